What follows belongs to an exercise in optimizing a design on an open flow for small area, a short achievable clock period and few clock cycles per item; a production flow would make more cautious choices. RTL that was checked went through simulation tests only; none was proved equivalent to the original. Runs are listed by start time; runs that overlapped did not see each other's results, and the first one shown may already differ from the original design. Some runs may be left out. An edit can pass the tests and still lose a function that they never use. For runs 1, 5, 10, 17 to 19, 21 to 25 and 34, only the layout was checked, not whether the RTL still works.

File: flow/design.v
module aes_sbox (
    input  wire [7:0] a,
    output reg  [7:0] y
);
    always @(*) begin
        case (a)
            8'h00: y = 8'h63;
            8'h01: y = 8'h7c;
            8'h02: y = 8'h77;
            8'h03: y = 8'h7b;
            8'h04: y = 8'hf2;
            8'h05: y = 8'h6b;
            8'h06: y = 8'h6f;
            8'h07: y = 8'hc5;
            8'h08: y = 8'h30;
            8'h09: y = 8'h01;
            8'h0a: y = 8'h67;
            8'h0b: y = 8'h2b;
            8'h0c: y = 8'hfe;
            8'h0d: y = 8'hd7;
            8'h0e: y = 8'hab;
            8'h0f: y = 8'h76;
            8'h10: y = 8'hca;
            8'h11: y = 8'h82;
            8'h12: y = 8'hc9;
            8'h13: y = 8'h7d;
            8'h14: y = 8'hfa;
            8'h15: y = 8'h59;
            8'h16: y = 8'h47;
            8'h17: y = 8'hf0;
            8'h18: y = 8'had;
            8'h19: y = 8'hd4;
            8'h1a: y = 8'ha2;
            8'h1b: y = 8'haf;
            8'h1c: y = 8'h9c;
            8'h1d: y = 8'ha4;
            8'h1e: y = 8'h72;
            8'h1f: y = 8'hc0;
            8'h20: y = 8'hb7;
            8'h21: y = 8'hfd;
            8'h22: y = 8'h93;
            8'h23: y = 8'h26;
            8'h24: y = 8'h36;
            8'h25: y = 8'h3f;
            8'h26: y = 8'hf7;
            8'h27: y = 8'hcc;
            8'h28: y = 8'h34;
            8'h29: y = 8'ha5;
            8'h2a: y = 8'he5;
            8'h2b: y = 8'hf1;
            8'h2c: y = 8'h71;
            8'h2d: y = 8'hd8;
            8'h2e: y = 8'h31;
            8'h2f: y = 8'h15;
            8'h30: y = 8'h04;
            8'h31: y = 8'hc7;
            8'h32: y = 8'h23;
            8'h33: y = 8'hc3;
            8'h34: y = 8'h18;
            8'h35: y = 8'h96;
            8'h36: y = 8'h05;
            8'h37: y = 8'h9a;
            8'h38: y = 8'h07;
            8'h39: y = 8'h12;
            8'h3a: y = 8'h80;
            8'h3b: y = 8'he2;
            8'h3c: y = 8'heb;
            8'h3d: y = 8'h27;
            8'h3e: y = 8'hb2;
            8'h3f: y = 8'h75;
            8'h40: y = 8'h09;
            8'h41: y = 8'h83;
            8'h42: y = 8'h2c;
            8'h43: y = 8'h1a;
            8'h44: y = 8'h1b;
            8'h45: y = 8'h6e;
            8'h46: y = 8'h5a;
            8'h47: y = 8'ha0;
            8'h48: y = 8'h52;
            8'h49: y = 8'h3b;
            8'h4a: y = 8'hd6;
            8'h4b: y = 8'hb3;
            8'h4c: y = 8'h29;
            8'h4d: y = 8'he3;
            8'h4e: y = 8'h2f;
            8'h4f: y = 8'h84;
            8'h50: y = 8'h53;
            8'h51: y = 8'hd1;
            8'h52: y = 8'h00;
            8'h53: y = 8'hed;
            8'h54: y = 8'h20;
            8'h55: y = 8'hfc;
            8'h56: y = 8'hb1;
            8'h57: y = 8'h5b;
            8'h58: y = 8'h6a;
            8'h59: y = 8'hcb;
            8'h5a: y = 8'hbe;
            8'h5b: y = 8'h39;
            8'h5c: y = 8'h4a;
            8'h5d: y = 8'h4c;
            8'h5e: y = 8'h58;
            8'h5f: y = 8'hcf;
            8'h60: y = 8'hd0;
            8'h61: y = 8'hef;
            8'h62: y = 8'haa;
            8'h63: y = 8'hfb;
            8'h64: y = 8'h43;
            8'h65: y = 8'h4d;
            8'h66: y = 8'h33;
            8'h67: y = 8'h85;
            8'h68: y = 8'h45;
            8'h69: y = 8'hf9;
            8'h6a: y = 8'h02;
            8'h6b: y = 8'h7f;
            8'h6c: y = 8'h50;
            8'h6d: y = 8'h3c;
            8'h6e: y = 8'h9f;
            8'h6f: y = 8'ha8;
            8'h70: y = 8'h51;
            8'h71: y = 8'ha3;
            8'h72: y = 8'h40;
            8'h73: y = 8'h8f;
            8'h74: y = 8'h92;
            8'h75: y = 8'h9d;
            8'h76: y = 8'h38;
            8'h77: y = 8'hf5;
            8'h78: y = 8'hbc;
            8'h79: y = 8'hb6;
            8'h7a: y = 8'hda;
            8'h7b: y = 8'h21;
            8'h7c: y = 8'h10;
            8'h7d: y = 8'hff;
            8'h7e: y = 8'hf3;
            8'h7f: y = 8'hd2;
            8'h80: y = 8'hcd;
            8'h81: y = 8'h0c;
            8'h82: y = 8'h13;
            8'h83: y = 8'hec;
            8'h84: y = 8'h5f;
            8'h85: y = 8'h97;
            8'h86: y = 8'h44;
            8'h87: y = 8'h17;
            8'h88: y = 8'hc4;
            8'h89: y = 8'ha7;
            8'h8a: y = 8'h7e;
            8'h8b: y = 8'h3d;
            8'h8c: y = 8'h64;
            8'h8d: y = 8'h5d;
            8'h8e: y = 8'h19;
            8'h8f: y = 8'h73;
            8'h90: y = 8'h60;
            8'h91: y = 8'h81;
            8'h92: y = 8'h4f;
            8'h93: y = 8'hdc;
            8'h94: y = 8'h22;
            8'h95: y = 8'h2a;
            8'h96: y = 8'h90;
            8'h97: y = 8'h88;
            8'h98: y = 8'h46;
            8'h99: y = 8'hee;
            8'h9a: y = 8'hb8;
            8'h9b: y = 8'h14;
            8'h9c: y = 8'hde;
            8'h9d: y = 8'h5e;
            8'h9e: y = 8'h0b;
            8'h9f: y = 8'hdb;
            8'ha0: y = 8'he0;
            8'ha1: y = 8'h32;
            8'ha2: y = 8'h3a;
            8'ha3: y = 8'h0a;
            8'ha4: y = 8'h49;
            8'ha5: y = 8'h06;
            8'ha6: y = 8'h24;
            8'ha7: y = 8'h5c;
            8'ha8: y = 8'hc2;
            8'ha9: y = 8'hd3;
            8'haa: y = 8'hac;
            8'hab: y = 8'h62;
            8'hac: y = 8'h91;
            8'had: y = 8'h95;
            8'hae: y = 8'he4;
            8'haf: y = 8'h79;
            8'hb0: y = 8'he7;
            8'hb1: y = 8'hc8;
            8'hb2: y = 8'h37;
            8'hb3: y = 8'h6d;
            8'hb4: y = 8'h8d;
            8'hb5: y = 8'hd5;
            8'hb6: y = 8'h4e;
            8'hb7: y = 8'ha9;
            8'hb8: y = 8'h6c;
            8'hb9: y = 8'h56;
            8'hba: y = 8'hf4;
            8'hbb: y = 8'hea;
            8'hbc: y = 8'h65;
            8'hbd: y = 8'h7a;
            8'hbe: y = 8'hae;
            8'hbf: y = 8'h08;
            8'hc0: y = 8'hba;
            8'hc1: y = 8'h78;
            8'hc2: y = 8'h25;
            8'hc3: y = 8'h2e;
            8'hc4: y = 8'h1c;
            8'hc5: y = 8'ha6;
            8'hc6: y = 8'hb4;
            8'hc7: y = 8'hc6;
            8'hc8: y = 8'he8;
            8'hc9: y = 8'hdd;
            8'hca: y = 8'h74;
            8'hcb: y = 8'h1f;
            8'hcc: y = 8'h4b;
            8'hcd: y = 8'hbd;
            8'hce: y = 8'h8b;
            8'hcf: y = 8'h8a;
            8'hd0: y = 8'h70;
            8'hd1: y = 8'h3e;
            8'hd2: y = 8'hb5;
            8'hd3: y = 8'h66;
            8'hd4: y = 8'h48;
            8'hd5: y = 8'h03;
            8'hd6: y = 8'hf6;
            8'hd7: y = 8'h0e;
            8'hd8: y = 8'h61;
            8'hd9: y = 8'h35;
            8'hda: y = 8'h57;
            8'hdb: y = 8'hb9;
            8'hdc: y = 8'h86;
            8'hdd: y = 8'hc1;
            8'hde: y = 8'h1d;
            8'hdf: y = 8'h9e;
            8'he0: y = 8'he1;
            8'he1: y = 8'hf8;
            8'he2: y = 8'h98;
            8'he3: y = 8'h11;
            8'he4: y = 8'h69;
            8'he5: y = 8'hd9;
            8'he6: y = 8'h8e;
            8'he7: y = 8'h94;
            8'he8: y = 8'h9b;
            8'he9: y = 8'h1e;
            8'hea: y = 8'h87;
            8'heb: y = 8'he9;
            8'hec: y = 8'hce;
            8'hed: y = 8'h55;
            8'hee: y = 8'h28;
            8'hef: y = 8'hdf;
            8'hf0: y = 8'h8c;
            8'hf1: y = 8'ha1;
            8'hf2: y = 8'h89;
            8'hf3: y = 8'h0d;
            8'hf4: y = 8'hbf;
            8'hf5: y = 8'he6;
            8'hf6: y = 8'h42;
            8'hf7: y = 8'h68;
            8'hf8: y = 8'h41;
            8'hf9: y = 8'h99;
            8'hfa: y = 8'h2d;
            8'hfb: y = 8'h0f;
            8'hfc: y = 8'hb0;
            8'hfd: y = 8'h54;
            8'hfe: y = 8'hbb;
            8'hff: y = 8'h16;
            default: y = 8'h00;
        endcase
    end
endmodule
module cipher_aes_core (
    input  wire         clk,
    input  wire         rst,         
    input  wire         in_valid,
    output wire         in_ready,
    input  wire         in_key256,   
    input  wire [255:0] in_key,
    input  wire [127:0] in_block,
    output reg          out_valid,
    output wire [127:0] out_block
);
    function [7:0] xtime(input [7:0] b);
        xtime = {b[6:0], 1'b0} ^ (b[7] ? 8'h1b : 8'h00);
    endfunction
    function [31:0] mix_column(input [31:0] col);
        reg [7:0] a0, a1, a2, a3;
        begin
            a0 = col[31:24];
            a1 = col[23:16];
            a2 = col[15:8];
            a3 = col[7:0];
            mix_column[31:24] = xtime(a0) ^ xtime(a1) ^ a1 ^ a2 ^ a3;
            mix_column[23:16] = a0 ^ xtime(a1) ^ xtime(a2) ^ a2 ^ a3;
            mix_column[15:8]  = a0 ^ a1 ^ xtime(a2) ^ xtime(a3) ^ a3;
            mix_column[7:0]   = xtime(a0) ^ a0 ^ a1 ^ a2 ^ xtime(a3);
        end
    endfunction
    reg         busy;
    reg         key256;
    reg  [3:0]  round;       
    reg  [127:0] state;
    reg  [127:0] key_prev;   
    reg  [127:0] key_cur;    
    reg  [7:0]  rcon;
    wire [3:0] last_round = key256 ? 4'd14 : 4'd10;
    assign in_ready  = !busy;
    assign out_block = state;
    wire accept = in_valid && in_ready;
    wire [127:0] sub;
    genvar gi;
    generate
        for (gi = 0; gi < 16; gi = gi + 1) begin : g_sub
            aes_sbox u_sbox (.a(state[127-8*gi -: 8]), .y(sub[127-8*gi -: 8]));
        end
    endgenerate
    wire [127:0] shifted;
    generate
        for (gi = 0; gi < 16; gi = gi + 1) begin : g_shift
            localparam integer R = gi % 4;
            localparam integer C = gi / 4;
            localparam integer SRC = 4 * ((C + R) % 4) + R;
            assign shifted[127-8*gi -: 8] = sub[127-8*SRC -: 8];
        end
    endgenerate
    wire [127:0] mixed = {mix_column(shifted[127:96]), mix_column(shifted[95:64]),
                          mix_column(shifted[63:32]),  mix_column(shifted[31:0])};
    wire final_round = (round + 4'd1 == last_round);
    wire [127:0] round_out = (final_round ? shifted : mixed) ^ key_cur;
    wire [127:0] kx_base  = accept ? in_key[255:128] : (key256 ? key_prev : key_cur);
    wire [31:0]  kx_last  = accept ? in_key[159:128] : key_cur[31:0];
    wire         kx_rot   = accept ? 1'b1 : (!key256 || !round[0]);
    wire [7:0]   kx_rcon  = accept ? 8'h01 : rcon;
    wire [31:0] kx_word = kx_rot ? {kx_last[23:0], kx_last[31:24]} : kx_last;
    wire [31:0] kx_sub;
    generate
        for (gi = 0; gi < 4; gi = gi + 1) begin : g_ksub
            aes_sbox u_sbox (.a(kx_word[8*gi +: 8]), .y(kx_sub[8*gi +: 8]));
        end
    endgenerate
    wire [31:0] kx_t  = kx_sub ^ (kx_rot ? {kx_rcon, 24'h000000} : 32'h00000000);
    wire [31:0] kx_w0 = kx_base[127:96] ^ kx_t;
    wire [31:0] kx_w1 = kx_base[95:64]  ^ kx_w0;
    wire [31:0] kx_w2 = kx_base[63:32]  ^ kx_w1;
    wire [31:0] kx_w3 = kx_base[31:0]   ^ kx_w2;
    wire [127:0] kx_next = {kx_w0, kx_w1, kx_w2, kx_w3};
    always @(posedge clk) begin
        if (rst) begin
            busy      <= 1'b0;
            out_valid <= 1'b0;
        end else begin
            out_valid <= 1'b0;
            if (accept) begin
                busy <= 1'b1;
            end else if (busy && final_round) begin
                busy      <= 1'b0;
                out_valid <= 1'b1;
            end
        end
    end
    always @(posedge clk) begin
        if (accept) begin
            key256   <= in_key256;
            round    <= 4'd0;
            state    <= in_block ^ in_key[255:128];
            key_prev <= in_key[255:128];
            if (in_key256) begin
                key_cur <= in_key[127:0];
                rcon    <= 8'h01;
            end else begin
                key_cur <= kx_next;
                rcon    <= 8'h02;
            end
        end else if (busy) begin
            round    <= round + 4'd1;
            state    <= round_out;
            key_prev <= key_cur;
            key_cur  <= kx_next;
            if (kx_rot)
                rcon <= xtime(rcon);
        end
    end
endmodule
File: flow/run.sh
#!/bin/bash
# synth_recipe.tcl (not shown) runs the flow's synth.tcl, then flattens the netlist and writes it again
# the make line also repeats each setting of config.mk as NAME=value (left out here)
make -C /OpenROAD-flow-scripts/flow DESIGN_CONFIG=/design/flow/config.mk WORK_HOME=/design/flow/orfs CLKGATE_MAP_FILE= SYNTH_SCRIPT=/design/flow/synth_recipe.tcl finish
File: flow/config.mk
export PLATFORM = sky130hd
export DESIGN_NAME = cipher_aes_core
export DESIGN_NICKNAME = cipher_aes_core
export VERILOG_FILES = /design/flow/design.v
export SDC_FILE = /design/flow/constraint.sdc
export NUM_CORES = 8
export LEC_CHECK = 0
export CAP_MARGIN = 20
export CORE_MARGIN = 2
export CORE_UTILIZATION = 30
export PLACE_DENSITY = 0.5
export SLEW_MARGIN = 20
File: flow/constraint.sdc
create_clock -name core_clock -period 8.0 [get_ports {clk}]
set_input_delay 1.6000 -clock core_clock [delete_from_list [all_inputs] [get_ports {clk}]]
set_output_delay 1.6000 -clock core_clock [all_outputs]
set_load 0.01 [all_outputs]
==> metrics.md, run 1 <==
| Metric | Value |
|---|---|
| Status | finished clean |
| Yosys warns | 2 |
| Pin count of the biggest net entering global routing | roughly 110 |
| Largest cells by area after synthesis | edfxtp_1, o21ai_0, a21oi_1 |
| Post-synth top area cell | edfxtp_1 |
| DP Wirelength | around 570000 um |
| Crit path required time | around 8700 ps |
| Die Span X | between 500 and 600 um |
| Layout Nets | 15500 |
| Yosys reg bits | between 500 and 600 |
| Cell variety after synth | between 100 and 150 |
| Leading cell type in the layout, fill and taps excluded | nand2_1 |
| DIE AREA | 343000 um2 |
| Hold Path Class | register to register |
| Final ANT Viol Nets | 0 |
| Slowest cell delay on critical path | about 830 ps |
| Total CTS buffers | between 80 and 90 |
| Post-route clock period utilization | between 80% and 90% |
| Initial antenna violation count | 49 |
| Final setup fails | 0 |
| Gr usage total | between 40% and 50% |
| Crit path max fanout | 19 |
| Vias | between 100k and 150k |
| Worst setup EP type | register |
| Vias in the first global route | approximately 120k |
| DR vias/cell | approximately 7 |
| CP cell instances | clkdlybuf4s50_1 > buf_4 > xnor2_1 > nor2_1 > a21oi_1 > o221ai_1 > or2_2 > clkinv_1 > ha_1 > nand2_1 > and3_1 > a21oi_1 > o22ai_1 > nor3_1 > nor3_1 > a211oi_1 |
| Top Ports | roughly 520 |
| Most frequent cells in the layout | nand2_1, o21ai_0, nor2_1 |
| Post-synth ARST share | 0% |
| Post-route DRC violation count | 0 |
| Layout Skew | approximately 85 ps |
| Initial drt markers | 25200 |
| Clk slew on worst S/H paths | about 60 ps |
| CP Class | input port to register |
| RSZ-0062 raised after global routing | false |
| Post-cts resize count | 0 |
| Share of layout cells above drive strength 1 | 9.11% |
| Sequential element share of the synthesized area | around 14% |
| Pre-antenna DRT Iters | 13 |
| Max Slew Vio Count | 0 |
| CTS H-tree lvls | 3 |
| Post-CTS Hold Fix Bufs | 0 |
| Final RePlAce weighted congestion | 1.06 |
| FMAX | roughly 140 MHz |
| Syn Nets | approximately 16000 |
| DRT Wirelength | 764000 um |
| Most common flop cell mapped by yosys | edfxtp_1 |
| Utilization after layout | about a third |
| Worst-margin pin slew | about 1300 ps |
| Crit path DAT | 7670 ps |
| Initial Utilization | 30.2% |
| Post-route setup TNS | 0 ps |
| Setup bufs post-CTS | 0 |
| Clock sink total | between 500 and 600 |
| CTS tree | done |
| Min cycle time layout | 6990 ps |
| Floorplan core area | around 340000 um2 |
| Root buffer cell | clkbuf_16 |
| IO Port Bufs | 517 |
| Critical Path Source Type | input port |
| Wire per inst | about 39 um |
| Clock buffer depth | 4 |
| Layout area overhead | 13.9% |
| Max cap viols | 0 |
| Max transition margin | 14.2% |
| First-pass GRT wire length | approximately 1000000 um |
| Global route total overflow | 0 |
| Post-Syn Area | roughly 100000 um2 |
| Slowest-stage cell, CP | ha_1 |
| Clk latency of the worst-skew pair | ~860 ps |
| Endpoints failing hold | 0 |
| Mapped Cells | about 15000 |
| EDFF count, synth | 393 |
| Synth top area share | a little under an eighth |
| Synth Area per Inst | roughly 6.7 um2 |
| Rows | 213 |
| Die Y | 586 um |
routing by layer:
metal,track usage [%],part of all wire [%],up-vias
li1,-,-,57000
met1,55.0,39,66700
met2,61.4,41,11300
met3,10.0,12,2110
met4,29.0,8.5,18
met5,0,0.014,-
through the flow:
stage	area [um2]	setup slack [ps]	hold WS, ps	cells
after global routing	116000	1050	569	19500
after CTS	115000	1250	543	19500
final	116000	1010	544	19500
after global placement	113000	181	512	19300
after floorplan	101000	174	479	15100
after detailed placement	113000	394	535	19300
layout make-up:
type	count	area (um2)
fillers	36900	221000
multi-input cells	12700	80100
inverters	176	697
flip-flops and latches	527	14500
repair buffers	1353	11800
diodes	42	105
clock buffers	106	2270
clock inverters	44	462
well taps	4515	5650
Yosys cell counts, drive strengths merged (42+ instances only):
cell type  count
nand2       1826
o21ai       1495
nor2        1445
a21oi       1404
clkbuf       912
buf          749
xnor2        571
nor3         539
nand3        533
a211oi       429
a31oi        408
edfxtp       393
o211ai       393
mux2i        257
a311oi       215
o311ai       206
ha           187
o22ai        185
a221oi       180
xor2         175
inv          160
o221ai       146
and2         136
dfxtp        134
o31ai        125
nand2b       120
a21o         108
nand4        103
o2111ai       99
a2111oi       87
or3           85
xnor3         80
nor4          79
and3          77
o21a          70
a32oi         68
o32ai         51
a22oi         50
a21boi        47
nor2b         47
nand3b        45
a211o         44
a311o         44
nor3b         44
a31o          42
sequential cells by signal, indices dropped and copies added, names as in the netlist:
name / cells
busy: 1
g_sub.u_sbox.y: 128
key256: 1
key_cur: 128
key_prev: 128
out_valid: 1
rcon: 8
round: 4
state: 128
logic make-up after synthesis:
logic type,count (synthesis),share of synthesized area [%]
AOI/OAI and AO/OA,6214,40.6
xor gates and xnor gates,858,9.01
adders and majority gates,187,2.31
buffers and inverters,1837,7.77
DFF,527,14.3
muxes,295,3.03
and+or+nand+nor,5187,23.0
worst max-delay path, delay by kind of cell:
family                   cells  cell delay (ps)
AO/OA/AOI/OAI                5             1300
adder cells (fa/ha/maj)      1              830
AND/OR/NAND/NOR              6             1790
XOR/XNOR                     1              720
buffers and inverters        3             1400
path summary, 6_finish.rpt:
kind	startpoint	end	slack, ps	cells after the start
hold reg to reg	round[1]	round[1]	540	2
setup reg to reg	busy	key_cur[61]	1070	17
setup / recovery	in_key[145]	g_sub[13].u_sbox.y[7]	1010	16
hold / removal	round[1]	round[1]	540	2
Power of run 1 is left out: the tool's default activity adds up to more than one toggle a clock period on the data nets, which glitch-free logic cannot reach.
==> inputs of run 2 (changes only) <==
==> flow/design.v (replaced) <==
module aes_sbox (
    input  wire [7:0] a,
    output wire [7:0] y
);
    wire T1, T2, T3, T4, T5, T6, T7, T8, T9, T10, T11, T12, T13, T14, T15, T16, T17, T18, T19, T20, T21, T22, T23, T24, T25, T26, T27;
    wire M1, M2, M3, M4, M5, M6, M7, M8, M9, M10, M11, M12, M13, M14, M15, M16, M17, M18, M19, M20, M21, M22, M23, M24, M25, M26, M27, M28, M29, M30, M31, M32, M33, M34, M35, M36, M37, M38, M39, M40, M41, M42, M43, M44, M45, M46, M47, M48, M49, M50, M51, M52, M53, M54, M55, M56, M57, M58, M59, M60, M61, M62, M63;
    wire L0, L1, L2, L3, L4, L5, L6, L7, L8, L9, L10, L11, L12, L13, L14, L15, L16, L17, L18, L19, L20, L21, L22, L23, L24, L25, L26, L27, L28, L29;
    wire U0, U1, U2, U3, U4, U5, U6, U7;
    wire S0, S1, S2, S3, S4, S5, S6, S7;
    assign {U0, U1, U2, U3, U4, U5, U6, U7} = a;
    assign T1 = U0 ^ U3;
    assign T2 = U0 ^ U5;
    assign T3 = U0 ^ U6;
    assign T4 = U3 ^ U5;
    assign T5 = U4 ^ U6;
    assign T6 = T1 ^ T5;
    assign T7 = U1 ^ U2;
    assign T8 = U7 ^ T6;
    assign T9 = U7 ^ T7;
    assign T10 = T6 ^ T7;
    assign T11 = U1 ^ U5;
    assign T12 = U2 ^ U5;
    assign T13 = T3 ^ T4;
    assign T14 = T6 ^ T11;
    assign T15 = T5 ^ T11;
    assign T16 = T5 ^ T12;
    assign T17 = T9 ^ T16;
    assign T18 = U3 ^ U7;
    assign T19 = T7 ^ T18;
    assign T20 = T1 ^ T19;
    assign T21 = U6 ^ U7;
    assign T22 = T7 ^ T21;
    assign T23 = T2 ^ T22;
    assign T24 = T2 ^ T10;
    assign T25 = T20 ^ T17;
    assign T26 = T3 ^ T16;
    assign T27 = T1 ^ T12;
    assign M1 = T13 & T6;
    assign M2 = T23 & T8;
    assign M3 = T14 ^ M1;
    assign M4 = T19 & U7;
    assign M5 = M4 ^ M1;
    assign M6 = T3 & T16;
    assign M7 = T22 & T9;
    assign M8 = T26 ^ M6;
    assign M9 = T20 & T17;
    assign M10 = M9 ^ M6;
    assign M11 = T1 & T15;
    assign M12 = T4 & T27;
    assign M13 = M12 ^ M11;
    assign M14 = T2 & T10;
    assign M15 = M14 ^ M11;
    assign M16 = M3 ^ M2;
    assign M17 = M5 ^ T24;
    assign M18 = M8 ^ M7;
    assign M19 = M10 ^ M15;
    assign M20 = M16 ^ M13;
    assign M21 = M17 ^ M15;
    assign M22 = M18 ^ M13;
    assign M23 = M19 ^ T25;
    assign M24 = M22 ^ M23;
    assign M25 = M22 & M20;
    assign M26 = M21 ^ M25;
    assign M27 = M20 ^ M21;
    assign M28 = M23 ^ M25;
    assign M29 = M28 & M27;
    assign M30 = M26 & M24;
    assign M31 = M20 & M23;
    assign M32 = M27 & M31;
    assign M33 = M27 ^ M25;
    assign M34 = M21 & M22;
    assign M35 = M24 & M34;
    assign M36 = M24 ^ M25;
    assign M37 = M21 ^ M29;
    assign M38 = M32 ^ M33;
    assign M39 = M23 ^ M30;
    assign M40 = M35 ^ M36;
    assign M41 = M38 ^ M40;
    assign M42 = M37 ^ M39;
    assign M43 = M37 ^ M38;
    assign M44 = M39 ^ M40;
    assign M45 = M42 ^ M41;
    assign M46 = M44 & T6;
    assign M47 = M40 & T8;
    assign M48 = M39 & U7;
    assign M49 = M43 & T16;
    assign M50 = M38 & T9;
    assign M51 = M37 & T17;
    assign M52 = M42 & T15;
    assign M53 = M45 & T27;
    assign M54 = M41 & T10;
    assign M55 = M44 & T13;
    assign M56 = M40 & T23;
    assign M57 = M39 & T19;
    assign M58 = M43 & T3;
    assign M59 = M38 & T22;
    assign M60 = M37 & T20;
    assign M61 = M42 & T1;
    assign M62 = M45 & T4;
    assign M63 = M41 & T2;
    assign L0 = M61 ^ M62;
    assign L1 = M50 ^ M56;
    assign L2 = M46 ^ M48;
    assign L3 = M47 ^ M55;
    assign L4 = M54 ^ M58;
    assign L5 = M49 ^ M61;
    assign L6 = M62 ^ L5;
    assign L7 = M46 ^ L3;
    assign L8 = M51 ^ M59;
    assign L9 = M52 ^ M53;
    assign L10 = M53 ^ L4;
    assign L11 = M60 ^ L2;
    assign L12 = M48 ^ M51;
    assign L13 = M50 ^ L0;
    assign L14 = M52 ^ M61;
    assign L15 = M55 ^ L1;
    assign L16 = M56 ^ L0;
    assign L17 = M57 ^ L1;
    assign L18 = M58 ^ L8;
    assign L19 = M63 ^ L4;
    assign L20 = L0 ^ L1;
    assign L21 = L1 ^ L7;
    assign L22 = L3 ^ L12;
    assign L23 = L18 ^ L2;
    assign L24 = L15 ^ L9;
    assign L25 = L6 ^ L10;
    assign L26 = L7 ^ L9;
    assign L27 = L8 ^ L10;
    assign L28 = L11 ^ L14;
    assign L29 = L11 ^ L17;
    assign S0 = L6 ^ L24;
    assign S1 = ~(L16 ^ L26);
    assign S2 = ~(L19 ^ L28);
    assign S3 = L6 ^ L21;
    assign S4 = L20 ^ L22;
    assign S5 = L25 ^ L29;
    assign S6 = ~(L13 ^ L27);
    assign S7 = ~(L6 ^ L23);
    assign y = {S0, S1, S2, S3, S4, S5, S6, S7};
endmodule
module cipher_aes_core (
    input  wire         clk,
    input  wire         rst,         
    input  wire         in_valid,
    output wire         in_ready,
    input  wire         in_key256,   
    input  wire [255:0] in_key,
    input  wire [127:0] in_block,
    output reg          out_valid,
    output wire [127:0] out_block
);
    function [7:0] xtime(input [7:0] b);
        xtime = {b[6:0], 1'b0} ^ (b[7] ? 8'h1b : 8'h00);
    endfunction
    function [31:0] mix_column(input [31:0] col);
        reg [7:0] a0, a1, a2, a3;
        begin
            a0 = col[31:24];
            a1 = col[23:16];
            a2 = col[15:8];
            a3 = col[7:0];
            mix_column[31:24] = xtime(a0 ^ a1) ^ a1 ^ a2 ^ a3;
            mix_column[23:16] = xtime(a1 ^ a2) ^ a2 ^ a3 ^ a0;
            mix_column[15:8]  = xtime(a2 ^ a3) ^ a3 ^ a0 ^ a1;
            mix_column[7:0]   = xtime(a3 ^ a0) ^ a0 ^ a1 ^ a2;
        end
    endfunction
    reg          busy;
    reg          key256;
    reg  [3:0]   round;      
    reg  [127:0] state;
    reg  [127:0] ka;         
    reg  [127:0] kb;         
    reg  [7:0]   rcon;
    assign in_ready  = !busy;
    assign out_block = state;
    wire accept = in_valid && !busy;
    wire final_round = key256 ? (round == 4'd13) : (round == 4'd9);
    wire kx_rot = !key256 || !round[0];
    wire [31:0] kx_s;
    genvar gi;
    generate
        for (gi = 0; gi < 4; gi = gi + 1) begin : g_ksub
            aes_sbox u_sbox (.a(kb[8*gi +: 8]), .y(kx_s[8*gi +: 8]));
        end
    endgenerate
    wire [31:0] kx_t = kx_rot ? ({kx_s[23:0], kx_s[31:24]} ^ {rcon, 24'h000000}) : kx_s;
    wire [127:0] kx_base = key256 ? ka : kb;
    wire [31:0] kx_w0 = kx_base[127:96] ^ kx_t;
    wire [31:0] kx_w1 = kx_base[95:64]  ^ kx_w0;
    wire [31:0] kx_w2 = kx_base[63:32]  ^ kx_w1;
    wire [31:0] kx_w3 = kx_base[31:0]   ^ kx_w2;
    wire [127:0] kx_next = {kx_w0, kx_w1, kx_w2, kx_w3};
    wire [127:0] rkey = key256 ? kb : kx_next;
    wire [127:0] sub;
    generate
        for (gi = 0; gi < 16; gi = gi + 1) begin : g_sub
            aes_sbox u_sbox (.a(state[127-8*gi -: 8]), .y(sub[127-8*gi -: 8]));
        end
    endgenerate
    wire [127:0] shifted;
    generate
        for (gi = 0; gi < 16; gi = gi + 1) begin : g_shift
            localparam integer R = gi % 4;
            localparam integer C = gi / 4;
            localparam integer SRC = 4 * ((C + R) % 4) + R;
            assign shifted[127-8*gi -: 8] = sub[127-8*SRC -: 8];
        end
    endgenerate
    wire [127:0] mixed = {mix_column(shifted[127:96]), mix_column(shifted[95:64]),
                          mix_column(shifted[63:32]),  mix_column(shifted[31:0])};
    wire [127:0] round_out = (final_round ? shifted : mixed) ^ rkey;
    always @(posedge clk) begin
        if (rst) begin
            busy      <= 1'b0;
            out_valid <= 1'b0;
        end else begin
            out_valid <= busy && final_round;
            if (accept)
                busy <= 1'b1;
            else if (final_round)
                busy <= 1'b0;
        end
    end
    always @(posedge clk) begin
        if (accept) begin
            key256 <= in_key256;
            round  <= 4'd0;
            rcon   <= 8'h01;
            state  <= in_block ^ in_key[255:128];
            ka     <= in_key[255:128];
            kb     <= in_key256 ? in_key[127:0] : in_key[255:128];
        end else begin
            round  <= round + 4'd1;
            if (kx_rot)
                rcon <= xtime(rcon);
            state  <= round_out;
            ka     <= kb;
            kb     <= kx_next;
        end
    end
endmodule
==> run 2 against run 1 <==
  * Via count fell by 50%
  * Critical path depth rose by 3
  * First-iteration DRC count fell by 70%
  * Final cell count fell by 38%
  * Sequential share of layout area fell by 2.4 points
  * Non-clock buffer count fell by 294
  * Register-to-register slack got worse by 850 ps
  * Highest routed layer unchanged
==> metrics.md, run 2 <==
| Metric | Value |
|---|---|
| Status | finished clean |
| Initial antenna violation count | 18 (-63%) |
| Worst hold path cell count | 2 (unchanged) |
| Die Span X | 474 um (-19%) |
| Largest regs | ka: 128 flops, kb: 128 flops, state: 128 flops |
| XOR/XNOR Fraction of Synth Area | 38.7% (+30 points) |
| Worst setup EP type | register |
| Floorplan core area | 220000 um2 (-35%) |
| Max Slew Vio Count | 0 (unchanged) |
| Most frequent cells in the layout | xnor2_1, nand2_1, nor2_1 |
| Endpoints failing hold | 0 (unchanged) |
| Rows | 172 (-19%) |
| Post-synthesis compound-gate area fraction | 21.7% (-19 points) |
| Post-Syn Area | 66200 um2 (-35%) |
| Yosys reg bits | 399 (-24%) |
| Final ANT Viol Nets | 0 (unchanged) |
| Critical Path Source Type | register |
| Die Y | 474 um (-19%) |
| Final setup fails | 0 (unchanged) |
| Vias | 68500 (-50%) |
| Worst hold start | kb[88] |
| Total CTS buffers | 57 (-32%) |
| Crit path max fanout | 21 (+2) |
| Initial drt markers | 7446 (-70%) |
| Clk slew on worst S/H paths | 60 ps (about the same) |
| Hold Path Class | register to register |
| EDFF count, synth | 1 (-99.7%) |
| Layout Skew | 106 ps (+20.6 ps) |
| Adder-cell share of the synthesized area | 1.13% (-1.2 points) |
| FMAX | 129 MHz (-10%) |
| Post-synth top area cell | xnor2_1 |
| Post-route setup TNS | 0 ps (unchanged) |
| Layout Nets | 9611 (-38%) |
| Mapped Cells | 8679 (-43%) |
| Most instantiated library cell after synthesis | xnor2_1 |
| DR vias/cell | 5.66 (-19%) |
| Worst-margin pin slew | 1200 ps (-70.0 ps) |
| Top Ports | 518 (unchanged) |
| Pin count of the biggest net entering global routing | 109 (-2.7%) |
| Most common flop cell mapped by yosys | dfxtp_1 |
| Post-route clock period utilization | 97.3% (+9.8 points) |
| Setup bufs post-CTS | 0 (unchanged) |
| Syn Nets | 9109 (-42%) |
| DP Wirelength | 267000 um (-54%) |
| Post-synth ARST share | 0% (unchanged) |
| Largest cells by area after synthesis | xnor2_1, dfxtp_1, xor2_1 |
| Wire per inst | 27.3 um (-30%) |
| Sequential element share of the synthesized area | 12.1% (-2.2 points) |
| Crit path DAT | 8360 ps (+690 ps) |
| Leading cell type in the layout, fill and taps excluded | xnor2_1 |
| Post-route DRC violation count | 0 (unchanged) |
| Pre-antenna DRT Iters | 6 (-7) |
| Final RePlAce weighted congestion | 1.00 (-5.4%) |
| Largest family of logic cells by synthesized area | XOR/XNOR gates |
| Commonest cells post-synth | xnor2_1, nand2_1, nor2_1 |
| Min cycle time layout | 7780 ps (+787 ps) |
| Reg2reg setup slack | 220 ps (-850 ps) |
| RSZ-0062 raised after global routing | false |
| DIE AREA | 224000 um2 (-35%) |
| Root buffer cell | clkbuf_16 |
| Clock sink total | 399 (-24%) |
| CTS H-tree lvls | 2 (-1) |
| Synth Area per Inst | 7.63 um2 (+14%) |
| Max transition margin | 19.3% (+5.1 points) |
| Initial Utilization | 30.2% (about the same) |
| Yosys warns | 1 (-1) |
| DRT Wirelength | 330000 um (-57%) |
| Gr usage total | 28.1% (-14 points) |
| Cell variety after synth | 117 (-12%) |
| Clock buffer depth | 3 (-1) |
| Layout area overhead | 18.9% |
| Vias in the first global route | 64600 (-48%) |
| Reg2reg start | state[14] |
| CTS tree | done |
| R2R depth | 19 (+2) |
| IO Port Bufs | 517 (unchanged) |
| Max cap viols | 0 (unchanged) |
| Worst flop-to-flop path endpoint | state[83] |
| Hold Path Sink | ka[88] |
| Share of layout cells above drive strength 1 | 9.64% (+0.53 points) |
| Clk latency of the worst-skew pair | 760 ps (-100 ps) |
| Fraction of the mapped netlist area in simple logic gates | 17.1% (-5.9 points) |
| Post-synthesis mux area share | 4.96% (+1.9 points) |
| Synth top area share | 18.3% (+6.7 points) |
| First-pass GRT wire length | 468000 um (-55%) |
| Crit path required time | 8580 ps (-90 ps) |
| CP Class | register to register |
| Global route total overflow | 0 (unchanged) |
-- run 2: logic make-up after synthesis --
kind of cell,Yosys count
fa+ha+maj,64
flops,399
mux,319
simple gates,2567
buf+inv,698
compound gates,2199
xor+xnor,2433
-- run 2: layout make-up --
| cell class | count | area (um2) |
|---|---|---|
| clock inverter | 32 | 487 |
| clock buffer | 75 | 1590 |
| multi-input combinational | 7582 | 55400 |
| timing repair buffer | 1059 | 9300 |
| sequential | 399 | 8000 |
| inverter | 82 | 315 |
| fill | 23000 | 141000 |
| antenna | 4 | 10.0 |
| tap | 2871 | 3590 |
-- run 2: how the worst max path moves through the flow --
stage | from | endpoint | depth (start not counted)
2_1_floorplan | state[17] | state[36] | 23
3_3_place_gp | state[74] | state[7] | 21
3_5_place_dp | state[77] | state[7] | 21
4_1_cts | state[77] | state[7] | 21
5_1_grt | state[49] | state[83] | 21
6_report | state[14] | state[83] | 19
-- run 2: stage by stage --
step	instances	hold WS (ps)	utilization (%)	area (um2)	setup WS, ps
floorplan	8679	435	-	66200	2030
global placement	12000	448	34.9	76500	146
detailed placement	12000	451	34.9	76500	90.9
CTS	12100	436	35.8	78600	15.4
global route	12100	457	35.8	78700	17.0
finish	12100	437	35.9	78700	218
-- run 2: metal layers --
layer | track usage, % | routed length [um]
met2 | 44.1 | 146000
met1 | 37.1 | 139000
met4 | 15.7 | 21600
met5 | 0 | 55
met3 | 3.62 | 23600
-- run 2: worst max-delay path, cell delays in order (launching register included) --
cell       delay [ps]
dfxtp_1           820
xor2_1            360
xnor2_1           740
nand2_1           150
nand2_1            90
ha_1              230
xnor2_1           140
xnor2_1           280
xnor3_1           760
nand3_1           450
nand3_1           300
o2111ai_2         210
xnor2_1           370
xor3_1            670
xor2_2            330
xnor3_1           390
xnor2_1           140
a21oi_1           560
xnor2_1           240
o21ai_1           330
-- run 2: timing repair --
item	CTS	global route
gates resized for setup	0	10
hold buffers	0	0
endpoints found under the setup margin	0	9
Testbench counts for the RTL of run 2, summed over its fixed seeds: cycles 26,660, items 2,048.
Power of run 2 is left out for the same reason.
==> inputs of run 3 (changes only) <==
--- a/flow/design.v
+++ b/flow/design.v
@@ -2,11 +2,17 @@
     input  wire [7:0] a,
     output wire [7:0] y
 );
+    wire [17:0] mid;
+    aes_sbox_top u_top (.a(a), .m(mid));
+    aes_sbox_bot u_bot (.m(mid), .y(y));
+endmodule
+module aes_sbox_top (
+    input  wire [7:0]  a,
+    output wire [17:0] m
+);
+    wire U0, U1, U2, U3, U4, U5, U6, U7;
     wire T1, T2, T3, T4, T5, T6, T7, T8, T9, T10, T11, T12, T13, T14, T15, T16, T17, T18, T19, T20, T21, T22, T23, T24, T25, T26, T27;
     wire M1, M2, M3, M4, M5, M6, M7, M8, M9, M10, M11, M12, M13, M14, M15, M16, M17, M18, M19, M20, M21, M22, M23, M24, M25, M26, M27, M28, M29, M30, M31, M32, M33, M34, M35, M36, M37, M38, M39, M40, M41, M42, M43, M44, M45, M46, M47, M48, M49, M50, M51, M52, M53, M54, M55, M56, M57, M58, M59, M60, M61, M62, M63;
-    wire L0, L1, L2, L3, L4, L5, L6, L7, L8, L9, L10, L11, L12, L13, L14, L15, L16, L17, L18, L19, L20, L21, L22, L23, L24, L25, L26, L27, L28, L29;
-    wire U0, U1, U2, U3, U4, U5, U6, U7;
-    wire S0, S1, S2, S3, S4, S5, S6, S7;
     assign {U0, U1, U2, U3, U4, U5, U6, U7} = a;
     assign T1 = U0 ^ U3;
     assign T2 = U0 ^ U5;
@@ -98,6 +104,16 @@
     assign M61 = M42 & T1;
     assign M62 = M45 & T4;
     assign M63 = M41 & T2;
+    assign m = {M46, M47, M48, M49, M50, M51, M52, M53, M54, M55, M56, M57, M58, M59, M60, M61, M62, M63};
+endmodule
+module aes_sbox_bot (
+    input  wire [17:0] m,
+    output wire [7:0]  y
+);
+    wire M46, M47, M48, M49, M50, M51, M52, M53, M54, M55, M56, M57, M58, M59, M60, M61, M62, M63;
+    wire L0, L1, L2, L3, L4, L5, L6, L7, L8, L9, L10, L11, L12, L13, L14, L15, L16, L17, L18, L19, L20, L21, L22, L23, L24, L25, L26, L27, L28, L29;
+    wire S0, S1, S2, S3, S4, S5, S6, S7;
+    assign {M46, M47, M48, M49, M50, M51, M52, M53, M54, M55, M56, M57, M58, M59, M60, M61, M62, M63} = m[17:0];
     assign L0 = M61 ^ M62;
     assign L1 = M50 ^ M56;
     assign L2 = M46 ^ M48;
@@ -147,55 +163,58 @@
     input  wire [255:0] in_key,
     input  wire [127:0] in_block,
     output reg          out_valid,
-    output wire [127:0] out_block
-);
+    output reg  [127:0] out_block
+);
+    localparam integer MW = 18;    
     function [7:0] xtime(input [7:0] b);
         xtime = {b[6:0], 1'b0} ^ (b[7] ? 8'h1b : 8'h00);
     endfunction
-    function [31:0] mix_column(input [31:0] col);
-        reg [7:0] a0, a1, a2, a3;
-        begin
-            a0 = col[31:24];
-            a1 = col[23:16];
-            a2 = col[15:8];
-            a3 = col[7:0];
-            mix_column[31:24] = xtime(a0 ^ a1) ^ a1 ^ a2 ^ a3;
-            mix_column[23:16] = xtime(a1 ^ a2) ^ a2 ^ a3 ^ a0;
-            mix_column[15:8]  = xtime(a2 ^ a3) ^ a3 ^ a0 ^ a1;
-            mix_column[7:0]   = xtime(a3 ^ a0) ^ a0 ^ a1 ^ a2;
-        end
-    endfunction
-    reg          busy;
-    reg          key256;
-    reg  [3:0]   round;      
-    reg  [127:0] state;
-    reg  [127:0] ka;         
-    reg  [127:0] kb;         
-    reg  [7:0]   rcon;
-    assign in_ready  = !busy;
-    assign out_block = state;
-    wire accept = in_valid && !busy;
-    wire final_round = key256 ? (round == 4'd13) : (round == 4'd9);
-    wire kx_rot = !key256 || !round[0];
+    reg          s_valid;
+    reg          s_k256;
+    reg  [3:0]   s_round;    
+    reg  [7:0]   s_rcon;
+    reg  [127:0] s_state;
+    reg  [127:0] s_ka;
+    reg  [127:0] s_kb;
+    reg          m_valid;
+    reg          m_k256;
+    reg  [3:0]   m_round;
+    reg  [7:0]   m_rcon;
+    reg  [16*MW-1:0] m_state;    
+    reg  [4*MW-1:0]  m_kx;       
+    reg  [127:0] m_ka;
+    reg  [127:0] m_kb;
+    wire [16*MW-1:0] s_mid;
+    wire [4*MW-1:0]  s_kmid;
+    genvar gi;
+    generate
+        for (gi = 0; gi < 16; gi = gi + 1) begin : g_top
+            aes_sbox_top u_top (.a(s_state[8*gi +: 8]), .m(s_mid[MW*gi +: MW]));
+        end
+        for (gi = 0; gi < 4; gi = gi + 1) begin : g_ktop
+            aes_sbox_top u_top (.a(s_kb[8*gi +: 8]), .m(s_kmid[MW*gi +: MW]));
+        end
+    endgenerate
+    wire m_final = m_k256 ? (m_round == 4'd13) : (m_round == 4'd9);
     wire [31:0] kx_s;
-    genvar gi;
-    generate
-        for (gi = 0; gi < 4; gi = gi + 1) begin : g_ksub
-            aes_sbox u_sbox (.a(kb[8*gi +: 8]), .y(kx_s[8*gi +: 8]));
-        end
-    endgenerate
-    wire [31:0] kx_t = kx_rot ? ({kx_s[23:0], kx_s[31:24]} ^ {rcon, 24'h000000}) : kx_s;
-    wire [127:0] kx_base = key256 ? ka : kb;
-    wire [31:0] kx_w0 = kx_base[127:96] ^ kx_t;
-    wire [31:0] kx_w1 = kx_base[95:64]  ^ kx_w0;
-    wire [31:0] kx_w2 = kx_base[63:32]  ^ kx_w1;
-    wire [31:0] kx_w3 = kx_base[31:0]   ^ kx_w2;
-    wire [127:0] kx_next = {kx_w0, kx_w1, kx_w2, kx_w3};
-    wire [127:0] rkey = key256 ? kb : kx_next;
+    generate
+        for (gi = 0; gi < 4; gi = gi + 1) begin : g_kbot
+            aes_sbox_bot u_bot (.m(m_kx[MW*gi +: MW]), .y(kx_s[8*gi +: 8]));
+        end
+    endgenerate
+    wire kx_rot = !m_k256 || !m_round[0];
+    wire [31:0] kx_t = kx_rot ? ({kx_s[23:0], kx_s[31:24]} ^ {m_rcon, 24'h000000}) : kx_s;
+    wire [127:0] kx_base = m_k256 ? m_ka : m_kb;
+    wire [31:0] kx_p0 = kx_base[127:96];
+    wire [31:0] kx_p1 = kx_p0 ^ kx_base[95:64];
+    wire [31:0] kx_p2 = kx_p1 ^ kx_base[63:32];
+    wire [31:0] kx_p3 = kx_p2 ^ kx_base[31:0];
+    wire [127:0] kx_next = {kx_p0 ^ kx_t, kx_p1 ^ kx_t, kx_p2 ^ kx_t, kx_p3 ^ kx_t};
+    wire [127:0] rkey = m_k256 ? m_kb : kx_next;
     wire [127:0] sub;
     generate
-        for (gi = 0; gi < 16; gi = gi + 1) begin : g_sub
-            aes_sbox u_sbox (.a(state[127-8*gi -: 8]), .y(sub[127-8*gi -: 8]));
+        for (gi = 0; gi < 16; gi = gi + 1) begin : g_bot
+            aes_sbox_bot u_bot (.m(m_state[MW*gi +: MW]), .y(sub[8*gi +: 8]));
         end
     endgenerate
     wire [127:0] shifted;
@@ -207,36 +226,63 @@
             assign shifted[127-8*gi -: 8] = sub[127-8*SRC -: 8];
         end
     endgenerate
-    wire [127:0] mixed = {mix_column(shifted[127:96]), mix_column(shifted[95:64]),
-                          mix_column(shifted[63:32]),  mix_column(shifted[31:0])};
-    wire [127:0] round_out = (final_round ? shifted : mixed) ^ rkey;
+    wire [127:0] round_out;
+    generate
+        for (gi = 0; gi < 4; gi = gi + 1) begin : g_mix
+            wire [31:0] col = shifted[127-32*gi -: 32];
+            wire [7:0] a0 = col[31:24];
+            wire [7:0] a1 = col[23:16];
+            wire [7:0] a2 = col[15:8];
+            wire [7:0] a3 = col[7:0];
+            wire [7:0] t = a0 ^ a1 ^ a2 ^ a3;
+            wire [31:0] d = {t ^ xtime(a0 ^ a1), t ^ xtime(a1 ^ a2),
+                             t ^ xtime(a2 ^ a3), t ^ xtime(a3 ^ a0)};
+            assign round_out[127-32*gi -: 32] =
+                col ^ (m_final ? 32'h00000000 : d) ^ rkey[127-32*gi -: 32];
+        end
+    endgenerate
+    reg  ready;
+    assign in_ready = ready;
+    wire s_final = s_k256 ? (s_round == 4'd13) : (s_round == 4'd9);
+    wire slot_free_next = !s_valid || s_final;
+    wire no_pass_next = ready ? (!in_valid || !in_key256)
+                              : (!m_valid || m_final || !m_k256 || (m_round >= 4'd3));
     always @(posedge clk) begin
         if (rst) begin
-            busy      <= 1'b0;
+            ready     <= 1'b1;
+            s_valid   <= 1'b0;
+            m_valid   <= 1'b0;
             out_valid <= 1'b0;
         end else begin
-            out_valid <= busy && final_round;
-            if (accept)
-                busy <= 1'b1;
-            else if (final_round)
-                busy <= 1'b0;
+            ready     <= slot_free_next && no_pass_next;
+            s_valid   <= in_ready ? in_valid : (m_valid && !m_final);
+            m_valid   <= s_valid;
+            out_valid <= m_valid && m_final;
         end
     end
     always @(posedge clk) begin
-        if (accept) begin
-            key256 <= in_key256;
-            round  <= 4'd0;
-            rcon   <= 8'h01;
-            state  <= in_block ^ in_key[255:128];
-            ka     <= in_key[255:128];
-            kb     <= in_key256 ? in_key[127:0] : in_key[255:128];
+        m_k256  <= s_k256;
+        m_round <= s_round;
+        m_rcon  <= s_rcon;
+        m_state <= s_mid;
+        m_kx    <= s_kmid;
+        m_ka    <= s_ka;
+        m_kb    <= s_kb;
+        out_block <= round_out;
+        if (ready) begin
+            s_k256  <= in_key256;
+            s_round <= 4'd0;
+            s_rcon  <= 8'h01;
+            s_state <= in_block ^ in_key[255:128];
+            s_ka    <= in_key[255:128];
+            s_kb    <= in_key256 ? in_key[127:0] : in_key[255:128];
         end else begin
-            round  <= round + 4'd1;
-            if (kx_rot)
-                rcon <= xtime(rcon);
-            state  <= round_out;
-            ka     <= kb;
-            kb     <= kx_next;
+            s_k256  <= m_k256;
+            s_round <= m_round + 4'd1;
+            s_rcon  <= kx_rot ? xtime(m_rcon) : m_rcon;
+            s_state <= round_out;
+            s_ka    <= m_kb;
+            s_kb    <= kx_next;
         end
     end
 endmodule
==> flow/flow/run.sh (new file) <==
#!/bin/bash
# Layout flow: the standard flow, except that synthesis maps the logic
# with a different ABC script (flow/abc_map.script) and without Yosys's
# full-adder extraction. Registers are untouched: the flow checks that the
# netlist has the same flip-flops (names and cell types) as the standard
# synthesis and falls back to the standard netlist if not.
set -uo pipefail
W=$(pwd)
RES=$W/orfs/results/$FLOW_PLATFORM/cipher_aes_core/base

# 1. the standard synthesis, for reference
bash standard.sh synth > std_synth.log 2>&1 || exit 1
cp $RES/1_2_yosys.v $W/std_1_2_yosys.v

# 2. our synthesis, in a work area of its own
sed -e "s#@ABC_SCRIPT@#$W/flow/abc_map.script#" flow/synth.tcl > $W/my_synth.tcl
make -C $FLOW_HOME DESIGN_CONFIG=$W/config.mk WORK_HOME=$W/mysyn CLKGATE_MAP_FILE= \
     SYNTH_SCRIPT=$W/my_synth.tcl synth > my_synth.log 2>&1
MYV=$W/mysyn/results/$FLOW_PLATFORM/cipher_aes_core/base/1_2_yosys.v

# 3. same registers?
regs() { grep -oE '^ *sky130_fd_sc_hd__[a-z0-9]*(df|dl)[a-z0-9_]* +[^ ]+' "$1" | sed -E 's/_[0-9]+ +/ /; s/^ *//' | sort; }
if [[ -s $MYV ]] && cmp -s <(regs $W/std_1_2_yosys.v) <(regs $MYV); then
  echo "own synthesis: registers match, using it" > synth_choice.log
  cp $MYV $RES/1_2_yosys.v
  touch $RES/1_2_yosys.v
else
  echo "own synthesis: registers differ or missing, using the standard netlist" > synth_choice.log
fi
regs $W/std_1_2_yosys.v | wc -l >> synth_choice.log
regs $MYV | wc -l >> synth_choice.log

# 4. the rest of the standard flow
bash standard.sh > std_flow.log 2>&1
==> flow/flow/abc_map.script (new file) <==
strash
&get -n
&fraig -x
&put
scorr
dc2
strash
&get -n
&dch -f
&nf
&put
buffer -c
topo
stime -c
upsize -c
dnsize -c
==> flow/flow/synth.tcl (new file) <==
proc synth {args} { yosys synth -nofsm -noshare {*}$args }
proc extract_fa {args} { }
proc abc {args} {
  set i [lsearch $args -script]
  set args [lreplace $args $i [expr {$i + 1}] -script @ABC_SCRIPT@]
  yosys abc {*}$args
}
source $::env(SCRIPTS_DIR)/synth.tcl
# left out here: clear keep_hierarchy, flatten, clean up, hide names made inside functions, write 1_2_yosys.v
==> flow/standard.sh (new file) <==
#!/bin/bash
# synth_recipe.tcl (not shown) runs the flow's synth.tcl, then flattens the netlist and writes it again
# the make line also repeats each setting of config.mk as NAME=value (left out here)
make -C /OpenROAD-flow-scripts/flow DESIGN_CONFIG=/design/flow/config.mk WORK_HOME=/design/flow/orfs CLKGATE_MAP_FILE= SYNTH_SCRIPT=/design/flow/synth_recipe.tcl "${@:-finish}"
--- a/flow/config.mk
+++ b/flow/config.mk
@@ -7,6 +7,7 @@
 export LEC_CHECK = 0
 export CAP_MARGIN = 20
 export CORE_MARGIN = 2
-export CORE_UTILIZATION = 30
-export PLACE_DENSITY = 0.5
+export CORE_UTILIZATION = 40
+export PLACE_DENSITY = 0.6
+export SETUP_SLACK_MARGIN = 4.5
 export SLEW_MARGIN = 20
removed: flow/run.sh
==> run 3 against run 2 <==
  * Still clean on timing, DRC and antenna
  * Final area shrank 4.6%
  * Critical path depth shrank 9
  * Utilization grew 15 points
  * Worst setup slack gained 4300 ps
  * Final cell count shrank 29%
  * Die area shrank 32%
  * Hold slack lost 120 ps
  * Non-clock buffer count shrank 431
  * Largest cell class unchanged
==> metrics.md, run 3 <==
| Metric | Value |
|---|---|
| Status | finished clean |
| Max transition margin | 33.5% (+14 points) |
| Final setup fails | 0 (unchanged) |
| Initial antenna violation count | 8 (-10) |
| Min cycle time layout | 3510 ps (-4270 ps) |
| Worst setup path endpoint | s_state[81] |
| CTS H-tree lvls | 4 (+2) |
| Max reg flops | approximately 290 |
| Final ANT Viol Nets | 0 (unchanged) |
| Clock buffer depth | 3 (unchanged) |
| Setup crit start | m_kx[28] |
| Clk latency of the worst-skew pair | 780 ps (+20 ps) |
| Worst-margin pin slew | 978 ps (-225 ps) |
| Mapped Cells | 5981 (-31%) |
| Die Y | 389 um (-18%) |
| Worst flop-to-flop path endpoint | s_state[81] |
| Reg2reg start | m_kx[28] |
| Syn Nets | 6369 (-30%) |
| Post-route DRC violation count | 0 (unchanged) |
| Final RePlAce weighted congestion | 0.959 (-4.1%) |
| FMAX | 285 MHz (+120%) |
| Root buffer cell | clkbuf_16 |
| Global route total overflow | 0 (unchanged) |
| Crit path required time | 8610 ps (+30 ps) |
| Crit path DAT | 4130 ps (-4230 ps) |
| Critical Path Source Type | register |
| Layout Nets | 6953 (-28%) |
| Crit path max fanout | 3 (-86%) |
| Post-route setup TNS | 0 ps (unchanged) |
| Endpoints failing hold | 0 (unchanged) |
| DP Wirelength | 169000 um (-37%) |
| Reg2reg setup slack | 4490 ps (+4270 ps) |
| Layout Skew | 36.0 ps (-69.6 ps) |
| RSZ-0062 raised after global routing | true |
| Gr usage total | 27.1% (-1.0 points) |
| Floorplan core area | 148000 um2 (-33%) |
| IO Port Bufs | 517 (unchanged) |
| Post-Syn Area | 59400 um2 (-10%) |
| Post-CTS Hold Fix Bufs | 0 (unchanged) |
| DIE AREA | 152000 um2 (-32%) |
| Synth Area per Inst | 9.93 um2 (+30%) |
| Initial drt markers | 4459 (-40%) |
| Largest Register | m_state |
| Design Area, Final | 75100 um2 (-4.6%) |
| Max Slew Vio Count | 0 (unchanged) |
| Wire per inst | 24.8 um (-9.0%) |
| CTS tree | done |
| Rows | 141 (-18%) |
| Pin count of the biggest net entering global routing | 175 (+61%) |
| Leading cell type in the layout, fill and taps excluded | dfxtp_1 |
| Share of layout cells above drive strength 1 | 14.5% (+4.8 points) |
| Hold_ws | 313 ps (-123 ps) |
| Clock sink total | 1158 (+190%) |
| Most frequent cells in the layout | dfxtp_1, xnor2_1, nor2_1 |
| Top Ports | 518 (unchanged) |
| Clk slew on worst S/H paths | 60 ps (about the same) |
| R2R depth | 10 (-9) |
| Post-route clock period utilization | 43.9% (-53 points) |
| Initial Utilization | 40.2% (+10 points) |
| CP Class | register to register |
| Yosys warns | 1 (unchanged) |
| Placed cell area | 66600 um2 (-13%) |
| Worst setup EP type | register |
| Max cap viols | 0 (unchanged) |
| Hold Path Class | register to register |
| Die Span X | 389 um (-18%) |
| Pre-antenna DRT Iters | 6 (unchanged) |
| Vias | 44500 (-35%) |
| Vias in the first global route | 42800 (-34%) |
| Total CTS buffers | 132 (+130%) |
| DRT Wirelength | 213000 um (-35%) |
| First-pass GRT wire length | 297000 um (-36%) |
| DR vias/cell | 5.17 (-8.6%) |
| Layout area overhead | 26.4% |
==> run 3: layer usage <==
metal | up-vias | track usage [%] | wire (um)
li1 | 20800 | - | -
met5 | - | 0 | 13
met1 | 21600 | 36.8 | 92300
met2 | 1754 | 43.4 | 96600
met3 | 346 | 3.70 | 15000
met4 | 2 | 10.8 | 9500
==> run 3: worst max-delay path, cell delays in order (launching register included) <==
cell,delay [ps]
dfxtp_1,400
xnor3_1,470
xnor3_1,500
mux2i_1,150
xnor2_2,340
xor2_2,320
nor2_1,160
a21oi_2,280
xnor2_1,260
nor2_1,80
a21oi_1,390
==> run 3: per-stage QoR <==
| stage | worst slack (ps) | instances | utilization [%] |
|---|---|---|---|
| final | 4490 | 8605 | 50.8 |
| after global routing | 4390 | 8602 | 50.8 |
| after global placement | 3430 | 8280 | 45.1 |
| after floorplan | 4970 | 5981 | - |
| after detailed placement | 3390 | 8280 | 45.1 |
| after CTS | 4340 | 8543 | 49.4 |
==> run 3: layout make-up <==
| cell class | instances | area (um2) |
|---|---|---|
| repair buffers | 628 | 6250 |
| fillers | 13300 | 72600 |
| clock buffers | 192 | 3920 |
| diodes | 3 | 7.51 |
| flip-flops and latches | 1158 | 23200 |
| clock inverters | 49 | 709 |
| multi-input cells | 4601 | 38400 |
| well taps | 1930 | 2410 |
| inverters | 44 | 165 |
==> run 3: repair_timing <==
| item | 4_1_cts | 5_1_grt |
|---|---|---|
| setup buffers | 20 | 59 |
| setup endpoints to repair | 249 | 206 |
| gates cloned | 2 | 0 |
| resized for setup | 221 | 234 |
| pin swaps | 19 | 37 |
==> run 3: worst min-delay path by stage <==
stage,from,to,slack (ps),depth (start not counted)
2_1_floorplan,s_ka[0],m_ka[0],310,0
6_report,s_kb[45],m_kb[45],310,0
3_5_place_dp,s_ka[113],m_ka[113],310,0
4_1_cts,s_kb[45],m_kb[45],310,0
5_1_grt,s_kb[72],m_kb[72],330,0
3_3_place_gp,s_rcon[2],m_rcon[2],310,0
Testbench counts for the RTL of run 3, summed over its fixed seeds: cycles 25,540, items 2,048.
Power of run 3 is left out for the same reason.
==> inputs of run 4 (changes only) <==
--- a/flow/config.mk
+++ b/flow/config.mk
@@ -9,5 +9,5 @@
 export CORE_MARGIN = 2
 export CORE_UTILIZATION = 40
 export PLACE_DENSITY = 0.6
-export SETUP_SLACK_MARGIN = 4.5
+export SETUP_SLACK_MARGIN = 3.5
 export SLEW_MARGIN = 20
==> run 4 against run 3 <==
  * Still clean
  * First-iteration DRC count shrank 8.2%
  * Flip-flop and latch count unchanged
  * Critical path depth unchanged
  * Final cell count is 0.96% lower
  * Critical path type unchanged
  * Largest cell class unchanged
==> metrics.md, run 4 <==
| Metric | Value |
|---|---|
| Worst setup EP type | register |
| Root buffer cell | clkbuf_16 |
| DP Wirelength | 169000 um (unchanged) |
| Slowest cell delay on critical path | 690 ps (+190 ps) |
| Post-route DRC violation count | 0 (unchanged) |
| Die Span X | 389 um (unchanged) |
| Worst-margin pin slew | 1260 ps (+284 ps) |
| Multi-input logic area | 35400 um2 (-7.8%) |
| Largest Register | m_state |
| FMAX | 225 MHz (-21%) |
| Synth Area per Inst | 9.93 um2 (unchanged) |
| Endpoints failing hold | 0 (unchanged) |
| Min cycle time layout | 4440 ps (+925 ps) |
| Pre-antenna DRT Iters | 6 (unchanged) |
| Placed cell area | 66600 um2 (unchanged) |
| Layout Nets | 6872 (-1.2%) |
| Fill cell count | 13800 (+3.2%) |
| Max Slew Vio Count | 0 (unchanged) |
| Final ANT Viol Nets | 0 (unchanged) |
| RSZ-0062 raised after global routing | false |
| Crit path required time | 8680 ps (+70 ps) |
| Wire per inst | 24.6 um (-0.94%) |
| Worst hold start | s_kb[45] |
| CTS H-tree lvls | 4 (unchanged) |
| Post-route setup TNS | 0 ps (unchanged) |
| Final setup fails | 0 (unchanged) |
| CP cell instances | buf_12 > buf_4 > mux2i_1 > xnor2_1 > xnor2_1 > o21ai_0 > xor2_1 > xnor2_1 > nor2_1 > a21oi_1 |
| Register Area | 23200 um2 (-0.13%) |
| Clk slew on worst S/H paths | 60 ps (about the same) |
| Reg2reg start | m_k256 |
| Clock sink total | 1158 (unchanged) |
| Slowest-stage cell, CP | xnor2_1 |
| Clk latency of the worst-skew pair | 780 ps (about the same) |
| Die Y | 389 um (unchanged) |
| Max cap viols | 0 (unchanged) |
| DIE AREA | 152000 um2 (unchanged) |
| DRT Wirelength | 209000 um (-1.9%) |
| Initial drt markers | 4092 (-8.2%) |
| Post-cts resize count | 2 (-99%) |
| Crit path max fanout | 100 (+97) |
| Syn Nets | 6369 (unchanged) |
| CP dominant cell by count | xnor2_1 |
| Crit path setup slack, layout | 3560 ps (-925 ps) |
| Crit path DAT | 5120 ps (+990 ps) |
| Pin count of the biggest net entering global routing | 175 (unchanged) |
| CTS tree | done |
| Max reg flops | 288 (unchanged) |
| DR vias/cell | 5.12 (-0.99%) |
| Gr usage total | 26.7% (-0.38 points) |
| Initial Utilization | 40.2% (unchanged) |
| Setup bufs post-CTS | 0 (-100%) |
| Hold Path Class | register to register |
| Post-route clock period utilization | 55.5% (+12 points) |
| Final RePlAce weighted congestion | 0.959 (unchanged) |
| Buf/Inv on CP | 2 (+2) |
| Top Family by Delay on Critical Path | XOR/XNOR gates |
| Leading cell type in the layout, fill and taps excluded | xnor2_1 |
| Floorplan core area | 148000 um2 (unchanged) |
| Yosys warns | 1 (unchanged) |
| Max transition margin | 15.2% (-18 points) |
| Top Ports | 518 (unchanged) |
| Rows | 141 (unchanged) |
| CP Class | register to register |
| First-pass GRT wire length | 293000 um (-1.3%) |
| Vias | 43700 (-1.9%) |
| Status | finished clean |
| Most frequent cells in the layout | xnor2_1, dfxtp_1, nor2_1 |
| Post-CTS Hold Fix Bufs | 0 (unchanged) |
| Setup crit start | m_k256 |
| IO Port Bufs | 517 (unchanged) |
| Total CTS buffers | 132 (unchanged) |
| Layout area overhead | 19.9% |
| Critical Path Source Type | register |
| Mapped Cells | 5981 (unchanged) |
| Layout Skew | 39.1 ps (+3.09 ps) |
| Post-Syn Area | 59400 um2 (unchanged) |
| Clock buffer depth | 3 (unchanged) |
| Design Area, Final | 71200 um2 (-5.1%) |
| Initial antenna violation count | 4 (-4) |
| Share of layout cells above drive strength 1 | 7.80% (-6.7 points) |
| Global route total overflow | 0 (unchanged) |
| Place WS | 3390 ps (unchanged) |
| Vias in the first global route | 42300 (-1.0%) |
## run 4: cell type report
cell class / instances / share of cell area (%)
flip-flops and latches: 1158 / 32.6
inverters: 44 / 0.232
clock inverters: 49 / 0.996
diodes: 1 / 0.00351
multi-input cells: 4601 / 49.7
well taps: 1930 / 3.39
repair buffers: 547 / 7.66
clock buffers: 192 / 5.50
## run 4: per-layer routing
layer | part of all wire [%] | track usage, % | vias up
met5 | 0.0062 | 0 | -
met4 | 4.1 | 11.0 | 2
met3 | 7.0 | 3.85 | 282
met2 | 45 | 42.7 | 1622
met1 | 44 | 36.1 | 21100
li1 | - | - | 20700
## run 4: path summary, 6_finish.rpt
check / endpoint / slack, ps / cells past startpoint
worst max-delay path: s_state[74] / 3560 / 10
worst min-delay path: m_kb[45] / 310 / 0
worst max register to register: s_state[74] / 3560 / 10
worst min register to register: m_kb[45] / 310 / 0
## run 4: metrics by stage
step,hold slack (ps),util (%),instances
4_1_cts,313,48.2,8521
5_1_grt,327,48.2,8521
6_report,315,48.2,8522
2_1_floorplan,310,-,5981
3_5_place_dp,312,45.1,8280
3_3_place_gp,310,45.1,8280
## run 4: worst register-to-register path: stages (launching register included)
cell	delay [ps]
dfxtp_4	550
buf_12	530
buf_4	710
mux2i_1	330
xnor2_1	100
xnor2_1	690
o21ai_0	290
xor2_1	210
xnor2_1	480
nor2_1	260
a21oi_1	190
Power of run 4 is left out for the same reason.
==> inputs of run 5 (changes only) <==
--- a/flow/design.v
+++ b/flow/design.v
@@ -210,7 +210,11 @@
     wire [31:0] kx_p2 = kx_p1 ^ kx_base[63:32];
     wire [31:0] kx_p3 = kx_p2 ^ kx_base[31:0];
     wire [127:0] kx_next = {kx_p0 ^ kx_t, kx_p1 ^ kx_t, kx_p2 ^ kx_t, kx_p3 ^ kx_t};
-    wire [127:0] rkey = m_k256 ? m_kb : kx_next;
+    wire [31:0]  rk_rcon  = {m_rcon, 24'h000000};
+    wire [127:0] rk_early = m_k256 ? m_kb : {kx_p0 ^ rk_rcon, kx_p1 ^ rk_rcon,
+                                             kx_p2 ^ rk_rcon, kx_p3 ^ rk_rcon};
+    wire [31:0]  rk_sub   = {kx_s[23:0], kx_s[31:24]} & {32{!m_k256}};
+    wire [127:0] rkey     = rk_early ^ {4{rk_sub}};
     wire [127:0] sub;
     generate
         for (gi = 0; gi < 16; gi = gi + 1) begin : g_bot
@@ -238,7 +242,7 @@
             wire [31:0] d = {t ^ xtime(a0 ^ a1), t ^ xtime(a1 ^ a2),
                              t ^ xtime(a2 ^ a3), t ^ xtime(a3 ^ a0)};
             assign round_out[127-32*gi -: 32] =
-                col ^ (m_final ? 32'h00000000 : d) ^ rkey[127-32*gi -: 32];
+                (col ^ rkey[127-32*gi -: 32]) ^ (m_final ? 32'h00000000 : d);
         end
     endgenerate
     reg  ready;
--- a/flow/flow/run.sh
+++ b/flow/flow/run.sh
@@ -1,12 +1,16 @@
 #!/bin/bash
-# Layout flow: the standard flow, except that synthesis maps the logic
-# with a different ABC script (flow/abc_map.script) and without Yosys's
-# full-adder extraction. Registers are untouched: the flow checks that the
-# netlist has the same flip-flops (names and cell types) as the standard
-# synthesis and falls back to the standard netlist if not.
+# Layout flow: the standard flow (standard.sh), except that
+#  - synthesis maps the logic with the ABC script flow/abc_map.script; the
+#    registers are untouched, and the flow checks that the netlist has the
+#    same flip-flops (names and cell types) as the standard synthesis, and
+#    uses the standard netlist if not;
+#  - the make variables in flow/params.sh are added (port buffer cell,
+#    repair margins).
+# Each tool's output goes to a log file in the work folder.
 set -uo pipefail
 W=$(pwd)
 RES=$W/orfs/results/$FLOW_PLATFORM/cipher_aes_core/base
+source flow/params.sh
 
 # 1. the standard synthesis, for reference
 bash standard.sh synth > std_synth.log 2>&1 || exit 1
@@ -31,4 +35,4 @@
 regs $MYV | wc -l >> synth_choice.log
 
 # 4. the rest of the standard flow
-bash standard.sh > std_flow.log 2>&1
+bash standard.sh "${MAKE_ARGS[@]}" finish > std_flow.log 2>&1
==> flow/flow/params.sh (new file) <==
MAKE_ARGS=(SETUP_SLACK_MARGIN=5 "BUFFER_PORTS_ARGS=-buffer_cell sky130_fd_sc_hd__buf_2")
--- a/flow/flow/synth.tcl
+++ b/flow/flow/synth.tcl
@@ -1,5 +1,4 @@
 proc synth {args} { yosys synth -nofsm -noshare {*}$args }
-proc extract_fa {args} { }
 proc abc {args} {
   set i [lsearch $args -script]
   set args [lreplace $args $i [expr {$i + 1}] -script @ABC_SCRIPT@]
--- a/flow/config.mk
+++ b/flow/config.mk
@@ -9,5 +9,4 @@
 export CORE_MARGIN = 2
 export CORE_UTILIZATION = 40
 export PLACE_DENSITY = 0.6
-export SETUP_SLACK_MARGIN = 3.5
 export SLEW_MARGIN = 20
==> run 5 against run 4 <==
  * Still clean
  * Final area up 31%
  * Non-clock buffer count is 859 higher
  * Flip-flop and latch count is the same
  * Global-route usage up 4.5 points
  * Maximum frequency grew 34%
  * Worst setup slack better by 1100 ps
  * Utilization rose by 12 points
  * Synthesized area up 4.6%
  * First-iteration DRC count rose by 26%
==> metrics.md, run 5 <==
| Metric | Value |
|---|---|
| CTS H-tree lvls | 4 (unchanged) |
| Layout area overhead | 50.3% |
| Hold Path Class | register to register |
| Max cap viols | 0 (unchanged) |
| Post-route setup TNS | 0 ps (unchanged) |
| CP dominant cell by count | xor2_2 |
| CP cell instances | xnor3_2 > xor2_2 > inv_2 > ha_4 > xor2_2 > xnor2_2 > buf_4 > xnor2_4 > nor2_2 > o32a_1 > xor3_1 > nor2_1 |
| Wire per inst | 27.1 um (+10%) |
| Post-route clock period utilization | 41.4% (-14 points) |
| RSZ-0062 raised after global routing | true |
| Initial Utilization | 40.3% (+0.087 points) |
| Max transition margin | 14.9% (-0.29 points) |
| Share of layout cells above drive strength 1 | 47.0% (+39 points) |
| Die Span X | 398 um (+2.2%) |
| Critical Path Source Type | register |
| Slowest cell delay on critical path | 530 ps (-160 ps) |
| Floorplan core area | 154000 um2 (+4.3%) |
| DR vias/cell | 5.36 (+4.5%) |
| CTS tree | done |
| Total CTS buffers | 132 (unchanged) |
| Root buffer cell | clkbuf_16 |
| Synth Area per Inst | 9.81 um2 (-1.2%) |
| Yosys warns | 1 (unchanged) |
| Clk slew on worst S/H paths | 60 ps (about the same) |
| DP Wirelength | 195000 um (+15%) |
| DRT Wirelength | 266000 um (+27%) |
| Worst hold path cell count | 0 (unchanged) |
| CP Class | register to register |
| Mapped Cells | 6330 (+5.8%) |
| Post-CTS Hold Fix Bufs | 0 (unchanged) |
| DIE AREA | 158000 um2 (+4.5%) |
| Clock buffer depth | 3 (unchanged) |
| First-pass GRT wire length | 354000 um (+21%) |
| Die Y | 398 um (+2.2%) |
| Max Slew Vio Count | 0 (unchanged) |
| Crit path required time | 8700 ps (+20 ps) |
| Placed cell area | 67800 um2 (+1.9%) |
| Pin count of the biggest net entering global routing | 157 (-10%) |
| Initial antenna violation count | 18 (+14) |
| Pre-antenna DRT Iters | 5 (-1) |
| Rows | 144 (+2.1%) |
| Post-route DRC violation count | 0 (unchanged) |
| Worst setup EP type | register |
| Vias | 52600 (+20%) |
| Crit path DAT | 4020 ps (-1100 ps) |
| Worst-margin pin slew | 1270 ps (+4.88 ps) |
| Final RePlAce weighted congestion | 1.01 (+5.4%) |
| Endpoints failing hold | 0 (unchanged) |
| Leading cell type in the layout, fill and taps excluded | dfxtp_1 |
| Final ANT Viol Nets | 0 (unchanged) |
| Slowest-stage cell, CP | xnor3_2 |
| FMAX | 302 MHz (+34%) |
| Vias in the first global route | 49700 (+17%) |
| Largest Register | m_state |
| Global route total overflow | 0 (unchanged) |
| Min cycle time layout | 3310 ps (-1120 ps) |
| Gr usage total | 31.3% (+4.5 points) |
| Top Ports | 518 (unchanged) |
| IO Port Bufs | 517 (unchanged) |
| Initial drt markers | 5150 (+26%) |
| Crit path max fanout | 5 (-95%) |
| Most frequent cells in the layout | dfxtp_1, xnor2_1, buf_4 |
| Layout Skew | 42.8 ps (+3.65 ps) |
| Clk latency of the worst-skew pair | 800 ps (+20 ps) |
| Place WS | 3670 ps (+279 ps) |
| Syn Nets | 6760 (+6.1%) |
| Design Area, Final | 93300 um2 (+31%) |
| R2R depth | 12 (+2) |
| Max reg flops | 288 (unchanged) |
| Final setup fails | 0 (unchanged) |
| Clock sink total | 1158 (unchanged) |
| Status | finished clean |
| Post-Syn Area | 62100 um2 (+4.6%) |
| Crit path setup slack, layout | 4690 ps (+1120 ps) |
| Layout Nets | 8096 (+18%) |
run 5: cell type report:
class                           instances  area [um2]
Fill cell                           11900       60700
Multi-Input combinational cell       4924       51500
Sequential cell                      1158       23700
Timing Repair Buffer                 1406       10500
Clock buffer                          167        3710
Tap cell                             2044        2560
Clock inverter                         70        1140
Inverter                               44         168
Antenna cell                            7        17.5
run 5: critical path, delay by kind of cell, from the launching register on:
family	cells	cell delay, ps
XOR/XNOR	6	1680
AO/OA/AOI/OAI	1	420
flip-flops	1	390
buffers and inverters	2	250
AND/OR/NAND/NOR	2	240
adder cells (fa/ha/maj)	1	240
run 5: metrics by stage:
step                instances  hold WS (ps)  util [%]
finish                   9820           311      60.6
CTS                      9372           303      54.0
global placement         8768           310      44.0
floorplan                6330           310         -
detailed placement       8768           312      44.0
global route             9814           315      60.6
run 5: final timing paths:
path / from / end / slack [ps]
hold / removal: s_ka[28] / m_ka[28] / 310
setup / recovery: s_state[38] / m_state[82] / 4690
setup reg to reg: s_state[38] / m_state[82] / 4690
hold reg to reg: s_ka[28] / m_ka[28] / 310
run 5: repair_timing:
item | 4_1_cts | 5_1_grt
endpoints found under the setup margin | 726 | 425
setup buffers | 360 | 437
cloned | 7 | 4
gates resized for setup | 1238 | 1076
pin swaps | 325 | 496
run 5: metal layers:
layer	part of all wire, %	vias to the layer above	track usage [%]
met1	39	25800	40.5
met2	44	2677	47.4
met3	10	675	8.23
met4	6.9	6	16.9
li1	-	23500	-
met5	0.015	-	0
Power of run 5 is left out for the same reason.
==> inputs of run 6 (changes only) <==
--- a/flow/design.v
+++ b/flow/design.v
@@ -210,11 +210,7 @@
     wire [31:0] kx_p2 = kx_p1 ^ kx_base[63:32];
     wire [31:0] kx_p3 = kx_p2 ^ kx_base[31:0];
     wire [127:0] kx_next = {kx_p0 ^ kx_t, kx_p1 ^ kx_t, kx_p2 ^ kx_t, kx_p3 ^ kx_t};
-    wire [31:0]  rk_rcon  = {m_rcon, 24'h000000};
-    wire [127:0] rk_early = m_k256 ? m_kb : {kx_p0 ^ rk_rcon, kx_p1 ^ rk_rcon,
-                                             kx_p2 ^ rk_rcon, kx_p3 ^ rk_rcon};
-    wire [31:0]  rk_sub   = {kx_s[23:0], kx_s[31:24]} & {32{!m_k256}};
-    wire [127:0] rkey     = rk_early ^ {4{rk_sub}};
+    wire [127:0] rkey = m_k256 ? m_kb : kx_next;
     wire [127:0] sub;
     generate
         for (gi = 0; gi < 16; gi = gi + 1) begin : g_bot
@@ -242,7 +238,7 @@
             wire [31:0] d = {t ^ xtime(a0 ^ a1), t ^ xtime(a1 ^ a2),
                              t ^ xtime(a2 ^ a3), t ^ xtime(a3 ^ a0)};
             assign round_out[127-32*gi -: 32] =
-                (col ^ rkey[127-32*gi -: 32]) ^ (m_final ? 32'h00000000 : d);
+                col ^ (m_final ? 32'h00000000 : d) ^ rkey[127-32*gi -: 32];
         end
     endgenerate
     reg  ready;
==> run 6 against run 5 <==
  * Still clean on timing, DRC and antenna
  * Count of clock-buffer cells in the layout up 19
  * Clock skew is 4.3 ps lower
  * Register-to-register slack improved by 60 ps
  * Sequential share of layout area increased by 0.17 points
  * Critical path type unchanged
  * Critical endpoint is now m_state[208]
==> metrics.md, run 6 <==
| Metric | Value |
|---|---|
| Status | finished clean |
| Root buffer cell | clkbuf_16 |
| Register Area | 23800 um2 (+0.27%) |
| Initial drt markers | 4677 (-9.2%) |
| Top Ports | 518 (unchanged) |
| Worst setup EP type | register |
| Max transition margin | 22.1% (+7.2 points) |
| Top Family by Delay on Critical Path | XOR/XNOR gates |
| Total CTS buffers | 133 (+0.76%) |
| Fill cell count | 11800 (-0.57%) |
| CP Class | register to register |
| Die Span X | 399 um (+0.16%) |
| Clock sink total | 1158 (unchanged) |
| DR top layer | met5 |
| WL met1 | 100000 um (-2.9%) |
| DR WL met3 | 20400 um (-25%) |
| Clock buffer depth | 3 (unchanged) |
| Worst hold path cell count | 0 (unchanged) |
| DP Wirelength | 179000 um (-8.4%) |
| Critical path depth | 11 (-1) |
| CP dominant cell by count | xnor2_4 |
| Initial Utilization | 40.3% (about the same) |
| Max cap viols | 0 (unchanged) |
| Slowest-stage cell, CP | a221o_1 |
| Vias in the first global route | 47800 (-3.8%) |
| Global route total overflow | 0 (unchanged) |
| Leading cell type in the layout, fill and taps excluded | dfxtp_1 |
| IO Port Bufs | 517 (unchanged) |
| Post-route setup TNS | 0 ps (unchanged) |
| Post-Syn Area | 62300 um2 (+0.32%) |
| Initial antenna violation count | 23 (+5) |
| CTS tree | done |
| Crit path DAT | 3970 ps (-50 ps) |
| Clk slew on worst S/H paths | 60 ps (about the same) |
| Final setup fails | 0 (unchanged) |
| Multi-input logic area | 51200 um2 (-0.67%) |
| Vias | 50900 (-3.2%) |
| Layout Nets | 7766 (-4.1%) |
| Rows | 144 (unchanged) |
| DR vias/cell | 5.36 (+0.17%) |
| Placed Instances | 8432 (-3.8%) |
| Share of layout cells above drive strength 1 | 48.7% (+1.8 points) |
| Crit path max fanout | 7 (+2) |
| Post-route DRC violation count | 0 (unchanged) |
| Final RePlAce weighted congestion | 0.956 (-5.4%) |
| CP cell instances | xnor2_4 > xnor2_2 > xnor2_1 > ha_1 > xor3_2 > xnor2_4 > nand2b_4 > a221o_1 > xor2_2 > xnor3_1 > nor2_1 |
| Largest Register | m_state |
| Critical Path Source Type | register |
| Layout area overhead | 49.2% |
| RSZ-0062 raised after global routing | true |
| Most frequent cells in the layout | dfxtp_1, xnor2_1, buf_4 |
| Buf/Inv on CP | 0 (-2) |
| DIE AREA | 159000 um2 (+0.32%) |
| Hold Path Class | register to register |
| Utilization after layout | 60.2% (-0.38 points) |
| Max reg flops | 288 (unchanged) |
| Mapped Cells | 6026 (-4.8%) |
| DRT Wirelength | 250000 um (-6.0%) |
| Layout Skew | 38.4 ps (-4.35 ps) |
| Endpoints failing hold | 0 (unchanged) |
| Synth Area per Inst | 10.3 um2 (+5.4%) |
| FMAX | 307 MHz (+1.8%) |
| Pre-antenna DRT Iters | 6 (+1) |
| Clk latency of the worst-skew pair | 800 ps (about the same) |
| Wire per inst | 26.4 um (-2.7%) |
| R2R depth | 11 (-1) |
| CTS H-tree lvls | 4 (unchanged) |
| Die Y | 399 um (+0.16%) |
| Worst-margin pin slew | 1170 ps (-101 ps) |
| Pin count of the biggest net entering global routing | 87 (-45%) |
| Syn Nets | 6456 (-4.5%) |
| Yosys warns | 1 (unchanged) |
| First-pass GRT wire length | 330000 um (-6.7%) |
| Final Non-Filler Cells | 9487 (-3.4%) |
| DR WL met2 | 114000 um (-2.9%) |
| Gr usage total | 28.9% (-2.4 points) |
| Max Slew Vio Count | 0 (unchanged) |
| Crit path required time | 8720 ps (+20 ps) |
| Post-route clock period utilization | 40.7% (-0.74 points) |
| Final ANT Viol Nets | 0 (unchanged) |
| Slowest cell delay on critical path | 410 ps (-120 ps) |
| Floorplan core area | 154000 um2 (+0.23%) |
| Min cycle time layout | 3250 ps (-59.0 ps) |
-- run 6: metal layers --
| layer | track usage (%) | vias to the layer above |
|---|---|---|
| met3 | 4.52 | 577 |
| met4 | 13.6 | 8 |
| met2 | 45.8 | 2404 |
| li1 | - | 22700 |
| met5 | 0 | - |
| met1 | 38.6 | 25200 |
-- run 6: timing repair --
action / 4_1_cts / 5_1_grt
pin swaps: 448 / 588
setup buffers: 401 / 401
cloned: 6 / 5
hold buffers: 0 / 0
setup endpoints to repair: 729 / 478
resized for setup: 1437 / 1071
-- run 6: cell type report --
class / count / share of cell area [%]
diodes: 2 / 0.00538
clock buffers: 186 / 4.30
clock inverters: 54 / 0.876
inverters: 49 / 0.198
multi-input cells: 4625 / 55.1
flip-flops and latches: 1158 / 25.6
well taps: 2044 / 2.75
repair buffers: 1369 / 11.2
-- run 6: worst paths after layout --
| check | from | end | slack (ps) |
|---|---|---|---|
| worst max-delay path | s_state[95] | m_state[208] | 4750 |
| worst min-delay path | s_ka[117] | m_ka[117] | 310 |
| worst max register to register | s_state[95] | m_state[208] | 4750 |
| worst min register to register | s_ka[117] | m_ka[117] | 310 |
-- run 6: metrics by stage --
stage                     hold WS, ps  cell area, um2  worst slack (ps)
after floorplan                   310           62900              5000
after global placement            310           67600              3290
after detailed placement          312           67600              3330
after CTS                         308           83800              4750
after global routing              320           92900              4610
final                             306           92900              4750
Testbench counts for the RTL of run 6, summed over its fixed seeds: cycles 25,540, items 2,048.
Power of run 6 is left out for the same reason.
==> inputs of run 7 (changes only) <==
==> flow/flow/params.sh (replaced) <==
MAKE_ARGS=(SETUP_SLACK_MARGIN=4.5 "BUFFER_PORTS_ARGS=-buffer_cell sky130_fd_sc_hd__buf_2")
==> run 7 against run 6 <==
  * Routed wire length is 9.8% lower
  * Clock skew grew 6.7 ps
  * Register-to-register slack got worse by 300 ps
  * Flip-flop and latch count did not move
  * Utilization fell by 11 points
  * Final area shrank 18%
  * Final cell count down 7.7%
  * First-iteration DRC count decreased by 17%
  * Synthesized cell count unchanged
  * Die area is the same
  * Worst setup slack got worse by 300 ps
  * Largest cell class unchanged
==> metrics.md, run 7 <==
| Metric | Value |
|---|---|
| DRT Wirelength | 226000 um (-9.8%) |
| Leading cell type in the layout, fill and taps excluded | dfxtp_1 |
| Clk slew on worst S/H paths | 60 ps (about the same) |
| Wire per inst | 25.8 um (-2.2%) |
| Final RePlAce weighted congestion | 0.959 (+0.28%) |
| CTS tree | done |
| Post-route setup TNS | 0 ps (unchanged) |
| Clk latency of the worst-skew pair | 780 ps (-20 ps) |
| Crit path required time | 8720 ps (about the same) |
| Initial Utilization | 40.3% (unchanged) |
| Endpoints failing hold | 0 (unchanged) |
| Final setup fails | 0 (unchanged) |
| Crit path DAT | 4270 ps (+300 ps) |
| DP Wirelength | 182000 um (+1.6%) |
| Post-route clock period utilization | 44.4% (+3.7 points) |
| Die Span X | 399 um (unchanged) |
| Die Y | 399 um (unchanged) |
| CP Class | register to register |
| Top Ports | 518 (unchanged) |
| Clock buffer depth | 3 (unchanged) |
| CTS H-tree lvls | 3 (-1) |
| Pre-antenna DRT Iters | 8 (+2) |
| FMAX | 282 MHz (-8.4%) |
| Gr usage total | 27.4% (-1.5 points) |
| Hold Path Class | register to register |
| Min cycle time layout | 3550 ps (+297 ps) |
| Final ANT Viol Nets | 0 (unchanged) |
| Mapped Cells | 6026 (unchanged) |
| Synth Area per Inst | 10.3 um2 (unchanged) |
| Setup crit start | m_kx[38] |
| Initial antenna violation count | 18 (-22%) |
| Final Non-Filler Cells | 8755 (-7.7%) |
| Rows | 144 (unchanged) |
| Placed cell area | 67000 um2 (-0.88%) |
| Root buffer cell | clkbuf_16 |
| Largest Register | m_state |
| Pin count of the biggest net entering global routing | 158 (+82%) |
| Utilization after layout | 49.1% (-11 points) |
| Most frequent cells in the layout | dfxtp_1, xnor2_1, nor2_1 |
| DIE AREA | 159000 um2 (unchanged) |
| Worst setup EP type | register |
| Crit path max fanout | 4 (-3) |
| Placed Instances | 8427 (-0.059%) |
| Worst-margin pin slew | 1050 ps (-117 ps) |
| Worst hold start | s_kb[86] |
| Post-Syn Area | 62300 um2 (unchanged) |
| Layout Skew | 45.1 ps (+6.68 ps) |
| IO Port Bufs | 517 (unchanged) |
| DR vias/cell | 5.23 (-2.5%) |
| Yosys warns | 1 (unchanged) |
| RSZ-0062 raised after global routing | true |
| Design Area, Final | 75800 um2 (-18%) |
| Max cap viols | 0 (unchanged) |
| Post-route DRC violation count | 0 (unchanged) |
| Status | finished clean |
| Total CTS buffers | 121 (-9.0%) |
| Critical Path Source Type | register |
| Share of layout cells above drive strength 1 | 24.5% (-24 points) |
| Global route total overflow | 0 (unchanged) |
| Vias | 45800 (-10%) |
| Initial drt markers | 3879 (-17%) |
| Post-CTS Hold Fix Bufs | 0 (unchanged) |
| First-pass GRT wire length | 312000 um (-5.5%) |
| Layout area overhead | 21.6% |
| Floorplan core area | 154000 um2 (unchanged) |
| Max Slew Vio Count | 0 (unchanged) |
| Reg2reg start | m_kx[38] |
| Layout Nets | 7029 (-9.5%) |
| Clock sink total | 1158 (unchanged) |
| Max transition margin | 30.1% (+8.0 points) |
| Vias in the first global route | 43900 (-8.2%) |
| Max reg flops | 288 (unchanged) |
| Syn Nets | 6456 (unchanged) |
-- run 7: worst paths after layout --
| path | to | slack [ps] | depth (start not counted) |
|---|---|---|---|
| setup / recovery | s_state[124] | 4450 | 9 |
| hold / removal | m_kb[86] | 300 | 0 |
| setup reg to reg | s_state[124] | 4450 | 9 |
| hold reg to reg | m_kb[86] | 300 | 0 |
-- run 7: per-layer routing --
metal  track usage, %  routed length [um]
met3             4.49               17100
met1             37.1               96500
met4             11.4               10300
met5                0                  59
met2             43.3              102000
-- run 7: area by class of cell --
type / instances / area [um2]
well taps: 2044 / 2560
inverters: 49 / 185
diodes: 8 / 20.0
repair buffers: 645 / 3700
clock buffers: 172 / 3500
fillers: 14000 / 78600
flip-flops and latches: 1158 / 23300
clock inverters: 55 / 807
multi-input cells: 4624 / 41700
-- run 7: repair_timing --
action	4_1_cts	5_1_grt
hold endpoints to repair	0	0
resized for setup	275	336
pin swaps	37	49
endpoints found under the setup margin	357	233
setup buffers	41	52
-- run 7: metrics by stage --
stage	hold WS, ps	setup slack [ps]
floorplan	310	4640
global placement	310	3350
detailed placement	312	3350
CTS	303	4470
global route	317	4400
finish	299	4450
-- run 7: critical path, cell delays in order, from the launching register on --
cell and delay (ps):
dfxtp_1 440, xnor3_1 450, xor3_1 460, xor2_1 180
mux2i_2 410, xor2_2 390, o21ai_0 220, xnor2_1 170
xnor2_1 500, mux2_2 270
Power of run 7 is left out for the same reason.
==> inputs of run 8 (changes only) <==
==> flow/flow/abc_map.script (replaced) <==
strash
dc2
&get -n
&dch -f
&nf -R 1000
&put
buffer -c
topo
stime -c
upsize -c
dnsize -c
==> run 8 against run 7 <==
  * Non-clock buffer count increased by 41
  * Sequential share of layout area grew 0.85 points
  * Synthesized cell count rose by 0.28%
==> metrics.md, run 8 <==
| Metric | Value |
|---|---|
| Hold Path Class | register to register |
| Fill cell count | 13100 (-6.8%) |
| Final setup fails | 0 (unchanged) |
| Max cap viols | 0 (unchanged) |
| Clk slew on worst S/H paths | 60 ps (about the same) |
| Post-CTS Hold Fix Bufs | 0 (unchanged) |
| Status | finished clean |
| Initial antenna violation count | 31 (+13) |
| Mapped Cells | 6043 (+0.28%) |
| Floorplan core area | 145000 um2 (-6.0%) |
| Yosys warns | 1 (unchanged) |
| Final ANT Viol Nets | 0 (unchanged) |
| CP Class | register to register |
| Most frequent cells in the layout | xnor2_1, dfxtp_1, nor2_1 |
| Clock buffer depth | 3 (unchanged) |
| Syn Nets | 6473 (+0.26%) |
| Largest Register | m_state |
| Crit path DAT | 4120 ps (-150 ps) |
| Layout Skew | 34.4 ps (-10.7 ps) |
| Critical Path Source Type | register |
| Total CTS buffers | 132 (+9.1%) |
| Vias in the first global route | 42700 (-2.6%) |
| IO Port Bufs | 517 (unchanged) |
| Multi-input logic area | 39100 um2 (-6.4%) |
| Initial Utilization | 40.2% (-0.19 points) |
| Crit path max fanout | 8 (+4) |
| Min cycle time layout | 3460 ps (-89.0 ps) |
| Slowest-stage cell, CP | xnor2_2 |
| Post-route DRC violation count | 0 (unchanged) |
| CTS tree | done |
| Gr usage total | 28.1% (+0.75 points) |
| Post-route clock period utilization | 43.3% (-1.1 points) |
| FMAX | 289 MHz (+2.6%) |
| Endpoints failing hold | 0 (unchanged) |
| Die Y | 386 um (-3.2%) |
| CTS H-tree lvls | 4 (+1) |
| Clock sink total | 1158 (unchanged) |
| DP Wirelength | 174000 um (-4.5%) |
| Place WS | 3060 ps (-294 ps) |
| Post-route setup TNS | 0 ps (unchanged) |
| Leading cell type in the layout, fill and taps excluded | xnor2_1 |
| Global route total overflow | 0 (unchanged) |
| Layout area overhead | 26.5% |
| Vias | 44700 (-2.4%) |
| Max Slew Vio Count | 0 (unchanged) |
| CP dominant cell by count | xnor2_1 |
| Root buffer cell | clkbuf_16 |
| DRT Wirelength | 219000 um (-2.9%) |
| First-pass GRT wire length | 299000 um (-4.0%) |
| Clk latency of the worst-skew pair | 790 ps (about the same) |
| Utilization after layout | 50.8% (+1.7 points) |
| RSZ-0062 raised after global routing | true |
| Wire per inst | 25.2 um (-2.4%) |
| Crit path setup slack, layout | 4540 ps (+89.0 ps) |
| Rows | 140 (-2.8%) |
| Synth Area per Inst | 9.65 um2 (-6.7%) |
| Register Area | 23300 um2 (about the same) |
| Pre-antenna DRT Iters | 5 (-3) |
| Layout Nets | 7112 (+1.2%) |
| DIE AREA | 149000 um2 (-6.3%) |
| CP cell instances | xor2_1 > xnor2_1 > xnor2_1 > xnor2_2 > xor2_2 > xnor2_4 > o21ai_0 > a21oi_1 > xor2_1 > xnor2_1 > nor2_1 > a21oi_1 |
| DR vias/cell | 5.13 (-1.9%) |
| Final RePlAce weighted congestion | 0.972 (+1.4%) |
| Worst-margin pin slew | 1110 ps (+56.8 ps) |
| Initial drt markers | 3946 (+1.7%) |
| Worst setup EP type | register |
| Share of layout cells above drive strength 1 | 25.4% (+0.89 points) |
| Die Span X | 386 um (-3.2%) |
| Crit path required time | 8660 ps (-60 ps) |
| Post-Syn Area | 58300 um2 (-6.4%) |
| Slowest cell delay on critical path | 410 ps (-90 ps) |
| Top Ports | 518 (unchanged) |
| Max reg flops | 288 (unchanged) |
| Pin count of the biggest net entering global routing | 210 (+33%) |
| Max transition margin | 26.3% (-3.8 points) |
-- run 8: cell type report --
type	count	share of cell area (%)
Sequential cell	1158	31.6
Inverter	68	0.346
Multi-Input combinational cell	4636	52.9
Timing Repair Buffer	686	5.67
Tap cell	1917	3.25
Clock inverter	51	0.899
Antenna cell	3	0.0102
Clock buffer	188	5.31
-- run 8: worst paths after layout --
path	from	end	slack, ps	cells after the start
min reg2reg	s_ka[90]	m_ka[90]	300	0
max	m_state[215]	s_state[69]	4540	12
min	s_ka[90]	m_ka[90]	300	0
max reg2reg	m_state[215]	s_state[69]	4540	12
-- run 8: routing by layer --
layer	share of wire [%]	vias up	global-route usage (%)
met5	0.084	-	0
met4	5.1	30	12.4
met3	8.0	384	5.14
met2	45	1891	44.9
met1	42	21500	37.1
li1	-	20800	-
-- run 8: stage by stage --
stage | instances | area (um2) | hold WS (ps)
4_1_cts | 8607 | 70200 | 302
6_report | 8707 | 73800 | 301
5_1_grt | 8706 | 73800 | 307
2_1_floorplan | 6043 | 58300 | 310
3_3_place_gp | 8324 | 62900 | 309
3_5_place_dp | 8325 | 62900 | 312
-- run 8: critical path, delay by kind of cell, from the launching register on --
| kind | cells | cell delay (ps) |
|---|---|---|
| AOI/OAI and AO/OA | 3 | 620 |
| xor gates and xnor gates | 8 | 2280 |
| DFF | 1 | 380 |
| and+or+nand+nor | 1 | 80 |
-- run 8: timing repair --
item | CTS | global route
endpoints found under the setup margin | 480 | 289
pin swaps | 40 | 108
resized for setup | 334 | 406
setup buffers | 41 | 96
hold endpoints to repair | 0 | 0
gates cloned | 2 | 1
Power of run 8 is left out for the same reason.
==> inputs of run 9 (changes only) <==
==> flow/flow/params.sh (replaced) <==
MAKE_ARGS=(SETUP_SLACK_MARGIN=4.5 RECOVER_POWER=100 "BUFFER_PORTS_ARGS=-buffer_cell sky130_fd_sc_hd__buf_2")
==> run 9 against run 8 <==
  * Routed wire length about the same
  * Utilization shrank 1.0 points
  * Final cell count barely moved
  * Synthesized area stayed put
  * The layout now fails its checks (capacitance limit, slew limit)
  * Highest routed layer unchanged
  * Largest cell class unchanged
==> metrics.md, run 9 <==
| Metric | Value |
|---|---|
| Hold Path Class | register to register |
| Crit path max fanout | 45 (+37) |
| Pin count of the biggest net entering global routing | 210 (unchanged) |
| Vias | 44800 (+0.21%) |
| Clk latency of the worst-skew pair | 790 ps (about the same) |
| Initial drt markers | 3783 (-4.1%) |
| Wire per inst | 25.2 um (about the same) |
| Final ANT Viol Nets | 0 (unchanged) |
| Final RePlAce weighted congestion | 0.972 (unchanged) |
| Rows | 140 (unchanged) |
| Critical Path Source Type | register |
| Worst-margin pin slew | 3320 ps (+2210 ps) |
| Initial Utilization | 40.2% (unchanged) |
| Post-route clock period utilization | 69.7% (+26 points) |
| Slowest cell delay on critical path | 2300 ps (+1890 ps) |
| CP Class | register to register |
| Crit path DAT | 6280 ps (+2160 ps) |
| Max transition margin | -121% (-150 points) |
| Endpoints failing hold | 0 (unchanged) |
| CP dominant cell by count | a21oi_1 |
| Register Area | 23300 um2 (-0.22%) |
| IO Port Bufs | 517 (unchanged) |
| CTS H-tree lvls | 4 (unchanged) |
| Mapped Cells | 6043 (unchanged) |
| RSZ-0062 raised after global routing | true |
| Total CTS buffers | 132 (unchanged) |
| Top Family by Delay on Critical Path | buffers and inverters |
| Synth Area per Inst | 9.65 um2 (unchanged) |
| Layout Check Fails | capacitance limit, slew limit |
| Buf/Inv on CP | 4 (+4) |
| Gr usage total | 28.1% (unchanged) |
| Max Slew Vio Count | 367 (+367) |
| DR vias/cell | 5.14 (+0.17%) |
| Most frequent cells in the layout | xnor2_1, dfxtp_1, nor2_1 |
| Fill cell count | 13300 (+2.1%) |
| Die Span X | 386 um (unchanged) |
| Post-route DRC violation count | 0 (unchanged) |
| Root buffer cell | clkbuf_16 |
| Layout Skew | 35.8 ps (+1.40 ps) |
| Initial antenna violation count | 33 (+6.5%) |
| Clock buffer depth | 3 (unchanged) |
| Clock sink total | 1158 (unchanged) |
| Leading cell type in the layout, fill and taps excluded | xnor2_1 |
| DIE AREA | 149000 um2 (unchanged) |
| Syn Nets | 6473 (unchanged) |
| Reg2reg setup slack | 2430 ps (-2110 ps) |
| Final setup fails | 0 (unchanged) |
| Layout area overhead | 24.0% |
| DP Wirelength | 174000 um (unchanged) |
| Layout Nets | 7112 (unchanged) |
| CP cell instances | buf_16 > inv_1 > buf_4 > nand2_1 > and4_4 > clkbuf_1 > a21oi_1 > xnor2_1 > nor2_1 > a21oi_1 |
| FMAX | 179 MHz (-38%) |
| Crit path required time | 8700 ps (+40 ps) |
| Status | finished with violations |
| Max reg flops | 288 (unchanged) |
| Post-Syn Area | 58300 um2 (unchanged) |
| Clk slew on worst S/H paths | 60 ps (about the same) |
| Top Ports | 518 (unchanged) |
| Die Y | 386 um (unchanged) |
| Floorplan core area | 145000 um2 (unchanged) |
| Utilization after layout | 49.8% (-1.0 points) |
| Slowest-stage cell, CP | clkbuf_1 |
| Multi-input logic area | 37800 um2 (-3.1%) |
| Share of layout cells above drive strength 1 | 20.8% (-4.5 points) |
| Yosys warns | 1 (unchanged) |
| Pre-antenna DRT Iters | 7 (+2) |
| Largest Register | m_state |
| DRT Wirelength | 219000 um (about the same) |
| Max cap viols | 6 (+6) |
| First-pass GRT wire length | 299000 um (unchanged) |
| Worst setup EP type | register |
| Hold_ws | 299 ps (-1.57 ps) |
| CTS tree | done |
| Global route total overflow | 0 (unchanged) |
| Vias in the first global route | 42700 (unchanged) |
| Post-route setup TNS | 0 ps (unchanged) |
| Min cycle time layout | 5570 ps (+2110 ps) |
==> run 9: what timing repair did <==
| item | in CTS | in global routing |
|---|---|---|
| hold buffers | 0 | 0 |
| gates resized for setup | 334 | 406 |
| gates cloned | 2 | 1 |
| setup endpoints to repair | 480 | 289 |
| setup buffers | 41 | 96 |
| pin swaps | 40 | 108 |
==> run 9: worst register-to-register path, stage by stage (launching register included) <==
cell and delay, ps:
dfxtp_4 430, buf_16 270, inv_1 320, buf_4 270
nand2_1 120, and4_4 360, clkbuf_1 2300, a21oi_1 780
xnor2_1 440, nor2_1 60, a21oi_1 150
==> run 9: per-stage QoR <==
step           cells  setup WS, ps  cell area (um2)
6_report        8711          2430            72300
5_1_grt         8706          2170            72300
4_1_cts         8607          4270            70200
3_5_place_dp    8325          3060            62900
3_3_place_gp    8324          3030            62900
2_1_floorplan   6043          4680            58300
==> run 9: layout make-up <==
type,count,area share (%)
Multi-Input combinational cell,4636,52.3
Sequential cell,1158,32.2
Tap cell,1917,3.32
Clock buffer,188,5.42
Timing Repair Buffer,686,5.49
Clock inverter,51,0.917
Antenna cell,7,0.0242
Inverter,68,0.353
==> run 9: path summary, 6_finish.rpt <==
path	depth (start not counted)	start	endpoint
worst max-delay path	10	m_k256	s_state[33]
worst min register to register	0	s_ka[90]	m_ka[90]
worst max register to register	10	m_k256	s_state[33]
worst min-delay path	0	s_ka[90]	m_ka[90]
==> run 9: routing by layer <==
layer	share of wire, %	wire [um]	track usage (%)	vias up
li1	-	-	-	20800
met1	42	91400	37.1	21600
met2	45	98700	44.9	1883
met3	7.9	17200	5.14	420
met4	5.4	11900	12.4	30
met5	0.085	187	0	-
Power of run 9 is left out for the same reason.
==> inputs of run 10 (changes only) <==
--- a/flow/design.v
+++ b/flow/design.v
@@ -2,17 +2,17 @@
     input  wire [7:0] a,
     output wire [7:0] y
 );
-    wire [17:0] mid;
+    wire [11:0] mid;
     aes_sbox_top u_top (.a(a), .m(mid));
     aes_sbox_bot u_bot (.m(mid), .y(y));
 endmodule
 module aes_sbox_top (
     input  wire [7:0]  a,
-    output wire [17:0] m
+    output wire [11:0] m
 );
     wire U0, U1, U2, U3, U4, U5, U6, U7;
     wire T1, T2, T3, T4, T5, T6, T7, T8, T9, T10, T11, T12, T13, T14, T15, T16, T17, T18, T19, T20, T21, T22, T23, T24, T25, T26, T27;
-    wire M1, M2, M3, M4, M5, M6, M7, M8, M9, M10, M11, M12, M13, M14, M15, M16, M17, M18, M19, M20, M21, M22, M23, M24, M25, M26, M27, M28, M29, M30, M31, M32, M33, M34, M35, M36, M37, M38, M39, M40, M41, M42, M43, M44, M45, M46, M47, M48, M49, M50, M51, M52, M53, M54, M55, M56, M57, M58, M59, M60, M61, M62, M63;
+    wire M1, M2, M3, M4, M5, M6, M7, M8, M9, M10, M11, M12, M13, M14, M15, M16, M17, M18, M19, M20, M21, M22, M23, M24, M25, M26, M27, M28, M29, M30, M31, M32, M33, M34, M35, M36, M37, M38, M39, M40;
     assign {U0, U1, U2, U3, U4, U5, U6, U7} = a;
     assign T1 = U0 ^ U3;
     assign T2 = U0 ^ U5;
@@ -81,6 +81,44 @@
     assign M38 = M32 ^ M33;
     assign M39 = M23 ^ M30;
     assign M40 = M35 ^ M36;
+    assign m = {M37, M38, M39, M40, T6, T8, T16, T9, T13, T23, T3, T22};
+endmodule
+module aes_sbox_bot (
+    input  wire [11:0] m,
+    output wire [7:0]  y
+);
+    wire M37, M38, M39, M40;
+    wire T1, T2, T3, T4, T6, T8, T9, T10, T13, T15, T16, T17, T19, T20, T22, T23, T27, U7;
+    wire M41, M42, M43, M44, M45, M46, M47, M48, M49, M50, M51, M52, M53, M54, M55, M56, M57, M58, M59, M60, M61, M62, M63;
+    wire L0, L1, L2, L3, L4, L5, L6, L7, L8, L9, L10, L11, L12, L13, L14, L15, L16, L17, L18, L19, L20, L21, L22, L23, L24, L25, L26, L27, L28, L29;
+    wire S0, S1, S2, S3, S4, S5, S6, S7;
+    assign {M37, M38, M39, M40} = m[11:8];
+    wire b_T6 = m[7];
+    wire b_T8 = m[6];
+    wire b_T16 = m[5];
+    wire b_T9 = m[4];
+    wire b_T13 = m[3];
+    wire b_T23 = m[2];
+    wire b_T3 = m[1];
+    wire b_T22 = m[0];
+    assign T1 = b_T13 ^ b_T23 ^ b_T3 ^ b_T22;
+    assign T2 = b_T23 ^ b_T22;
+    assign T3 = b_T3;
+    assign T4 = b_T13 ^ b_T3;
+    assign T6 = b_T6;
+    assign T8 = b_T8;
+    assign T9 = b_T9;
+    assign T10 = b_T8 ^ b_T9;
+    assign T13 = b_T13;
+    assign T15 = b_T6 ^ b_T8 ^ b_T16 ^ b_T9;
+    assign T16 = b_T16;
+    assign T17 = b_T16 ^ b_T9;
+    assign T19 = b_T13 ^ b_T23;
+    assign T20 = b_T3 ^ b_T22;
+    assign T22 = b_T22;
+    assign T23 = b_T23;
+    assign T27 = b_T6 ^ b_T16;
+    assign U7 = b_T6 ^ b_T8;
     assign M41 = M38 ^ M40;
     assign M42 = M37 ^ M39;
     assign M43 = M37 ^ M38;
@@ -104,16 +142,6 @@
     assign M61 = M42 & T1;
     assign M62 = M45 & T4;
     assign M63 = M41 & T2;
-    assign m = {M46, M47, M48, M49, M50, M51, M52, M53, M54, M55, M56, M57, M58, M59, M60, M61, M62, M63};
-endmodule
-module aes_sbox_bot (
-    input  wire [17:0] m,
-    output wire [7:0]  y
-);
-    wire M46, M47, M48, M49, M50, M51, M52, M53, M54, M55, M56, M57, M58, M59, M60, M61, M62, M63;
-    wire L0, L1, L2, L3, L4, L5, L6, L7, L8, L9, L10, L11, L12, L13, L14, L15, L16, L17, L18, L19, L20, L21, L22, L23, L24, L25, L26, L27, L28, L29;
-    wire S0, S1, S2, S3, S4, S5, S6, S7;
-    assign {M46, M47, M48, M49, M50, M51, M52, M53, M54, M55, M56, M57, M58, M59, M60, M61, M62, M63} = m[17:0];
     assign L0 = M61 ^ M62;
     assign L1 = M50 ^ M56;
     assign L2 = M46 ^ M48;
@@ -165,7 +193,7 @@
     output reg          out_valid,
     output reg  [127:0] out_block
 );
-    localparam integer MW = 18;    
+    localparam integer MW = 12;    
     function [7:0] xtime(input [7:0] b);
         xtime = {b[6:0], 1'b0} ^ (b[7] ? 8'h1b : 8'h00);
     endfunction
==> flow/flow/params.sh (replaced) <==
MAKE_ARGS=(SETUP_SLACK_MARGIN=4.5 "BUFFER_PORTS_ARGS=-buffer_cell sky130_fd_sc_hd__buf_2")
==> run 10 against run 9 <==
  * Final area up 13%
  * Critical path depth up 10
  * Count of clock-buffer cells in the layout fell by 40
  * Now clean on timing, DRC and antenna
  * Non-clock buffer count grew 430
  * Utilization increased by 8.0 points
  * First-iteration DRC count rose by 4.3%
  * Hold slack got worse by 3.2 ps
  * Critical endpoint is now s_state[62]
  * Clock skew rose by 24 ps
  * Maximum frequency up 50%
  * Global-route usage shrank 0.53 points
  * Critical path type unchanged
==> metrics.md, run 10 <==
| Metric | Value |
|---|---|
| Layout area overhead | 43.0% |
| Global route total overflow | 0 (unchanged) |
| Min cycle time layout | 3730 ps (-1850 ps) |
| Hold Path Sink | m_ka[100] |
| CTS tree | done |
| Largest Register | m_state |
| CTS H-tree lvls | 3 (-1) |
| FMAX | 268 MHz (+50%) |
| Wire per inst | 24.0 um (-4.8%) |
| Post-Syn Area | 57300 um2 (-1.8%) |
| Top Ports | 518 (unchanged) |
| Place WS | 3190 ps (+128 ps) |
| Yosys warns | 1 (unchanged) |
| Pin count of the biggest net entering global routing | 175 (-17%) |
| Clk slew on worst S/H paths | 60 ps (about the same) |
| Clock buffer depth | 3 (unchanged) |
| Pre-antenna DRT Iters | 6 (-1) |
| Root buffer cell | clkbuf_16 |
| Endpoints failing hold | 0 (unchanged) |
| Hold Path Class | register to register |
| Max cap viols | 0 (-6) |
| DRT Wirelength | 218000 um (-0.47%) |
| Final ANT Viol Nets | 0 (unchanged) |
| Setup crit start | m_kx[34] |
| Status | finished clean |
| Syn Nets | 6498 (+0.39%) |
| Initial Utilization | 40.4% (+0.23 points) |
| Leading cell type in the layout, fill and taps excluded | xnor2_1 |
| Die Y | 382 um (-0.90%) |
| Placed Instances | 8331 (+0.072%) |
| IO Port Bufs | 517 (unchanged) |
| Layout Nets | 7553 (+6.2%) |
| Synth Area per Inst | 9.43 um2 (-2.2%) |
| DP Wirelength | 164000 um (-5.8%) |
| First-pass GRT wire length | 296000 um (-0.99%) |
| Post-route setup TNS | 0 ps (unchanged) |
| Initial antenna violation count | 11 (-67%) |
| Final setup fails | 0 (unchanged) |
| CP Class | register to register |
| Most frequent cells in the layout | xnor2_1, dfxtp_1, xor2_1 |
| Final RePlAce weighted congestion | 0.942 (-3.1%) |
| Reg2reg start | m_kx[34] |
| Crit path setup slack, layout | 4270 ps (+1850 ps) |
| Critical Path Source Type | register |
| Post-route DRC violation count | 0 (unchanged) |
| RSZ-0062 raised after global routing | true |
| Mapped Cells | 6068 (+0.41%) |
| Max Slew Vio Count | 0 (-100%) |
| Worst flop-to-flop path endpoint | s_state[62] |
| Crit path DAT | 4380 ps (-1900 ps) |
| Vias in the first global route | 44300 (+3.6%) |
| Post-CTS Hold Fix Bufs | 0 (unchanged) |
| Total CTS buffers | 112 (-15%) |
| Final Non-Filler Cells | 9107 (+4.5%) |
| Worst hold start | s_ka[100] |
| Max reg flops | 192 (-33%) |
| Reg2reg setup slack | 4270 ps (+1850 ps) |
| Share of layout cells above drive strength 1 | 38.0% (+17 points) |
| Vias | 46300 (+3.3%) |
| Layout Skew | 59.4 ps (+23.6 ps) |
| Worst-margin pin slew | 1080 ps (-2230 ps) |
| DIE AREA | 146000 um2 (-1.8%) |
| Worst setup EP type | register |
| Rows | 138 (-1.4%) |
| Worst hold path cell count | 0 (unchanged) |
| Clk latency of the worst-skew pair | 760 ps (-30 ps) |
| Gr usage total | 27.6% (-0.53 points) |
| Crit path max fanout | 4 (-91%) |
| Post-route clock period utilization | 46.6% (-23 points) |
| Clock sink total | 1038 (-10%) |
| Floorplan core area | 142000 um2 (-2.4%) |
| R2R depth | 20 (+10) |
| Max transition margin | 27.2% (+150 points) |
| Crit path required time | 8650 ps (-50 ps) |
| Die Span X | 382 um (-0.90%) |
| Initial drt markers | 3946 (+4.3%) |
| DR vias/cell | 5.08 (-1.2%) |
run 10: area by class of cell:
| type | instances | area, um2 |
|---|---|---|
| antenna | 7 | 17.5 |
| clock buffer | 148 | 3140 |
| clock inverter | 53 | 698 |
| fill | 11400 | 59900 |
| inverter | 74 | 280 |
| multi-input combinational | 4781 | 46100 |
| sequential | 1038 | 21100 |
| tap | 1890 | 2360 |
| timing repair buffer | 1116 | 8180 |
run 10: how the worst max path moves through the flow:
stage / end
2_1_floorplan: s_state[26]
3_3_place_gp: s_state[62]
3_5_place_dp: s_state[62]
4_1_cts: s_state[26]
5_1_grt: s_state[26]
6_report: s_state[62]
run 10: repair_timing:
item / in CTS / in global routing
setup buffers: 240 / 326
gates resized for setup: 806 / 920
cloned: 2 / 0
endpoints found under the setup margin: 322 / 234
pin swaps: 238 / 459
run 10: layer usage:
metal  wire length (um)  global-route usage [%]  share of wire [%]
met5                  0                       0                  0
met3              15200                    3.74                6.9
met1              92300                    37.8                 42
met2              99500                    43.8                 46
met4              11500                    11.3                5.2
run 10: stage by stage:
stage	area (um2)	utilization (%)	hold slack (ps)
floorplan	57300	-	310
global placement	61800	43.6	310
detailed placement	61800	43.6	312
CTS	73400	51.8	297
global route	81900	57.8	303
finish	81900	57.8	296
run 10: worst max-delay path: stages, from the launching register on:
cell      delay (ps)
dfxtp_2          420
xnor2_4          150
xor2_2           190
nand2_2          110
xor2_4           170
buf_12           140
buf_4            140
xor2_2           190
xnor2_2          180
buf_4            160
a221oi_4         300
xor2_2           170
buf_6            140
xor2_4           160
buf_12           150
xor2_4           210
nor2_4            90
a21oi_4          210
xnor2_2          160
nand2_1           80
o21ai_1           90
Power of run 10 is left out for the same reason.
==> inputs of run 11 (changes only) <==
--- a/flow/design.v
+++ b/flow/design.v
@@ -2,17 +2,17 @@
     input  wire [7:0] a,
     output wire [7:0] y
 );
-    wire [11:0] mid;
+    wire [17:0] mid;
     aes_sbox_top u_top (.a(a), .m(mid));
     aes_sbox_bot u_bot (.m(mid), .y(y));
 endmodule
 module aes_sbox_top (
     input  wire [7:0]  a,
-    output wire [11:0] m
+    output wire [17:0] m
 );
     wire U0, U1, U2, U3, U4, U5, U6, U7;
     wire T1, T2, T3, T4, T5, T6, T7, T8, T9, T10, T11, T12, T13, T14, T15, T16, T17, T18, T19, T20, T21, T22, T23, T24, T25, T26, T27;
-    wire M1, M2, M3, M4, M5, M6, M7, M8, M9, M10, M11, M12, M13, M14, M15, M16, M17, M18, M19, M20, M21, M22, M23, M24, M25, M26, M27, M28, M29, M30, M31, M32, M33, M34, M35, M36, M37, M38, M39, M40;
+    wire M1, M2, M3, M4, M5, M6, M7, M8, M9, M10, M11, M12, M13, M14, M15, M16, M17, M18, M19, M20, M21, M22, M23, M24, M25, M26, M27, M28, M29, M30, M31, M32, M33, M34, M35, M36, M37, M38, M39, M40, M41, M42, M43, M44, M45, M46, M47, M48, M49, M50, M51, M52, M53, M54, M55, M56, M57, M58, M59, M60, M61, M62, M63;
     assign {U0, U1, U2, U3, U4, U5, U6, U7} = a;
     assign T1 = U0 ^ U3;
     assign T2 = U0 ^ U5;
@@ -81,44 +81,6 @@
     assign M38 = M32 ^ M33;
     assign M39 = M23 ^ M30;
     assign M40 = M35 ^ M36;
-    assign m = {M37, M38, M39, M40, T6, T8, T16, T9, T13, T23, T3, T22};
-endmodule
-module aes_sbox_bot (
-    input  wire [11:0] m,
-    output wire [7:0]  y
-);
-    wire M37, M38, M39, M40;
-    wire T1, T2, T3, T4, T6, T8, T9, T10, T13, T15, T16, T17, T19, T20, T22, T23, T27, U7;
-    wire M41, M42, M43, M44, M45, M46, M47, M48, M49, M50, M51, M52, M53, M54, M55, M56, M57, M58, M59, M60, M61, M62, M63;
-    wire L0, L1, L2, L3, L4, L5, L6, L7, L8, L9, L10, L11, L12, L13, L14, L15, L16, L17, L18, L19, L20, L21, L22, L23, L24, L25, L26, L27, L28, L29;
-    wire S0, S1, S2, S3, S4, S5, S6, S7;
-    assign {M37, M38, M39, M40} = m[11:8];
-    wire b_T6 = m[7];
-    wire b_T8 = m[6];
-    wire b_T16 = m[5];
-    wire b_T9 = m[4];
-    wire b_T13 = m[3];
-    wire b_T23 = m[2];
-    wire b_T3 = m[1];
-    wire b_T22 = m[0];
-    assign T1 = b_T13 ^ b_T23 ^ b_T3 ^ b_T22;
-    assign T2 = b_T23 ^ b_T22;
-    assign T3 = b_T3;
-    assign T4 = b_T13 ^ b_T3;
-    assign T6 = b_T6;
-    assign T8 = b_T8;
-    assign T9 = b_T9;
-    assign T10 = b_T8 ^ b_T9;
-    assign T13 = b_T13;
-    assign T15 = b_T6 ^ b_T8 ^ b_T16 ^ b_T9;
-    assign T16 = b_T16;
-    assign T17 = b_T16 ^ b_T9;
-    assign T19 = b_T13 ^ b_T23;
-    assign T20 = b_T3 ^ b_T22;
-    assign T22 = b_T22;
-    assign T23 = b_T23;
-    assign T27 = b_T6 ^ b_T16;
-    assign U7 = b_T6 ^ b_T8;
     assign M41 = M38 ^ M40;
     assign M42 = M37 ^ M39;
     assign M43 = M37 ^ M38;
@@ -142,6 +104,16 @@
     assign M61 = M42 & T1;
     assign M62 = M45 & T4;
     assign M63 = M41 & T2;
+    assign m = {M46, M47, M48, M49, M50, M51, M52, M53, M54, M55, M56, M57, M58, M59, M60, M61, M62, M63};
+endmodule
+module aes_sbox_bot (
+    input  wire [17:0] m,
+    output wire [7:0]  y
+);
+    wire M46, M47, M48, M49, M50, M51, M52, M53, M54, M55, M56, M57, M58, M59, M60, M61, M62, M63;
+    wire L0, L1, L2, L3, L4, L5, L6, L7, L8, L9, L10, L11, L12, L13, L14, L15, L16, L17, L18, L19, L20, L21, L22, L23, L24, L25, L26, L27, L28, L29;
+    wire S0, S1, S2, S3, S4, S5, S6, S7;
+    assign {M46, M47, M48, M49, M50, M51, M52, M53, M54, M55, M56, M57, M58, M59, M60, M61, M62, M63} = m[17:0];
     assign L0 = M61 ^ M62;
     assign L1 = M50 ^ M56;
     assign L2 = M46 ^ M48;
@@ -193,7 +165,7 @@
     output reg          out_valid,
     output reg  [127:0] out_block
 );
-    localparam integer MW = 12;    
+    localparam integer MW = 18;    
     function [7:0] xtime(input [7:0] b);
         xtime = {b[6:0], 1'b0} ^ (b[7] ? 8'h1b : 8'h00);
     endfunction
@@ -255,6 +227,7 @@
         end
     endgenerate
     wire [127:0] round_out;
+    wire [127:0] final_out = shifted ^ rkey;
     generate
         for (gi = 0; gi < 4; gi = gi + 1) begin : g_mix
             wire [31:0] col = shifted[127-32*gi -: 32];
@@ -265,8 +238,7 @@
             wire [7:0] t = a0 ^ a1 ^ a2 ^ a3;
             wire [31:0] d = {t ^ xtime(a0 ^ a1), t ^ xtime(a1 ^ a2),
                              t ^ xtime(a2 ^ a3), t ^ xtime(a3 ^ a0)};
-            assign round_out[127-32*gi -: 32] =
-                col ^ (m_final ? 32'h00000000 : d) ^ rkey[127-32*gi -: 32];
+            assign round_out[127-32*gi -: 32] = final_out[127-32*gi -: 32] ^ d;
         end
     endgenerate
     reg  ready;
@@ -296,7 +268,7 @@
         m_kx    <= s_kmid;
         m_ka    <= s_ka;
         m_kb    <= s_kb;
-        out_block <= round_out;
+        out_block <= final_out;
         if (ready) begin
             s_k256  <= in_key256;
             s_round <= 4'd0;
==> run 11 against run 10 <==
  * Still clean
  * Utilization shrank 6.8 points
  * Synthesized area is essentially flat
  * Global-route usage grew 0.40 points
  * Non-clock buffer count shrank 421
  * Via count shrank 6.7%
  * Count of clock-buffer cells in the layout grew 33
  * Final area shrank 12%
  * Critical path type unchanged
  * Critical endpoint is now s_state[60]
==> metrics.md, run 11 <==
| Metric | Value |
|---|---|
| Hold Path Sink | m_ka[44] |
| CTS tree | done |
| Most used routing layer | met2 |
| Worst hold start | s_ka[44] |
| Pin count of the biggest net entering global routing | 155 (-11%) |
| Max cap viols | 0 (unchanged) |
| RSZ-0062 raised after global routing | true |
| Clock buffer depth | 3 (unchanged) |
| Root buffer cell | clkbuf_16 |
| DP Wirelength | 171000 um (+4.4%) |
| Clock sink total | 1158 (+12%) |
| Post-Syn Area | 57300 um2 (about the same) |
| Vias in the first global route | 42200 (-4.8%) |
| Critical Path Source Type | register |
| Buf/Inv on CP | 1 (-4) |
| Min cycle time layout | 3520 ps (-203 ps) |
| Fill cell count | 12700 (+11%) |
| Layout Nets | 6975 (-7.7%) |
| Die Y | 382 um (about the same) |
| Post-route setup TNS | 0 ps (unchanged) |
| Total CTS buffers | 131 (+17%) |
| Die Span X | 382 um (about the same) |
| Initial antenna violation count | 23 (+12) |
| Layout Skew | 28.4 ps (-31.0 ps) |
| Max transition margin | 32.6% (+5.4 points) |
| Routing usage on met2 | 43.1% (-0.68 points) |
| Clk slew on worst S/H paths | 60 ps (about the same) |
| Worst setup EP type | register |
| Floorplan core area | 142000 um2 (unchanged) |
| Post-route clock period utilization | 44.1% (-2.5 points) |
| Pre-antenna DRT Iters | 5 (-1) |
| Syn Nets | 6313 (-2.8%) |
| Yosys warns | 1 (unchanged) |
| Setup crit start | m_kx[56] |
| Met3 GRT Util | 4.90% (+1.2 points) |
| Status | finished clean |
| Leading cell type in the layout, fill and taps excluded | xnor2_1 |
| Met1 usage in global routing | 37.5% (-0.25 points) |
| Max reg flops | 288 (+50%) |
| Worst flop-to-flop path endpoint | s_state[60] |
| Top Ports | 518 (unchanged) |
| DIE AREA | 146000 um2 (about the same) |
| First-pass GRT wire length | 294000 um (-0.70%) |
| CP dominant cell by count | xor2_4 |
| Post-CTS Hold Fix Bufs | 0 (unchanged) |
| Reg2reg setup slack | 4480 ps (+200 ps) |
| Largest Register | m_state |
| CP cell instances | xor2_4 > xnor2_4 > xnor2_4 > xnor2_2 > nor2_1 > a21oi_2 > xnor2_2 > buf_4 > xor2_4 > xor2_4 > nor2_2 > a21oi_4 > xnor2_1 > o21ai_1 > a21oi_1 > a21oi_1 |
| Initial Utilization | 40.4% (about the same) |
| Gr usage total | 28.0% (+0.40 points) |
| DR vias/cell | 5.06 (-0.44%) |
| Crit path max fanout | 4 (unchanged) |
| Share of layout cells above drive strength 1 | 24.5% (-14 points) |
| Max Slew Vio Count | 0 (unchanged) |
| Endpoints failing hold | 0 (unchanged) |
| Vias | 43200 (-6.7%) |
| Worst-margin pin slew | 1010 ps (-73.4 ps) |
| Hold Path Class | register to register |
| Slowest cell delay on critical path | 360 ps (-60 ps) |
| Multi-input logic area | 37900 um2 (-18%) |
| R2R depth | 16 (-20%) |
| Clk latency of the worst-skew pair | 780 ps (+20 ps) |
| Crit path DAT | 4140 ps (-240 ps) |
| Final setup fails | 0 (unchanged) |
| Wire per inst | 24.8 um (+3.6%) |
| Top Family by Delay on Critical Path | XOR/XNOR gates |
| Initial drt markers | 3546 (-10%) |
| Post-route DRC violation count | 0 (unchanged) |
| IO Port Bufs | 517 (unchanged) |
| Global route total overflow | 0 (unchanged) |
| Mapped Cells | 5883 (-3.0%) |
| CTS H-tree lvls | 4 (+1) |
| FMAX | 284 MHz (+5.8%) |
| Reg2reg start | m_kx[56] |
| Most frequent cells in the layout | xnor2_1, dfxtp_1, xor2_1 |
| Rows | 138 (unchanged) |
| Crit path required time | 8610 ps (-40 ps) |
| Register Area | 23300 um2 (+10%) |
| Slowest-stage cell, CP | dfxtp_4 |
| Layout area overhead | 26.2% |
| Final ANT Viol Nets | 0 (unchanged) |
| Final RePlAce weighted congestion | 0.978 (+3.9%) |
| CP Class | register to register |
| Synth Area per Inst | 9.74 um2 (+3.2%) |
| Worst hold path cell count | 0 (unchanged) |
| DRT Wirelength | 212000 um (-2.8%) |
==> run 11: stage by stage <==
| stage | setup WS, ps | cell area, um2 | hold slack (ps) | util (%) | cells |
|---|---|---|---|---|---|
| after floorplan | 4720 | 57300 | 310 | - | 5883 |
| after global routing | 4300 | 72300 | 316 | 51.0 | 8536 |
| final | 4480 | 72300 | 307 | 51.0 | 8539 |
| after detailed placement | 3280 | 62000 | 312 | 43.7 | 8168 |
| after global placement | 3380 | 62000 | 310 | 43.7 | 8168 |
| after CTS | 4270 | 68900 | 301 | 48.6 | 8445 |
==> run 11: per-layer routing <==
| layer | up-vias | part of all wire [%] |
|---|---|---|
| met2 | 1659 | 44 |
| met3 | 360 | 7.5 |
| met4 | 2 | 5.8 |
| li1 | 20200 | - |
| met1 | 21000 | 43 |
| met5 | - | 0.0061 |
==> run 11: cell type report <==
| class | count | share of cell area [%] |
|---|---|---|
| multi-input combinational | 4491 | 52.4 |
| sequential | 1158 | 32.2 |
| timing repair buffer | 695 | 5.73 |
| clock buffer | 181 | 5.18 |
| tap | 1890 | 3.27 |
| clock inverter | 51 | 0.865 |
| inverter | 68 | 0.353 |
| antenna | 5 | 0.0173 |
==> run 11: what timing repair did <==
action | in CTS | in global routing
cloned | 1 | 0
gates resized for setup | 313 | 404
hold endpoints to repair | 0 | 0
setup endpoints to repair | 406 | 254
pin swaps | 56 | 101
setup buffers | 44 | 89
==> run 11: how the worst max path moves through the flow <==
stage	cells past startpoint	slack (ps)	endpoint
final	16	4480	s_state[60]
after global routing	15	4300	s_state[57]
after CTS	14	4270	s_state[20]
after detailed placement	12	3280	s_state[57]
after global placement	12	3380	s_state[57]
after floorplan	15	4720	m_kx[55]
==> run 11: worst register-to-register path, stage by stage, from the launching register on <==
cell     delay, ps
dfxtp_4        360
xor2_4         210
xnor2_4        270
xnor2_4        150
xnor2_2        340
nor2_1         100
a21oi_2        180
xnor2_2        120
buf_4          180
xor2_4         330
xor2_4         250
nor2_2         100
a21oi_4        270
xnor2_1        200
o21ai_1        100
a21oi_1        170
a21oi_1         50
Testbench counts for the RTL of run 11, summed over its fixed seeds: cycles 25,540, items 2,048.
Power of run 11 is left out for the same reason.
==> inputs of run 12 (changes only) <==
--- a/flow/design.v
+++ b/flow/design.v
@@ -227,7 +227,6 @@
         end
     endgenerate
     wire [127:0] round_out;
-    wire [127:0] final_out = shifted ^ rkey;
     generate
         for (gi = 0; gi < 4; gi = gi + 1) begin : g_mix
             wire [31:0] col = shifted[127-32*gi -: 32];
@@ -238,7 +237,8 @@
             wire [7:0] t = a0 ^ a1 ^ a2 ^ a3;
             wire [31:0] d = {t ^ xtime(a0 ^ a1), t ^ xtime(a1 ^ a2),
                              t ^ xtime(a2 ^ a3), t ^ xtime(a3 ^ a0)};
-            assign round_out[127-32*gi -: 32] = final_out[127-32*gi -: 32] ^ d;
+            assign round_out[127-32*gi -: 32] =
+                col ^ (m_final ? 32'h00000000 : d) ^ rkey[127-32*gi -: 32];
         end
     endgenerate
     reg  ready;
@@ -268,7 +268,7 @@
         m_kx    <= s_kmid;
         m_ka    <= s_ka;
         m_kb    <= s_kb;
-        out_block <= final_out;
+        out_block <= round_out;
         if (ready) begin
             s_k256  <= in_key256;
             s_round <= 4'd0;
==> flow/flow/params.sh (replaced) <==
MAKE_ARGS=(SETUP_SLACK_MARGIN=4.5 "BUFFER_PORTS_ARGS=-buffer_cell sky130_fd_sc_hd__buf_2" "CTS_ARGS=-sink_clustering_enable -repair_clock_nets -dont_use_dummy_load -sink_clustering_size 20")
==> run 12 against run 11 <==
  * Still clean
  * Via count up 2.8%
  * Final cell count up 0.83%
  * Flip-flop and latch count unchanged
  * Final area up 0.33%
  * Hold slack worse by 33 ps
  * Routed wire length up 2.7%
  * Worst setup slack better by 72 ps
  * Sequential share of layout area down 0.071 points
  * Non-clock buffer count down 3
  * Critical endpoint is now s_state[20]
  * Largest cell class unchanged
==> metrics.md, run 12 <==
| Metric | Value |
|---|---|
| Met1 usage in global routing | 37.1% (-0.47 points) |
| Final RePlAce weighted congestion | 0.972 (-0.58%) |
| Die Y | 386 um (+0.89%) |
| Gr usage total | 28.1% (+0.12 points) |
| Critical path depth | 12 (-4) |
| Buf/Inv on CP | 0 (-1) |
| Top Family by Delay on Critical Path | XOR/XNOR gates |
| Crit path DAT | 4120 ps (-20 ps) |
| Clock buffer depth | 3 (unchanged) |
| FMAX | 290 MHz (+2.1%) |
| Layout Nets | 7118 (+2.1%) |
| Hold Path Class | register to register |
| Most used routing layer | met2 |
| Post-route setup TNS | 0 ps (unchanged) |
| Critical Path Source Type | register |
| CTS tree | done |
| DRT Wirelength | 218000 um (+2.7%) |
| R2R depth | 12 (-4) |
| Vias in the first global route | 42700 (+1.2%) |
| DR vias/cell | 5.16 (+1.9%) |
| Register Area | 23300 um2 (+0.11%) |
| Endpoints failing hold | 0 (unchanged) |
| Layout Skew | 65.4 ps (+37.0 ps) |
| Global route total overflow | 0 (unchanged) |
| Routing usage on met2 | 45.0% (+1.9 points) |
| Max reg flops | 288 (unchanged) |
| Largest Register | m_state |
| Yosys warns | 1 (unchanged) |
| Final setup fails | 0 (unchanged) |
| Met3 GRT Util | 5.29% (+0.39 points) |
| Max transition margin | 26.3% (-6.3 points) |
| Syn Nets | 6473 (+2.5%) |
| Max cap viols | 0 (unchanged) |
| Max Slew Vio Count | 0 (unchanged) |
| Most frequent cells in the layout | xnor2_1, dfxtp_1, nor2_1 |
| DP Wirelength | 174000 um (+1.6%) |
| Worst-margin pin slew | 1110 ps (+95.2 ps) |
| Initial drt markers | 3860 (+8.9%) |
| Slowest-stage cell, CP | xnor2_2 |
| Clk slew on worst S/H paths | 60 ps (about the same) |
| CP dominant cell by count | xnor2_2 |
| Min cycle time layout | 3450 ps (-72.5 ps) |
| Status | finished clean |
| Multi-input logic area | 39000 um2 (+3.1%) |
| Leading cell type in the layout, fill and taps excluded | xnor2_1 |
| Post-route clock period utilization | 43.1% (-0.91 points) |
| Post-CTS Hold Fix Bufs | 0 (unchanged) |
| Initial antenna violation count | 34 (+48%) |
| Crit path max fanout | 4 (unchanged) |
| Root buffer cell | clkbuf_16 |
| Rows | 140 (+1.4%) |
| Post-Syn Area | 58300 um2 (+1.8%) |
| Mapped Cells | 6043 (+2.7%) |
| Pre-antenna DRT Iters | 8 (+3) |
| DIE AREA | 149000 um2 (+1.8%) |
| Worst setup EP type | register |
| Post-route DRC violation count | 0 (unchanged) |
| Initial Utilization | 40.2% (-0.24 points) |
| Synth Area per Inst | 9.65 um2 (-0.88%) |
| Crit path required time | 8670 ps (+60 ps) |
| RSZ-0062 raised after global routing | true |
| Pin count of the biggest net entering global routing | 210 (+35%) |
| Clk latency of the worst-skew pair | 780 ps (about the same) |
| Utilization after layout | 49.9% (-1.0 points) |
| Final ANT Viol Nets | 0 (unchanged) |
| Total CTS buffers | 132 (+0.76%) |
| IO Port Bufs | 517 (unchanged) |
| Die Span X | 386 um (+0.89%) |
| CTS H-tree lvls | 4 (unchanged) |
| Fill cell count | 13200 (+4.3%) |
| Layout area overhead | 24.4% |
| Clock sink total | 1158 (unchanged) |
| Slowest cell delay on critical path | 500 ps (+140 ps) |
| Share of layout cells above drive strength 1 | 24.8% (+0.37 points) |
| Top Ports | 518 (unchanged) |
| Worst hold path cell count | 0 (unchanged) |
| Wire per inst | 25.3 um (+1.9%) |
| CP Class | register to register |
| Vias | 44400 (+2.8%) |
| First-pass GRT wire length | 299000 um (+1.6%) |
| CP cell instances | xor2_4 > xnor2_2 > xnor2_2 > xor2_2 > a21oi_1 > xnor2_2 > xnor2_4 > nor2_2 > xor2_1 > xnor2_1 > nor2_1 > a21oi_1 |
| Floorplan core area | 145000 um2 (+2.4%) |
-- run 12: stage by stage --
stage / std cells / area, um2 / setup WS, ps / hold WS [ps]
detailed placement: 8325 / 62900 / 3060 / 312
floorplan: 6043 / 58300 / 4680 / 310
CTS: 8509 / 69000 / 4430 / 271
global route: 8606 / 72500 / 4380 / 285
finish: 8610 / 72500 / 4550 / 274
global placement: 8324 / 62900 / 3030 / 309
-- run 12: final timing paths --
check	start	to	slack, ps
hold reg to reg	s_ka[90]	m_ka[90]	270
setup / recovery	m_kx[38]	s_state[20]	4550
setup reg to reg	m_kx[38]	s_state[20]	4550
hold / removal	s_ka[90]	m_ka[90]	270
-- run 12: worst reg2reg max path, stage by stage, from the launching register on --
cell	delay, ps
dfxtp_1	440
xor2_4	250
xnor2_2	160
xnor2_2	300
xor2_2	340
a21oi_1	200
xnor2_2	500
xnor2_4	220
nor2_2	250
xor2_1	280
xnor2_1	220
nor2_1	70
a21oi_1	150
-- run 12: repair_timing --
action | CTS | global route
endpoints found under the setup margin | 482 | 297
endpoints found under the hold margin | 0 | 0
resized for setup | 332 | 416
setup buffers | 50 | 93
cloned | 2 | 1
pin swaps | 44 | 102
-- run 12: metal layers --
metal  vias to the layer above  wire, um  part of all wire [%]
met2                      1773     99100                    45
li1                      20700         -                     -
met3                       386     17300                   7.9
met4                        32     10600                   4.9
met5                         -       197                 0.090
met1                     21500     90700                    42
-- run 12: area by class of cell --
class	instances	area share, %
diodes	7	0.0242
clock buffers	132	4.55
inverters	68	0.352
multi-input cells	4636	53.8
flip-flops and latches	1158	32.1
well taps	1917	3.31
repair buffers	692	5.82
Testbench counts for the RTL of run 12, summed over its fixed seeds: cycles 25,540, items 2,048.
Power of run 12 is left out for the same reason.
==> inputs of run 13 (changes only) <==
--- a/flow/design.v
+++ b/flow/design.v
@@ -227,6 +227,7 @@
         end
     endgenerate
     wire [127:0] round_out;
+    wire [127:0] final_out = shifted ^ rkey;
     generate
         for (gi = 0; gi < 4; gi = gi + 1) begin : g_mix
             wire [31:0] col = shifted[127-32*gi -: 32];
@@ -237,8 +238,7 @@
             wire [7:0] t = a0 ^ a1 ^ a2 ^ a3;
             wire [31:0] d = {t ^ xtime(a0 ^ a1), t ^ xtime(a1 ^ a2),
                              t ^ xtime(a2 ^ a3), t ^ xtime(a3 ^ a0)};
-            assign round_out[127-32*gi -: 32] =
-                col ^ (m_final ? 32'h00000000 : d) ^ rkey[127-32*gi -: 32];
+            assign round_out[127-32*gi -: 32] = final_out[127-32*gi -: 32] ^ d;
         end
     endgenerate
     reg  ready;
@@ -268,7 +268,7 @@
         m_kx    <= s_kmid;
         m_ka    <= s_ka;
         m_kb    <= s_kb;
-        out_block <= round_out;
+        out_block <= final_out;
         if (ready) begin
             s_k256  <= in_key256;
             s_round <= 4'd0;
--- a/flow/config.mk
+++ b/flow/config.mk
@@ -7,6 +7,6 @@
 export LEC_CHECK = 0
 export CAP_MARGIN = 20
 export CORE_MARGIN = 2
-export CORE_UTILIZATION = 40
-export PLACE_DENSITY = 0.6
+export CORE_UTILIZATION = 55
+export PLACE_DENSITY = 0.7
 export SLEW_MARGIN = 20
==> run 13 against run 12 <==
  * Maximum frequency is 3.1% lower
  * Final cell count is 8.1% lower
  * Critical path depth increased by 2
  * Global-route usage up 7.3 points
  * First-iteration DRC count rose by 6.9%
  * Largest cell class unchanged
  * Hold slack improved by 9.2 ps
  * Non-clock buffer count is the same
  * Synthesized area shrank 1.8%
==> metrics.md, run 13 <==
| Metric | Value |
|---|---|
| Mapped Cells | 5883 (-2.6%) |
| Pre-antenna DRT Iters | 6 (-2) |
| Post-route DRC violation count | 0 (unchanged) |
| Clk latency of the worst-skew pair | 700 ps (-80 ps) |
| Critical Path Source Type | register |
| Design Area, Final | 70100 um2 (-3.4%) |
| Share of layout cells above drive strength 1 | 23.5% (-1.3 points) |
| Buf/Inv on CP | 2 (+2) |
| Fill cell count | 8006 (-39%) |
| RSZ-0062 raised after global routing | true |
| First-pass GRT wire length | 277000 um (-7.4%) |
| Top Ports | 518 (unchanged) |
| Worst-margin pin slew | 1120 ps (+12.7 ps) |
| Die Span X | 327 um (-15%) |
| DIE AREA | 107000 um2 (-28%) |
| Post-route setup TNS | 0 ps (unchanged) |
| Post-Syn Area | 57300 um2 (-1.8%) |
| Top Family by Delay on Critical Path | XOR/XNOR gates |
| Final ANT Viol Nets | 0 (unchanged) |
| Crit path DAT | 4110 ps (about the same) |
| IO Port Bufs | 517 (unchanged) |
| Post-CTS Hold Fix Bufs | 0 (unchanged) |
| Slowest-stage cell, CP | dfxtp_4 |
| Rows | 118 (-16%) |
| Max reg flops | 288 (unchanged) |
| CTS H-tree lvls | 3 (-1) |
| Synth Area per Inst | 9.74 um2 (+0.89%) |
| CP cell instances | xor2_4 > buf_4 > xnor2_1 > xnor2_2 > o21ai_0 > xor2_2 > buf_4 > xnor2_4 > xor2_4 > xnor2_1 > o21ai_0 > xnor2_1 > xnor2_1 > o21ai_0 |
| DR vias/cell | 5.54 (+7.5%) |
| Floorplan core area | 103000 um2 (-29%) |
| Total CTS buffers | 119 (-9.8%) |
| Final setup fails | 0 (unchanged) |
| Layout Nets | 6960 (-2.2%) |
| Most frequent cells in the layout | xnor2_1, dfxtp_1, xor2_1 |
| R2R depth | 14 (+2) |
| Largest Register | m_state |
| Layout area overhead | 22.3% |
| Endpoints failing hold | 0 (unchanged) |
| Global route total overflow | 0 (unchanged) |
| Reg2reg setup slack | 4440 ps (-110 ps) |
| Max Slew Vio Count | 0 (unchanged) |
| Final RePlAce weighted congestion | 1.02 (+5.3%) |
| Initial drt markers | 4126 (+6.9%) |
| Worst setup path endpoint | s_state[3] |
| Layout Skew | 59.6 ps (-5.85 ps) |
| Post-route clock period utilization | 44.5% (+1.4 points) |
| Worst flop-to-flop path endpoint | s_state[3] |
| Gr usage total | 35.4% (+7.3 points) |
| CP dominant cell by count | xnor2_1 |
| Crit path setup slack, layout | 4440 ps (-111 ps) |
| DRT Wirelength | 199000 um (-8.8%) |
| Syn Nets | 6313 (-2.5%) |
| Leading cell type in the layout, fill and taps excluded | xnor2_1 |
| Wire per inst | 25.1 um (-0.81%) |
| Crit path max fanout | 3 (-1) |
| Clock sink total | 1158 (unchanged) |
| Clk slew on worst S/H paths | 60 ps (about the same) |
| Vias | 43800 (-1.2%) |
| DP Wirelength | 155000 um (-11%) |
| Setup crit start | m_kx[2] |
| Clock buffer depth | 3 (unchanged) |
| Root buffer cell | clkbuf_16 |
| Slowest cell delay on critical path | 380 ps (-120 ps) |
| Initial antenna violation count | 8 (-76%) |
| Worst hold start | s_rcon[2] |
| CTS tree | done |
| Worst setup EP type | register |
| Placed cell area | 61300 um2 (-2.6%) |
| Min cycle time layout | 3560 ps (+111 ps) |
| CP Class | register to register |
| Place WS | 3280 ps (+216 ps) |
| Crit path required time | 8550 ps (-120 ps) |
| Hold Path Class | register to register |
| Critical path depth | 14 (+2) |
| Max transition margin | 25.4% (-0.85 points) |
| Vias in the first global route | 42000 (-1.5%) |
| Pin count of the biggest net entering global routing | 198 (-5.7%) |
| Initial Utilization | 55.4% (+15 points) |
| Status | finished clean |
| Yosys warns | 1 (unchanged) |
| Reg2reg start | m_kx[2] |
| Utilization after layout | 67.8% (+18 points) |
| Max cap viols | 0 (unchanged) |
| Die Y | 327 um (-15%) |
| FMAX | 281 MHz (-3.1%) |
run 13: final cells by class:
cell class | count | area, um2 | area share [%]
Tap cell | 1380 | 1730 | 2.46
Inverter | 68 | 255 | 0.364
Clock buffer | 119 | 2980 | 4.25
Antenna cell | 7 | 17.5 | 0.0250
Timing Repair Buffer | 692 | 4090 | 5.83
Sequential cell | 1158 | 23300 | 33.2
Multi-Input combinational cell | 4491 | 37700 | 53.8
run 13: worst min-delay path by stage:
| stage | endpoint | depth (start not counted) |
|---|---|---|
| floorplan | m_ka[0] | 0 |
| global placement | m_ka[40] | 0 |
| detailed placement | m_ka[101] | 0 |
| CTS | m_rcon[2] | 0 |
| global route | m_ka[113] | 0 |
| finish | m_rcon[2] | 0 |
run 13: repair_timing:
| item | in CTS | in global routing |
|---|---|---|
| setup buffers | 54 | 83 |
| pin swaps | 57 | 95 |
| endpoints found under the setup margin | 426 | 233 |
| gates cloned | 1 | 0 |
| resized for setup | 332 | 378 |
run 13: metrics by stage:
stage / instances / hold WS (ps)
2_1_floorplan: 5883 / 310
3_3_place_gp: 7651 / 310
3_5_place_dp: 7651 / 312
4_1_cts: 7825 / 290
5_1_grt: 7912 / 296
6_report: 7915 / 283
run 13: layer usage:
metal  up-vias  global-route usage (%)  share of wire (%)
met5         -                       0                  0
met4         0                    17.9                5.7
met3       410                    5.47                8.3
met2      2111                    56.1                 45
met1     21300                    47.1                 41
li1      20000                       -                  -
Testbench counts for the RTL of run 13, summed over its fixed seeds: cycles 25,540, items 2,048.
Power of run 13 is left out for the same reason.
==> inputs of run 14 (changes only) <==
==> flow/flow/params.sh (replaced) <==
MAKE_ARGS=(SETUP_SLACK_MARGIN=4.5 "BUFFER_PORTS_ARGS=-buffer_cell sky130_fd_sc_hd__buf_1" "CTS_ARGS=-sink_clustering_enable -repair_clock_nets -dont_use_dummy_load -sink_clustering_size 20")
==> flow/config.mk (replaced) <==
export PLATFORM = sky130hd
export DESIGN_NAME = cipher_aes_core
export DESIGN_NICKNAME = cipher_aes_core
export VERILOG_FILES = /design/flow/design.v
export SDC_FILE = /design/flow/constraint.sdc
export NUM_CORES = 8
export LEC_CHECK = 0
export CAP_MARGIN = 10
export CORE_MARGIN = 2
export CORE_UTILIZATION = 40
export PLACE_DENSITY = 0.6
export SLEW_MARGIN = 10
==> run 14 against run 13 <==
  * Hold slack better by 16 ps
  * First-iteration DRC count shrank 10%
  * Register-to-register slack hardly changed
  * Critical path type unchanged
  * Utilization is 19 points lower
  * Synthesized cell count unchanged
  * Maximum frequency increased by 0.16%
  * Non-clock buffer count shrank 30
  * Worst setup slack better by 5.6 ps
==> metrics.md, run 14 <==
| Metric | Value |
|---|---|
| FMAX | 281 MHz (+0.16%) |
| Vias | 42700 (-2.5%) |
| Worst hold start | s_kb[114] |
| CP Class | register to register |
| Largest Register | m_state |
| DRT Wirelength | 210000 um (+5.8%) |
| Synth Area per Inst | 9.74 um2 (unchanged) |
| CTS H-tree lvls | 3 (unchanged) |
| Endpoints failing hold | 0 (unchanged) |
| Vias in the first global route | 41600 (-1.0%) |
| CP dominant cell by count | xnor2_1 |
| Hold Path Sink | m_kb[114] |
| Initial Utilization | 40.4% (-15 points) |
| First-pass GRT wire length | 292000 um (+5.5%) |
| Post-route clock period utilization | 44.5% (-0.071 points) |
| Yosys warns | 1 (unchanged) |
| Crit path DAT | 4130 ps (+20 ps) |
| Pre-antenna DRT Iters | 5 (-1) |
| Status | finished clean |
| Clk slew on worst S/H paths | 60 ps (about the same) |
| IO Port Bufs | 517 (unchanged) |
| Fill cell count | 13000 (+62%) |
| Worst flop-to-flop path endpoint | s_state[48] |
| Crit path required time | 8570 ps (+20 ps) |
| Layout Skew | 63.6 ps (+4.03 ps) |
| Max cap viols | 0 (unchanged) |
| Slowest cell delay on critical path | 370 ps (about the same) |
| Total CTS buffers | 120 (+0.84%) |
| Max transition margin | 31.4% (+5.9 points) |
| Clock sink total | 1158 (unchanged) |
| Leading cell type in the layout, fill and taps excluded | xnor2_1 |
| Clock buffer depth | 3 (unchanged) |
| Rows | 138 (+17%) |
| Mapped Cells | 5883 (unchanged) |
| Global route total overflow | 0 (unchanged) |
| Place WS | 3640 ps (+361 ps) |
| Worst setup EP type | register |
| Min cycle time layout | 3560 ps (-5.65 ps) |
| Post-Syn Area | 57300 um2 (unchanged) |
| Crit path setup slack, layout | 4440 ps (+5.65 ps) |
| Hold_ws | 299 ps (+16.1 ps) |
| Final ANT Viol Nets | 0 (unchanged) |
| Reg2reg start | m_kx[20] |
| CTS tree | done |
| Post-CTS Hold Fix Bufs | 0 (unchanged) |
| Crit path max fanout | 4 (+1) |
| Final setup fails | 0 (unchanged) |
| Post-route DRC violation count | 0 (unchanged) |
| Placed Instances | 8157 (+6.6%) |
| Gr usage total | 27.7% (-7.7 points) |
| DR vias/cell | 5.09 (-8.1%) |
| Top Ports | 518 (unchanged) |
| Layout Nets | 6931 (-0.42%) |
| Root buffer cell | clkbuf_16 |
| Max Slew Vio Count | 0 (unchanged) |
| Worst hold path cell count | 0 (unchanged) |
| Max reg flops | 288 (unchanged) |
| CP cell instances | xor2_4 > xnor2_4 > xor2_1 > xnor2_1 > nand2_1 > o21ai_1 > xnor2_2 > xor2_1 > xnor2_1 > buf_4 > nor2_2 > a21oi_1 > xnor2_1 > xnor2_1 > o21ai_0 |
| RSZ-0062 raised after global routing | true |
| Clk latency of the worst-skew pair | 760 ps (+60 ps) |
| Most frequent cells in the layout | xnor2_1, dfxtp_1, xor2_1 |
| Floorplan core area | 142000 um2 (+37%) |
| Final RePlAce weighted congestion | 0.997 (-2.6%) |
| Die Y | 382 um (+17%) |
| Initial drt markers | 3702 (-10%) |
| Layout area overhead | 22.0% |
| Reg2reg setup slack | 4440 ps (about the same) |
| Initial antenna violation count | 11 (+3) |
| R2R depth | 15 (+1) |
| Worst-margin pin slew | 1020 ps (-96.6 ps) |
| Slowest-stage cell, CP | xor2_1 |
| DIE AREA | 146000 um2 (+37%) |
| Post-route setup TNS | 0 ps (unchanged) |
| Critical Path Source Type | register |
| Final Non-Filler Cells | 8395 (+6.1%) |
| DP Wirelength | 170000 um (+9.6%) |
| Pin count of the biggest net entering global routing | 190 (-4.0%) |
| Die Span X | 382 um (+17%) |
| Hold Path Class | register to register |
| Wire per inst | 25.0 um (-0.25%) |
| Share of layout cells above drive strength 1 | 15.2% (-8.3 points) |
| Syn Nets | 6313 (unchanged) |
run 14: per-stage QoR:
step	utilization, %	area, um2
after floorplan	-	57300
after global placement	43.2	61200
after detailed placement	43.2	61200
after CTS	47.2	66900
after global routing	49.3	69800
final	49.3	69900
run 14: critical path: cells and delay by family, from the launching register on:
kind / cells / cell delay (ps)
buffers and inverters: 1 / 190
XOR/XNOR: 9 / 2010
flip-flops: 1 / 360
AND/OR/NAND/NOR: 2 / 370
AO/OA/AOI/OAI: 3 / 500
run 14: cell type report:
cell class	count	area, um2	area share [%]
tap	1890	2360	3.39
sequential	1158	23300	33.3
multi-input combinational	4491	37700	53.9
antenna	6	15.0	0.0215
timing repair buffer	662	3250	4.66
inverter	68	255	0.365
clock buffer	120	3000	4.30
run 14: repair_timing:
| action | in CTS | in global routing |
|---|---|---|
| setup buffers | 41 | 70 |
| pin swaps | 53 | 89 |
| endpoints found under the setup margin | 323 | 255 |
| resized for setup | 321 | 377 |
| cloned | 1 | 0 |
run 14: routing by layer:
metal	share of wire [%]	routed length [um]	vias to the layer above	global-route usage (%)
li1	-	-	20000	-
met1	43	89800	20800	37.7
met5	0	0	-	0
met3	7.0	14800	368	3.41
met2	45	94300	1629	43.8
met4	5.4	11400	0	12.8
run 14: worst max-delay path by stage:
stage                     depth (start not counted)  startpoint          end  slack, ps
after global placement                           15    m_kx[56]  s_state[57]       3620
final                                            15    m_kx[20]  s_state[48]       4440
after CTS                                        14    m_kx[55]  s_state[63]       4370
after global routing                             15    m_kx[20]  s_state[49]       4350
after detailed placement                         12      m_k256  s_state[63]       3640
after floorplan                                  15    s_kb[31]     m_kx[55]       4720
Power of run 14 is left out for the same reason.
==> inputs of run 15 (changes only) <==
==> flow/flow/params.sh (replaced) <==
MAKE_ARGS=(SETUP_SLACK_MARGIN=4.65 "BUFFER_PORTS_ARGS=-buffer_cell sky130_fd_sc_hd__buf_1" "CTS_ARGS=-sink_clustering_enable -repair_clock_nets -dont_use_dummy_load -sink_clustering_size 20")
==> run 15 against run 14 <==
  * Via count up 1.8%
  * Flip-flop and latch count unchanged
  * Routed wire length up 1.5%
  * Register-to-register slack better by 100 ps
  * Die area unchanged
  * Sequential share of layout area down 0.96 points
  * Hold slack better by 5.6 ps
  * Synthesized area unchanged
  * Synthesized cell count unchanged
  * Maximum frequency up 3.0%
  * Count of clock-buffer cells in the layout unchanged
==> metrics.md, run 15 <==
| Metric | Value |
|---|---|
| Status | finished clean |
| RSZ-0062 raised after global routing | true |
| Reg2reg setup slack | 4550 ps (+100 ps) |
| DP Wirelength | 170000 um (unchanged) |
| Clock sink total | 1158 (unchanged) |
| Global route total overflow | 0 (unchanged) |
| Fill cell count | 12800 (-1.6%) |
| CP dominant cell by count | xnor2_1 |
| Post-route clock period utilization | 43.2% (-1.3 points) |
| Pin count of the biggest net entering global routing | 190 (unchanged) |
| Wire per inst | 25.2 um (+0.59%) |
| Crit path required time | 8570 ps (about the same) |
| Layout area overhead | 26.1% |
| DR vias/cell | 5.13 (+0.82%) |
| Die Span X | 382 um (unchanged) |
| Syn Nets | 6313 (unchanged) |
| Root buffer cell | clkbuf_16 |
| Final RePlAce weighted congestion | 0.997 (unchanged) |
| Vias in the first global route | 42000 (+1.0%) |
| Endpoints failing hold | 0 (unchanged) |
| CP cell instances | xor2_4 > xnor2_4 > xor2_1 > xnor2_1 > nand2_1 > o21ai_1 > xnor2_2 > xor2_2 > xnor2_1 > buf_4 > nor2_2 > a21oi_1 > xnor2_1 > xnor2_1 > o21ai_0 |
| Post-route setup TNS | 0 ps (unchanged) |
| Multi-input logic area | 39300 um2 (+4.3%) |
| Most frequent cells in the layout | xnor2_1, dfxtp_1, xor2_1 |
| IO Port Bufs | 517 (unchanged) |
| DRT Wirelength | 213000 um (+1.5%) |
| R2R depth | 15 (unchanged) |
| DIE AREA | 146000 um2 (unchanged) |
| Yosys warns | 1 (unchanged) |
| Clk slew on worst S/H paths | 60 ps (about the same) |
| Pre-antenna DRT Iters | 5 (unchanged) |
| Max reg flops | 288 (unchanged) |
| Final setup fails | 0 (unchanged) |
| Clk latency of the worst-skew pair | 750 ps (about the same) |
| Share of layout cells above drive strength 1 | 19.3% (+4.1 points) |
| Max Slew Vio Count | 0 (unchanged) |
| Die Y | 382 um (unchanged) |
| Layout Skew | 53.5 ps (-10.0 ps) |
| Setup crit start | m_kx[20] |
| FMAX | 290 MHz (+3.0%) |
| Crit path DAT | 4030 ps (-100 ps) |
| Initial drt markers | 3741 (+1.1%) |
| CTS tree | done |
| Initial antenna violation count | 12 (+1) |
| Slowest cell delay on critical path | 360 ps (about the same) |
| Max cap viols | 0 (unchanged) |
| Post-route DRC violation count | 0 (unchanged) |
| Min cycle time layout | 3450 ps (-104 ps) |
| Crit path max fanout | 4 (unchanged) |
| Slowest-stage cell, CP | dfxtp_4 |
| Clock buffer depth | 3 (unchanged) |
| Mapped Cells | 5883 (unchanged) |
| Register Area | 23400 um2 (+0.39%) |
| Top Ports | 518 (unchanged) |
| Worst setup path endpoint | s_state[48] |
| Gr usage total | 27.9% (+0.17 points) |
| Critical Path Source Type | register |
| Synth Area per Inst | 9.74 um2 (unchanged) |
| Reg2reg start | m_kx[20] |
| Vias | 43500 (+1.8%) |
| Crit path setup slack, layout | 4550 ps (+104 ps) |
| Initial Utilization | 40.4% (unchanged) |
| Worst setup EP type | register |
| Post-Syn Area | 57300 um2 (unchanged) |
| Layout Nets | 7012 (+1.2%) |
| CTS H-tree lvls | 3 (unchanged) |
| Largest Register | m_state |
| Floorplan core area | 142000 um2 (unchanged) |
| First-pass GRT wire length | 294000 um (+0.64%) |
| Total CTS buffers | 120 (unchanged) |
| Final ANT Viol Nets | 0 (unchanged) |
| Max transition margin | 31.6% (+0.28 points) |
| Worst-margin pin slew | 1020 ps (-4.15 ps) |
| CP Class | register to register |
| Rows | 138 (unchanged) |
| Worst flop-to-flop path endpoint | s_state[48] |
| Place WS | 3640 ps (unchanged) |
| Leading cell type in the layout, fill and taps excluded | xnor2_1 |
| Hold Path Class | register to register |
==> run 15: changes by cell type in the layout (fill, tap and decap cells not counted), moves of 9 or more <==
cell	before	now
xor2_1	672	627
o21ai_0	295	275
xnor2_1	1245	1166
dfxtp_4	6	28
nor2_1	542	532
a21oi_2	26	40
buf_4	128	203
xnor2_2	242	300
o21ai_2	13	22
xor2_4	50	68
xor2_2	95	122
dfxtp_1	1081	1053
a21oi_1	123	109
xnor2_4	47	68
==> run 15: worst max-delay path, delay by kind of cell, from the launching register on <==
kind,cells,cell delay [ps]
AOI/OAI and AO/OA,3,500
buffers and inverters,1,180
xor gates and xnor gates,9,1940
DFF,1,360
and+or+nand+nor,2,330
==> run 15: cell type report <==
cell class	instances	area share, %
clock buffers	120	4.16
multi-input cells	4491	54.4
inverters	68	0.353
diodes	4	0.0139
flip-flops and latches	1158	32.4
well taps	1890	3.27
repair buffers	743	5.43
==> run 15: through the flow <==
step	util (%)	cell area, um2	instances	hold WS (ps)
finish	50.9	72200	8474	305
global route	50.9	72200	8471	303
CTS	48.1	68200	8352	296
detailed placement	43.2	61200	8157	312
global placement	43.2	61200	8157	310
floorplan	-	57300	5883	310
==> run 15: what timing repair did <==
item / 4_1_cts / 5_1_grt
setup buffers: 74 / 118
gates resized for setup: 507 / 484
cloned: 1 / 0
endpoints found under the setup margin: 445 / 275
pin swaps: 99 / 173
hold buffers: 0 / 0
==> run 15: how the worst min path moves through the flow <==
stage / start / slack, ps / end / depth (start not counted)
2_1_floorplan: s_ka[0] / 310 / m_ka[0] / 0
3_3_place_gp: s_kb[51] / 310 / m_kb[51] / 0
3_5_place_dp: s_ka[13] / 310 / m_ka[13] / 0
4_1_cts: s_kb[114] / 300 / m_kb[114] / 0
5_1_grt: s_kb[114] / 300 / m_kb[114] / 0
6_report: s_ka[19] / 310 / m_ka[19] / 0
==> run 15: per-layer routing <==
layer / part of all wire [%] / global-route usage (%) / vias to the layer above
met4: 5.1 / 12.3 / 0
met5: 0 / 0 / -
met2: 46 / 44.5 / 1736
met3: 7.1 / 3.25 / 363
met1: 42 / 37.9 / 21300
li1: - / - / 20100
Power of run 15 is left out for the same reason.
==> inputs of run 16 (changes only) <==
==> flow/flow/params.sh (replaced) <==
MAKE_ARGS=(SETUP_SLACK_MARGIN=4.5 "BUFFER_PORTS_ARGS=-buffer_cell sky130_fd_sc_hd__buf_1" "CTS_ARGS=-sink_clustering_enable -repair_clock_nets -dont_use_dummy_load -sink_clustering_size 20 -buf_list {sky130_fd_sc_hd__clkbuf_4 sky130_fd_sc_hd__clkbuf_8}")
==> run 16 against run 15 <==
  * Routed wire length shrank 0.90%
  * Final area fell by 3.4%
  * Register-to-register slack worse by 20 ps
  * Still clean on timing, DRC and antenna
  * Non-clock buffer count shrank 77
  * Flip-flop and latch count is the same
  * Final cell count barely moved
  * Die area did not move
  * Sequential share of layout area rose by 1.0 points
  * Via count is 0.65% lower
  * Critical path depth is the same
  * Global-route usage up 0.055 points
  * Utilization is 1.8 points lower
==> metrics.md, run 16 <==
| Metric | Value |
|---|---|
| Global route total overflow | 0 (unchanged) |
| Most frequent cells in the layout | xnor2_1, dfxtp_1, xor2_1 |
| Reg2reg start | m_kx[20] |
| Floorplan core area | 142000 um2 (unchanged) |
| Mapped Cells | 5883 (unchanged) |
| Clock buffer depth | 3 (unchanged) |
| Gr usage total | 27.9% (+0.055 points) |
| Setup crit start | m_kx[20] |
| Final RePlAce weighted congestion | 0.997 (unchanged) |
| Leading cell type in the layout, fill and taps excluded | xnor2_1 |
| Layout area overhead | 21.7% |
| Post-route clock period utilization | 43.4% (+0.24 points) |
| Endpoints failing hold | 0 (unchanged) |
| Pin count of the biggest net entering global routing | 190 (unchanged) |
| Max reg flops | 288 (unchanged) |
| Synth Area per Inst | 9.74 um2 (unchanged) |
| DRT Wirelength | 212000 um (-0.90%) |
| Vias | 43200 (-0.65%) |
| Post-route setup TNS | 0 ps (unchanged) |
| Total CTS buffers | 193 (+61%) |
| DP Wirelength | 170000 um (unchanged) |
| Hold Path Class | register to register |
| Clk slew on worst S/H paths | 60 ps (about the same) |
| Vias in the first global route | 42200 (+0.45%) |
| Initial drt markers | 3788 (+1.3%) |
| Syn Nets | 6313 (unchanged) |
| Min cycle time layout | 3470 ps (+19.2 ps) |
| DIE AREA | 146000 um2 (unchanged) |
| Die Y | 382 um (unchanged) |
| Pre-antenna DRT Iters | 6 (+1) |
| Crit path max fanout | 4 (unchanged) |
| Layout Skew | 76.1 ps (+22.5 ps) |
| Crit path DAT | 4230 ps (+200 ps) |
| Crit path required time | 8760 ps (+190 ps) |
| Slowest-stage cell, CP | dfxtp_2 |
| Layout Nets | 7008 (-0.057%) |
| CP dominant cell by count | xnor2_1 |
| DR vias/cell | 5.10 (-0.61%) |
| Max transition margin | 30.0% (-1.6 points) |
| Clk latency of the worst-skew pair | 940 ps (+190 ps) |
| Max Slew Vio Count | 0 (unchanged) |
| Worst setup EP type | register |
| Root buffer cell | clkbuf_8 |
| Initial Utilization | 40.4% (unchanged) |
| Rows | 138 (unchanged) |
| Status | finished clean |
| Post-route DRC violation count | 0 (unchanged) |
| Share of layout cells above drive strength 1 | 16.4% (-2.9 points) |
| RSZ-0062 raised after global routing | true |
| CTS H-tree lvls | 4 (+1) |
| Slowest cell delay on critical path | 390 ps (+30 ps) |
| CP Class | register to register |
| Worst-margin pin slew | 1040 ps (+23.6 ps) |
| FMAX | 288 MHz (-0.55%) |
| Worst hold start | s_ka[52] |
| Final setup fails | 0 (unchanged) |
| Die Span X | 382 um (unchanged) |
| CP cell instances | xor2_4 > xnor2_4 > xor2_1 > xnor2_1 > nand2_1 > o21ai_2 > xnor2_2 > xor2_1 > xnor2_1 > buf_4 > nor2_2 > a21oi_1 > xnor2_1 > xnor2_1 > o21ai_0 |
| Clock sink total | 1158 (unchanged) |
| IO Port Bufs | 517 (unchanged) |
| Critical Path Source Type | register |
| Final ANT Viol Nets | 0 (unchanged) |
| Post-Syn Area | 57300 um2 (unchanged) |
| Largest Register | m_state |
| Wire per inst | 25.0 um (-0.86%) |
| First-pass GRT wire length | 294000 um (-0.14%) |
| Max cap viols | 0 (unchanged) |
| Top Ports | 518 (unchanged) |
| Initial antenna violation count | 11 (-1) |
| CTS tree | done |
| Yosys warns | 1 (unchanged) |
==> run 16: cell type report <==
class,instances,area (um2)
Clock buffer,193,2660
Multi-Input combinational cell,4491,37800
Antenna cell,5,12.5
Tap cell,1890,2360
Timing Repair Buffer,666,3290
Inverter,68,255
Sequential cell,1158,23300
Fill cell,13100,72000
==> run 16: repair_timing <==
item / in CTS / in global routing
resized for setup: 320 / 402
hold buffers: 0 / 0
pin swaps: 54 / 90
setup buffers: 43 / 72
endpoints found under the setup margin: 333 / 261
gates cloned: 1 / 0
==> run 16: path summary, 6_finish.rpt <==
check	end	slack, ps	cells past startpoint
setup / recovery	s_state[48]	4530	15
hold / removal	m_ka[52]	290	0
setup reg to reg	s_state[48]	4530	15
hold reg to reg	m_ka[52]	290	0
==> run 16: metal layers <==
metal | track usage [%] | vias to the layer above | wire length [um]
met5 | 0 | - | 13
met4 | 13.0 | 2 | 10800
met3 | 4.37 | 363 | 13900
met2 | 44.1 | 1732 | 95500
met1 | 37.4 | 21000 | 91400
li1 | - | 20100 | -
==> run 16: metrics by stage <==
stage	instances	area [um2]	util (%)	setup WS (ps)	hold WS, ps
final	8471	69700	49.2	4530	289
after global routing	8468	69700	49.2	4380	289
after CTS	8394	66500	46.9	4360	278
after detailed placement	8157	61200	43.2	3640	312
after global placement	8157	61200	43.2	3620	310
after floorplan	5883	57300	-	4720	310
==> run 16: critical path, delay by kind of cell, from the launching register on <==
kind	cells	cell delay [ps]
XOR/XNOR	9	1940
AND/OR/NAND/NOR	2	410
flip-flops	1	390
AO/OA/AOI/OAI	3	380
buffers and inverters	1	190
Power of run 16 is left out for the same reason.
==> inputs of run 17 (changes only) <==
--- a/flow/design.v
+++ b/flow/design.v
@@ -231,14 +231,20 @@
     generate
         for (gi = 0; gi < 4; gi = gi + 1) begin : g_mix
             wire [31:0] col = shifted[127-32*gi -: 32];
+            wire [31:0] rk  = rkey[127-32*gi -: 32];
             wire [7:0] a0 = col[31:24];
             wire [7:0] a1 = col[23:16];
             wire [7:0] a2 = col[15:8];
             wire [7:0] a3 = col[7:0];
-            wire [7:0] t = a0 ^ a1 ^ a2 ^ a3;
-            wire [31:0] d = {t ^ xtime(a0 ^ a1), t ^ xtime(a1 ^ a2),
-                             t ^ xtime(a2 ^ a3), t ^ xtime(a3 ^ a0)};
-            assign round_out[127-32*gi -: 32] = final_out[127-32*gi -: 32] ^ d;
+            wire [7:0] p01 = a0 ^ a1;
+            wire [7:0] p12 = a1 ^ a2;
+            wire [7:0] p23 = a2 ^ a3;
+            wire [7:0] p30 = a3 ^ a0;
+            assign round_out[127-32*gi -: 32] = {
+                (p23 ^ xtime(p01)) ^ (a1 ^ rk[31:24]),
+                (p30 ^ xtime(p12)) ^ (a2 ^ rk[23:16]),
+                (p01 ^ xtime(p23)) ^ (a3 ^ rk[15:8]),
+                (p12 ^ xtime(p30)) ^ (a0 ^ rk[7:0])};
         end
     endgenerate
     reg  ready;
==> run 17 against run 16 <==
  * Synthesized cell count is 18% higher
  * Routed wire length grew 22%
  * Clock skew grew 13 ps
  * Final cell count rose by 16%
  * Still clean on timing, DRC and antenna
  * Largest cell class unchanged
  * Critical path depth shrank 7
  * Synthesized area rose by 22%
==> metrics.md, run 17 <==
| Metric | Value |
|---|---|
| DRT Wirelength | 257000 um (+22%) |
| DR vias/cell | 5.32 (+4.2%) |
| Leading cell type in the layout, fill and taps excluded | xnor2_1 |
| FMAX | 282 MHz (-2.3%) |
| Reg2reg start | m_kx[56] |
| Most common flop cell mapped by yosys | dfxtp_1 |
| Initial drt markers | 4539 (+20%) |
| Syn Nets | 7348 (+16%) |
| Buf/Inv on CP | 0 (-1) |
| Most instantiated library cell after synthesis | xnor2_1 |
| Worst setup EP type | register |
| Final setup fails | 0 (unchanged) |
| Clk slew on worst S/H paths | 70 ps (about the same) |
| Most used routing layer | met2 |
| Utilization after layout | 45.8% (-3.4 points) |
| Status | finished clean |
| Worst setup path endpoint | s_kb[70] |
| Synth Area per Inst | 10.1 um2 (+3.6%) |
| Hold Path Class | register to register |
| Clock buffer depth | 3 (unchanged) |
| Pre-antenna DRT Iters | 6 (unchanged) |
| DP Wirelength | 207000 um (+22%) |
| Sequential element share of the synthesized area | about a third |
| Post-route setup TNS | 0 ps (unchanged) |
| Vias | 52100 (+21%) |
| Gr usage total | 28.0% (about the same) |
| Fill cell count | 16600 (+27%) |
| CP cell instances | xor3_1 > xnor3_1 > mux2i_1 > xnor2_1 > a21oi_1 > xor2_1 > nor2_1 > a21oi_1 |
| Clock sink total | 1158 (unchanged) |
| Final RePlAce weighted congestion | 0.985 (-1.2%) |
| Max cap viols | 0 (unchanged) |
| Cell variety after synth | 92 |
| Largest Register | m_state |
| Most frequent cells in the layout | xnor2_1, dfxtp_1, xor2_1 |
| Commonest cells post-synth | xnor2_1, dfxtp_1, xor2_1 |
| Top Family by Delay on Critical Path | XOR/XNOR gates |
| CTS H-tree lvls | 4 (unchanged) |
| Met1 usage in global routing | 35.4% (-2.0 points) |
| Final ANT Viol Nets | 0 (unchanged) |
| IO Port Bufs | 517 (unchanged) |
| Die Span X | 422 um (+10%) |
| R2R depth | 8 (-7) |
| DIE AREA | 178000 um2 (+22%) |
| Slowest-stage cell, CP | xnor2_1 |
| Critical path depth | 8 (-7) |
| EDFF count, synth | 0 |
| Crit path DAT | 4340 ps (+110 ps) |
| Die Y | 422 um (+10%) |
| Clk latency of the worst-skew pair | 950 ps (about the same) |
| Crit path max fanout | 5 (+1) |
| Crit path required time | 8790 ps (+30 ps) |
| Max transition margin | 19.8% (-10 points) |
| Largest cells by area after synthesis | dfxtp_1, xnor2_1, xor2_1 |
| Top Ports | 518 (unchanged) |
| Root buffer cell | clkbuf_8 |
| Vias in the first global route | 50200 (+19%) |
| Layout Nets | 7897 (+13%) |
| Worst hold path cell count | 0 (unchanged) |
| Post-route DRC violation count | 0 (unchanged) |
| Post-route clock period utilization | 44.4% (+1.0 points) |
| Worst-margin pin slew | 1190 ps (+153 ps) |
| Initial Utilization | 40.2% (-0.20 points) |
| Post-Syn Area | 69800 um2 (+22%) |
| Global route total overflow | 0 (unchanged) |
| Routing usage on met2 | 44.2% (+0.12 points) |
| Mapped Cells | 6918 (+18%) |
| Worst flop-to-flop path endpoint | s_kb[70] |
| Layout area overhead | 14.0% |
| CP dominant cell by count | a21oi_1 |
| Rows | 153 (+11%) |
| Met3 GRT Util | 4.31% (-0.060 points) |
| Yosys reg bits | about 1200 |
| Share of layout cells above drive strength 1 | 13.9% (-2.5 points) |
| Layout Skew | 89.2 ps (+13.2 ps) |
| First-pass GRT wire length | 359000 um (+22%) |
| Slowest cell delay on critical path | 860 ps (+470 ps) |
| Total CTS buffers | 200 (+3.6%) |
| Yosys warns | 1 (unchanged) |
| Reg2reg setup slack | 4450 ps (-80 ps) |
| Floorplan core area | 174000 um2 (+22%) |
| Max reg flops | 288 (unchanged) |
| Wire per inst | 26.2 um (+5.1%) |
| RSZ-0062 raised after global routing | true |
| Max Slew Vio Count | 0 (unchanged) |
| Critical Path Source Type | register |
| Post-synth ARST share | 0% |
| Post-synth top area cell | dfxtp_1 |
| CP Class | register to register |
| Initial antenna violation count | 17 (+6) |
| Hold_ws | 257 ps (-32.3 ps) |
| Pin count of the biggest net entering global routing | 113 (-41%) |
| CTS tree | done |
| Endpoints failing hold | 0 (unchanged) |
| Synth top area share | 33.2% |
| Setup crit start | m_kx[56] |
| Min cycle time layout | 3550 ps (+80.4 ps) |
[run 17: layout make-up]
cell class                      instances  area, um2  area share [%]
Multi-Input combinational cell       5377      47200            59.3
Inverter                               72        279           0.351
Clock buffer                          200       2750            3.46
Antenna cell                           10       25.0          0.0315
Sequential cell                      1158      23300            29.3
Timing Repair Buffer                  658       3100            3.90
Tap cell                             2325       2910            3.66
[run 17: kinds of logic (layout without fill, tap and decap cells)]
logic type	after synthesis	after routing	share of synthesized area [%]
compound gates	971	971	8.68
xor+xnor	2513	2514	38.9
fa+ha+maj	43	43	0.769
buf+inv	384	930	2.27
flops	1158	1158	33.2
mux	436	436	6.66
other cells	0	10	0
simple gates	1413	1413	9.49
[run 17: worst min-delay path by stage]
stage                          from  slack [ps]        end
after global placement     s_kb[35]         310   m_kb[35]
after global routing       s_kb[85]         270   m_kb[85]
after detailed placement  s_ka[119]         310  m_ka[119]
after CTS                  s_ka[38]         270   m_ka[38]
final                      s_ka[38]         260   m_ka[38]
after floorplan             s_ka[0]         310    m_ka[0]
[run 17: worst register-to-register path, delay by kind of cell, from the launching register on]
| kind | cells | cell delay [ps] |
|---|---|---|
| AO/OA/AOI/OAI | 2 | 520 |
| AND/OR/NAND/NOR | 1 | 130 |
| XOR/XNOR | 4 | 2200 |
| flip-flops | 1 | 440 |
| multiplexers | 1 | 150 |
[run 17: per-stage QoR]
step	area, um2	setup slack (ps)	cells
floorplan	69800	4830	6918
detailed placement	73800	3500	9507
global route	79500	4360	9792
finish	79500	4450	9800
CTS	78000	4410	9748
global placement	73800	3590	9507
[run 17: layer usage]
layer | routed length [um] | vias up
met5 | 13 | -
met4 | 19500 | 2
met3 | 16300 | 480
met2 | 116000 | 2025
met1 | 105000 | 25300
li1 | - | 24300
[run 17: what timing repair did]
item                       4_1_cts  5_1_grt
gates cloned                     0        1
pin swaps                       10       23
setup endpoints to repair      497      310
hold buffers                     0        0
gates resized for setup        185      223
setup buffers                   41       41
Power of run 17 is left out for the same reason.
==> inputs of run 18 (changes only) <==
--- a/flow/design.v
+++ b/flow/design.v
@@ -2,17 +2,17 @@
     input  wire [7:0] a,
     output wire [7:0] y
 );
-    wire [17:0] mid;
+    wire [11:0] mid;
     aes_sbox_top u_top (.a(a), .m(mid));
     aes_sbox_bot u_bot (.m(mid), .y(y));
 endmodule
 module aes_sbox_top (
     input  wire [7:0]  a,
-    output wire [17:0] m
+    output wire [11:0] m
 );
     wire U0, U1, U2, U3, U4, U5, U6, U7;
     wire T1, T2, T3, T4, T5, T6, T7, T8, T9, T10, T11, T12, T13, T14, T15, T16, T17, T18, T19, T20, T21, T22, T23, T24, T25, T26, T27;
-    wire M1, M2, M3, M4, M5, M6, M7, M8, M9, M10, M11, M12, M13, M14, M15, M16, M17, M18, M19, M20, M21, M22, M23, M24, M25, M26, M27, M28, M29, M30, M31, M32, M33, M34, M35, M36, M37, M38, M39, M40, M41, M42, M43, M44, M45, M46, M47, M48, M49, M50, M51, M52, M53, M54, M55, M56, M57, M58, M59, M60, M61, M62, M63;
+    wire M1, M2, M3, M4, M5, M6, M7, M8, M9, M10, M11, M12, M13, M14, M15, M16, M17, M18, M19, M20, M21, M22, M23, M24, M25, M26, M27, M28, M29, M30, M31, M32, M33, M34, M35, M36, M37, M38, M39, M40;
     assign {U0, U1, U2, U3, U4, U5, U6, U7} = a;
     assign T1 = U0 ^ U3;
     assign T2 = U0 ^ U5;
@@ -81,6 +81,44 @@
     assign M38 = M32 ^ M33;
     assign M39 = M23 ^ M30;
     assign M40 = M35 ^ M36;
+    assign m = {M37, M38, M39, M40, T6, T8, T16, T9, T13, T23, T3, T22};
+endmodule
+module aes_sbox_bot (
+    input  wire [11:0] m,
+    output wire [7:0]  y
+);
+    wire M37, M38, M39, M40;
+    wire T1, T2, T3, T4, T6, T8, T9, T10, T13, T15, T16, T17, T19, T20, T22, T23, T27, U7;
+    wire M41, M42, M43, M44, M45, M46, M47, M48, M49, M50, M51, M52, M53, M54, M55, M56, M57, M58, M59, M60, M61, M62, M63;
+    wire L0, L1, L2, L3, L4, L5, L6, L7, L8, L9, L10, L11, L12, L13, L14, L15, L16, L17, L18, L19, L20, L21, L22, L23, L24, L25, L26, L27, L28, L29;
+    wire S0, S1, S2, S3, S4, S5, S6, S7;
+    assign {M37, M38, M39, M40} = m[11:8];
+    wire b_T6 = m[7];
+    wire b_T8 = m[6];
+    wire b_T16 = m[5];
+    wire b_T9 = m[4];
+    wire b_T13 = m[3];
+    wire b_T23 = m[2];
+    wire b_T3 = m[1];
+    wire b_T22 = m[0];
+    assign T1 = b_T13 ^ b_T23 ^ b_T3 ^ b_T22;
+    assign T2 = b_T23 ^ b_T22;
+    assign T3 = b_T3;
+    assign T4 = b_T13 ^ b_T3;
+    assign T6 = b_T6;
+    assign T8 = b_T8;
+    assign T9 = b_T9;
+    assign T10 = b_T8 ^ b_T9;
+    assign T13 = b_T13;
+    assign T15 = b_T6 ^ b_T8 ^ b_T16 ^ b_T9;
+    assign T16 = b_T16;
+    assign T17 = b_T16 ^ b_T9;
+    assign T19 = b_T13 ^ b_T23;
+    assign T20 = b_T3 ^ b_T22;
+    assign T22 = b_T22;
+    assign T23 = b_T23;
+    assign T27 = b_T6 ^ b_T16;
+    assign U7 = b_T6 ^ b_T8;
     assign M41 = M38 ^ M40;
     assign M42 = M37 ^ M39;
     assign M43 = M37 ^ M38;
@@ -104,16 +142,6 @@
     assign M61 = M42 & T1;
     assign M62 = M45 & T4;
     assign M63 = M41 & T2;
-    assign m = {M46, M47, M48, M49, M50, M51, M52, M53, M54, M55, M56, M57, M58, M59, M60, M61, M62, M63};
-endmodule
-module aes_sbox_bot (
-    input  wire [17:0] m,
-    output wire [7:0]  y
-);
-    wire M46, M47, M48, M49, M50, M51, M52, M53, M54, M55, M56, M57, M58, M59, M60, M61, M62, M63;
-    wire L0, L1, L2, L3, L4, L5, L6, L7, L8, L9, L10, L11, L12, L13, L14, L15, L16, L17, L18, L19, L20, L21, L22, L23, L24, L25, L26, L27, L28, L29;
-    wire S0, S1, S2, S3, S4, S5, S6, S7;
-    assign {M46, M47, M48, M49, M50, M51, M52, M53, M54, M55, M56, M57, M58, M59, M60, M61, M62, M63} = m[17:0];
     assign L0 = M61 ^ M62;
     assign L1 = M50 ^ M56;
     assign L2 = M46 ^ M48;
@@ -165,7 +193,7 @@
     output reg          out_valid,
     output reg  [127:0] out_block
 );
-    localparam integer MW = 18;    
+    localparam integer MW = 12;    
     function [7:0] xtime(input [7:0] b);
         xtime = {b[6:0], 1'b0} ^ (b[7] ? 8'h1b : 8'h00);
     endfunction
==> run 18 against run 17 <==
  * Synthesized area down 18%
  * Utilization up 4.6 points
  * Flip-flop and latch count down 120
  * Sequential share of layout area down 0.37 points
  * Clock skew up 13 ps
  * Synthesized cell count down 12%
  * Critical path depth up 7
  * Hold slack better by 16 ps
  * Worst setup slack worse by 250 ps
  * Still clean on timing, DRC and antenna
  * Count of clock-buffer cells in the layout down 22
==> metrics.md, run 18 <==
| Metric | Value |
|---|---|
| Status | finished clean |
| Clock buffer depth | 3 (unchanged) |
| First-pass GRT wire length | 288000 um (-20%) |
| Largest Register | m_state |
| Hold Path Class | register to register |
| Max reg flops | 192 (-33%) |
| Max transition margin | 31.5% (+12 points) |
| DIE AREA | 147000 um2 (-17%) |
| FMAX | 263 MHz (-6.6%) |
| CP Class | register to register |
| Total CTS buffers | 178 (-11%) |
| WL met1 | 89200 um (-15%) |
| DR vias/cell | 5.01 (-5.8%) |
| Share of layout cells above drive strength 1 | 18.5% (+4.6 points) |
| Slowest cell delay on critical path | 410 ps (-450 ps) |
| Max Slew Vio Count | 0 (unchanged) |
| Buf/Inv on CP | 0 (unchanged) |
| Root buffer cell | clkbuf_8 |
| CP cell instances | nand2_1 > xor2_2 > xor2_1 > xnor2_2 > xnor2_4 > nor2_1 > a221o_2 > xnor2_4 > xnor2_4 > xor2_4 > xor2_2 > mux2i_2 > xnor2_1 > xnor2_1 > o21ai_1 |
| Post-route clock period utilization | 47.5% (+3.1 points) |
| Die Span X | 383 um (-9.2%) |
| Synth Area per Inst | 9.47 um2 (-6.2%) |
| CTS tree | done |
| Top Family by Delay on Critical Path | XOR/XNOR gates |
| DRT Wirelength | 207000 um (-20%) |
| Layout Nets | 7365 (-6.7%) |
| Clk latency of the worst-skew pair | 940 ps (about the same) |
| Initial drt markers | 3102 (-32%) |
| Vias | 44300 (-15%) |
| Global route total overflow | 0 (unchanged) |
| Worst setup EP type | register |
| RSZ-0062 raised after global routing | true |
| Floorplan core area | 143000 um2 (-18%) |
| Pre-antenna DRT Iters | 8 (+2) |
| Crit path required time | 8730 ps (-60 ps) |
| Syn Nets | 6503 (-11%) |
| Pin count of the biggest net entering global routing | 198 (+75%) |
| Initial antenna violation count | 17 (unchanged) |
| Most frequent cells in the layout | xnor2_1, dfxtp_1, xor2_1 |
| Layout area overhead | 25.6% |
| Initial Utilization | 40.2% (about the same) |
| Placed cell area | 61500 um2 (-17%) |
| Leading cell type in the layout, fill and taps excluded | xnor2_1 |
| Vias in the first global route | 43200 (-14%) |
| CP dominant cell by count | xnor2_4 |
| Max cap viols | 0 (unchanged) |
| Endpoints failing hold | 0 (unchanged) |
| Layout Skew | 102 ps (+13.2 ps) |
| DP Wirelength | 164000 um (-21%) |
| Design Area, Final | 72200 um2 (-9.3%) |
| Final RePlAce weighted congestion | 0.976 (-0.92%) |
| Post-CTS Hold Fix Bufs | 0 (unchanged) |
| Final Non-Filler Cells | 8842 (-9.8%) |
| Rows | 139 (-9.2%) |
| Clk slew on worst S/H paths | 60 ps (about the same) |
| Yosys warns | 1 (unchanged) |
| Final setup fails | 0 (unchanged) |
| Gr usage total | 27.0% (-0.95 points) |
| Crit path max fanout | 4 (-1) |
| Critical Path Source Type | register |
| Post-route DRC violation count | 0 (unchanged) |
| Final ANT Viol Nets | 0 (unchanged) |
| Top Ports | 518 (unchanged) |
| Min cycle time layout | 3800 ps (+251 ps) |
| Wire per inst | 23.4 um (-11%) |
| Post-Syn Area | 57500 um2 (-18%) |
| CTS H-tree lvls | 4 (unchanged) |
| Clock sink total | 1038 (-10%) |
| Post-route setup TNS | 0 ps (unchanged) |
| Crit path DAT | 4530 ps (+190 ps) |
| Slowest-stage cell, CP | dfxtp_4 |
| IO Port Bufs | 517 (unchanged) |
| Mapped Cells | 6073 (-12%) |
| DR WL met3 | 13800 um (-15%) |
| DR top layer | met5 |
| Worst-margin pin slew | 1030 ps (-166 ps) |
| DR WL met2 | 93600 um (-19%) |
| Die Y | 383 um (-9.2%) |
| Placed Instances | 8361 (-12%) |
run 18: area by class of cell:
class	count	area, um2
well taps	1903	2380
inverters	82	313
repair buffers	848	4970
diodes	6	15.0
fillers	13100	70900
multi-input cells	4787	41200
clock buffers	178	2450
flip-flops and latches	1038	20900
run 18: final timing paths:
| path | start | end | slack (ps) | cells past startpoint |
|---|---|---|---|---|
| max | m_kx[34] | s_state[31] | 4200 | 15 |
| min | s_kb[44] | m_kb[44] | 270 | 0 |
| max reg2reg | m_kx[34] | s_state[31] | 4200 | 15 |
| min reg2reg | s_kb[44] | m_kb[44] | 270 | 0 |
run 18: stage by stage:
stage | hold WS, ps | utilization, % | worst slack [ps]
final | 273 | 50.4 | 4200
after global routing | 277 | 50.4 | 4070
after CTS | 263 | 47.7 | 4250
after detailed placement | 312 | 43.0 | 3230
after global placement | 310 | 43.0 | 3260
after floorplan | 310 | - | 4570
run 18: repair_timing:
item	CTS	global route
setup buffers	121	176
gates resized for setup	498	400
hold endpoints to repair	0	0
pin swaps	141	163
endpoints found under the setup margin	297	216
run 18: metal layers:
layer  GRT usage [%]  vias to the layer above
met4            12.2                        8
met3            5.06                      362
li1                -                    20900
met5               0                        -
met2            42.7                     1568
met1            35.7                    21400
Power of run 18 is left out for the same reason.
==> inputs of run 19 (changes only) <==
==> flow/design.v: back to that of run 17 <==
--- a/flow/flow/run.sh
+++ b/flow/flow/run.sh
@@ -23,7 +23,7 @@
 MYV=$W/mysyn/results/$FLOW_PLATFORM/cipher_aes_core/base/1_2_yosys.v
 
 # 3. same registers?
-regs() { grep -oE '^ *sky130_fd_sc_hd__[a-z0-9]*(df|dl)[a-z0-9_]* +[^ ]+' "$1" | sed -E 's/_[0-9]+ +/ /; s/^ *//' | sort; }
+regs() { grep -oE '^ *sky130_fd_sc_hd__(df|edf|sdf|sedf|dlx|dlr)[a-z0-9_]* +[^ ]+' "$1" | sed -E 's/_[0-9]+ +/ /; s/^ *//' | sort; }
 if [[ -s $MYV ]] && cmp -s <(regs $W/std_1_2_yosys.v) <(regs $MYV); then
   echo "own synthesis: registers match, using it" > synth_choice.log
   cp $MYV $RES/1_2_yosys.v
==> run 19 against run 18 <==
  * Still clean on timing, DRC and antenna
  * Critical path depth shrank 1
  * First-iteration DRC count grew 20%
  * Sequential share of layout area grew 4.4 points
  * Non-clock buffer count shrank 203
  * Maximum frequency grew 7.5%
  * Critical endpoint is now s_state[4]
  * Largest cell class unchanged
==> metrics.md, run 19 <==
| Metric | Value |
|---|---|
| Yosys warns | 1 (unchanged) |
| R2R depth | 14 (-1) |
| Top Family by Delay on Critical Path | XOR/XNOR gates |
| Syn Nets | 6453 (-0.77%) |
| Worst hold path cell count | 0 (unchanged) |
| Initial antenna violation count | 15 (-2) |
| Pre-antenna DRT Iters | 5 (-3) |
| Leading cell type in the layout, fill and taps excluded | xnor2_1 |
| Floorplan core area | 146000 um2 (+1.7%) |
| CTS tree | done |
| Slowest-stage cell, CP | dfxtp_1 |
| Layout Nets | 7121 (-3.3%) |
| Max transition margin | 18.6% (-13 points) |
| Clock buffer depth | 3 (unchanged) |
| First-pass GRT wire length | 292000 um (+1.3%) |
| Post-route clock period utilization | 44.2% (-3.3 points) |
| Crit path max fanout | 4 (unchanged) |
| Crit path DAT | 4270 ps (-260 ps) |
| Die Y | 387 um (+0.91%) |
| Most frequent cells in the layout | xnor2_1, dfxtp_1, xor2_1 |
| FMAX | 283 MHz (+7.5%) |
| Final setup fails | 0 (unchanged) |
| Max cap viols | 0 (unchanged) |
| CP Class | register to register |
| CTS H-tree lvls | 4 (unchanged) |
| Hold Path Sink | m_kb[102] |
| Worst flop-to-flop path endpoint | s_state[4] |
| Worst hold start | s_kb[102] |
| Layout Skew | 118 ps (+15.4 ps) |
| Synth Area per Inst | 9.72 um2 (+2.7%) |
| Share of layout cells above drive strength 1 | 13.9% (-4.6 points) |
| Post-CTS Hold Fix Bufs | 0 (unchanged) |
| Critical Path Source Type | register |
| Post-route DRC violation count | 0 (unchanged) |
| Reg2reg start | m_kx[56] |
| Clk latency of the worst-skew pair | 950 ps (about the same) |
| Final RePlAce weighted congestion | 0.979 (+0.32%) |
| RSZ-0062 raised after global routing | true |
| Post-route setup TNS | 0 ps (unchanged) |
| DP Wirelength | 168000 um (+2.4%) |
| Vias | 43600 (-1.6%) |
| Layout area overhead | 19.2% |
| Crit path required time | 8730 ps (about the same) |
| Slowest cell delay on critical path | 450 ps (+40 ps) |
| Hold Path Class | register to register |
| Final ANT Viol Nets | 0 (unchanged) |
| Max Slew Vio Count | 0 (unchanged) |
| CP cell instances | xor2_4 > xnor2_2 > xor2_2 > buf_4 > xnor2_2 > mux2i_4 > xor2_2 > xnor2_1 > buf_4 > xnor2_4 > xor2_1 > mux2i_1 > xnor2_1 > o21ai_0 |
| Initial drt markers | 3713 (+20%) |
| Clock sink total | 1158 (+12%) |
| Status | finished clean |
| Global route total overflow | 0 (unchanged) |
| Largest Register | m_state |
| DIE AREA | 149000 um2 (+1.8%) |
| Fill cell count | 13700 (+4.4%) |
| Mapped Cells | 6023 (-0.82%) |
| Die Span X | 387 um (+0.91%) |
| Clk slew on worst S/H paths | 60 ps (about the same) |
| Endpoints failing hold | 0 (unchanged) |
| Initial Utilization | 40.2% (+0.059 points) |
| Vias in the first global route | 42500 (-1.7%) |
| Top Ports | 518 (unchanged) |
| Root buffer cell | clkbuf_8 |
| Reg2reg setup slack | 4460 ps (+260 ps) |
| Total CTS buffers | 192 (+7.9%) |
| Pin count of the biggest net entering global routing | 155 (-22%) |
| IO Port Bufs | 517 (unchanged) |
| Worst setup EP type | register |
| DR vias/cell | 5.06 (+1.0%) |
| Critical path depth | 14 (-1) |
| Gr usage total | 26.8% (-0.17 points) |
| DRT Wirelength | 209000 um (+0.80%) |
| Rows | 140 (+0.72%) |
| Wire per inst | 24.2 um (+3.5%) |
| Buf/Inv on CP | 2 (+2) |
| Min cycle time layout | 3540 ps (-264 ps) |
| Max reg flops | 288 (+50%) |
| Post-Syn Area | 58600 um2 (+1.8%) |
| Worst-margin pin slew | 1210 ps (+180 ps) |
run 19: cell types whose count changed in the layout (fill, tap and decap cells not counted), moves of 22 or more:
cell | previous run | this run
nor2_1 | 269 | 531
nand2_1 | 543 | 303
xor2_1 | 864 | 709
buf_4 | 262 | 110
dfxtp_1 | 997 | 1109
and3_1 | 0 | 46
xnor2_4 | 100 | 55
nor2b_1 | 136 | 173
buf_6 | 36 | 3
o22ai_1 | 84 | 112
o21ai_0 | 299 | 325
xor2_2 | 88 | 65
inv_1 | 81 | 59
run 19: worst register-to-register path, stage by stage, from the launching register on:
cell and delay [ps]:
dfxtp_1 450, xor2_4 260, xnor2_2 200, xor2_2 140, buf_4 160, xnor2_2 320, mux2i_4 180, xor2_2 270
xnor2_1 140, buf_4 270, xnor2_4 200, xor2_1 250, mux2i_1 180, xnor2_1 220, o21ai_0 90
run 19: routing by layer:
layer,track usage [%],routed length (um)
met2,41.3,91800
met3,4.61,13900
met5,0,12
met4,11.3,9300
met1,37.0,93500
run 19: area by class of cell:
cell class	count	area (um2)	share of cell area [%]
Clock buffer	192	2640	3.79
Tap cell	1917	2400	3.44
Multi-Input combinational cell	4634	38100	54.6
Antenna cell	7	17.5	0.0251
Sequential cell	1158	23300	33.3
Timing Repair Buffer	645	3120	4.47
Inverter	60	230	0.330
run 19: what timing repair did:
action                                  4_1_cts  5_1_grt
pin swaps                                    24       59
gates resized for setup                     240      301
gates cloned                                  1        0
setup buffers                                19       51
endpoints found under the setup margin      369      250
run 19: how the worst max path moves through the flow:
stage,startpoint,end,slack [ps]
after global routing,m_kx[56],s_state[4],4400
after floorplan,s_state[111],m_state[235],4740
after CTS,m_kx[38],s_state[28],4380
after detailed placement,m_kx[38],s_state[60],3750
final,m_kx[56],s_state[4],4460
after global placement,m_k256,s_state[10],3790
run 19: through the flow:
step | hold WS, ps | instance area (um2) | worst slack (ps) | utilization, % | instances
5_1_grt | 288 | 69800 | 4400 | 47.9 | 8607
6_report | 259 | 69800 | 4460 | 47.9 | 8613
3_3_place_gp | 310 | 62700 | 3790 | 43.1 | 8343
3_5_place_dp | 312 | 62700 | 3750 | 43.1 | 8343
2_1_floorplan | 310 | 58600 | 4740 | - | 6023
4_1_cts | 267 | 67200 | 4380 | 46.2 | 8555
Power of run 19 is left out for the same reason.
==> inputs of run 20 (changes only) <==
--- a/flow/design.v
+++ b/flow/design.v
@@ -231,20 +231,14 @@
     generate
         for (gi = 0; gi < 4; gi = gi + 1) begin : g_mix
             wire [31:0] col = shifted[127-32*gi -: 32];
-            wire [31:0] rk  = rkey[127-32*gi -: 32];
             wire [7:0] a0 = col[31:24];
             wire [7:0] a1 = col[23:16];
             wire [7:0] a2 = col[15:8];
             wire [7:0] a3 = col[7:0];
-            wire [7:0] p01 = a0 ^ a1;
-            wire [7:0] p12 = a1 ^ a2;
-            wire [7:0] p23 = a2 ^ a3;
-            wire [7:0] p30 = a3 ^ a0;
-            assign round_out[127-32*gi -: 32] = {
-                (p23 ^ xtime(p01)) ^ (a1 ^ rk[31:24]),
-                (p30 ^ xtime(p12)) ^ (a2 ^ rk[23:16]),
-                (p01 ^ xtime(p23)) ^ (a3 ^ rk[15:8]),
-                (p12 ^ xtime(p30)) ^ (a0 ^ rk[7:0])};
+            wire [7:0] t = a0 ^ a1 ^ a2 ^ a3;
+            wire [31:0] d = {t ^ xtime(a0 ^ a1), t ^ xtime(a1 ^ a2),
+                             t ^ xtime(a2 ^ a3), t ^ xtime(a3 ^ a0)};
+            assign round_out[127-32*gi -: 32] = final_out[127-32*gi -: 32] ^ d;
         end
     endgenerate
     reg  ready;
==> run 20 against run 19 <==
  * Utilization up 1.2 points
  * Global-route usage increased by 1.1 points
  * Routed wire length grew 1.5%
  * Final area about the same
  * Die area decreased by 2.2%
  * Via count is 0.80% lower
  * Maximum frequency increased by 1.9%
  * Synthesized cell count is 2.3% lower
  * Hold slack gained 30 ps
  * Flip-flop and latch count did not move
  * Non-clock buffer count rose by 21
  * Critical path type unchanged
  * Highest routed layer unchanged
==> metrics.md, run 20 <==
| Metric | Value |
|---|---|
| Worst setup path endpoint | s_state[48] |
| Global route total overflow | 0 (unchanged) |
| CP cell instances | xor2_4 > xnor2_4 > xor2_1 > xnor2_1 > nand2_1 > o21ai_2 > xnor2_2 > xor2_1 > xnor2_1 > buf_4 > nor2_2 > a21oi_1 > xnor2_1 > xnor2_1 > o21ai_0 |
| Die Span X | 382 um (-1.1%) |
| Final RePlAce weighted congestion | 0.997 (+1.8%) |
| Final Non-Filler Cells | 8471 (-1.6%) |
| Placed cell area | 61200 um2 (-2.4%) |
| CTS H-tree lvls | 4 (unchanged) |
| Clk latency of the worst-skew pair | 940 ps (about the same) |
| Worst-margin pin slew | 1040 ps (-166 ps) |
| Post-CTS Hold Fix Bufs | 0 (unchanged) |
| Die Y | 382 um (-1.1%) |
| Total CTS buffers | 193 (+0.52%) |
| Mapped Cells | 5883 (-2.3%) |
| Final setup fails | 0 (unchanged) |
| Post-Syn Area | 57300 um2 (-2.2%) |
| CP dominant cell by count | xnor2_1 |
| Crit path DAT | 4230 ps (-40 ps) |
| Clk slew on worst S/H paths | 60 ps (about the same) |
| Initial antenna violation count | 11 (-4) |
| Layout Skew | 76.1 ps (-41.8 ps) |
| Critical Path Source Type | register |
| RSZ-0062 raised after global routing | true |
| Layout area overhead | 21.7% |
| Pin count of the biggest net entering global routing | 190 (+23%) |
| Clock sink total | 1158 (unchanged) |
| Pre-antenna DRT Iters | 6 (+1) |
| Vias | 43200 (-0.80%) |
| Gr usage total | 27.9% (+1.1 points) |
| Layout Nets | 7008 (-1.6%) |
| Slowest cell delay on critical path | 390 ps (-60 ps) |
| Fill cell count | 13100 (-4.4%) |
| Max transition margin | 30.0% (+11 points) |
| Status | finished clean |
| CTS tree | done |
| Largest Register | m_state |
| R2R depth | 15 (+1) |
| Crit path required time | 8760 ps (+30 ps) |
| DIE AREA | 146000 um2 (-2.2%) |
| Wire per inst | 25.0 um (+3.2%) |
| Reg2reg start | m_kx[20] |
| Min cycle time layout | 3470 ps (-67.4 ps) |
| Hold_ws | 289 ps (+30.4 ps) |
| Syn Nets | 6313 (-2.2%) |
| DR vias/cell | 5.10 (+0.86%) |
| Post-route DRC violation count | 0 (unchanged) |
| Synth Area per Inst | 9.74 um2 (+0.13%) |
| Endpoints failing hold | 0 (unchanged) |
| Yosys warns | 1 (unchanged) |
| Leading cell type in the layout, fill and taps excluded | xnor2_1 |
| First-pass GRT wire length | 294000 um (+0.69%) |
| Worst flop-to-flop path endpoint | s_state[48] |
| Crit path max fanout | 4 (unchanged) |
| Share of layout cells above drive strength 1 | 16.4% (+2.5 points) |
| Max Slew Vio Count | 0 (unchanged) |
| Most frequent cells in the layout | xnor2_1, dfxtp_1, xor2_1 |
| DRT Wirelength | 212000 um (+1.5%) |
| IO Port Bufs | 517 (unchanged) |
| FMAX | 288 MHz (+1.9%) |
| Post-route clock period utilization | 43.4% (-0.84 points) |
| Vias in the first global route | 42200 (-0.70%) |
| Initial Utilization | 40.4% (+0.17 points) |
| Top Ports | 518 (unchanged) |
| CP Class | register to register |
| Reg2reg setup slack | 4530 ps (+70 ps) |
| Post-route setup TNS | 0 ps (unchanged) |
| Worst setup EP type | register |
| Setup crit start | m_kx[20] |
| Max reg flops | 288 (unchanged) |
| Hold Path Class | register to register |
| Root buffer cell | clkbuf_8 |
| Clock buffer depth | 3 (unchanged) |
| Max cap viols | 0 (unchanged) |
| Placed Instances | 8157 (-2.2%) |
| Design Area, Final | 69700 um2 (about the same) |
| Slowest-stage cell, CP | dfxtp_2 |
| Final ANT Viol Nets | 0 (unchanged) |
| DP Wirelength | 170000 um (+1.0%) |
| Floorplan core area | 142000 um2 (-2.6%) |
| Rows | 138 (-1.4%) |
| Initial drt markers | 3788 (+2.0%) |
-- run 20: metal layers --
metal | up-vias | wire length, um | global-route usage, %
li1 | 20100 | - | -
met1 | 21000 | 91400 | 37.4
met2 | 1732 | 95500 | 44.1
met3 | 363 | 13900 | 4.37
met4 | 2 | 10800 | 13.0
met5 | - | 13 | 0
-- run 20: critical path: cells and delay by family (launching register included) --
kind | cells | cell delay, ps
xor gates and xnor gates | 9 | 1940
buffers and inverters | 1 | 190
DFF | 1 | 390
and+or+nand+nor | 2 | 410
AOI/OAI and AO/OA | 3 | 380
-- run 20: what timing repair did --
item,4_1_cts,5_1_grt
pin swaps,54,90
cloned,1,0
setup endpoints to repair,333,261
gates resized for setup,320,402
setup buffers,43,72
-- run 20: through the flow --
stage	setup slack, ps	util (%)
2_1_floorplan	4720	-
3_3_place_gp	3620	43.2
3_5_place_dp	3640	43.2
4_1_cts	4360	46.9
5_1_grt	4380	49.2
6_report	4530	49.2
-- run 20: area by class of cell --
type                            count  area, um2  share of cell area, %
Multi-Input combinational cell   4491      37800                   54.3
Clock buffer                      193       2660                   3.81
Inverter                           68        255                  0.366
Tap cell                         1890       2360                   3.39
Antenna cell                        5       12.5                 0.0179
Timing Repair Buffer              666       3290                   4.72
Sequential cell                  1158      23300                   33.4
-- run 20: worst min-delay path by stage --
stage | cells after the start | endpoint | from | slack, ps
2_1_floorplan | 0 | m_ka[0] | s_ka[0] | 310
3_3_place_gp | 0 | m_kb[51] | s_kb[51] | 310
5_1_grt | 0 | m_ka[52] | s_ka[52] | 290
3_5_place_dp | 0 | m_ka[13] | s_ka[13] | 310
4_1_cts | 0 | m_ka[52] | s_ka[52] | 280
6_report | 0 | m_ka[52] | s_ka[52] | 290
Testbench counts for the RTL of run 20, summed over its fixed seeds: cycles 25,540, items 2,048.
Power of run 20 is left out for the same reason.
==> inputs of run 21 (changes only) <==
--- a/flow/design.v
+++ b/flow/design.v
@@ -2,17 +2,17 @@
     input  wire [7:0] a,
     output wire [7:0] y
 );
-    wire [17:0] mid;
+    wire [11:0] mid;
     aes_sbox_top u_top (.a(a), .m(mid));
     aes_sbox_bot u_bot (.m(mid), .y(y));
 endmodule
 module aes_sbox_top (
     input  wire [7:0]  a,
-    output wire [17:0] m
+    output wire [11:0] m
 );
     wire U0, U1, U2, U3, U4, U5, U6, U7;
     wire T1, T2, T3, T4, T5, T6, T7, T8, T9, T10, T11, T12, T13, T14, T15, T16, T17, T18, T19, T20, T21, T22, T23, T24, T25, T26, T27;
-    wire M1, M2, M3, M4, M5, M6, M7, M8, M9, M10, M11, M12, M13, M14, M15, M16, M17, M18, M19, M20, M21, M22, M23, M24, M25, M26, M27, M28, M29, M30, M31, M32, M33, M34, M35, M36, M37, M38, M39, M40, M41, M42, M43, M44, M45, M46, M47, M48, M49, M50, M51, M52, M53, M54, M55, M56, M57, M58, M59, M60, M61, M62, M63;
+    wire M1, M2, M3, M4, M5, M6, M7, M8, M9, M10, M11, M12, M13, M14, M15, M16, M17, M18, M19, M20, M21, M22, M23, M24, M25, M26, M27, M28, M29, M30, M31, M32, M33, M34, M35, M36, M37, M38, M39, M40;
     assign {U0, U1, U2, U3, U4, U5, U6, U7} = a;
     assign T1 = U0 ^ U3;
     assign T2 = U0 ^ U5;
@@ -81,6 +81,44 @@
     assign M38 = M32 ^ M33;
     assign M39 = M23 ^ M30;
     assign M40 = M35 ^ M36;
+    assign m = {M37, M38, M39, M40, T6, T8, T16, T9, T13, T23, T3, T22};
+endmodule
+module aes_sbox_bot (
+    input  wire [11:0] m,
+    output wire [7:0]  y
+);
+    wire M37, M38, M39, M40;
+    wire T1, T2, T3, T4, T6, T8, T9, T10, T13, T15, T16, T17, T19, T20, T22, T23, T27, U7;
+    wire M41, M42, M43, M44, M45, M46, M47, M48, M49, M50, M51, M52, M53, M54, M55, M56, M57, M58, M59, M60, M61, M62, M63;
+    wire L0, L1, L2, L3, L4, L5, L6, L7, L8, L9, L10, L11, L12, L13, L14, L15, L16, L17, L18, L19, L20, L21, L22, L23, L24, L25, L26, L27, L28, L29;
+    wire S0, S1, S2, S3, S4, S5, S6, S7;
+    assign {M37, M38, M39, M40} = m[11:8];
+    wire b_T6 = m[7];
+    wire b_T8 = m[6];
+    wire b_T16 = m[5];
+    wire b_T9 = m[4];
+    wire b_T13 = m[3];
+    wire b_T23 = m[2];
+    wire b_T3 = m[1];
+    wire b_T22 = m[0];
+    assign T1 = b_T13 ^ b_T23 ^ b_T3 ^ b_T22;
+    assign T2 = b_T23 ^ b_T22;
+    assign T3 = b_T3;
+    assign T4 = b_T13 ^ b_T3;
+    assign T6 = b_T6;
+    assign T8 = b_T8;
+    assign T9 = b_T9;
+    assign T10 = b_T8 ^ b_T9;
+    assign T13 = b_T13;
+    assign T15 = b_T6 ^ b_T8 ^ b_T16 ^ b_T9;
+    assign T16 = b_T16;
+    assign T17 = b_T16 ^ b_T9;
+    assign T19 = b_T13 ^ b_T23;
+    assign T20 = b_T3 ^ b_T22;
+    assign T22 = b_T22;
+    assign T23 = b_T23;
+    assign T27 = b_T6 ^ b_T16;
+    assign U7 = b_T6 ^ b_T8;
     assign M41 = M38 ^ M40;
     assign M42 = M37 ^ M39;
     assign M43 = M37 ^ M38;
@@ -104,16 +142,6 @@
     assign M61 = M42 & T1;
     assign M62 = M45 & T4;
     assign M63 = M41 & T2;
-    assign m = {M46, M47, M48, M49, M50, M51, M52, M53, M54, M55, M56, M57, M58, M59, M60, M61, M62, M63};
-endmodule
-module aes_sbox_bot (
-    input  wire [17:0] m,
-    output wire [7:0]  y
-);
-    wire M46, M47, M48, M49, M50, M51, M52, M53, M54, M55, M56, M57, M58, M59, M60, M61, M62, M63;
-    wire L0, L1, L2, L3, L4, L5, L6, L7, L8, L9, L10, L11, L12, L13, L14, L15, L16, L17, L18, L19, L20, L21, L22, L23, L24, L25, L26, L27, L28, L29;
-    wire S0, S1, S2, S3, S4, S5, S6, S7;
-    assign {M46, M47, M48, M49, M50, M51, M52, M53, M54, M55, M56, M57, M58, M59, M60, M61, M62, M63} = m[17:0];
     assign L0 = M61 ^ M62;
     assign L1 = M50 ^ M56;
     assign L2 = M46 ^ M48;
@@ -165,7 +193,7 @@
     output reg          out_valid,
     output reg  [127:0] out_block
 );
-    localparam integer MW = 18;    
+    localparam integer MW = 12;    
     function [7:0] xtime(input [7:0] b);
         xtime = {b[6:0], 1'b0} ^ (b[7] ? 8'h1b : 8'h00);
     endfunction
@@ -176,14 +204,22 @@
     reg  [127:0] s_state;
     reg  [127:0] s_ka;
     reg  [127:0] s_kb;
-    reg          m_valid;
-    reg          m_k256;
-    reg  [3:0]   m_round;
-    reg  [7:0]   m_rcon;
-    reg  [16*MW-1:0] m_state;    
-    reg  [4*MW-1:0]  m_kx;       
-    reg  [127:0] m_ka;
-    reg  [127:0] m_kb;
+    reg          a_valid;
+    reg          a_k256;
+    reg  [3:0]   a_round;
+    reg  [7:0]   a_rcon;
+    reg  [16*MW-1:0] a_state;    
+    reg  [4*MW-1:0]  a_kx;       
+    reg  [127:0] a_ka;
+    reg  [127:0] a_kb;
+    reg          b_valid;
+    reg          b_k256;
+    reg  [3:0]   b_round;
+    reg  [7:0]   b_rcon;
+    reg  [127:0] b_sub;      
+    reg  [31:0]  b_kx;       
+    reg  [127:0] b_ka;
+    reg  [127:0] b_kb;
     wire [16*MW-1:0] s_mid;
     wire [4*MW-1:0]  s_kmid;
     genvar gi;
@@ -195,35 +231,33 @@
             aes_sbox_top u_top (.a(s_kb[8*gi +: 8]), .m(s_kmid[MW*gi +: MW]));
         end
     endgenerate
-    wire m_final = m_k256 ? (m_round == 4'd13) : (m_round == 4'd9);
-    wire [31:0] kx_s;
+    wire [127:0] a_sub;
+    wire [31:0]  a_ksub;
     generate
+        for (gi = 0; gi < 16; gi = gi + 1) begin : g_bot
+            aes_sbox_bot u_bot (.m(a_state[MW*gi +: MW]), .y(a_sub[8*gi +: 8]));
+        end
         for (gi = 0; gi < 4; gi = gi + 1) begin : g_kbot
-            aes_sbox_bot u_bot (.m(m_kx[MW*gi +: MW]), .y(kx_s[8*gi +: 8]));
+            aes_sbox_bot u_bot (.m(a_kx[MW*gi +: MW]), .y(a_ksub[8*gi +: 8]));
         end
     endgenerate
-    wire kx_rot = !m_k256 || !m_round[0];
-    wire [31:0] kx_t = kx_rot ? ({kx_s[23:0], kx_s[31:24]} ^ {m_rcon, 24'h000000}) : kx_s;
-    wire [127:0] kx_base = m_k256 ? m_ka : m_kb;
+    wire b_final = b_k256 ? (b_round == 4'd13) : (b_round == 4'd9);
+    wire kx_rot = !b_k256 || !b_round[0];
+    wire [31:0] kx_t = kx_rot ? ({b_kx[23:0], b_kx[31:24]} ^ {b_rcon, 24'h000000}) : b_kx;
+    wire [127:0] kx_base = b_k256 ? b_ka : b_kb;
     wire [31:0] kx_p0 = kx_base[127:96];
     wire [31:0] kx_p1 = kx_p0 ^ kx_base[95:64];
     wire [31:0] kx_p2 = kx_p1 ^ kx_base[63:32];
     wire [31:0] kx_p3 = kx_p2 ^ kx_base[31:0];
     wire [127:0] kx_next = {kx_p0 ^ kx_t, kx_p1 ^ kx_t, kx_p2 ^ kx_t, kx_p3 ^ kx_t};
-    wire [127:0] rkey = m_k256 ? m_kb : kx_next;
-    wire [127:0] sub;
-    generate
-        for (gi = 0; gi < 16; gi = gi + 1) begin : g_bot
-            aes_sbox_bot u_bot (.m(m_state[MW*gi +: MW]), .y(sub[8*gi +: 8]));
-        end
-    endgenerate
+    wire [127:0] rkey = b_k256 ? b_kb : kx_next;
     wire [127:0] shifted;
     generate
         for (gi = 0; gi < 16; gi = gi + 1) begin : g_shift
             localparam integer R = gi % 4;
             localparam integer C = gi / 4;
             localparam integer SRC = 4 * ((C + R) % 4) + R;
-            assign shifted[127-8*gi -: 8] = sub[127-8*SRC -: 8];
+            assign shifted[127-8*gi -: 8] = b_sub[127-8*SRC -: 8];
         end
     endgenerate
     wire [127:0] round_out;
@@ -243,31 +277,41 @@
     endgenerate
     reg  ready;
     assign in_ready = ready;
-    wire s_final = s_k256 ? (s_round == 4'd13) : (s_round == 4'd9);
-    wire slot_free_next = !s_valid || s_final;
-    wire no_pass_next = ready ? (!in_valid || !in_key256)
-                              : (!m_valid || m_final || !m_k256 || (m_round >= 4'd3));
+    wire a_final = a_k256 ? (a_round == 4'd13) : (a_round == 4'd9);
+    wire slot_free_next = !a_valid || a_final;
+    wire s_no_pass = !s_valid || !s_k256 || (s_round >= 4'd4);
+    wire new_no_pass = ready ? (!in_valid || !in_key256)
+                             : (!b_valid || b_final || !b_k256 || (b_round >= 4'd3));
     always @(posedge clk) begin
         if (rst) begin
             ready     <= 1'b1;
             s_valid   <= 1'b0;
-            m_valid   <= 1'b0;
+            a_valid   <= 1'b0;
+            b_valid   <= 1'b0;
             out_valid <= 1'b0;
         end else begin
-            ready     <= slot_free_next && no_pass_next;
-            s_valid   <= in_ready ? in_valid : (m_valid && !m_final);
-            m_valid   <= s_valid;
-            out_valid <= m_valid && m_final;
+            ready     <= slot_free_next && s_no_pass && new_no_pass;
+            s_valid   <= ready ? in_valid : (b_valid && !b_final);
+            a_valid   <= s_valid;
+            b_valid   <= a_valid;
+            out_valid <= b_valid && b_final;
         end
     end
     always @(posedge clk) begin
-        m_k256  <= s_k256;
-        m_round <= s_round;
-        m_rcon  <= s_rcon;
-        m_state <= s_mid;
-        m_kx    <= s_kmid;
-        m_ka    <= s_ka;
-        m_kb    <= s_kb;
+        a_k256  <= s_k256;
+        a_round <= s_round;
+        a_rcon  <= s_rcon;
+        a_state <= s_mid;
+        a_kx    <= s_kmid;
+        a_ka    <= s_ka;
+        a_kb    <= s_kb;
+        b_k256  <= a_k256;
+        b_round <= a_round;
+        b_rcon  <= a_rcon;
+        b_sub   <= a_sub;
+        b_kx    <= a_ksub;
+        b_ka    <= a_ka;
+        b_kb    <= a_kb;
         out_block <= final_out;
         if (ready) begin
             s_k256  <= in_key256;
@@ -277,11 +321,11 @@
             s_ka    <= in_key[255:128];
             s_kb    <= in_key256 ? in_key[127:0] : in_key[255:128];
         end else begin
-            s_k256  <= m_k256;
-            s_round <= m_round + 4'd1;
-            s_rcon  <= kx_rot ? xtime(m_rcon) : m_rcon;
+            s_k256  <= b_k256;
+            s_round <= b_round + 4'd1;
+            s_rcon  <= kx_rot ? xtime(b_rcon) : b_rcon;
             s_state <= round_out;
-            s_ka    <= m_kb;
+            s_ka    <= b_kb;
             s_kb    <= kx_next;
         end
     end
==> flow/flow/params.sh (replaced) <==
MAKE_ARGS=(SETUP_SLACK_MARGIN=5.0 "BUFFER_PORTS_ARGS=-buffer_cell sky130_fd_sc_hd__buf_1" "CTS_ARGS=-sink_clustering_enable -repair_clock_nets -dont_use_dummy_load -sink_clustering_size 20 -buf_list {sky130_fd_sc_hd__clkbuf_4 sky130_fd_sc_hd__clkbuf_8}")
==> run 21 against run 20 <==
  * Via count is 3.8% higher
  * Final cell count is 8.1% higher
  * Register-to-register slack better by 470 ps
  * Critical endpoint is now in_ready
==> metrics.md, run 21 <==
| Metric | Value |
|---|---|
| Met1 usage in global routing | 35.4% (-2.0 points) |
| Met3 GRT Util | 4.32% (-0.043 points) |
| Top Family by Delay on Critical Path | flip-flops |
| CTS H-tree lvls | 4 (unchanged) |
| DR vias/cell | 4.90 (-4.0%) |
| Worst hold start | a_kb[27] |
| Initial Utilization | 40.3% (-0.14 points) |
| Max transition margin | 27.5% (-2.5 points) |
| Final setup fails | 0 (unchanged) |
| Clk slew on worst S/H paths | 60 ps (about the same) |
| Die Span X | 406 um (+6.2%) |
| Wire per inst | 24.3 um (-2.8%) |
| DRT Wirelength | 222000 um (+5.1%) |
| Post-Syn Area | 64600 um2 (+13%) |
| Top Ports | 518 (unchanged) |
| Worst hold path cell count | 0 (unchanged) |
| R2R depth | 8 (-7) |
| CP Class | register to output port |
| DP Wirelength | 177000 um (+4.1%) |
| Worst-margin pin slew | 1090 ps (+45.0 ps) |
| Most used routing layer | met2 |
| Layout area overhead | 16.9% |
| Synth Area per Inst | 10.2 um2 (+4.8%) |
| DIE AREA | 165000 um2 (+13%) |
| Rows | 147 (+6.5%) |
| Max Slew Vio Count | 0 (unchanged) |
| Post-route clock period utilization | 39.1% (-4.3 points) |
| Fill cell count | 15200 (+16%) |
| Pin count of the biggest net entering global routing | 119 (-37%) |
| Post-route DRC violation count | 0 (unchanged) |
| Crit path max fanout | 2 (-2) |
| Setup crit start | ready |
| Clock sink total | 1468 (+27%) |
| Final ANT Viol Nets | 0 (unchanged) |
| Clk latency of the worst-skew pair | 990 ps (+50 ps) |
| Min cycle time layout | 3130 ps (-340 ps) |
| RSZ-0062 raised after global routing | true |
| Worst flop-to-flop path endpoint | s_state[121] |
| Max reg flops | 192 (-33%) |
| Pre-antenna DRT Iters | 5 (-1) |
| Mapped Cells | 6338 (+7.7%) |
| Final RePlAce weighted congestion | 0.933 (-6.4%) |
| Die Y | 406 um (+6.2%) |
| Reg2reg setup slack | 5000 ps (+470 ps) |
| Critical Path Source Type | register |
| Root buffer cell | clkbuf_8 |
| Routing usage on met2 | 40.2% (-3.9 points) |
| Largest Register | a_state |
| Initial drt markers | 3598 (-5.0%) |
| CTS tree | done |
| Reg2reg start | b_k256 |
| Crit path DAT | 1530 ps (-2700 ps) |
| Syn Nets | 6768 (+7.2%) |
| Leading cell type in the layout, fill and taps excluded | xnor2_1 |
| Buf/Inv on CP | 2 (+1) |
| Status | finished clean |
| Slowest cell delay on critical path | 350 ps (-40 ps) |
| Global route total overflow | 0 (unchanged) |
| IO Port Bufs | 517 (unchanged) |
| Hold Path Class | register to register |
| Multi-input logic area | 36000 um2 (-4.9%) |
| Max cap viols | 0 (unchanged) |
| Layout Skew | 118 ps (+42.1 ps) |
| Total CTS buffers | 233 (+21%) |
| CP cell instances | buf_12 > buf_6 |
| Register Area | 29700 um2 (+27%) |
| Most frequent cells in the layout | xnor2_1, dfxtp_1, xor2_1 |
| Vias in the first global route | 44700 (+6.1%) |
| Post-route setup TNS | 0 ps (unchanged) |
| Endpoints failing hold | 0 (unchanged) |
| Floorplan core area | 161000 um2 (+13%) |
| Yosys warns | 1 (unchanged) |
| Clock buffer depth | 3 (unchanged) |
| Worst setup EP type | output port |
| Initial antenna violation count | 12 (+1) |
| First-pass GRT wire length | 311000 um (+5.8%) |
| Crit path required time | 6400 ps (-2360 ps) |
| FMAX | 319 MHz (+11%) |
| Slowest-stage cell, CP | dfxtp_4 |
| Gr usage total | 26.3% (-1.7 points) |
| Layout Nets | 7423 (+5.9%) |
| Share of layout cells above drive strength 1 | 11.2% (-5.2 points) |
| Vias | 44800 (+3.8%) |
| Hold Path Sink | b_kb[27] |
run 21: worst max-delay path by stage:
stage / to / slack [ps] / cells past startpoint
3_3_place_gp: s_state[4] / 3380 / 10
4_1_cts: in_ready / 4790 / 2
2_1_floorplan: s_kb[37] / 5250 / 6
6_report: in_ready / 4870 / 2
5_1_grt: in_ready / 4800 / 2
3_5_place_dp: s_state[34] / 3280 / 10
run 21: timing repair:
item | 4_1_cts | 5_1_grt
endpoints found under the setup margin | 484 | 226
gates cloned | 4 | 3
pin swaps | 19 | 30
resized for setup | 522 | 120
hold buffers | 0 | 0
setup buffers | 22 | 22
endpoints found under the hold margin | 0 | 0
run 21: area by class of cell:
type	count	share of cell area, %
Antenna cell	5	0.0166
Inverter	60	0.301
Clock buffer	233	4.24
Timing Repair Buffer	582	4.93
Sequential cell	1468	39.3
Multi-Input combinational cell	4648	47.7
Tap cell	2160	3.58
run 21: per-layer routing:
metal,part of all wire [%],vias up
li1,-,21400
met1,44,21500
met2,43,1530
met3,6.4,373
met4,5.9,6
met5,0.018,-
run 21: per-stage QoR:
stage,setup WS [ps],cells,instance area [um2],utilization [%],hold WS (ps)
final,4870,9156,75500,47.0,239
after floorplan,5250,6338,64600,-,310
after global routing,4800,9153,75500,47.0,267
after CTS,4790,9126,74500,46.4,258
after global placement,3380,8867,68800,42.8,310
after detailed placement,3280,8867,68800,42.8,312
Power of run 21 is left out for the same reason.
==> inputs of run 22 (changes only) <==
==> flow/design.v (replaced) <==
module aes_sbox (
    input  wire [7:0] a,
    output wire [7:0] y
);
    wire [17:0] mid;
    aes_sbox_top u_top (.a(a), .m(mid));
    aes_sbox_bot u_bot (.m(mid), .y(y));
endmodule
module aes_sbox_top (
    input  wire [7:0]  a,
    output wire [17:0] m
);
    wire U0, U1, U2, U3, U4, U5, U6, U7;
    wire T1, T2, T3, T4, T5, T6, T7, T8, T9, T10, T11, T12, T13, T14, T15, T16, T17, T18, T19, T20, T21, T22, T23, T24, T25, T26, T27;
    wire M1, M2, M3, M4, M5, M6, M7, M8, M9, M10, M11, M12, M13, M14, M15, M16, M17, M18, M19, M20, M21, M22, M23, M24, M25, M26, M27, M28, M29, M30, M31, M32, M33, M34, M35, M36, M37, M38, M39, M40, M41, M42, M43, M44, M45, M46, M47, M48, M49, M50, M51, M52, M53, M54, M55, M56, M57, M58, M59, M60, M61, M62, M63;
    assign {U0, U1, U2, U3, U4, U5, U6, U7} = a;
    assign T1 = U0 ^ U3;
    assign T2 = U0 ^ U5;
    assign T3 = U0 ^ U6;
    assign T4 = U3 ^ U5;
    assign T5 = U4 ^ U6;
    assign T6 = T1 ^ T5;
    assign T7 = U1 ^ U2;
    assign T8 = U7 ^ T6;
    assign T9 = U7 ^ T7;
    assign T10 = T6 ^ T7;
    assign T11 = U1 ^ U5;
    assign T12 = U2 ^ U5;
    assign T13 = T3 ^ T4;
    assign T14 = T6 ^ T11;
    assign T15 = T5 ^ T11;
    assign T16 = T5 ^ T12;
    assign T17 = T9 ^ T16;
    assign T18 = U3 ^ U7;
    assign T19 = T7 ^ T18;
    assign T20 = T1 ^ T19;
    assign T21 = U6 ^ U7;
    assign T22 = T7 ^ T21;
    assign T23 = T2 ^ T22;
    assign T24 = T2 ^ T10;
    assign T25 = T20 ^ T17;
    assign T26 = T3 ^ T16;
    assign T27 = T1 ^ T12;
    assign M1 = T13 & T6;
    assign M2 = T23 & T8;
    assign M3 = T14 ^ M1;
    assign M4 = T19 & U7;
    assign M5 = M4 ^ M1;
    assign M6 = T3 & T16;
    assign M7 = T22 & T9;
    assign M8 = T26 ^ M6;
    assign M9 = T20 & T17;
    assign M10 = M9 ^ M6;
    assign M11 = T1 & T15;
    assign M12 = T4 & T27;
    assign M13 = M12 ^ M11;
    assign M14 = T2 & T10;
    assign M15 = M14 ^ M11;
    assign M16 = M3 ^ M2;
    assign M17 = M5 ^ T24;
    assign M18 = M8 ^ M7;
    assign M19 = M10 ^ M15;
    assign M20 = M16 ^ M13;
    assign M21 = M17 ^ M15;
    assign M22 = M18 ^ M13;
    assign M23 = M19 ^ T25;
    assign M24 = M22 ^ M23;
    assign M25 = M22 & M20;
    assign M26 = M21 ^ M25;
    assign M27 = M20 ^ M21;
    assign M28 = M23 ^ M25;
    assign M29 = M28 & M27;
    assign M30 = M26 & M24;
    assign M31 = M20 & M23;
    assign M32 = M27 & M31;
    assign M33 = M27 ^ M25;
    assign M34 = M21 & M22;
    assign M35 = M24 & M34;
    assign M36 = M24 ^ M25;
    assign M37 = M21 ^ M29;
    assign M38 = M32 ^ M33;
    assign M39 = M23 ^ M30;
    assign M40 = M35 ^ M36;
    assign M41 = M38 ^ M40;
    assign M42 = M37 ^ M39;
    assign M43 = M37 ^ M38;
    assign M44 = M39 ^ M40;
    assign M45 = M42 ^ M41;
    assign M46 = M44 & T6;
    assign M47 = M40 & T8;
    assign M48 = M39 & U7;
    assign M49 = M43 & T16;
    assign M50 = M38 & T9;
    assign M51 = M37 & T17;
    assign M52 = M42 & T15;
    assign M53 = M45 & T27;
    assign M54 = M41 & T10;
    assign M55 = M44 & T13;
    assign M56 = M40 & T23;
    assign M57 = M39 & T19;
    assign M58 = M43 & T3;
    assign M59 = M38 & T22;
    assign M60 = M37 & T20;
    assign M61 = M42 & T1;
    assign M62 = M45 & T4;
    assign M63 = M41 & T2;
    assign m = {M46, M47, M48, M49, M50, M51, M52, M53, M54, M55, M56, M57, M58, M59, M60, M61, M62, M63};
endmodule
module aes_sbox_bot (
    input  wire [17:0] m,
    output wire [7:0]  y
);
    wire M46, M47, M48, M49, M50, M51, M52, M53, M54, M55, M56, M57, M58, M59, M60, M61, M62, M63;
    wire L0, L1, L2, L3, L4, L5, L6, L7, L8, L9, L10, L11, L12, L13, L14, L15, L16, L17, L18, L19, L20, L21, L22, L23, L24, L25, L26, L27, L28, L29;
    wire S0, S1, S2, S3, S4, S5, S6, S7;
    assign {M46, M47, M48, M49, M50, M51, M52, M53, M54, M55, M56, M57, M58, M59, M60, M61, M62, M63} = m[17:0];
    assign L0 = M61 ^ M62;
    assign L1 = M50 ^ M56;
    assign L2 = M46 ^ M48;
    assign L3 = M47 ^ M55;
    assign L4 = M54 ^ M58;
    assign L5 = M49 ^ M61;
    assign L6 = M62 ^ L5;
    assign L7 = M46 ^ L3;
    assign L8 = M51 ^ M59;
    assign L9 = M52 ^ M53;
    assign L10 = M53 ^ L4;
    assign L11 = M60 ^ L2;
    assign L12 = M48 ^ M51;
    assign L13 = M50 ^ L0;
    assign L14 = M52 ^ M61;
    assign L15 = M55 ^ L1;
    assign L16 = M56 ^ L0;
    assign L17 = M57 ^ L1;
    assign L18 = M58 ^ L8;
    assign L19 = M63 ^ L4;
    assign L20 = L0 ^ L1;
    assign L21 = L1 ^ L7;
    assign L22 = L3 ^ L12;
    assign L23 = L18 ^ L2;
    assign L24 = L15 ^ L9;
    assign L25 = L6 ^ L10;
    assign L26 = L7 ^ L9;
    assign L27 = L8 ^ L10;
    assign L28 = L11 ^ L14;
    assign L29 = L11 ^ L17;
    assign S0 = L6 ^ L24;
    assign S1 = ~(L16 ^ L26);
    assign S2 = ~(L19 ^ L28);
    assign S3 = L6 ^ L21;
    assign S4 = L20 ^ L22;
    assign S5 = L25 ^ L29;
    assign S6 = ~(L13 ^ L27);
    assign S7 = ~(L6 ^ L23);
    assign y = {S0, S1, S2, S3, S4, S5, S6, S7};
endmodule
module cipher_aes_core (
    input  wire         clk,
    input  wire         rst,         
    input  wire         in_valid,
    output wire         in_ready,
    input  wire         in_key256,   
    input  wire [255:0] in_key,
    input  wire [127:0] in_block,
    output reg          out_valid,
    output reg  [127:0] out_block
);
    localparam integer MW = 18;    
    function [7:0] xtime(input [7:0] b);
        xtime = {b[6:0], 1'b0} ^ (b[7] ? 8'h1b : 8'h00);
    endfunction
    reg          s_valid;
    reg          s_k256;
    reg  [3:0]   s_round;    
    reg  [7:0]   s_rcon;
    reg  [127:0] s_state;
    reg  [127:0] s_ka;
    reg  [127:0] s_kb;
    reg          m_valid;
    reg          m_k256;
    reg  [3:0]   m_round;
    reg  [7:0]   m_rcon;
    reg  [16*MW-1:0] m_state;    
    reg  [4*MW-1:0]  m_kx;       
    reg  [127:0] m_kp;       
    reg  [127:0] m_kb;
    wire [16*MW-1:0] s_mid;
    wire [4*MW-1:0]  s_kmid;
    genvar gi;
    generate
        for (gi = 0; gi < 16; gi = gi + 1) begin : g_top
            aes_sbox_top u_top (.a(s_state[8*gi +: 8]), .m(s_mid[MW*gi +: MW]));
        end
        for (gi = 0; gi < 4; gi = gi + 1) begin : g_ktop
            aes_sbox_top u_top (.a(s_kb[8*gi +: 8]), .m(s_kmid[MW*gi +: MW]));
        end
    endgenerate
    wire [127:0] s_kbase = s_k256 ? s_ka : s_kb;
    wire         s_krot  = !s_k256 || !s_round[0];
    wire [31:0]  s_krc   = s_krot ? {s_rcon, 24'h000000} : 32'h00000000;
    wire [31:0]  s_kp01  = s_kbase[127:96] ^ s_kbase[95:64];
    wire [31:0]  s_kp23  = s_kbase[63:32] ^ s_kbase[31:0];
    wire [127:0] s_kpre  = {s_kbase[127:96] ^ s_krc,
                            s_kp01 ^ s_krc,
                            s_kp01 ^ s_kbase[63:32] ^ s_krc,
                            s_kp01 ^ s_kp23 ^ s_krc};
    wire m_final = m_k256 ? (m_round == 4'd13) : (m_round == 4'd9);
    wire [31:0] kx_s;
    generate
        for (gi = 0; gi < 4; gi = gi + 1) begin : g_kbot
            aes_sbox_bot u_bot (.m(m_kx[MW*gi +: MW]), .y(kx_s[8*gi +: 8]));
        end
    endgenerate
    wire kx_rot = !m_k256 || !m_round[0];
    wire [31:0] kx_t = kx_rot ? {kx_s[23:0], kx_s[31:24]} : kx_s;
    wire [127:0] kx_next = m_kp ^ {4{kx_t}};
    wire [127:0] rkey = m_k256 ? m_kb : kx_next;
    wire [127:0] sub;
    generate
        for (gi = 0; gi < 16; gi = gi + 1) begin : g_bot
            aes_sbox_bot u_bot (.m(m_state[MW*gi +: MW]), .y(sub[8*gi +: 8]));
        end
    endgenerate
    wire [127:0] shifted;
    generate
        for (gi = 0; gi < 16; gi = gi + 1) begin : g_shift
            localparam integer R = gi % 4;
            localparam integer C = gi / 4;
            localparam integer SRC = 4 * ((C + R) % 4) + R;
            assign shifted[127-8*gi -: 8] = sub[127-8*SRC -: 8];
        end
    endgenerate
    wire [127:0] round_out;
    wire [127:0] final_out = shifted ^ rkey;
    generate
        for (gi = 0; gi < 4; gi = gi + 1) begin : g_mix
            wire [31:0] col = shifted[127-32*gi -: 32];
            wire [7:0] a0 = col[31:24];
            wire [7:0] a1 = col[23:16];
            wire [7:0] a2 = col[15:8];
            wire [7:0] a3 = col[7:0];
            wire [7:0] t = a0 ^ a1 ^ a2 ^ a3;
            wire [31:0] d = {t ^ xtime(a0 ^ a1), t ^ xtime(a1 ^ a2),
                             t ^ xtime(a2 ^ a3), t ^ xtime(a3 ^ a0)};
            assign round_out[127-32*gi -: 32] = final_out[127-32*gi -: 32] ^ d;
        end
    endgenerate
    reg  ready;
    assign in_ready = ready;
    wire s_final = s_k256 ? (s_round == 4'd13) : (s_round == 4'd9);
    wire slot_free_next = !s_valid || s_final;
    wire no_pass_next = ready ? (!in_valid || !in_key256)
                              : (!m_valid || m_final || !m_k256 || (m_round >= 4'd3));
    always @(posedge clk) begin
        if (rst) begin
            ready     <= 1'b1;
            s_valid   <= 1'b0;
            m_valid   <= 1'b0;
            out_valid <= 1'b0;
        end else begin
            ready     <= slot_free_next && no_pass_next;
            s_valid   <= in_ready ? in_valid : (m_valid && !m_final);
            m_valid   <= s_valid;
            out_valid <= m_valid && m_final;
        end
    end
    always @(posedge clk) begin
        m_k256  <= s_k256;
        m_round <= s_round;
        m_rcon  <= s_rcon;
        m_state <= s_mid;
        m_kx    <= s_kmid;
        m_kp    <= s_kpre;
        m_kb    <= s_kb;
        out_block <= final_out;
        if (ready) begin
            s_k256  <= in_key256;
            s_round <= 4'd0;
            s_rcon  <= 8'h01;
            s_state <= in_block ^ in_key[255:128];
            s_ka    <= in_key[255:128];
            s_kb    <= in_key256 ? in_key[127:0] : in_key[255:128];
        end else begin
            s_k256  <= m_k256;
            s_round <= m_round + 4'd1;
            s_rcon  <= kx_rot ? xtime(m_rcon) : m_rcon;
            s_state <= round_out;
            s_ka    <= m_kb;
            s_kb    <= kx_next;
        end
    end
endmodule
==> flow/flow/params.sh (replaced) <==
MAKE_ARGS=(SETUP_SLACK_MARGIN=4.5 "BUFFER_PORTS_ARGS=-buffer_cell sky130_fd_sc_hd__buf_1" "CTS_ARGS=-sink_clustering_enable -repair_clock_nets -dont_use_dummy_load -sink_clustering_size 20 -buf_list {sky130_fd_sc_hd__clkbuf_4 sky130_fd_sc_hd__clkbuf_8}")
==> run 22 against run 21 <==
  * Register-to-register slack lost 480 ps
  * Count of clock-buffer cells in the layout shrank 40
  * Clock skew grew 13 ps
  * Via count shrank 2.5%
  * Final area shrank 8.3%
  * Critical path depth grew 8
  * Worst setup slack lost 340 ps
  * Non-clock buffer count grew 47
  * Routed wire length shrank 2.6%
  * Die area shrank 7.8%
  * Final cell count shrank 5.7%
  * Critical path type is now register to register
  * Highest routed layer unchanged
==> metrics.md, run 22 <==
| Metric | Value |
|---|---|
| Synth Area per Inst | 9.83 um2 (-3.6%) |
| Crit path DAT | 4210 ps (+2680 ps) |
| Clk latency of the worst-skew pair | 960 ps (-30 ps) |
| CTS H-tree lvls | 4 (unchanged) |
| FMAX | 288 MHz (-9.9%) |
| Largest Register | m_state |
| Yosys warns | 1 (unchanged) |
| Crit path required time | 8740 ps (+2340 ps) |
| Crit path setup slack, layout | 4520 ps (-344 ps) |
| Critical Path Source Type | register |
| Post-route clock period utilization | 43.4% (+4.3 points) |
| Hold Path Sink | m_kb[115] |
| IO Port Bufs | 517 (unchanged) |
| Post-Syn Area | 59600 um2 (-7.9%) |
| DR vias/cell | 5.06 (+3.4%) |
| Global route total overflow | 0 (unchanged) |
| Worst hold path cell count | 0 (unchanged) |
| Clk slew on worst S/H paths | 70 ps (about the same) |
| Layout Nets | 7130 (-3.9%) |
| Initial drt markers | 3359 (-6.6%) |
| Layout area overhead | 16.3% |
| Pin count of the biggest net entering global routing | 153 (+29%) |
| Layout Skew | 131 ps (+12.7 ps) |
| Post-route setup TNS | 0 ps (unchanged) |
| Rows | 141 (-4.1%) |
| Post-route DRC violation count | 0 (unchanged) |
| Final setup fails | 0 (unchanged) |
| Root buffer cell | clkbuf_8 |
| Slowest-stage cell, CP | xor2_1 |
| Syn Nets | 6490 (-4.1%) |
| Endpoints failing hold | 0 (unchanged) |
| Most frequent cells in the layout | xnor2_1, dfxtp_1, xor2_1 |
| Wire per inst | 25.1 um (+3.3%) |
| Leading cell type in the layout, fill and taps excluded | xnor2_1 |
| Max transition margin | 18.8% (-8.8 points) |
| Hold Path Class | register to register |
| Final RePlAce weighted congestion | 0.970 (+4.0%) |
| Die Span X | 390 um (-4.0%) |
| Pre-antenna DRT Iters | 6 (+1) |
| Top Family by Delay on Critical Path | XOR/XNOR gates |
| Reg2reg setup slack | 4520 ps (-480 ps) |
| DP Wirelength | 174000 um (-1.6%) |
| Utilization after layout | 46.9% (-0.18 points) |
| Max cap viols | 0 (unchanged) |
| Top Ports | 518 (unchanged) |
| Initial Utilization | 40.3% (about the same) |
| First-pass GRT wire length | 303000 um (-2.5%) |
| DIE AREA | 152000 um2 (-7.8%) |
| Buf/Inv on CP | 2 (unchanged) |
| Fill cell count | 14200 (-6.6%) |
| Min cycle time layout | 3480 ps (+344 ps) |
| Worst-margin pin slew | 1210 ps (+123 ps) |
| CTS tree | done |
| Worst flop-to-flop path endpoint | s_state[38] |
| Worst hold start | s_kb[115] |
| R2R depth | 10 (+2) |
| Mapped Cells | 6060 (-4.4%) |
| CP cell instances | buf_12 > and2_1 > buf_6 > nand2_1 > o21ai_2 > xor2_1 > o21ai_0 > xor2_1 > xnor2_1 > o21ai_0 |
| Vias | 43700 (-2.5%) |
| Initial antenna violation count | 18 (+6) |
| Total CTS buffers | 193 (-17%) |
| Hold_ws | 301 ps (+61.6 ps) |
| Max reg flops | 288 (+50%) |
| Final ANT Viol Nets | 0 (unchanged) |
| Reg2reg start | m_k256 |
| Share of layout cells above drive strength 1 | 14.5% (+3.3 points) |
| Slowest cell delay on critical path | 640 ps (+290 ps) |
| DRT Wirelength | 217000 um (-2.6%) |
| Max Slew Vio Count | 0 (unchanged) |
| Multi-input logic area | 37700 um2 (+4.6%) |
| Place WS | 3260 ps (-21.8 ps) |
| Gr usage total | 27.6% (+1.3 points) |
| Vias in the first global route | 43200 (-3.3%) |
| Register Area | 23300 um2 (-21%) |
| Status | finished clean |
| CP Class | register to register |
| Clock buffer depth | 3 (unchanged) |
| Clock sink total | 1158 (-21%) |
| Crit path max fanout | 59 (+57) |
| Post-CTS Hold Fix Bufs | 0 (unchanged) |
| Die Y | 390 um (-4.0%) |
| Worst setup EP type | register |
| Floorplan core area | 148000 um2 (-7.9%) |
| RSZ-0062 raised after global routing | true |
run 22: cell count changes in the layout (fill, tap and decap cells not counted), sizes merged, moves of 81 or more:
cell,before,now
a21oi,213,105
nor2b,29,157
dfxtp,1468,1158
o21ai,274,444
xor2,1016,830
nand2,591,398
o22ai,49,130
nor2,284,490
run 22: final cells by class:
cell class,count,area share (%)
tap,1930,3.49
timing repair buffer,629,4.21
sequential,1158,33.6
antenna,4,0.0144
multi-input combinational,4627,54.3
inverter,91,0.493
clock buffer,193,3.83
run 22: how the worst max path moves through the flow:
stage	from	end	depth (start not counted)
floorplan	s_state[79]	m_state[179]	14
global placement	m_k256	s_state[33]	10
detailed placement	m_k256	s_state[33]	10
CTS	m_k256	s_state[59]	11
global route	m_k256	s_state[83]	12
finish	m_k256	s_state[38]	10
run 22: per-stage QoR:
step                      instances  instance area, um2
after global routing           8631               69300
final                          8632               69300
after global placement         8376               63700
after detailed placement       8376               63700
after CTS                      8586               67200
after floorplan                6060               59600
run 22: routing by layer:
layer / part of all wire [%] / up-vias / track usage (%)
met5: 0.022 / - / 0
met4: 5.6 / 8 / 12.8
met3: 6.5 / 399 / 4.62
met2: 45 / 1577 / 44.3
met1: 43 / 21200 / 36.3
li1: - / 20500 / -
run 22: timing repair:
action	CTS	global route
resized for setup	124	268
endpoints found under the setup margin	242	188
setup buffers	17	42
pin swaps	7	38
Power of run 22 is left out for the same reason.
==> inputs of run 23 (changes only) <==
--- a/flow/design.v
+++ b/flow/design.v
@@ -2,17 +2,17 @@
     input  wire [7:0] a,
     output wire [7:0] y
 );
-    wire [17:0] mid;
+    wire [18:0] mid;
     aes_sbox_top u_top (.a(a), .m(mid));
     aes_sbox_bot u_bot (.m(mid), .y(y));
 endmodule
 module aes_sbox_top (
     input  wire [7:0]  a,
-    output wire [17:0] m
+    output wire [18:0] m
 );
     wire U0, U1, U2, U3, U4, U5, U6, U7;
     wire T1, T2, T3, T4, T5, T6, T7, T8, T9, T10, T11, T12, T13, T14, T15, T16, T17, T18, T19, T20, T21, T22, T23, T24, T25, T26, T27;
-    wire M1, M2, M3, M4, M5, M6, M7, M8, M9, M10, M11, M12, M13, M14, M15, M16, M17, M18, M19, M20, M21, M22, M23, M24, M25, M26, M27, M28, M29, M30, M31, M32, M33, M34, M35, M36, M37, M38, M39, M40, M41, M42, M43, M44, M45, M46, M47, M48, M49, M50, M51, M52, M53, M54, M55, M56, M57, M58, M59, M60, M61, M62, M63;
+    wire M1, M2, M3, M4, M5, M6, M7, M8, M9, M10, M11, M12, M13, M14, M15, M16, M17, M18, M19, M20, M21, M22, M23, M24, M25, M26, M27, M28, M29, M30, M31, M32, M33, M34, M35, M36, M37, M38, M39, M40, M41, M42, M43, M44, M45;
     assign {U0, U1, U2, U3, U4, U5, U6, U7} = a;
     assign T1 = U0 ^ U3;
     assign T2 = U0 ^ U5;
@@ -86,6 +86,46 @@
     assign M43 = M37 ^ M38;
     assign M44 = M39 ^ M40;
     assign M45 = M42 ^ M41;
+    assign m = {M37, M38, M39, M40, M41, M42, M43, M44, M45, T6, T8, T16, T9, T15, T13, T23, T3, T22, T1};
+endmodule
+module aes_sbox_bot (
+    input  wire [18:0] m,
+    output wire [7:0]  y
+);
+    wire M37, M38, M39, M40, M41, M42, M43, M44, M45;
+    wire T1, T2, T3, T4, T6, T8, T9, T10, T13, T15, T16, T17, T19, T20, T22, T23, T27, U7;
+    wire M46, M47, M48, M49, M50, M51, M52, M53, M54, M55, M56, M57, M58, M59, M60, M61, M62, M63;
+    wire L0, L1, L2, L3, L4, L5, L6, L7, L8, L9, L10, L11, L12, L13, L14, L15, L16, L17, L18, L19, L20, L21, L22, L23, L24, L25, L26, L27, L28, L29;
+    wire S0, S1, S2, S3, S4, S5, S6, S7;
+    assign {M37, M38, M39, M40, M41, M42, M43, M44, M45} = m[18:10];
+    wire b_T6 = m[9];
+    wire b_T8 = m[8];
+    wire b_T16 = m[7];
+    wire b_T9 = m[6];
+    wire b_T15 = m[5];
+    wire b_T13 = m[4];
+    wire b_T23 = m[3];
+    wire b_T3 = m[2];
+    wire b_T22 = m[1];
+    wire b_T1 = m[0];
+    assign T1 = b_T1;
+    assign T2 = b_T23 ^ b_T22;
+    assign T3 = b_T3;
+    assign T4 = b_T13 ^ b_T3;
+    assign T6 = b_T6;
+    assign T8 = b_T8;
+    assign T9 = b_T9;
+    assign T10 = b_T8 ^ b_T9;
+    assign T13 = b_T13;
+    assign T15 = b_T15;
+    assign T16 = b_T16;
+    assign T17 = b_T16 ^ b_T9;
+    assign T19 = b_T13 ^ b_T23;
+    assign T20 = b_T3 ^ b_T22;
+    assign T22 = b_T22;
+    assign T23 = b_T23;
+    assign T27 = b_T6 ^ b_T16;
+    assign U7 = b_T6 ^ b_T8;
     assign M46 = M44 & T6;
     assign M47 = M40 & T8;
     assign M48 = M39 & U7;
@@ -104,16 +144,6 @@
     assign M61 = M42 & T1;
     assign M62 = M45 & T4;
     assign M63 = M41 & T2;
-    assign m = {M46, M47, M48, M49, M50, M51, M52, M53, M54, M55, M56, M57, M58, M59, M60, M61, M62, M63};
-endmodule
-module aes_sbox_bot (
-    input  wire [17:0] m,
-    output wire [7:0]  y
-);
-    wire M46, M47, M48, M49, M50, M51, M52, M53, M54, M55, M56, M57, M58, M59, M60, M61, M62, M63;
-    wire L0, L1, L2, L3, L4, L5, L6, L7, L8, L9, L10, L11, L12, L13, L14, L15, L16, L17, L18, L19, L20, L21, L22, L23, L24, L25, L26, L27, L28, L29;
-    wire S0, S1, S2, S3, S4, S5, S6, S7;
-    assign {M46, M47, M48, M49, M50, M51, M52, M53, M54, M55, M56, M57, M58, M59, M60, M61, M62, M63} = m[17:0];
     assign L0 = M61 ^ M62;
     assign L1 = M50 ^ M56;
     assign L2 = M46 ^ M48;
@@ -165,7 +195,7 @@
     output reg          out_valid,
     output reg  [127:0] out_block
 );
-    localparam integer MW = 18;    
+    localparam integer MW = 19;    
     function [7:0] xtime(input [7:0] b);
         xtime = {b[6:0], 1'b0} ^ (b[7] ? 8'h1b : 8'h00);
     endfunction
==> run 23 against run 22 <==
  * Final cell count up 3.2%
  * Global-route usage down 1.5 points
  * Worst setup slack worse by 13 ps
  * Hold slack worse by 9.9 ps
  * Register-to-register slack about the same
  * Routed wire length down 2.3%
  * Count of clock-buffer cells in the layout up 5
  * Clock skew down 25 ps
  * Utilization down 1.2 points
  * Flip-flop and latch count up 20
  * Largest cell class unchanged
==> metrics.md, run 23 <==
| Metric | Value |
|---|---|
| WL met1 | 92100 um (-0.37%) |
| Pre-antenna DRT Iters | 5 (-1) |
| DR WL met3 | 14200 um (+0.99%) |
| Max reg flops | 304 (+5.6%) |
| Initial drt markers | 3389 (+0.89%) |
| Share of layout cells above drive strength 1 | 12.4% (-2.1 points) |
| Vias | 44400 (+1.6%) |
| Largest Register | m_state |
| DRT Wirelength | 212000 um (-2.3%) |
| Wire per inst | 23.8 um (-5.3%) |
| Pin count of the biggest net entering global routing | 190 (+24%) |
| Worst flop-to-flop path endpoint | s_state[34] |
| FMAX | 287 MHz (-0.38%) |
| CTS tree | done |
| Reg2reg start | m_state[255] |
| Die Span X | 397 um (+1.7%) |
| Min cycle time layout | 3490 ps (+13.1 ps) |
| Initial antenna violation count | 25 (+7) |
| Crit path setup slack, layout | 4510 ps (-13.1 ps) |
| DP Wirelength | 171000 um (-1.9%) |
| Floorplan core area | 154000 um2 (+3.8%) |
| Setup crit start | m_state[255] |
| Worst setup EP type | register |
| Leading cell type in the layout, fill and taps excluded | xnor2_1 |
| Clk slew on worst S/H paths | 60 ps (about the same) |
| Post-Syn Area | 61700 um2 (+3.5%) |
| Reg2reg setup slack | 4510 ps (about the same) |
| Max transition margin | 23.8% (+5.0 points) |
| Yosys warns | 1 (unchanged) |
| Syn Nets | 6679 (+2.9%) |
| IO Port Bufs | 517 (unchanged) |
| Crit path max fanout | 5 (-92%) |
| Layout Nets | 7286 (+2.2%) |
| Mapped Cells | 6249 (+3.1%) |
| Clk latency of the worst-skew pair | 930 ps (-30 ps) |
| DR vias/cell | 4.98 (-1.5%) |
| Hold Path Sink | m_kb[103] |
| Clock buffer depth | 3 (unchanged) |
| Critical Path Source Type | register |
| DR top layer | met5 |
| Worst-margin pin slew | 1140 ps (-70.8 ps) |
| Global route total overflow | 0 (unchanged) |
| Endpoints failing hold | 0 (unchanged) |
| Rows | 144 (+2.1%) |
| First-pass GRT wire length | 298000 um (-1.5%) |
| Crit path DAT | 4180 ps (-30 ps) |
| Max cap viols | 0 (unchanged) |
| RSZ-0062 raised after global routing | true |
| Final Non-Filler Cells | 8905 (+3.2%) |
| Hold Path Class | register to register |
| Crit path required time | 8690 ps (-50 ps) |
| CTS H-tree lvls | 4 (unchanged) |
| Top Ports | 518 (unchanged) |
| Root buffer cell | clkbuf_8 |
| Final ANT Viol Nets | 0 (unchanged) |
| DR WL met2 | 96100 um (-1.8%) |
| Synth Area per Inst | 9.87 um2 (+0.37%) |
| Layout Skew | 106 ps (-24.9 ps) |
| Worst hold start | s_kb[103] |
| DIE AREA | 157000 um2 (+3.5%) |
| R2R depth | 11 (+1) |
| Final setup fails | 0 (unchanged) |
| CP Class | register to register |
| Clock sink total | 1178 (+1.7%) |
| Worst hold path cell count | 0 (unchanged) |
| Most frequent cells in the layout | xnor2_1, dfxtp_1, xor2_1 |
| Post-route DRC violation count | 0 (unchanged) |
| Post-CTS Hold Fix Bufs | 0 (unchanged) |
| Initial Utilization | 40.2% (-0.13 points) |
| Final RePlAce weighted congestion | 0.959 (-1.2%) |
| Post-route clock period utilization | 43.6% (+0.16 points) |
| Total CTS buffers | 198 (+2.6%) |
| Max Slew Vio Count | 0 (unchanged) |
| Gr usage total | 26.2% (-1.5 points) |
| Die Y | 397 um (+1.7%) |
| Status | finished clean |
| Vias in the first global route | 43700 (+1.0%) |
| Post-route setup TNS | 0 ps (unchanged) |
| Place WS | 3910 ps (+653 ps) |
| Layout area overhead | 13.8% |
| Placed Instances | 8661 (+3.4%) |
[run 23: how the worst max path moves through the flow]
stage | depth (start not counted) | slack, ps | endpoint
after floorplan | 13 | 5170 | m_kx[67]
after global placement | 13 | 4060 | s_state[34]
after detailed placement | 13 | 3910 | s_state[34]
after CTS | 13 | 4340 | s_state[34]
after global routing | 11 | 4360 | s_state[34]
final | 11 | 4510 | s_state[34]
[run 23: cell type report]
| type | instances | area [um2] |
|---|---|---|
| multi-input cells | 4779 | 38200 |
| well taps | 2044 | 2560 |
| diodes | 7 | 17.5 |
| fillers | 14700 | 83300 |
| flip-flops and latches | 1178 | 23600 |
| clock buffers | 198 | 2730 |
| inverters | 111 | 417 |
| repair buffers | 588 | 2670 |
[run 23: timing repair]
item / 4_1_cts / 5_1_grt
pin swaps: 0 / 9
setup buffers: 3 / 36
endpoints found under the setup margin: 86 / 132
gates resized for setup: 68 / 131
hold endpoints to repair: 0 / 0
[run 23: through the flow]
stage / utilization, % / hold slack [ps] / cell area (um2)
finish: 45.7 / 291 / 70200
global route: 45.7 / 293 / 70200
CTS: 44.9 / 297 / 68900
detailed placement: 42.8 / 335 / 65700
floorplan: - / 322 / 61700
global placement: 42.8 / 331 / 65700
[run 23: critical path, cell delays in order, from the launching register on]
cell	delay (ps)
dfxtp_1	410
o21ai_0	100
a21oi_1	240
xnor2_1	250
xor2_1	400
xnor2_1	180
xnor2_2	430
xor2_1	230
xnor2_2	430
xor2_1	350
xnor2_1	180
o21ai_1	70
[run 23: layer usage]
layer,vias up,track usage (%)
met5,-,0
met4,16,10.4
met3,337,4.55
met2,1621,41.9
met1,21300,34.9
li1,21100,-
Power of run 23 is left out for the same reason.
==> inputs of run 24 (changes only) <==
==> flow/design.v: back to that of run 22 <==
==> flow/flow/params.sh (replaced) <==
MAKE_ARGS=(SETUP_SLACK_MARGIN=4.7 "BUFFER_PORTS_ARGS=-buffer_cell sky130_fd_sc_hd__buf_1" "CTS_ARGS=-sink_clustering_enable -repair_clock_nets -dont_use_dummy_load -sink_clustering_size 20 -buf_list {sky130_fd_sc_hd__clkbuf_4 sky130_fd_sc_hd__clkbuf_8}")
==> run 24 against run 23 <==
  * Routed wire length grew 4.3%
  * Worst setup slack better by 160 ps
  * Via count rose by 0.60%
  * Flip-flop and latch count is 20 lower
  * Clock skew grew 25 ps
  * Count of clock-buffer cells in the layout is 5 lower
  * First-iteration DRC count fell by 0.65%
  * Still clean
  * Final cell count down 1.5%
  * Highest routed layer unchanged
==> metrics.md, run 24 <==
| Metric | Value |
|---|---|
| Vias in the first global route | 43900 (+0.51%) |
| Met3 GRT Util | 4.61% (+0.057 points) |
| DP Wirelength | 174000 um (+1.9%) |
| DIE AREA | 152000 um2 (-3.3%) |
| Worst hold start | s_kb[115] |
| Layout area overhead | 21.8% |
| Total CTS buffers | 193 (-2.5%) |
| Setup crit start | s_k256 |
| Worst-margin pin slew | 1140 ps (+5.17 ps) |
| Syn Nets | 6490 (-2.8%) |
| Max Slew Vio Count | 0 (unchanged) |
| Top Ports | 518 (unchanged) |
| Final ANT Viol Nets | 0 (unchanged) |
| Worst hold path cell count | 0 (unchanged) |
| Status | finished clean |
| Floorplan core area | 148000 um2 (-3.7%) |
| IO Port Bufs | 517 (unchanged) |
| Initial antenna violation count | 17 (-32%) |
| Critical Path Source Type | register |
| Clock buffer depth | 3 (unchanged) |
| Clk latency of the worst-skew pair | 960 ps (+30 ps) |
| Post-route setup TNS | 0 ps (unchanged) |
| First-pass GRT wire length | 307000 um (+2.8%) |
| R2R depth | 5 (-6) |
| CTS H-tree lvls | 4 (unchanged) |
| Max transition margin | 21.6% (-2.3 points) |
| Clock sink total | 1158 (-1.7%) |
| Reg2reg setup slack | 4670 ps (+160 ps) |
| Global route total overflow | 0 (unchanged) |
| DRT Wirelength | 221000 um (+4.3%) |
| Initial Utilization | 40.3% (+0.13 points) |
| Gr usage total | 28.0% (+1.8 points) |
| Min cycle time layout | 3330 ps (-163 ps) |
| Pre-antenna DRT Iters | 6 (+1) |
| Routing usage on met2 | 45.0% (+3.1 points) |
| Root buffer cell | clkbuf_8 |
| DR vias/cell | 5.09 (+2.2%) |
| Post-route DRC violation count | 0 (unchanged) |
| Die Span X | 390 um (-1.7%) |
| Max reg flops | 288 (-5.3%) |
| Rows | 141 (-2.1%) |
| Die Y | 390 um (-1.7%) |
| Most used routing layer | met2 |
| Pin count of the biggest net entering global routing | 153 (-19%) |
| Mapped Cells | 6060 (-3.0%) |
| Max cap viols | 0 (unchanged) |
| Final RePlAce weighted congestion | 0.970 (+1.2%) |
| Wire per inst | 25.2 um (+5.9%) |
| Post-route clock period utilization | 41.6% (-2.0 points) |
| Crit path DAT | 4140 ps (-40 ps) |
| Clk slew on worst S/H paths | 70 ps (about the same) |
| Post-CTS Hold Fix Bufs | 0 (unchanged) |
| Crit path required time | 8820 ps (+130 ps) |
| Yosys warns | 1 (unchanged) |
| CP Class | register to register |
| Crit path max fanout | 40 (+35) |
| Synth Area per Inst | 9.83 um2 (-0.37%) |
| Layout Nets | 7264 (-0.30%) |
| RSZ-0062 raised after global routing | true |
| Largest Register | m_state |
| Leading cell type in the layout, fill and taps excluded | xnor2_1 |
| Layout Skew | 131 ps (+25.0 ps) |
| Reg2reg start | s_k256 |
| Share of layout cells above drive strength 1 | 19.6% (+7.2 points) |
| Initial drt markers | 3367 (-0.65%) |
| Endpoints failing hold | 0 (unchanged) |
| Vias | 44700 (+0.60%) |
| Post-Syn Area | 59600 um2 (-3.4%) |
| Final setup fails | 0 (unchanged) |
| FMAX | 301 MHz (+4.9%) |
| Worst setup EP type | register |
| CTS tree | done |
| Hold Path Class | register to register |
| Met1 usage in global routing | 36.7% (+1.8 points) |
| Most frequent cells in the layout | xnor2_1, dfxtp_1, xor2_1 |
[run 24: cell type report]
| cell class | instances | area (um2) |
|---|---|---|
| diodes | 7 | 17.5 |
| inverters | 91 | 342 |
| clock buffers | 193 | 2660 |
| fillers | 13800 | 75300 |
| well taps | 1930 | 2410 |
| multi-input cells | 4627 | 39600 |
| flip-flops and latches | 1158 | 23400 |
| repair buffers | 763 | 4090 |
[run 24: through the flow]
stage | util [%] | cells | hold slack, ps | instance area, um2 | setup slack [ps]
after floorplan | - | 6060 | 322 | 59600 | 4820
after global placement | 43.1 | 8376 | 331 | 63700 | 3300
after detailed placement | 43.1 | 8376 | 335 | 63700 | 3260
after CTS | 46.6 | 8633 | 307 | 68900 | 4610
after global routing | 49.1 | 8765 | 315 | 72500 | 4590
final | 49.1 | 8769 | 303 | 72600 | 4670
[run 24: timing repair]
| item | CTS | global route |
|---|---|---|
| cloned | 2 | 0 |
| setup endpoints to repair | 431 | 260 |
| resized for setup | 316 | 425 |
| setup buffers | 62 | 129 |
| pin swaps | 48 | 126 |
[run 24: path summary, 6_finish.rpt]
path | end
max | m_kp[2]
min | m_kb[115]
max reg2reg | m_kp[2]
min reg2reg | m_kb[115]
[run 24: critical path: stages, from the launching register on]
cell and delay, ps:
dfxtp_4 680, buf_6 530, mux2i_1 520, xor2_1 820, xnor2_1 380, xnor2_1 240
[run 24: routing by layer]
layer | vias to the layer above | share of wire, %
met5 | - | 0.039
met4 | 12 | 5.3
met3 | 393 | 6.4
met2 | 1652 | 46
met1 | 21800 | 42
li1 | 20800 | -
Power of run 24 is left out for the same reason.
==> inputs of run 25 (changes only) <==
==> flow/design.v: back to that of run 23 <==
==> flow/flow/params.sh (replaced) <==
MAKE_ARGS=(SETUP_SLACK_MARGIN=4.85 "BUFFER_PORTS_ARGS=-buffer_cell sky130_fd_sc_hd__buf_1" "CTS_ARGS=-sink_clustering_enable -repair_clock_nets -dont_use_dummy_load -sink_clustering_size 20 -buf_list {sky130_fd_sc_hd__clkbuf_4 sky130_fd_sc_hd__clkbuf_8}")
==> run 25 against run 24 <==
  * Synthesized area increased by 3.5%
  * Critical path depth unchanged
  * Worst setup slack improved by 130 ps
  * Highest routed layer unchanged
  * Final cell count increased by 4.8%
  * Still clean
==> metrics.md, run 25 <==
| Metric | Value |
|---|---|
| Status | finished clean |
| DRT Wirelength | 219000 um (-0.84%) |
| Mapped Cells | 6249 (+3.1%) |
| CTS H-tree lvls | 4 (unchanged) |
| Top Ports | 518 (unchanged) |
| Final ANT Viol Nets | 0 (unchanged) |
| Largest Register | m_state |
| Max reg flops | 304 (+5.6%) |
| First-pass GRT wire length | 303000 um (-1.2%) |
| Post-CTS Hold Fix Bufs | 0 (unchanged) |
| Pre-antenna DRT Iters | 6 (unchanged) |
| FMAX | 313 MHz (+4.2%) |
| DR WL met2 | 101000 um (about the same) |
| Vias in the first global route | 44500 (+1.3%) |
| Endpoints failing hold | 0 (unchanged) |
| Final RePlAce weighted congestion | 0.959 (-1.2%) |
| Yosys warns | 1 (unchanged) |
| CTS tree | done |
| DR vias/cell | 5.00 (-1.8%) |
| Layout area overhead | 25.1% |
| Floorplan core area | 154000 um2 (+3.8%) |
| Max Slew Vio Count | 0 (unchanged) |
| Leading cell type in the layout, fill and taps excluded | xnor2_1 |
| Final setup fails | 0 (unchanged) |
| IO Port Bufs | 517 (unchanged) |
| DIE AREA | 157000 um2 (+3.5%) |
| Max cap viols | 0 (unchanged) |
| Crit path required time | 8800 ps (-20 ps) |
| Vias | 46000 (+2.9%) |
| Global route total overflow | 0 (unchanged) |
| Hold Path Class | register to register |
| Gr usage total | 26.6% (-1.4 points) |
| RSZ-0062 raised after global routing | true |
| Initial Utilization | 40.2% (-0.13 points) |
| Post-route DRC violation count | 0 (unchanged) |
| Crit path DAT | 4000 ps (-140 ps) |
| CP Class | register to register |
| Post-route clock period utilization | 39.9% (-1.7 points) |
| DR top layer | met5 |
| DP Wirelength | 171000 um (-1.9%) |
| WL met1 | 92200 um (-1.3%) |
| Root buffer cell | clkbuf_8 |
| Share of layout cells above drive strength 1 | 24.0% (+4.4 points) |
| Initial drt markers | 3421 (+1.6%) |
| Initial antenna violation count | 22 (+5) |
| Rows | 144 (+2.1%) |
| Post-route setup TNS | 0 ps (unchanged) |
| Total CTS buffers | 198 (+2.6%) |
| Layout Skew | 99.8 ps (-31.1 ps) |
| Max transition margin | 31.9% (+10 points) |
| Layout Nets | 7570 (+4.2%) |
| Clock sink total | 1178 (+1.7%) |
| Post-Syn Area | 61700 um2 (+3.5%) |
| Critical Path Source Type | register |
| Most frequent cells in the layout | xnor2_1, dfxtp_1, xor2_1 |
| Die Y | 397 um (+1.7%) |
| Synth Area per Inst | 9.87 um2 (+0.37%) |
| Die Span X | 397 um (+1.7%) |
| Clk slew on worst S/H paths | 60 ps (about the same) |
| Worst setup EP type | register |
| Crit path max fanout | 28 (-30%) |
| DR WL met3 | 15600 um (+10%) |
| Worst-margin pin slew | 1010 ps (-129 ps) |
| Wire per inst | 23.8 um (-5.4%) |
| Clk latency of the worst-skew pair | 930 ps (-30 ps) |
| Pin count of the biggest net entering global routing | 190 (+24%) |
| Min cycle time layout | 3190 ps (-133 ps) |
| Syn Nets | 6679 (+2.9%) |
| Clock buffer depth | 3 (unchanged) |
run 25: cell count changes in the layout (fill, tap and decap cells not counted), sizes merged, moves of 16 or more:
cell	delta
nand3	+19
xor2	+125
a21oi	+110
dfxtp	+20
a211oi	+16
xnor2	-21
or3	-16
nor2	-310
inv	+22
o21ai	+58
buf	+109
nand2	+262
nor2b	-21
and3	-38
run 25: routing by layer:
layer / vias to the layer above / global-route usage, %
li1: 21600 / -
met1: 22300 / 35.1
met2: 1680 / 43.0
met3: 380 / 4.81
met4: 16 / 10.4
met5: - / 0
run 25: final timing paths:
| check | start | endpoint | slack, ps | cells past startpoint |
|---|---|---|---|---|
| worst min-delay path | s_kb[103] | m_kb[103] | 290 | 0 |
| worst max register to register | s_k256 | m_kp[21] | 4810 | 5 |
| worst min register to register | s_kb[103] | m_kb[103] | 290 | 0 |
| worst max-delay path | s_k256 | m_kp[21] | 4810 | 5 |
run 25: area by class of cell:
cell class,instances,area (um2)
Inverter,111,417
Antenna cell,8,20.0
Fill cell,14000,76400
Tap cell,2044,2560
Clock buffer,198,2730
Sequential cell,1178,23800
Timing Repair Buffer,872,5020
Multi-Input combinational cell,4779,42600
run 25: repair_timing:
action / in CTS / in global routing
setup endpoints to repair: 282 / 234
setup buffers: 102 / 221
pin swaps: 60 / 226
resized for setup: 390 / 574
run 25: metrics by stage:
step / hold slack [ps] / instances / cell area, um2 / worst slack [ps] / utilization (%)
after floorplan: 322 / 6249 / 61700 / 5170 / -
after global placement: 331 / 8661 / 65700 / 4060 / 42.8
after detailed placement: 335 / 8661 / 65700 / 3910 / 42.8
after CTS: 297 / 8961 / 71700 / 4630 / 46.7
after global routing: 293 / 9187 / 77100 / 4690 / 50.2
final: 290 / 9190 / 77100 / 4810 / 50.2
run 25: critical path, stage by stage, from the launching register on:
cell	delay, ps
dfxtp_4	580
buf_4	600
mux2i_1	620
xor2_1	690
xnor2_2	310
xnor2_1	200
Power of run 25 is left out for the same reason.
==> inputs of run 26 (changes only) <==
--- a/flow/design.v
+++ b/flow/design.v
@@ -208,6 +208,7 @@
     reg  [127:0] s_kb;
     reg          m_valid;
     reg          m_k256;
+    reg          m_k128;     
     reg  [3:0]   m_round;
     reg  [7:0]   m_rcon;
     reg  [16*MW-1:0] m_state;    
@@ -225,7 +226,7 @@
             aes_sbox_top u_top (.a(s_kb[8*gi +: 8]), .m(s_kmid[MW*gi +: MW]));
         end
     endgenerate
-    wire [127:0] s_kbase = s_k256 ? s_ka : s_kb;
+    wire [127:0] s_kbase = s_ka;
     wire         s_krot  = !s_k256 || !s_round[0];
     wire [31:0]  s_krc   = s_krot ? {s_rcon, 24'h000000} : 32'h00000000;
     wire [31:0]  s_kp01  = s_kbase[127:96] ^ s_kbase[95:64];
@@ -244,7 +245,7 @@
     wire kx_rot = !m_k256 || !m_round[0];
     wire [31:0] kx_t = kx_rot ? {kx_s[23:0], kx_s[31:24]} : kx_s;
     wire [127:0] kx_next = m_kp ^ {4{kx_t}};
-    wire [127:0] rkey = m_k256 ? m_kb : kx_next;
+    wire [127:0] rkey = m_k128 ? kx_next : m_kb;
     wire [127:0] sub;
     generate
         for (gi = 0; gi < 16; gi = gi + 1) begin : g_bot
@@ -277,6 +278,7 @@
     endgenerate
     reg  ready;
     assign in_ready = ready;
+    reg  load;
     wire s_final = s_k256 ? (s_round == 4'd13) : (s_round == 4'd9);
     wire slot_free_next = !s_valid || s_final;
     wire no_pass_next = ready ? (!in_valid || !in_key256)
@@ -284,11 +286,13 @@
     always @(posedge clk) begin
         if (rst) begin
             ready     <= 1'b1;
+            load      <= 1'b1;
             s_valid   <= 1'b0;
             m_valid   <= 1'b0;
             out_valid <= 1'b0;
         end else begin
             ready     <= slot_free_next && no_pass_next;
+            load      <= slot_free_next;
             s_valid   <= in_ready ? in_valid : (m_valid && !m_final);
             m_valid   <= s_valid;
             out_valid <= m_valid && m_final;
@@ -296,6 +300,7 @@
     end
     always @(posedge clk) begin
         m_k256  <= s_k256;
+        m_k128  <= !s_k256;
         m_round <= s_round;
         m_rcon  <= s_rcon;
         m_state <= s_mid;
@@ -303,7 +308,7 @@
         m_kp    <= s_kpre;
         m_kb    <= s_kb;
         out_block <= final_out;
-        if (ready) begin
+        if (load) begin
             s_k256  <= in_key256;
             s_round <= 4'd0;
             s_rcon  <= 8'h01;
@@ -315,7 +320,7 @@
             s_round <= m_round + 4'd1;
             s_rcon  <= kx_rot ? xtime(m_rcon) : m_rcon;
             s_state <= round_out;
-            s_ka    <= m_kb;
+            s_ka    <= m_k128 ? kx_next : m_kb;
             s_kb    <= kx_next;
         end
     end
==> run 26 against run 25 <==
  * First-iteration DRC count down 0.76%
  * Hold slack improved by 12 ps
  * Utilization up 1.3 points
  * Synthesized area is 3.7% lower
  * Count of clock-buffer cells in the layout down 2
  * Register-to-register slack got worse by 20 ps
  * Worst setup slack worse by 17 ps
  * Critical path type unchanged
  * Global-route usage is 0.35 points higher
==> metrics.md, run 26 <==
| Metric | Value |
|---|---|
| Worst-margin pin slew | 1040 ps (+23.3 ps) |
| Pin count of the biggest net entering global routing | 206 (+8.4%) |
| Final setup fails | 0 (unchanged) |
| Place WS | 3820 ps (-93.6 ps) |
| Wire per inst | 23.8 um (-0.14%) |
| Critical Path Source Type | register |
| Layout Skew | 90.8 ps (-8.98 ps) |
| Crit path max fanout | 3 (-89%) |
| Post-route DRC violation count | 0 (unchanged) |
| Placed cell area | 63300 um2 (-3.6%) |
| DRT Wirelength | 215000 um (-1.9%) |
| Initial antenna violation count | 6 (-73%) |
| Gr usage total | 26.9% (+0.35 points) |
| Root buffer cell | clkbuf_8 |
| Vias | 45300 (-1.4%) |
| Yosys warns | 1 (unchanged) |
| FMAX | 312 MHz (-0.54%) |
| Layout area overhead | 28.0% |
| Total CTS buffers | 196 (-1.0%) |
| Rows | 141 (-2.1%) |
| Clk latency of the worst-skew pair | 930 ps (about the same) |
| DP Wirelength | 167000 um (-2.2%) |
| Worst setup EP type | register |
| Pre-antenna DRT Iters | 5 (-1) |
| Post-Syn Area | 59400 um2 (-3.7%) |
| Leading cell type in the layout, fill and taps excluded | dfxtp_1 |
| Most used routing layer | met2 |
| Syn Nets | 6613 (-0.99%) |
| Crit path setup slack, layout | 4790 ps (-17.3 ps) |
| Design Area, Final | 76000 um2 (-1.4%) |
| Die Y | 389 um (-1.8%) |
| Final ANT Viol Nets | 0 (unchanged) |
| Crit path required time | 8750 ps (-50 ps) |
| CTS tree | done |
| Met1 usage in global routing | 35.9% (+0.84 points) |
| Die Span X | 389 um (-1.8%) |
| Reg2reg setup slack | 4790 ps (-20 ps) |
| Top Ports | 518 (unchanged) |
| Layout Nets | 7529 (-0.54%) |
| Hold_ws | 302 ps (+12.1 ps) |
| Synth Area per Inst | 9.60 um2 (-2.7%) |
| IO Port Bufs | 517 (unchanged) |
| CTS H-tree lvls | 4 (unchanged) |
| Largest Register | m_state |
| Hold Path Class | register to register |
| Crit path DAT | 3960 ps (-40 ps) |
| First-pass GRT wire length | 296000 um (-2.4%) |
| Met3 GRT Util | 4.88% (+0.069 points) |
| CP Class | register to register |
| Final RePlAce weighted congestion | 0.950 (-0.92%) |
| Mapped Cells | 6183 (-1.1%) |
| Clock sink total | 1180 (+0.17%) |
| Floorplan core area | 147000 um2 (-3.9%) |
| Share of layout cells above drive strength 1 | 23.9% (-0.045 points) |
| DR vias/cell | 5.02 (+0.35%) |
| Clk slew on worst S/H paths | 70 ps (about the same) |
| Max transition margin | 30.6% (-1.3 points) |
| Max cap viols | 0 (unchanged) |
| Post-route clock period utilization | 40.1% (+0.22 points) |
| Min cycle time layout | 3210 ps (+17.3 ps) |
| DIE AREA | 152000 um2 (-3.7%) |
| Routing usage on met2 | 42.1% (-0.84 points) |
| Vias in the first global route | 43900 (-1.4%) |
| Endpoints failing hold | 0 (unchanged) |
| Initial Utilization | 40.3% (+0.094 points) |
| RSZ-0062 raised after global routing | true |
| Clock buffer depth | 3 (unchanged) |
| Initial drt markers | 3395 (-0.76%) |
| Post-route setup TNS | 0 ps (unchanged) |
| Most frequent cells in the layout | dfxtp_1, xnor2_1, xor2_1 |
| Max reg flops | 304 (unchanged) |
| Max Slew Vio Count | 0 (unchanged) |
| Global route total overflow | 0 (unchanged) |
| Status | finished clean |
==> run 26: final cells by class <==
class                           instances  area (um2)
Fill cell                           13300       71500
Multi-Input combinational cell       4739       41500
Sequential cell                      1180       23800
Timing Repair Buffer                  886        5190
Clock buffer                          196        2700
Tap cell                             1930        2410
Inverter                               96         360
Antenna cell                            4        10.0
==> run 26: final timing paths <==
check | startpoint | endpoint | cells after the start
max | m_kx[9] | s_state[41] | 15
max reg2reg | m_kx[9] | s_state[41] | 15
min reg2reg | s_kb[118] | m_kb[118] | 0
min | s_kb[118] | m_kb[118] | 0
==> run 26: repair_timing <==
| action | 4_1_cts | 5_1_grt |
|---|---|---|
| resized for setup | 480 | 679 |
| hold buffers | 0 | 0 |
| endpoints found under the setup margin | 318 | 235 |
| pin swaps | 83 | 247 |
| setup buffers | 123 | 210 |
==> run 26: critical path, cell delays in order, from the launching register on <==
cell and delay, ps:
dfxtp_2 380, xor2_1 190, nand2_1 160, xor2_1 190
buf_4 160, xor2_2 180, xnor2_2 240, buf_4 160
nand2_2 60, o21ai_4 140, xor2_1 250, nand2_1 70
o21ai_0 140, xnor2_1 230, xnor2_1 120, o21ai_0 370
==> run 26: stage by stage <==
stage | util, % | instances
finish | 51.5 | 9031
global route | 51.5 | 9029
CTS | 47.6 | 8817
detailed placement | 42.9 | 8498
global placement | 42.9 | 8498
floorplan | - | 6183
==> run 26: metal layers <==
layer,vias to the layer above,routed length [um]
met5,-,0
met4,0,11500
met3,441,15200
met2,1754,96700
met1,21800,91200
li1,21300,-
Testbench counts for the RTL of run 26, summed over its fixed seeds: cycles 25,540, items 2,048.
Power of run 26 is left out for the same reason.
==> inputs of run 27 (changes only) <==
==> flow/flow/params.sh (replaced) <==
MAKE_ARGS=(SETUP_SLACK_MARGIN=4.7 "BUFFER_PORTS_ARGS=-buffer_cell sky130_fd_sc_hd__buf_1" "CTS_ARGS=-sink_clustering_enable -repair_clock_nets -dont_use_dummy_load -sink_clustering_size 20 -buf_list {sky130_fd_sc_hd__clkbuf_4 sky130_fd_sc_hd__clkbuf_8}")
==> run 27 against run 26 <==
  * Sequential share of layout area rose by 1.6 points
  * First-iteration DRC count rose by 2.6%
  * Critical path depth did not move
  * Die area did not move
  * Still clean
  * Hold slack got worse by 3.0 ps
  * Flip-flop and latch count did not move
  * Clock skew fell by 1.1 ps
  * Count of clock-buffer cells in the layout did not move
  * Largest cell class unchanged
  * Utilization fell by 2.9 points
==> metrics.md, run 27 <==
| Metric | Value |
|---|---|
| Leading cell type in the layout, fill and taps excluded | xnor2_1 |
| Post-Syn Area | 59400 um2 (unchanged) |
| Top Ports | 518 (unchanged) |
| Die Y | 389 um (unchanged) |
| IO Port Bufs | 517 (unchanged) |
| Mapped Cells | 6183 (unchanged) |
| Crit path max fanout | 5 (+2) |
| Setup crit start | m_kx[4] |
| Post-route DRC violation count | 0 (unchanged) |
| Layout Nets | 7357 (-2.3%) |
| Utilization after layout | 48.7% (-2.9 points) |
| DIE AREA | 152000 um2 (unchanged) |
| Vias in the first global route | 43300 (-1.3%) |
| Share of layout cells above drive strength 1 | 16.6% (-7.3 points) |
| Max cap viols | 0 (unchanged) |
| Worst flop-to-flop path endpoint | s_state[64] |
| R2R depth | 15 (unchanged) |
| Total CTS buffers | 196 (unchanged) |
| Post-CTS Hold Fix Bufs | 0 (unchanged) |
| Synth Area per Inst | 9.60 um2 (unchanged) |
| DRT Wirelength | 210000 um (-2.3%) |
| Min cycle time layout | 3270 ps (+57.7 ps) |
| DP Wirelength | 167000 um (unchanged) |
| Fill cell count | 13900 (+4.0%) |
| Design Area, Final | 71800 um2 (-5.6%) |
| Placed Instances | 8498 (unchanged) |
| Max transition margin | 30.5% (-0.12 points) |
| Crit path required time | 8800 ps (+50 ps) |
| Layout Skew | 89.7 ps (-1.12 ps) |
| Worst setup path endpoint | s_state[64] |
| Final RePlAce weighted congestion | 0.950 (unchanged) |
| Hold Path Class | register to register |
| RSZ-0062 raised after global routing | true |
| Most frequent cells in the layout | xnor2_1, dfxtp_1, xor2_1 |
| CTS H-tree lvls | 4 (unchanged) |
| Final setup fails | 0 (unchanged) |
| Initial antenna violation count | 4 (-2) |
| Placed cell area | 63300 um2 (unchanged) |
| Die Span X | 389 um (unchanged) |
| Critical Path Source Type | register |
| Rows | 141 (unchanged) |
| Floorplan core area | 147000 um2 (unchanged) |
| Crit path DAT | 4070 ps (+110 ps) |
| Pre-antenna DRT Iters | 5 (unchanged) |
| Endpoints failing hold | 0 (unchanged) |
| CP Class | register to register |
| Initial Utilization | 40.3% (unchanged) |
| Max reg flops | 304 (unchanged) |
| Clk slew on worst S/H paths | 70 ps (about the same) |
| Max Slew Vio Count | 0 (unchanged) |
| Final ANT Viol Nets | 0 (unchanged) |
| Initial drt markers | 3483 (+2.6%) |
| Clk latency of the worst-skew pair | 940 ps (about the same) |
| CTS tree | done |
| Vias | 44400 (-2.1%) |
| DR vias/cell | 5.01 (-0.21%) |
| Status | finished clean |
| Post-route setup TNS | 0 ps (unchanged) |
| Layout area overhead | 20.9% |
| Reg2reg start | m_kx[4] |
| Yosys warns | 1 (unchanged) |
| Worst setup EP type | register |
| Root buffer cell | clkbuf_8 |
| Worst-margin pin slew | 1040 ps (+1.76 ps) |
| Clock sink total | 1180 (unchanged) |
| FMAX | 306 MHz (-1.8%) |
| Largest Register | m_state |
| Global route total overflow | 0 (unchanged) |
| Reg2reg setup slack | 4730 ps (-60 ps) |
| Gr usage total | 26.6% (-0.29 points) |
| Syn Nets | 6613 (unchanged) |
| Final Non-Filler Cells | 8861 (-1.9%) |
| Post-route clock period utilization | 40.8% (+0.72 points) |
| Pin count of the biggest net entering global routing | 206 (unchanged) |
| Wire per inst | 23.7 um (-0.46%) |
| Clock buffer depth | 3 (unchanged) |
| First-pass GRT wire length | 292000 um (-1.1%) |
[run 27: stage by stage]
| stage | setup WS (ps) | hold slack [ps] |
|---|---|---|
| 2_1_floorplan | 5080 | 310 |
| 4_1_cts | 4560 | 298 |
| 3_3_place_gp | 3730 | 310 |
| 3_5_place_dp | 3820 | 312 |
| 5_1_grt | 4640 | 315 |
| 6_report | 4730 | 299 |
[run 27: area by class of cell]
class / count / area, um2 / share of cell area (%)
Inverter: 96 / 360 / 0.502
Sequential cell: 1180 / 23700 / 33.0
Clock buffer: 196 / 2700 / 3.76
Antenna cell: 6 / 15.0 / 0.0209
Timing Repair Buffer: 714 / 3760 / 5.24
Multi-Input combinational cell: 4739 / 38800 / 54.1
Tap cell: 1930 / 2410 / 3.36
[run 27: timing repair]
action | 4_1_cts | 5_1_grt
gates resized for setup | 208 | 438
setup endpoints to repair | 195 | 204
pin swaps | 28 | 111
setup buffers | 51 | 110
[run 27: worst min path at each step]
stage / startpoint / endpoint / slack (ps) / cells past startpoint
5_1_grt: s_kb[50] / m_kb[50] / 320 / 0
4_1_cts: s_kb[118] / m_kb[118] / 300 / 0
3_3_place_gp: s_kb[51] / m_kb[51] / 310 / 0
3_5_place_dp: s_kb[114] / m_kb[114] / 310 / 0
2_1_floorplan: s_kb[100] / m_kb[100] / 310 / 0
6_report: s_kb[118] / m_kb[118] / 300 / 0
[run 27: critical path, stage by stage (launching register included)]
cell and delay [ps]:
dfxtp_2 380, o21ai_1 90, a21oi_2 230, xnor2_4 140, xnor2_2 140, buf_4 170
xnor2_1 270, xnor2_2 190, a21oi_2 80, buf_4 230, xnor2_2 270, a21oi_2 160
xnor2_2 310, xnor2_1 130, nor2_1 300, a21oi_1 70
[run 27: layer usage]
| metal | track usage, % | vias up | part of all wire [%] | wire length, um |
|---|---|---|---|---|
| met5 | 0 | - | 0.0086 | 18 |
| met4 | 12.6 | 2 | 5.1 | 10600 |
| met3 | 4.94 | 391 | 6.9 | 14400 |
| met2 | 41.4 | 1680 | 45 | 93400 |
| met1 | 35.6 | 21200 | 43 | 91200 |
| li1 | - | 21000 | - | - |
Power of run 27 is left out for the same reason.
==> inputs of run 28 (changes only) <==
--- a/flow/design.v
+++ b/flow/design.v
@@ -2,17 +2,17 @@
     input  wire [7:0] a,
     output wire [7:0] y
 );
-    wire [18:0] mid;
+    wire [11:0] mid;
     aes_sbox_top u_top (.a(a), .m(mid));
     aes_sbox_bot u_bot (.m(mid), .y(y));
 endmodule
 module aes_sbox_top (
     input  wire [7:0]  a,
-    output wire [18:0] m
+    output wire [11:0] m
 );
     wire U0, U1, U2, U3, U4, U5, U6, U7;
     wire T1, T2, T3, T4, T5, T6, T7, T8, T9, T10, T11, T12, T13, T14, T15, T16, T17, T18, T19, T20, T21, T22, T23, T24, T25, T26, T27;
-    wire M1, M2, M3, M4, M5, M6, M7, M8, M9, M10, M11, M12, M13, M14, M15, M16, M17, M18, M19, M20, M21, M22, M23, M24, M25, M26, M27, M28, M29, M30, M31, M32, M33, M34, M35, M36, M37, M38, M39, M40, M41, M42, M43, M44, M45;
+    wire M1, M2, M3, M4, M5, M6, M7, M8, M9, M10, M11, M12, M13, M14, M15, M16, M17, M18, M19, M20, M21, M22, M23, M24, M25, M26, M27, M28, M29, M30, M31, M32, M33, M34, M35, M36, M37, M38, M39, M40;
     assign {U0, U1, U2, U3, U4, U5, U6, U7} = a;
     assign T1 = U0 ^ U3;
     assign T2 = U0 ^ U5;
@@ -81,34 +81,27 @@
     assign M38 = M32 ^ M33;
     assign M39 = M23 ^ M30;
     assign M40 = M35 ^ M36;
-    assign M41 = M38 ^ M40;
-    assign M42 = M37 ^ M39;
-    assign M43 = M37 ^ M38;
-    assign M44 = M39 ^ M40;
-    assign M45 = M42 ^ M41;
-    assign m = {M37, M38, M39, M40, M41, M42, M43, M44, M45, T6, T8, T16, T9, T15, T13, T23, T3, T22, T1};
+    assign m = {M37, M38, M39, M40, T6, T8, T16, T9, T13, T23, T3, T22};
 endmodule
 module aes_sbox_bot (
-    input  wire [18:0] m,
+    input  wire [11:0] m,
     output wire [7:0]  y
 );
-    wire M37, M38, M39, M40, M41, M42, M43, M44, M45;
+    wire M37, M38, M39, M40;
     wire T1, T2, T3, T4, T6, T8, T9, T10, T13, T15, T16, T17, T19, T20, T22, T23, T27, U7;
-    wire M46, M47, M48, M49, M50, M51, M52, M53, M54, M55, M56, M57, M58, M59, M60, M61, M62, M63;
+    wire M41, M42, M43, M44, M45, M46, M47, M48, M49, M50, M51, M52, M53, M54, M55, M56, M57, M58, M59, M60, M61, M62, M63;
     wire L0, L1, L2, L3, L4, L5, L6, L7, L8, L9, L10, L11, L12, L13, L14, L15, L16, L17, L18, L19, L20, L21, L22, L23, L24, L25, L26, L27, L28, L29;
     wire S0, S1, S2, S3, S4, S5, S6, S7;
-    assign {M37, M38, M39, M40, M41, M42, M43, M44, M45} = m[18:10];
-    wire b_T6 = m[9];
-    wire b_T8 = m[8];
-    wire b_T16 = m[7];
-    wire b_T9 = m[6];
-    wire b_T15 = m[5];
-    wire b_T13 = m[4];
-    wire b_T23 = m[3];
-    wire b_T3 = m[2];
-    wire b_T22 = m[1];
-    wire b_T1 = m[0];
-    assign T1 = b_T1;
+    assign {M37, M38, M39, M40} = m[11:8];
+    wire b_T6 = m[7];
+    wire b_T8 = m[6];
+    wire b_T16 = m[5];
+    wire b_T9 = m[4];
+    wire b_T13 = m[3];
+    wire b_T23 = m[2];
+    wire b_T3 = m[1];
+    wire b_T22 = m[0];
+    assign T1 = b_T13 ^ b_T23 ^ b_T3 ^ b_T22;
     assign T2 = b_T23 ^ b_T22;
     assign T3 = b_T3;
     assign T4 = b_T13 ^ b_T3;
@@ -117,7 +110,7 @@
     assign T9 = b_T9;
     assign T10 = b_T8 ^ b_T9;
     assign T13 = b_T13;
-    assign T15 = b_T15;
+    assign T15 = b_T6 ^ b_T8 ^ b_T16 ^ b_T9;
     assign T16 = b_T16;
     assign T17 = b_T16 ^ b_T9;
     assign T19 = b_T13 ^ b_T23;
@@ -126,6 +119,11 @@
     assign T23 = b_T23;
     assign T27 = b_T6 ^ b_T16;
     assign U7 = b_T6 ^ b_T8;
+    assign M41 = M38 ^ M40;
+    assign M42 = M37 ^ M39;
+    assign M43 = M37 ^ M38;
+    assign M44 = M39 ^ M40;
+    assign M45 = M42 ^ M41;
     assign M46 = M44 & T6;
     assign M47 = M40 & T8;
     assign M48 = M39 & U7;
@@ -195,7 +193,7 @@
     output reg          out_valid,
     output reg  [127:0] out_block
 );
-    localparam integer MW = 19;    
+    localparam integer MW = 12;    
     function [7:0] xtime(input [7:0] b);
         xtime = {b[6:0], 1'b0} ^ (b[7] ? 8'h1b : 8'h00);
     endfunction
@@ -206,15 +204,23 @@
     reg  [127:0] s_state;
     reg  [127:0] s_ka;
     reg  [127:0] s_kb;
-    reg          m_valid;
-    reg          m_k256;
-    reg          m_k128;     
-    reg  [3:0]   m_round;
-    reg  [7:0]   m_rcon;
-    reg  [16*MW-1:0] m_state;    
-    reg  [4*MW-1:0]  m_kx;       
-    reg  [127:0] m_kp;       
-    reg  [127:0] m_kb;
+    reg          a_valid;
+    reg          a_k256;
+    reg  [3:0]   a_round;
+    reg  [7:0]   a_rcon;
+    reg  [16*MW-1:0] a_state;    
+    reg  [4*MW-1:0]  a_kx;       
+    reg  [127:0] a_ka;
+    reg  [127:0] a_kb;
+    reg          b_valid;
+    reg          b_k256;
+    reg          b_k128;     
+    reg  [3:0]   b_round;
+    reg  [7:0]   b_rcon;
+    reg  [127:0] b_sub;      
+    reg  [31:0]  b_kx;       
+    reg  [127:0] b_kp;       
+    reg  [127:0] b_kb;
     wire [16*MW-1:0] s_mid;
     wire [4*MW-1:0]  s_kmid;
     genvar gi;
@@ -226,39 +232,37 @@
             aes_sbox_top u_top (.a(s_kb[8*gi +: 8]), .m(s_kmid[MW*gi +: MW]));
         end
     endgenerate
-    wire [127:0] s_kbase = s_ka;
-    wire         s_krot  = !s_k256 || !s_round[0];
-    wire [31:0]  s_krc   = s_krot ? {s_rcon, 24'h000000} : 32'h00000000;
-    wire [31:0]  s_kp01  = s_kbase[127:96] ^ s_kbase[95:64];
-    wire [31:0]  s_kp23  = s_kbase[63:32] ^ s_kbase[31:0];
-    wire [127:0] s_kpre  = {s_kbase[127:96] ^ s_krc,
-                            s_kp01 ^ s_krc,
-                            s_kp01 ^ s_kbase[63:32] ^ s_krc,
-                            s_kp01 ^ s_kp23 ^ s_krc};
-    wire m_final = m_k256 ? (m_round == 4'd13) : (m_round == 4'd9);
-    wire [31:0] kx_s;
-    generate
-        for (gi = 0; gi < 4; gi = gi + 1) begin : g_kbot
-            aes_sbox_bot u_bot (.m(m_kx[MW*gi +: MW]), .y(kx_s[8*gi +: 8]));
-        end
-    endgenerate
-    wire kx_rot = !m_k256 || !m_round[0];
-    wire [31:0] kx_t = kx_rot ? {kx_s[23:0], kx_s[31:24]} : kx_s;
-    wire [127:0] kx_next = m_kp ^ {4{kx_t}};
-    wire [127:0] rkey = m_k128 ? kx_next : m_kb;
-    wire [127:0] sub;
+    wire [127:0] a_sub;
+    wire [31:0]  a_ksub;
     generate
         for (gi = 0; gi < 16; gi = gi + 1) begin : g_bot
-            aes_sbox_bot u_bot (.m(m_state[MW*gi +: MW]), .y(sub[8*gi +: 8]));
+            aes_sbox_bot u_bot (.m(a_state[MW*gi +: MW]), .y(a_sub[8*gi +: 8]));
+        end
+        for (gi = 0; gi < 4; gi = gi + 1) begin : g_kbot
+            aes_sbox_bot u_bot (.m(a_kx[MW*gi +: MW]), .y(a_ksub[8*gi +: 8]));
         end
     endgenerate
+    wire [127:0] a_kbase = a_ka;
+    wire         a_krot  = !a_k256 || !a_round[0];
+    wire [31:0]  a_krc   = a_krot ? {a_rcon, 24'h000000} : 32'h00000000;
+    wire [31:0]  a_kp01  = a_kbase[127:96] ^ a_kbase[95:64];
+    wire [31:0]  a_kp23  = a_kbase[63:32] ^ a_kbase[31:0];
+    wire [127:0] a_kpre  = {a_kbase[127:96] ^ a_krc,
+                            a_kp01 ^ a_krc,
+                            a_kp01 ^ a_kbase[63:32] ^ a_krc,
+                            a_kp01 ^ a_kp23 ^ a_krc};
+    wire b_final = b_k256 ? (b_round == 4'd13) : (b_round == 4'd9);
+    wire kx_rot = !b_k256 || !b_round[0];
+    wire [31:0] kx_t = kx_rot ? {b_kx[23:0], b_kx[31:24]} : b_kx;
+    wire [127:0] kx_next = b_kp ^ {4{kx_t}};
+    wire [127:0] rkey = b_k128 ? kx_next : b_kb;
     wire [127:0] shifted;
     generate
         for (gi = 0; gi < 16; gi = gi + 1) begin : g_shift
             localparam integer R = gi % 4;
             localparam integer C = gi / 4;
             localparam integer SRC = 4 * ((C + R) % 4) + R;
-            assign shifted[127-8*gi -: 8] = sub[127-8*SRC -: 8];
+            assign shifted[127-8*gi -: 8] = b_sub[127-8*SRC -: 8];
         end
     endgenerate
     wire [127:0] round_out;
@@ -279,34 +283,44 @@
     reg  ready;
     assign in_ready = ready;
     reg  load;
-    wire s_final = s_k256 ? (s_round == 4'd13) : (s_round == 4'd9);
-    wire slot_free_next = !s_valid || s_final;
-    wire no_pass_next = ready ? (!in_valid || !in_key256)
-                              : (!m_valid || m_final || !m_k256 || (m_round >= 4'd3));
+    wire a_final = a_k256 ? (a_round == 4'd13) : (a_round == 4'd9);
+    wire slot_free_next = !a_valid || a_final;
+    wire s_no_pass = !s_valid || !s_k256 || (s_round >= 4'd4);
+    wire new_no_pass = ready ? (!in_valid || !in_key256)
+                             : (!b_valid || b_final || !b_k256 || (b_round >= 4'd3));
     always @(posedge clk) begin
         if (rst) begin
             ready     <= 1'b1;
             load      <= 1'b1;
             s_valid   <= 1'b0;
-            m_valid   <= 1'b0;
+            a_valid   <= 1'b0;
+            b_valid   <= 1'b0;
             out_valid <= 1'b0;
         end else begin
-            ready     <= slot_free_next && no_pass_next;
+            ready     <= slot_free_next && s_no_pass && new_no_pass;
             load      <= slot_free_next;
-            s_valid   <= in_ready ? in_valid : (m_valid && !m_final);
-            m_valid   <= s_valid;
-            out_valid <= m_valid && m_final;
+            s_valid   <= ready ? in_valid : (b_valid && !b_final);
+            a_valid   <= s_valid;
+            b_valid   <= a_valid;
+            out_valid <= b_valid && b_final;
         end
     end
     always @(posedge clk) begin
-        m_k256  <= s_k256;
-        m_k128  <= !s_k256;
-        m_round <= s_round;
-        m_rcon  <= s_rcon;
-        m_state <= s_mid;
-        m_kx    <= s_kmid;
-        m_kp    <= s_kpre;
-        m_kb    <= s_kb;
+        a_k256  <= s_k256;
+        a_round <= s_round;
+        a_rcon  <= s_rcon;
+        a_state <= s_mid;
+        a_kx    <= s_kmid;
+        a_ka    <= s_ka;
+        a_kb    <= s_kb;
+        b_k256  <= a_k256;
+        b_k128  <= !a_k256;
+        b_round <= a_round;
+        b_rcon  <= a_rcon;
+        b_sub   <= a_sub;
+        b_kx    <= a_ksub;
+        b_kp    <= a_kpre;
+        b_kb    <= a_kb;
         out_block <= final_out;
         if (load) begin
             s_k256  <= in_key256;
@@ -316,11 +330,11 @@
             s_ka    <= in_key[255:128];
             s_kb    <= in_key256 ? in_key[127:0] : in_key[255:128];
         end else begin
-            s_k256  <= m_k256;
-            s_round <= m_round + 4'd1;
-            s_rcon  <= kx_rot ? xtime(m_rcon) : m_rcon;
+            s_k256  <= b_k256;
+            s_round <= b_round + 4'd1;
+            s_rcon  <= kx_rot ? xtime(b_rcon) : b_rcon;
             s_state <= round_out;
-            s_ka    <= m_k128 ? kx_next : m_kb;
+            s_ka    <= b_k128 ? kx_next : b_kb;
             s_kb    <= kx_next;
         end
     end
==> flow/flow/params.sh (replaced) <==
MAKE_ARGS=(SETUP_SLACK_MARGIN=5.1 "BUFFER_PORTS_ARGS=-buffer_cell sky130_fd_sc_hd__buf_1" "CTS_ARGS=-sink_clustering_enable -repair_clock_nets -dont_use_dummy_load -sink_clustering_size 20 -buf_list {sky130_fd_sc_hd__clkbuf_4 sky130_fd_sc_hd__clkbuf_8}")
==> run 28 against run 27 <==
  * Still clean on timing, DRC and antenna
  * Count of clock-buffer cells in the layout grew 35
  * Routed wire length rose by 1.3%
  * Synthesized cell count rose by 2.3%
  * Via count is 0.13% lower
  * Global-route usage fell by 1.2 points
  * Sequential share of layout area is 7.1 points higher
  * Non-clock buffer count fell by 119
  * Clock skew grew 27 ps
  * Synthesized area rose by 8.0%
  * Register-to-register slack improved by 440 ps
  * Final area rose by 3.2%
  * Critical path type is now register to output port
==> metrics.md, run 28 <==
| Metric | Value |
|---|---|
| Syn Nets | 6754 (+2.1%) |
| Clk slew on worst S/H paths | 60 ps (about the same) |
| Pin count of the biggest net entering global routing | 139 (-33%) |
| Rows | 146 (+3.5%) |
| Layout Nets | 7427 (+0.95%) |
| Crit path required time | 6400 ps (-2400 ps) |
| Post-Syn Area | 64200 um2 (+8.0%) |
| Reg2reg setup slack | 5170 ps (+440 ps) |
| Leading cell type in the layout, fill and taps excluded | xnor2_1 |
| Root buffer cell | clkbuf_8 |
| Critical path depth | 1 (-14) |
| Global route total overflow | 0 (unchanged) |
| DP Wirelength | 169000 um (+1.0%) |
| Clock buffer depth | 3 (unchanged) |
| Post-route DRC violation count | 0 (unchanged) |
| Most frequent cells in the layout | xnor2_1, dfxtp_1, xor2_1 |
| Clock sink total | 1470 (+25%) |
| Worst setup path endpoint | out_block[15] |
| Yosys warns | 1 (unchanged) |
| Max transition margin | 21.9% (-8.5 points) |
| Wire per inst | 23.4 um (-1.0%) |
| Clk latency of the worst-skew pair | 980 ps (+40 ps) |
| Buf/Inv on CP | 1 (-1) |
| Slowest cell delay on critical path | 360 ps (-20 ps) |
| Reg2reg start | b_round[0] |
| DIE AREA | 164000 um2 (+7.9%) |
| Total CTS buffers | 231 (+18%) |
| FMAX | 327 MHz (+6.8%) |
| Worst setup EP type | output port |
| Final ANT Viol Nets | 0 (unchanged) |
| Post-route clock period utilization | 38.2% (-2.6 points) |
| Slowest-stage cell, CP | dfxtp_4 |
| Post-route setup TNS | 0 ps (unchanged) |
| Top Family by Delay on Critical Path | flip-flops |
| Min cycle time layout | 3060 ps (-208 ps) |
| Largest Register | a_state |
| R2R depth | 8 (-7) |
| DR vias/cell | 4.88 (-2.4%) |
| RSZ-0062 raised after global routing | true |
| IO Port Bufs | 517 (unchanged) |
| CTS tree | done |
| Critical Path Source Type | register |
| Initial antenna violation count | 15 (+11) |
| Mapped Cells | 6324 (+2.3%) |
| Vias | 44300 (-0.13%) |
| Max Slew Vio Count | 0 (unchanged) |
| Worst flop-to-flop path endpoint | s_state[33] |
| Initial drt markers | 3239 (-7.0%) |
| Crit path DAT | 1460 ps (-2610 ps) |
| Status | finished clean |
| Floorplan core area | 159000 um2 (+7.6%) |
| Final setup fails | 0 (unchanged) |
| Crit path max fanout | 1 (-4) |
| Pre-antenna DRT Iters | 5 (unchanged) |
| DRT Wirelength | 212000 um (+1.3%) |
| Synth Area per Inst | 10.1 um2 (+5.6%) |
| Endpoints failing hold | 0 (unchanged) |
| Gr usage total | 25.4% (-1.2 points) |
| Setup crit start | out_block[15] |
| Die Y | 404 um (+3.9%) |
| Initial Utilization | 40.4% (+0.15 points) |
| CTS H-tree lvls | 4 (unchanged) |
| Share of layout cells above drive strength 1 | 9.95% (-6.6 points) |
| CP cell instances | buf_6 |
| Hold Path Class | register to register |
| First-pass GRT wire length | 302000 um (+3.2%) |
| Vias in the first global route | 44700 (+3.3%) |
| Final RePlAce weighted congestion | 0.910 (-4.2%) |
| CP Class | register to output port |
| Max cap viols | 0 (unchanged) |
| Layout Skew | 117 ps (+26.9 ps) |
| Top Ports | 518 (unchanged) |
| Max reg flops | 192 (-37%) |
| Die Span X | 404 um (+3.9%) |
| Layout area overhead | 15.5% |
| Worst-margin pin slew | 1170 ps (+127 ps) |
-- run 28: per-layer routing --
metal | up-vias | track usage, % | wire, um | part of all wire (%)
met5 | - | 0 | 21 | 0.0099
met4 | 4 | 9.85 | 8150 | 3.8
met3 | 306 | 4.76 | 13400 | 6.3
met2 | 1455 | 39.9 | 94900 | 45
met1 | 21200 | 34.4 | 96000 | 45
li1 | 21300 | - | - | -
-- run 28: worst min-delay path by stage --
stage,cells past startpoint,start,endpoint
finish,0,a_kb[37],b_kb[37]
global route,0,a_kb[37],b_kb[37]
CTS,0,a_kb[37],b_kb[37]
detailed placement,0,s_ka[76],a_ka[76]
global placement,0,s_kb[88],a_kb[88]
floorplan,0,s_ka[0],a_ka[0]
-- run 28: final cells by class --
cell class                      count  area [um2]
Timing Repair Buffer              595        3560
Antenna cell                        5        12.5
Clock buffer                      231        3180
Fill cell                       15000       84600
Multi-Input combinational cell   4636       34800
Tap cell                         2072        2590
Inverter                           63         239
Sequential cell                  1470       29700
-- run 28: repair_timing --
item                       in CTS  in global routing
setup endpoints to repair     259                256
setup buffers                  22                 14
pin swaps                       0                  5
hold buffers                    0                  0
resized for setup             426                112
-- run 28: per-stage QoR --
step	setup slack (ps)	area [um2]	utilization, %	hold slack, ps	std cells
global route	4890	74100	46.7	257	9071
CTS	4840	73300	46.2	239	9053
global placement	4610	68500	43.1	310	8799
detailed placement	4650	68500	43.2	312	8800
floorplan	5380	64200	-	310	6324
finish	4940	74100	46.7	226	9072
Testbench counts for the RTL of run 28, summed over its fixed seeds: cycles 26,467, items 2,048.
Power of run 28 is left out for the same reason.
==> inputs of run 29 (changes only) <==
==> flow/flow/params.sh (replaced) <==
MAKE_ARGS=(SETUP_SLACK_MARGIN=5.1 "BUFFER_PORTS_ARGS=-buffer_cell sky130_fd_sc_hd__buf_1" "CTS_ARGS=-sink_clustering_enable -repair_clock_nets -dont_use_dummy_load -sink_clustering_size 20 -root_buf sky130_fd_sc_hd__clkbuf_16 -buf_list {sky130_fd_sc_hd__clkbuf_8 sky130_fd_sc_hd__clkbuf_16}")
==> run 29 against run 28 <==
  * Global-route usage fell by 0.13 points
  * Critical path type unchanged
  * Hold slack improved by 68 ps
  * Highest routed layer unchanged
  * Count of clock-buffer cells in the layout fell by 78
  * Via count fell by 0.80%
  * Synthesized area did not move
  * Register-to-register slack got worse by 70 ps
==> metrics.md, run 29 <==
| Metric | Value |
|---|---|
| Top Ports | 518 (unchanged) |
| Post-route DRC violation count | 0 (unchanged) |
| Hold Path Class | register to register |
| Slowest cell delay on critical path | 410 ps (+50 ps) |
| DRT Wirelength | 211000 um (-0.44%) |
| Final RePlAce weighted congestion | 0.910 (unchanged) |
| Vias in the first global route | 44100 (-1.4%) |
| Initial Utilization | 40.4% (unchanged) |
| RSZ-0062 raised after global routing | true |
| Die Span X | 404 um (unchanged) |
| Vias | 44000 (-0.80%) |
| Slowest-stage cell, CP | dfxtp_4 |
| Post-route clock period utilization | 36.4% (-1.9 points) |
| Layout Skew | 74.3 ps (-42.3 ps) |
| Buf/Inv on CP | 1 (unchanged) |
| Initial antenna violation count | 17 (+2) |
| Mapped Cells | 6324 (unchanged) |
| Gr usage total | 25.3% (-0.13 points) |
| Pre-antenna DRT Iters | 6 (+1) |
| FMAX | 343 MHz (+5.1%) |
| Final setup fails | 0 (unchanged) |
| Total CTS buffers | 153 (-34%) |
| Max cap viols | 0 (unchanged) |
| Clock buffer depth | 3 (unchanged) |
| Leading cell type in the layout, fill and taps excluded | xnor2_1 |
| Clk latency of the worst-skew pair | 780 ps (-200 ps) |
| Placed Instances | 8800 (unchanged) |
| Worst-margin pin slew | 1140 ps (-27.6 ps) |
| Post-CTS Hold Fix Bufs | 0 (unchanged) |
| Final Non-Filler Cells | 8985 (-0.96%) |
| CP cell instances | buf_6 |
| CTS tree | done |
| CTS H-tree lvls | 4 (unchanged) |
| Max transition margin | 23.8% (+1.8 points) |
| Synth Area per Inst | 10.1 um2 (unchanged) |
| Layout area overhead | 15.7% |
| Post-Syn Area | 64200 um2 (unchanged) |
| Clock sink total | 1470 (unchanged) |
| Largest Register | a_state |
| Layout Nets | 7340 (-1.2%) |
| Max Slew Vio Count | 0 (unchanged) |
| First-pass GRT wire length | 300000 um (-0.60%) |
| Floorplan core area | 159000 um2 (unchanged) |
| Die Y | 404 um (unchanged) |
| Status | finished clean |
| Max reg flops | 192 (unchanged) |
| Clk slew on worst S/H paths | 60 ps (about the same) |
| Top Family by Delay on Critical Path | flip-flops |
| Yosys warns | 1 (unchanged) |
| Syn Nets | 6754 (unchanged) |
| Crit path DAT | 1310 ps (-150 ps) |
| Root buffer cell | clkbuf_16 |
| Critical Path Source Type | register |
| Initial drt markers | 3508 (+8.3%) |
| IO Port Bufs | 517 (unchanged) |
| Endpoints failing hold | 0 (unchanged) |
| Rows | 146 (unchanged) |
| Global route total overflow | 0 (unchanged) |
| Pin count of the biggest net entering global routing | 139 (unchanged) |
| Most frequent cells in the layout | xnor2_1, dfxtp_1, xor2_1 |
| CP Class | register to output port |
| Wire per inst | 23.5 um (+0.53%) |
| Final ANT Viol Nets | 0 (unchanged) |
| Share of layout cells above drive strength 1 | 7.80% (-2.1 points) |
| Worst setup EP type | output port |
| Crit path max fanout | 1 (unchanged) |
| DP Wirelength | 169000 um (unchanged) |
| DIE AREA | 164000 um2 (unchanged) |
| Min cycle time layout | 2910 ps (-148 ps) |
| DR vias/cell | 4.89 (+0.16%) |
| Fill cell count | 14900 (-0.42%) |
| Crit path required time | 6400 ps (about the same) |
| Post-route setup TNS | 0 ps (unchanged) |
## run 29: routing by layer
layer / wire [um] / track usage (%) / up-vias
met1: 96400 / 34.5 / 21100
met3: 12400 / 4.11 / 288
met4: 8220 / 9.77 / 10
met2: 94400 / 39.9 / 1393
li1: - / - / 21100
met5: 74 / 0 / -
## run 29: per-stage QoR
stage / utilization (%) / instance area, um2 / setup WS [ps] / hold WS (ps)
global route: 46.8 / 74200 / 4990 / 299
floorplan: - / 64200 / 5380 / 310
detailed placement: 43.2 / 68500 / 4650 / 312
CTS: 46.2 / 73400 / 4800 / 289
global placement: 43.1 / 68500 / 4610 / 310
finish: 46.8 / 74200 / 5090 / 294
## run 29: what timing repair did
item	CTS	global route
pin swaps	0	4
setup endpoints to repair	203	143
resized for setup	305	99
setup buffers	12	15
## run 29: final cells by class
type,count,area [um2],share of cell area [%]
multi-input combinational,4636,34800,46.9
inverter,63,239,0.322
clock buffer,153,3830,5.16
antenna,5,12.5,0.0169
timing repair buffer,586,3100,4.17
tap,2072,2590,3.49
sequential,1470,29600,39.9
## run 29: path summary, 6_finish.rpt
| kind | startpoint | to | cells past startpoint | slack [ps] |
|---|---|---|---|---|
| min reg2reg | a_kb[43] | b_kb[43] | 0 | 290 |
| max | out_block[5] | out_block[5] | 1 | 5090 |
| min | a_kb[43] | b_kb[43] | 0 | 290 |
| max reg2reg | b_round[0] | s_state[123] | 8 | 5100 |
Power of run 29 is left out for the same reason.
==> inputs of run 30 (changes only) <==
==> flow/flow/params.sh (replaced) <==
MAKE_ARGS=(SETUP_SLACK_MARGIN=5.1 "BUFFER_PORTS_ARGS=-buffer_cell sky130_fd_sc_hd__buf_1" "CTS_ARGS=-sink_clustering_enable -repair_clock_nets -dont_use_dummy_load -sink_clustering_size 25 -sink_clustering_max_diameter 60 -root_buf sky130_fd_sc_hd__clkbuf_16 -buf_list {sky130_fd_sc_hd__clkbuf_16}")
==> run 30 against run 29 <==
  * First-iteration DRC count fell by 6.7%
  * Critical endpoint is now s_state[81]
  * Global-route usage fell by 0.18 points
  * Largest cell class unchanged
  * Still clean on timing, DRC and antenna
  * Worst setup slack got worse by 25 ps
  * Sequential share of layout area rose by 0.68 points
==> metrics.md, run 30 <==
| Metric | Value |
|---|---|
| Largest Register | a_state |
| Worst-margin pin slew | 1130 ps (-8.28 ps) |
| Total CTS buffers | 110 (-28%) |
| Final ANT Viol Nets | 0 (unchanged) |
| Max cap viols | 0 (unchanged) |
| Layout area overhead | 13.7% |
| Initial Utilization | 40.4% (unchanged) |
| Synth Area per Inst | 10.1 um2 (unchanged) |
| Rows | 146 (unchanged) |
| Crit path required time | 8600 ps (+2200 ps) |
| Final RePlAce weighted congestion | 0.910 (unchanged) |
| Endpoints failing hold | 0 (unchanged) |
| Post-CTS Hold Fix Bufs | 0 (unchanged) |
| CP dominant cell by count | xor2_1 |
| Root buffer cell | clkbuf_16 |
| Clock buffer depth | 3 (unchanged) |
| Hold Path Class | register to register |
| Yosys warns | 1 (unchanged) |
| Leading cell type in the layout, fill and taps excluded | xnor2_1 |
| Final setup fails | 0 (unchanged) |
| Clk latency of the worst-skew pair | 760 ps (-20 ps) |
| Mapped Cells | 6324 (unchanged) |
| Top Ports | 518 (unchanged) |
| Post-route DRC violation count | 0 (unchanged) |
| Initial antenna violation count | 17 (unchanged) |
| Post-route clock period utilization | 36.7% (+0.31 points) |
| DP Wirelength | 169000 um (unchanged) |
| First-pass GRT wire length | 298000 um (-0.56%) |
| RSZ-0062 raised after global routing | true |
| Vias in the first global route | 43600 (-1.2%) |
| Pre-antenna DRT Iters | 7 (+1) |
| Vias | 43500 (-0.95%) |
| IO Port Bufs | 517 (unchanged) |
| Slowest-stage cell, CP | mux2i_2 |
| Crit path max fanout | 32 (+31) |
| DIE AREA | 164000 um2 (unchanged) |
| CP Class | register to register |
| Initial drt markers | 3274 (-6.7%) |
| Max reg flops | 192 (unchanged) |
| Post-route setup TNS | 0 ps (unchanged) |
| Max transition margin | 24.3% (+0.55 points) |
| Crit path DAT | 3540 ps (+2230 ps) |
| CTS tree | done |
| Design Area, Final | 72900 um2 (-1.8%) |
| Placed cell area | 68500 um2 (unchanged) |
| Top Family by Delay on Critical Path | XOR/XNOR gates |
| Min cycle time layout | 2940 ps (+24.8 ps) |
| FMAX | 341 MHz (-0.84%) |
| Clock sink total | 1470 (unchanged) |
| Global route total overflow | 0 (unchanged) |
| Pin count of the biggest net entering global routing | 139 (unchanged) |
| Clk slew on worst S/H paths | 90 ps (+30 ps) |
| Reg2reg setup slack | 5060 ps (-40 ps) |
| CTS H-tree lvls | 3 (-1) |
| Slowest cell delay on critical path | 480 ps (+70 ps) |
| Layout Nets | 7293 (-0.64%) |
| Wire per inst | 23.5 um (about the same) |
| Post-Syn Area | 64200 um2 (unchanged) |
| DRT Wirelength | 210000 um (-0.49%) |
| Worst setup EP type | register |
| Die Y | 404 um (unchanged) |
| Gr usage total | 25.1% (-0.18 points) |
| Floorplan core area | 159000 um2 (unchanged) |
| DR vias/cell | 4.87 (-0.43%) |
| Critical Path Source Type | register |
| Max Slew Vio Count | 0 (unchanged) |
| Syn Nets | 6754 (unchanged) |
| CP cell instances | nand2_1 > buf_8 > mux2i_2 > buf_4 > xor2_1 > a21oi_1 > xor2_1 > xnor2_1 > o21ai_0 |
| Status | finished clean |
| Die Span X | 404 um (unchanged) |
| Most frequent cells in the layout | xnor2_1, dfxtp_1, xor2_1 |
| Layout Skew | 104 ps (+29.3 ps) |
| Share of layout cells above drive strength 1 | 6.73% (-1.1 points) |
| Buf/Inv on CP | 2 (+1) |
[run 30: changes by cell type in the layout (fill, tap and decap cells not counted), sizes merged]
cell	delta
clkbuf	-42
buf	-5
[run 30: per-layer routing]
metal  GRT usage (%)  part of all wire, %  vias up  routed length (um)
met5               0                0.013        -                  27
met4            8.97                  3.8        4                8090
met3            3.89                  6.1      270               12700
met2            39.8                   45     1255               93900
met1            34.5                   45    21000               95700
li1                -                    -    21000                   -
[run 30: worst paths after layout]
kind,startpoint,end,depth (start not counted)
max,b_k256,s_state[81],9
min,a_kb[60],b_kb[60],0
max reg2reg,b_k256,s_state[81],9
min reg2reg,a_kb[60],b_kb[60],0
[run 30: through the flow]
stage / util [%] / instances / hold slack (ps) / setup WS, ps
floorplan: - / 6324 / 310 / 5380
global placement: 43.1 / 8799 / 310 / 4610
detailed placement: 43.2 / 8800 / 312 / 4650
CTS: 45.4 / 8916 / 273 / 4860
global route: 45.9 / 8936 / 278 / 5040
finish: 45.9 / 8938 / 274 / 5060
[run 30: cell type report]
cell class	instances	area, um2
Timing Repair Buffer	582	2930
Clock buffer	110	2750
Sequential cell	1470	29600
Fill cell	15100	85800
Antenna cell	5	12.5
Inverter	63	239
Multi-Input combinational cell	4636	34800
Tap cell	2072	2590
[run 30: repair_timing]
| item | CTS | global route |
|---|---|---|
| resized for setup | 241 | 105 |
| endpoints found under the setup margin | 173 | 159 |
| setup buffers | 6 | 17 |
| pin swaps | 0 | 4 |
Power of run 30 is left out for the same reason.
==> inputs of run 31 (changes only) <==
==> flow/flow/params.sh (replaced) <==
MAKE_ARGS=(SETUP_SLACK_MARGIN=5.2 "BUFFER_PORTS_ARGS=-buffer_cell sky130_fd_sc_hd__buf_1" "CTS_ARGS=-sink_clustering_enable -repair_clock_nets -dont_use_dummy_load -sink_clustering_size 30 -sink_clustering_max_diameter 60 -root_buf sky130_fd_sc_hd__clkbuf_16 -buf_list {sky130_fd_sc_hd__clkbuf_16}")
==> run 31 against run 30 <==
  * Die area stayed put
  * Final area is 1.6% higher
  * Worst setup slack better by 43 ps
  * Largest cell class unchanged
  * Count of clock-buffer cells in the layout down 1
  * Sequential share of layout area fell by 0.48 points
  * Flip-flop and latch count is the same
  * Utilization rose by 0.72 points
  * Non-clock buffer count increased by 11
  * Final cell count up 0.15%
  * Synthesized area stayed put
==> metrics.md, run 31 <==
| Metric | Value |
|---|---|
| Final setup fails | 0 (unchanged) |
| Post-route DRC violation count | 0 (unchanged) |
| Critical path depth | 1 (-8) |
| Slowest-stage cell, CP | dfxtp_4 |
| Top Family by Delay on Critical Path | flip-flops |
| Leading cell type in the layout, fill and taps excluded | xnor2_1 |
| Post-CTS Hold Fix Bufs | 0 (unchanged) |
| Root buffer cell | clkbuf_16 |
| Max Slew Vio Count | 0 (unchanged) |
| Pin count of the biggest net entering global routing | 133 (-4.3%) |
| Reg2reg start | b_k256 |
| Crit path DAT | 1290 ps (-2250 ps) |
| Crit path required time | 6400 ps (-2200 ps) |
| Min cycle time layout | 2890 ps (-43.4 ps) |
| Vias in the first global route | 43700 (+0.23%) |
| Max cap viols | 0 (unchanged) |
| Worst-margin pin slew | 1150 ps (+16.8 ps) |
| CP Class | register to output port |
| Mapped Cells | 6324 (unchanged) |
| Share of layout cells above drive strength 1 | 8.98% (+2.2 points) |
| DP Wirelength | 169000 um (unchanged) |
| IO Port Bufs | 517 (unchanged) |
| Clk latency of the worst-skew pair | 780 ps (+20 ps) |
| Post-Syn Area | 64200 um2 (unchanged) |
| Initial antenna violation count | 17 (unchanged) |
| Post-route setup TNS | 0 ps (unchanged) |
| Die Y | 404 um (unchanged) |
| Reg2reg setup slack | 5220 ps (+160 ps) |
| Layout Nets | 7303 (+0.14%) |
| Slowest cell delay on critical path | 420 ps (-60 ps) |
| First-pass GRT wire length | 300000 um (+0.61%) |
| Initial drt markers | 3384 (+3.4%) |
| FMAX | 346 MHz (+1.5%) |
| Initial Utilization | 40.4% (unchanged) |
| Total CTS buffers | 109 (-0.91%) |
| Status | finished clean |
| Layout area overhead | 15.4% |
| Setup crit start | out_block[97] |
| Clock buffer depth | 3 (unchanged) |
| RSZ-0062 raised after global routing | true |
| Syn Nets | 6754 (unchanged) |
| Global route total overflow | 0 (unchanged) |
| R2R depth | 9 (unchanged) |
| DR vias/cell | 4.90 (+0.55%) |
| Final ANT Viol Nets | 0 (unchanged) |
| Critical Path Source Type | register |
| Rows | 146 (unchanged) |
| Die Span X | 404 um (unchanged) |
| Max reg flops | 192 (unchanged) |
| Pre-antenna DRT Iters | 5 (-2) |
| Floorplan core area | 159000 um2 (unchanged) |
| Most frequent cells in the layout | xnor2_1, dfxtp_1, xor2_1 |
| Buf/Inv on CP | 1 (-1) |
| Clk slew on worst S/H paths | 110 ps (+20 ps) |
| Final RePlAce weighted congestion | 0.910 (unchanged) |
| Crit path max fanout | 1 (-97%) |
| Vias | 43800 (+0.70%) |
| Clock sink total | 1470 (unchanged) |
| Worst setup EP type | output port |
| Worst hold path cell count | 0 (unchanged) |
| Hold Path Class | register to register |
| Worst setup path endpoint | out_block[97] |
| Utilization after layout | 46.6% (+0.72 points) |
| CTS tree | done |
| Yosys warns | 1 (unchanged) |
| Worst flop-to-flop path endpoint | s_state[82] |
| Top Ports | 518 (unchanged) |
| CP cell instances | buf_6 |
| Wire per inst | 23.7 um (+0.52%) |
| Max transition margin | 23.2% (-1.1 points) |
| DRT Wirelength | 212000 um (+0.67%) |
| Synth Area per Inst | 10.1 um2 (unchanged) |
| Gr usage total | 25.3% (+0.17 points) |
| Endpoints failing hold | 0 (unchanged) |
| DIE AREA | 164000 um2 (unchanged) |
| Largest Register | a_state |
| Layout Skew | 116 ps (+12.8 ps) |
| Post-route clock period utilization | 36.2% (-0.54 points) |
| CTS H-tree lvls | 3 (unchanged) |
-- run 31: worst min-delay path by stage --
stage / from / endpoint / slack, ps
2_1_floorplan: s_ka[0] / a_ka[0] / 310
6_report: a_kb[60] / b_kb[60] / 260
3_5_place_dp: s_ka[76] / a_ka[76] / 310
3_3_place_gp: s_kb[88] / a_kb[88] / 310
4_1_cts: a_kb[60] / b_kb[60] / 260
5_1_grt: a_kb[60] / b_kb[60] / 270
-- run 31: cell type report --
class | count | area (um2)
clock buffer | 109 | 2730
multi-input combinational | 4636 | 35200
tap | 2072 | 2590
timing repair buffer | 593 | 3540
inverter | 63 | 239
fill | 15000 | 84700
sequential | 1470 | 29700
antenna | 8 | 20.0
-- run 31: layer usage --
metal | global-route usage [%] | up-vias | part of all wire (%)
met5 | 0 | - | 0.013
met3 | 3.63 | 265 | 6.3
met1 | 35.0 | 21100 | 45
li1 | - | 21100 | -
met4 | 8.60 | 4 | 3.6
met2 | 40.2 | 1376 | 45
-- run 31: per-stage QoR --
| stage | instances | hold slack (ps) | cell area, um2 | setup WS, ps |
|---|---|---|---|---|
| detailed placement | 8800 | 312 | 68500 | 4650 |
| CTS | 8925 | 264 | 72900 | 5030 |
| global placement | 8799 | 310 | 68500 | 4610 |
| finish | 8951 | 263 | 74100 | 5110 |
| global route | 8946 | 270 | 74000 | 5060 |
| floorplan | 6324 | 310 | 64200 | 5380 |
-- run 31: repair_timing --
action / 4_1_cts / 5_1_grt
resized for setup: 443 / 149
cloned: 1 / 0
pin swaps: 0 / 9
setup endpoints to repair: 285 / 253
setup buffers: 15 / 18
Power of run 31 is left out for the same reason.
==> inputs of run 32 (changes only) <==
==> flow/flow/params.sh (replaced) <==
MAKE_ARGS=(SETUP_SLACK_MARGIN=5.1 "BUFFER_PORTS_ARGS=-buffer_cell sky130_fd_sc_hd__buf_1" "CTS_ARGS=-sink_clustering_enable -repair_clock_nets -dont_use_dummy_load -sink_clustering_size 30 -sink_clustering_max_diameter 60 -root_buf sky130_fd_sc_hd__clkbuf_16 -buf_list {sky130_fd_sc_hd__clkbuf_16}")
==> run 32 against run 31 <==
  * Synthesized area did not move
  * Via count fell by 0.58%
  * Die area did not move
  * Count of clock-buffer cells in the layout did not move
  * Flip-flop and latch count did not move
  * Hold slack improved by 5.1 ps
  * Non-clock buffer count fell by 8
  * First-iteration DRC count rose by 3.6%
  * Clock skew fell by 9.2 ps
  * Global-route usage fell by 0.17 points
  * Highest routed layer unchanged
==> metrics.md, run 32 <==
| Metric | Value |
|---|---|
| Status | finished clean |
| Crit path required time | 6400 ps (about the same) |
| Synth Area per Inst | 10.1 um2 (unchanged) |
| Max reg flops | 192 (unchanged) |
| Rows | 146 (unchanged) |
| Vias | 43600 (-0.58%) |
| Vias in the first global route | 43500 (-0.33%) |
| DIE AREA | 164000 um2 (unchanged) |
| Worst hold start | a_kb[60] |
| Hold Path Sink | b_kb[60] |
| Reg2reg start | b_k256 |
| Layout Skew | 107 ps (-9.21 ps) |
| CP Class | register to output port |
| Max Slew Vio Count | 0 (unchanged) |
| Pre-antenna DRT Iters | 6 (+1) |
| Critical Path Source Type | register |
| Initial drt markers | 3506 (+3.6%) |
| FMAX | 346 MHz (+0.16%) |
| Worst flop-to-flop path endpoint | s_state[123] |
| Die Y | 404 um (unchanged) |
| Slowest cell delay on critical path | 410 ps (about the same) |
| Hold Path Class | register to register |
| Utilization after layout | 45.9% (-0.70 points) |
| Share of layout cells above drive strength 1 | 6.78% (-2.2 points) |
| Clock buffer depth | 3 (unchanged) |
| CTS tree | done |
| Crit path max fanout | 1 (unchanged) |
| Initial antenna violation count | 17 (unchanged) |
| Worst setup EP type | output port |
| Final RePlAce weighted congestion | 0.910 (unchanged) |
| Final ANT Viol Nets | 0 (unchanged) |
| Most frequent cells in the layout | xnor2_1, dfxtp_1, xor2_1 |
| Post-route clock period utilization | 36.1% (-0.057 points) |
| Slowest-stage cell, CP | dfxtp_4 |
| Post-route setup TNS | 0 ps (unchanged) |
| Floorplan core area | 159000 um2 (unchanged) |
| CP cell instances | buf_6 |
| Reg2reg setup slack | 5200 ps (-20 ps) |
| Wire per inst | 23.5 um (-0.58%) |
| Layout Nets | 7295 (-0.11%) |
| Top Family by Delay on Critical Path | flip-flops |
| Endpoints failing hold | 0 (unchanged) |
| Total CTS buffers | 109 (unchanged) |
| Final setup fails | 0 (unchanged) |
| Clk latency of the worst-skew pair | 770 ps (about the same) |
| Worst-margin pin slew | 1070 ps (-82.0 ps) |
| Clk slew on worst S/H paths | 110 ps (about the same) |
| Yosys warns | 1 (unchanged) |
| Max transition margin | 28.4% (+5.2 points) |
| DP Wirelength | 169000 um (unchanged) |
| Hold_ws | 269 ps (+5.07 ps) |
| Clock sink total | 1470 (unchanged) |
| Mapped Cells | 6324 (unchanged) |
| IO Port Bufs | 517 (unchanged) |
| Post-Syn Area | 64200 um2 (unchanged) |
| Global route total overflow | 0 (unchanged) |
| Root buffer cell | clkbuf_16 |
| First-pass GRT wire length | 298000 um (-0.63%) |
| Die Span X | 404 um (unchanged) |
| RSZ-0062 raised after global routing | true |
| DRT Wirelength | 210000 um (-0.70%) |
| DR vias/cell | 4.88 (-0.47%) |
| Pin count of the biggest net entering global routing | 139 (+4.5%) |
| Leading cell type in the layout, fill and taps excluded | xnor2_1 |
| Largest Register | a_state |
| Min cycle time layout | 2890 ps (-4.53 ps) |
| Initial Utilization | 40.4% (unchanged) |
| Max cap viols | 0 (unchanged) |
| CTS H-tree lvls | 3 (unchanged) |
| Layout area overhead | 13.7% |
| Top Ports | 518 (unchanged) |
| Crit path DAT | 1290 ps (about the same) |
| Worst hold path cell count | 0 (unchanged) |
| Buf/Inv on CP | 1 (unchanged) |
| Post-route DRC violation count | 0 (unchanged) |
| R2R depth | 8 (-1) |
| Gr usage total | 25.1% (-0.17 points) |
| Syn Nets | 6754 (unchanged) |
-- run 32: changes by cell type in the layout (fill, tap and decap cells not counted), sizes merged --
cell    change
diode       -2
buf        -10
bufbuf      -1
clkbuf      +3
-- run 32: final cells by class --
type	instances	area [um2]
clock buffer	109	2730
multi-input combinational	4636	34800
sequential	1470	29600
antenna	6	15.0
fill	15100	85800
tap	2072	2590
timing repair buffer	585	2970
inverter	63	239
-- run 32: per-layer routing --
metal	part of all wire (%)	vias up	GRT usage, %
met5	0.013	-	0
met1	46	20900	34.6
met4	3.7	4	8.89
met2	45	1326	39.8
met3	5.8	262	3.74
li1	-	21100	-
-- run 32: how the worst max path moves through the flow --
stage	slack, ps	endpoint	depth (start not counted)	start
6_report	5110	out_block[97]	1	out_block[97]
5_1_grt	5040	s_state[34]	8	b_round[0]
4_1_cts	4870	s_state[118]	9	b_round[0]
3_5_place_dp	4650	s_kb[83]	5	in_key256
3_3_place_gp	4610	s_state[33]	8	b_round[0]
2_1_floorplan	5380	s_kb[108]	6	in_key256
-- run 32: timing repair --
action                     CTS  global route
setup endpoints to repair  171           160
hold buffers                 0             0
setup buffers                6            20
pin swaps                    0             4
resized for setup          244           105
-- run 32: metrics by stage --
step                instance area, um2  setup WS [ps]  std cells
floorplan                        64200           5380       6324
global placement                 68500           4610       8799
detailed placement               68500           4650       8800
CTS                              72000           4870       8915
global route                     72900           5040       8938
finish                           72900           5110       8941
Power of run 32 is left out for the same reason.
==> inputs of run 33 (changes only) <==
==> flow/flow/abc_map.script (replaced) <==
strash
&get -n
&dch -f
&nf
&st
&dch -f
&nf
&st
&dch -f
&nf
&put
buffer -c
topo
stime -c
upsize -c
dnsize -c
==> run 33 against run 32 <==
  * First-iteration DRC count shrank 6.6%
  * Final cell count increased by 5.2%
  * Critical endpoint is now s_state[7]
  * Still clean on timing, DRC and antenna
  * Non-clock buffer count shrank 23
  * Count of clock-buffer cells in the layout up 3
==> metrics.md, run 33 <==
| Metric | Value |
|---|---|
| Root buffer cell | clkbuf_16 |
| Fill cell count | 16000 (+6.0%) |
| Worst-margin pin slew | 1140 ps (+75.6 ps) |
| Max cap viols | 0 (unchanged) |
| Post-route clock period utilization | 36.3% (+0.16 points) |
| Endpoints failing hold | 0 (unchanged) |
| Yosys warns | 1 (unchanged) |
| CP Class | register to register |
| DIE AREA | 172000 um2 (+5.1%) |
| Wire per inst | 23.3 um (-1.1%) |
| Post-Syn Area | 67500 um2 (+5.1%) |
| Slowest-stage cell, CP | xnor2_1 |
| DP Wirelength | 178000 um (+5.2%) |
| DRT Wirelength | 219000 um (+4.1%) |
| First-pass GRT wire length | 310000 um (+4.0%) |
| Most frequent cells in the layout | xnor2_1, dfxtp_1, xor2_1 |
| Crit path DAT | 3520 ps (+2230 ps) |
| FMAX | 345 MHz (-0.44%) |
| Mapped Cells | 6695 (+5.9%) |
| Largest Register | a_state |
| Post-route DRC violation count | 0 (unchanged) |
| Die Y | 415 um (+2.5%) |
| Crit path max fanout | 47 (+46) |
| Vias in the first global route | 45800 (+5.2%) |
| Clock buffer depth | 3 (unchanged) |
| Worst setup EP type | register |
| CTS tree | done |
| Top Ports | 518 (unchanged) |
| Min cycle time layout | 2900 ps (+12.8 ps) |
| RSZ-0062 raised after global routing | true |
| Synth Area per Inst | 10.1 um2 (-0.68%) |
| Post-route setup TNS | 0 ps (unchanged) |
| Max transition margin | 23.9% (-4.5 points) |
| Layout area overhead | 12.6% |
| Hold Path Class | register to register |
| Clk slew on worst S/H paths | 100 ps (about the same) |
| Pin count of the biggest net entering global routing | 157 (+13%) |
| CP cell instances | buf_8 > a21oi_1 > or2_2 > xnor2_1 > mux2i_1 > xnor2_1 > or2_2 > a22oi_1 |
| Clk latency of the worst-skew pair | 780 ps (about the same) |
| Global route total overflow | 0 (unchanged) |
| Initial drt markers | 3273 (-6.6%) |
| Max reg flops | 192 (unchanged) |
| Gr usage total | 24.6% (-0.46 points) |
| CTS H-tree lvls | 3 (unchanged) |
| Die Span X | 415 um (+2.5%) |
| Final ANT Viol Nets | 0 (unchanged) |
| Utilization after layout | 45.4% (-0.58 points) |
| Syn Nets | 7125 (+5.5%) |
| Total CTS buffers | 112 (+2.8%) |
| Clock sink total | 1470 (unchanged) |
| Critical Path Source Type | register |
| Leading cell type in the layout, fill and taps excluded | xnor2_1 |
| Share of layout cells above drive strength 1 | 6.99% (+0.22 points) |
| Status | finished clean |
| Pre-antenna DRT Iters | 6 (unchanged) |
| Layout Skew | 125 ps (+17.9 ps) |
| Vias | 46300 (+6.3%) |
| Final RePlAce weighted congestion | 0.970 (+6.6%) |
| Initial Utilization | 40.3% (-0.12 points) |
| Multi-input logic area | 37900 um2 (+8.9%) |
| Final setup fails | 0 (unchanged) |
| Floorplan core area | 167000 um2 (+5.5%) |
| Layout Nets | 7625 (+4.5%) |
| IO Port Bufs | 517 (unchanged) |
| Max Slew Vio Count | 0 (unchanged) |
| Register Area | 29500 um2 (-0.20%) |
| Initial antenna violation count | 7 (-10) |
| Slowest cell delay on critical path | 580 ps (+170 ps) |
| DR vias/cell | 4.93 (+1.1%) |
| Post-CTS Hold Fix Bufs | 0 (unchanged) |
| Rows | 150 (+2.7%) |
| Crit path required time | 8610 ps (+2210 ps) |
==> run 33: routing by layer <==
| metal | track usage [%] | share of wire, % |
|---|---|---|
| met1 | 30.8 | 42 |
| met2 | 41.4 | 47 |
| met3 | 2.75 | 4.6 |
| met4 | 13.8 | 6.1 |
| met5 | 0 | 0 |
==> run 33: final cells by class <==
class	count	area share [%]
Sequential cell	1470	38.9
Clock buffer	112	3.69
Antenna cell	6	0.0198
Tap cell	2204	3.63
Multi-Input combinational cell	4943	49.9
Inverter	106	0.524
Timing Repair Buffer	562	3.33
==> run 33: per-stage QoR <==
step,setup WS (ps),hold WS (ps),instance area [um2],std cells
6_report,5100,263,75900,9403
5_1_grt,5050,272,75900,9397
4_1_cts,4950,267,75000,9384
3_5_place_dp,4210,312,71700,9263
3_3_place_gp,4250,310,71700,9263
2_1_floorplan,5260,310,67500,6695
==> run 33: timing repair <==
item	CTS	global route
setup endpoints to repair	219	144
pin swaps	1	12
resized for setup	155	128
setup buffers	9	13
==> run 33: worst max-delay path, delay by kind of cell (launching register included) <==
kind                   cells  cell delay [ps]
AND/OR/NAND/NOR            2              790
XOR/XNOR                   2              810
multiplexers               1              220
AO/OA/AOI/OAI              2              300
flip-flops                 1              350
buffers and inverters      1              280
==> run 33: final timing paths <==
path             from          to  slack, ps  cells after the start
min reg2reg  a_kb[18]    b_kb[18]        260                      0
min          a_kb[18]    b_kb[18]        260                      0
max            b_k256  s_state[7]       5100                      8
max reg2reg    b_k256  s_state[7]       5100                      8
Power of run 33 is left out for the same reason.
==> inputs of run 34 (changes only) <==
--- a/flow/design.v
+++ b/flow/design.v
@@ -215,6 +215,7 @@
     reg          b_valid;
     reg          b_k256;
     reg          b_k128;     
+    reg          b_rot;      
     reg  [3:0]   b_round;
     reg  [7:0]   b_rcon;
     reg  [127:0] b_sub;      
@@ -252,7 +253,7 @@
                             a_kp01 ^ a_kbase[63:32] ^ a_krc,
                             a_kp01 ^ a_kp23 ^ a_krc};
     wire b_final = b_k256 ? (b_round == 4'd13) : (b_round == 4'd9);
-    wire kx_rot = !b_k256 || !b_round[0];
+    wire kx_rot = b_rot;
     wire [31:0] kx_t = kx_rot ? {b_kx[23:0], b_kx[31:24]} : b_kx;
     wire [127:0] kx_next = b_kp ^ {4{kx_t}};
     wire [127:0] rkey = b_k128 ? kx_next : b_kb;
@@ -315,6 +316,7 @@
         a_kb    <= s_kb;
         b_k256  <= a_k256;
         b_k128  <= !a_k256;
+        b_rot   <= a_krot;
         b_round <= a_round;
         b_rcon  <= a_rcon;
         b_sub   <= a_sub;
==> flow/flow/abc_map.script (replaced) <==
strash
dc2
&get -n
&dch -f
&nf -R 1000
&put
buffer -c
topo
stime -c
upsize -c
dnsize -c
==> run 34 against run 33 <==
  * Final area down 4.4%
  * Register-to-register slack better by 40 ps
  * Critical path depth down 7
  * Routed wire length down 2.2%
  * First-iteration DRC count up 11%
  * Global-route usage up 0.65 points
  * Flip-flop and latch count up 1
  * Non-clock buffer count up 3
  * Synthesized area down 5.0%
  * Die area down 5.0%
  * Still clean on timing, DRC and antenna
  * Count of clock-buffer cells in the layout unchanged
  * Utilization up 0.37 points
==> metrics.md, run 34 <==
| Metric | Value |
|---|---|
| Status | finished clean |
| Max cap viols | 0 (unchanged) |
| Syn Nets | 6897 (-3.2%) |
| Post-route setup TNS | 0 ps (unchanged) |
| Mapped Cells | 6467 (-3.4%) |
| Pre-antenna DRT Iters | 5 (-1) |
| CP Class | register to output port |
| Initial Utilization | 40.4% (+0.075 points) |
| Total CTS buffers | 112 (unchanged) |
| Global route total overflow | 0 (unchanged) |
| CTS tree | done |
| First-pass GRT wire length | 298000 um (-3.8%) |
| Clk slew on worst S/H paths | 110 ps (about the same) |
| Worst setup EP type | output port |
| Largest Register | a_state |
| Reg2reg setup slack | 5140 ps (+40 ps) |
| Floorplan core area | 159000 um2 (-5.2%) |
| Die Span X | 404 um (-2.5%) |
| DP Wirelength | 171000 um (-3.5%) |
| Clock buffer depth | 3 (unchanged) |
| Vias in the first global route | 43300 (-5.5%) |
| Wire per inst | 23.6 um (+1.5%) |
| Final ANT Viol Nets | 0 (unchanged) |
| Fill cell count | 15300 (-4.6%) |
| Clk latency of the worst-skew pair | 780 ps (about the same) |
| DIE AREA | 163000 um2 (-5.0%) |
| IO Port Bufs | 517 (unchanged) |
| Gr usage total | 25.3% (+0.65 points) |
| Initial drt markers | 3628 (+11%) |
| Min cycle time layout | 2940 ps (+41.8 ps) |
| Crit path max fanout | 1 (-98%) |
| CP cell instances | buf_6 |
| Endpoints failing hold | 0 (unchanged) |
| Post-route clock period utilization | 36.8% (+0.52 points) |
| Final setup fails | 0 (unchanged) |
| Top Family by Delay on Critical Path | flip-flops |
| Most frequent cells in the layout | xnor2_1, dfxtp_1, xor2_1 |
| Share of layout cells above drive strength 1 | 6.09% (-0.90 points) |
| Post-route DRC violation count | 0 (unchanged) |
| DR vias/cell | 4.91 (-0.39%) |
| Crit path DAT | 1340 ps (-2180 ps) |
| Top Ports | 518 (unchanged) |
| Slowest-stage cell, CP | dfxtp_4 |
| Yosys warns | 1 (unchanged) |
| Post-CTS Hold Fix Bufs | 0 (unchanged) |
| CTS H-tree lvls | 3 (unchanged) |
| Layout Skew | 100 ps (-24.9 ps) |
| Vias | 44500 (-4.0%) |
| Slowest cell delay on critical path | 430 ps (-150 ps) |
| Buf/Inv on CP | 1 (unchanged) |
| FMAX | 340 MHz (-1.4%) |
| Max transition margin | 29.7% (+5.8 points) |
| Critical Path Source Type | register |
| Leading cell type in the layout, fill and taps excluded | xnor2_1 |
| Crit path required time | 6400 ps (-2210 ps) |
| Worst-margin pin slew | 1050 ps (-90.0 ps) |
| Pin count of the biggest net entering global routing | 173 (+10%) |
| Post-Syn Area | 64100 um2 (-5.0%) |
| RSZ-0062 raised after global routing | true |
| Die Y | 404 um (-2.5%) |
| Hold Path Class | register to register |
| Max reg flops | 192 (unchanged) |
| Final RePlAce weighted congestion | 0.938 (-3.3%) |
| Clock sink total | 1471 (+0.068%) |
| Layout Nets | 7409 (-2.8%) |
| Rows | 146 (-2.7%) |
| Max Slew Vio Count | 0 (unchanged) |
| Initial antenna violation count | 11 (+4) |
| Layout area overhead | 13.3% |
| DRT Wirelength | 214000 um (-2.2%) |
| Synth Area per Inst | 9.91 um2 (-1.6%) |
| Root buffer cell | clkbuf_16 |
[run 34: path summary, 6_finish.rpt]
path                   endpoint  cells after the start           from
setup / recovery  out_block[41]                      1  out_block[41]
hold / removal         a_kb[55]                      0       s_kb[55]
setup reg to reg    s_state[96]                      8          b_rot
hold reg to reg        a_kb[55]                      0       s_kb[55]
[run 34: routing by layer]
layer	part of all wire, %	track usage [%]	wire length [um]
met1	45	34.6	95800
met2	45	40.5	96200
met3	6.3	3.58	13500
met4	4.0	9.21	8580
met5	0.0061	0	13
[run 34: what timing repair did]
action	in CTS	in global routing
setup endpoints to repair	324	183
pin swaps	1	4
endpoints found under the hold margin	0	0
setup buffers	4	12
cloned	1	2
gates resized for setup	224	96
[run 34: layout make-up]
type,instances,area (um2),share of cell area [%]
inverter,74,290,0.400
antenna,9,22.5,0.0310
tap,2072,2590,3.57
timing repair buffer,565,2710,3.73
clock buffer,112,2800,3.86
sequential,1471,29600,40.7
multi-input combinational,4755,34600,47.7
[run 34: metrics by stage]
step | utilization (%) | cells | instance area [um2] | worst slack, ps | hold WS [ps]
2_1_floorplan | - | 6467 | 64100 | 5410 | 310
5_1_grt | 45.7 | 9051 | 72600 | 5020 | 259
4_1_cts | 45.2 | 9035 | 71800 | 5010 | 251
6_report | 45.7 | 9058 | 72600 | 5060 | 268
3_3_place_gp | 43.0 | 8918 | 68300 | 3810 | 310
3_5_place_dp | 43.0 | 8918 | 68300 | 3750 | 312
Power of run 34 is left out for the same reason.
==> inputs of run 35 (changes only) <==
--- a/flow/design.v
+++ b/flow/design.v
@@ -215,7 +215,6 @@
     reg          b_valid;
     reg          b_k256;
     reg          b_k128;     
-    reg          b_rot;      
     reg  [3:0]   b_round;
     reg  [7:0]   b_rcon;
     reg  [127:0] b_sub;      
@@ -253,7 +252,7 @@
                             a_kp01 ^ a_kbase[63:32] ^ a_krc,
                             a_kp01 ^ a_kp23 ^ a_krc};
     wire b_final = b_k256 ? (b_round == 4'd13) : (b_round == 4'd9);
-    wire kx_rot = b_rot;
+    wire kx_rot = !b_k256 || !b_round[0];
     wire [31:0] kx_t = kx_rot ? {b_kx[23:0], b_kx[31:24]} : b_kx;
     wire [127:0] kx_next = b_kp ^ {4{kx_t}};
     wire [127:0] rkey = b_k128 ? kx_next : b_kb;
@@ -316,7 +315,6 @@
         a_kb    <= s_kb;
         b_k256  <= a_k256;
         b_k128  <= !a_k256;
-        b_rot   <= a_krot;
         b_round <= a_round;
         b_rcon  <= a_rcon;
         b_sub   <= a_sub;
--- a/flow/config.mk
+++ b/flow/config.mk
@@ -7,6 +7,6 @@
 export LEC_CHECK = 0
 export CAP_MARGIN = 10
 export CORE_MARGIN = 2
-export CORE_UTILIZATION = 40
-export PLACE_DENSITY = 0.6
+export CORE_UTILIZATION = 50
+export PLACE_DENSITY = 0.7
 export SLEW_MARGIN = 10
==> run 35 against run 34 <==
  * Via count decreased by 0.76%
  * Register-to-register slack got worse by 20 ps
  * Global-route usage increased by 4.0 points
  * Highest routed layer unchanged
==> metrics.md, run 35 <==
| Metric | Value |
|---|---|
| Clk latency of the worst-skew pair | 780 ps (about the same) |
| Crit path max fanout | 1 (unchanged) |
| Clock sink total | 1470 (-0.068%) |
| FMAX | 346 MHz (+1.8%) |
| First-pass GRT wire length | 283000 um (-5.0%) |
| Initial Utilization | 50.3% (+9.9 points) |
| Leading cell type in the layout, fill and taps excluded | xnor2_1 |
| Min cycle time layout | 2890 ps (-51.6 ps) |
| Layout Nets | 7276 (-1.8%) |
| Gr usage total | 29.3% (+4.0 points) |
| Most used routing layer | met2 |
| Worst hold path cell count | 0 (unchanged) |
| Status | finished clean |
| Yosys warns | 1 (unchanged) |
| Initial drt markers | 3689 (+1.7%) |
| CP Class | register to output port |
| Final RePlAce weighted congestion | 0.955 (+1.8%) |
| Mapped Cells | 6324 (-2.2%) |
| Post-route setup TNS | 0 ps (unchanged) |
| Crit path required time | 6400 ps (about the same) |
| Rows | 131 (-10%) |
| Vias in the first global route | 43600 (+0.70%) |
| Root buffer cell | clkbuf_16 |
| Final ANT Viol Nets | 0 (unchanged) |
| Synth Area per Inst | 10.1 um2 (+2.4%) |
| Antenna diode count | 0 (-9) |
| Syn Nets | 6754 (-2.1%) |
| Die Y | 362 um (-10%) |
| Layout area overhead | 12.1% |
| Pre-antenna DRT Iters | 5 (unchanged) |
| Placed cell area | 67900 um2 (-0.52%) |
| Worst flop-to-flop path endpoint | s_state[61] |
| Routing usage on met2 | 47.6% (+7.1 points) |
| DP Wirelength | 158000 um (-8.1%) |
| Max reg flops | 192 (unchanged) |
| Vias | 44100 (-0.76%) |
| Met3 GRT Util | 3.77% (+0.19 points) |
| Largest Register | a_state |
| Layout Skew | 115 ps (+14.4 ps) |
| Share of layout cells above drive strength 1 | 5.70% (-0.39 points) |
| Post-CTS Hold Fix Bufs | 0 (unchanged) |
| Reg2reg setup slack | 5120 ps (-20 ps) |
| Max transition margin | 31.8% (+2.2 points) |
| Post-Syn Area | 64200 um2 (+0.11%) |
| Critical Path Source Type | register |
| Clk slew on worst S/H paths | 110 ps (about the same) |
| Floorplan core area | 128000 um2 (-20%) |
| Crit path DAT | 1290 ps (-50 ps) |
| Slowest-stage cell, CP | dfxtp_4 |
| Met1 usage in global routing | 38.9% (+4.4 points) |
| Total CTS buffers | 107 (-4.5%) |
| Wire per inst | 23.3 um (-1.5%) |
| Initial antenna violation count | 13 (+2) |
| Global route total overflow | 0 (unchanged) |
| R2R depth | 8 (unchanged) |
| Clock buffer depth | 3 (unchanged) |
| Utilization after layout | 56.4% (+11 points) |
| IO Port Bufs | 517 (unchanged) |
| Final setup fails | 0 (unchanged) |
| Fill cell count | 11200 (-27%) |
| Worst hold start | s_ka[110] |
| Top Family by Delay on Critical Path | flip-flops |
| DRT Wirelength | 198000 um (-7.5%) |
| Most frequent cells in the layout | xnor2_1, dfxtp_1, xor2_1 |
| CP cell instances | buf_6 |
| Max Slew Vio Count | 0 (unchanged) |
| Reg2reg start | b_round[0] |
| Max cap viols | 0 (unchanged) |
| Top Ports | 518 (unchanged) |
| DIE AREA | 131000 um2 (-20%) |
| Die Span X | 362 um (-10%) |
| CTS H-tree lvls | 3 (unchanged) |
| Pin count of the biggest net entering global routing | 134 (-23%) |
| RSZ-0062 raised after global routing | true |
| CTS tree | done |
| Hold Path Class | register to register |
| Hold Path Sink | a_ka[110] |
| DR vias/cell | 5.19 (+5.7%) |
| Post-route DRC violation count | 0 (unchanged) |
| Worst setup EP type | output port |
| Endpoints failing hold | 0 (unchanged) |
| Post-route clock period utilization | 36.1% (-0.65 points) |
| Buf/Inv on CP | 1 (unchanged) |
| Slowest cell delay on critical path | 430 ps (about the same) |
| Worst-margin pin slew | 1020 ps (-32.7 ps) |
| Design Area, Final | 71900 um2 (-0.93%) |
## run 35: per-stage QoR
step / hold slack, ps / worst slack [ps] / instances
3_5_place_dp: 312 / 4440 / 8381
6_report: 244 / 5110 / 8506
2_1_floorplan: 310 / 5380 / 6324
3_3_place_gp: 310 / 4440 / 8381
5_1_grt: 250 / 4980 / 8506
4_1_cts: 237 / 4830 / 8492
## run 35: metal layers
| layer | wire, um | vias to the layer above |
|---|---|---|
| met5 | 27 | - |
| met4 | 9300 | 4 |
| met3 | 12700 | 333 |
| met2 | 90900 | 1525 |
| met1 | 85200 | 21200 |
| li1 | - | 21100 |
## run 35: how the worst max path moves through the flow
stage	start	to	slack (ps)	cells after the start
3_5_place_dp	in_key256	s_kb[74]	4440	5
2_1_floorplan	in_key256	s_kb[108]	5380	6
5_1_grt	b_round[0]	s_state[61]	4980	8
3_3_place_gp	in_key256	s_kb[89]	4440	5
6_report	out_block[127]	out_block[127]	5110	1
4_1_cts	b_round[0]	s_state[65]	4830	8
## run 35: final cells by class
| cell class | instances | area, um2 | area share [%] |
|---|---|---|---|
| Multi-Input combinational cell | 4636 | 34800 | 48.3 |
| Sequential cell | 1470 | 29500 | 41.1 |
| Clock buffer | 107 | 2680 | 3.72 |
| Timing Repair Buffer | 568 | 2640 | 3.67 |
| Tap cell | 1662 | 2080 | 2.89 |
| Inverter | 63 | 239 | 0.332 |
## run 35: timing repair
action                     CTS  global route
gates resized for setup    162            99
setup buffers                4            14
setup endpoints to repair  165           167
Testbench counts for the RTL of run 35, summed over its fixed seeds: cycles 26,467, items 2,048.
Power of run 35 is left out for the same reason.

==> re-timing with driven ports <==
Ports are ideal in the flow. The routed layouts listed here were re-timed in OpenROAD. Step 1 (the two cells are an assumption about what drives the block):
set clk [get_ports {clk}]
set_driving_cell -lib_cell sky130_fd_sc_hd__clkbuf_16 $clk
set_driving_cell -lib_cell sky130_fd_sc_hd__buf_2 [delete_from_list [all_inputs] $clk]
Step 2 also shifts input and output timing later by t, the mid clock arrival at the registers, as if the neighbouring blocks saw the same clock. Slacks: ideal / step 1 / step 2; pairs: ideal / step 1.
run | t, ns | setup WS [ns] | worst setup path at the end | slew at the worst register clock pin (ns) | pins driven straight from the clock port
run 1 | 0.910 | 1.006 / 1.068 / 0.162 | input to register | 0.08 / 0.08 | 1
run 2 | 0.797 | 0.218 / 0.218 / 0.218 | register to register | 0.07 / 0.07 | 1
run 3 | 0.843 | 4.489 / 4.471 / 4.142 | input to register | 0.07 / 0.07 | 1
run 4 | 0.847 | 3.564 / 3.564 / 3.564 | register to register | 0.07 / 0.07 | 1
run 5 | 0.863 | 4.686 / 4.686 / 4.232 | input to register | 0.07 / 0.07 | 1
run 6 | 0.863 | 4.745 / 4.745 / 4.175 | input to register | 0.07 / 0.07 | 1
run 7 | 0.845 | 4.448 / 4.448 / 4.252 | input to register | 0.07 / 0.07 | 1
run 8 | 0.849 | 4.537 / 4.537 / 3.911 | input to register | 0.07 / 0.07 | 1
run 9 | 0.850 | 2.425 / 2.425 / 2.178 | input to register | 0.07 / 0.07 | 1
run 10 | 0.806 | 4.273 / 4.273 / 4.273 | register to register | 0.07 / 0.07 | 1
run 11 | 0.847 | 4.476 / 4.476 / 4.277 | input to register | 0.07 / 0.07 | 1
run 12 | 0.833 | 4.548 / 4.492 / 3.903 | input to register | 0.06 / 0.06 | 1
run 13 | 0.744 | 4.437 / 4.437 / 3.912 | input to register | 0.07 / 0.07 | 1
run 14 | 0.816 | 4.443 / 4.443 / 4.038 | input to register | 0.06 / 0.06 | 1
run 15 | 0.814 | 4.547 / 4.547 / 4.017 | input to register | 0.06 / 0.06 | 1
run 16 | 0.980 | 4.528 / 4.528 / 3.974 | input to register | 0.06 / 0.06 | 1
run 17 | 0.992 | 4.448 / 4.448 / 4.357 | input to register | 0.07 / 0.07 | 1
run 18 | 0.972 | 4.197 / 4.197 / 4.197 | register to register | 0.07 / 0.07 | 1
run 19 | 0.976 | 4.461 / 4.461 / 3.845 | input to register | 0.07 / 0.07 | 1
run 20 | 0.980 | 4.528 / 4.528 / 3.974 | input to register | 0.06 / 0.06 | 1
run 21 | 1.015 | 4.868 / 4.781 / 4.093 | input to register | 0.07 / 0.07 | 1
run 22 | 0.979 | 4.524 / 4.491 / 3.856 | input to register | 0.07 / 0.07 | 1
run 23 | 0.960 | 4.511 / 4.511 / 4.146 | input to register | 0.07 / 0.07 | 1
run 24 | 0.970 | 4.674 / 4.674 / 3.860 | input to register | 0.07 / 0.07 | 1
run 25 | 0.966 | 4.807 / 4.807 / 4.137 | input to register | 0.07 / 0.07 | 1
run 26 | 0.969 | 4.790 / 4.790 / 4.198 | input to register | 0.07 / 0.07 | 1
run 27 | 0.973 | 4.732 / 4.726 / 4.159 | input to register | 0.07 / 0.07 | 1
run 28 | 1.008 | 4.940 / 4.857 / 4.554 | input to register | 0.07 / 0.07 | 1
run 29 | 0.842 | 5.088 / 5.004 / 4.586 | input to register | 0.06 / 0.06 | 1
run 30 | 0.793 | 5.064 / 5.022 / 4.553 | input to register | 0.10 / 0.10 | 1
run 31 | 0.800 | 5.107 / 5.020 / 4.552 | input to register | 0.12 / 0.12 | 1
run 32 | 0.793 | 5.112 / 5.027 / 4.555 | input to register | 0.11 / 0.11 | 1
run 33 | 0.796 | 5.099 / 5.045 / 4.530 | input to register | 0.10 / 0.10 | 1
run 34 | 0.818 | 5.057 / 4.975 / 4.302 | input to register | 0.11 / 0.11 | 1
run 35 | 0.798 | 5.109 / 5.029 / 4.435 | input to register | 0.11 / 0.11 | 1
The setup slack of run 1, which loses most, moves by +0.062 ns with the drivers and by -0.844 ns with both steps.
